Source: an optimization exercise on an open RTL-to-GDS flow (aim: small area and a short achievable clock period). Production flows keep margins and buffers that such runs may drop.
At most, simulation tests tie the RTL to the original design; equivalence was not proved.
Runs are listed by start time; runs that overlapped did not see each other's results, and the first one shown may already differ from the original design.
The series may have gaps, and a smaller design here may also do less where the tests do not look.
The RTL of runs 2 to 4, 6, 12, 14, 15 and 19 to 22 was laid out without a check of its function.
Power is estimated from default activity; no workload was simulated.

==> flow/run.sh <==
#!/bin/bash
# synth_recipe.tcl (not shown) runs the flow's synth.tcl, then flattens the netlist and writes it again
# the make line also repeats each setting of config.mk as NAME=value (left out here)
make -C /OpenROAD-flow-scripts/flow DESIGN_CONFIG=/design/flow/config.mk WORK_HOME=/design/flow/orfs CLKGATE_MAP_FILE= SYNTH_SCRIPT=/design/flow/synth_recipe.tcl finish
==> flow/config.mk <==
export PLATFORM = sky130hd
export DESIGN_NAME = dec_addsub
export DESIGN_NICKNAME = dec_addsub
export VERILOG_FILES = /design/flow/design.v
export SDC_FILE = /design/flow/constraint.sdc
export NUM_CORES = 4
export LEC_CHECK = 0
export ABC_CLOCK_PERIOD_IN_PS = 55000
export CAP_MARGIN = 20
export CORE_MARGIN = 2
export CORE_UTILIZATION = 40
export SLEW_MARGIN = 20
==> flow/constraint.sdc <==
create_clock -name core_clock -period 70.0 [get_ports {clk}]
set_input_delay 14.0000 -clock core_clock [delete_from_list [all_inputs] [get_ports {clk}]]
set_output_delay 14.0000 -clock core_clock [all_outputs]
set_load 0.01 [all_outputs]
==> flow/design.v <==
module dec_addsub (
    input  wire         clk,
    input  wire         rst,
    input  wire         in_valid,
    input  wire [1:0]   in_op,
    input  wire [127:0] in_a,
    input  wire [127:0] in_b,
    output reg          out_valid,
    output reg  [127:0] out_result,
    output reg  [1:0]   out_cmp,
    output reg          out_ovf,
    output reg          out_dec_data
);
    localparam ND = 31;
    function valid_operand;
        input [127:0] x;
        integer k;
        begin
            valid_operand = (x[3:0] == 4'hc) || (x[3:0] == 4'hd) || (x[3:0] == 4'hf);
            for (k = 1; k <= ND; k = k + 1)
                if (x[4*k +: 4] > 4'd9) valid_operand = 1'b0;
        end
    endfunction
    wire [123:0] mag_a = in_a[127:4];
    wire [123:0] mag_b = in_b[127:4];
    wire a_zero = (mag_a == 124'd0);
    wire b_zero = (mag_b == 124'd0);
    wire neg_a  = (in_a[3:0] == 4'hd) && !a_zero;
    wire neg_b  = (in_b[3:0] == 4'hd) && !b_zero;
    wire data_err = !valid_operand(in_a) || !valid_operand(in_b);
    function [124:0] bcd_add;
        input [123:0] x;
        input [123:0] y;
        reg [4:0] s;
        reg c;
        integer k;
        begin
            c = 1'b0;
            for (k = 0; k < ND; k = k + 1) begin
                s = x[4*k +: 4] + y[4*k +: 4] + c;
                if (s > 5'd9) begin
                    s = s + 5'd6;
                    c = 1'b1;
                end else begin
                    c = 1'b0;
                end
                bcd_add[4*k +: 4] = s[3:0];
            end
            bcd_add[124] = c;
        end
    endfunction
    function [124:0] bcd_sub;
        input [123:0] x;
        input [123:0] y;
        reg [4:0] d;
        reg b;
        integer k;
        begin
            b = 1'b0;
            for (k = 0; k < ND; k = k + 1) begin
                d = {1'b0, x[4*k +: 4]} - {1'b0, y[4*k +: 4]} - b;
                if (d[4]) begin
                    d = d + 5'd10;
                    b = 1'b1;
                end else begin
                    b = 1'b0;
                end
                bcd_sub[4*k +: 4] = d[3:0];
            end
            bcd_sub[124] = b;
        end
    endfunction
    wire [124:0] sum_ab  = bcd_add(mag_a, mag_b);
    wire [124:0] diff_ab = bcd_sub(mag_a, mag_b);
    wire [124:0] diff_ba = bcd_sub(mag_b, mag_a);
    wire eff_neg_b = (in_op == 2'd1) ? !neg_b : neg_b;
    reg [123:0] r_mag;
    reg         r_neg;
    reg         r_ovf;
    reg [1:0]   r_cmp;
    always @* begin
        if (neg_a == eff_neg_b) begin
            r_mag = sum_ab[123:0];
            r_ovf = sum_ab[124];
            r_neg = neg_a;
        end else if (!diff_ab[124]) begin
            r_mag = diff_ab[123:0];
            r_ovf = 1'b0;
            r_neg = neg_a;
        end else begin
            r_mag = diff_ba[123:0];
            r_ovf = 1'b0;
            r_neg = eff_neg_b;
        end
        if (r_mag == 124'd0)
            r_neg = 1'b0;
        if (neg_a != neg_b)
            r_cmp = neg_a ? 2'b11 : 2'b01;
        else if (mag_a == mag_b)
            r_cmp = 2'b00;
        else if (diff_ab[124] ^ neg_a)
            r_cmp = 2'b11;
        else
            r_cmp = 2'b01;
    end
    always @(posedge clk) begin
        if (rst) begin
            out_valid    <= 1'b0;
            out_result   <= 128'd0;
            out_cmp      <= 2'b00;
            out_ovf      <= 1'b0;
            out_dec_data <= 1'b0;
        end else begin
            out_valid <= in_valid;
            if (in_valid) begin
                out_result   <= {r_mag, r_neg ? 4'hd : 4'hc};
                out_cmp      <= r_cmp;
                out_ovf      <= r_ovf && (in_op != 2'd2);
                out_dec_data <= data_err;
            end
        end
    end
endmodule
==> flow_results.org, run 1 <==
** Clock network
- Clock Pin Slew Worst Setup and Hold Paths :: 0.08 ns
- Number of hold-repair buffers added at the cts stage :: 0
- The longest clock path from root to sink contains 2 buffers.
- CTS tree :: done
- The later pin in the worst-skew pair is clocked with a latency of 0.52 ns.
- Number of sinks driven by the clock tree :: 131
- CTS root buf :: sky130_fd_sc_hd__clkbuf_16
- TritonCTS created 17 clock buffers.
- Maximum level of the CTS H-tree :: 4

** Synthesis
- Counting flops with an async set or reset pin after synthesis yields a share of 0%.
- Sorting the synthesized cells by area gives the leading types as sky130_fd_sc_hd__ha_1 23%, sky130_fd_sc_hd__fa_1 11%, sky130_fd_sc_hd__dfxtp_1 7.7%.
- The synthesized design contains about 130 register bits.
- The synthesized netlist devotes approximately 15% of its cell area to compound gates.
- Largest family of logic cells by synthesized area :: adder cells
- In the post-synthesis netlist, the cell with the most instances is sky130_fd_sc_hd__inv_1.
- Synthesized-area fraction occupied by adder cells :: roughly a third
- Number of cells produced by synthesis :: ~4300
- Of all cell types, the one taking the most synthesized area is sky130_fd_sc_hd__ha_1.
- For this run, the leading register cell type out of synthesis is sky130_fd_sc_hd__dfxtp_1.
- Most instantiated cells after synthesis :: 686 x sky130_fd_sc_hd__inv_1, 614 x sky130_fd_sc_hd__ha_1, 299 x sky130_fd_sc_hd__nor2_1
- After synthesis, flip-flops and latches occupy slightly below 8% of the total area.
- Number of synthesis warnings :: 1
- Xor/xnor share of the synthesized area :: 11.5%
- The portion of synthesized area spent on multiplexers is around 6.2%.
- Number of enable-type register cells in the synthesized netlist :: 0
- The average instance in the mapped netlist occupies between 7 and 8 sq um.
- The synthesized netlist devotes about 17% of its cell area to simple gates.
- The mapped netlist covers between 30000 and 40000 sq um.
- Number of different library cells in the post-synthesis netlist :: between 70 and 80
- Top-area cell type share of the netlist area :: 22.7%

** Setup path
- Along the worst path, the maximum fanout reaches 6.
- The most numerous cell type found on the critical path is sky130_fd_sc_hd__inv_1.
- The worst register-to-register path ends at out_result[0].
- STA classifies the critical path startpoint as a primary input.
- The critical path contains buffers and inverters numbering 80 combined.
- The worst setup path is captured at a register.
- WP data arrival :: a little under 70 ns
- Worst R2R Start :: out_result[0]
- The worst register-to-register path has a setup slack of ~68 ns.
- Data required, critical path :: about 70 ns
- R2R depth :: 7
- Kind of cell adding the most delay to the critical path :: adder cells
- The critical path is of the in -> reg type.
- Among all stages on the critical path, the largest delay is contributed by sky130_fd_sc_hd__clkdlybuf4s50_1.
- Largest stage delay, worst path :: 0.55 ns
- The critical path runs through a total of 267 cells.

** Power
- Across the VDD grid, the largest voltage drop is ~0.023 mV.
- Switching component of the power :: ~0.00051 W
- Of the total power, the share spent switching nets is 53.9%.
- The internal power of the cells totals about 0.00043 W.
- Sequential power share :: a little over 10%
- Static Leak :: ~19 nW
- Power per unit of standard cell area :: around 23 nW/um^2
- The share of total power dissipated in combinational logic is about four fifths.
- Clock network fraction of total power :: 11.4%

** Global route
- Total Routing Usage GR :: approximately a third
- The total overflow left after global routing is 0.
- The first global-routing pass estimated between 200 and 250 mm of wire.
- Antenna violations before repair :: 16
- Entering global routing, the biggest net connects 102 pins.
- Number of global-route vias before repair :: between 30000 and 40000

** Outcome
- The run finished with no timing, DRC or antenna violations.

** Layout
- Total area of sequential cells :: approximately 2600 sq um
- Net count of the finished layout :: roughly 5700
- Area of the multi-input gates :: between 20000 and 30000 sq um
- Area growth from synthesis to final layout :: 18.7%
- Post-route core utilization :: 48.0%
- Cells with a size suffix above 1 make up under 10% of the layout.
- Fill cells in the final layout number about 8400.

** STA
- Minimum clock period after layout :: ~67 ns
- Highest Clock Rate :: 0.0149 GHz
- Clk_skew :: 0 ns
- Final cycle utilization of the critical path :: a little over nine tenths
- The hold violation total from the final report was 0.
- Summed over all failing endpoints, the final setup total negative slack is 0 ns.
- Worst-case headroom to the max-slew limit :: about an eighth
- Max-slew violation total from the final report :: 0
- Transition time at the pin with the least slew margin :: 1.30 ns
- Setup violations remaining at the end of the flow were counted as 0.

** Die
- Die Span Y :: between 200 and 300 microns
- about 400 I/O pins were placed.
- Core box area :: about 84000 sq um
- Width of the die :: approximately 290 microns
- Once the floorplan was initialized, standard cells occupied roughly 40% of the core.
- The floorplan step defined a die boundary enclosing between 80000 and 90000 sq um.
- After floorplanning, the core was divided into around 110 placement rows.

** Drt
- The detailed router finished its first iteration with 3233 violations.
- Drt via density :: 5.73
- Iteration count of the initial detailed-routing pass :: 6
- Count of unresolved DRC violations after routing :: 0
- The detail route stage leaves a number of antenna-violating nets equal to 0.
- Total wire length :: approximately 150 mm
- Routed wire per std cell :: roughly 26 microns
- Summing over every cut layer, the via total after detailed routing is about 33000.

** Placed design
- Detailed placement ended at an HPWL of between 100 and 150 mm.
- Gpl congestion :: 1.03
- The count of buffers added on input and output ports is about 390.

** Min path
- The path class of the tightest hold or removal check is reg -> reg.
- The worst hold path passes through 2 cells.
- For hold timing, the worst endpoint is out_result[102].
- Hold Crit Start :: out_result[102]

** Run
- Max-cap violations in this run came to 0.
## through the flow
step | cells | total power [W] | hold slack [ns] | instance area [sq um] | setup WS, ns
finish | 5775 | 0.000943 | 0.466 | 40200 | 2.96
global route | 5769 | 0.00100 | 0.489 | 40200 | -0.413
CTS | 5740 | 0.000913 | 0.469 | 39600 | 0.0594
detailed placement | 5708 | 0.000799 | 0.459 | 39000 | -1.49
global placement | 5708 | 0.000797 | 0.458 | 39000 | -0.136
floorplan | 4275 | 0.000535 | 0.490 | 33900 | 4.50
## power groups by stage
stage / logic (W) / registers, W / clock network, W
2_1_floorplan: 0.000433 / 0.000103 / 0
3_3_place_gp: 0.000699 / 0.0000981 / 0
3_5_place_dp: 0.000701 / 0.0000981 / 0
6_report: 0.000739 / 0.0000968 / 0.000107
5_1_grt: 0.000793 / 0.0000981 / 0.000111
4_1_cts: 0.000706 / 0.0000968 / 0.000110
## cell families after synthesis
group / count (synthesis)
mux: 207
buf+inv: 805
other cells: 1
simple gates: 1070
flops: 131
fa+ha+maj: 797
xor+xnor: 428
compound gates: 836
## worst register-to-register path: cells and delay by family, from the launching register on
family          cells  cell delay, ns
simple gates        5            1.20
compound gates      2            0.50
flops               1            0.41
## flip-flops by register name (all words and copies together), names as in the netlist
register      cells
out_cmp           2
out_dec_data      1
out_ovf           1
out_result      126
out_valid         1
## cells in the final DEF, fill, tap and decap left out, types with 131 or more instances in the layout
cell type	n
sky130_fd_sc_hd__clkdlybuf4s50_1	387
sky130_fd_sc_hd__nand2_1	176
sky130_fd_sc_hd__nor2_1	296
sky130_fd_sc_hd__a21oi_1	228
sky130_fd_sc_hd__inv_1	684
sky130_fd_sc_hd__ha_1	614
sky130_fd_sc_hd__dfxtp_1	131
sky130_fd_sc_hd__xor2_1	160
sky130_fd_sc_hd__fa_1	181
sky130_fd_sc_hd__mux2i_1	175
sky130_fd_sc_hd__o21ai_0	226
sky130_fd_sc_hd__xnor2_1	231
## worst max-delay path by stage
stage,from,to,slack (ns)
2_1_floorplan,in_a[4],out_result[0],4.50
3_3_place_gp,in_a[5],out_result[0],-0.14
3_5_place_dp,in_a[5],out_result[0],-1.49
4_1_cts,in_a[5],out_result[0],0.06
5_1_grt,in_a[4],out_result[0],-0.41
6_report,in_a[4],out_result[0],2.96
## final cells by class
cell class              instances  area share (%)
diodes                          8          0.0498
well taps                    1134            3.53
clock buffers                  19            1.08
repair buffers                445            10.8
multi-input cells            3339            71.1
flip-flops and latches        131            6.52
inverters                     686            6.41
clock inverters                13           0.489
## metal layers
metal,wire [microns],share of wire (%),global-route usage (%),vias to the layer above
met5,102,0.068,0,-
met3,14200,9.4,6.80,363
li1,-,-,-,15300
met1,62700,42,45.3,15900
met2,64100,42,51.2,1532
met4,9820,6.5,19.6,16
## what timing repair did
| action | 4_1_cts | 5_1_grt |
|---|---|---|
| endpoints found under the setup margin | 4 | 13 |
| pin swaps | 0 | 27 |
| gates resized for setup | 9 | 59 |
| setup buffers | 0 | 27 |
==> run 2, diff against run 1 <==
==> flow/design.v (replaced) <==
module dec_addsub (
    input  wire         clk,
    input  wire         rst,
    input  wire         in_valid,
    input  wire [1:0]   in_op,
    input  wire [127:0] in_a,
    input  wire [127:0] in_b,
    output reg          out_valid,
    output wire [127:0] out_result,
    output wire [1:0]   out_cmp,
    output wire         out_ovf,
    output wire         out_dec_data
);
    localparam ND = 31;
    function valid_operand;
        input [127:0] x;
        integer k;
        begin
            valid_operand = (x[3:0] == 4'hc) || (x[3:0] == 4'hd) || (x[3:0] == 4'hf);
            for (k = 1; k <= ND; k = k + 1)
                if (x[4*k+3] & (x[4*k+2] | x[4*k+1])) valid_operand = 1'b0;
        end
    endfunction
    wire data_err = !valid_operand(in_a) || !valid_operand(in_b);
    wire sa  = (in_a[3:0] == 4'hd);
    wire sb  = (in_b[3:0] == 4'hd);
    wire sub = sa ^ sb ^ (in_op[0] | in_op[1]);
    wire [ND-1:0] g, p;
    wire [4:0]    z [0:ND-1];
    genvar k;
    generate
        for (k = 0; k < ND; k = k + 1) begin : dig
            wire [3:0] a = in_a[4*k+4 +: 4];
            wire [3:0] b = in_b[4*k+4 +: 4];
            wire [3:0] bc = {~(b[3] | b[2] | b[1]), b[2] ^ b[1], b[1], ~b[0]};
            wire [3:0] bb = sub ? bc : b;
            assign z[k] = a + bb;
            assign g[k] = (z[k] > 5'd9);
            assign p[k] = (z[k] == 5'd9);
        end
    endgenerate
    wire [ND-1:0] gl [0:5];
    wire [ND-1:0] pl [0:5];
    assign gl[0] = g;
    assign pl[0] = p;
    genvar l, i;
    generate
        for (l = 0; l < 5; l = l + 1) begin : lev
            for (i = 0; i < ND; i = i + 1) begin : node
                if ((i >> l) & 1) begin : comb
                    localparam integer J = ((i >> l) << l) - 1;
                    assign gl[l+1][i] = gl[l][i] | (pl[l][i] & gl[l][J]);
                    assign pl[l+1][i] = pl[l][i] & pl[l][J];
                end else begin : pass
                    assign gl[l+1][i] = gl[l][i];
                    assign pl[l+1][i] = pl[l][i];
                end
            end
        end
    endgenerate
    wire [ND-1:0] G = gl[5];
    wire [ND-1:0] P = pl[5];
    wire cout = G[ND-1];
    wire cin  = sub & cout;            
    wire [ND-1:0] c = {G[ND-2:0] | (P[ND-2:0] & {(ND-1){cin}}), cin};
    reg [123:0] r_dig;
    reg         r_inv, r_neg, r_ovf, r_dd;
    integer n;
    reg [4:0] t;
    always @(posedge clk) begin
        for (n = 0; n < ND; n = n + 1) begin
            t = z[n] + c[n];
            r_dig[4*n +: 4] <= (t > 5'd9) ? t[3:0] + 4'd6 : t[3:0];
        end
        r_inv <= sub & !cout;
        r_neg <= sa ^ (sub & !cout);
        r_ovf <= !sub & cout;
        r_dd  <= data_err;
    end
    always @(posedge clk)
        out_valid <= in_valid & !rst;
    reg [123:0] mag;
    reg         all0, all9;
    always @* begin
        all0 = 1'b1;
        all9 = 1'b1;
        for (n = 0; n < ND; n = n + 1) begin
            mag[4*n +: 4] = r_inv ? 4'd9 - r_dig[4*n +: 4] : r_dig[4*n +: 4];
            if (r_dig[4*n +: 4] != 4'd0) all0 = 1'b0;
            if (r_dig[4*n +: 4] != 4'd9) all9 = 1'b0;
        end
    end
    wire zero    = r_inv ? all9 : all0;
    wire nonzero = !zero | r_ovf;
    assign out_result   = {mag, 3'b110, r_neg & !zero};
    assign out_ovf      = r_ovf;
    assign out_cmp      = {r_neg & nonzero, nonzero};
    assign out_dec_data = r_dd;
endmodule
==> flow_results.org, run 2 <==
** Outcome
- Status: finished clean (unchanged).

** Synthesis
- Top post-synthesis cells by area :: sky130_fd_sc_hd__ha_1 20%, sky130_fd_sc_hd__dfxtp_1 14%, sky130_fd_sc_hd__xnor2_1 10% (was sky130_fd_sc_hd__ha_1 23%, sky130_fd_sc_hd__fa_1 11%, sky130_fd_sc_hd__dfxtp_1 7.7%)
- Number of cells produced by synthesis :: 2194 (was 4275)
- Proportion of register bits with asynchronous set or reset after synthesis :: 0% (unchanged)
- Number of enable-type register cells in the synthesized netlist :: 0 (unchanged)
- Netlist Area Pre-Place :: 17800 sq um (was 33900 sq um)
- Most numerous cell in the Yosys netlist :: sky130_fd_sc_hd__ha_1 (was sky130_fd_sc_hd__inv_1)
- Top_reg_cell synth :: sky130_fd_sc_hd__dfxtp_1 (unchanged)
- Most instantiated cells after synthesis :: 284 x sky130_fd_sc_hd__ha_1, 258 x sky130_fd_sc_hd__inv_1, 204 x sky130_fd_sc_hd__xnor2_1 (was 686 x sky130_fd_sc_hd__inv_1, 614 x sky130_fd_sc_hd__ha_1, 299 x sky130_fd_sc_hd__nor2_1)
- The average cell area after synthesis is 8.13 sq um (was 7.92 sq um).
- Top-area cell type share of the netlist area :: 19.9% (was 22.7%)
- The number of unique standard cell types used by synthesis was 97 (was 79).
- The largest area contributor in the synthesized netlist was sky130_fd_sc_hd__ha_1 (unchanged).
- The portion of the post-synthesis area used by sequential elements is 14.5% (was 7.75%).
- The warning count from the yosys run was 1 (unchanged).
- Post-synthesis register bit count :: 129 (was 131)

** STA
- Fin. Hold Viols :: 0 (unchanged)
- Worst-case headroom to the max-slew limit :: 27.0% (was 12.4%)
- Transition time at the pin with the least slew margin :: 1.09 ns (was 1.30 ns)
- Setup TNS after final layout :: 0 ns (unchanged)
- Minimum clock period after layout :: 21.67 ns (was 67.04 ns)
- The max-slew violation count came to 0 (unchanged).
- Number of setup violations in the final report :: 0 (unchanged)
- Final cycle utilization of the critical path :: 31.0% (was 95.8%)
- Highest Clock Rate :: 0.0462 GHz (was 0.0149 GHz)
- Unrepaired setup endpoints after global routing :: false

** Power
- IR Drop Worst-Case VDD :: 0.0210 mV (was 0.0232 mV)
- Power per unit of standard cell area :: 37.7 nW/um^2 (was 23.5 nW/um^2)
- The leakage power was 10.3 nW (was 18.5 nW).
- The final total power was 0.000859 W (was 0.000943 W).

** Run
- The number of maximum-capacitance violations is 0 (unchanged).

** Min path
- The worst min-delay path class is in -> reg (was reg -> reg).

** Drt
- The remaining number of nets flagged by the antenna check after routing is 0 (unchanged).
- Total wire length :: 67.0 mm (was 151 mm)
- The via count came to 17500 (was 33100).
- Drt via density :: 5.55 (was 5.73)
- The routed length per instance came to 21.3 microns (was 26.2 microns).
- The count of routing violations after the opening detailed-route iteration is 1273 (was 3233).
- The number of remaining DRC errors was 0 (unchanged).
- Iteration count of the initial detailed-routing pass :: 5 (was 6)

** Clock network
- The master cell of the clock root buffer is sky130_fd_sc_hd__clkbuf_16 (unchanged).
- Post-cts sizing count :: 0 (was 9)
- Maximum level of the CTS H-tree :: 4 (unchanged)
- The clock tree from TritonCTS was done (unchanged).
- The post-CTS setup buffer count was 0 (unchanged).
- The number of sinks handled by clock tree synthesis came to 129 (was 131).
- Clock Pin Slew Worst Setup and Hold Paths :: 0.06 ns (was 0.08 ns)
- Maximum number of buffers from clock root to sink :: 2 (unchanged)
- Number of hold-repair buffers added at the cts stage :: 0 (unchanged)
- Number of buffers inserted during clock tree synthesis :: 17 (unchanged)

** Setup path
- Worst-path cell with the longest stage delay :: sky130_fd_sc_hd__o311ai_1 (was sky130_fd_sc_hd__clkdlybuf4s50_1)
- The nature of the critical path endpoint is a register (unchanged).
- Startpoint Class :: primary input (unchanged)
- The largest fanout on the critical path was 53 (was 6).
- The largest stage delay on the critical path is 0.79 ns (was 0.55 ns).
- Kind of cell adding the most delay to the critical path :: compound AO/OA/AOI/OAI gates (was adder cells)
- The class of the most critical setup path is in -> reg (unchanged).
- Buf+Inv Stages, Crit Path :: 2 (was 80)
- The data required time at the worst endpoint was 70.34 ns (was 70.40 ns).
- The most common cell type on the critical path is sky130_fd_sc_hd__ha_1 (was sky130_fd_sc_hd__inv_1).
- The critical path arrival is 22.00 ns (was 67.44 ns).

** Layout
- The core utilization of the finished layout was 51.6% (was 48.0%).
- Max FFs per register :: 124 (was 126)
- The fraction of final layout cells with drive strength greater than 1 is 4.70% (was 4.45%).
- The post-layout instance count excluding filler cells came to 3148 (was 5775).
- Net count of the finished layout :: 3119 (was 5678)
- Most used cells in the layout excluding fill and tap cells :: 390 x sky130_fd_sc_hd__clkdlybuf4s50_1, 284 x sky130_fd_sc_hd__ha_1, 258 x sky130_fd_sc_hd__inv_1 (was 684 x sky130_fd_sc_hd__inv_1, 614 x sky130_fd_sc_hd__ha_1, 387 x sky130_fd_sc_hd__clkdlybuf4s50_1)
- Area growth from synthesis to final layout :: 27.5% (was 18.7%)
- The most common cell after layout, fill and taps aside is sky130_fd_sc_hd__clkdlybuf4s50_1 (was sky130_fd_sc_hd__inv_1).
- The most flop-heavy register was r_dig (was out_result).

** Global route
- The global-route wire length before repair is 100 mm (was 214 mm).
- Total Routing Usage GR :: 28.4% (was 34.1%)
- The number of antenna violations at the first check in global routing came to 2 (was 16).
- The remaining global-route overflow was 0 (unchanged).
- Number of global-route vias before repair :: 17300 (was 30900)
- Maximum number of pins on one net before global-route repair :: 98 (was 102)

** Die
- Area of the die :: 46300 sq um (was 87000 sq um)
- Width of the die :: 215 microns (was 295 microns)
- The number of standard-cell rows in the floorplan is 77 (was 106).
- Die Span Y :: 215 microns (was 295 microns)
- Initial Util :: 40.4% (was 40.5%)
- Core box area :: 44100 sq um (was 83700 sq um)
- Top-Level Pins :: 394 (unchanged)

** Placed design
- Post-DP HPWL :: 59.0 mm (was 127 mm)
- Number of buffers added on ports :: 390 (was 392)
- Gpl congestion :: 0.962 (was 1.03)
- The number of placed instances, taps included is 3115 (was 5708).
==> run 2: cell types whose count changed in the layout (fill, tap and decap cells not counted), sizes merged, moves of 103 or more <==
| cell | previous run | this run |
|---|---|---|
| a21oi | 233 | 98 |
| o21ai | 235 | 107 |
| fa | 183 | 31 |
| ha | 614 | 284 |
| nand2b | 121 | 18 |
| inv | 691 | 260 |
| xor2 | 181 | 67 |
| nor2 | 299 | 87 |
| mux2i | 175 | 33 |
==> run 2: final timing paths <==
kind                 from          to  slack, ns  cells after the start
setup / recovery  in_b[1]  r_dig[111]      48.33                     27
hold / removal        rst   out_valid      14.11                      2
==> run 2: cell type report <==
class,count,area [sq um]
flip-flops and latches,129,2590
repair buffers,396,3950
inverters,259,972
multi-input cells,1740,13900
fillers,4323,21400
clock inverters,11,136
diodes,1,2.50
well taps,592,741
clock buffers,20,457
==> run 2: metrics by stage <==
stage | hold WS, ns | setup slack, ns | area [sq um]
3_5_place_dp | 14.55 | 47.98 | 22200
4_1_cts | 14.10 | 48.40 | 22700
2_1_floorplan | 14.07 | 49.39 | 17900
3_3_place_gp | 14.55 | 48.11 | 22200
6_report | 14.11 | 48.33 | 22800
5_1_grt | 14.12 | 47.88 | 22800
==> run 2: per-layer routing <==
layer,GRT usage (%),vias up,wire [microns]
met5,0,-,13
met4,12.1,2,2890
met3,5.83,102,4380
met2,47.7,544,31000
met1,35.1,8247,28700
li1,-,8565,-
==> run 2: where the power goes <==
part           total [W]  switching (W)  leakage, nW  internal [W]
Combinational   0.000591       0.000311         8.91      0.000281
Clock          0.0000923      0.0000350        0.292     0.0000574
Sequential      0.000175      0.0000578         1.09      0.000117
Total           0.000859       0.000403         10.3      0.000455
==> run 2: kinds of logic after synthesis <==
| logic type | synth area share [%] |
|---|---|
| flip-flops | 14.5 |
| adder cells (fa/ha/maj) | 23.4 |
| AO/OA/AOI/OAI | 18.7 |
| other | 0.0421 |
| buffers and inverters | 7.60 |
| AND/OR/NAND/NOR | 18.3 |
| multiplexers | 3.93 |
| XOR/XNOR | 13.6 |
==> run 3, diff against run 2 <==
--- a/flow/design.v
+++ b/flow/design.v
@@ -26,17 +26,29 @@
     wire sb  = (in_b[3:0] == 4'hd);
     wire sub = sa ^ sb ^ (in_op[0] | in_op[1]);
     wire [ND-1:0] g, p;
-    wire [4:0]    z [0:ND-1];
+    wire [3:0]    s0 [0:ND-1];
     genvar k;
     generate
         for (k = 0; k < ND; k = k + 1) begin : dig
             wire [3:0] a = in_a[4*k+4 +: 4];
             wire [3:0] b = in_b[4*k+4 +: 4];
-            wire [3:0] bc = {~(b[3] | b[2] | b[1]), b[2] ^ b[1], b[1], ~b[0]};
-            wire [3:0] bb = sub ? bc : b;
-            assign z[k] = a + bb;
-            assign g[k] = (z[k] > 5'd9);
-            assign p[k] = (z[k] == 5'd9);
+            wire [3:0] bb = {sub ? ~(b[3] | b[2] | b[1]) : b[3],
+                             b[2] ^ (sub & b[1]), b[1], b[0] ^ sub};
+            wire [4:0] z;
+            wire [4:1] cy;
+            assign z[0]  = a[0] ^ bb[0];
+            assign cy[1] = a[0] & bb[0];
+            assign z[1]  = a[1] ^ bb[1] ^ cy[1];
+            assign cy[2] = (a[1] & bb[1]) | (a[1] & cy[1]) | (bb[1] & cy[1]);
+            assign z[2]  = a[2] ^ bb[2] ^ cy[2];
+            assign cy[3] = (a[2] & bb[2]) | (a[2] & cy[2]) | (bb[2] & cy[2]);
+            assign z[3]  = a[3] ^ bb[3] ^ cy[3];
+            assign cy[4] = (a[3] & bb[3]) | (a[3] & cy[3]) | (bb[3] & cy[3]);
+            assign z[4]  = cy[4];
+            assign g[k] = z[4] | (z[3] & (z[2] | z[1]));             
+            assign p[k] = z[3] & z[0] & !z[2] & !z[1] & !z[4];       
+            assign s0[k] = {z[3] ^ (g[k] & (z[2] | z[1])), z[2] ^ (g[k] & !z[1]),
+                            z[1] ^ g[k], z[0]};
         end
     endgenerate
     wire [ND-1:0] gl [0:5];
@@ -63,15 +75,22 @@
     wire cout = G[ND-1];
     wire cin  = sub & cout;            
     wire [ND-1:0] c = {G[ND-2:0] | (P[ND-2:0] & {(ND-1){cin}}), cin};
+    function [3:0] inc_digit;
+        input [3:0] d;
+        input ci;
+        begin
+            inc_digit[0] = d[0] ^ ci;
+            inc_digit[1] = d[1] ^ (ci & d[0] & !d[3]);
+            inc_digit[2] = d[2] ^ (ci & d[0] & d[1]);
+            inc_digit[3] = d[3] ^ (ci & d[0] & (d[3] | (d[2] & d[1])));
+        end
+    endfunction
     reg [123:0] r_dig;
     reg         r_inv, r_neg, r_ovf, r_dd;
     integer n;
-    reg [4:0] t;
     always @(posedge clk) begin
-        for (n = 0; n < ND; n = n + 1) begin
-            t = z[n] + c[n];
-            r_dig[4*n +: 4] <= (t > 5'd9) ? t[3:0] + 4'd6 : t[3:0];
-        end
+        for (n = 0; n < ND; n = n + 1)
+            r_dig[4*n +: 4] <= inc_digit(s0[n], c[n]);
         r_inv <= sub & !cout;
         r_neg <= sa ^ (sub & !cout);
         r_ovf <= !sub & cout;
@@ -79,15 +98,25 @@
     end
     always @(posedge clk)
         out_valid <= in_valid & !rst;
+    function [3:0] nine_comp;
+        input [3:0] d;
+        input inv;
+        begin
+            nine_comp[0] = d[0] ^ inv;
+            nine_comp[1] = d[1];
+            nine_comp[2] = d[2] ^ (inv & d[1]);
+            nine_comp[3] = inv ? !(d[3] | d[2] | d[1]) : d[3];
+        end
+    endfunction
     reg [123:0] mag;
     reg         all0, all9;
     always @* begin
         all0 = 1'b1;
         all9 = 1'b1;
         for (n = 0; n < ND; n = n + 1) begin
-            mag[4*n +: 4] = r_inv ? 4'd9 - r_dig[4*n +: 4] : r_dig[4*n +: 4];
+            mag[4*n +: 4] = nine_comp(r_dig[4*n +: 4], r_inv);
             if (r_dig[4*n +: 4] != 4'd0) all0 = 1'b0;
-            if (r_dig[4*n +: 4] != 4'd9) all9 = 1'b0;
+            if (!(r_dig[4*n+3] & r_dig[4*n])) all9 = 1'b0;
         end
     end
     wire zero    = r_inv ? all9 : all0;
==> flow_results.org, run 3 <==
** Power
- The share of power burned in the clock network was 14.9% (was 10.8%).
- Switching component of the power :: 0.000277 W (was 0.000403 W)
- Internal Power :: 0.000378 W (was 0.000455 W)
- Sum of internal, switching and leakage power :: 0.000655 W (was 0.000859 W)
- Fraction of power consumed by combinational cells :: 61.0% (was 68.9%)
- The worst vdd rail ir drop is 0.0245 mV (was 0.0210 mV).
- Sequential power share :: 24.2% (was 20.4%)
- Static Leak :: 7.21 nW (was 10.3 nW)
- The cell area power density is 37.2 nW/um^2 (was 37.7 nW/um^2).
- The fraction of power spent switching nets is 42.3% (was 47.0%).

** Synthesis
- Proportion of synthesized area in mux cells :: 2.96% (was 3.93%)
- Compound-cell area share of the yosys netlist :: 12.6% (was 18.7%)
- Top-area cell type share of the netlist area :: 20.1% (was 19.9%)
- The gate count of the mapped netlist is 1468 (was 2194).
- Xor/xnor share of the synthesized area :: 15.0% (was 13.6%)
- The synthesized-area fraction occupied by adder cells was 23.5% (was 23.4%).
- The share of flip-flops with an asynchronous set or reset was 0% (unchanged).
- The largest area contributor in the synthesized netlist is sky130_fd_sc_hd__dfxtp_1 (was sky130_fd_sc_hd__ha_1).
- Post-synthesis simple-gate area fraction :: 21.2% (was 18.3%)
- Most numerous cell in the Yosys netlist :: sky130_fd_sc_hd__dfxtp_1 (was sky130_fd_sc_hd__ha_1)
- Most instantiated cells after synthesis: 129 x sky130_fd_sc_hd__dfxtp_1, 125 x sky130_fd_sc_hd__xnor2_1, 121 x sky130_fd_sc_hd__nand2_1 (was 284 x sky130_fd_sc_hd__ha_1, 258 x sky130_fd_sc_hd__inv_1, 204 x sky130_fd_sc_hd__xnor2_1).
- Netlist Area Pre-Place :: 12900 sq um (was 17800 sq um)
- The warning count from the yosys run is 1 (unchanged).
- The average cell area after synthesis came to 8.76 sq um (was 8.13 sq um).
- The portion of the post-synthesis area used by sequential elements was 20.1% (was 14.5%).
- The number of flops mapped to enable cells by yosys is 0 (unchanged).
- Top post-synthesis cells by area :: sky130_fd_sc_hd__dfxtp_1 20%, sky130_fd_sc_hd__fa_1 14%, sky130_fd_sc_hd__ha_1 9.0% (was sky130_fd_sc_hd__ha_1 20%, sky130_fd_sc_hd__dfxtp_1 14%, sky130_fd_sc_hd__xnor2_1 10%)
- Number of different library cells in the post-synthesis netlist :: 65 (was 97)
- Post-synthesis register bit count :: 129 (unchanged)
- Top_reg_cell synth :: sky130_fd_sc_hd__dfxtp_1 (unchanged)
- The combinational family with the most area after synthesis was adder cells (unchanged).

** Setup path
- The largest fanout on the critical path was 47 (was 53).
- The critical path arrival was 21.65 ns (was 22.00 ns).
- The nature of the critical path endpoint was a register (unchanged).
- Data required, critical path :: 70.31 ns (was 70.34 ns)
- The class of the most critical setup path is in -> reg (unchanged).
- The kind of start point of the critical path is a primary input (unchanged).

** Placed design
- The worst-case setup slack after placement was 48.36 ns (was 47.98 ns).
- Gpl congestion :: 0.940 (was 0.962)
- Post-DP HPWL :: 42.5 mm (was 59.0 mm)
- Number of buffers added on ports :: 390 (unchanged)

** Run
- Max_cap viols :: 0 (unchanged)

** STA
- Setup TNS after final layout :: 0 ns (unchanged)
- The remaining max-slew budget at the tightest pin is 30.9% (was 27.0%).
- Max-slew violation total from the final report :: 0 (unchanged)
- Fin. Hold Viols :: 0 (unchanged)
- The final number of setup-violating endpoints was 0 (unchanged).
- Unrepaired setup endpoints after global routing: false (unchanged).
- Transition time at the pin with the least slew margin :: 1.03 ns (was 1.09 ns)
- Final cycle utilization of the critical path :: 30.5% (was 31.0%)
- The time the worst path needs with I/O delays and setup is 21.34 ns (was 21.67 ns).
- The highest clock rate was 0.0469 GHz (was 0.0462 GHz).
- The worst setup slack after layout came to 48.66 ns (was 48.33 ns).

** Die
- Top-Level Pins :: 394 (unchanged)
- Core box area :: 31600 sq um (was 44100 sq um)
- The die span in y was 183 microns (was 215 microns).
- Initial Util :: 40.7% (was 40.4%)
- The width of the chip is 183 microns (was 215 microns).
- Row count :: 65 (was 77)
- Area of the die :: 33600 sq um (was 46300 sq um)

** Min path
- The worst min-delay path class is in -> reg (unchanged).
- The destination of the worst hold path is out_valid (unchanged).
- The origin of the worst min-delay path was rst (unchanged).
- Worst Hold Path Cells :: 2 (unchanged)

** Global route
- Number of global-route vias before repair :: 12400 (was 17300)
- Wire length of the first global-routing pass :: 72.6 mm (was 100 mm)
- The number of antenna violations at the first check in global routing is 5 (was 2).
- The largest net degree at the start of global routing came to 58 (was 98).
- Total Routing Usage GR :: 29.3% (was 28.4%)
- Congestion Overflow GR :: 0 (unchanged)

** Drt
- The count of TritonRoute iterations in the first routing pass came to 5 (unchanged).
- Drt via density :: 5.42 (was 5.55)
- The number of remaining DRC errors was 0 (unchanged).
- The routed length per instance is 22.1 microns (was 21.3 microns).
- Routed Antenna Nets :: 0 (unchanged)
- The count of routing violations after the opening detailed-route iteration came to 841 (was 1273).
- The aggregate routed wire length was 49.5 mm (was 67.0 mm).
- Count of vias placed by the detailed router :: 12200 (was 17500)

** Clock network
- The post-CTS setup buffer count is 0 (unchanged).
- The clock slew at the register clock pins of the worst setup and hold paths was 0.06 ns (about the same).
- The number of sinks handled by clock tree synthesis was 129 (unchanged).
- The clock tree from TritonCTS is done (unchanged).
- Number of hold-repair buffers added at the cts stage :: 0 (unchanged)
- The number of buffers created by CTS came to 17 (unchanged).
- Maximum level of the CTS H-tree :: 4 (unchanged)
- CTS root buf :: sky130_fd_sc_hd__clkbuf_16 (unchanged)
- Post-cts sizing count :: 0 (unchanged)
- The worst-case clock buffer depth was 2 (unchanged).

** Layout
- Fraction of final layout cells sized beyond drive strength 1 :: 4.85% (was 4.70%)
- The number of flip-flops in the largest register is 124 (unchanged).
- The most common cell after layout, fill and taps aside is sky130_fd_sc_hd__clkdlybuf4s50_1 (unchanged).
- Area growth from synthesis to final layout :: 36.9% (was 27.5%)
- Net count of the finished layout :: 2269 (was 3119)
- Largest register by flop count :: r_dig (unchanged)
- Most used cells in the layout excluding fill and tap cells :: 390 x sky130_fd_sc_hd__clkdlybuf4s50_1, 128 x sky130_fd_sc_hd__dfxtp_1, 124 x sky130_fd_sc_hd__xnor2_1 (was 390 x sky130_fd_sc_hd__clkdlybuf4s50_1, 284 x sky130_fd_sc_hd__ha_1, 258 x sky130_fd_sc_hd__inv_1)

** Outcome
- Status :: finished clean (unchanged)
## run 3: cell types whose count changed after synthesis, sizes merged, moves of 31 or more
cell   change
a21oi     -55
a31oi     -33
and3      -34
fa        +62
ha       -191
inv      -199
mux2i     -31
nand3     -34
nor2b     -41
xnor2     -79
## run 3: cell type report
class / instances / area [sq um]
clock inverters: 12 / 181
multi-input cells: 1220 / 9720
repair buffers: 394 / 3930
clock buffers: 20 / 447
diodes: 3 / 7.51
inverters: 60 / 225
well taps: 402 / 503
fillers: 2889 / 14000
flip-flops and latches: 129 / 2590
## run 3: cell families (layout without fill, tap and decap cells)
family,Yosys count,after routing
compound gates,255,255
xor+xnor,220,220
fa+ha+maj,186,186
buf+inv,120,486
flops,129,129
mux,34,34
other cells,2,6
simple gates,522,522
## run 3: worst max-delay path by stage
stage	start	endpoint	slack (ns)	cells past startpoint
6_report	in_b[0]	r_dig[31]	48.66	23
5_1_grt	in_b[1]	r_dig[23]	48.21	24
4_1_cts	in_b[0]	r_dig[31]	48.75	23
3_5_place_dp	in_b[2]	r_dig[26]	48.36	22
3_3_place_gp	in_b[0]	r_dig[26]	48.38	22
2_1_floorplan	in_b[1]	r_dig[62]	50.21	23
## run 3: through the flow
| step | instances | hold WS (ns) | instance area [sq um] | util (%) |
|---|---|---|---|---|
| final | 2240 | 14.12 | 17600 | 55.7 |
| after global routing | 2238 | 14.12 | 17600 | 55.6 |
| after CTS | 2237 | 14.11 | 17600 | 55.6 |
| after detailed placement | 2205 | 14.55 | 17000 | 53.6 |
| after global placement | 2205 | 14.55 | 17000 | 53.6 |
| after floorplan | 1469 | 14.07 | 12900 | - |
## run 3: power by group through the flow
stage | combinational (W) | clock (W) | sequential, W
2_1_floorplan | 0.000236 | 0 | 0.000137
3_3_place_gp | 0.000395 | 0 | 0.000159
3_5_place_dp | 0.000396 | 0 | 0.000158
4_1_cts | 0.000400 | 0.0000983 | 0.000158
5_1_grt | 0.000433 | 0.000101 | 0.000162
6_report | 0.000399 | 0.0000973 | 0.000158
## run 3: per-layer routing
metal | share of wire, % | up-vias | global-route usage [%]
li1 | - | 5807 | -
met1 | 43 | 5814 | 36.9
met2 | 47 | 449 | 49.6
met3 | 6.9 | 75 | 6.35
met4 | 3.1 | 6 | 9.98
met5 | 0.061 | - | 0
## run 3: worst max-delay path, stage by stage
cell	delay [ns]
sky130_fd_sc_hd__clkdlybuf4s50_1	0.49
sky130_fd_sc_hd__nand4_1	0.25
sky130_fd_sc_hd__xor2_1	0.61
sky130_fd_sc_hd__xor2_4	0.78
sky130_fd_sc_hd__buf_4	0.64
sky130_fd_sc_hd__xnor2_1	0.14
sky130_fd_sc_hd__ha_1	0.22
sky130_fd_sc_hd__fa_1	0.38
sky130_fd_sc_hd__fa_1	0.39
sky130_fd_sc_hd__fa_1	0.50
sky130_fd_sc_hd__and3b_1	0.25
sky130_fd_sc_hd__a311oi_1	0.36
sky130_fd_sc_hd__nand2_1	0.16
sky130_fd_sc_hd__a221oi_1	0.49
sky130_fd_sc_hd__o31ai_4	0.17
sky130_fd_sc_hd__o211ai_1	0.23
sky130_fd_sc_hd__nand2_1	0.26
sky130_fd_sc_hd__a21oi_1	0.59
sky130_fd_sc_hd__o21bai_1	0.14
sky130_fd_sc_hd__ha_1	0.23
sky130_fd_sc_hd__nand2b_1	0.11
sky130_fd_sc_hd__nor2_1	0.06
sky130_fd_sc_hd__a21o_1	0.18
==> run 4, diff against run 3 <==
==> flow/flow/run.sh (new file) <==
#!/bin/bash
# Standard layout, with the smallest buffer on every input and output port.
set -euo pipefail
bash standard.sh BUFFER_PORTS_ARGS="-buffer_cell sky130_fd_sc_hd__buf_1" finish > standard.log 2>&1
==> flow/standard.sh (new file) <==
#!/bin/bash
# synth_recipe.tcl (not shown) runs the flow's synth.tcl, then flattens the netlist and writes it again
# the make line also repeats each setting of config.mk as NAME=value (left out here)
make -C /OpenROAD-flow-scripts/flow DESIGN_CONFIG=/design/flow/config.mk WORK_HOME=/design/flow/orfs CLKGATE_MAP_FILE= SYNTH_SCRIPT=/design/flow/synth_recipe.tcl "${@:-finish}"
removed: flow/run.sh
==> flow_results.org, run 4 <==
** Power
- The internal power came to 0.000309 W (was 0.000378 W).
- Sequential power share :: 26.8% (was 24.2%)
- IR Drop Worst-Case VDD :: 0.0205 mV (was 0.0245 mV)
- Static Leak :: 6.16 nW (was 7.21 nW)
- The fraction of power spent switching nets was 47.0% (was 42.3%).
- The final total power is 0.000582 W (was 0.000655 W).
- The share of power burned in the clock network is 16.9% (was 14.9%).
- The cell area power density came to 38.4 nW/um^2 (was 37.2 nW/um^2).
- Switching component of the power :: 0.000273 W (was 0.000277 W)
- The share of power burned in combinational logic was 56.2% (was 61.0%).

** Layout
- Most used cells in the layout excluding fill and tap cells :: 390 x sky130_fd_sc_hd__buf_1, 128 x sky130_fd_sc_hd__dfxtp_1, 124 x sky130_fd_sc_hd__xnor2_1 (was 390 x sky130_fd_sc_hd__clkdlybuf4s50_1, 128 x sky130_fd_sc_hd__dfxtp_1, 124 x sky130_fd_sc_hd__xnor2_1)
- Net count of the finished layout :: 2269 (unchanged)
- Most common library cell in the layout ignoring fill and taps :: sky130_fd_sc_hd__buf_1 (was sky130_fd_sc_hd__clkdlybuf4s50_1)
- The final-layout fill cell count came to 3085 (was 2889).
- The fraction of final layout cells with drive strength greater than 1 came to 4.90% (was 4.85%).
- Area growth from synthesis to final layout :: 18.0% (was 36.9%)
- Max FFs per register :: 124 (unchanged)
- The core utilization of the finished layout was 48.0% (was 55.7%).
- Largest register by flop count :: r_dig (unchanged)

** Min path
- Class of the most critical hold timing path :: in -> reg (unchanged)
- The hold path depth came to 2 (unchanged).
- The destination of the worst hold path is out_valid (unchanged).
- The origin of the worst min-delay path is rst (unchanged).

** Setup path
- Startpoint Class :: primary input (unchanged)
- The launching element of the worst setup path is in_b[1] (was in_b[0]).
- Critical Setup Path Class :: in -> reg (unchanged)
- Data required, critical path :: 70.30 ns (was 70.31 ns)
- WP data arrival :: 21.50 ns (was 21.65 ns)
- Critical Path Sink Type :: register (unchanged)
- The largest fanout on the critical path was 45 (was 47).

** Synthesis
- The warning count from the yosys run came to 1 (unchanged).
- The gate count of the mapped netlist was 1468 (unchanged).
- Average cell area after synthesis :: 8.76 sq um (unchanged)
- The largest area contributor in the synthesized netlist is sky130_fd_sc_hd__dfxtp_1 (unchanged).
- Number of enable-type register cells in the synthesized netlist :: 0 (unchanged)
- The primary flip-flop cell chosen by synthesis mapping is sky130_fd_sc_hd__dfxtp_1 (unchanged).
- The share of flip-flops with an asynchronous set or reset was 0% (unchanged).
- Netlist Area Pre-Place :: 12900 sq um (unchanged)
- Seq/Total Area, Yosys :: 20.1% (unchanged)
- Top post-synthesis cells by area :: sky130_fd_sc_hd__dfxtp_1 20%, sky130_fd_sc_hd__fa_1 14%, sky130_fd_sc_hd__ha_1 9.0% (unchanged)
- The number of storage elements in the synthesis netlist was 129 (unchanged).
- Top-area cell type share of the netlist area :: 20.1% (unchanged)
- Most numerous cell in the Yosys netlist :: sky130_fd_sc_hd__dfxtp_1 (unchanged)
- The number of unique standard cell types used by synthesis came to 65 (unchanged).
- Most instantiated cells after synthesis :: 129 x sky130_fd_sc_hd__dfxtp_1, 125 x sky130_fd_sc_hd__xnor2_1, 121 x sky130_fd_sc_hd__nand2_1 (unchanged)

** STA
- Final cycle utilization of the critical path :: 30.3% (was 30.5%)
- Highest Clock Rate :: 0.0472 GHz (was 0.0469 GHz)
- Max-slew violation total from the final report :: 0 (unchanged)
- Unrepaired setup endpoints after global routing: false (unchanged).
- The final-layout setup total negative slack is 0 ns (unchanged).
- The final worst hold slack came to 13.73 ns (was 14.12 ns).
- Worst-case headroom to the max-slew limit :: 32.8% (was 30.9%)
- The final number of setup-violating endpoints was 0 (unchanged).
- Fin. Hold Viols :: 0 (unchanged)
- Transition time at the pin with the least slew margin :: 0.998 ns (was 1.03 ns)
- Least setup slack across all paths after layout :: 48.80 ns (was 48.66 ns)
- Minimum clock period after layout :: 21.20 ns (was 21.34 ns)

** Global route
- The global router's overall resource usage came to 27.3% (was 29.3%).
- GR Util met3 :: 5.18% (was 6.35%)
- Number of global-route vias before repair :: 11800 (was 12400)
- The global-route wire length before repair is 68.1 mm (was 72.6 mm).
- Maximum number of pins on one net before global-route repair :: 68 (was 58)
- Met2 track demand over resource in global routing :: 46.6% (was 49.6%)
- Highest-utilization routing layer at the global route stage :: met2 (unchanged)
- Met1 track demand over resource in global routing :: 35.3% (was 36.9%)
- The remaining global-route overflow came to 0 (unchanged).
- Antenna violations before repair :: 1 (was 5)

** Die
- The effective utilization at floorplan came to 40.7% (unchanged).
- Top-Level Pins :: 394 (unchanged)
- The width of the chip came to 183 microns (unchanged).
- Row count :: 65 (unchanged)
- The core box area was 31600 sq um (unchanged).
- The die span in y came to 183 microns (unchanged).
- The total die area was 33600 sq um (unchanged).

** Clock network
- Number of hold-repair buffers added at the cts stage :: 0 (unchanged)
- The CTS H-tree depth was 4 (unchanged).
- Number of buffers inserted during clock tree synthesis :: 17 (unchanged)
- The post-CTS setup buffer count came to 0 (unchanged).
- The worst-case clock buffer depth came to 2 (unchanged).
- The master cell of the clock root buffer is sky130_fd_sc_hd__clkbuf_16 (unchanged).
- Number of sinks driven by the clock tree :: 129 (unchanged)
- CTS tree :: done (unchanged)
- The number of gates resized after cts was 0 (unchanged).
- Clock Pin Slew Worst Setup and Hold Paths :: 0.06 ns (about the same)

** Drt
- The average vias per placed instance was 5.49 (was 5.42).
- The count of routing violations after the opening detailed-route iteration was 733 (was 841).
- Iteration count of the initial detailed-routing pass :: 7 (was 5)
- The aggregate routed wire length came to 46.8 mm (was 49.5 mm).
- The remaining number of nets flagged by the antenna check after routing came to 0 (unchanged).
- Count of vias placed by the detailed router :: 12300 (was 12200)
- The routed length per instance is 20.9 microns (was 22.1 microns).
- The number of remaining DRC errors is 0 (unchanged).

** Run
- Max_cap viols :: 0 (unchanged)

** Placed design
- Post-DP HPWL :: 40.4 mm (was 42.5 mm)
- Number of buffers added on ports :: 390 (unchanged)
- The routability congestion estimate is 0.951 (was 0.940).
- The worst-case setup slack after placement was 48.35 ns (was 48.36 ns).

** Outcome
- Status: finished clean (unchanged).
run 4: cell types whose count changed in the layout (fill, tap and decap cells not counted), sizes merged:
cell,previous run,this run
buf,4,394
clkbuf,20,19
clkdlybuf4s50,390,0
clkinv,5,3
diode,3,1
inv,62,65
run 4: worst max-delay path by stage:
stage	depth (start not counted)	endpoint	slack (ns)
after floorplan	23	r_dig[62]	50.21
after global placement	24	r_dig[94]	48.47
after detailed placement	24	r_dig[94]	48.35
after CTS	24	r_dig[94]	48.77
after global routing	25	r_dig[95]	48.09
final	24	r_dig[94]	48.80
run 4: power by group through the flow:
stage	logic, W	clock network (W)	registers (W)
floorplan	0.000236	0	0.000137
global placement	0.000320	0	0.000157
detailed placement	0.000324	0	0.000156
CTS	0.000327	0.0000992	0.000155
global route	0.000359	0.000103	0.000160
finish	0.000327	0.0000986	0.000156
run 4: final cells by class:
cell class	instances	area, sq um	area share, %
clock buffers	19	443	2.92
clock inverters	13	200	1.32
diodes	1	2.50	0.0165
well taps	402	503	3.31
inverters	60	225	1.48
repair buffers	394	1490	9.84
flip-flops and latches	129	2590	17.0
multi-input cells	1220	9720	64.1
run 4: metal layers:
layer	vias up	part of all wire (%)
met5	-	0.028
met4	2	2.5
met3	67	7.2
met2	509	48
met1	5889	43
li1	5817	-
run 4: critical path: stages:
cell,delay [ns]
sky130_fd_sc_hd__buf_1,0.07
sky130_fd_sc_hd__inv_1,0.07
sky130_fd_sc_hd__nand4_1,0.20
sky130_fd_sc_hd__xor2_1,0.56
sky130_fd_sc_hd__xor2_4,0.78
sky130_fd_sc_hd__buf_4,0.47
sky130_fd_sc_hd__buf_4,0.59
sky130_fd_sc_hd__xnor2_1,0.13
sky130_fd_sc_hd__ha_1,0.22
sky130_fd_sc_hd__fa_1,0.38
sky130_fd_sc_hd__fa_1,0.38
sky130_fd_sc_hd__fa_1,0.55
sky130_fd_sc_hd__nor4b_1,0.59
sky130_fd_sc_hd__nand2_1,0.17
sky130_fd_sc_hd__nor3b_1,0.30
sky130_fd_sc_hd__o211ai_1,0.21
sky130_fd_sc_hd__a211oi_2,0.28
sky130_fd_sc_hd__nor2_1,0.12
sky130_fd_sc_hd__o311a_1,0.42
sky130_fd_sc_hd__o21a_1,0.26
sky130_fd_sc_hd__o31ai_1,0.22
sky130_fd_sc_hd__ha_1,0.22
sky130_fd_sc_hd__nand2b_1,0.10
sky130_fd_sc_hd__xor2_1,0.17
run 4: stage by stage:
stage,std cells,area (sq um)
floorplan,1469,12900
global placement,2205,14500
detailed placement,2205,14500
global route,2237,15200
CTS,2237,15200
finish,2238,15200
run 4: kinds of logic after synthesis:
group	count (synthesis)	synth area share, %
compound gates	255	12.6
xor+xnor	220	15.0
fa+ha+maj	186	23.5
buf+inv	120	4.58
flops	129	20.1
mux	34	2.96
other cells	2	0.0584
simple gates	522	21.2
==> run 5, diff against run 4 <==
--- a/flow/design.v
+++ b/flow/design.v
@@ -51,27 +51,389 @@
                             z[1] ^ g[k], z[0]};
         end
     endgenerate
-    wire [ND-1:0] gl [0:5];
-    wire [ND-1:0] pl [0:5];
-    assign gl[0] = g;
-    assign pl[0] = p;
-    genvar l, i;
-    generate
-        for (l = 0; l < 5; l = l + 1) begin : lev
-            for (i = 0; i < ND; i = i + 1) begin : node
-                if ((i >> l) & 1) begin : comb
-                    localparam integer J = ((i >> l) << l) - 1;
-                    assign gl[l+1][i] = gl[l][i] | (pl[l][i] & gl[l][J]);
-                    assign pl[l+1][i] = pl[l][i] & pl[l][J];
-                end else begin : pass
-                    assign gl[l+1][i] = gl[l][i];
-                    assign pl[l+1][i] = pl[l][i];
-                end
-            end
-        end
-    endgenerate
-    wire [ND-1:0] G = gl[5];
-    wire [ND-1:0] P = pl[5];
+    wire [ND-1:0] gp0, pp0;
+    wire [ND-1:0] gp1, pp1;
+    wire [ND-1:0] gp2, pp2;
+    wire [ND-1:0] gp3, pp3;
+    wire [ND-1:0] gp4, pp4;
+    wire [ND-1:0] gp5, pp5;
+    wire [ND-1:0] gp6, pp6;
+    assign gp0 = g;
+    assign pp0 = p;
+    assign gp1[0] = gp0[0];
+    assign pp1[0] = pp0[0];
+    assign gp1[1] = gp0[1] | (pp0[1] & gp0[0]);
+    assign pp1[1] = pp0[1] & pp0[0];
+    assign gp1[2] = gp0[2];
+    assign pp1[2] = pp0[2];
+    assign gp1[3] = gp0[3] | (pp0[3] & gp0[2]);
+    assign pp1[3] = pp0[3] & pp0[2];
+    assign gp1[4] = gp0[4];
+    assign pp1[4] = pp0[4];
+    assign gp1[5] = gp0[5] | (pp0[5] & gp0[4]);
+    assign pp1[5] = pp0[5] & pp0[4];
+    assign gp1[6] = gp0[6];
+    assign pp1[6] = pp0[6];
+    assign gp1[7] = gp0[7] | (pp0[7] & gp0[6]);
+    assign pp1[7] = pp0[7] & pp0[6];
+    assign gp1[8] = gp0[8];
+    assign pp1[8] = pp0[8];
+    assign gp1[9] = gp0[9] | (pp0[9] & gp0[8]);
+    assign pp1[9] = pp0[9] & pp0[8];
+    assign gp1[10] = gp0[10];
+    assign pp1[10] = pp0[10];
+    assign gp1[11] = gp0[11] | (pp0[11] & gp0[10]);
+    assign pp1[11] = pp0[11] & pp0[10];
+    assign gp1[12] = gp0[12];
+    assign pp1[12] = pp0[12];
+    assign gp1[13] = gp0[13] | (pp0[13] & gp0[12]);
+    assign pp1[13] = pp0[13] & pp0[12];
+    assign gp1[14] = gp0[14];
+    assign pp1[14] = pp0[14];
+    assign gp1[15] = gp0[15] | (pp0[15] & gp0[14]);
+    assign pp1[15] = pp0[15] & pp0[14];
+    assign gp1[16] = gp0[16];
+    assign pp1[16] = pp0[16];
+    assign gp1[17] = gp0[17] | (pp0[17] & gp0[16]);
+    assign pp1[17] = pp0[17] & pp0[16];
+    assign gp1[18] = gp0[18];
+    assign pp1[18] = pp0[18];
+    assign gp1[19] = gp0[19] | (pp0[19] & gp0[18]);
+    assign pp1[19] = pp0[19] & pp0[18];
+    assign gp1[20] = gp0[20];
+    assign pp1[20] = pp0[20];
+    assign gp1[21] = gp0[21] | (pp0[21] & gp0[20]);
+    assign pp1[21] = pp0[21] & pp0[20];
+    assign gp1[22] = gp0[22];
+    assign pp1[22] = pp0[22];
+    assign gp1[23] = gp0[23] | (pp0[23] & gp0[22]);
+    assign pp1[23] = pp0[23] & pp0[22];
+    assign gp1[24] = gp0[24];
+    assign pp1[24] = pp0[24];
+    assign gp1[25] = gp0[25] | (pp0[25] & gp0[24]);
+    assign pp1[25] = pp0[25] & pp0[24];
+    assign gp1[26] = gp0[26];
+    assign pp1[26] = pp0[26];
+    assign gp1[27] = gp0[27] | (pp0[27] & gp0[26]);
+    assign pp1[27] = pp0[27] & pp0[26];
+    assign gp1[28] = gp0[28];
+    assign pp1[28] = pp0[28];
+    assign gp1[29] = gp0[29] | (pp0[29] & gp0[28]);
+    assign pp1[29] = pp0[29] & pp0[28];
+    assign gp1[30] = gp0[30];
+    assign pp1[30] = pp0[30];
+    assign gp2[0] = gp1[0];
+    assign pp2[0] = pp1[0];
+    assign gp2[1] = gp1[1];
+    assign pp2[1] = pp1[1];
+    assign gp2[2] = gp1[2];
+    assign pp2[2] = pp1[2];
+    assign gp2[3] = gp1[3] | (pp1[3] & gp1[1]);
+    assign pp2[3] = pp1[3] & pp1[1];
+    assign gp2[4] = gp1[4];
+    assign pp2[4] = pp1[4];
+    assign gp2[5] = gp1[5] | (pp1[5] & gp1[3]);
+    assign pp2[5] = pp1[5] & pp1[3];
+    assign gp2[6] = gp1[6];
+    assign pp2[6] = pp1[6];
+    assign gp2[7] = gp1[7] | (pp1[7] & gp1[5]);
+    assign pp2[7] = pp1[7] & pp1[5];
+    assign gp2[8] = gp1[8];
+    assign pp2[8] = pp1[8];
+    assign gp2[9] = gp1[9] | (pp1[9] & gp1[7]);
+    assign pp2[9] = pp1[9] & pp1[7];
+    assign gp2[10] = gp1[10];
+    assign pp2[10] = pp1[10];
+    assign gp2[11] = gp1[11] | (pp1[11] & gp1[9]);
+    assign pp2[11] = pp1[11] & pp1[9];
+    assign gp2[12] = gp1[12];
+    assign pp2[12] = pp1[12];
+    assign gp2[13] = gp1[13] | (pp1[13] & gp1[11]);
+    assign pp2[13] = pp1[13] & pp1[11];
+    assign gp2[14] = gp1[14];
+    assign pp2[14] = pp1[14];
+    assign gp2[15] = gp1[15] | (pp1[15] & gp1[13]);
+    assign pp2[15] = pp1[15] & pp1[13];
+    assign gp2[16] = gp1[16];
+    assign pp2[16] = pp1[16];
+    assign gp2[17] = gp1[17] | (pp1[17] & gp1[15]);
+    assign pp2[17] = pp1[17] & pp1[15];
+    assign gp2[18] = gp1[18];
+    assign pp2[18] = pp1[18];
+    assign gp2[19] = gp1[19] | (pp1[19] & gp1[17]);
+    assign pp2[19] = pp1[19] & pp1[17];
+    assign gp2[20] = gp1[20];
+    assign pp2[20] = pp1[20];
+    assign gp2[21] = gp1[21] | (pp1[21] & gp1[19]);
+    assign pp2[21] = pp1[21] & pp1[19];
+    assign gp2[22] = gp1[22];
+    assign pp2[22] = pp1[22];
+    assign gp2[23] = gp1[23] | (pp1[23] & gp1[21]);
+    assign pp2[23] = pp1[23] & pp1[21];
+    assign gp2[24] = gp1[24];
+    assign pp2[24] = pp1[24];
+    assign gp2[25] = gp1[25] | (pp1[25] & gp1[23]);
+    assign pp2[25] = pp1[25] & pp1[23];
+    assign gp2[26] = gp1[26];
+    assign pp2[26] = pp1[26];
+    assign gp2[27] = gp1[27] | (pp1[27] & gp1[25]);
+    assign pp2[27] = pp1[27] & pp1[25];
+    assign gp2[28] = gp1[28];
+    assign pp2[28] = pp1[28];
+    assign gp2[29] = gp1[29] | (pp1[29] & gp1[27]);
+    assign pp2[29] = pp1[29] & pp1[27];
+    assign gp2[30] = gp1[30];
+    assign pp2[30] = pp1[30];
+    assign gp3[0] = gp2[0];
+    assign pp3[0] = pp2[0];
+    assign gp3[1] = gp2[1];
+    assign pp3[1] = pp2[1];
+    assign gp3[2] = gp2[2];
+    assign pp3[2] = pp2[2];
+    assign gp3[3] = gp2[3];
+    assign pp3[3] = pp2[3];
+    assign gp3[4] = gp2[4];
+    assign pp3[4] = pp2[4];
+    assign gp3[5] = gp2[5] | (pp2[5] & gp2[1]);
+    assign pp3[5] = pp2[5] & pp2[1];
+    assign gp3[6] = gp2[6];
+    assign pp3[6] = pp2[6];
+    assign gp3[7] = gp2[7] | (pp2[7] & gp2[3]);
+    assign pp3[7] = pp2[7] & pp2[3];
+    assign gp3[8] = gp2[8];
+    assign pp3[8] = pp2[8];
+    assign gp3[9] = gp2[9] | (pp2[9] & gp2[5]);
+    assign pp3[9] = pp2[9] & pp2[5];
+    assign gp3[10] = gp2[10];
+    assign pp3[10] = pp2[10];
+    assign gp3[11] = gp2[11] | (pp2[11] & gp2[7]);
+    assign pp3[11] = pp2[11] & pp2[7];
+    assign gp3[12] = gp2[12];
+    assign pp3[12] = pp2[12];
+    assign gp3[13] = gp2[13] | (pp2[13] & gp2[9]);
+    assign pp3[13] = pp2[13] & pp2[9];
+    assign gp3[14] = gp2[14];
+    assign pp3[14] = pp2[14];
+    assign gp3[15] = gp2[15] | (pp2[15] & gp2[11]);
+    assign pp3[15] = pp2[15] & pp2[11];
+    assign gp3[16] = gp2[16];
+    assign pp3[16] = pp2[16];
+    assign gp3[17] = gp2[17] | (pp2[17] & gp2[13]);
+    assign pp3[17] = pp2[17] & pp2[13];
+    assign gp3[18] = gp2[18];
+    assign pp3[18] = pp2[18];
+    assign gp3[19] = gp2[19] | (pp2[19] & gp2[15]);
+    assign pp3[19] = pp2[19] & pp2[15];
+    assign gp3[20] = gp2[20];
+    assign pp3[20] = pp2[20];
+    assign gp3[21] = gp2[21] | (pp2[21] & gp2[17]);
+    assign pp3[21] = pp2[21] & pp2[17];
+    assign gp3[22] = gp2[22];
+    assign pp3[22] = pp2[22];
+    assign gp3[23] = gp2[23] | (pp2[23] & gp2[19]);
+    assign pp3[23] = pp2[23] & pp2[19];
+    assign gp3[24] = gp2[24];
+    assign pp3[24] = pp2[24];
+    assign gp3[25] = gp2[25] | (pp2[25] & gp2[21]);
+    assign pp3[25] = pp2[25] & pp2[21];
+    assign gp3[26] = gp2[26];
+    assign pp3[26] = pp2[26];
+    assign gp3[27] = gp2[27] | (pp2[27] & gp2[23]);
+    assign pp3[27] = pp2[27] & pp2[23];
+    assign gp3[28] = gp2[28];
+    assign pp3[28] = pp2[28];
+    assign gp3[29] = gp2[29] | (pp2[29] & gp2[25]);
+    assign pp3[29] = pp2[29] & pp2[25];
+    assign gp3[30] = gp2[30];
+    assign pp3[30] = pp2[30];
+    assign gp4[0] = gp3[0];
+    assign pp4[0] = pp3[0];
+    assign gp4[1] = gp3[1];
+    assign pp4[1] = pp3[1];
+    assign gp4[2] = gp3[2];
+    assign pp4[2] = pp3[2];
+    assign gp4[3] = gp3[3];
+    assign pp4[3] = pp3[3];
+    assign gp4[4] = gp3[4];
+    assign pp4[4] = pp3[4];
+    assign gp4[5] = gp3[5];
+    assign pp4[5] = pp3[5];
+    assign gp4[6] = gp3[6];
+    assign pp4[6] = pp3[6];
+    assign gp4[7] = gp3[7];
+    assign pp4[7] = pp3[7];
+    assign gp4[8] = gp3[8];
+    assign pp4[8] = pp3[8];
+    assign gp4[9] = gp3[9] | (pp3[9] & gp3[1]);
+    assign pp4[9] = pp3[9] & pp3[1];
+    assign gp4[10] = gp3[10];
+    assign pp4[10] = pp3[10];
+    assign gp4[11] = gp3[11] | (pp3[11] & gp3[3]);
+    assign pp4[11] = pp3[11] & pp3[3];
+    assign gp4[12] = gp3[12];
+    assign pp4[12] = pp3[12];
+    assign gp4[13] = gp3[13] | (pp3[13] & gp3[5]);
+    assign pp4[13] = pp3[13] & pp3[5];
+    assign gp4[14] = gp3[14];
+    assign pp4[14] = pp3[14];
+    assign gp4[15] = gp3[15] | (pp3[15] & gp3[7]);
+    assign pp4[15] = pp3[15] & pp3[7];
+    assign gp4[16] = gp3[16];
+    assign pp4[16] = pp3[16];
+    assign gp4[17] = gp3[17] | (pp3[17] & gp3[9]);
+    assign pp4[17] = pp3[17] & pp3[9];
+    assign gp4[18] = gp3[18];
+    assign pp4[18] = pp3[18];
+    assign gp4[19] = gp3[19] | (pp3[19] & gp3[11]);
+    assign pp4[19] = pp3[19] & pp3[11];
+    assign gp4[20] = gp3[20];
+    assign pp4[20] = pp3[20];
+    assign gp4[21] = gp3[21] | (pp3[21] & gp3[13]);
+    assign pp4[21] = pp3[21] & pp3[13];
+    assign gp4[22] = gp3[22];
+    assign pp4[22] = pp3[22];
+    assign gp4[23] = gp3[23] | (pp3[23] & gp3[15]);
+    assign pp4[23] = pp3[23] & pp3[15];
+    assign gp4[24] = gp3[24];
+    assign pp4[24] = pp3[24];
+    assign gp4[25] = gp3[25] | (pp3[25] & gp3[17]);
+    assign pp4[25] = pp3[25] & pp3[17];
+    assign gp4[26] = gp3[26];
+    assign pp4[26] = pp3[26];
+    assign gp4[27] = gp3[27] | (pp3[27] & gp3[19]);
+    assign pp4[27] = pp3[27] & pp3[19];
+    assign gp4[28] = gp3[28];
+    assign pp4[28] = pp3[28];
+    assign gp4[29] = gp3[29] | (pp3[29] & gp3[21]);
+    assign pp4[29] = pp3[29] & pp3[21];
+    assign gp4[30] = gp3[30];
+    assign pp4[30] = pp3[30];
+    assign gp5[0] = gp4[0];
+    assign pp5[0] = pp4[0];
+    assign gp5[1] = gp4[1];
+    assign pp5[1] = pp4[1];
+    assign gp5[2] = gp4[2];
+    assign pp5[2] = pp4[2];
+    assign gp5[3] = gp4[3];
+    assign pp5[3] = pp4[3];
+    assign gp5[4] = gp4[4];
+    assign pp5[4] = pp4[4];
+    assign gp5[5] = gp4[5];
+    assign pp5[5] = pp4[5];
+    assign gp5[6] = gp4[6];
+    assign pp5[6] = pp4[6];
+    assign gp5[7] = gp4[7];
+    assign pp5[7] = pp4[7];
+    assign gp5[8] = gp4[8];
+    assign pp5[8] = pp4[8];
+    assign gp5[9] = gp4[9];
+    assign pp5[9] = pp4[9];
+    assign gp5[10] = gp4[10];
+    assign pp5[10] = pp4[10];
+    assign gp5[11] = gp4[11];
+    assign pp5[11] = pp4[11];
+    assign gp5[12] = gp4[12];
+    assign pp5[12] = pp4[12];
+    assign gp5[13] = gp4[13];
+    assign pp5[13] = pp4[13];
+    assign gp5[14] = gp4[14];
+    assign pp5[14] = pp4[14];
+    assign gp5[15] = gp4[15];
+    assign pp5[15] = pp4[15];
+    assign gp5[16] = gp4[16];
+    assign pp5[16] = pp4[16];
+    assign gp5[17] = gp4[17] | (pp4[17] & gp4[1]);
+    assign pp5[17] = pp4[17] & pp4[1];
+    assign gp5[18] = gp4[18];
+    assign pp5[18] = pp4[18];
+    assign gp5[19] = gp4[19] | (pp4[19] & gp4[3]);
+    assign pp5[19] = pp4[19] & pp4[3];
+    assign gp5[20] = gp4[20];
+    assign pp5[20] = pp4[20];
+    assign gp5[21] = gp4[21] | (pp4[21] & gp4[5]);
+    assign pp5[21] = pp4[21] & pp4[5];
+    assign gp5[22] = gp4[22];
+    assign pp5[22] = pp4[22];
+    assign gp5[23] = gp4[23] | (pp4[23] & gp4[7]);
+    assign pp5[23] = pp4[23] & pp4[7];
+    assign gp5[24] = gp4[24];
+    assign pp5[24] = pp4[24];
+    assign gp5[25] = gp4[25] | (pp4[25] & gp4[9]);
+    assign pp5[25] = pp4[25] & pp4[9];
+    assign gp5[26] = gp4[26];
+    assign pp5[26] = pp4[26];
+    assign gp5[27] = gp4[27] | (pp4[27] & gp4[11]);
+    assign pp5[27] = pp4[27] & pp4[11];
+    assign gp5[28] = gp4[28];
+    assign pp5[28] = pp4[28];
+    assign gp5[29] = gp4[29] | (pp4[29] & gp4[13]);
+    assign pp5[29] = pp4[29] & pp4[13];
+    assign gp5[30] = gp4[30];
+    assign pp5[30] = pp4[30];
+    assign gp6[0] = gp5[0];
+    assign pp6[0] = pp5[0];
+    assign gp6[1] = gp5[1];
+    assign pp6[1] = pp5[1];
+    assign gp6[2] = gp5[2] | (pp5[2] & gp5[1]);
+    assign pp6[2] = pp5[2] & pp5[1];
+    assign gp6[3] = gp5[3];
+    assign pp6[3] = pp5[3];
+    assign gp6[4] = gp5[4] | (pp5[4] & gp5[3]);
+    assign pp6[4] = pp5[4] & pp5[3];
+    assign gp6[5] = gp5[5];
+    assign pp6[5] = pp5[5];
+    assign gp6[6] = gp5[6] | (pp5[6] & gp5[5]);
+    assign pp6[6] = pp5[6] & pp5[5];
+    assign gp6[7] = gp5[7];
+    assign pp6[7] = pp5[7];
+    assign gp6[8] = gp5[8] | (pp5[8] & gp5[7]);
+    assign pp6[8] = pp5[8] & pp5[7];
+    assign gp6[9] = gp5[9];
+    assign pp6[9] = pp5[9];
+    assign gp6[10] = gp5[10] | (pp5[10] & gp5[9]);
+    assign pp6[10] = pp5[10] & pp5[9];
+    assign gp6[11] = gp5[11];
+    assign pp6[11] = pp5[11];
+    assign gp6[12] = gp5[12] | (pp5[12] & gp5[11]);
+    assign pp6[12] = pp5[12] & pp5[11];
+    assign gp6[13] = gp5[13];
+    assign pp6[13] = pp5[13];
+    assign gp6[14] = gp5[14] | (pp5[14] & gp5[13]);
+    assign pp6[14] = pp5[14] & pp5[13];
+    assign gp6[15] = gp5[15];
+    assign pp6[15] = pp5[15];
+    assign gp6[16] = gp5[16] | (pp5[16] & gp5[15]);
+    assign pp6[16] = pp5[16] & pp5[15];
+    assign gp6[17] = gp5[17];
+    assign pp6[17] = pp5[17];
+    assign gp6[18] = gp5[18] | (pp5[18] & gp5[17]);
+    assign pp6[18] = pp5[18] & pp5[17];
+    assign gp6[19] = gp5[19];
+    assign pp6[19] = pp5[19];
+    assign gp6[20] = gp5[20] | (pp5[20] & gp5[19]);
+    assign pp6[20] = pp5[20] & pp5[19];
+    assign gp6[21] = gp5[21];
+    assign pp6[21] = pp5[21];
+    assign gp6[22] = gp5[22] | (pp5[22] & gp5[21]);
+    assign pp6[22] = pp5[22] & pp5[21];
+    assign gp6[23] = gp5[23];
+    assign pp6[23] = pp5[23];
+    assign gp6[24] = gp5[24] | (pp5[24] & gp5[23]);
+    assign pp6[24] = pp5[24] & pp5[23];
+    assign gp6[25] = gp5[25];
+    assign pp6[25] = pp5[25];
+    assign gp6[26] = gp5[26] | (pp5[26] & gp5[25]);
+    assign pp6[26] = pp5[26] & pp5[25];
+    assign gp6[27] = gp5[27];
+    assign pp6[27] = pp5[27];
+    assign gp6[28] = gp5[28] | (pp5[28] & gp5[27]);
+    assign pp6[28] = pp5[28] & pp5[27];
+    assign gp6[29] = gp5[29];
+    assign pp6[29] = pp5[29];
+    assign gp6[30] = gp5[30] | (pp5[30] & gp5[29]);
+    assign pp6[30] = pp5[30] & pp5[29];
+    wire [ND-1:0] G = gp6;
+    wire [ND-1:0] P = pp6;
     wire cout = G[ND-1];
     wire cin  = sub & cout;            
     wire [ND-1:0] c = {G[ND-2:0] | (P[ND-2:0] & {(ND-1){cin}}), cin};
@@ -86,13 +448,14 @@
         end
     endfunction
     reg [123:0] r_dig;
-    reg         r_inv, r_neg, r_ovf, r_dd;
+    reg         r_inv, r_neg, r_ovf, r_eq, r_dd;
     integer n;
     always @(posedge clk) begin
         for (n = 0; n < ND; n = n + 1)
             r_dig[4*n +: 4] <= inc_digit(s0[n], c[n]);
         r_inv <= sub & !cout;
-        r_neg <= sa ^ (sub & !cout);
+        r_neg <= (sa ^ (sub & !cout)) & !(sub & P[ND-1]);
+        r_eq  <= sub & P[ND-1];        
         r_ovf <= !sub & cout;
         r_dd  <= data_err;
     end
@@ -109,17 +472,15 @@
         end
     endfunction
     reg [123:0] mag;
-    reg         all0, all9;
+    reg         all0;
     always @* begin
         all0 = 1'b1;
-        all9 = 1'b1;
         for (n = 0; n < ND; n = n + 1) begin
             mag[4*n +: 4] = nine_comp(r_dig[4*n +: 4], r_inv);
             if (r_dig[4*n +: 4] != 4'd0) all0 = 1'b0;
-            if (!(r_dig[4*n+3] & r_dig[4*n])) all9 = 1'b0;
         end
     end
-    wire zero    = r_inv ? all9 : all0;
+    wire zero    = r_eq | (!r_inv & all0);
     wire nonzero = !zero | r_ovf;
     assign out_result   = {mag, 3'b110, r_neg & !zero};
     assign out_ovf      = r_ovf;
==> flow_results.org, run 5 <==
** Clock network
- The number of sinks handled by clock tree synthesis was 130 (was 129).
- The clock tree from TritonCTS is done (unchanged).
- The post-CTS setup buffer count is 0 (unchanged).
- Number of buffers inserted during clock tree synthesis :: 17 (unchanged)
- Post-cts sizing count :: 0 (unchanged)
- The number of buffers added to fix hold violations after cts came to 0 (unchanged).
- The master cell of the clock root buffer is sky130_fd_sc_hd__clkbuf_16 (unchanged).
- The clock slew at the register clock pins of the worst setup and hold paths is 0.06 ns (about the same).
- The worst-case clock buffer depth came to 2 (unchanged).
- Maximum level of the CTS H-tree :: 4 (unchanged)

** Synthesis
- Top-area cell type share of the netlist area :: 20.5% (was 20.1%)
- The number of unique standard cell types used by synthesis came to 69 (was 65).
- Top post-synthesis cells by area :: sky130_fd_sc_hd__dfxtp_1 20%, sky130_fd_sc_hd__fa_1 15%, sky130_fd_sc_hd__ha_1 9.2% (was sky130_fd_sc_hd__dfxtp_1 20%, sky130_fd_sc_hd__fa_1 14%, sky130_fd_sc_hd__ha_1 9.0%)
- Dominant cell type by area after synthesis :: sky130_fd_sc_hd__dfxtp_1 (unchanged)
- The number of flops mapped to enable cells by yosys is 0 (unchanged).
- Most numerous cell in the Yosys netlist :: sky130_fd_sc_hd__dfxtp_1 (unchanged)
- Post-synthesis register bit count :: 130 (was 129)
- The gate count of the mapped netlist was 1444 (was 1468).
- Seq/Total Area, Yosys :: 20.5% (was 20.1%)
- Number of synthesis warnings :: 1 (unchanged)
- Average cell area after synthesis :: 8.81 sq um (was 8.76 sq um)
- The share of flip-flops with an asynchronous set or reset came to 0% (unchanged).
- Most instantiated cells after synthesis: 130 x sky130_fd_sc_hd__dfxtp_1, 126 x sky130_fd_sc_hd__xnor2_1, 123 x sky130_fd_sc_hd__nor2_1 (was 129 x sky130_fd_sc_hd__dfxtp_1, 125 x sky130_fd_sc_hd__xnor2_1, 121 x sky130_fd_sc_hd__nand2_1).
- Top_reg_cell synth :: sky130_fd_sc_hd__dfxtp_1 (unchanged)
- Netlist Area Pre-Place :: 12700 sq um (was 12900 sq um)

** Layout
- Largest register by flop count :: r_dig (unchanged)
- The cell area after layout came to 15000 sq um (was 15200 sq um).
- Net count of the finished layout :: 2248 (was 2269)
- Max FFs per register :: 124 (unchanged)
- The area growth from synthesis to layout came to 18.0% (about the same).
- The most common cell after layout, fill and taps aside was sky130_fd_sc_hd__buf_1 (unchanged).
- The fraction of final layout cells with drive strength greater than 1 is 5.24% (was 4.90%).
- Layout filler cell count :: 3140 (was 3085)
- Most used cells in the layout excluding fill and tap cells: 390 x sky130_fd_sc_hd__buf_1, 129 x sky130_fd_sc_hd__dfxtp_1, 124 x sky130_fd_sc_hd__xnor2_1 (was 390 x sky130_fd_sc_hd__buf_1, 128 x sky130_fd_sc_hd__dfxtp_1, 124 x sky130_fd_sc_hd__xnor2_1).

** Drt
- The number of remaining DRC errors is 0 (unchanged).
- Total wire length :: 42.1 mm (was 46.8 mm)
- Count of vias placed by the detailed router :: 11600 (was 12300)
- Iteration count of the initial detailed-routing pass :: 5 (was 7)
- Drt via density :: 5.24 (was 5.49)
- DR iter-0 viols :: 547 (was 733)
- Routed Antenna Nets :: 0 (unchanged)
- Routed wire per std cell :: 19.0 microns (was 20.9 microns)

** Die
- The number of I/O pins came to 394 (unchanged).
- The total die area was 33200 sq um (was 33600 sq um).
- The number of standard-cell rows in the floorplan was 65 (unchanged).
- The core box area is 31400 sq um (was 31600 sq um).
- The die span in y was 182 microns (was 183 microns).
- Width of the die :: 182 microns (was 183 microns)
- Initial Util :: 40.5% (was 40.7%)

** Placed design
- The worst-case setup slack after placement was 49.07 ns (was 48.35 ns).
- The HPWL after detailed placement came to 36.3 mm (was 40.4 mm).
- The area of placed instances came to 14400 sq um (was 14500 sq um).
- Number of buffers added on ports :: 390 (unchanged)
- The routability congestion estimate came to 0.923 (was 0.951).

** Power
- The leakage power was 6.15 nW (was 6.16 nW).
- Power per unit of standard cell area :: 37.6 nW/um^2 (was 38.4 nW/um^2)
- IR Drop Worst-Case VDD :: 0.0143 mV (was 0.0205 mV)

** STA
- Least setup slack across all paths after layout :: 49.55 ns (was 48.80 ns)
- The time the worst path needs with I/O delays and setup came to 20.45 ns (was 21.20 ns).
- The portion of the clock cycle consumed by the worst path in the final layout is 29.2% (was 30.3%).
- Max-slew violation total from the final report :: 0 (unchanged)
- Unrepaired setup endpoints after global routing: false (unchanged).
- Highest Clock Rate :: 0.0489 GHz (was 0.0472 GHz)
- The remaining max-slew budget at the tightest pin was 34.4% (was 32.8%).
- Fin. Hold Viols :: 0 (unchanged)
- Setup TNS after final layout :: 0 ns (unchanged)
- The slew at the pin closest to its max-slew limit was 0.973 ns (was 0.998 ns).
- The final number of setup-violating endpoints is 0 (unchanged).

** Min path
- The worst min-delay path class was in -> reg (unchanged).
- The hold path depth came to 2 (unchanged).

** Setup path
- Max Fanout on Critical Path :: 38 (was 45)
- The master of the slowest instance on the critical path was sky130_fd_sc_hd__buf_4 (was sky130_fd_sc_hd__xor2_4).
- The critical path arrival is 20.74 ns (was 21.50 ns).
- The kind of start point of the critical path is a primary input (unchanged).
- Data required, critical path :: 70.29 ns (was 70.30 ns)
- Largest stage delay, worst path :: 0.58 ns (was 0.78 ns)
- Critical Path Sink Type :: register (unchanged)
- Critical Setup Path Class :: in -> reg (unchanged)

** Global route
- The largest net degree at the start of global routing is 49 (was 68).
- Wire length of the first global-routing pass :: 63.3 mm (was 68.1 mm)
- Congestion Overflow GR :: 0 (unchanged)
- Antenna violations before repair :: 2 (was 1)
- Number of global-route vias before repair :: 11300 (was 11800)
- The global router's overall resource usage is 25.2% (was 27.3%).

** Run
- The number of maximum-capacitance violations came to 0 (unchanged).

** Outcome
- Status: finished clean (unchanged).
[run 5: changes by cell type after synthesis, moves of 4 or more]
cell / delta
sky130_fd_sc_hd__clkbuf_1: -5
sky130_fd_sc_hd__nand2_1: -9
sky130_fd_sc_hd__inv_2: -4
sky130_fd_sc_hd__nand4_1: -11
sky130_fd_sc_hd__o21a_1: -4
sky130_fd_sc_hd__o211ai_1: -4
sky130_fd_sc_hd__nor2_1: +9
sky130_fd_sc_hd__nor4bb_1: -5
sky130_fd_sc_hd__buf_1: +4
[run 5: worst max-delay path, delay by kind of cell]
kind	cells	cell delay (ns)
adder cells (fa/ha/maj)	5	1.77
buffers and inverters	3	1.08
XOR/XNOR	4	0.90
AND/OR/NAND/NOR	10	2.05
AO/OA/AOI/OAI	3	0.94
[run 5: through the flow]
stage / power (W) / hold WS, ns / instances / utilization [%]
2_1_floorplan: 0.000371 / 14.07 / 1445 / -
3_3_place_gp: 0.000464 / 14.15 / 2184 / 45.8
3_5_place_dp: 0.000468 / 14.16 / 2184 / 45.8
4_1_cts: 0.000566 / 13.71 / 2215 / 47.8
5_1_grt: 0.000607 / 13.73 / 2216 / 47.8
6_report: 0.000564 / 13.72 / 2217 / 47.8
[run 5: logic make-up after synthesis]
logic type | share of synthesized area, %
AND/OR/NAND/NOR | 20.8
AO/OA/AOI/OAI | 12.5
XOR/XNOR | 15.2
adder cells (fa/ha/maj) | 23.8
flip-flops | 20.5
buffers and inverters | 4.34
multiplexers | 2.82
other | 0.0591
[run 5: final cells by class]
cell class / count / area, sq um / area share (%)
Sequential cell: 130 / 2610 / 17.4
Clock inverter: 12 / 155 / 1.03
Antenna cell: 2 / 5.00 / 0.0334
Inverter: 54 / 203 / 1.35
Timing Repair Buffer: 395 / 1500 / 10.0
Multi-Input combinational cell: 1203 / 9580 / 63.8
Tap cell: 402 / 503 / 3.35
Clock buffer: 19 / 453 / 3.02
[run 5: worst paths after layout]
| kind | startpoint | to | slack [ns] |
|---|---|---|---|
| worst max-delay path | in_op[1] | r_dig[78] | 49.55 |
| worst min-delay path | rst | out_valid | 13.72 |
[run 5: where the power goes]
group / leakage (nW) / switching [W] / internal, W / total (W)
clock: 0.296 / 0.0000375 / 0.0000580 / 0.0000956
combinational: 4.76 / 0.000189 / 0.000134 / 0.000324
sequential: 1.09 / 0.0000305 / 0.000114 / 0.000145
total: 6.15 / 0.000258 / 0.000306 / 0.000564
[run 5: layer usage]
metal	up-vias	wire length (microns)	GRT usage [%]
li1	5730	-	-
met1	5493	18800	32.6
met2	358	20400	43.8
met3	42	2200	3.87
met4	2	749	6.74
met5	-	13	0
==> run 6, diff against run 5 <==
--- a/flow/design.v
+++ b/flow/design.v
@@ -25,8 +25,7 @@
     wire sa  = (in_a[3:0] == 4'hd);
     wire sb  = (in_b[3:0] == 4'hd);
     wire sub = sa ^ sb ^ (in_op[0] | in_op[1]);
-    wire [ND-1:0] g, p;
-    wire [3:0]    s0 [0:ND-1];
+    wire [4:0] z [0:ND-1];
     genvar k;
     generate
         for (k = 0; k < ND; k = k + 1) begin : dig
@@ -34,21 +33,45 @@
             wire [3:0] b = in_b[4*k+4 +: 4];
             wire [3:0] bb = {sub ? ~(b[3] | b[2] | b[1]) : b[3],
                              b[2] ^ (sub & b[1]), b[1], b[0] ^ sub};
-            wire [4:0] z;
             wire [4:1] cy;
-            assign z[0]  = a[0] ^ bb[0];
-            assign cy[1] = a[0] & bb[0];
-            assign z[1]  = a[1] ^ bb[1] ^ cy[1];
-            assign cy[2] = (a[1] & bb[1]) | (a[1] & cy[1]) | (bb[1] & cy[1]);
-            assign z[2]  = a[2] ^ bb[2] ^ cy[2];
-            assign cy[3] = (a[2] & bb[2]) | (a[2] & cy[2]) | (bb[2] & cy[2]);
-            assign z[3]  = a[3] ^ bb[3] ^ cy[3];
-            assign cy[4] = (a[3] & bb[3]) | (a[3] & cy[3]) | (bb[3] & cy[3]);
-            assign z[4]  = cy[4];
-            assign g[k] = z[4] | (z[3] & (z[2] | z[1]));             
-            assign p[k] = z[3] & z[0] & !z[2] & !z[1] & !z[4];       
-            assign s0[k] = {z[3] ^ (g[k] & (z[2] | z[1])), z[2] ^ (g[k] & !z[1]),
-                            z[1] ^ g[k], z[0]};
+            assign z[k][0] = a[0] ^ bb[0];
+            assign cy[1]   = a[0] & bb[0];
+            assign z[k][1] = a[1] ^ bb[1] ^ cy[1];
+            assign cy[2]   = (a[1] & bb[1]) | (a[1] & cy[1]) | (bb[1] & cy[1]);
+            assign z[k][2] = a[2] ^ bb[2] ^ cy[2];
+            assign cy[3]   = (a[2] & bb[2]) | (a[2] & cy[2]) | (bb[2] & cy[2]);
+            assign z[k][3] = a[3] ^ bb[3] ^ cy[3];
+            assign z[k][4] = (a[3] & bb[3]) | (a[3] & cy[3]) | (bb[3] & cy[3]);
+        end
+    endgenerate
+    function r_gn;
+        input [4:0] y;
+        r_gn = y[4] | (y[3] & (y[2] | y[1]));
+    endfunction
+    reg [3:0] r_s [0:ND-1];
+    reg [ND-1:0] r_g;
+    reg       r_sub, r_sa, r_dd;
+    integer n;
+    always @(posedge clk) begin
+        for (n = 0; n < ND; n = n + 1)
+        begin
+            r_g[n] <= z[n][4] | (z[n][3] & (z[n][2] | z[n][1]));     
+            r_s[n] <= {z[n][3] ^ (r_gn(z[n]) & (z[n][2] | z[n][1])),
+                       z[n][2] ^ (r_gn(z[n]) & !z[n][1]), z[n][1] ^ r_gn(z[n]), z[n][0]};
+        end
+        r_sub <= sub;
+        r_sa  <= sa;
+        r_dd  <= data_err;
+    end
+    always @(posedge clk)
+        out_valid <= in_valid & !rst;
+    wire [ND-1:0] g = r_g;
+    wire [ND-1:0] p;
+    wire [3:0]    s0 [0:ND-1];
+    generate
+        for (k = 0; k < ND; k = k + 1) begin : gpd
+            assign s0[k] = r_s[k];
+            assign p[k]  = r_s[k][3] & r_s[k][0];                   
         end
     endgenerate
     wire [ND-1:0] gp0, pp0;
@@ -435,8 +458,9 @@
     wire [ND-1:0] G = gp6;
     wire [ND-1:0] P = pp6;
     wire cout = G[ND-1];
-    wire cin  = sub & cout;            
+    wire cin  = r_sub & cout;          
     wire [ND-1:0] c = {G[ND-2:0] | (P[ND-2:0] & {(ND-1){cin}}), cin};
+    wire inv  = r_sub & !cout;         
     function [3:0] inc_digit;
         input [3:0] d;
         input ci;
@@ -447,43 +471,31 @@
             inc_digit[3] = d[3] ^ (ci & d[0] & (d[3] | (d[2] & d[1])));
         end
     endfunction
-    reg [123:0] r_dig;
-    reg         r_inv, r_neg, r_ovf, r_eq, r_dd;
-    integer n;
-    always @(posedge clk) begin
-        for (n = 0; n < ND; n = n + 1)
-            r_dig[4*n +: 4] <= inc_digit(s0[n], c[n]);
-        r_inv <= sub & !cout;
-        r_neg <= (sa ^ (sub & !cout)) & !(sub & P[ND-1]);
-        r_eq  <= sub & P[ND-1];        
-        r_ovf <= !sub & cout;
-        r_dd  <= data_err;
-    end
-    always @(posedge clk)
-        out_valid <= in_valid & !rst;
     function [3:0] nine_comp;
         input [3:0] d;
-        input inv;
+        input iv;
         begin
-            nine_comp[0] = d[0] ^ inv;
+            nine_comp[0] = d[0] ^ iv;
             nine_comp[1] = d[1];
-            nine_comp[2] = d[2] ^ (inv & d[1]);
-            nine_comp[3] = inv ? !(d[3] | d[2] | d[1]) : d[3];
+            nine_comp[2] = d[2] ^ (iv & d[1]);
+            nine_comp[3] = iv ? !(d[3] | d[2] | d[1]) : d[3];
         end
     endfunction
     reg [123:0] mag;
-    reg         all0;
+    reg         sum0;
     always @* begin
-        all0 = 1'b1;
+        sum0 = 1'b1;
         for (n = 0; n < ND; n = n + 1) begin
-            mag[4*n +: 4] = nine_comp(r_dig[4*n +: 4], r_inv);
-            if (r_dig[4*n +: 4] != 4'd0) all0 = 1'b0;
+            mag[4*n +: 4] = nine_comp(inc_digit(s0[n], c[n]), inv);
+            if (!(c[n] ? (s0[n][3] & s0[n][0]) : (s0[n] == 4'd0))) sum0 = 1'b0;
         end
     end
-    wire zero    = r_eq | (!r_inv & all0);
-    wire nonzero = !zero | r_ovf;
-    assign out_result   = {mag, 3'b110, r_neg & !zero};
-    assign out_ovf      = r_ovf;
-    assign out_cmp      = {r_neg & nonzero, nonzero};
+    wire zero    = r_sub ? P[ND-1] : sum0;
+    wire ovf     = !r_sub & cout;
+    wire neg     = r_sa ^ inv;
+    wire nonzero = !zero | ovf;
+    assign out_result   = {mag, 3'b110, neg & !zero};
+    assign out_ovf      = ovf;
+    assign out_cmp      = {neg & nonzero, nonzero};
     assign out_dec_data = r_dd;
 endmodule
==> flow_results.org, run 6 <==
** Placed design
- Gpl congestion :: 0.965 (was 0.923)
- Post-DP HPWL :: 41.3 mm (was 36.3 mm)
- Post-place setup slack :: 51.29 ns (was 49.07 ns)
- Number of buffers added on ports :: 390 (unchanged)
- Cell total after placement :: 2437 (was 2184)

** Setup path
- The kind of cell adding the most delay to the critical path is compound AO/OA/AOI/OAI gates (was simple AND/OR/NAND/NOR gates).
- The nature of the critical path endpoint was an output pin (was register).
- The data required time at the worst endpoint is 56.00 ns (was 70.29 ns).
- The largest stage delay on the critical path came to 0.64 ns (was 0.58 ns).
- Critical Setup Path Class :: reg -> out (was in -> reg)
- The largest fanout on the critical path came to 51 (was 38).
- The kind of start point of the critical path was a register (was primary input).
- Traced cell by cell, the critical path runs through a31oi_1 -> a211oi_1 -> a21boi_1 -> o31ai_1 -> nor2_1 -> nor2_1 -> nor2_1 -> and2_2 -> buf_4 -> a22oi_1 -> xnor2_1 -> buf_1.
- Most common cell type on the critical path :: sky130_fd_sc_hd__nor2_1
- The critical path arrival was 5.25 ns (was 20.74 ns).
- The master of the slowest instance on the critical path is sky130_fd_sc_hd__and2_2 (was sky130_fd_sc_hd__buf_4).
- The critical path buffer and inverter count is 2 (was 3).

** Clock network
- The CTS H-tree depth was 4 (unchanged).
- The number of buffers added to fix hold violations after cts came to 0 (unchanged).
- Number of buffers inserted during clock tree synthesis :: 17 (unchanged)
- The number of sinks handled by clock tree synthesis came to 159 (was 130).
- The post-CTS setup buffer count was 0 (unchanged).
- The worst-case clock buffer depth is 2 (unchanged).
- CTS tree :: done (unchanged)
- CTS root buf :: sky130_fd_sc_hd__clkbuf_16 (unchanged)
- Post-cts sizing count :: 0 (unchanged)
- Clock Pin Slew Worst Setup and Hold Paths :: 0.07 ns (was 0.06 ns)

** Power
- The share of power burned in combinational logic came to 57.3% (was 57.4%).
- Internal Power :: 0.000323 W (was 0.000306 W)
- The share of power burned in the clock network came to 14.9% (was 17.0%).
- Switching component of the power :: 0.000309 W (was 0.000258 W)
- The worst vdd rail ir drop was 0.0196 mV (was 0.0143 mV).
- Sum of internal, switching and leakage power :: 0.000631 W (was 0.000564 W)
- The fraction of power consumed by sequential logic was 27.8% (was 25.7%).
- The cell area power density is 38.1 nW/um^2 (was 37.6 nW/um^2).
- The leakage power came to 6.44 nW (was 6.15 nW).
- Switching Fraction :: 48.9% (was 45.7%)

** Synthesis
- Netlist Area Pre-Place :: 14100 sq um (was 12700 sq um)
- The primary flip-flop cell chosen by synthesis mapping is sky130_fd_sc_hd__dfxtp_1 (unchanged).
- Most numerous cell in the Yosys netlist :: sky130_fd_sc_hd__o21ai_0 (was sky130_fd_sc_hd__dfxtp_1)
- The number of unique standard cell types used by synthesis came to 67 (was 69).
- Top post-synthesis cells by area: sky130_fd_sc_hd__dfxtp_1 23%, sky130_fd_sc_hd__fa_1 13%, sky130_fd_sc_hd__xnor2_1 9.7% (was sky130_fd_sc_hd__dfxtp_1 20%, sky130_fd_sc_hd__fa_1 15%, sky130_fd_sc_hd__ha_1 9.2%).
- The average cell area after synthesis came to 8.64 sq um (was 8.81 sq um).
- Seq/Total Area, Yosys :: 22.6% (was 20.5%)
- The number of storage elements in the synthesis netlist came to 159 (was 130).
- Most instantiated cells after synthesis: 191 x sky130_fd_sc_hd__o21ai_0, 159 x sky130_fd_sc_hd__dfxtp_1, 156 x sky130_fd_sc_hd__xnor2_1 (was 130 x sky130_fd_sc_hd__dfxtp_1, 126 x sky130_fd_sc_hd__xnor2_1, 123 x sky130_fd_sc_hd__nor2_1).
- Top-area cell type share of the netlist area :: 22.6% (was 20.5%)
- The warning count from the yosys run was 2 (was 1).
- The largest area contributor in the synthesized netlist is sky130_fd_sc_hd__dfxtp_1 (unchanged).
- The gate count of the mapped netlist is 1631 (was 1444).
- The number of flops mapped to enable cells by yosys is 0 (unchanged).
- The share of flip-flops with an asynchronous set or reset came to 0% (unchanged).

** Drt
- Drt via density :: 5.59 (was 5.24)
- Count of vias placed by the detailed router :: 13800 (was 11600)
- Routed wire per std cell :: 19.9 microns (was 19.0 microns)
- The remaining number of nets flagged by the antenna check after routing is 0 (unchanged).
- Total wire length :: 49.2 mm (was 42.1 mm)
- DR iter-0 viols :: 838 (was 547)
- Count of unresolved DRC violations after routing :: 0 (unchanged)
- Iteration count of the initial detailed-routing pass :: 6 (was 5)

** Die
- Top-Level Pins :: 394 (unchanged)
- The width of the chip is 192 microns (was 182 microns).
- Core box area :: 34600 sq um (was 31400 sq um)
- Area of the die :: 36700 sq um (was 33200 sq um)
- The number of standard-cell rows in the floorplan was 68 (was 65).
- The effective utilization at floorplan was 40.7% (was 40.5%).
- Die Span Y :: 192 microns (was 182 microns)

** Layout
- Layout filler cell count :: 3438 (was 3140)
- The number of antenna diodes is 0 (was 2).
- The core utilization of the finished layout was 47.9% (was 47.8%).
- Area growth from synthesis to final layout :: 17.7% (was 18.0%)
- Fraction of final layout cells sized beyond drive strength 1 :: 2.88% (was 5.24%)
- Registers with the most flip-flops :: r_s: 124 flops, r_g: 31 flops
- Net count of the finished layout :: 2447 (was 2248)
- The post-layout instance count excluding filler cells is 2469 (was 2217).
- Largest register by flop count :: r_s (was r_dig)
- The register cell area after layout was 3180 sq um (was 2610 sq um).
- Most common library cell in the layout ignoring fill and taps :: sky130_fd_sc_hd__buf_1 (unchanged)
- The number of flip-flops in the largest register is 124 (unchanged).
- The multi-input logic area is 10500 sq um (was 9580 sq um).
- Most used cells in the layout excluding fill and tap cells: 390 x sky130_fd_sc_hd__buf_1, 191 x sky130_fd_sc_hd__o21ai_0, 159 x sky130_fd_sc_hd__dfxtp_1 (was 390 x sky130_fd_sc_hd__buf_1, 129 x sky130_fd_sc_hd__dfxtp_1, 124 x sky130_fd_sc_hd__xnor2_1).

** Global route
- Antenna violations before repair :: 0 (was 2)
- Maximum number of pins on one net before global-route repair :: 57 (was 49)
- Total Routing Usage GR :: 26.4% (was 25.2%)
- Wire length of the first global-routing pass :: 73.1 mm (was 63.3 mm)
- The number of global-route vias before repair came to 13100 (was 11300).
- Congestion Overflow GR :: 0 (unchanged)

** STA
- The slew at the pin closest to its max-slew limit was 1.24 ns (was 0.973 ns).
- The time the worst path needs with I/O delays and setup was 19.25 ns (was 20.45 ns).
- Worst-case headroom to the max-slew limit :: 16.4% (was 34.4%)
- Unrepaired setup endpoints after global routing: false (unchanged).
- The hold violation total from the final report is 0 (unchanged).
- The max-slew violation count was 0 (unchanged).
- Final cycle utilization of the critical path :: 27.5% (was 29.2%)
- Least setup slack across all paths after layout :: 50.75 ns (was 49.55 ns)
- Highest Clock Rate :: 0.0520 GHz (was 0.0489 GHz)
- The final number of setup-violating endpoints was 0 (unchanged).
- Setup TNS after final layout :: 0 ns (unchanged)

** Min path
- The destination of the worst hold path is out_valid (unchanged).
- The hold path depth came to 2 (unchanged).
- Class of the most critical hold timing path :: in -> reg (unchanged)
- Hold Crit Start :: rst (unchanged)

** Run
- Max_cap viols :: 0 (unchanged)

** Outcome
- Status :: finished clean (unchanged)
run 6: worst max-delay path by stage:
| stage | startpoint | end | slack [ns] | cells after the start |
|---|---|---|---|---|
| after CTS | r_s[1][3] | out_result[26] | 50.80 | 12 |
| after global placement | r_s[1][3] | out_result[46] | 51.37 | 12 |
| after floorplan | in_a[1] | r_s[15][2] | 52.49 | 15 |
| after detailed placement | r_s[1][3] | out_result[26] | 51.29 | 12 |
| after global routing | r_s[22][3] | out_result[94] | 50.46 | 13 |
| final | r_s[1][3] | out_result[46] | 50.75 | 12 |
run 6: kinds of logic (layout without fill, tap and decap cells):
family                   count (synthesis)  after routing  share of synthesized area [%]
flip-flops                             159            159                           22.6
adder cells (fa/ha/maj)                185            185                           21.4
AO/OA/AOI/OAI                          427            427                           18.9
other                                    2              3                         0.0533
AND/OR/NAND/NOR                        509            509                           19.3
XOR/XNOR                               216            216                           13.4
buffers and inverters                  121            503                           3.43
multiplexers                            12             12                          0.870
run 6: final cells by class:
type	instances	share of cell area [%]
Multi-Input combinational cell	1352	63.1
Sequential cell	159	19.2
Timing Repair Buffer	396	9.10
Tap cell	455	3.43
Clock buffer	19	2.73
Inverter	75	1.70
Clock inverter	13	0.777
run 6: routing by layer:
metal  GRT usage (%)  share of wire (%)  wire (microns)  vias up
li1                -                  -               -     6653
met5               0                  0               0        -
met3            3.33                5.8            2870       50
met4            7.28                2.2            1060        0
met2            45.0                 48           23500      491
met1            35.0                 44           21800     6603
run 6: power by group through the flow:
stage / Clock [W] / Sequential, W / Combinational [W]
6_report: 0.0000941 / 0.000176 / 0.000361
5_1_grt: 0.0000993 / 0.000181 / 0.000401
4_1_cts: 0.0000957 / 0.000174 / 0.000364
3_5_place_dp: 0 / 0.000175 / 0.000361
3_3_place_gp: 0 / 0.000175 / 0.000357
2_1_floorplan: 0 / 0.000158 / 0.000247
run 6: through the flow:
step                cell area, sq um  hold WS, ns
global placement               16000        14.15
floorplan                      14100        14.07
detailed placement             16000        14.16
CTS                            16600        13.69
global route                   16600        13.71
finish                         16600        13.71
==> run 7, diff against run 6 <==
==> flow/design.v: back to that of run 5 <==
==> flow/flow/run.sh (replaced) <==
#!/bin/bash
# Standard layout, with the smallest buffer on every input and output port,
# and timing repair asked for a setup slack of 51 ns.
set -euo pipefail
bash standard.sh BUFFER_PORTS_ARGS="-buffer_cell sky130_fd_sc_hd__buf_1" SETUP_SLACK_MARGIN=51 finish > standard.log 2>&1
==> flow_results.org, run 7 <==
** Synthesis
- Most instantiated cells after synthesis :: 130 x sky130_fd_sc_hd__dfxtp_1, 126 x sky130_fd_sc_hd__xnor2_1, 123 x sky130_fd_sc_hd__nor2_1 (was 191 x sky130_fd_sc_hd__o21ai_0, 159 x sky130_fd_sc_hd__dfxtp_1, 156 x sky130_fd_sc_hd__xnor2_1)
- Proportion of register bits with asynchronous set or reset after synthesis :: 0% (unchanged)
- The leading cell type by number of instances after synthesis is sky130_fd_sc_hd__dfxtp_1 (was sky130_fd_sc_hd__o21ai_0).
- Number of synthesis warnings :: 1 (was 2)
- Top-area cell type share of the netlist area :: 20.5% (was 22.6%)
- The primary flip-flop cell chosen by synthesis mapping was sky130_fd_sc_hd__dfxtp_1 (unchanged).
- The combined area of all synthesized cells came to 12700 sq um (was 14100 sq um).
- The portion of the post-synthesis area used by sequential elements was 20.5% (was 22.6%).
- Top post-synthesis cells by area :: sky130_fd_sc_hd__dfxtp_1 20%, sky130_fd_sc_hd__fa_1 15%, sky130_fd_sc_hd__ha_1 9.2% (was sky130_fd_sc_hd__dfxtp_1 23%, sky130_fd_sc_hd__fa_1 13%, sky130_fd_sc_hd__xnor2_1 9.7%)
- The number of unique standard cell types used by synthesis was 69 (was 67).
- The largest area contributor in the synthesized netlist is sky130_fd_sc_hd__dfxtp_1 (unchanged).
- Number of enable-type register cells in the synthesized netlist :: 0 (unchanged)
- Number of cells produced by synthesis :: 1444 (was 1631)
- Post-synthesis register bit count :: 130 (was 159)
- Average cell area after synthesis :: 8.81 sq um (was 8.64 sq um)

** Setup path
- The largest stage delay on the critical path came to 0.44 ns (was 0.64 ns).
- Startpoint Class :: primary input (was register)
- Most common cell type on the critical path :: sky130_fd_sc_hd__fa_2 (was sky130_fd_sc_hd__nor2_1)
- Critical Path Sink Type :: register (was output pin)
- The data required time at the worst endpoint is 70.32 ns (was 56.00 ns).
- Max Fanout on Critical Path :: 6 (was 51)
- The critical path buffer and inverter count is 4 (was 2).
- The kind of cell adding the most delay to the critical path was compound AO/OA/AOI/OAI gates (unchanged).
- The class of the most critical setup path was in -> reg (was reg -> out).
- The critical path arrival is 19.46 ns (was 5.25 ns).
- Worst-path cell with the longest stage delay :: sky130_fd_sc_hd__fa_2 (was sky130_fd_sc_hd__and2_2)

** Drt
- Total wire length :: 47.9 mm (was 49.2 mm)
- Drt via density :: 5.39 (was 5.59)
- The count of TritonRoute iterations in the first routing pass was 6 (unchanged).
- The count of routing violations after the opening detailed-route iteration was 751 (was 838).
- Routed wire per std cell :: 20.7 microns (was 19.9 microns)
- The remaining number of nets flagged by the antenna check after routing came to 0 (unchanged).
- Count of unresolved DRC violations after routing :: 0 (unchanged)
- The via count is 12500 (was 13800).

** Global route
- Congestion Overflow GR :: 0 (unchanged)
- The largest net degree at the start of global routing is 57 (unchanged).
- The number of global-route vias before repair came to 12200 (was 13100).
- Total Routing Usage GR :: 27.9% (was 26.4%)
- Wire length of the first global-routing pass :: 69.5 mm (was 73.1 mm)
- The number of antenna violations at the first check in global routing is 1 (was 0).

** Layout
- Layout filler cell count :: 2929 (was 3438)
- The most flop-heavy register was r_dig (was r_s).
- Net count of the finished layout :: 2345 (was 2447)
- Max FFs per register :: 124 (unchanged)
- Antenna diode count :: 0 (unchanged)
- The post-layout instance count excluding filler cells came to 2313 (was 2469).
- Most used cells in the layout excluding fill and tap cells: 388 x sky130_fd_sc_hd__buf_1, 129 x sky130_fd_sc_hd__dfxtp_1, 120 x sky130_fd_sc_hd__xnor2_1 (was 390 x sky130_fd_sc_hd__buf_1, 191 x sky130_fd_sc_hd__o21ai_0, 159 x sky130_fd_sc_hd__dfxtp_1).
- Area growth from synthesis to final layout :: 35.1% (was 17.7%)
- The most common cell after layout, fill and taps aside was sky130_fd_sc_hd__buf_1 (unchanged).
- The fraction of final layout cells with drive strength greater than 1 is 20.9% (was 2.88%).

** Die
- The core box area came to 31400 sq um (was 34600 sq um).
- Top-Level Pins :: 394 (unchanged)
- The die span in y is 182 microns (was 192 microns).
- Width of the die :: 182 microns (was 192 microns)
- The total die area is 33200 sq um (was 36700 sq um).
- The number of standard-cell rows in the floorplan was 65 (was 68).
- The effective utilization at floorplan came to 40.5% (was 40.7%).

** Clock network
- CTS tree :: done (unchanged)
- Number of sinks driven by the clock tree :: 130 (was 159)
- Maximum number of buffers from clock root to sink :: 2 (unchanged)
- The number of buffers created by CTS came to 17 (unchanged).
- The CTS H-tree depth came to 4 (unchanged).
- The master cell of the clock root buffer was sky130_fd_sc_hd__clkbuf_16 (unchanged).
- Clock Pin Slew Worst Setup and Hold Paths :: 0.06 ns (was 0.07 ns)

** Placed design
- Number of buffers added on ports :: 390 (unchanged)
- Post-DP HPWL :: 37.1 mm (was 41.3 mm)
- Cell total after placement :: 2184 (was 2437)
- The routability congestion estimate is 0.896 (was 0.965).

** Power
- Power per unit of standard cell area :: 37.0 nW/um^2 (was 38.1 nW/um^2)
- IR Drop Worst-Case VDD :: 0.0185 mV (was 0.0196 mV)
- The leakage power came to 6.89 nW (was 6.44 nW).

** STA
- The remaining max-slew budget at the tightest pin was 38.9% (was 16.4%).
- Transition time at the pin with the least slew margin :: 0.907 ns (was 1.24 ns)
- Number of setup violations in the final report :: 0 (unchanged)
- Minimum clock period after layout :: 19.14 ns (was 19.25 ns)
- Setup TNS after final layout :: 0 ns (unchanged)
- Max-slew violation total from the final report :: 0 (unchanged)
- The portion of the clock cycle consumed by the worst path in the final layout was 27.3% (was 27.5%).
- Fin. Hold Viols :: 0 (unchanged)
- Highest Clock Rate :: 0.0523 GHz (was 0.0520 GHz)
- Unrepaired setup endpoints after global routing :: true (was false)

** Run
- The number of maximum-capacitance violations came to 0 (unchanged).

** Outcome
- Status: finished clean (unchanged).

** Min path
- Class of the most critical hold timing path :: in -> reg (unchanged)
==> run 7: cell count changes in the layout (fill, tap and decap cells not counted), moves of 40 or more <==
cell | before | now
sky130_fd_sc_hd__buf_4 | 6 | 81
sky130_fd_sc_hd__fa_1 | 93 | 25
sky130_fd_sc_hd__or4_1 | 43 | 2
sky130_fd_sc_hd__nor2b_1 | 45 | 5
sky130_fd_sc_hd__fa_2 | 0 | 68
sky130_fd_sc_hd__o21ai_0 | 191 | 75
==> run 7: logic make-up after synthesis <==
| group | Yosys count | share of synthesized area (%) |
|---|---|---|
| other cells | 2 | 0.0591 |
| fa+ha+maj | 186 | 23.8 |
| flops | 130 | 20.5 |
| xor+xnor | 220 | 15.2 |
| mux | 32 | 2.82 |
| simple gates | 512 | 20.8 |
| compound gates | 250 | 12.5 |
| buf+inv | 112 | 4.34 |
==> run 7: what timing repair did <==
item                       CTS  global route
cloned                       6             0
hold buffers                 0             0
pin swaps                   72            58
setup endpoints to repair  127           109
gates resized for setup    138           127
setup buffers               62            29
==> run 7: metrics by stage <==
stage	setup WS [ns]	hold WS, ns	power (W)	utilization (%)	instance area [sq um]
final	50.86	13.72	0.000635	54.7	17200
after global routing	50.70	13.70	0.000677	54.7	17200
after CTS	50.89	13.70	0.000602	52.1	16400
after detailed placement	49.26	14.16	0.000474	46.1	14500
after global placement	49.39	14.15	0.000470	46.1	14500
after floorplan	50.95	14.07	0.000373	-	12900
==> run 7: power by group <==
part | internal [W] | switching (W)
Sequential | 0.000114 | 0.0000324
Combinational | 0.000174 | 0.000217
Clock | 0.0000614 | 0.0000368
==> run 7: final cells by class <==
type                            count  area (sq um)  share of cell area, %
Clock buffer                       19           453                   2.64
Multi-Input combinational cell   1203         10700                   62.4
Sequential cell                   130          2610                   15.2
Tap cell                          402           503                   2.93
Timing Repair Buffer              492          2510                   14.6
Clock inverter                     13           183                   1.06
Inverter                           54           215                   1.25
==> run 7: path summary, 6_finish.rpt <==
check | cells past startpoint | end | startpoint
hold / removal | 2 | out_valid | rst
setup / recovery | 27 | r_dig[103] | in_b[1]
==> run 7: layer usage <==
metal / track usage [%] / up-vias / wire [microns]
met1: 35.2 / 5999 / 20400
met4: 7.84 / 2 / 1150
met2: 48.8 / 470 / 23400
met5: 0 / - / 13
met3: 5.09 / 59 / 2890
li1: - / 5929 / -
==> run 8, diff against run 7 <==
==> flow/flow/run.sh (replaced) <==
#!/bin/bash
# Standard layout, with the smallest buffer on every input and output port,
# and timing repair asked for a setup slack of 50.5 ns.
set -euo pipefail
bash standard.sh BUFFER_PORTS_ARGS="-buffer_cell sky130_fd_sc_hd__buf_1" SETUP_SLACK_MARGIN=50.5 finish > standard.log 2>&1
==> flow_results.org, run 8 <==
** STA
- Highest Clock Rate :: 0.0518 GHz (was 0.0523 GHz)
- The final-layout setup total negative slack came to 0 ns (unchanged).
- The hold violation total from the final report came to 0 (unchanged).
- The portion of the clock cycle consumed by the worst path in the final layout is 27.6% (was 27.3%).
- Least setup slack across all paths after layout :: 50.69 ns (was 50.86 ns)
- The remaining max-slew budget at the tightest pin came to 35.6% (was 38.9%).
- Minimum clock period after layout :: 19.31 ns (was 19.14 ns)
- The final number of setup-violating endpoints was 0 (unchanged).
- Unrepaired setup endpoints after global routing: false (was true).
- Transition time at the pin with the least slew margin :: 0.956 ns (was 0.907 ns)
- Max-slew violation total from the final report :: 0 (unchanged)

** Global route
- Number of global-route vias before repair :: 11600 (was 12200)
- Wire length of the first global-routing pass :: 64.1 mm (was 69.5 mm)
- Total Routing Usage GR :: 25.3% (was 27.9%)
- Maximum number of pins on one net before global-route repair :: 50 (was 57)
- Congestion Overflow GR :: 0 (unchanged)
- The number of antenna violations at the first check in global routing was 5 (was 1).

** Synthesis
- Netlist Area Pre-Place :: 12700 sq um (unchanged)
- Average cell area after synthesis :: 8.81 sq um (unchanged)
- The leading cell type by number of instances after synthesis was sky130_fd_sc_hd__dfxtp_1 (unchanged).
- The largest area contributor in the synthesized netlist is sky130_fd_sc_hd__dfxtp_1 (unchanged).
- Seq/Total Area, Yosys :: 20.5% (unchanged)
- Most instantiated cells after synthesis :: 130 x sky130_fd_sc_hd__dfxtp_1, 126 x sky130_fd_sc_hd__xnor2_1, 123 x sky130_fd_sc_hd__nor2_1 (unchanged)
- Post-synthesis register bit count :: 130 (unchanged)
- The warning count from the yosys run was 1 (unchanged).
- Top post-synthesis cells by area: sky130_fd_sc_hd__dfxtp_1 20%, sky130_fd_sc_hd__fa_1 15%, sky130_fd_sc_hd__ha_1 9.2% (unchanged).
- The gate count of the mapped netlist is 1444 (unchanged).
- Number of enable-type register cells in the synthesized netlist :: 0 (unchanged)
- Proportion of register bits with asynchronous set or reset after synthesis :: 0% (unchanged)
- Number of different library cells in the post-synthesis netlist :: 69 (unchanged)
- Top_reg_cell synth :: sky130_fd_sc_hd__dfxtp_1 (unchanged)
- The share of Yosys cell area claimed by the top area cell type is 20.5% (unchanged).

** Setup path
- The kind of start point of the critical path is a primary input (unchanged).
- Critical Path Sink Type :: register (unchanged)
- The critical path arrival came to 19.60 ns (was 19.46 ns).
- Max Fanout on Critical Path :: 7 (was 6)
- The class of the most critical setup path was in -> reg (unchanged).
- The data required time at the worst endpoint is 70.30 ns (was 70.32 ns).

** Drt
- The via count is 11900 (was 12500).
- Iteration count of the initial detailed-routing pass :: 5 (was 6)
- Routed Antenna Nets :: 0 (unchanged)
- The average vias per placed instance was 5.29 (was 5.39).
- Count of unresolved DRC violations after routing :: 0 (unchanged)
- The count of routing violations after the opening detailed-route iteration is 520 (was 751).
- The routed length per instance was 19.6 microns (was 20.7 microns).
- Total wire length :: 43.9 mm (was 47.9 mm)

** Clock network
- The worst-case clock buffer depth was 2 (unchanged).
- The number of sinks handled by clock tree synthesis was 130 (unchanged).
- CTS tree :: done (unchanged)
- The number of buffers created by CTS was 17 (unchanged).
- CTS root buf :: sky130_fd_sc_hd__clkbuf_16 (unchanged)
- The clock slew at the register clock pins of the worst setup and hold paths was 0.07 ns (was 0.06 ns).
- The CTS H-tree depth is 4 (unchanged).

** Die
- The number of I/O pins is 394 (unchanged).
- The width of the chip is 182 microns (unchanged).
- The die span in y is 182 microns (unchanged).
- The total die area came to 33200 sq um (unchanged).
- The effective utilization at floorplan is 40.5% (unchanged).
- Core box area :: 31400 sq um (unchanged)
- The number of standard-cell rows in the floorplan is 65 (unchanged).

** Run
- Max_cap viols :: 0 (unchanged)

** Layout
- Post-route core utilization :: 49.4% (was 54.7%)
- Final cell count without fillers :: 2245 (was 2313)
- The most flop-heavy register is r_dig (unchanged).
- Most used cells in the layout excluding fill and tap cells :: 390 x sky130_fd_sc_hd__buf_1, 129 x sky130_fd_sc_hd__dfxtp_1, 124 x sky130_fd_sc_hd__xnor2_1 (was 388 x sky130_fd_sc_hd__buf_1, 129 x sky130_fd_sc_hd__dfxtp_1, 120 x sky130_fd_sc_hd__xnor2_1)
- Net count of the finished layout :: 2274 (was 2345)
- The area growth from synthesis to layout was 21.9% (was 35.1%).
- The most common cell after layout, fill and taps aside is sky130_fd_sc_hd__buf_1 (unchanged).
- Max FFs per register :: 124 (unchanged)
- Fraction of final layout cells sized beyond drive strength 1 :: 8.10% (was 20.9%)

** Power
- The leakage power was 6.36 nW (was 6.89 nW).
- The worst vdd rail ir drop was 0.0155 mV (was 0.0185 mV).
- Sum of internal, switching and leakage power :: 0.000570 W (was 0.000635 W)
- Power per unit of standard cell area :: 36.8 nW/um^2 (was 37.0 nW/um^2)

** Min path
- The worst min-delay path class is in -> reg (unchanged).

** Placed design
- The routability congestion estimate came to 0.945 (was 0.896).
- The HPWL after detailed placement is 36.3 mm (was 37.1 mm).
- Number of buffers added on ports :: 390 (unchanged)
- Post-place setup slack :: 49.26 ns (about the same)
- The number of placed instances, taps included came to 2185 (was 2184).

** Outcome
- Status :: finished clean (unchanged)
## run 8: changes by cell type in the layout (fill, tap and decap cells not counted), sizes merged
| cell | delta |
|---|---|
| buf | -70 |
| bufbuf | -4 |
| bufinv | -3 |
| clkbuf | +2 |
| clkinv | -1 |
| clkinvlp | -3 |
| diode | +3 |
| inv | +8 |
## run 8: kinds of logic after synthesis
family | share of synthesized area, %
AO/OA/AOI/OAI | 12.5
adder cells (fa/ha/maj) | 23.8
buffers and inverters | 4.34
multiplexers | 2.82
XOR/XNOR | 15.2
AND/OR/NAND/NOR | 20.8
flip-flops | 20.5
other | 0.0591
## run 8: where the power goes
group / switching, W / internal [W]
clock: 0.0000391 / 0.0000512
sequential: 0.0000319 / 0.000114
combinational: 0.000194 / 0.000140
## run 8: layout make-up
cell class	count	area (sq um)
flip-flops and latches	130	2610
repair buffers	421	1820
inverters	54	203
well taps	402	503
diodes	3	7.51
multi-input cells	1203	9770
clock inverters	14	144
clock buffers	18	439
fillers	3110	15900
## run 8: final timing paths
path | start | endpoint | slack, ns | cells past startpoint
max | in_b[1] | r_dig[22] | 50.69 | 25
min | rst | out_valid | 13.73 | 2
## run 8: critical path, cell delays in order
cell and delay, ns:
sky130_fd_sc_hd__buf_1 0.08, sky130_fd_sc_hd__inv_2 0.05, sky130_fd_sc_hd__nand4_1 0.17, sky130_fd_sc_hd__xor2_2 0.32, sky130_fd_sc_hd__xnor2_4 0.16, sky130_fd_sc_hd__buf_12 0.18, sky130_fd_sc_hd__buf_12 0.13, sky130_fd_sc_hd__xnor2_1 0.13
sky130_fd_sc_hd__ha_1 0.20, sky130_fd_sc_hd__fa_1 0.40, sky130_fd_sc_hd__fa_1 0.44, sky130_fd_sc_hd__fa_2 0.60, sky130_fd_sc_hd__nand3_1 0.10, sky130_fd_sc_hd__or4_4 0.54, sky130_fd_sc_hd__nor2_4 0.17, sky130_fd_sc_hd__nand4b_1 0.22
sky130_fd_sc_hd__buf_4 0.23, sky130_fd_sc_hd__o21a_1 0.20, sky130_fd_sc_hd__o21ai_2 0.34, sky130_fd_sc_hd__a21o_1 0.20, sky130_fd_sc_hd__nand2b_1 0.11, sky130_fd_sc_hd__o21ai_1 0.15, sky130_fd_sc_hd__ha_1 0.21, sky130_fd_sc_hd__nand2b_1 0.10
sky130_fd_sc_hd__xor2_1 0.17
## run 8: per-layer routing
metal | part of all wire, % | track usage, % | vias to the layer above
met5 | 0.061 | 0 | -
met4 | 2.1 | 7.65 | 4
met3 | 5.3 | 3.09 | 46
met2 | 48 | 43.9 | 363
met1 | 44 | 32.9 | 5683
li1 | - | - | 5782
## run 8: metrics by stage
step	cell area [sq um]	hold WS, ns
after CTS	15100	13.72
after global placement	14400	14.15
after floorplan	12700	14.07
after detailed placement	14400	14.16
after global routing	15500	13.73
final	15500	13.73
## run 8: what timing repair did
item	CTS	global route
hold buffers	0	0
setup endpoints to repair	117	78
cloned	0	4
setup buffers	2	19
gates resized for setup	17	30
pin swaps	1	13
==> run 9, diff against run 8 <==
==> flow/flow/run.sh (replaced) <==
#!/bin/bash
# Standard layout, with the smallest buffer on every input and output port,
# and timing repair asked for a setup slack of 50.0 ns.
set -euo pipefail
bash standard.sh BUFFER_PORTS_ARGS="-buffer_cell sky130_fd_sc_hd__buf_1" SETUP_SLACK_MARGIN=50.0 finish > standard.log 2>&1
==> flow_results.org, run 9 <==
** Outcome
- Status :: finished clean (unchanged)

** Synthesis
- The leading cell type by number of instances after synthesis was sky130_fd_sc_hd__dfxtp_1 (unchanged).
- Netlist Area Pre-Place :: 12700 sq um (unchanged)
- The warning count from the yosys run was 1 (unchanged).
- The number of flops mapped to enable cells by yosys came to 0 (unchanged).
- The average cell area after synthesis was 8.81 sq um (unchanged).
- The largest area contributor in the synthesized netlist was sky130_fd_sc_hd__dfxtp_1 (unchanged).
- Seq/Total Area, Yosys :: 20.5% (unchanged)
- The number of storage elements in the synthesis netlist is 130 (unchanged).
- The share of flip-flops with an asynchronous set or reset came to 0% (unchanged).
- Top-area cell type share of the netlist area :: 20.5% (unchanged)
- Top_reg_cell synth :: sky130_fd_sc_hd__dfxtp_1 (unchanged)
- Top post-synthesis cells by area :: sky130_fd_sc_hd__dfxtp_1 20%, sky130_fd_sc_hd__fa_1 15%, sky130_fd_sc_hd__ha_1 9.2% (unchanged)
- Most instantiated cells after synthesis: 130 x sky130_fd_sc_hd__dfxtp_1, 126 x sky130_fd_sc_hd__xnor2_1, 123 x sky130_fd_sc_hd__nor2_1 (unchanged).
- Number of different library cells in the post-synthesis netlist :: 69 (unchanged)
- Number of cells produced by synthesis :: 1444 (unchanged)

** Power
- The worst vdd rail ir drop came to 0.0143 mV (was 0.0155 mV).
- The leakage power is 6.19 nW (was 6.36 nW).
- Power per unit of standard cell area :: 37.5 nW/um^2 (was 36.8 nW/um^2)
- Sum of internal, switching and leakage power :: 0.000565 W (was 0.000570 W)

** Setup path
- The critical path arrival came to 19.88 ns (was 19.60 ns).
- The master of the slowest instance on the critical path is sky130_fd_sc_hd__fa_1 (was sky130_fd_sc_hd__fa_2).
- The kind of start point of the critical path is a primary input (unchanged).
- Critical Setup Path Class :: in -> reg (unchanged)
- Data required, critical path :: 70.29 ns (was 70.30 ns)
- The largest stage delay on the critical path is 0.48 ns (was 0.60 ns).
- In this design, the critical path's most frequently occurring cell is sky130_fd_sc_hd__fa_1.
- The nature of the critical path endpoint is a register (unchanged).
- The largest fanout on the critical path was 38 (was 7).
- The launching element of the worst setup path is in_b[1] (unchanged).

** Die
- The number of I/O pins came to 394 (unchanged).
- Area of the die :: 33200 sq um (unchanged)
- Die Span Y :: 182 microns (unchanged)
- Width of the die :: 182 microns (unchanged)
- Core box area :: 31400 sq um (unchanged)
- Initial Util :: 40.5% (unchanged)
- The number of standard-cell rows in the floorplan is 65 (unchanged).

** Global route
- Antenna violations before repair :: 2 (was 5)
- Total Routing Usage GR :: 25.2% (was 25.3%)
- Number of global-route vias before repair :: 11300 (was 11600)
- The remaining global-route overflow is 0 (unchanged).
- Wire length of the first global-routing pass :: 63.3 mm (was 64.1 mm)
- The largest net degree at the start of global routing came to 49 (was 50).

** Clock network
- The number of buffers added to fix hold violations after cts was 0 (unchanged).
- The number of sinks handled by clock tree synthesis came to 130 (unchanged).
- The worst-case clock buffer depth is 2 (unchanged).
- The CTS H-tree depth was 4 (unchanged).
- The clock tree from TritonCTS is done (unchanged).
- CTS root buf :: sky130_fd_sc_hd__clkbuf_16 (unchanged)
- The clock slew at the register clock pins of the worst setup and hold paths came to 0.07 ns (about the same).
- The number of buffers created by CTS was 17 (unchanged).

** Drt
- Routed wire per std cell :: 19.0 microns (was 19.6 microns)
- The count of routing violations after the opening detailed-route iteration came to 546 (was 520).
- The total length of routed met3 wires came to 2.25 mm (was 2.31 mm).
- The count of TritonRoute iterations in the first routing pass was 5 (unchanged).
- The wire length on met1 was 18.8 mm (was 19.5 mm).
- Routed Antenna Nets :: 0 (unchanged)
- The aggregate routed wire length came to 42.3 mm (was 43.9 mm).
- Drt via density :: 5.25 (was 5.29)
- The topmost layer with routed signal wires is met5 (unchanged).
- Met2 routed wirelength :: 20.5 mm (was 21.2 mm)
- The number of remaining DRC errors is 0 (unchanged).
- Count of vias placed by the detailed router :: 11700 (was 11900)

** Placed design
- The port buffer count was 390 (unchanged).
- The HPWL after detailed placement was 36.3 mm (about the same).
- The routability congestion estimate was 0.923 (was 0.945).

** STA
- Worst-case headroom to the max-slew limit :: 36.2% (was 35.6%)
- Highest Clock Rate :: 0.0511 GHz (was 0.0518 GHz)
- Final cycle utilization of the critical path :: 28.0% (was 27.6%)
- Max-slew violation total from the final report :: 0 (unchanged)
- The time the worst path needs with I/O delays and setup came to 19.58 ns (was 19.31 ns).
- The final-layout setup total negative slack was 0 ns (unchanged).
- Transition time at the pin with the least slew margin :: 0.947 ns (was 0.956 ns)
- The final number of setup-violating endpoints came to 0 (unchanged).
- Unrepaired setup endpoints after global routing :: false (unchanged)
- Fin. Hold Viols :: 0 (unchanged)

** Layout
- Most common library cell in the layout ignoring fill and taps :: sky130_fd_sc_hd__buf_1 (unchanged)
- The final-layout fill cell count is 3131 (was 3110).
- Most used cells in the layout excluding fill and tap cells :: 390 x sky130_fd_sc_hd__buf_1, 129 x sky130_fd_sc_hd__dfxtp_1, 124 x sky130_fd_sc_hd__xnor2_1 (unchanged)
- Area growth from synthesis to final layout :: 18.7% (was 21.9%)
- The number of flip-flops in the largest register was 124 (unchanged).
- The core utilization of the finished layout came to 48.1% (was 49.4%).
- The fraction of final layout cells with drive strength greater than 1 is 5.56% (was 8.10%).
- The final layout net count is 2250 (was 2274).
- Largest register by flop count :: r_dig (unchanged)

** Run
- Max_cap viols :: 0 (unchanged)

** Min path
- Hold Crit Start :: rst (unchanged)
- The hold path depth came to 2 (unchanged).
- The worst min-delay path class was in -> reg (unchanged).
run 9: cell count changes in the layout (fill, tap and decap cells not counted), moves of 4 or more:
cell,before,now
sky130_fd_sc_hd__buf_4,23,5
sky130_fd_sc_hd__fa_1,87,93
sky130_fd_sc_hd__fa_2,6,0
sky130_fd_sc_hd__clkbuf_16,21,17
run 9: final cells by class:
cell class | instances | area (sq um) | share of cell area (%)
multi-input combinational | 1203 | 9620 | 63.7
sequential | 130 | 2610 | 17.3
timing repair buffer | 397 | 1550 | 10.3
tap | 402 | 503 | 3.33
clock buffer | 19 | 453 | 3.00
inverter | 54 | 203 | 1.34
clock inverter | 12 | 155 | 1.03
antenna | 1 | 2.50 | 0.0166
run 9: cells by family after synthesis:
family	share of synthesized area, %
other	0.0591
adder cells (fa/ha/maj)	23.8
AO/OA/AOI/OAI	12.5
flip-flops	20.5
multiplexers	2.82
buffers and inverters	4.34
XOR/XNOR	15.2
AND/OR/NAND/NOR	20.8
run 9: worst paths after layout:
check                    to  slack, ns
setup / recovery  r_dig[78]      50.42
hold / removal    out_valid      13.72
run 9: worst max-delay path: cells and delay by family:
kind                       cells  cell delay [ns]
buffers and inverters          4             0.66
AOI/OAI and AO/OA              3             0.81
and+or+nand+nor               10             1.91
adders and majority gates      5             1.74
xor gates and xnor gates       4             0.73
run 9: where the power goes:
group          internal (W)  switching [W]
logic              0.000135       0.000190
registers          0.000114      0.0000304
clock network     0.0000580      0.0000379
run 9: what timing repair did:
item	CTS	global route
setup endpoints to repair	78	46
setup buffers	0	2
gates resized for setup	5	9
pin swaps	0	2
run 9: metal layers:
| layer | vias up | track usage (%) |
|---|---|---|
| li1 | 5736 | - |
| met1 | 5496 | 32.6 |
| met2 | 380 | 43.9 |
| met3 | 40 | 3.87 |
| met4 | 2 | 6.74 |
| met5 | - | 0 |
run 9: through the flow:
stage | hold WS [ns] | setup WS [ns] | instance area (sq um) | std cells
global route | 13.73 | 49.99 | 15100 | 2218
CTS | 13.71 | 50.06 | 15000 | 2215
finish | 13.72 | 50.42 | 15100 | 2218
floorplan | 14.07 | 50.32 | 12700 | 1445
global placement | 14.15 | 49.35 | 14400 | 2184
detailed placement | 14.16 | 49.07 | 14400 | 2184
==> run 10, diff against run 9 <==
--- a/flow/config.mk
+++ b/flow/config.mk
@@ -5,6 +5,7 @@
 export SDC_FILE = /design/flow/constraint.sdc
 export NUM_CORES = 4
 export LEC_CHECK = 0
+export ABC_AREA = 1
 export ABC_CLOCK_PERIOD_IN_PS = 55000
 export CAP_MARGIN = 20
 export CORE_MARGIN = 2
==> flow_results.org, run 10 <==
** STA
- The slew at the pin closest to its max-slew limit was 1.01 ns (was 0.947 ns).
- Highest Clock Rate :: 0.0519 GHz (was 0.0511 GHz)
- Minimum clock period after layout :: 19.26 ns (was 19.58 ns)
- The final-layout setup total negative slack came to 0 ns (unchanged).
- The remaining max-slew budget at the tightest pin was 32.0% (was 36.2%).
- Number of setup violations in the final report :: 0 (unchanged)
- The portion of the clock cycle consumed by the worst path in the final layout is 27.5% (was 28.0%).
- Unrepaired setup endpoints after global routing :: false (unchanged)
- WHS :: 13.74 ns (was 13.72 ns)
- The hold violation total from the final report was 0 (unchanged).
- The worst setup slack after layout is 50.74 ns (was 50.42 ns).
- The max-slew violation count is 0 (unchanged).

** Layout
- The final-layout fill cell count was 3448 (was 3131).
- The area growth from synthesis to layout is 16.7% (was 18.7%).
- Largest register by flop count :: r_dig (unchanged)
- The final layout net count came to 2632 (was 2250).
- Most used cells in the layout excluding fill and tap cells: 393 x sky130_fd_sc_hd__nand2_1, 390 x sky130_fd_sc_hd__buf_1, 204 x sky130_fd_sc_hd__inv_1 (was 390 x sky130_fd_sc_hd__buf_1, 129 x sky130_fd_sc_hd__dfxtp_1, 124 x sky130_fd_sc_hd__xnor2_1).
- Antenna diode count :: 0 (was 1)
- Total area of sequential cells :: 2610 sq um (unchanged)
- Post-route core utilization :: 47.6% (was 48.1%)
- The most common cell after layout, fill and taps aside is sky130_fd_sc_hd__nand2_1 (was sky130_fd_sc_hd__buf_1).
- The fraction of final layout cells with drive strength greater than 1 is 6.38% (was 5.56%).
- The number of flip-flops in the largest register was 124 (unchanged).
- Area of the multi-input gates :: 9850 sq um (was 9620 sq um)

** Clock network
- Number of sinks driven by the clock tree :: 130 (unchanged)
- Number of hold-repair buffers added at the cts stage :: 0 (unchanged)
- The CTS H-tree depth was 4 (unchanged).
- The master cell of the clock root buffer was sky130_fd_sc_hd__clkbuf_16 (unchanged).
- Post-cts sizing count :: 0 (was 5)
- The post-CTS setup buffer count is 0 (unchanged).
- Clock Pin Slew Worst Setup and Hold Paths :: 0.07 ns (about the same)
- The worst-case clock buffer depth was 2 (unchanged).
- CTS tree :: done (unchanged)
- The number of buffers created by CTS was 17 (unchanged).

** Placed design
- The HPWL after detailed placement was 41.5 mm (was 36.3 mm).
- The worst-case setup slack after placement was 50.32 ns (was 49.07 ns).
- The port buffer count was 390 (unchanged).
- The routability congestion estimate came to 0.903 (was 0.923).

** Outcome
- Status :: finished clean (unchanged)

** Drt
- The count of TritonRoute iterations in the first routing pass was 6 (was 5).
- Count of vias placed by the detailed router :: 13300 (was 11700)
- Drt via density :: 5.01 (was 5.25)
- Total wire length :: 48.7 mm (was 42.3 mm)
- Routed Antenna Nets :: 0 (unchanged)
- Routed wire per std cell :: 18.4 microns (was 19.0 microns)
- Count of unresolved DRC violations after routing :: 0 (unchanged)
- The count of routing violations after the opening detailed-route iteration came to 811 (was 546).

** Synthesis
- Most instantiated cells after synthesis :: 394 x sky130_fd_sc_hd__nand2_1, 204 x sky130_fd_sc_hd__inv_1, 143 x sky130_fd_sc_hd__o21ai_0 (was 130 x sky130_fd_sc_hd__dfxtp_1, 126 x sky130_fd_sc_hd__xnor2_1, 123 x sky130_fd_sc_hd__nor2_1)
- Top-area cell type share of the netlist area :: 19.0% (was 20.5%)
- The number of unique standard cell types used by synthesis is 49 (was 69).
- The combined area of all synthesized cells came to 13700 sq um (was 12700 sq um).
- Top_reg_cell synth :: sky130_fd_sc_hd__dfxtp_1 (unchanged)
- Number of cells produced by synthesis :: 1838 (was 1444)
- The number of flops mapped to enable cells by yosys was 0 (unchanged).
- The number of storage elements in the synthesis netlist was 130 (unchanged).
- The warning count from the yosys run came to 1 (unchanged).
- Average cell area after synthesis :: 7.46 sq um (was 8.81 sq um)
- The largest area contributor in the synthesized netlist is sky130_fd_sc_hd__dfxtp_1 (unchanged).
- The leading cell type by number of instances after synthesis was sky130_fd_sc_hd__nand2_1 (was sky130_fd_sc_hd__dfxtp_1).
- The portion of the post-synthesis area used by sequential elements came to 19.0% (was 20.5%).
- Top post-synthesis cells by area: sky130_fd_sc_hd__dfxtp_1 19%, sky130_fd_sc_hd__fa_1 14%, sky130_fd_sc_hd__nand2_1 11% (was sky130_fd_sc_hd__dfxtp_1 20%, sky130_fd_sc_hd__fa_1 15%, sky130_fd_sc_hd__ha_1 9.2%).
- Proportion of register bits with asynchronous set or reset after synthesis :: 0% (unchanged)

** Die
- The number of standard-cell rows in the floorplan was 67 (was 65).
- The core box area came to 33600 sq um (was 31400 sq um).
- The number of I/O pins was 394 (unchanged).
- The width of the chip is 189 microns (was 182 microns).
- Area of the die :: 35800 sq um (was 33200 sq um)
- The die span in y is 189 microns (was 182 microns).
- Initial Util :: 40.8% (was 40.5%)

** Global route
- Number of global-route vias before repair :: 13100 (was 11300)
- The global router's overall resource usage is 27.2% (was 25.2%).
- The largest net degree at the start of global routing was 67 (was 49).
- The global-route wire length before repair came to 73.6 mm (was 63.3 mm).
- Antenna violations before repair :: 0 (was 2)
- The remaining global-route overflow came to 0 (unchanged).

** Setup path
- The largest stage delay on the critical path came to 0.71 ns (was 0.48 ns).
- WP data arrival :: 19.62 ns (was 19.88 ns)
- The most common cell type on the critical path is sky130_fd_sc_hd__nand2_1 (was sky130_fd_sc_hd__fa_1).
- The data required time at the worst endpoint is 70.36 ns (was 70.29 ns).
- The master of the slowest instance on the critical path is sky130_fd_sc_hd__buf_4 (was sky130_fd_sc_hd__fa_1).
- Total stage count of the critical path :: 29 (was 26)
- The nature of the critical path endpoint was a register (unchanged).
- Startpoint Class :: primary input (unchanged)
- The largest fanout on the critical path is 66 (was 38).
- The critical path buffer and inverter count is 4 (unchanged).
- The class of the most critical setup path is in -> reg (unchanged).
- The kind of cell adding the most delay to the critical path was simple AND/OR/NAND/NOR gates (unchanged).

** Power
- The final total power is 0.000569 W (was 0.000565 W).
- Static Leak :: 6.70 nW (was 6.19 nW)
- The worst vdd rail ir drop was 0.0234 mV (was 0.0143 mV).
- The cell area power density came to 35.6 nW/um^2 (was 37.5 nW/um^2).

** Min path
- Worst Hold Path Cells :: 2 (unchanged)
- The worst min-delay path class was in -> reg (unchanged).

** Run
- Max_cap viols :: 0 (unchanged)
## run 10: final cells by class
cell class	instances	share of cell area [%]
Inverter	225	5.29
Multi-Input combinational cell	1417	61.5
Tap cell	448	3.50
Clock inverter	12	1.30
Clock buffer	18	2.74
Timing Repair Buffer	394	9.34
Sequential cell	130	16.3
## run 10: report_power, final
part,total (W),switching [W],internal (W),leakage (nW)
Sequential,0.000147,0.0000326,0.000114,1.09
Combinational,0.000321,0.000202,0.000119,5.30
Clock,0.000102,0.0000376,0.0000641,0.305
## run 10: per-stage QoR
step | area [sq um] | instances
final | 16000 | 2644
after global placement | 15400 | 2614
after global routing | 16000 | 2644
after detailed placement | 15400 | 2614
after floorplan | 13700 | 1839
after CTS | 16000 | 2644
## run 10: logic make-up (layout without fill, tap and decap cells)
| group | Yosys count | after routing | synth area share [%] |
|---|---|---|---|
| AO/OA/AOI/OAI | 246 | 246 | 10.1 |
| adder cells (fa/ha/maj) | 186 | 186 | 22.1 |
| buffers and inverters | 292 | 649 | 9.28 |
| AND/OR/NAND/NOR | 764 | 764 | 25.7 |
| flip-flops | 130 | 130 | 19.0 |
| XOR/XNOR | 218 | 218 | 13.9 |
| other | 2 | 3 | 0.0547 |
## run 10: layer usage
layer	vias up	GRT usage, %	routed length [microns]
met1	6215	35.7	21600
met3	57	2.93	2460
met5	-	0	0
met2	419	47.4	23500
li1	6564	-	-
met4	0	7.57	1100
## run 10: final timing paths
path | from | end | slack [ns]
worst max-delay path | in_b[1] | r_dig[87] | 50.74
worst min-delay path | rst | out_valid | 13.74
==> run 11, diff against run 10 <==
--- a/flow/config.mk
+++ b/flow/config.mk
@@ -5,9 +5,9 @@
 export SDC_FILE = /design/flow/constraint.sdc
 export NUM_CORES = 4
 export LEC_CHECK = 0
-export ABC_AREA = 1
 export ABC_CLOCK_PERIOD_IN_PS = 55000
 export CAP_MARGIN = 20
 export CORE_MARGIN = 2
 export CORE_UTILIZATION = 40
+export CTS_BUF_LIST = sky130_fd_sc_hd__clkbuf_8
 export SLEW_MARGIN = 20
==> flow_results.org, run 11 <==
** Placed design
- The HPWL after detailed placement came to 36.3 mm (was 41.5 mm).
- Number of buffers added on ports :: 390 (unchanged)
- The worst-case setup slack after placement is 49.07 ns (was 50.32 ns).
- The routability congestion estimate is 0.923 (was 0.903).
- The area of placed instances was 14400 sq um (was 15400 sq um).

** Setup path
- The kind of cell adding the most delay to the critical path was adder cells (was simple AND/OR/NAND/NOR gates).
- Critical Path Sink Type :: register (unchanged)
- The largest fanout on the critical path came to 24 (was 66).
- Critical Setup Path Class :: in -> reg (unchanged)
- The kind of start point of the critical path is a primary input (unchanged).
- Largest stage delay, worst path :: 0.51 ns (was 0.71 ns)
- WP data arrival :: 19.94 ns (was 19.62 ns)
- Most common cell type on the critical path :: sky130_fd_sc_hd__fa_1 (was sky130_fd_sc_hd__nand2_1)
- Buf+Inv Stages, Crit Path :: 3 (was 4)
- The data required time at the worst endpoint is 70.32 ns (was 70.36 ns).
- The master of the slowest instance on the critical path is sky130_fd_sc_hd__nor3_2 (was sky130_fd_sc_hd__buf_4).

** Clock network
- The number of sinks handled by clock tree synthesis is 130 (unchanged).
- Clock Pin Slew Worst Setup and Hold Paths :: 0.09 ns (was 0.07 ns)
- The number of buffers added to fix hold violations after cts came to 0 (unchanged).
- The clock tree from TritonCTS is done (unchanged).
- Maximum level of the CTS H-tree :: 4 (unchanged)
- The worst-case clock buffer depth is 2 (unchanged).
- Number of buffers inserted during clock tree synthesis :: 17 (unchanged)
- The master cell of the clock root buffer is sky130_fd_sc_hd__clkbuf_8 (was sky130_fd_sc_hd__clkbuf_16).

** Synthesis
- Most numerous cell in the Yosys netlist :: sky130_fd_sc_hd__dfxtp_1 (was sky130_fd_sc_hd__nand2_1)
- Xor/xnor share of the synthesized area :: 15.2% (was 13.9%)
- Most instantiated cells after synthesis :: 130 x sky130_fd_sc_hd__dfxtp_1, 126 x sky130_fd_sc_hd__xnor2_1, 123 x sky130_fd_sc_hd__nor2_1 (was 394 x sky130_fd_sc_hd__nand2_1, 204 x sky130_fd_sc_hd__inv_1, 143 x sky130_fd_sc_hd__o21ai_0)
- Dominant cell type by area after synthesis :: sky130_fd_sc_hd__dfxtp_1 (unchanged)
- Netlist Area Pre-Place :: 12700 sq um (was 13700 sq um)
- Number of synthesis warnings :: 1 (unchanged)
- The simple-gate portion of the synthesized area came to 20.8% (was 25.7%).
- The fraction of synthesized area in multiplexers came to 2.82% (was 0%).
- The average cell area after synthesis came to 8.81 sq um (was 7.46 sq um).
- Number of different library cells in the post-synthesis netlist :: 69 (was 49)
- The combinational family with the most area after synthesis was adder cells (was simple AND/OR/NAND/NOR gates).
- Post-synthesis register bit count :: 130 (unchanged)
- Top post-synthesis cells by area :: sky130_fd_sc_hd__dfxtp_1 20%, sky130_fd_sc_hd__fa_1 15%, sky130_fd_sc_hd__ha_1 9.2% (was sky130_fd_sc_hd__dfxtp_1 19%, sky130_fd_sc_hd__fa_1 14%, sky130_fd_sc_hd__nand2_1 11%)
- The portion of the post-synthesis area used by sequential elements was 20.5% (was 19.0%).
- Top_reg_cell synth :: sky130_fd_sc_hd__dfxtp_1 (unchanged)
- The share of Yosys cell area claimed by the top area cell type came to 20.5% (was 19.0%).
- Compound-cell area share of the yosys netlist :: 12.5% (was 10.1%)
- Proportion of register bits with asynchronous set or reset after synthesis :: 0% (unchanged)
- The number of flops mapped to enable cells by yosys is 0 (unchanged).
- Synthesized-area fraction occupied by adder cells :: 23.8% (was 22.1%)
- The gate count of the mapped netlist is 1444 (was 1838).

** Min path
- Class of the most critical hold timing path :: in -> reg (unchanged)

** Global route
- Total Routing Usage GR :: 25.2% (was 27.2%)
- Congestion Overflow GR :: 0 (unchanged)
- Wire length of the first global-routing pass :: 63.2 mm (was 73.6 mm)
- The number of global-route vias before repair came to 11200 (was 13100).
- The largest net degree at the start of global routing is 49 (was 67).
- The number of antenna violations at the first check in global routing is 2 (was 0).

** Layout
- Layout filler cell count :: 3149 (was 3448)
- The fraction of final layout cells with drive strength greater than 1 was 5.51% (was 6.38%).
- The cell area after layout came to 14900 sq um (was 16000 sq um).
- The register cell area after layout was 2610 sq um (unchanged).
- Max FFs per register :: 124 (unchanged)
- The most flop-heavy register is r_dig (unchanged).
- The final layout net count came to 2250 (was 2632).
- Area of the multi-input gates :: 9610 sq um (was 9850 sq um)
- Most used cells in the layout excluding fill and tap cells: 390 x sky130_fd_sc_hd__buf_1, 129 x sky130_fd_sc_hd__dfxtp_1, 124 x sky130_fd_sc_hd__xnor2_1 (was 393 x sky130_fd_sc_hd__nand2_1, 390 x sky130_fd_sc_hd__buf_1, 204 x sky130_fd_sc_hd__inv_1).
- Most common library cell in the layout ignoring fill and taps :: sky130_fd_sc_hd__buf_1 (was sky130_fd_sc_hd__nand2_1)
- The core utilization of the finished layout was 47.5% (was 47.6%).
- Area growth from synthesis to final layout :: 17.3% (was 16.7%)

** Drt
- DR iter-0 viols :: 474 (was 811)
- The routed length per instance came to 19.2 microns (was 18.4 microns).
- Drt via density :: 5.24 (was 5.01)
- The number of remaining DRC errors was 0 (unchanged).
- Routed Antenna Nets :: 0 (unchanged)
- Total wire length :: 42.6 mm (was 48.7 mm)
- Iteration count of the initial detailed-routing pass :: 5 (was 6)
- The via count was 11600 (was 13300).

** Outcome
- Status: finished clean (unchanged).

** Die
- The number of standard-cell rows in the floorplan came to 65 (was 67).
- Core box area :: 31400 sq um (was 33600 sq um)
- Top-Level Pins :: 394 (unchanged)
- The width of the chip was 182 microns (was 189 microns).
- Area of the die :: 33200 sq um (was 35800 sq um)
- The effective utilization at floorplan was 40.5% (was 40.8%).
- Die Span Y :: 182 microns (was 189 microns)

** STA
- The max-slew violation count was 0 (unchanged).
- Worst-case headroom to the max-slew limit :: 43.2% (was 32.0%)
- The slew at the pin closest to its max-slew limit is 0.846 ns (was 1.01 ns).
- The worst setup slack after layout is 50.39 ns (was 50.74 ns).
- Minimum clock period after layout :: 19.61 ns (was 19.26 ns)
- Number of setup violations in the final report :: 0 (unchanged)
- Final cycle utilization of the critical path :: 28.0% (was 27.5%)
- Highest Clock Rate :: 0.0510 GHz (was 0.0519 GHz)
- The hold violation total from the final report was 0 (unchanged).
- Unrepaired setup endpoints after global routing: false (unchanged).
- The final-layout setup total negative slack came to 0 ns (unchanged).

** Power
- Power per unit of standard cell area :: 36.3 nW/um^2 (was 35.6 nW/um^2)
- Static Leak :: 6.11 nW (was 6.70 nW)
- IR Drop Worst-Case VDD :: 0.0143 mV (was 0.0234 mV)

** Run
- The number of maximum-capacitance violations came to 0 (unchanged).
## run 11: changes by cell type after synthesis, sizes merged, moves of 31 or more
| cell | before | now |
|---|---|---|
| mux2 | 0 | 31 |
| nand2b | 0 | 46 |
| nor2 | 176 | 124 |
| o21ai | 150 | 91 |
| nand3 | 54 | 13 |
| nand2 | 410 | 112 |
| inv | 223 | 54 |
| a21o | 5 | 71 |
| nor4 | 20 | 55 |
## run 11: metal layers
layer / part of all wire, % / up-vias / GRT usage (%)
met5: 0.031 / - / 0
met4: 1.7 / 2 / 6.71
met3: 5.4 / 42 / 4.57
met2: 49 / 362 / 43.7
met1: 44 / 5497 / 32.4
li1: - / 5728 / -
## run 11: per-stage QoR
stage          total power, W  std cells  hold WS (ns)
2_1_floorplan        0.000371       1445         14.07
6_report             0.000541       2218         13.69
5_1_grt              0.000585       2218         13.67
4_1_cts              0.000543       2215         13.65
3_3_place_gp         0.000464       2184         14.15
3_5_place_dp         0.000468       2184         14.16
## run 11: layout make-up
type | count | area share (%)
Antenna cell | 1 | 0.0168
Clock inverter | 12 | 1.04
Timing Repair Buffer | 397 | 10.5
Tap cell | 402 | 3.37
Sequential cell | 130 | 17.5
Multi-Input combinational cell | 1203 | 64.5
Clock buffer | 19 | 1.75
Inverter | 54 | 1.36
## run 11: cell families (layout without fill, tap and decap cells)
logic type      after synthesis  after routing
mux                          32             32
buf+inv                     112            482
other cells                   2              4
fa+ha+maj                   186            186
simple gates                512            512
flops                       130            130
compound gates              250            250
xor+xnor                    220            220
## run 11: path summary, 6_finish.rpt
| kind | start | endpoint | depth (start not counted) |
|---|---|---|---|
| setup / recovery | in_b[1] | r_dig[78] | 25 |
| hold / removal | rst | out_valid | 2 |
## run 11: what timing repair did
item | in CTS | in global routing
pin swaps | 0 | 2
cloned | 0 | 1
gates resized for setup | 4 | 9
setup buffers | 0 | 1
endpoints found under the setup margin | 65 | 55
## run 11: report_power, final
group	leakage, nW	switching [W]	internal, W
registers	1.09	0.0000304	0.000114
logic	4.81	0.000190	0.000135
clock network	0.209	0.0000345	0.0000372
total	6.11	0.000255	0.000286
==> run 12, diff against run 11 <==
==> flow/design.v (replaced) <==
module dec_addsub (
    input  wire         clk,
    input  wire         rst,
    input  wire         in_valid,
    input  wire [1:0]   in_op,
    input  wire [127:0] in_a,
    input  wire [127:0] in_b,
    output reg          out_valid,
    output wire [127:0] out_result,
    output wire [1:0]   out_cmp,
    output wire         out_ovf,
    output wire         out_dec_data
);
    localparam ND = 31;
    function valid_operand;
        input [127:0] x;
        integer k;
        begin
            valid_operand = (x[3:0] == 4'hc) || (x[3:0] == 4'hd) || (x[3:0] == 4'hf);
            for (k = 1; k <= ND; k = k + 1)
                if (x[4*k+3] & (x[4*k+2] | x[4*k+1])) valid_operand = 1'b0;
        end
    endfunction
    wire data_err = !valid_operand(in_a) || !valid_operand(in_b);
    wire sa  = (in_a[3:0] == 4'hd);
    wire sb  = (in_b[3:0] == 4'hd);
    wire sub = sa ^ sb ^ (in_op[0] | in_op[1]);
    wire [4:0] z [0:ND-1];
    genvar k;
    generate
        for (k = 0; k < ND; k = k + 1) begin : dig
            wire [3:0] a = in_a[4*k+4 +: 4];
            wire [3:0] b = in_b[4*k+4 +: 4];
            wire [3:0] bb = {sub ? ~(b[3] | b[2] | b[1]) : b[3],
                             b[2] ^ (sub & b[1]), b[1], b[0] ^ sub};
            wire [4:1] cy;
            assign z[k][0] = a[0] ^ bb[0];
            assign cy[1]   = a[0] & bb[0];
            assign z[k][1] = a[1] ^ bb[1] ^ cy[1];
            assign cy[2]   = (a[1] & bb[1]) | (a[1] & cy[1]) | (bb[1] & cy[1]);
            assign z[k][2] = a[2] ^ bb[2] ^ cy[2];
            assign cy[3]   = (a[2] & bb[2]) | (a[2] & cy[2]) | (bb[2] & cy[2]);
            assign z[k][3] = a[3] ^ bb[3] ^ cy[3];
            assign z[k][4] = (a[3] & bb[3]) | (a[3] & cy[3]) | (bb[3] & cy[3]);
        end
    endgenerate
    function r_gn;
        input [4:0] y;
        r_gn = y[4] | (y[3] & (y[2] | y[1]));
    endfunction
    reg [3:0] r_s [0:ND-1];
    reg [ND-1:0] r_g;
    reg       r_sub, r_sa, r_dd;
    integer n;
    always @(posedge clk) begin
        for (n = 0; n < ND; n = n + 1)
        begin
            r_g[n] <= z[n][4] | (z[n][3] & (z[n][2] | z[n][1]));     
            r_s[n] <= {z[n][3] ^ (r_gn(z[n]) & (z[n][2] | z[n][1])),
                       z[n][2] ^ (r_gn(z[n]) & !z[n][1]), z[n][1] ^ r_gn(z[n]), z[n][0]};
        end
        r_sub <= sub;
        r_sa  <= sa;
        r_dd  <= data_err;
    end
    always @(posedge clk)
        out_valid <= in_valid & !rst;
    wire [ND-1:0] g = r_g;
    wire [ND-1:0] p;
    wire [3:0]    s0 [0:ND-1];
    generate
        for (k = 0; k < ND; k = k + 1) begin : gpd
            assign s0[k] = r_s[k];
            assign p[k]  = r_s[k][3] & r_s[k][0];                   
        end
    endgenerate
    wire [ND-1:0] gp0, pp0;
    wire [ND-1:0] gp1, pp1;
    wire [ND-1:0] gp2, pp2;
    wire [ND-1:0] gp3, pp3;
    wire [ND-1:0] gp4, pp4;
    wire [ND-1:0] gp5, pp5;
    assign gp0 = g;
    assign pp0 = p;
    assign gp1[0] = gp0[0];
    assign pp1[0] = pp0[0];
    assign gp1[1] = gp0[1] | (pp0[1] & gp0[0]);
    assign pp1[1] = pp0[1] & pp0[0];
    assign gp1[2] = gp0[2];
    assign pp1[2] = pp0[2];
    assign gp1[3] = gp0[3] | (pp0[3] & gp0[2]);
    assign pp1[3] = pp0[3] & pp0[2];
    assign gp1[4] = gp0[4];
    assign pp1[4] = pp0[4];
    assign gp1[5] = gp0[5] | (pp0[5] & gp0[4]);
    assign pp1[5] = pp0[5] & pp0[4];
    assign gp1[6] = gp0[6];
    assign pp1[6] = pp0[6];
    assign gp1[7] = gp0[7] | (pp0[7] & gp0[6]);
    assign pp1[7] = pp0[7] & pp0[6];
    assign gp1[8] = gp0[8];
    assign pp1[8] = pp0[8];
    assign gp1[9] = gp0[9] | (pp0[9] & gp0[8]);
    assign pp1[9] = pp0[9] & pp0[8];
    assign gp1[10] = gp0[10];
    assign pp1[10] = pp0[10];
    assign gp1[11] = gp0[11] | (pp0[11] & gp0[10]);
    assign pp1[11] = pp0[11] & pp0[10];
    assign gp1[12] = gp0[12];
    assign pp1[12] = pp0[12];
    assign gp1[13] = gp0[13] | (pp0[13] & gp0[12]);
    assign pp1[13] = pp0[13] & pp0[12];
    assign gp1[14] = gp0[14];
    assign pp1[14] = pp0[14];
    assign gp1[15] = gp0[15] | (pp0[15] & gp0[14]);
    assign pp1[15] = pp0[15] & pp0[14];
    assign gp1[16] = gp0[16];
    assign pp1[16] = pp0[16];
    assign gp1[17] = gp0[17] | (pp0[17] & gp0[16]);
    assign pp1[17] = pp0[17] & pp0[16];
    assign gp1[18] = gp0[18];
    assign pp1[18] = pp0[18];
    assign gp1[19] = gp0[19] | (pp0[19] & gp0[18]);
    assign pp1[19] = pp0[19] & pp0[18];
    assign gp1[20] = gp0[20];
    assign pp1[20] = pp0[20];
    assign gp1[21] = gp0[21] | (pp0[21] & gp0[20]);
    assign pp1[21] = pp0[21] & pp0[20];
    assign gp1[22] = gp0[22];
    assign pp1[22] = pp0[22];
    assign gp1[23] = gp0[23] | (pp0[23] & gp0[22]);
    assign pp1[23] = pp0[23] & pp0[22];
    assign gp1[24] = gp0[24];
    assign pp1[24] = pp0[24];
    assign gp1[25] = gp0[25] | (pp0[25] & gp0[24]);
    assign pp1[25] = pp0[25] & pp0[24];
    assign gp1[26] = gp0[26];
    assign pp1[26] = pp0[26];
    assign gp1[27] = gp0[27] | (pp0[27] & gp0[26]);
    assign pp1[27] = pp0[27] & pp0[26];
    assign gp1[28] = gp0[28];
    assign pp1[28] = pp0[28];
    assign gp1[29] = gp0[29] | (pp0[29] & gp0[28]);
    assign pp1[29] = pp0[29] & pp0[28];
    assign gp1[30] = gp0[30];
    assign pp1[30] = pp0[30];
    assign gp2[0] = gp1[0];
    assign pp2[0] = pp1[0];
    assign gp2[1] = gp1[1];
    assign pp2[1] = pp1[1];
    assign gp2[2] = gp1[2] | (pp1[2] & gp1[1]);
    assign pp2[2] = pp1[2] & pp1[1];
    assign gp2[3] = gp1[3] | (pp1[3] & gp1[1]);
    assign pp2[3] = pp1[3] & pp1[1];
    assign gp2[4] = gp1[4];
    assign pp2[4] = pp1[4];
    assign gp2[5] = gp1[5];
    assign pp2[5] = pp1[5];
    assign gp2[6] = gp1[6] | (pp1[6] & gp1[5]);
    assign pp2[6] = pp1[6] & pp1[5];
    assign gp2[7] = gp1[7] | (pp1[7] & gp1[5]);
    assign pp2[7] = pp1[7] & pp1[5];
    assign gp2[8] = gp1[8];
    assign pp2[8] = pp1[8];
    assign gp2[9] = gp1[9];
    assign pp2[9] = pp1[9];
    assign gp2[10] = gp1[10] | (pp1[10] & gp1[9]);
    assign pp2[10] = pp1[10] & pp1[9];
    assign gp2[11] = gp1[11] | (pp1[11] & gp1[9]);
    assign pp2[11] = pp1[11] & pp1[9];
    assign gp2[12] = gp1[12];
    assign pp2[12] = pp1[12];
    assign gp2[13] = gp1[13];
    assign pp2[13] = pp1[13];
    assign gp2[14] = gp1[14] | (pp1[14] & gp1[13]);
    assign pp2[14] = pp1[14] & pp1[13];
    assign gp2[15] = gp1[15] | (pp1[15] & gp1[13]);
    assign pp2[15] = pp1[15] & pp1[13];
    assign gp2[16] = gp1[16];
    assign pp2[16] = pp1[16];
    assign gp2[17] = gp1[17];
    assign pp2[17] = pp1[17];
    assign gp2[18] = gp1[18] | (pp1[18] & gp1[17]);
    assign pp2[18] = pp1[18] & pp1[17];
    assign gp2[19] = gp1[19] | (pp1[19] & gp1[17]);
    assign pp2[19] = pp1[19] & pp1[17];
    assign gp2[20] = gp1[20];
    assign pp2[20] = pp1[20];
    assign gp2[21] = gp1[21];
    assign pp2[21] = pp1[21];
    assign gp2[22] = gp1[22] | (pp1[22] & gp1[21]);
    assign pp2[22] = pp1[22] & pp1[21];
    assign gp2[23] = gp1[23] | (pp1[23] & gp1[21]);
    assign pp2[23] = pp1[23] & pp1[21];
    assign gp2[24] = gp1[24];
    assign pp2[24] = pp1[24];
    assign gp2[25] = gp1[25];
    assign pp2[25] = pp1[25];
    assign gp2[26] = gp1[26] | (pp1[26] & gp1[25]);
    assign pp2[26] = pp1[26] & pp1[25];
    assign gp2[27] = gp1[27] | (pp1[27] & gp1[25]);
    assign pp2[27] = pp1[27] & pp1[25];
    assign gp2[28] = gp1[28];
    assign pp2[28] = pp1[28];
    assign gp2[29] = gp1[29];
    assign pp2[29] = pp1[29];
    assign gp2[30] = gp1[30] | (pp1[30] & gp1[29]);
    assign pp2[30] = pp1[30] & pp1[29];
    assign gp3[0] = gp2[0];
    assign pp3[0] = pp2[0];
    assign gp3[1] = gp2[1];
    assign pp3[1] = pp2[1];
    assign gp3[2] = gp2[2];
    assign pp3[2] = pp2[2];
    assign gp3[3] = gp2[3];
    assign pp3[3] = pp2[3];
    assign gp3[4] = gp2[4] | (pp2[4] & gp2[3]);
    assign pp3[4] = pp2[4] & pp2[3];
    assign gp3[5] = gp2[5] | (pp2[5] & gp2[3]);
    assign pp3[5] = pp2[5] & pp2[3];
    assign gp3[6] = gp2[6] | (pp2[6] & gp2[3]);
    assign pp3[6] = pp2[6] & pp2[3];
    assign gp3[7] = gp2[7] | (pp2[7] & gp2[3]);
    assign pp3[7] = pp2[7] & pp2[3];
    assign gp3[8] = gp2[8];
    assign pp3[8] = pp2[8];
    assign gp3[9] = gp2[9];
    assign pp3[9] = pp2[9];
    assign gp3[10] = gp2[10];
    assign pp3[10] = pp2[10];
    assign gp3[11] = gp2[11];
    assign pp3[11] = pp2[11];
    assign gp3[12] = gp2[12] | (pp2[12] & gp2[11]);
    assign pp3[12] = pp2[12] & pp2[11];
    assign gp3[13] = gp2[13] | (pp2[13] & gp2[11]);
    assign pp3[13] = pp2[13] & pp2[11];
    assign gp3[14] = gp2[14] | (pp2[14] & gp2[11]);
    assign pp3[14] = pp2[14] & pp2[11];
    assign gp3[15] = gp2[15] | (pp2[15] & gp2[11]);
    assign pp3[15] = pp2[15] & pp2[11];
    assign gp3[16] = gp2[16];
    assign pp3[16] = pp2[16];
    assign gp3[17] = gp2[17];
    assign pp3[17] = pp2[17];
    assign gp3[18] = gp2[18];
    assign pp3[18] = pp2[18];
    assign gp3[19] = gp2[19];
    assign pp3[19] = pp2[19];
    assign gp3[20] = gp2[20] | (pp2[20] & gp2[19]);
    assign pp3[20] = pp2[20] & pp2[19];
    assign gp3[21] = gp2[21] | (pp2[21] & gp2[19]);
    assign pp3[21] = pp2[21] & pp2[19];
    assign gp3[22] = gp2[22] | (pp2[22] & gp2[19]);
    assign pp3[22] = pp2[22] & pp2[19];
    assign gp3[23] = gp2[23] | (pp2[23] & gp2[19]);
    assign pp3[23] = pp2[23] & pp2[19];
    assign gp3[24] = gp2[24];
    assign pp3[24] = pp2[24];
    assign gp3[25] = gp2[25];
    assign pp3[25] = pp2[25];
    assign gp3[26] = gp2[26];
    assign pp3[26] = pp2[26];
    assign gp3[27] = gp2[27];
    assign pp3[27] = pp2[27];
    assign gp3[28] = gp2[28] | (pp2[28] & gp2[27]);
    assign pp3[28] = pp2[28] & pp2[27];
    assign gp3[29] = gp2[29] | (pp2[29] & gp2[27]);
    assign pp3[29] = pp2[29] & pp2[27];
    assign gp3[30] = gp2[30] | (pp2[30] & gp2[27]);
    assign pp3[30] = pp2[30] & pp2[27];
    assign gp4[0] = gp3[0];
    assign pp4[0] = pp3[0];
    assign gp4[1] = gp3[1];
    assign pp4[1] = pp3[1];
    assign gp4[2] = gp3[2];
    assign pp4[2] = pp3[2];
    assign gp4[3] = gp3[3];
    assign pp4[3] = pp3[3];
    assign gp4[4] = gp3[4];
    assign pp4[4] = pp3[4];
    assign gp4[5] = gp3[5];
    assign pp4[5] = pp3[5];
    assign gp4[6] = gp3[6];
    assign pp4[6] = pp3[6];
    assign gp4[7] = gp3[7];
    assign pp4[7] = pp3[7];
    assign gp4[8] = gp3[8] | (pp3[8] & gp3[7]);
    assign pp4[8] = pp3[8] & pp3[7];
    assign gp4[9] = gp3[9] | (pp3[9] & gp3[7]);
    assign pp4[9] = pp3[9] & pp3[7];
    assign gp4[10] = gp3[10] | (pp3[10] & gp3[7]);
    assign pp4[10] = pp3[10] & pp3[7];
    assign gp4[11] = gp3[11] | (pp3[11] & gp3[7]);
    assign pp4[11] = pp3[11] & pp3[7];
    assign gp4[12] = gp3[12] | (pp3[12] & gp3[7]);
    assign pp4[12] = pp3[12] & pp3[7];
    assign gp4[13] = gp3[13] | (pp3[13] & gp3[7]);
    assign pp4[13] = pp3[13] & pp3[7];
    assign gp4[14] = gp3[14] | (pp3[14] & gp3[7]);
    assign pp4[14] = pp3[14] & pp3[7];
    assign gp4[15] = gp3[15] | (pp3[15] & gp3[7]);
    assign pp4[15] = pp3[15] & pp3[7];
    assign gp4[16] = gp3[16];
    assign pp4[16] = pp3[16];
    assign gp4[17] = gp3[17];
    assign pp4[17] = pp3[17];
    assign gp4[18] = gp3[18];
    assign pp4[18] = pp3[18];
    assign gp4[19] = gp3[19];
    assign pp4[19] = pp3[19];
    assign gp4[20] = gp3[20];
    assign pp4[20] = pp3[20];
    assign gp4[21] = gp3[21];
    assign pp4[21] = pp3[21];
    assign gp4[22] = gp3[22];
    assign pp4[22] = pp3[22];
    assign gp4[23] = gp3[23];
    assign pp4[23] = pp3[23];
    assign gp4[24] = gp3[24] | (pp3[24] & gp3[23]);
    assign pp4[24] = pp3[24] & pp3[23];
    assign gp4[25] = gp3[25] | (pp3[25] & gp3[23]);
    assign pp4[25] = pp3[25] & pp3[23];
    assign gp4[26] = gp3[26] | (pp3[26] & gp3[23]);
    assign pp4[26] = pp3[26] & pp3[23];
    assign gp4[27] = gp3[27] | (pp3[27] & gp3[23]);
    assign pp4[27] = pp3[27] & pp3[23];
    assign gp4[28] = gp3[28] | (pp3[28] & gp3[23]);
    assign pp4[28] = pp3[28] & pp3[23];
    assign gp4[29] = gp3[29] | (pp3[29] & gp3[23]);
    assign pp4[29] = pp3[29] & pp3[23];
    assign gp4[30] = gp3[30] | (pp3[30] & gp3[23]);
    assign pp4[30] = pp3[30] & pp3[23];
    assign gp5[0] = gp4[0];
    assign pp5[0] = pp4[0];
    assign gp5[1] = gp4[1];
    assign pp5[1] = pp4[1];
    assign gp5[2] = gp4[2];
    assign pp5[2] = pp4[2];
    assign gp5[3] = gp4[3];
    assign pp5[3] = pp4[3];
    assign gp5[4] = gp4[4];
    assign pp5[4] = pp4[4];
    assign gp5[5] = gp4[5];
    assign pp5[5] = pp4[5];
    assign gp5[6] = gp4[6];
    assign pp5[6] = pp4[6];
    assign gp5[7] = gp4[7];
    assign pp5[7] = pp4[7];
    assign gp5[8] = gp4[8];
    assign pp5[8] = pp4[8];
    assign gp5[9] = gp4[9];
    assign pp5[9] = pp4[9];
    assign gp5[10] = gp4[10];
    assign pp5[10] = pp4[10];
    assign gp5[11] = gp4[11];
    assign pp5[11] = pp4[11];
    assign gp5[12] = gp4[12];
    assign pp5[12] = pp4[12];
    assign gp5[13] = gp4[13];
    assign pp5[13] = pp4[13];
    assign gp5[14] = gp4[14];
    assign pp5[14] = pp4[14];
    assign gp5[15] = gp4[15];
    assign pp5[15] = pp4[15];
    assign gp5[16] = gp4[16] | (pp4[16] & gp4[15]);
    assign pp5[16] = pp4[16] & pp4[15];
    assign gp5[17] = gp4[17] | (pp4[17] & gp4[15]);
    assign pp5[17] = pp4[17] & pp4[15];
    assign gp5[18] = gp4[18] | (pp4[18] & gp4[15]);
    assign pp5[18] = pp4[18] & pp4[15];
    assign gp5[19] = gp4[19] | (pp4[19] & gp4[15]);
    assign pp5[19] = pp4[19] & pp4[15];
    assign gp5[20] = gp4[20] | (pp4[20] & gp4[15]);
    assign pp5[20] = pp4[20] & pp4[15];
    assign gp5[21] = gp4[21] | (pp4[21] & gp4[15]);
    assign pp5[21] = pp4[21] & pp4[15];
    assign gp5[22] = gp4[22] | (pp4[22] & gp4[15]);
    assign pp5[22] = pp4[22] & pp4[15];
    assign gp5[23] = gp4[23] | (pp4[23] & gp4[15]);
    assign pp5[23] = pp4[23] & pp4[15];
    assign gp5[24] = gp4[24] | (pp4[24] & gp4[15]);
    assign pp5[24] = pp4[24] & pp4[15];
    assign gp5[25] = gp4[25] | (pp4[25] & gp4[15]);
    assign pp5[25] = pp4[25] & pp4[15];
    assign gp5[26] = gp4[26] | (pp4[26] & gp4[15]);
    assign pp5[26] = pp4[26] & pp4[15];
    assign gp5[27] = gp4[27] | (pp4[27] & gp4[15]);
    assign pp5[27] = pp4[27] & pp4[15];
    assign gp5[28] = gp4[28] | (pp4[28] & gp4[15]);
    assign pp5[28] = pp4[28] & pp4[15];
    assign gp5[29] = gp4[29] | (pp4[29] & gp4[15]);
    assign pp5[29] = pp4[29] & pp4[15];
    assign gp5[30] = gp4[30] | (pp4[30] & gp4[15]);
    assign pp5[30] = pp4[30] & pp4[15];
    wire [ND-1:0] G = gp5;
    wire [ND-1:0] P = pp5;
    wire cout = G[ND-1];
    wire cin  = r_sub & cout;          
    wire [ND-1:0] c = {G[ND-2:0] | (P[ND-2:0] & {(ND-1){cin}}), cin};
    wire inv  = r_sub & !cout;         
    function [3:0] inc_digit;
        input [3:0] d;
        input ci;
        begin
            inc_digit[0] = d[0] ^ ci;
            inc_digit[1] = d[1] ^ (ci & d[0] & !d[3]);
            inc_digit[2] = d[2] ^ (ci & d[0] & d[1]);
            inc_digit[3] = d[3] ^ (ci & d[0] & (d[3] | (d[2] & d[1])));
        end
    endfunction
    function [3:0] nine_comp;
        input [3:0] d;
        input iv;
        begin
            nine_comp[0] = d[0] ^ iv;
            nine_comp[1] = d[1];
            nine_comp[2] = d[2] ^ (iv & d[1]);
            nine_comp[3] = iv ? !(d[3] | d[2] | d[1]) : d[3];
        end
    endfunction
    reg [123:0] mag;
    reg         sum0;
    always @* begin
        sum0 = 1'b1;
        for (n = 0; n < ND; n = n + 1) begin
            mag[4*n +: 4] = nine_comp(inc_digit(s0[n], c[n]), inv);
            if (!(c[n] ? (s0[n][3] & s0[n][0]) : (s0[n] == 4'd0))) sum0 = 1'b0;
        end
    end
    wire zero    = r_sub ? P[ND-1] : sum0;
    wire ovf     = !r_sub & cout;
    wire neg     = r_sa ^ inv;
    wire nonzero = !zero | ovf;
    assign out_result   = {mag, 3'b110, neg & !zero};
    assign out_ovf      = ovf;
    assign out_cmp      = {neg & nonzero, nonzero};
    assign out_dec_data = r_dd;
endmodule
==> flow/flow/run.sh (replaced) <==
#!/bin/bash
# Standard layout, with the smallest buffer on every input and output port,
# and timing repair asked for a setup slack of 50.5 ns.
set -euo pipefail
bash standard.sh BUFFER_PORTS_ARGS="-buffer_cell sky130_fd_sc_hd__buf_1" SETUP_SLACK_MARGIN=50.5 finish > standard.log 2>&1
--- a/flow/config.mk
+++ b/flow/config.mk
@@ -9,5 +9,4 @@
 export CAP_MARGIN = 20
 export CORE_MARGIN = 2
 export CORE_UTILIZATION = 40
-export CTS_BUF_LIST = sky130_fd_sc_hd__clkbuf_8
 export SLEW_MARGIN = 20
==> flow_results.org, run 12 <==
** Layout
- Largest register by flop count :: r_s (was r_dig)
- The final-layout fill cell count was 3391 (was 3149).
- Max FFs per register :: 124 (unchanged)
- Area growth from synthesis to final layout :: 17.9% (was 17.3%)
- The final layout net count came to 2414 (was 2250).
- Registers with the most flip-flops :: r_s: 124 flops, r_g: 31 flops
- The fraction of final layout cells with drive strength greater than 1 was 3.69% (was 5.51%).
- Most used cells in the layout excluding fill and tap cells: 390 x sky130_fd_sc_hd__buf_1, 185 x sky130_fd_sc_hd__xnor2_1, 178 x sky130_fd_sc_hd__nand2_1 (was 390 x sky130_fd_sc_hd__buf_1, 129 x sky130_fd_sc_hd__dfxtp_1, 124 x sky130_fd_sc_hd__xnor2_1).
- The cell area after layout came to 16300 sq um (was 14900 sq um).
- The most common cell after layout, fill and taps aside is sky130_fd_sc_hd__buf_1 (unchanged).

** Outcome
- Status :: finished clean (unchanged)

** Clock network
- The CTS H-tree depth came to 4 (unchanged).
- CTS tree :: done (unchanged)
- The number of buffers added to fix hold violations after cts was 0 (unchanged).
- Post-cts sizing count :: 0 (was 4)
- Clock Pin Slew Worst Setup and Hold Paths :: 0.07 ns (was 0.09 ns)
- The number of sinks handled by clock tree synthesis came to 159 (was 130).
- The worst-case clock buffer depth came to 2 (unchanged).
- CTS root buf :: sky130_fd_sc_hd__clkbuf_16 (was sky130_fd_sc_hd__clkbuf_8)
- Number of buffers inserted during clock tree synthesis :: 17 (unchanged)
- The post-CTS setup buffer count was 0 (unchanged).

** Drt
- Drt via density :: 5.37 (was 5.24)
- The detailed-routed wire length on met2 came to 22.3 mm (was 20.7 mm).
- The count of TritonRoute iterations in the first routing pass is 6 (was 5).
- The routed length per instance is 19.3 microns (was 19.2 microns).
- Met1 Wirelength :: 20.2 mm (was 18.8 mm)
- Count of vias placed by the detailed router :: 13000 (was 11600)
- The remaining number of nets flagged by the antenna check after routing came to 0 (unchanged).
- WL met3 :: 3.05 mm (was 2.30 mm)
- The topmost layer with routed signal wires is met5 (unchanged).
- Total wire length :: 47.0 mm (was 42.6 mm)
- The count of routing violations after the opening detailed-route iteration came to 1002 (was 474).
- Count of unresolved DRC violations after routing :: 0 (unchanged)

** STA
- Fin. Hold Viols :: 0 (unchanged)
- Setup TNS after final layout :: 0 ns (unchanged)
- The remaining max-slew budget at the tightest pin came to 32.8% (was 43.2%).
- The final worst hold slack was 13.71 ns (was 13.69 ns).
- Final cycle utilization of the critical path :: 27.0% (was 28.0%)
- Max-slew violation total from the final report :: 0 (unchanged)
- The final number of setup-violating endpoints is 0 (unchanged).
- The slew at the pin closest to its max-slew limit came to 0.998 ns (was 0.846 ns).
- The highest clock rate was 0.0529 GHz (was 0.0510 GHz).
- Unrepaired setup endpoints after global routing :: false (unchanged)
- The time the worst path needs with I/O delays and setup came to 18.91 ns (was 19.61 ns).
- Least setup slack across all paths after layout :: 51.09 ns (was 50.39 ns)

** Placed design
- Post-DP HPWL :: 39.7 mm (was 36.3 mm)
- The port buffer count is 390 (unchanged).
- The routability congestion estimate came to 0.926 (was 0.923).
- The worst-case setup slack after placement came to 51.57 ns (was 49.07 ns).
- Placed cell areas :: 15700 sq um (was 14400 sq um)

** Synthesis
- Top_reg_cell synth :: sky130_fd_sc_hd__dfxtp_1 (unchanged)
- Most instantiated cells after synthesis :: 185 x sky130_fd_sc_hd__xnor2_1, 179 x sky130_fd_sc_hd__nand2_1, 168 x sky130_fd_sc_hd__o21ai_0 (was 130 x sky130_fd_sc_hd__dfxtp_1, 126 x sky130_fd_sc_hd__xnor2_1, 123 x sky130_fd_sc_hd__nor2_1)
- Top-area cell type share of the netlist area :: 23.1% (was 20.5%)
- The largest area contributor in the synthesized netlist is sky130_fd_sc_hd__dfxtp_1 (unchanged).
- The number of unique standard cell types used by synthesis is 74 (was 69).
- Netlist Area Pre-Place :: 13800 sq um (was 12700 sq um)
- Average cell area after synthesis :: 8.65 sq um (was 8.81 sq um)
- The leading cell type by number of instances after synthesis was sky130_fd_sc_hd__xnor2_1 (was sky130_fd_sc_hd__dfxtp_1).
- The warning count from the yosys run is 2 (was 1).
- The number of storage elements in the synthesis netlist came to 159 (was 130).
- Top post-synthesis cells by area :: sky130_fd_sc_hd__dfxtp_1 23%, sky130_fd_sc_hd__fa_1 14%, sky130_fd_sc_hd__xnor2_1 12% (was sky130_fd_sc_hd__dfxtp_1 20%, sky130_fd_sc_hd__fa_1 15%, sky130_fd_sc_hd__ha_1 9.2%)
- Number of enable-type register cells in the synthesized netlist :: 0 (unchanged)
- Number of cells produced by synthesis :: 1593 (was 1444)
- The portion of the post-synthesis area used by sequential elements is 23.1% (was 20.5%).
- The share of flip-flops with an asynchronous set or reset was 0% (unchanged).

** Setup path
- WP data arrival :: 4.91 ns (was 19.94 ns)
- Max Fanout on Critical Path :: 8 (was 24)
- Worst-path cell with the longest stage delay :: sky130_fd_sc_hd__nor4_1 (was sky130_fd_sc_hd__nor3_2)
- Cell-by-cell trace of the critical path :: nand4_1 -> nor4_1 -> nand3_1 -> o31a_1 -> o21a_2 -> o21ai_0 -> mux2_2 -> nor4_1 -> nand4_1 -> nor4_2 -> nor3_1 -> buf_1
- Data required, critical path :: 56.00 ns (was 70.32 ns)
- Largest stage delay, worst path :: 0.81 ns (was 0.51 ns)
- Startpoint Class :: register (was primary input)
- The class of the most critical setup path was reg -> out (was in -> reg).
- The nature of the critical path endpoint is an output pin (was register).

** Min path
- The worst min-delay path class is in -> reg (unchanged).

** Global route
- The largest net degree at the start of global routing was 52 (was 49).
- Antenna violations before repair :: 5 (was 2)
- Number of global-route vias before repair :: 12500 (was 11200)
- Congestion Overflow GR :: 0 (unchanged)
- The global-route wire length before repair is 69.9 mm (was 63.2 mm).
- The global router's overall resource usage came to 25.7% (was 25.2%).

** Power
- The leakage power was 6.38 nW (was 6.11 nW).
- The worst vdd rail ir drop came to 0.0183 mV (was 0.0143 mV).
- The cell area power density came to 38.9 nW/um^2 (was 36.3 nW/um^2).

** Die
- The die span in y was 190 microns (was 182 microns).
- Area of the die :: 36000 sq um (was 33200 sq um)
- The core box area is 33700 sq um (was 31400 sq um).
- Initial Util :: 40.9% (was 40.5%)
- The number of standard-cell rows in the floorplan was 67 (was 65).
- Width of the die :: 190 microns (was 182 microns)
- The number of I/O pins came to 394 (unchanged).

** Run
- The number of maximum-capacitance violations is 0 (unchanged).
## run 12: cell count changes in the layout (fill, tap and decap cells not counted), sizes merged, moves of 25 or more
| cell | previous run | this run |
|---|---|---|
| xnor2 | 126 | 185 |
| a21o | 71 | 36 |
| nand2 | 112 | 179 |
| dfxtp | 130 | 159 |
| nor3b | 29 | 1 |
| nor2 | 124 | 99 |
| mux2 | 31 | 4 |
| o21ai | 91 | 170 |
| inv | 57 | 83 |
| xor2 | 94 | 34 |
| nand2b | 46 | 87 |
## run 12: cell type report
cell class	instances	area, sq um	area share, %
Tap cell	448	561	3.45
Clock inverter	14	124	0.762
Inverter	73	274	1.69
Multi-Input combinational cell	1322	10200	62.6
Clock buffer	18	429	2.64
Sequential cell	159	3180	19.6
Antenna cell	3	7.51	0.0462
Timing Repair Buffer	395	1500	9.24
## run 12: worst paths after layout
| path | start | cells after the start | endpoint |
|---|---|---|---|
| worst max-delay path | r_s[22][3] | 12 | out_result[0] |
| worst min-delay path | rst | 2 | out_valid |
## run 12: cell families (layout without fill, tap and decap cells)
family          after synthesis  in the layout  synth area share, %
buf+inv                     113            500                 3.27
mux                          11             11                0.835
fa+ha+maj                   185            185                 21.9
flops                       159            159                 23.1
other cells                   2              6               0.0545
compound gates              363            363                 17.0
xor+xnor                    219            219                 13.9
simple gates                541            541                 19.9
## run 12: per-stage QoR
step                instances  power, W  util, %
finish                   2432  0.000633     48.2
global route             2430  0.000682     48.2
CTS                      2429  0.000635     48.2
detailed placement       2397  0.000543     46.6
global placement         2397  0.000538     46.6
floorplan                1594  0.000413        -
## run 12: power breakdown
| part | leakage, nW | internal, W | switching [W] |
|---|---|---|---|
| logic | 4.77 | 0.000151 | 0.000220 |
| registers | 1.34 | 0.000126 | 0.0000449 |
| clock network | 0.274 | 0.0000470 | 0.0000435 |
| total | 6.38 | 0.000324 | 0.000309 |
## run 12: worst max-delay path: cells and delay by family (launching register included)
family / cells / cell delay (ns)
AND/OR/NAND/NOR: 7 / 2.66
AO/OA/AOI/OAI: 3 / 0.80
flip-flops: 1 / 0.46
multiplexers: 1 / 0.39
buffers and inverters: 1 / 0.16
## run 12: layer usage
metal,vias up,GRT usage (%)
li1,6371,-
met1,6188,32.6
met2,431,43.7
met3,56,4.87
met4,2,8.97
met5,-,0
==> run 13, diff against run 12 <==
==> flow/design.v: back to that of run 5 <==
==> flow/flow/run.sh (replaced) <==
#!/bin/bash
# Standard layout, with the smallest buffer on every input and output port,
# timing repair asked for a setup slack of 50 ns, and a clock tree of
# smaller buffers.
set -euo pipefail
bash standard.sh BUFFER_PORTS_ARGS="-buffer_cell sky130_fd_sc_hd__buf_1" SETUP_SLACK_MARGIN=50.0 CTS_ARGS="-sink_clustering_enable -repair_clock_nets -buf_list sky130_fd_sc_hd__clkbuf_8 -dont_use_dummy_load -sink_clustering_size 24 -sink_clustering_max_diameter 80" finish > standard.log 2>&1
==> flow_results.org, run 13 <==
** Outcome
- Status: finished clean (unchanged).

** Drt
- DR iter-0 viols :: 503 (was 1002)
- The total length of routed met3 wires is 2.30 mm (was 3.05 mm).
- Routed wire per std cell :: 19.3 microns (about the same)
- Met1 Wirelength :: 18.9 mm (was 20.2 mm)
- The topmost layer with routed signal wires is met5 (unchanged).
- Drt via density :: 5.27 (was 5.37)
- Total wire length :: 42.6 mm (was 47.0 mm)
- The detailed-routed wire length on met2 came to 20.7 mm (was 22.3 mm).
- Count of vias placed by the detailed router :: 11600 (was 13000)
- Routed Antenna Nets :: 0 (unchanged)
- The count of TritonRoute iterations in the first routing pass is 5 (was 6).
- The number of remaining DRC errors was 0 (unchanged).

** Run
- Max_cap viols :: 0 (unchanged)

** Synthesis
- The number of unique standard cell types used by synthesis is 69 (was 74).
- Largest family of logic cells by synthesized area :: adder cells (unchanged)
- Post-synthesis simple-gate area fraction :: 20.8% (was 19.9%)
- The warning count from the yosys run was 1 (was 2).
- Most instantiated cells after synthesis :: 130 x sky130_fd_sc_hd__dfxtp_1, 126 x sky130_fd_sc_hd__xnor2_1, 123 x sky130_fd_sc_hd__nor2_1 (was 185 x sky130_fd_sc_hd__xnor2_1, 179 x sky130_fd_sc_hd__nand2_1, 168 x sky130_fd_sc_hd__o21ai_0)
- The share of flip-flops with an asynchronous set or reset was 0% (unchanged).
- Top_reg_cell synth :: sky130_fd_sc_hd__dfxtp_1 (unchanged)
- Dominant cell type by area after synthesis :: sky130_fd_sc_hd__dfxtp_1 (unchanged)
- The combined area of all synthesized cells was 12700 sq um (was 13800 sq um).
- Post-synthesis register bit count :: 130 (was 159)
- The gate count of the mapped netlist is 1444 (was 1593).
- Compound-cell area share of the yosys netlist :: 12.5% (was 17.0%)
- Xor/xnor share of the synthesized area :: 15.2% (was 13.9%)
- Top post-synthesis cells by area :: sky130_fd_sc_hd__dfxtp_1 20%, sky130_fd_sc_hd__fa_1 15%, sky130_fd_sc_hd__ha_1 9.2% (was sky130_fd_sc_hd__dfxtp_1 23%, sky130_fd_sc_hd__fa_1 14%, sky130_fd_sc_hd__xnor2_1 12%)
- The synthesized-area fraction occupied by adder cells is 23.8% (was 21.9%).
- Average cell area after synthesis :: 8.81 sq um (was 8.65 sq um)
- Proportion of synthesized area in mux cells :: 2.82% (was 0.835%)
- Seq/Total Area, Yosys :: 20.5% (was 23.1%)
- The number of flops mapped to enable cells by yosys was 0 (unchanged).
- The share of Yosys cell area claimed by the top area cell type is 20.5% (was 23.1%).
- The leading cell type by number of instances after synthesis is sky130_fd_sc_hd__dfxtp_1 (was sky130_fd_sc_hd__xnor2_1).

** Layout
- Layout filler cell count :: 3164 (was 3391)
- Most common library cell in the layout ignoring fill and taps :: sky130_fd_sc_hd__buf_1 (unchanged)
- Net count of the finished layout :: 2250 (was 2414)
- Largest register by flop count :: r_dig (was r_s)
- Fraction of final layout cells sized beyond drive strength 1 :: 4.78% (was 3.69%)
- Most used cells in the layout excluding fill and tap cells: 390 x sky130_fd_sc_hd__buf_1, 129 x sky130_fd_sc_hd__dfxtp_1, 124 x sky130_fd_sc_hd__xnor2_1 (was 390 x sky130_fd_sc_hd__buf_1, 185 x sky130_fd_sc_hd__xnor2_1, 178 x sky130_fd_sc_hd__nand2_1).
- Max FFs per register :: 124 (unchanged)
- Area growth from synthesis to final layout :: 15.9% (was 17.9%)

** Clock network
- The CTS H-tree depth was 4 (unchanged).
- The number of sinks handled by clock tree synthesis is 130 (was 159).
- CTS root buf :: sky130_fd_sc_hd__clkbuf_8 (was sky130_fd_sc_hd__clkbuf_16)
- Maximum number of buffers from clock root to sink :: 2 (unchanged)
- CTS tree :: done (unchanged)
- The number of buffers added to fix hold violations after cts came to 0 (unchanged).
- Clock Pin Slew Worst Setup and Hold Paths :: 0.09 ns (was 0.07 ns)
- The number of buffers created by CTS was 17 (unchanged).

** Setup path
- The master of the slowest instance on the critical path was sky130_fd_sc_hd__fa_1 (was sky130_fd_sc_hd__nor4_1).
- The class of the most critical setup path is in -> reg (was reg -> out).
- Max Fanout on Critical Path :: 36 (was 8)
- Buf+Inv Stages, Crit Path :: 4 (was 1)
- The critical path arrival was 19.87 ns (was 4.91 ns).
- Data required, critical path :: 70.31 ns (was 56.00 ns)
- Startpoint Class :: primary input (was register)
- The nature of the critical path endpoint is a register (was output pin).
- Largest stage delay, worst path :: 0.48 ns (was 0.81 ns)
- By instance count, the cell type seen most on the critical path is sky130_fd_sc_hd__fa_1.
- Kind of cell adding the most delay to the critical path :: simple AND/OR/NAND/NOR gates (unchanged)

** Die
- Top-Level Pins :: 394 (unchanged)
- The width of the chip is 182 microns (was 190 microns).
- The effective utilization at floorplan is 40.5% (was 40.9%).
- The die span in y was 182 microns (was 190 microns).
- Row count :: 65 (was 67)
- The total die area came to 33200 sq um (was 36000 sq um).
- The core box area was 31400 sq um (was 33700 sq um).

** Global route
- The global-route wire length before repair is 63.0 mm (was 69.9 mm).
- The remaining global-route overflow was 0 (unchanged).
- The largest net degree at the start of global routing was 49 (was 52).
- Total Routing Usage GR :: 25.2% (was 25.7%)
- Number of global-route vias before repair :: 11200 (was 12500)
- The number of antenna violations at the first check in global routing came to 2 (was 5).

** STA
- The highest clock rate came to 0.0511 GHz (was 0.0529 GHz).
- The remaining max-slew budget at the tightest pin is 43.4% (was 32.8%).
- The final number of setup-violating endpoints came to 0 (unchanged).
- The final-layout setup total negative slack is 0 ns (unchanged).
- Unrepaired setup endpoints after global routing: true (was false).
- The max-slew violation count was 0 (unchanged).
- Minimum clock period after layout :: 19.57 ns (was 18.91 ns)
- Fin. Hold Viols :: 0 (unchanged)
- The slew at the pin closest to its max-slew limit came to 0.840 ns (was 0.998 ns).
- The portion of the clock cycle consumed by the worst path in the final layout was 28.0% (was 27.0%).

** Min path
- Class of the most critical hold timing path :: in -> reg (unchanged)

** Power
- Static Leak :: 6.04 nW (was 6.38 nW)
- The cell area power density came to 35.3 nW/um^2 (was 38.9 nW/um^2).
- The final total power was 0.000521 W (was 0.000633 W).
- IR Drop Worst-Case VDD :: 0.0143 mV (was 0.0183 mV)

** Placed design
- Gpl congestion :: 0.923 (was 0.926)
- Post-DP HPWL :: 36.3 mm (was 39.7 mm)
- Number of buffers added on ports :: 390 (unchanged)
-- run 13: changes by cell type after synthesis, sizes merged, moves of 29 or more --
cell	delta
nand2b	-41
nand2	-67
dfxtp	-29
xor2	+60
o21ai	-79
xnor2	-59
a21o	+35
-- run 13: per-stage QoR --
step           setup WS (ns)  utilization (%)  hold WS, ns  cells  area (sq um)
3_5_place_dp           49.07             45.8        14.16   2184         14400
2_1_floorplan          50.32                -        14.07   1445         12700
4_1_cts                50.02             46.6        13.66   2201         14600
3_3_place_gp           49.35             45.8        14.15   2184         14400
5_1_grt                49.98             46.9        13.68   2204         14700
6_report               50.43             46.9        13.69   2204         14700
-- run 13: final timing paths --
kind	startpoint	to	depth (start not counted)
setup / recovery	in_b[1]	r_dig[78]	26
hold / removal	rst	out_valid	2
-- run 13: power by group --
part	switching (W)	internal, W	total (W)
sequential	0.0000306	0.000114	0.000145
clock	0.0000291	0.0000214	0.0000505
combinational	0.000190	0.000135	0.000325
total	0.000250	0.000270	0.000521
-- run 13: cells by family after synthesis --
kind of cell | after synthesis
XOR/XNOR | 220
other | 2
multiplexers | 32
AO/OA/AOI/OAI | 250
flip-flops | 130
buffers and inverters | 112
AND/OR/NAND/NOR | 512
adder cells (fa/ha/maj) | 186
-- run 13: final cells by class --
| cell class | count | area (sq um) | area share (%) |
|---|---|---|---|
| multi-input cells | 1203 | 9620 | 65.3 |
| inverters | 54 | 203 | 1.38 |
| well taps | 402 | 503 | 3.41 |
| repair buffers | 397 | 1570 | 10.6 |
| clock buffers | 17 | 234 | 1.59 |
| diodes | 1 | 2.50 | 0.0170 |
| flip-flops and latches | 130 | 2610 | 17.7 |
-- run 13: layer usage --
layer  vias to the layer above  track usage, %
met5                         -               0
met4                         2            6.61
met3                        44            4.39
met2                       369            43.6
met1                      5489            32.3
li1                       5705               -
-- run 13: repair_timing --
item / 4_1_cts / 5_1_grt
setup endpoints to repair: 70 / 60
resized for setup: 4 / 10
pin swaps: 0 / 2
setup buffers: 0 / 1
cloned: 0 / 1
==> run 14, diff against run 13 <==
--- a/flow/design.v
+++ b/flow/design.v
@@ -22,8 +22,8 @@
         end
     endfunction
     wire data_err = !valid_operand(in_a) || !valid_operand(in_b);
-    wire sa  = (in_a[3:0] == 4'hd);
-    wire sb  = (in_b[3:0] == 4'hd);
+    wire sa  = in_a[0] & !in_a[1];
+    wire sb  = in_b[0] & !in_b[1];
     wire sub = sa ^ sb ^ (in_op[0] | in_op[1]);
     wire [ND-1:0] g, p;
     wire [3:0]    s0 [0:ND-1];
==> flow/flow/run.sh (replaced) <==
#!/bin/bash
# Standard layout, with the smallest buffer on every input and output port,
# timing repair asked for a setup slack of 50.0 ns, and a clock tree of
# clkbuf_8 buffers without dummy loads.
set -euo pipefail
bash standard.sh BUFFER_PORTS_ARGS="-buffer_cell sky130_fd_sc_hd__buf_1" SETUP_SLACK_MARGIN=50.0 \
  CTS_ARGS="-sink_clustering_enable -repair_clock_nets -buf_list sky130_fd_sc_hd__clkbuf_8 -dont_use_dummy_load" \
  finish > standard.log 2>&1
==> flow_results.org, run 14 <==
** Outcome
- Status :: finished clean (unchanged)

** Drt
- Routed Antenna Nets :: 0 (unchanged)
- Count of unresolved DRC violations after routing :: 0 (unchanged)
- The routed length per instance came to 20.0 microns (was 19.3 microns).
- The count of TritonRoute iterations in the first routing pass is 4 (was 5).
- DR iter-0 viols :: 649 (was 503)
- Total wire length :: 46.0 mm (was 42.6 mm)
- The average vias per placed instance came to 5.32 (was 5.27).
- Count of vias placed by the detailed router :: 12200 (was 11600)

** Placed design
- The routability congestion estimate is 0.912 (was 0.923).
- Cell total after placement :: 2274 (was 2184)
- Number of buffers added on ports :: 390 (unchanged)
- The HPWL after detailed placement came to 38.7 mm (was 36.3 mm).

** Setup path
- Data required, critical path :: 70.32 ns (was 70.31 ns)
- The kind of start point of the critical path is a primary input (unchanged).
- The nature of the critical path endpoint is a register (unchanged).
- The class of the most critical setup path is in -> reg (unchanged).
- The critical path arrival was 20.00 ns (was 19.87 ns).
- Max Fanout on Critical Path :: 23 (was 36)

** Layout
- Area growth from synthesis to final layout :: 16.0% (was 15.9%)
- The fraction of final layout cells with drive strength greater than 1 came to 4.37% (was 4.78%).
- Net count of the finished layout :: 2302 (was 2250)
- The number of flip-flops in the largest register was 124 (unchanged).
- The most common cell after layout, fill and taps aside is sky130_fd_sc_hd__buf_1 (unchanged).
- Largest register by flop count :: r_dig (unchanged)
- Most used cells in the layout excluding fill and tap cells: 390 x sky130_fd_sc_hd__buf_1, 129 x sky130_fd_sc_hd__dfxtp_1, 126 x sky130_fd_sc_hd__nor2_1 (was 390 x sky130_fd_sc_hd__buf_1, 129 x sky130_fd_sc_hd__dfxtp_1, 124 x sky130_fd_sc_hd__xnor2_1).
- Final cell count without fillers :: 2295 (was 2204)
- The number of antenna diodes is 0 (was 1).
- Layout filler cell count :: 3311 (was 3164)

** Clock network
- CTS tree :: done (unchanged)
- The CTS H-tree depth was 4 (unchanged).
- Number of buffers inserted during clock tree synthesis :: 17 (unchanged)
- Maximum number of buffers from clock root to sink :: 2 (unchanged)
- Clock Pin Slew Worst Setup and Hold Paths :: 0.08 ns (was 0.09 ns)
- Number of sinks driven by the clock tree :: 130 (unchanged)
- CTS root buf :: sky130_fd_sc_hd__clkbuf_8 (unchanged)
- The number of buffers added to fix hold violations after cts came to 0 (unchanged).

** Die
- The number of standard-cell rows in the floorplan was 66 (was 65).
- Core box area :: 32400 sq um (was 31400 sq um)
- The number of I/O pins is 394 (unchanged).
- The width of the chip is 185 microns (was 182 microns).
- The effective utilization at floorplan came to 40.4% (was 40.5%).
- Area of the die :: 34200 sq um (was 33200 sq um)
- Die Span Y :: 185 microns (was 182 microns)

** Synthesis
- Post-synthesis register bit count :: 130 (unchanged)
- Average cell area after synthesis :: 8.75 sq um (was 8.81 sq um)
- Netlist Area Pre-Place :: 13100 sq um (was 12700 sq um)
- Top-area cell type share of the netlist area :: 19.9% (was 20.5%)
- Number of enable-type register cells in the synthesized netlist :: 0 (unchanged)
- Most numerous cell in the Yosys netlist :: sky130_fd_sc_hd__dfxtp_1 (unchanged)
- Proportion of register bits with asynchronous set or reset after synthesis :: 0% (unchanged)
- Dominant cell type by area after synthesis :: sky130_fd_sc_hd__dfxtp_1 (unchanged)
- Number of different library cells in the post-synthesis netlist :: 67 (was 69)
- Number of cells produced by synthesis :: 1497 (was 1444)
- Most instantiated cells after synthesis: 130 x sky130_fd_sc_hd__dfxtp_1, 127 x sky130_fd_sc_hd__nor2_1, 127 x sky130_fd_sc_hd__xnor2_1 (was 130 x sky130_fd_sc_hd__dfxtp_1, 126 x sky130_fd_sc_hd__xnor2_1, 123 x sky130_fd_sc_hd__nor2_1).
- Top_reg_cell synth :: sky130_fd_sc_hd__dfxtp_1 (unchanged)
- Top post-synthesis cells by area: sky130_fd_sc_hd__dfxtp_1 20%, sky130_fd_sc_hd__fa_1 14%, sky130_fd_sc_hd__ha_1 8.9% (was sky130_fd_sc_hd__dfxtp_1 20%, sky130_fd_sc_hd__fa_1 15%, sky130_fd_sc_hd__ha_1 9.2%).
- The warning count from the yosys run is 1 (unchanged).
- Seq/Total Area, Yosys :: 19.9% (was 20.5%)

** STA
- The final number of setup-violating endpoints is 0 (unchanged).
- The final-layout setup total negative slack was 0 ns (unchanged).
- The max-slew violation count was 0 (unchanged).
- The hold violation total from the final report is 0 (unchanged).
- Final cycle utilization of the critical path :: 28.1% (was 28.0%)
- Unrepaired setup endpoints after global routing :: false (was true)
- The remaining max-slew budget at the tightest pin came to 44.1% (was 43.4%).
- The time the worst path needs with I/O delays and setup came to 19.68 ns (was 19.57 ns).
- Transition time at the pin with the least slew margin :: 0.832 ns (was 0.840 ns)
- Highest Clock Rate :: 0.0508 GHz (was 0.0511 GHz)

** Power
- The share of power burned in combinational logic was 64.9% (was 62.5%).
- The internal power came to 0.000284 W (was 0.000270 W).
- Switching Fraction :: 48.8% (was 48.0%)
- Power per unit of standard cell area :: 36.5 nW/um^2 (was 35.3 nW/um^2)
- Sequential power share :: 26.1% (was 27.8%)
- The switching power of the nets was 0.000270 W (was 0.000250 W).
- IR Drop Worst-Case VDD :: 0.0162 mV (was 0.0143 mV)
- The share of power burned in the clock network was 8.9% (was 9.7%).
- The leakage power came to 6.08 nW (was 6.04 nW).

** Min path
- Class of the most critical hold timing path :: in -> reg (unchanged)

** Global route
- The number of global-route vias before repair is 11800 (was 11200).
- Antenna violations before repair :: 0 (was 2)
- Wire length of the first global-routing pass :: 67.4 mm (was 63.0 mm)
- Maximum number of pins on one net before global-route repair :: 53 (was 49)
- Congestion Overflow GR :: 0 (unchanged)
- The global router's overall resource usage was 26.6% (was 25.2%).

** Run
- Max_cap viols :: 0 (unchanged)
==> run 14: cell type report <==
type	count	area, sq um	share of cell area [%]
clock buffers	17	234	1.54
inverters	62	233	1.53
multi-input cells	1246	9970	65.7
flip-flops and latches	130	2610	17.2
well taps	442	553	3.64
repair buffers	398	1590	10.4
==> run 14: cell families after synthesis <==
logic type	share of synthesized area (%)
AND/OR/NAND/NOR	21.6
AO/OA/AOI/OAI	13.3
XOR/XNOR	14.8
adder cells (fa/ha/maj)	23.1
flip-flops	19.9
buffers and inverters	4.51
multiplexers	2.74
other	0.0574
==> run 14: layer usage <==
layer | global-route usage (%) | up-vias | wire [microns]
met5 | 0 | - | 0
met4 | 7.75 | 0 | 1040
met3 | 4.01 | 45 | 2580
met2 | 46.6 | 413 | 22400
met1 | 33.8 | 5849 | 19900
li1 | - | 5905 | -
==> run 14: what timing repair did <==
action | in CTS | in global routing
cloned | 2 | 0
resized for setup | 4 | 3
pin swaps | 1 | 1
setup endpoints to repair | 39 | 14
setup buffers | 1 | 0
==> run 14: final timing paths <==
check	from	end	slack, ns	depth (start not counted)
max	in_a[0]	r_dig[7]	50.32	23
min	rst	out_valid	13.70	2
==> run 14: critical path, cell delays in order <==
cell                       delay [ns]
sky130_fd_sc_hd__buf_1           0.09
sky130_fd_sc_hd__nor2b_1         0.18
sky130_fd_sc_hd__xnor2_2         0.41
sky130_fd_sc_hd__xnor2_4         0.18
sky130_fd_sc_hd__buf_12          0.27
sky130_fd_sc_hd__xnor2_1         0.10
sky130_fd_sc_hd__ha_1            0.20
sky130_fd_sc_hd__fa_1            0.40
sky130_fd_sc_hd__fa_1            0.42
sky130_fd_sc_hd__fa_1            0.47
sky130_fd_sc_hd__or3_1           0.37
sky130_fd_sc_hd__a221oi_1        0.44
sky130_fd_sc_hd__o211ai_1        0.27
sky130_fd_sc_hd__o211ai_1        0.24
sky130_fd_sc_hd__nand3_1         0.17
sky130_fd_sc_hd__or3_1           0.44
sky130_fd_sc_hd__a41oi_2         0.43
sky130_fd_sc_hd__nor2_1          0.12
sky130_fd_sc_hd__a31o_1          0.24
sky130_fd_sc_hd__ha_1            0.21
sky130_fd_sc_hd__nand2b_1        0.12
sky130_fd_sc_hd__nor2_1          0.06
sky130_fd_sc_hd__a21o_1          0.17
==> run 14: per-stage QoR <==
step | hold slack [ns] | area (sq um) | total power (W) | setup WS [ns] | util (%)
floorplan | 14.07 | 13100 | 0.000393 | 50.38 | -
detailed placement | 14.16 | 14800 | 0.000498 | 49.14 | 45.8
finish | 13.70 | 15200 | 0.000554 | 50.32 | 46.9
global route | 13.70 | 15200 | 0.000598 | 50.03 | 46.9
CTS | 13.68 | 15200 | 0.000553 | 50.23 | 46.8
global placement | 14.16 | 14800 | 0.000494 | 49.26 | 45.8
==> run 14: power by group through the flow <==
stage          Sequential (W)  Clock [W]  Combinational [W]
5_1_grt              0.000148  0.0000531           0.000397
3_5_place_dp         0.000146          0           0.000353
3_3_place_gp         0.000145          0           0.000349
2_1_floorplan        0.000133          0           0.000260
4_1_cts              0.000144  0.0000503           0.000358
6_report             0.000145  0.0000495           0.000360
==> run 15, diff against run 14 <==
--- a/flow/design.v
+++ b/flow/design.v
@@ -22,8 +22,8 @@
         end
     endfunction
     wire data_err = !valid_operand(in_a) || !valid_operand(in_b);
-    wire sa  = in_a[0] & !in_a[1];
-    wire sb  = in_b[0] & !in_b[1];
+    wire sa  = (in_a[3:0] == 4'hd);
+    wire sb  = (in_b[3:0] == 4'hd);
     wire sub = sa ^ sb ^ (in_op[0] | in_op[1]);
     wire [ND-1:0] g, p;
     wire [3:0]    s0 [0:ND-1];
@@ -58,6 +58,9 @@
     wire [ND-1:0] gp4, pp4;
     wire [ND-1:0] gp5, pp5;
     wire [ND-1:0] gp6, pp6;
+    wire [ND-1:0] gp7, pp7;
+    wire [ND-1:0] gp8, pp8;
+    wire [ND-1:0] gp9, pp9;
     assign gp0 = g;
     assign pp0 = p;
     assign gp1[0] = gp0[0];
@@ -132,56 +135,56 @@
     assign pp2[3] = pp1[3] & pp1[1];
     assign gp2[4] = gp1[4];
     assign pp2[4] = pp1[4];
-    assign gp2[5] = gp1[5] | (pp1[5] & gp1[3]);
-    assign pp2[5] = pp1[5] & pp1[3];
+    assign gp2[5] = gp1[5];
+    assign pp2[5] = pp1[5];
     assign gp2[6] = gp1[6];
     assign pp2[6] = pp1[6];
     assign gp2[7] = gp1[7] | (pp1[7] & gp1[5]);
     assign pp2[7] = pp1[7] & pp1[5];
     assign gp2[8] = gp1[8];
     assign pp2[8] = pp1[8];
-    assign gp2[9] = gp1[9] | (pp1[9] & gp1[7]);
-    assign pp2[9] = pp1[9] & pp1[7];
+    assign gp2[9] = gp1[9];
+    assign pp2[9] = pp1[9];
     assign gp2[10] = gp1[10];
     assign pp2[10] = pp1[10];
     assign gp2[11] = gp1[11] | (pp1[11] & gp1[9]);
     assign pp2[11] = pp1[11] & pp1[9];
     assign gp2[12] = gp1[12];
     assign pp2[12] = pp1[12];
-    assign gp2[13] = gp1[13] | (pp1[13] & gp1[11]);
-    assign pp2[13] = pp1[13] & pp1[11];
+    assign gp2[13] = gp1[13];
+    assign pp2[13] = pp1[13];
     assign gp2[14] = gp1[14];
     assign pp2[14] = pp1[14];
     assign gp2[15] = gp1[15] | (pp1[15] & gp1[13]);
     assign pp2[15] = pp1[15] & pp1[13];
     assign gp2[16] = gp1[16];
     assign pp2[16] = pp1[16];
-    assign gp2[17] = gp1[17] | (pp1[17] & gp1[15]);
-    assign pp2[17] = pp1[17] & pp1[15];
+    assign gp2[17] = gp1[17];
+    assign pp2[17] = pp1[17];
     assign gp2[18] = gp1[18];
     assign pp2[18] = pp1[18];
     assign gp2[19] = gp1[19] | (pp1[19] & gp1[17]);
     assign pp2[19] = pp1[19] & pp1[17];
     assign gp2[20] = gp1[20];
     assign pp2[20] = pp1[20];
-    assign gp2[21] = gp1[21] | (pp1[21] & gp1[19]);
-    assign pp2[21] = pp1[21] & pp1[19];
+    assign gp2[21] = gp1[21];
+    assign pp2[21] = pp1[21];
     assign gp2[22] = gp1[22];
     assign pp2[22] = pp1[22];
     assign gp2[23] = gp1[23] | (pp1[23] & gp1[21]);
     assign pp2[23] = pp1[23] & pp1[21];
     assign gp2[24] = gp1[24];
     assign pp2[24] = pp1[24];
-    assign gp2[25] = gp1[25] | (pp1[25] & gp1[23]);
-    assign pp2[25] = pp1[25] & pp1[23];
+    assign gp2[25] = gp1[25];
+    assign pp2[25] = pp1[25];
     assign gp2[26] = gp1[26];
     assign pp2[26] = pp1[26];
     assign gp2[27] = gp1[27] | (pp1[27] & gp1[25]);
     assign pp2[27] = pp1[27] & pp1[25];
     assign gp2[28] = gp1[28];
     assign pp2[28] = pp1[28];
-    assign gp2[29] = gp1[29] | (pp1[29] & gp1[27]);
-    assign pp2[29] = pp1[29] & pp1[27];
+    assign gp2[29] = gp1[29];
+    assign pp2[29] = pp1[29];
     assign gp2[30] = gp1[30];
     assign pp2[30] = pp1[30];
     assign gp3[0] = gp2[0];
@@ -194,56 +197,56 @@
     assign pp3[3] = pp2[3];
     assign gp3[4] = gp2[4];
     assign pp3[4] = pp2[4];
-    assign gp3[5] = gp2[5] | (pp2[5] & gp2[1]);
-    assign pp3[5] = pp2[5] & pp2[1];
+    assign gp3[5] = gp2[5];
+    assign pp3[5] = pp2[5];
     assign gp3[6] = gp2[6];
     assign pp3[6] = pp2[6];
     assign gp3[7] = gp2[7] | (pp2[7] & gp2[3]);
     assign pp3[7] = pp2[7] & pp2[3];
     assign gp3[8] = gp2[8];
     assign pp3[8] = pp2[8];
-    assign gp3[9] = gp2[9] | (pp2[9] & gp2[5]);
-    assign pp3[9] = pp2[9] & pp2[5];
+    assign gp3[9] = gp2[9];
+    assign pp3[9] = pp2[9];
     assign gp3[10] = gp2[10];
     assign pp3[10] = pp2[10];
-    assign gp3[11] = gp2[11] | (pp2[11] & gp2[7]);
-    assign pp3[11] = pp2[11] & pp2[7];
+    assign gp3[11] = gp2[11];
+    assign pp3[11] = pp2[11];
     assign gp3[12] = gp2[12];
     assign pp3[12] = pp2[12];
-    assign gp3[13] = gp2[13] | (pp2[13] & gp2[9]);
-    assign pp3[13] = pp2[13] & pp2[9];
+    assign gp3[13] = gp2[13];
+    assign pp3[13] = pp2[13];
     assign gp3[14] = gp2[14];
     assign pp3[14] = pp2[14];
     assign gp3[15] = gp2[15] | (pp2[15] & gp2[11]);
     assign pp3[15] = pp2[15] & pp2[11];
     assign gp3[16] = gp2[16];
     assign pp3[16] = pp2[16];
-    assign gp3[17] = gp2[17] | (pp2[17] & gp2[13]);
-    assign pp3[17] = pp2[17] & pp2[13];
+    assign gp3[17] = gp2[17];
+    assign pp3[17] = pp2[17];
     assign gp3[18] = gp2[18];
     assign pp3[18] = pp2[18];
-    assign gp3[19] = gp2[19] | (pp2[19] & gp2[15]);
-    assign pp3[19] = pp2[19] & pp2[15];
+    assign gp3[19] = gp2[19];
+    assign pp3[19] = pp2[19];
     assign gp3[20] = gp2[20];
     assign pp3[20] = pp2[20];
-    assign gp3[21] = gp2[21] | (pp2[21] & gp2[17]);
-    assign pp3[21] = pp2[21] & pp2[17];
+    assign gp3[21] = gp2[21];
+    assign pp3[21] = pp2[21];
     assign gp3[22] = gp2[22];
     assign pp3[22] = pp2[22];
     assign gp3[23] = gp2[23] | (pp2[23] & gp2[19]);
     assign pp3[23] = pp2[23] & pp2[19];
     assign gp3[24] = gp2[24];
     assign pp3[24] = pp2[24];
-    assign gp3[25] = gp2[25] | (pp2[25] & gp2[21]);
-    assign pp3[25] = pp2[25] & pp2[21];
+    assign gp3[25] = gp2[25];
+    assign pp3[25] = pp2[25];
     assign gp3[26] = gp2[26];
     assign pp3[26] = pp2[26];
-    assign gp3[27] = gp2[27] | (pp2[27] & gp2[23]);
-    assign pp3[27] = pp2[27] & pp2[23];
+    assign gp3[27] = gp2[27];
+    assign pp3[27] = pp2[27];
     assign gp3[28] = gp2[28];
     assign pp3[28] = pp2[28];
-    assign gp3[29] = gp2[29] | (pp2[29] & gp2[25]);
-    assign pp3[29] = pp2[29] & pp2[25];
+    assign gp3[29] = gp2[29];
+    assign pp3[29] = pp2[29];
     assign gp3[30] = gp2[30];
     assign pp3[30] = pp2[30];
     assign gp4[0] = gp3[0];
@@ -264,48 +267,48 @@
     assign pp4[7] = pp3[7];
     assign gp4[8] = gp3[8];
     assign pp4[8] = pp3[8];
-    assign gp4[9] = gp3[9] | (pp3[9] & gp3[1]);
-    assign pp4[9] = pp3[9] & pp3[1];
+    assign gp4[9] = gp3[9];
+    assign pp4[9] = pp3[9];
     assign gp4[10] = gp3[10];
     assign pp4[10] = pp3[10];
-    assign gp4[11] = gp3[11] | (pp3[11] & gp3[3]);
-    assign pp4[11] = pp3[11] & pp3[3];
+    assign gp4[11] = gp3[11];
+    assign pp4[11] = pp3[11];
     assign gp4[12] = gp3[12];
     assign pp4[12] = pp3[12];
-    assign gp4[13] = gp3[13] | (pp3[13] & gp3[5]);
-    assign pp4[13] = pp3[13] & pp3[5];
+    assign gp4[13] = gp3[13];
+    assign pp4[13] = pp3[13];
     assign gp4[14] = gp3[14];
     assign pp4[14] = pp3[14];
     assign gp4[15] = gp3[15] | (pp3[15] & gp3[7]);
     assign pp4[15] = pp3[15] & pp3[7];
     assign gp4[16] = gp3[16];
     assign pp4[16] = pp3[16];
-    assign gp4[17] = gp3[17] | (pp3[17] & gp3[9]);
-    assign pp4[17] = pp3[17] & pp3[9];
+    assign gp4[17] = gp3[17];
+    assign pp4[17] = pp3[17];
     assign gp4[18] = gp3[18];
     assign pp4[18] = pp3[18];
-    assign gp4[19] = gp3[19] | (pp3[19] & gp3[11]);
-    assign pp4[19] = pp3[19] & pp3[11];
+    assign gp4[19] = gp3[19];
+    assign pp4[19] = pp3[19];
     assign gp4[20] = gp3[20];
     assign pp4[20] = pp3[20];
-    assign gp4[21] = gp3[21] | (pp3[21] & gp3[13]);
-    assign pp4[21] = pp3[21] & pp3[13];
+    assign gp4[21] = gp3[21];
+    assign pp4[21] = pp3[21];
     assign gp4[22] = gp3[22];
     assign pp4[22] = pp3[22];
-    assign gp4[23] = gp3[23] | (pp3[23] & gp3[15]);
-    assign pp4[23] = pp3[23] & pp3[15];
+    assign gp4[23] = gp3[23];
+    assign pp4[23] = pp3[23];
     assign gp4[24] = gp3[24];
     assign pp4[24] = pp3[24];
-    assign gp4[25] = gp3[25] | (pp3[25] & gp3[17]);
-    assign pp4[25] = pp3[25] & pp3[17];
+    assign gp4[25] = gp3[25];
+    assign pp4[25] = pp3[25];
     assign gp4[26] = gp3[26];
     assign pp4[26] = pp3[26];
-    assign gp4[27] = gp3[27] | (pp3[27] & gp3[19]);
-    assign pp4[27] = pp3[27] & pp3[19];
+    assign gp4[27] = gp3[27];
+    assign pp4[27] = pp3[27];
     assign gp4[28] = gp3[28];
     assign pp4[28] = pp3[28];
-    assign gp4[29] = gp3[29] | (pp3[29] & gp3[21]);
-    assign pp4[29] = pp3[29] & pp3[21];
+    assign gp4[29] = gp3[29];
+    assign pp4[29] = pp3[29];
     assign gp4[30] = gp3[30];
     assign pp4[30] = pp3[30];
     assign gp5[0] = gp4[0];
@@ -342,98 +345,284 @@
     assign pp5[15] = pp4[15];
     assign gp5[16] = gp4[16];
     assign pp5[16] = pp4[16];
-    assign gp5[17] = gp4[17] | (pp4[17] & gp4[1]);
-    assign pp5[17] = pp4[17] & pp4[1];
+    assign gp5[17] = gp4[17];
+    assign pp5[17] = pp4[17];
     assign gp5[18] = gp4[18];
     assign pp5[18] = pp4[18];
-    assign gp5[19] = gp4[19] | (pp4[19] & gp4[3]);
-    assign pp5[19] = pp4[19] & pp4[3];
+    assign gp5[19] = gp4[19];
+    assign pp5[19] = pp4[19];
     assign gp5[20] = gp4[20];
     assign pp5[20] = pp4[20];
-    assign gp5[21] = gp4[21] | (pp4[21] & gp4[5]);
-    assign pp5[21] = pp4[21] & pp4[5];
+    assign gp5[21] = gp4[21];
+    assign pp5[21] = pp4[21];
     assign gp5[22] = gp4[22];
     assign pp5[22] = pp4[22];
-    assign gp5[23] = gp4[23] | (pp4[23] & gp4[7]);
-    assign pp5[23] = pp4[23] & pp4[7];
+    assign gp5[23] = gp4[23];
+    assign pp5[23] = pp4[23];
     assign gp5[24] = gp4[24];
     assign pp5[24] = pp4[24];
-    assign gp5[25] = gp4[25] | (pp4[25] & gp4[9]);
-    assign pp5[25] = pp4[25] & pp4[9];
+    assign gp5[25] = gp4[25];
+    assign pp5[25] = pp4[25];
     assign gp5[26] = gp4[26];
     assign pp5[26] = pp4[26];
-    assign gp5[27] = gp4[27] | (pp4[27] & gp4[11]);
-    assign pp5[27] = pp4[27] & pp4[11];
+    assign gp5[27] = gp4[27];
+    assign pp5[27] = pp4[27];
     assign gp5[28] = gp4[28];
     assign pp5[28] = pp4[28];
-    assign gp5[29] = gp4[29] | (pp4[29] & gp4[13]);
-    assign pp5[29] = pp4[29] & pp4[13];
+    assign gp5[29] = gp4[29];
+    assign pp5[29] = pp4[29];
     assign gp5[30] = gp4[30];
     assign pp5[30] = pp4[30];
     assign gp6[0] = gp5[0];
     assign pp6[0] = pp5[0];
     assign gp6[1] = gp5[1];
     assign pp6[1] = pp5[1];
-    assign gp6[2] = gp5[2] | (pp5[2] & gp5[1]);
-    assign pp6[2] = pp5[2] & pp5[1];
+    assign gp6[2] = gp5[2];
+    assign pp6[2] = pp5[2];
     assign gp6[3] = gp5[3];
     assign pp6[3] = pp5[3];
-    assign gp6[4] = gp5[4] | (pp5[4] & gp5[3]);
-    assign pp6[4] = pp5[4] & pp5[3];
+    assign gp6[4] = gp5[4];
+    assign pp6[4] = pp5[4];
     assign gp6[5] = gp5[5];
     assign pp6[5] = pp5[5];
-    assign gp6[6] = gp5[6] | (pp5[6] & gp5[5]);
-    assign pp6[6] = pp5[6] & pp5[5];
+    assign gp6[6] = gp5[6];
+    assign pp6[6] = pp5[6];
     assign gp6[7] = gp5[7];
     assign pp6[7] = pp5[7];
-    assign gp6[8] = gp5[8] | (pp5[8] & gp5[7]);
-    assign pp6[8] = pp5[8] & pp5[7];
+    assign gp6[8] = gp5[8];
+    assign pp6[8] = pp5[8];
     assign gp6[9] = gp5[9];
     assign pp6[9] = pp5[9];
-    assign gp6[10] = gp5[10] | (pp5[10] & gp5[9]);
-    assign pp6[10] = pp5[10] & pp5[9];
+    assign gp6[10] = gp5[10];
+    assign pp6[10] = pp5[10];
     assign gp6[11] = gp5[11];
     assign pp6[11] = pp5[11];
-    assign gp6[12] = gp5[12] | (pp5[12] & gp5[11]);
-    assign pp6[12] = pp5[12] & pp5[11];
+    assign gp6[12] = gp5[12];
+    assign pp6[12] = pp5[12];
     assign gp6[13] = gp5[13];
     assign pp6[13] = pp5[13];
-    assign gp6[14] = gp5[14] | (pp5[14] & gp5[13]);
-    assign pp6[14] = pp5[14] & pp5[13];
+    assign gp6[14] = gp5[14];
+    assign pp6[14] = pp5[14];
     assign gp6[15] = gp5[15];
     assign pp6[15] = pp5[15];
-    assign gp6[16] = gp5[16] | (pp5[16] & gp5[15]);
-    assign pp6[16] = pp5[16] & pp5[15];
+    assign gp6[16] = gp5[16];
+    assign pp6[16] = pp5[16];
     assign gp6[17] = gp5[17];
     assign pp6[17] = pp5[17];
-    assign gp6[18] = gp5[18] | (pp5[18] & gp5[17]);
-    assign pp6[18] = pp5[18] & pp5[17];
+    assign gp6[18] = gp5[18];
+    assign pp6[18] = pp5[18];
     assign gp6[19] = gp5[19];
     assign pp6[19] = pp5[19];
-    assign gp6[20] = gp5[20] | (pp5[20] & gp5[19]);
-    assign pp6[20] = pp5[20] & pp5[19];
+    assign gp6[20] = gp5[20];
+    assign pp6[20] = pp5[20];
     assign gp6[21] = gp5[21];
     assign pp6[21] = pp5[21];
-    assign gp6[22] = gp5[22] | (pp5[22] & gp5[21]);
-    assign pp6[22] = pp5[22] & pp5[21];
-    assign gp6[23] = gp5[23];
-    assign pp6[23] = pp5[23];
-    assign gp6[24] = gp5[24] | (pp5[24] & gp5[23]);
-    assign pp6[24] = pp5[24] & pp5[23];
+    assign gp6[22] = gp5[22];
+    assign pp6[22] = pp5[22];
+    assign gp6[23] = gp5[23] | (pp5[23] & gp5[15]);
+    assign pp6[23] = pp5[23] & pp5[15];
+    assign gp6[24] = gp5[24];
+    assign pp6[24] = pp5[24];
     assign gp6[25] = gp5[25];
     assign pp6[25] = pp5[25];
-    assign gp6[26] = gp5[26] | (pp5[26] & gp5[25]);
-    assign pp6[26] = pp5[26] & pp5[25];
+    assign gp6[26] = gp5[26];
+    assign pp6[26] = pp5[26];
     assign gp6[27] = gp5[27];
     assign pp6[27] = pp5[27];
-    assign gp6[28] = gp5[28] | (pp5[28] & gp5[27]);
-    assign pp6[28] = pp5[28] & pp5[27];
+    assign gp6[28] = gp5[28];
+    assign pp6[28] = pp5[28];
     assign gp6[29] = gp5[29];
     assign pp6[29] = pp5[29];
-    assign gp6[30] = gp5[30] | (pp5[30] & gp5[29]);
-    assign pp6[30] = pp5[30] & pp5[29];
-    wire [ND-1:0] G = gp6;
-    wire [ND-1:0] P = pp6;
+    assign gp6[30] = gp5[30];
+    assign pp6[30] = pp5[30];
+    assign gp7[0] = gp6[0];
+    assign pp7[0] = pp6[0];
+    assign gp7[1] = gp6[1];
+    assign pp7[1] = pp6[1];
+    assign gp7[2] = gp6[2];
+    assign pp7[2] = pp6[2];
+    assign gp7[3] = gp6[3];
+    assign pp7[3] = pp6[3];
+    assign gp7[4] = gp6[4];
+    assign pp7[4] = pp6[4];
+    assign gp7[5] = gp6[5];
+    assign pp7[5] = pp6[5];
+    assign gp7[6] = gp6[6];
+    assign pp7[6] = pp6[6];
+    assign gp7[7] = gp6[7];
+    assign pp7[7] = pp6[7];
+    assign gp7[8] = gp6[8];
+    assign pp7[8] = pp6[8];
+    assign gp7[9] = gp6[9];
+    assign pp7[9] = pp6[9];
+    assign gp7[10] = gp6[10];
+    assign pp7[10] = pp6[10];
+    assign gp7[11] = gp6[11] | (pp6[11] & gp6[7]);
+    assign pp7[11] = pp6[11] & pp6[7];
+    assign gp7[12] = gp6[12];
+    assign pp7[12] = pp6[12];
+    assign gp7[13] = gp6[13];
+    assign pp7[13] = pp6[13];
+    assign gp7[14] = gp6[14];
+    assign pp7[14] = pp6[14];
+    assign gp7[15] = gp6[15];
+    assign pp7[15] = pp6[15];
+    assign gp7[16] = gp6[16];
+    assign pp7[16] = pp6[16];
+    assign gp7[17] = gp6[17];
+    assign pp7[17] = pp6[17];
+    assign gp7[18] = gp6[18];
+    assign pp7[18] = pp6[18];
+    assign gp7[19] = gp6[19] | (pp6[19] & gp6[15]);
+    assign pp7[19] = pp6[19] & pp6[15];
+    assign gp7[20] = gp6[20];
+    assign pp7[20] = pp6[20];
+    assign gp7[21] = gp6[21];
+    assign pp7[21] = pp6[21];
+    assign gp7[22] = gp6[22];
+    assign pp7[22] = pp6[22];
+    assign gp7[23] = gp6[23];
+    assign pp7[23] = pp6[23];
+    assign gp7[24] = gp6[24];
+    assign pp7[24] = pp6[24];
+    assign gp7[25] = gp6[25];
+    assign pp7[25] = pp6[25];
+    assign gp7[26] = gp6[26];
+    assign pp7[26] = pp6[26];
+    assign gp7[27] = gp6[27] | (pp6[27] & gp6[23]);
+    assign pp7[27] = pp6[27] & pp6[23];
+    assign gp7[28] = gp6[28];
+    assign pp7[28] = pp6[28];
+    assign gp7[29] = gp6[29];
+    assign pp7[29] = pp6[29];
+    assign gp7[30] = gp6[30];
+    assign pp7[30] = pp6[30];
+    assign gp8[0] = gp7[0];
+    assign pp8[0] = pp7[0];
+    assign gp8[1] = gp7[1];
+    assign pp8[1] = pp7[1];
+    assign gp8[2] = gp7[2];
+    assign pp8[2] = pp7[2];
+    assign gp8[3] = gp7[3];
+    assign pp8[3] = pp7[3];
+    assign gp8[4] = gp7[4];
+    assign pp8[4] = pp7[4];
+    assign gp8[5] = gp7[5] | (pp7[5] & gp7[3]);
+    assign pp8[5] = pp7[5] & pp7[3];
+    assign gp8[6] = gp7[6];
+    assign pp8[6] = pp7[6];
+    assign gp8[7] = gp7[7];
+    assign pp8[7] = pp7[7];
+    assign gp8[8] = gp7[8];
+    assign pp8[8] = pp7[8];
+    assign gp8[9] = gp7[9] | (pp7[9] & gp7[7]);
+    assign pp8[9] = pp7[9] & pp7[7];
+    assign gp8[10] = gp7[10];
+    assign pp8[10] = pp7[10];
+    assign gp8[11] = gp7[11];
+    assign pp8[11] = pp7[11];
+    assign gp8[12] = gp7[12];
+    assign pp8[12] = pp7[12];
+    assign gp8[13] = gp7[13] | (pp7[13] & gp7[11]);
+    assign pp8[13] = pp7[13] & pp7[11];
+    assign gp8[14] = gp7[14];
+    assign pp8[14] = pp7[14];
+    assign gp8[15] = gp7[15];
+    assign pp8[15] = pp7[15];
+    assign gp8[16] = gp7[16];
+    assign pp8[16] = pp7[16];
+    assign gp8[17] = gp7[17] | (pp7[17] & gp7[15]);
+    assign pp8[17] = pp7[17] & pp7[15];
+    assign gp8[18] = gp7[18];
+    assign pp8[18] = pp7[18];
+    assign gp8[19] = gp7[19];
+    assign pp8[19] = pp7[19];
+    assign gp8[20] = gp7[20];
+    assign pp8[20] = pp7[20];
+    assign gp8[21] = gp7[21] | (pp7[21] & gp7[19]);
+    assign pp8[21] = pp7[21] & pp7[19];
+    assign gp8[22] = gp7[22];
+    assign pp8[22] = pp7[22];
+    assign gp8[23] = gp7[23];
+    assign pp8[23] = pp7[23];
+    assign gp8[24] = gp7[24];
+    assign pp8[24] = pp7[24];
+    assign gp8[25] = gp7[25] | (pp7[25] & gp7[23]);
+    assign pp8[25] = pp7[25] & pp7[23];
+    assign gp8[26] = gp7[26];
+    assign pp8[26] = pp7[26];
+    assign gp8[27] = gp7[27];
+    assign pp8[27] = pp7[27];
+    assign gp8[28] = gp7[28];
+    assign pp8[28] = pp7[28];
+    assign gp8[29] = gp7[29] | (pp7[29] & gp7[27]);
+    assign pp8[29] = pp7[29] & pp7[27];
+    assign gp8[30] = gp7[30];
+    assign pp8[30] = pp7[30];
+    assign gp9[0] = gp8[0];
+    assign pp9[0] = pp8[0];
+    assign gp9[1] = gp8[1];
+    assign pp9[1] = pp8[1];
+    assign gp9[2] = gp8[2] | (pp8[2] & gp8[1]);
+    assign pp9[2] = pp8[2] & pp8[1];
+    assign gp9[3] = gp8[3];
+    assign pp9[3] = pp8[3];
+    assign gp9[4] = gp8[4] | (pp8[4] & gp8[3]);
+    assign pp9[4] = pp8[4] & pp8[3];
+    assign gp9[5] = gp8[5];
+    assign pp9[5] = pp8[5];
+    assign gp9[6] = gp8[6] | (pp8[6] & gp8[5]);
+    assign pp9[6] = pp8[6] & pp8[5];
+    assign gp9[7] = gp8[7];
+    assign pp9[7] = pp8[7];
+    assign gp9[8] = gp8[8] | (pp8[8] & gp8[7]);
+    assign pp9[8] = pp8[8] & pp8[7];
+    assign gp9[9] = gp8[9];
+    assign pp9[9] = pp8[9];
+    assign gp9[10] = gp8[10] | (pp8[10] & gp8[9]);
+    assign pp9[10] = pp8[10] & pp8[9];
+    assign gp9[11] = gp8[11];
+    assign pp9[11] = pp8[11];
+    assign gp9[12] = gp8[12] | (pp8[12] & gp8[11]);
+    assign pp9[12] = pp8[12] & pp8[11];
+    assign gp9[13] = gp8[13];
+    assign pp9[13] = pp8[13];
+    assign gp9[14] = gp8[14] | (pp8[14] & gp8[13]);
+    assign pp9[14] = pp8[14] & pp8[13];
+    assign gp9[15] = gp8[15];
+    assign pp9[15] = pp8[15];
+    assign gp9[16] = gp8[16] | (pp8[16] & gp8[15]);
+    assign pp9[16] = pp8[16] & pp8[15];
+    assign gp9[17] = gp8[17];
+    assign pp9[17] = pp8[17];
+    assign gp9[18] = gp8[18] | (pp8[18] & gp8[17]);
+    assign pp9[18] = pp8[18] & pp8[17];
+    assign gp9[19] = gp8[19];
+    assign pp9[19] = pp8[19];
+    assign gp9[20] = gp8[20] | (pp8[20] & gp8[19]);
+    assign pp9[20] = pp8[20] & pp8[19];
+    assign gp9[21] = gp8[21];
+    assign pp9[21] = pp8[21];
+    assign gp9[22] = gp8[22] | (pp8[22] & gp8[21]);
+    assign pp9[22] = pp8[22] & pp8[21];
+    assign gp9[23] = gp8[23];
+    assign pp9[23] = pp8[23];
+    assign gp9[24] = gp8[24] | (pp8[24] & gp8[23]);
+    assign pp9[24] = pp8[24] & pp8[23];
+    assign gp9[25] = gp8[25];
+    assign pp9[25] = pp8[25];
+    assign gp9[26] = gp8[26] | (pp8[26] & gp8[25]);
+    assign pp9[26] = pp8[26] & pp8[25];
+    assign gp9[27] = gp8[27];
+    assign pp9[27] = pp8[27];
+    assign gp9[28] = gp8[28] | (pp8[28] & gp8[27]);
+    assign pp9[28] = pp8[28] & pp8[27];
+    assign gp9[29] = gp8[29];
+    assign pp9[29] = pp8[29];
+    assign gp9[30] = gp8[30] | (pp8[30] & gp8[29]);
+    assign pp9[30] = pp8[30] & pp8[29];
+    wire [ND-1:0] G = gp9;
+    wire [ND-1:0] P = pp9;
     wire cout = G[ND-1];
     wire cin  = sub & cout;            
     wire [ND-1:0] c = {G[ND-2:0] | (P[ND-2:0] & {(ND-1){cin}}), cin};
--- a/flow/config.mk
+++ b/flow/config.mk
@@ -5,6 +5,7 @@
 export SDC_FILE = /design/flow/constraint.sdc
 export NUM_CORES = 4
 export LEC_CHECK = 0
+export ABC_AREA = 1
 export ABC_CLOCK_PERIOD_IN_PS = 55000
 export CAP_MARGIN = 20
 export CORE_MARGIN = 2
==> flow_results.org, run 15 <==
** Setup path
- Max Fanout on Critical Path :: 39 (was 23)
- Startpoint Class :: primary input (unchanged)
- The most common cell type on the critical path is sky130_fd_sc_hd__nand2_1 (was sky130_fd_sc_hd__fa_1).
- The largest stage delay on the critical path was 0.55 ns (was 0.47 ns).
- The data required time at the worst endpoint came to 70.38 ns (was 70.32 ns).
- The master of the slowest instance on the critical path was sky130_fd_sc_hd__fa_1 (unchanged).
- The nature of the critical path endpoint was a register (unchanged).
- The class of the most critical setup path is in -> reg (unchanged).
- WP data arrival :: 19.71 ns (was 20.00 ns)

** Layout
- The post-layout instance count excluding filler cells came to 2517 (was 2295).
- The multi-input logic area came to 9270 sq um (was 9970 sq um).
- The most common cell after layout, fill and taps aside is sky130_fd_sc_hd__buf_1 (unchanged).
- Net count of the finished layout :: 2522 (was 2302)
- Area growth from synthesis to final layout :: 14.5% (was 16.0%)
- The final-layout fill cell count was 3353 (was 3311).
- Most used cells in the layout excluding fill and tap cells: 390 x sky130_fd_sc_hd__buf_1, 340 x sky130_fd_sc_hd__nand2_1, 192 x sky130_fd_sc_hd__inv_1 (was 390 x sky130_fd_sc_hd__buf_1, 129 x sky130_fd_sc_hd__dfxtp_1, 126 x sky130_fd_sc_hd__nor2_1).
- The number of flip-flops in the largest register was 124 (unchanged).
- Largest register by flop count :: r_dig (unchanged)
- The cell area after layout was 14900 sq um (was 15200 sq um).
- The register cell area after layout was 2610 sq um (unchanged).
- The fraction of final layout cells with drive strength greater than 1 is 3.14% (was 4.37%).

** Clock network
- Number of sinks driven by the clock tree :: 130 (unchanged)
- The CTS H-tree depth is 4 (unchanged).
- The number of buffers added to fix hold violations after cts was 0 (unchanged).
- Clock Pin Slew Worst Setup and Hold Paths :: 0.09 ns (was 0.08 ns)
- The number of buffers created by CTS came to 17 (unchanged).
- CTS root buf :: sky130_fd_sc_hd__clkbuf_8 (unchanged)
- Post-cts sizing count :: 0 (was 4)
- The post-CTS setup buffer count was 0 (was 1).
- CTS tree :: done (unchanged)
- Maximum number of buffers from clock root to sink :: 2 (unchanged)

** Drt
- Count of unresolved DRC violations after routing :: 0 (unchanged)
- Routed Antenna Nets :: 0 (unchanged)
- The count of routing violations after the opening detailed-route iteration was 650 (was 649).
- The via count is 12600 (was 12200).
- Iteration count of the initial detailed-routing pass :: 5 (was 4)
- Drt via density :: 5.00 (was 5.32)
- The aggregate routed wire length is 45.3 mm (was 46.0 mm).
- The routed length per instance was 18.0 microns (was 20.0 microns).

** Power
- IR Drop Worst-Case VDD :: 0.0173 mV (was 0.0162 mV)
- Static Leak :: 6.25 nW (was 6.08 nW)
- Power per unit of standard cell area :: 33.6 nW/um^2 (was 36.5 nW/um^2)

** Placed design
- The port buffer count came to 390 (unchanged).
- Gpl congestion :: 0.928 (was 0.912)
- The area of placed instances was 14700 sq um (was 14800 sq um).
- The HPWL after detailed placement is 38.5 mm (was 38.7 mm).
- Cell total after placement :: 2498 (was 2274)
- Post-place setup slack :: 49.99 ns (was 49.14 ns)

** STA
- Unrepaired setup endpoints after global routing :: false (unchanged)
- Worst-case headroom to the max-slew limit :: 24.8% (was 44.1%)
- Minimum clock period after layout :: 19.33 ns (was 19.68 ns)
- The highest clock rate is 0.0517 GHz (was 0.0508 GHz).
- Max-slew violation total from the final report :: 0 (unchanged)
- The hold violation total from the final report came to 0 (unchanged).
- The worst setup slack after layout is 50.67 ns (was 50.32 ns).
- WHS :: 13.70 ns (about the same)
- Transition time at the pin with the least slew margin :: 1.13 ns (was 0.832 ns)
- Number of setup violations in the final report :: 0 (unchanged)
- Final cycle utilization of the critical path :: 27.6% (was 28.1%)
- Setup TNS after final layout :: 0 ns (unchanged)

** Synthesis
- The combined area of all synthesized cells was 13000 sq um (was 13100 sq um).
- Number of different library cells in the post-synthesis netlist :: 42 (was 67)
- Proportion of register bits with asynchronous set or reset after synthesis :: 0% (unchanged)
- The share of Yosys cell area claimed by the top area cell type came to 20.0% (was 19.9%).
- Top_reg_cell synth :: sky130_fd_sc_hd__dfxtp_1 (unchanged)
- The portion of the post-synthesis area used by sequential elements is 20.0% (was 19.9%).
- The largest area contributor in the synthesized netlist is sky130_fd_sc_hd__dfxtp_1 (unchanged).
- The warning count from the yosys run was 1 (unchanged).
- Most numerous cell in the Yosys netlist :: sky130_fd_sc_hd__nand2_1 (was sky130_fd_sc_hd__dfxtp_1)
- The number of flops mapped to enable cells by yosys is 0 (unchanged).
- The gate count of the mapped netlist came to 1729 (was 1497).
- Most instantiated cells after synthesis: 341 x sky130_fd_sc_hd__nand2_1, 194 x sky130_fd_sc_hd__inv_1, 160 x sky130_fd_sc_hd__nor2_1 (was 130 x sky130_fd_sc_hd__dfxtp_1, 127 x sky130_fd_sc_hd__nor2_1, 127 x sky130_fd_sc_hd__xnor2_1).
- Top post-synthesis cells by area: sky130_fd_sc_hd__dfxtp_1 20%, sky130_fd_sc_hd__fa_1 14%, sky130_fd_sc_hd__nand2_1 9.8% (was sky130_fd_sc_hd__dfxtp_1 20%, sky130_fd_sc_hd__fa_1 14%, sky130_fd_sc_hd__ha_1 8.9%).
- Average cell area after synthesis :: 7.53 sq um (was 8.75 sq um)
- The number of storage elements in the synthesis netlist came to 130 (unchanged).

** Die
- The die span in y was 184 microns (was 185 microns).
- The effective utilization at floorplan came to 40.3% (was 40.4%).
- Width of the die :: 184 microns (was 185 microns)
- Row count :: 66 (unchanged)
- Top-Level Pins :: 394 (unchanged)
- The total die area was 34000 sq um (was 34200 sq um).
- Core box area :: 32300 sq um (was 32400 sq um)

** Global route
- Number of global-route vias before repair :: 12200 (was 11800)
- Wire length of the first global-routing pass :: 66.0 mm (was 67.4 mm)
- The global router's overall resource usage came to 26.1% (was 26.6%).
- The number of antenna violations at the first check in global routing came to 3 (was 0).
- The largest net degree at the start of global routing came to 74 (was 53).
- The remaining global-route overflow is 0 (unchanged).

** Min path
- The worst min-delay path class was in -> reg (unchanged).
- The hold path depth came to 2 (unchanged).

** Outcome
- Status: finished clean (unchanged).

** Run
- The number of maximum-capacitance violations came to 0 (unchanged).
==> run 15: cell types whose count changed in the layout (fill, tap and decap cells not counted), sizes merged, moves of 30 or more <==
cell and change:
a21o -64, inv +135, mux2 -31, nand2 +228, nand2b -43, nand3 +45
nor2 +48, nor3b -30, nor4 -38, o21ai +57
==> run 15: through the flow <==
stage,util [%],total power (W)
detailed placement,45.4,0.000452
global route,46.2,0.000544
global placement,45.4,0.000448
CTS,46.1,0.000503
floorplan,-,0.000358
finish,46.2,0.000501
==> run 15: final timing paths <==
check              endpoint    start
setup / recovery  r_dig[95]  in_b[1]
hold / removal    out_valid      rst
==> run 15: logic make-up (layout without fill, tap and decap cells) <==
family | Yosys count | count (layout) | share of synthesized area [%]
other | 2 | 5 | 0.0577
AO/OA/AOI/OAI | 232 | 232 | 9.97
XOR/XNOR | 218 | 218 | 14.7
flip-flops | 130 | 130 | 20.0
AND/OR/NAND/NOR | 695 | 695 | 23.2
adder cells (fa/ha/maj) | 186 | 186 | 23.2
buffers and inverters | 266 | 609 | 8.92
==> run 15: cell type report <==
| class | instances | share of cell area (%) |
|---|---|---|
| Timing Repair Buffer | 394 | 10.1 |
| Antenna cell | 2 | 0.0336 |
| Inverter | 198 | 5.00 |
| Multi-Input combinational cell | 1334 | 62.1 |
| Sequential cell | 130 | 17.5 |
| Tap cell | 442 | 3.71 |
| Clock buffer | 17 | 1.57 |
==> run 15: report_power, final <==
part	switching [W]	internal, W
Combinational	0.000192	0.000116
Sequential	0.0000299	0.000114
Clock	0.0000279	0.0000214
==> run 15: metal layers <==
layer	GRT usage, %	vias up	part of all wire, %
met5	0	-	0.038
met4	9.15	2	2.8
met3	3.91	60	5.8
met2	46.2	434	49
met1	32.2	5881	43
li1	-	6216	-
==> run 15: critical path: cells and delay by family <==
family / cells / cell delay, ns
AOI/OAI and AO/OA: 1 / 0.09
buffers and inverters: 3 / 0.61
and+or+nand+nor: 24 / 2.84
xor gates and xnor gates: 2 / 0.35
adders and majority gates: 5 / 1.76
==> run 16, diff against run 15 <==
==> flow/design.v: back to that of run 5 <==
==> flow/flow/run.sh (replaced) <==
#!/bin/bash
# Standard layout, with the smallest buffer on every input and output port,
# timing repair asked for a setup slack of 50 ns, and a clock tree of
# smaller buffers.
set -euo pipefail
bash standard.sh BUFFER_PORTS_ARGS="-buffer_cell sky130_fd_sc_hd__buf_1" SETUP_SLACK_MARGIN=50.0 CTS_ARGS="-sink_clustering_enable -repair_clock_nets -buf_list sky130_fd_sc_hd__clkbuf_8 -dont_use_dummy_load" finish > standard.log 2>&1
--- a/flow/config.mk
+++ b/flow/config.mk
@@ -5,7 +5,6 @@
 export SDC_FILE = /design/flow/constraint.sdc
 export NUM_CORES = 4
 export LEC_CHECK = 0
-export ABC_AREA = 1
 export ABC_CLOCK_PERIOD_IN_PS = 55000
 export CAP_MARGIN = 20
 export CORE_MARGIN = 2
==> flow_results.org, run 16 <==
** Placed design
- The HPWL after detailed placement is 36.3 mm (was 38.5 mm).
- The routability congestion estimate came to 0.923 (was 0.928).
- The port buffer count came to 390 (unchanged).

** Setup path
- The kind of start point of the critical path was a primary input (unchanged).
- Max Fanout on Critical Path :: 36 (was 39)
- Critical Path Sink Type :: register (unchanged)
- The master of the slowest instance on the critical path is sky130_fd_sc_hd__fa_1 (unchanged).
- The critical path buffer and inverter count was 4 (was 3).
- Largest stage delay, worst path :: 0.48 ns (was 0.55 ns)
- Most common cell type on the critical path :: sky130_fd_sc_hd__fa_1 (was sky130_fd_sc_hd__nand2_1)
- Data required, critical path :: 70.31 ns (was 70.38 ns)
- Critical Setup Path Class :: in -> reg (unchanged)
- The launching element of the worst setup path is in_b[1] (unchanged).
- WP data arrival :: 19.87 ns (was 19.71 ns)
- Kind of cell adding the most delay to the critical path :: simple AND/OR/NAND/NOR gates (unchanged)

** Synthesis
- Number of cells produced by synthesis :: 1444 (was 1729)
- Post-synthesis register bit count :: 130 (unchanged)
- Top_reg_cell synth :: sky130_fd_sc_hd__dfxtp_1 (unchanged)
- Most instantiated cells after synthesis: 130 x sky130_fd_sc_hd__dfxtp_1, 126 x sky130_fd_sc_hd__xnor2_1, 123 x sky130_fd_sc_hd__nor2_1 (was 341 x sky130_fd_sc_hd__nand2_1, 194 x sky130_fd_sc_hd__inv_1, 160 x sky130_fd_sc_hd__nor2_1).
- The number of flops mapped to enable cells by yosys was 0 (unchanged).
- The leading cell type by number of instances after synthesis was sky130_fd_sc_hd__dfxtp_1 (was sky130_fd_sc_hd__nand2_1).
- Top post-synthesis cells by area: sky130_fd_sc_hd__dfxtp_1 20%, sky130_fd_sc_hd__fa_1 15%, sky130_fd_sc_hd__ha_1 9.2% (was sky130_fd_sc_hd__dfxtp_1 20%, sky130_fd_sc_hd__fa_1 14%, sky130_fd_sc_hd__nand2_1 9.8%).
- Average cell area after synthesis :: 8.81 sq um (was 7.53 sq um)
- The largest area contributor in the synthesized netlist is sky130_fd_sc_hd__dfxtp_1 (unchanged).
- The number of unique standard cell types used by synthesis came to 69 (was 42).
- The portion of the post-synthesis area used by sequential elements was 20.5% (was 20.0%).
- The warning count from the yosys run was 1 (unchanged).
- Netlist Area Pre-Place :: 12700 sq um (was 13000 sq um)
- Top-area cell type share of the netlist area :: 20.5% (was 20.0%)
- Proportion of register bits with asynchronous set or reset after synthesis :: 0% (unchanged)

** Layout
- Most used cells in the layout excluding fill and tap cells: 390 x sky130_fd_sc_hd__buf_1, 129 x sky130_fd_sc_hd__dfxtp_1, 124 x sky130_fd_sc_hd__xnor2_1 (was 390 x sky130_fd_sc_hd__buf_1, 340 x sky130_fd_sc_hd__nand2_1, 192 x sky130_fd_sc_hd__inv_1).
- The most flop-heavy register was r_dig (unchanged).
- Max FFs per register :: 124 (unchanged)
- Most common library cell in the layout ignoring fill and taps :: sky130_fd_sc_hd__buf_1 (unchanged)
- Fraction of final layout cells sized beyond drive strength 1 :: 4.78% (was 3.14%)
- Net count of the finished layout :: 2250 (was 2522)
- Layout filler cell count :: 3164 (was 3353)
- Area growth from synthesis to final layout :: 15.9% (was 14.5%)

** Global route
- The number of antenna violations at the first check in global routing came to 2 (was 3).
- The remaining global-route overflow came to 0 (unchanged).
- The global-route wire length before repair was 63.0 mm (was 66.0 mm).
- The largest net degree at the start of global routing was 49 (was 74).
- The global router's overall resource usage came to 25.2% (was 26.1%).
- The number of global-route vias before repair came to 11200 (was 12200).

** Drt
- Routed Antenna Nets :: 0 (unchanged)
- The routed length per instance was 19.3 microns (was 18.0 microns).
- The via count was 11600 (was 12600).
- The number of remaining DRC errors is 0 (unchanged).
- DR iter-0 viols :: 503 (was 650)
- The count of TritonRoute iterations in the first routing pass came to 5 (unchanged).
- The average vias per placed instance came to 5.27 (was 5.00).
- Total wire length :: 42.6 mm (was 45.3 mm)

** Clock network
- The number of buffers added to fix hold violations after cts was 0 (unchanged).
- Number of buffers inserted during clock tree synthesis :: 17 (unchanged)
- Number of sinks driven by the clock tree :: 130 (unchanged)
- The master cell of the clock root buffer is sky130_fd_sc_hd__clkbuf_8 (unchanged).
- Maximum number of buffers from clock root to sink :: 2 (unchanged)
- The clock slew at the register clock pins of the worst setup and hold paths came to 0.09 ns (about the same).
- The CTS H-tree depth came to 4 (unchanged).
- CTS tree :: done (unchanged)

** Outcome
- Status: finished clean (unchanged).

** STA
- Unrepaired setup endpoints after global routing: true (was false).
- Highest Clock Rate :: 0.0511 GHz (was 0.0517 GHz)
- WHS :: 13.69 ns (was 13.70 ns)
- The hold violation total from the final report was 0 (unchanged).
- The final-layout setup total negative slack came to 0 ns (unchanged).
- Max-slew violation total from the final report :: 0 (unchanged)
- The final number of setup-violating endpoints came to 0 (unchanged).
- Transition time at the pin with the least slew margin :: 0.840 ns (was 1.13 ns)
- The time the worst path needs with I/O delays and setup was 19.57 ns (was 19.33 ns).
- The portion of the clock cycle consumed by the worst path in the final layout is 28.0% (was 27.6%).
- Worst-case headroom to the max-slew limit :: 43.4% (was 24.8%)

** Die
- Initial Util :: 40.5% (was 40.3%)
- The number of standard-cell rows in the floorplan was 65 (was 66).
- The width of the chip was 182 microns (was 184 microns).
- Die Span Y :: 182 microns (was 184 microns)
- Top-Level Pins :: 394 (unchanged)
- Area of the die :: 33200 sq um (was 34000 sq um)
- Core box area :: 31400 sq um (was 32300 sq um)

** Power
- IR Drop Worst-Case VDD :: 0.0143 mV (was 0.0173 mV)
- The cell area power density is 35.3 nW/um^2 (was 33.6 nW/um^2).
- Static Leak :: 6.04 nW (was 6.25 nW)

** Min path
- The worst min-delay path class was in -> reg (unchanged).
- Hold Crit Start :: rst (unchanged)

** Run
- The number of maximum-capacitance violations came to 0 (unchanged).
-- run 16: metrics by stage --
step           instance area, sq um  util [%]  worst slack, ns  power [W]  instances
4_1_cts                       14600      46.6            50.02   0.000521       2201
3_5_place_dp                  14400      45.8            49.07   0.000468       2184
2_1_floorplan                 12700         -            50.32   0.000371       1445
5_1_grt                       14700      46.9            49.98   0.000563       2204
3_3_place_gp                  14400      45.8            49.35   0.000464       2184
6_report                      14700      46.9            50.43   0.000521       2204
-- run 16: power by group --
group          total [W]  leakage (nW)  internal (W)  switching (W)
clock network  0.0000505         0.122     0.0000214      0.0000291
logic           0.000325          4.83      0.000135       0.000190
registers       0.000145          1.09      0.000114      0.0000306
total           0.000521          6.04      0.000270       0.000250
-- run 16: final timing paths --
kind         to  slack [ns]  cells past startpoint
min   out_valid       13.69                      2
max   r_dig[78]       50.43                     26
-- run 16: kinds of logic (layout without fill, tap and decap cells) --
logic type | count (synthesis) | after routing | share of synthesized area, %
AO/OA/AOI/OAI | 250 | 250 | 12.5
XOR/XNOR | 220 | 220 | 15.2
adder cells (fa/ha/maj) | 186 | 186 | 23.8
buffers and inverters | 112 | 468 | 4.34
flip-flops | 130 | 130 | 20.5
multiplexers | 32 | 32 | 2.82
other | 2 | 4 | 0.0591
AND/OR/NAND/NOR | 512 | 512 | 20.8
-- run 16: final cells by class --
| type | count | area [sq um] | share of cell area, % |
|---|---|---|---|
| flip-flops and latches | 130 | 2610 | 17.7 |
| well taps | 402 | 503 | 3.41 |
| diodes | 1 | 2.50 | 0.0170 |
| inverters | 54 | 203 | 1.38 |
| multi-input cells | 1203 | 9620 | 65.3 |
| repair buffers | 397 | 1570 | 10.6 |
| clock buffers | 17 | 234 | 1.59 |
-- run 16: routing by layer --
| metal | share of wire [%] | GRT usage [%] |
|---|---|---|
| met4 | 1.7 | 6.61 |
| met5 | 0.031 | 0 |
| met3 | 5.4 | 4.39 |
| met1 | 44 | 32.3 |
| met2 | 48 | 43.6 |
-- run 16: what timing repair did --
item / CTS / global route
pin swaps: 0 / 2
gates cloned: 0 / 1
gates resized for setup: 4 / 10
setup endpoints to repair: 70 / 60
setup buffers: 0 / 1
==> run 17, diff against run 16 <==
==> flow/flow/run.sh (replaced) <==
#!/bin/bash
# Standard layout, with the smallest buffer on every input and output port,
# timing repair asked for a setup slack of 50.0 ns, and a clock tree of
# clkbuf_8 buffers without dummy loads.
set -euo pipefail
bash standard.sh BUFFER_PORTS_ARGS="-buffer_cell sky130_fd_sc_hd__buf_1" SETUP_SLACK_MARGIN=50.0 \
  CTS_ARGS="-sink_clustering_enable -repair_clock_nets -buf_list sky130_fd_sc_hd__clkbuf_8 -dont_use_dummy_load" \
  finish > standard.log 2>&1
--- a/flow/config.mk
+++ b/flow/config.mk
@@ -8,5 +8,6 @@
 export ABC_CLOCK_PERIOD_IN_PS = 55000
 export CAP_MARGIN = 20
 export CORE_MARGIN = 2
-export CORE_UTILIZATION = 40
+export CORE_UTILIZATION = 60
+export PLACE_DENSITY = 0.8
 export SLEW_MARGIN = 20
==> flow_results.org, run 17 <==
** Clock network
- The post-CTS setup buffer count is 0 (unchanged).
- The number of sinks handled by clock tree synthesis was 130 (unchanged).
- Number of buffers inserted during clock tree synthesis :: 17 (unchanged)
- The number of buffers added to fix hold violations after cts was 0 (unchanged).
- The clock slew at the register clock pins of the worst setup and hold paths is 0.08 ns (was 0.09 ns).
- Post-cts sizing count :: 2 (was 4)
- The master cell of the clock root buffer was sky130_fd_sc_hd__clkbuf_8 (unchanged).
- Maximum number of buffers from clock root to sink :: 2 (unchanged)
- The CTS H-tree depth is 4 (unchanged).
- CTS tree :: done (unchanged)

** Synthesis
- Top post-synthesis cells by area :: sky130_fd_sc_hd__dfxtp_1 20%, sky130_fd_sc_hd__fa_1 15%, sky130_fd_sc_hd__ha_1 9.2% (unchanged)
- Netlist Area Pre-Place :: 12700 sq um (unchanged)
- The warning count from the yosys run came to 1 (unchanged).
- Most instantiated cells after synthesis :: 130 x sky130_fd_sc_hd__dfxtp_1, 126 x sky130_fd_sc_hd__xnor2_1, 123 x sky130_fd_sc_hd__nor2_1 (unchanged)
- Top-area cell type share of the netlist area :: 20.5% (unchanged)
- The portion of the post-synthesis area used by sequential elements was 20.5% (unchanged).
- Number of cells produced by synthesis :: 1444 (unchanged)
- Number of different library cells in the post-synthesis netlist :: 69 (unchanged)
- Average cell area after synthesis :: 8.81 sq um (unchanged)
- The largest area contributor in the synthesized netlist is sky130_fd_sc_hd__dfxtp_1 (unchanged).
- Most numerous cell in the Yosys netlist :: sky130_fd_sc_hd__dfxtp_1 (unchanged)
- The number of flops mapped to enable cells by yosys is 0 (unchanged).
- Proportion of register bits with asynchronous set or reset after synthesis :: 0% (unchanged)
- Post-synthesis register bit count :: 130 (unchanged)
- Top_reg_cell synth :: sky130_fd_sc_hd__dfxtp_1 (unchanged)

** Placed design
- Gpl congestion :: 0.949 (was 0.923)
- Post-DP HPWL :: 33.9 mm (was 36.3 mm)
- The port buffer count was 390 (unchanged).
- Post-place setup slack :: 49.42 ns (was 49.07 ns)

** Layout
- The area growth from synthesis to layout came to 14.1% (was 15.9%).
- Net count of the finished layout :: 2247 (was 2250)
- Antenna diode count :: 0 (was 1)
- Most used cells in the layout excluding fill and tap cells :: 390 x sky130_fd_sc_hd__buf_1, 129 x sky130_fd_sc_hd__dfxtp_1, 124 x sky130_fd_sc_hd__xnor2_1 (unchanged)
- The fraction of final layout cells with drive strength greater than 1 came to 4.62% (was 4.78%).
- Max FFs per register :: 124 (unchanged)
- Most common library cell in the layout ignoring fill and taps :: sky130_fd_sc_hd__buf_1 (unchanged)
- Largest register by flop count :: r_dig (unchanged)

** Global route
- Number of global-route vias before repair :: 11800 (was 11200)
- Total Routing Usage GR :: 35.6% (was 25.2%)
- Maximum number of pins on one net before global-route repair :: 63 (was 49)
- The number of antenna violations at the first check in global routing is 2 (unchanged).
- The global-route wire length before repair was 60.4 mm (was 63.0 mm).
- The remaining global-route overflow was 0 (unchanged).

** Die
- Die Span Y :: 150 microns (was 182 microns)
- Top-Level Pins :: 394 (unchanged)
- Initial Util :: 60.9% (was 40.5%)
- The total die area was 22400 sq um (was 33200 sq um).
- Row count :: 53 (was 65)
- Core box area :: 20900 sq um (was 31400 sq um)
- The width of the chip came to 150 microns (was 182 microns).

** STA
- Setup TNS after final layout :: 0 ns (unchanged)
- The hold violation total from the final report was 0 (unchanged).
- Final cycle utilization of the critical path :: 28.1% (was 28.0%)
- The remaining max-slew budget at the tightest pin is 39.2% (was 43.4%).
- The worst setup slack after layout was 50.33 ns (was 50.43 ns).
- Minimum clock period after layout :: 19.67 ns (was 19.57 ns)
- Unrepaired setup endpoints after global routing :: false (was true)
- The highest clock rate came to 0.0508 GHz (was 0.0511 GHz).
- Number of setup violations in the final report :: 0 (unchanged)
- The slew at the pin closest to its max-slew limit came to 0.903 ns (was 0.840 ns).
- Max-slew violation total from the final report :: 0 (unchanged)

** Power
- Static Leak :: 6.00 nW (was 6.04 nW)
- Power per unit of standard cell area :: 35.7 nW/um^2 (was 35.3 nW/um^2)
- IR Drop Worst-Case VDD :: 0.0219 mV (was 0.0143 mV)

** Setup path
- The class of the most critical setup path is in -> reg (unchanged).
- The nature of the critical path endpoint was a register (unchanged).
- Buf+Inv Stages, Crit Path :: 3 (was 4)
- The critical path arrival is 19.98 ns (was 19.87 ns).
- The largest stage delay on the critical path is 0.47 ns (was 0.48 ns).
- Most common cell type on the critical path :: sky130_fd_sc_hd__fa_1 (unchanged)
- The kind of start point of the critical path is a primary input (unchanged).
- The largest fanout on the critical path is 62 (was 36).
- The kind of cell adding the most delay to the critical path is simple AND/OR/NAND/NOR gates (unchanged).
- Data required, critical path :: 70.30 ns (was 70.31 ns)
- Worst-path cell with the longest stage delay :: sky130_fd_sc_hd__fa_1 (unchanged)

** Drt
- The routed length per instance was 19.3 microns (about the same).
- The aggregate routed wire length is 39.9 mm (was 42.6 mm).
- Routed Antenna Nets :: 0 (unchanged)
- Count of vias placed by the detailed router :: 12100 (was 11600)
- The number of remaining DRC errors came to 0 (unchanged).
- The count of TritonRoute iterations in the first routing pass is 5 (unchanged).
- Drt via density :: 5.85 (was 5.27)
- The count of routing violations after the opening detailed-route iteration is 735 (was 503).

** Min path
- The worst min-delay path class is in -> reg (unchanged).
- The origin of the worst min-delay path is rst (unchanged).
- The destination of the worst hold path was out_valid (unchanged).
- Worst Hold Path Cells :: 2 (unchanged)

** Run
- Max_cap viols :: 0 (unchanged)

** Outcome
- Status :: finished clean (unchanged)
run 17: kinds of logic (layout without fill, tap and decap cells):
group | count (synthesis) | in the layout | synth area share [%]
simple gates | 512 | 512 | 20.8
mux | 32 | 32 | 2.82
buf+inv | 112 | 465 | 4.34
xor+xnor | 220 | 220 | 15.2
compound gates | 250 | 250 | 12.5
other cells | 2 | 3 | 0.0591
fa+ha+maj | 186 | 186 | 23.8
flops | 130 | 130 | 20.5
run 17: metal layers:
layer	wire length, microns	global-route usage (%)	vias up
li1	-	-	5698
met1	15700	42.9	5772
met2	19700	63.0	551
met3	3150	6.46	93
met4	1460	13.4	4
met5	24	0	-
run 17: layout make-up:
cell class	count	area, sq um
Sequential cell	130	2610
Fill cell	1737	6390
Clock buffer	17	234
Timing Repair Buffer	394	1510
Tap cell	275	344
Inverter	54	203
Multi-Input combinational cell	1203	9600
run 17: worst max-delay path by stage:
stage,from,end,slack [ns],cells past startpoint
2_1_floorplan,in_b[1],r_dig[103],50.32,26
3_3_place_gp,in_b[1],r_dig[78],49.65,25
3_5_place_dp,in_b[1],r_dig[78],49.42,25
4_1_cts,in_b[1],r_dig[78],50.19,25
5_1_grt,in_b[1],r_dig[79],50.04,26
6_report,in_b[1],r_dig[78],50.33,25
run 17: through the flow:
| stage | hold WS [ns] | cells | utilization, % | power, W | instance area (sq um) |
|---|---|---|---|---|---|
| after floorplan | 14.07 | 1445 | - | 0.000371 | 12700 |
| after global placement | 14.15 | 2056 | 68.1 | 0.000456 | 14200 |
| after detailed placement | 14.16 | 2056 | 68.1 | 0.000465 | 14200 |
| after CTS | 13.67 | 2073 | 69.3 | 0.000515 | 14500 |
| after global routing | 13.67 | 2073 | 69.4 | 0.000556 | 14500 |
| final | 13.69 | 2073 | 69.4 | 0.000518 | 14500 |
run 17: power by group:
part,switching (W),leakage [nW],internal (W)
Combinational,0.000190,4.78,0.000134
Sequential,0.0000316,1.09,0.000114
Clock,0.0000262,0.122,0.0000213
==> run 18, diff against run 17 <==
==> flow/flow/run.sh (replaced) <==
#!/bin/bash
# Standard layout, with the smallest buffer on every input and output port,
# timing repair asked for a setup slack of 50.15 ns, and a clock tree of
# clkbuf_8 buffers without dummy loads.
set -euo pipefail
bash standard.sh BUFFER_PORTS_ARGS="-buffer_cell sky130_fd_sc_hd__buf_1" SETUP_SLACK_MARGIN=50.15 \
  CTS_ARGS="-sink_clustering_enable -repair_clock_nets -buf_list sky130_fd_sc_hd__clkbuf_8 -dont_use_dummy_load" \
  finish > standard.log 2>&1
--- a/flow/config.mk
+++ b/flow/config.mk
@@ -8,6 +8,5 @@
 export ABC_CLOCK_PERIOD_IN_PS = 55000
 export CAP_MARGIN = 20
 export CORE_MARGIN = 2
-export CORE_UTILIZATION = 60
-export PLACE_DENSITY = 0.8
+export CORE_UTILIZATION = 40
 export SLEW_MARGIN = 20
==> flow_results.org, run 18 <==
** Clock network
- Number of sinks driven by the clock tree :: 130 (unchanged)
- CTS root buf :: sky130_fd_sc_hd__clkbuf_8 (unchanged)
- Maximum number of buffers from clock root to sink :: 2 (unchanged)
- The number of buffers added to fix hold violations after cts was 0 (unchanged).
- Maximum level of the CTS H-tree :: 4 (unchanged)
- Number of buffers inserted during clock tree synthesis :: 17 (unchanged)
- The clock slew at the register clock pins of the worst setup and hold paths is 0.09 ns (was 0.08 ns).
- CTS tree :: done (unchanged)

** STA
- Worst-case headroom to the max-slew limit :: 41.7% (was 39.2%)
- Fin. Hold Viols :: 0 (unchanged)
- Highest Clock Rate :: 0.0511 GHz (was 0.0508 GHz)
- Number of setup violations in the final report :: 0 (unchanged)
- The final-layout setup total negative slack is 0 ns (unchanged).
- Final cycle utilization of the critical path :: 28.0% (was 28.1%)
- Minimum clock period after layout :: 19.59 ns (was 19.67 ns)
- The max-slew violation count came to 0 (unchanged).
- The slew at the pin closest to its max-slew limit was 0.867 ns (was 0.903 ns).
- Unrepaired setup endpoints after global routing: false (unchanged).

** Global route
- The number of antenna violations at the first check in global routing came to 3 (was 2).
- The remaining global-route overflow is 0 (unchanged).
- The global router's overall resource usage was 25.2% (was 35.6%).
- Wire length of the first global-routing pass :: 63.1 mm (was 60.4 mm)
- GR Util met3 :: 4.59% (was 6.46%)
- Met1 track demand over resource in global routing :: 32.2% (was 42.9%)
- Highest-utilization routing layer at the global route stage :: met2 (unchanged)
- The largest net degree at the start of global routing came to 49 (was 63).
- The number of global-route vias before repair was 11200 (was 11800).
- Met2 track demand over resource in global routing :: 43.7% (was 63.0%)

** Synthesis
- Dominant cell type by area after synthesis :: sky130_fd_sc_hd__dfxtp_1 (unchanged)
- The share of Yosys cell area claimed by the top area cell type came to 20.5% (unchanged).
- Top_reg_cell synth :: sky130_fd_sc_hd__dfxtp_1 (unchanged)
- The number of storage elements in the synthesis netlist was 130 (unchanged).
- The number of unique standard cell types used by synthesis is 69 (unchanged).
- The share of flip-flops with an asynchronous set or reset is 0% (unchanged).
- Top post-synthesis cells by area :: sky130_fd_sc_hd__dfxtp_1 20%, sky130_fd_sc_hd__fa_1 15%, sky130_fd_sc_hd__ha_1 9.2% (unchanged)
- Seq/Total Area, Yosys :: 20.5% (unchanged)
- Most numerous cell in the Yosys netlist :: sky130_fd_sc_hd__dfxtp_1 (unchanged)
- The gate count of the mapped netlist was 1444 (unchanged).
- Average cell area after synthesis :: 8.81 sq um (unchanged)
- The combined area of all synthesized cells came to 12700 sq um (unchanged).
- The warning count from the yosys run is 1 (unchanged).
- The number of flops mapped to enable cells by yosys came to 0 (unchanged).
- Most instantiated cells after synthesis :: 130 x sky130_fd_sc_hd__dfxtp_1, 126 x sky130_fd_sc_hd__xnor2_1, 123 x sky130_fd_sc_hd__nor2_1 (unchanged)

** Setup path
- The launching element of the worst setup path was in_b[1] (unchanged).
- Max Fanout on Critical Path :: 19 (was 62)
- The kind of cell adding the most delay to the critical path is compound AO/OA/AOI/OAI gates (was simple AND/OR/NAND/NOR gates).
- The number of cells on the critical path came to 28 (was 25).
- The class of the most critical setup path was in -> reg (unchanged).
- The most common cell type on the critical path is sky130_fd_sc_hd__fa_1 (unchanged).
- Buf+Inv Stages, Crit Path :: 5 (was 3)
- The kind of start point of the critical path is a primary input (unchanged).
- The master of the slowest instance on the critical path was sky130_fd_sc_hd__fa_1 (unchanged).
- The nature of the critical path endpoint is a register (unchanged).
- The data required time at the worst endpoint came to 70.33 ns (was 70.30 ns).
- The critical path arrival came to 19.91 ns (was 19.98 ns).
- The largest stage delay on the critical path is 0.56 ns (was 0.47 ns).
- The last element of the critical path was r_dig[119] (was r_dig[78]).

** Power
- Power per unit of standard cell area :: 35.2 nW/um^2 (was 35.7 nW/um^2)
- The worst vdd rail ir drop came to 0.0143 mV (was 0.0219 mV).
- The final total power is 0.000523 W (was 0.000518 W).
- Static Leak :: 6.09 nW (was 6.00 nW)

** Drt
- The aggregate routed wire length is 43.1 mm (was 39.9 mm).
- The via count was 11700 (was 12100).
- The number of remaining DRC errors is 0 (unchanged).
- The average vias per placed instance is 5.29 (was 5.85).
- The count of TritonRoute iterations in the first routing pass came to 5 (unchanged).
- The routed length per instance is 19.5 microns (was 19.3 microns).
- DR iter-0 viols :: 512 (was 735)
- Routed Antenna Nets :: 0 (unchanged)

** Layout
- Net count of the finished layout :: 2258 (was 2247)
- The area growth from synthesis to layout was 16.7% (was 14.1%).
- Most common library cell in the layout ignoring fill and taps :: sky130_fd_sc_hd__buf_1 (unchanged)
- The post-layout instance count excluding filler cells was 2212 (was 2073).
- The final-layout fill cell count was 3149 (was 1737).
- Max FFs per register :: 124 (unchanged)
- The most flop-heavy register is r_dig (unchanged).
- Most used cells in the layout excluding fill and tap cells: 390 x sky130_fd_sc_hd__buf_1, 129 x sky130_fd_sc_hd__dfxtp_1, 124 x sky130_fd_sc_hd__xnor2_1 (unchanged).
- The core utilization of the finished layout is 47.3% (was 69.4%).
- The fraction of final layout cells with drive strength greater than 1 is 5.25% (was 4.62%).

** Outcome
- Status: finished clean (unchanged).

** Die
- The effective utilization at floorplan was 40.5% (was 60.9%).
- Area of the die :: 33200 sq um (was 22400 sq um)
- The number of standard-cell rows in the floorplan came to 65 (was 53).
- The width of the chip is 182 microns (was 150 microns).
- The number of I/O pins came to 394 (unchanged).
- The core box area was 31400 sq um (was 20900 sq um).
- Die Span Y :: 182 microns (was 150 microns)

** Run
- The number of maximum-capacitance violations is 0 (unchanged).

** Placed design
- Post-DP HPWL :: 36.3 mm (was 33.9 mm)
- The number of placed instances, taps included is 2184 (was 2056).
- Gpl congestion :: 0.923 (was 0.949)
- Number of buffers added on ports :: 390 (unchanged)

** Min path
- Class of the most critical hold timing path :: in -> reg (unchanged)
-- run 18: cell type report --
class	instances	area (sq um)	area share, %
clock buffer	17	234	1.58
inverter	54	203	1.37
multi-input combinational	1203	9640	65.0
sequential	130	2610	17.6
timing repair buffer	405	1650	11.1
antenna	1	2.50	0.0169
tap	402	503	3.39
-- run 18: how the worst min path moves through the flow --
stage               startpoint   endpoint  cells past startpoint
floorplan                  rst  out_valid                      1
global placement           rst  out_valid                      2
detailed placement         rst  out_valid                      2
CTS                        rst  out_valid                      2
global route               rst  out_valid                      2
finish                     rst  out_valid                      2
-- run 18: metrics by stage --
stage | hold slack [ns] | instance area, sq um | worst slack (ns)
CTS | 13.66 | 14700 | 50.17
finish | 13.69 | 14800 | 50.41
detailed placement | 14.16 | 14400 | 49.07
global route | 13.68 | 14800 | 50.13
global placement | 14.15 | 14400 | 49.35
floorplan | 14.07 | 12700 | 50.32
-- run 18: repair_timing --
| item | in CTS | in global routing |
|---|---|---|
| pin swaps | 0 | 4 |
| endpoints found under the setup margin | 95 | 61 |
| gates cloned | 0 | 2 |
| gates resized for setup | 6 | 13 |
| endpoints found under the hold margin | 0 | 0 |
| setup buffers | 0 | 8 |
-- run 18: cell families (layout without fill, tap and decap cells) --
group                    count (synthesis)  after routing  share of synthesized area [%]
AND/OR/NAND/NOR                        512            512                           20.8
flip-flops                             130            130                           20.5
AO/OA/AOI/OAI                          250            250                           12.5
adder cells (fa/ha/maj)                186            186                           23.8
multiplexers                            32             32                           2.82
buffers and inverters                  112            476                           4.34
XOR/XNOR                               220            220                           15.2
other                                    2              4                         0.0591
-- run 18: metal layers --
metal	part of all wire, %	wire length, microns	up-vias
li1	-	-	5724
met1	44	18900	5561
met2	49	20900	362
met3	5.6	2420	46
met4	1.9	825	4
met5	0.060	26	-
-- run 18: power by group --
group          internal [W]  total (W)  switching, W
clock             0.0000215  0.0000505     0.0000290
combinational      0.000136   0.000328      0.000192
sequential         0.000114   0.000145     0.0000305
total              0.000272   0.000523      0.000251
==> run 19, diff against run 18 <==
--- a/flow/design.v
+++ b/flow/design.v
@@ -132,56 +132,56 @@
     assign pp2[3] = pp1[3] & pp1[1];
     assign gp2[4] = gp1[4];
     assign pp2[4] = pp1[4];
-    assign gp2[5] = gp1[5] | (pp1[5] & gp1[3]);
-    assign pp2[5] = pp1[5] & pp1[3];
+    assign gp2[5] = gp1[5];
+    assign pp2[5] = pp1[5];
     assign gp2[6] = gp1[6];
     assign pp2[6] = pp1[6];
     assign gp2[7] = gp1[7] | (pp1[7] & gp1[5]);
     assign pp2[7] = pp1[7] & pp1[5];
     assign gp2[8] = gp1[8];
     assign pp2[8] = pp1[8];
-    assign gp2[9] = gp1[9] | (pp1[9] & gp1[7]);
-    assign pp2[9] = pp1[9] & pp1[7];
+    assign gp2[9] = gp1[9];
+    assign pp2[9] = pp1[9];
     assign gp2[10] = gp1[10];
     assign pp2[10] = pp1[10];
     assign gp2[11] = gp1[11] | (pp1[11] & gp1[9]);
     assign pp2[11] = pp1[11] & pp1[9];
     assign gp2[12] = gp1[12];
     assign pp2[12] = pp1[12];
-    assign gp2[13] = gp1[13] | (pp1[13] & gp1[11]);
-    assign pp2[13] = pp1[13] & pp1[11];
+    assign gp2[13] = gp1[13];
+    assign pp2[13] = pp1[13];
     assign gp2[14] = gp1[14];
     assign pp2[14] = pp1[14];
     assign gp2[15] = gp1[15] | (pp1[15] & gp1[13]);
     assign pp2[15] = pp1[15] & pp1[13];
     assign gp2[16] = gp1[16];
     assign pp2[16] = pp1[16];
-    assign gp2[17] = gp1[17] | (pp1[17] & gp1[15]);
-    assign pp2[17] = pp1[17] & pp1[15];
+    assign gp2[17] = gp1[17];
+    assign pp2[17] = pp1[17];
     assign gp2[18] = gp1[18];
     assign pp2[18] = pp1[18];
     assign gp2[19] = gp1[19] | (pp1[19] & gp1[17]);
     assign pp2[19] = pp1[19] & pp1[17];
     assign gp2[20] = gp1[20];
     assign pp2[20] = pp1[20];
-    assign gp2[21] = gp1[21] | (pp1[21] & gp1[19]);
-    assign pp2[21] = pp1[21] & pp1[19];
+    assign gp2[21] = gp1[21];
+    assign pp2[21] = pp1[21];
     assign gp2[22] = gp1[22];
     assign pp2[22] = pp1[22];
     assign gp2[23] = gp1[23] | (pp1[23] & gp1[21]);
     assign pp2[23] = pp1[23] & pp1[21];
     assign gp2[24] = gp1[24];
     assign pp2[24] = pp1[24];
-    assign gp2[25] = gp1[25] | (pp1[25] & gp1[23]);
-    assign pp2[25] = pp1[25] & pp1[23];
+    assign gp2[25] = gp1[25];
+    assign pp2[25] = pp1[25];
     assign gp2[26] = gp1[26];
     assign pp2[26] = pp1[26];
     assign gp2[27] = gp1[27] | (pp1[27] & gp1[25]);
     assign pp2[27] = pp1[27] & pp1[25];
     assign gp2[28] = gp1[28];
     assign pp2[28] = pp1[28];
-    assign gp2[29] = gp1[29] | (pp1[29] & gp1[27]);
-    assign pp2[29] = pp1[29] & pp1[27];
+    assign gp2[29] = gp1[29];
+    assign pp2[29] = pp1[29];
     assign gp2[30] = gp1[30];
     assign pp2[30] = pp1[30];
     assign gp3[0] = gp2[0];
@@ -194,56 +194,56 @@
     assign pp3[3] = pp2[3];
     assign gp3[4] = gp2[4];
     assign pp3[4] = pp2[4];
-    assign gp3[5] = gp2[5] | (pp2[5] & gp2[1]);
-    assign pp3[5] = pp2[5] & pp2[1];
+    assign gp3[5] = gp2[5] | (pp2[5] & gp2[3]);
+    assign pp3[5] = pp2[5] & pp2[3];
     assign gp3[6] = gp2[6];
     assign pp3[6] = pp2[6];
     assign gp3[7] = gp2[7] | (pp2[7] & gp2[3]);
     assign pp3[7] = pp2[7] & pp2[3];
     assign gp3[8] = gp2[8];
     assign pp3[8] = pp2[8];
-    assign gp3[9] = gp2[9] | (pp2[9] & gp2[5]);
-    assign pp3[9] = pp2[9] & pp2[5];
+    assign gp3[9] = gp2[9];
+    assign pp3[9] = pp2[9];
     assign gp3[10] = gp2[10];
     assign pp3[10] = pp2[10];
-    assign gp3[11] = gp2[11] | (pp2[11] & gp2[7]);
-    assign pp3[11] = pp2[11] & pp2[7];
+    assign gp3[11] = gp2[11];
+    assign pp3[11] = pp2[11];
     assign gp3[12] = gp2[12];
     assign pp3[12] = pp2[12];
-    assign gp3[13] = gp2[13] | (pp2[13] & gp2[9]);
-    assign pp3[13] = pp2[13] & pp2[9];
+    assign gp3[13] = gp2[13] | (pp2[13] & gp2[11]);
+    assign pp3[13] = pp2[13] & pp2[11];
     assign gp3[14] = gp2[14];
     assign pp3[14] = pp2[14];
     assign gp3[15] = gp2[15] | (pp2[15] & gp2[11]);
     assign pp3[15] = pp2[15] & pp2[11];
     assign gp3[16] = gp2[16];
     assign pp3[16] = pp2[16];
-    assign gp3[17] = gp2[17] | (pp2[17] & gp2[13]);
-    assign pp3[17] = pp2[17] & pp2[13];
+    assign gp3[17] = gp2[17];
+    assign pp3[17] = pp2[17];
     assign gp3[18] = gp2[18];
     assign pp3[18] = pp2[18];
-    assign gp3[19] = gp2[19] | (pp2[19] & gp2[15]);
-    assign pp3[19] = pp2[19] & pp2[15];
+    assign gp3[19] = gp2[19];
+    assign pp3[19] = pp2[19];
     assign gp3[20] = gp2[20];
     assign pp3[20] = pp2[20];
-    assign gp3[21] = gp2[21] | (pp2[21] & gp2[17]);
-    assign pp3[21] = pp2[21] & pp2[17];
+    assign gp3[21] = gp2[21] | (pp2[21] & gp2[19]);
+    assign pp3[21] = pp2[21] & pp2[19];
     assign gp3[22] = gp2[22];
     assign pp3[22] = pp2[22];
     assign gp3[23] = gp2[23] | (pp2[23] & gp2[19]);
     assign pp3[23] = pp2[23] & pp2[19];
     assign gp3[24] = gp2[24];
     assign pp3[24] = pp2[24];
-    assign gp3[25] = gp2[25] | (pp2[25] & gp2[21]);
-    assign pp3[25] = pp2[25] & pp2[21];
+    assign gp3[25] = gp2[25];
+    assign pp3[25] = pp2[25];
     assign gp3[26] = gp2[26];
     assign pp3[26] = pp2[26];
-    assign gp3[27] = gp2[27] | (pp2[27] & gp2[23]);
-    assign pp3[27] = pp2[27] & pp2[23];
+    assign gp3[27] = gp2[27];
+    assign pp3[27] = pp2[27];
     assign gp3[28] = gp2[28];
     assign pp3[28] = pp2[28];
-    assign gp3[29] = gp2[29] | (pp2[29] & gp2[25]);
-    assign pp3[29] = pp2[29] & pp2[25];
+    assign gp3[29] = gp2[29] | (pp2[29] & gp2[27]);
+    assign pp3[29] = pp2[29] & pp2[27];
     assign gp3[30] = gp2[30];
     assign pp3[30] = pp2[30];
     assign gp4[0] = gp3[0];
@@ -264,48 +264,48 @@
     assign pp4[7] = pp3[7];
     assign gp4[8] = gp3[8];
     assign pp4[8] = pp3[8];
-    assign gp4[9] = gp3[9] | (pp3[9] & gp3[1]);
-    assign pp4[9] = pp3[9] & pp3[1];
+    assign gp4[9] = gp3[9] | (pp3[9] & gp3[7]);
+    assign pp4[9] = pp3[9] & pp3[7];
     assign gp4[10] = gp3[10];
     assign pp4[10] = pp3[10];
-    assign gp4[11] = gp3[11] | (pp3[11] & gp3[3]);
-    assign pp4[11] = pp3[11] & pp3[3];
+    assign gp4[11] = gp3[11] | (pp3[11] & gp3[7]);
+    assign pp4[11] = pp3[11] & pp3[7];
     assign gp4[12] = gp3[12];
     assign pp4[12] = pp3[12];
-    assign gp4[13] = gp3[13] | (pp3[13] & gp3[5]);
-    assign pp4[13] = pp3[13] & pp3[5];
+    assign gp4[13] = gp3[13] | (pp3[13] & gp3[7]);
+    assign pp4[13] = pp3[13] & pp3[7];
     assign gp4[14] = gp3[14];
     assign pp4[14] = pp3[14];
     assign gp4[15] = gp3[15] | (pp3[15] & gp3[7]);
     assign pp4[15] = pp3[15] & pp3[7];
     assign gp4[16] = gp3[16];
     assign pp4[16] = pp3[16];
-    assign gp4[17] = gp3[17] | (pp3[17] & gp3[9]);
-    assign pp4[17] = pp3[17] & pp3[9];
+    assign gp4[17] = gp3[17];
+    assign pp4[17] = pp3[17];
     assign gp4[18] = gp3[18];
     assign pp4[18] = pp3[18];
-    assign gp4[19] = gp3[19] | (pp3[19] & gp3[11]);
-    assign pp4[19] = pp3[19] & pp3[11];
+    assign gp4[19] = gp3[19];
+    assign pp4[19] = pp3[19];
     assign gp4[20] = gp3[20];
     assign pp4[20] = pp3[20];
-    assign gp4[21] = gp3[21] | (pp3[21] & gp3[13]);
-    assign pp4[21] = pp3[21] & pp3[13];
+    assign gp4[21] = gp3[21];
+    assign pp4[21] = pp3[21];
     assign gp4[22] = gp3[22];
     assign pp4[22] = pp3[22];
-    assign gp4[23] = gp3[23] | (pp3[23] & gp3[15]);
-    assign pp4[23] = pp3[23] & pp3[15];
+    assign gp4[23] = gp3[23];
+    assign pp4[23] = pp3[23];
     assign gp4[24] = gp3[24];
     assign pp4[24] = pp3[24];
-    assign gp4[25] = gp3[25] | (pp3[25] & gp3[17]);
-    assign pp4[25] = pp3[25] & pp3[17];
+    assign gp4[25] = gp3[25] | (pp3[25] & gp3[23]);
+    assign pp4[25] = pp3[25] & pp3[23];
     assign gp4[26] = gp3[26];
     assign pp4[26] = pp3[26];
-    assign gp4[27] = gp3[27] | (pp3[27] & gp3[19]);
-    assign pp4[27] = pp3[27] & pp3[19];
+    assign gp4[27] = gp3[27] | (pp3[27] & gp3[23]);
+    assign pp4[27] = pp3[27] & pp3[23];
     assign gp4[28] = gp3[28];
     assign pp4[28] = pp3[28];
-    assign gp4[29] = gp3[29] | (pp3[29] & gp3[21]);
-    assign pp4[29] = pp3[29] & pp3[21];
+    assign gp4[29] = gp3[29] | (pp3[29] & gp3[23]);
+    assign pp4[29] = pp3[29] & pp3[23];
     assign gp4[30] = gp3[30];
     assign pp4[30] = pp3[30];
     assign gp5[0] = gp4[0];
@@ -342,32 +342,32 @@
     assign pp5[15] = pp4[15];
     assign gp5[16] = gp4[16];
     assign pp5[16] = pp4[16];
-    assign gp5[17] = gp4[17] | (pp4[17] & gp4[1]);
-    assign pp5[17] = pp4[17] & pp4[1];
+    assign gp5[17] = gp4[17] | (pp4[17] & gp4[15]);
+    assign pp5[17] = pp4[17] & pp4[15];
     assign gp5[18] = gp4[18];
     assign pp5[18] = pp4[18];
-    assign gp5[19] = gp4[19] | (pp4[19] & gp4[3]);
-    assign pp5[19] = pp4[19] & pp4[3];
+    assign gp5[19] = gp4[19] | (pp4[19] & gp4[15]);
+    assign pp5[19] = pp4[19] & pp4[15];
     assign gp5[20] = gp4[20];
     assign pp5[20] = pp4[20];
-    assign gp5[21] = gp4[21] | (pp4[21] & gp4[5]);
-    assign pp5[21] = pp4[21] & pp4[5];
+    assign gp5[21] = gp4[21] | (pp4[21] & gp4[15]);
+    assign pp5[21] = pp4[21] & pp4[15];
     assign gp5[22] = gp4[22];
     assign pp5[22] = pp4[22];
-    assign gp5[23] = gp4[23] | (pp4[23] & gp4[7]);
-    assign pp5[23] = pp4[23] & pp4[7];
+    assign gp5[23] = gp4[23] | (pp4[23] & gp4[15]);
+    assign pp5[23] = pp4[23] & pp4[15];
     assign gp5[24] = gp4[24];
     assign pp5[24] = pp4[24];
-    assign gp5[25] = gp4[25] | (pp4[25] & gp4[9]);
-    assign pp5[25] = pp4[25] & pp4[9];
+    assign gp5[25] = gp4[25] | (pp4[25] & gp4[15]);
+    assign pp5[25] = pp4[25] & pp4[15];
     assign gp5[26] = gp4[26];
     assign pp5[26] = pp4[26];
-    assign gp5[27] = gp4[27] | (pp4[27] & gp4[11]);
-    assign pp5[27] = pp4[27] & pp4[11];
+    assign gp5[27] = gp4[27] | (pp4[27] & gp4[15]);
+    assign pp5[27] = pp4[27] & pp4[15];
     assign gp5[28] = gp4[28];
     assign pp5[28] = pp4[28];
-    assign gp5[29] = gp4[29] | (pp4[29] & gp4[13]);
-    assign pp5[29] = pp4[29] & pp4[13];
+    assign gp5[29] = gp4[29] | (pp4[29] & gp4[15]);
+    assign pp5[29] = pp4[29] & pp4[15];
     assign gp5[30] = gp4[30];
     assign pp5[30] = pp4[30];
     assign gp6[0] = gp5[0];
==> flow/flow/run.sh (replaced) <==
#!/bin/bash
# Standard layout, with the smallest buffer on every input and output port,
# timing repair asked for a setup slack of 50.0 ns, and a clock tree of
# clkbuf_8 buffers without dummy loads.
set -euo pipefail
bash standard.sh BUFFER_PORTS_ARGS="-buffer_cell sky130_fd_sc_hd__buf_1" SETUP_SLACK_MARGIN=50.0 \
  CTS_ARGS="-sink_clustering_enable -repair_clock_nets -buf_list sky130_fd_sc_hd__clkbuf_8 -dont_use_dummy_load" \
  finish > standard.log 2>&1
==> flow_results.org, run 19 <==
** STA
- The time the worst path needs with I/O delays and setup was 19.74 ns (was 19.59 ns).
- The worst setup slack after layout came to 50.26 ns (was 50.41 ns).
- Number of setup violations in the final report :: 0 (unchanged)
- Fin. Hold Viols :: 0 (unchanged)
- Highest Clock Rate :: 0.0507 GHz (was 0.0511 GHz)
- Unrepaired setup endpoints after global routing :: true (was false)
- The final worst hold slack was 13.70 ns (was 13.69 ns).
- Setup TNS after final layout :: 0 ns (unchanged)
- Transition time at the pin with the least slew margin :: 0.873 ns (was 0.867 ns)
- Final cycle utilization of the critical path :: 28.2% (was 28.0%)
- The remaining max-slew budget at the tightest pin was 41.2% (was 41.7%).
- Max-slew violation total from the final report :: 0 (unchanged)

** Die
- The number of I/O pins was 394 (unchanged).
- Core box area :: 31600 sq um (was 31400 sq um)
- The effective utilization at floorplan was 40.8% (was 40.5%).
- The width of the chip came to 184 microns (was 182 microns).
- The number of standard-cell rows in the floorplan was 65 (unchanged).
- Die Span Y :: 184 microns (was 182 microns)
- Area of the die :: 33700 sq um (was 33200 sq um)

** Clock network
- Maximum number of buffers from clock root to sink :: 2 (unchanged)
- The master cell of the clock root buffer is sky130_fd_sc_hd__clkbuf_8 (unchanged).
- The clock slew at the register clock pins of the worst setup and hold paths was 0.07 ns (was 0.09 ns).
- The clock tree from TritonCTS is done (unchanged).
- The number of buffers created by CTS came to 17 (unchanged).
- Number of sinks driven by the clock tree :: 130 (unchanged)
- Maximum level of the CTS H-tree :: 4 (unchanged)

** Synthesis
- The largest area contributor in the synthesized netlist is sky130_fd_sc_hd__dfxtp_1 (unchanged).
- Post-synthesis register bit count :: 130 (unchanged)
- The portion of the post-synthesis area used by sequential elements came to 20.2% (was 20.5%).
- The leading cell type by number of instances after synthesis is sky130_fd_sc_hd__dfxtp_1 (unchanged).
- Number of cells produced by synthesis :: 1476 (was 1444)
- Number of enable-type register cells in the synthesized netlist :: 0 (unchanged)
- Number of synthesis warnings :: 1 (unchanged)
- Netlist Area Pre-Place :: 12900 sq um (was 12700 sq um)
- The share of Yosys cell area claimed by the top area cell type was 20.2% (was 20.5%).
- The average cell area after synthesis came to 8.74 sq um (was 8.81 sq um).
- The number of unique standard cell types used by synthesis is 62 (was 69).
- Top post-synthesis cells by area :: sky130_fd_sc_hd__dfxtp_1 20%, sky130_fd_sc_hd__fa_1 14%, sky130_fd_sc_hd__ha_1 9.0% (was sky130_fd_sc_hd__dfxtp_1 20%, sky130_fd_sc_hd__fa_1 15%, sky130_fd_sc_hd__ha_1 9.2%)
- The share of flip-flops with an asynchronous set or reset came to 0% (unchanged).
- Top_reg_cell synth :: sky130_fd_sc_hd__dfxtp_1 (unchanged)
- Most instantiated cells after synthesis: 130 x sky130_fd_sc_hd__dfxtp_1, 125 x sky130_fd_sc_hd__nor2_1, 125 x sky130_fd_sc_hd__xnor2_1 (was 130 x sky130_fd_sc_hd__dfxtp_1, 126 x sky130_fd_sc_hd__xnor2_1, 123 x sky130_fd_sc_hd__nor2_1).

** Power
- Sequential power share :: 27.9% (was 27.7%)
- The final total power is 0.000523 W (about the same).
- Switching Fraction :: 48.1% (was 48.0%)
- The share of power burned in combinational logic is 62.6% (was 62.7%).
- The share of power burned in the clock network was 9.4% (was 9.7%).
- Switching component of the power :: 0.000251 W (about the same)
- IR Drop Worst-Case VDD :: 0.0204 mV (was 0.0143 mV)
- Power per unit of standard cell area :: 35.0 nW/um^2 (was 35.2 nW/um^2)
- Static Leak :: 6.01 nW (was 6.09 nW)
- Internal Power :: 0.000272 W (about the same)

** Run
- Max_cap viols :: 0 (unchanged)

** Layout
- Area of the multi-input gates :: 9840 sq um (was 9640 sq um)
- The fraction of final layout cells with drive strength greater than 1 came to 4.91% (was 5.25%).
- Net count of the finished layout :: 2283 (was 2258)
- Most used cells in the layout excluding fill and tap cells :: 390 x sky130_fd_sc_hd__buf_1, 129 x sky130_fd_sc_hd__dfxtp_1, 125 x sky130_fd_sc_hd__nor2_1 (was 390 x sky130_fd_sc_hd__buf_1, 129 x sky130_fd_sc_hd__dfxtp_1, 124 x sky130_fd_sc_hd__xnor2_1)
- Total area of sequential cells :: 2610 sq um (unchanged)
- Final cell count without fillers :: 2239 (was 2212)
- The most flop-heavy register was r_dig (unchanged).
- Most common library cell in the layout ignoring fill and taps :: sky130_fd_sc_hd__buf_1 (unchanged)
- Area growth from synthesis to final layout :: 15.9% (was 16.7%)
- The final-layout fill cell count was 3174 (was 3149).
- The number of flip-flops in the largest register came to 124 (unchanged).

** Setup path
- Cell-by-cell trace of the critical path :: buf_1 -> nor2_1 -> xor2_4 -> xor2_4 -> buf_12 -> buf_12 -> xnor2_1 -> ha_1 -> fa_1 -> fa_1 -> fa_1 -> or4_1 -> or4_4 -> nor2_1 -> nand3_1 -> o21ba_4 -> a2111oi_4 -> nor2_4 -> a31oi_2 -> o31ai_1 -> ha_1 -> nand2b_1 -> xor2_1
- The largest fanout on the critical path was 49 (was 19).
- Critical Path Sink Type :: register (unchanged)
- The most common cell type on the critical path is sky130_fd_sc_hd__fa_1 (unchanged).
- The critical path buffer and inverter count is 3 (was 5).
- The kind of start point of the critical path was a primary input (unchanged).
- Largest stage delay, worst path :: 0.51 ns (was 0.56 ns)
- Data required, critical path :: 70.32 ns (was 70.33 ns)
- Worst setup path startpoint :: in_op[1] (was in_b[1])
- The master of the slowest instance on the critical path is sky130_fd_sc_hd__or4_1 (was sky130_fd_sc_hd__fa_1).
- Critical Setup Path Class :: in -> reg (unchanged)
- Kind of cell adding the most delay to the critical path :: simple AND/OR/NAND/NOR gates (was compound AO/OA/AOI/OAI gates)
- WP data arrival :: 20.06 ns (was 19.91 ns)

** Drt
- Drt via density :: 5.34 (was 5.29)
- The routed length per instance was 19.7 microns (was 19.5 microns).
- Count of unresolved DRC violations after routing :: 0 (unchanged)
- DR iter-0 viols :: 694 (was 512)
- The via count was 11900 (was 11700).
- The count of TritonRoute iterations in the first routing pass is 5 (unchanged).
- Routed Antenna Nets :: 0 (unchanged)
- The aggregate routed wire length is 44.2 mm (was 43.1 mm).

** Global route
- The number of global-route vias before repair came to 11700 (was 11200).
- Wire length of the first global-routing pass :: 65.4 mm (was 63.1 mm)
- The global router's overall resource usage was 25.8% (was 25.2%).
- The remaining global-route overflow is 0 (unchanged).
- The largest net degree at the start of global routing came to 64 (was 49).
- The number of antenna violations at the first check in global routing came to 5 (was 3).

** Min path
- Hold Crit Start :: rst (unchanged)
- The worst min-delay path class is in -> reg (unchanged).

** Placed design
- The routability congestion estimate was 0.931 (was 0.923).
- Post-place setup slack :: 48.71 ns (was 49.07 ns)
- The number of placed instances, taps included came to 2215 (was 2184).
- The port buffer count was 390 (unchanged).
- Post-DP HPWL :: 37.8 mm (was 36.3 mm)

** Outcome
- Status: finished clean (unchanged).
-- run 19: cell count changes in the layout (fill, tap and decap cells not counted), moves of 5 or more --
cell                      before  now
sky130_fd_sc_hd__o21ai_1      10    5
sky130_fd_sc_hd__nand4_1      38   43
sky130_fd_sc_hd__o21ai_0      79   88
sky130_fd_sc_hd__or2_1         8    2
sky130_fd_sc_hd__nand2_1     112  121
sky130_fd_sc_hd__o21a_1        4   10
-- run 19: final timing paths --
| check | cells past startpoint | end |
|---|---|---|
| max | 23 | r_dig[114] |
| min | 2 | out_valid |
-- run 19: cell type report --
class	count	share of cell area [%]
Multi-Input combinational cell	1234	65.8
Sequential cell	130	17.4
Timing Repair Buffer	398	10.4
Tap cell	402	3.36
Clock buffer	17	1.57
Inverter	55	1.38
Antenna cell	3	0.0502
-- run 19: cells by family after synthesis --
group / Yosys count / synth area share [%]
compound gates: 260 / 12.9
xor+xnor: 220 / 14.9
fa+ha+maj: 186 / 23.5
buf+inv: 113 / 4.31
flops: 130 / 20.2
mux: 31 / 2.71
other cells: 2 / 0.0582
simple gates: 534 / 21.5
-- run 19: power groups by stage --
stage,Combinational (W),Sequential (W),Clock [W]
floorplan,0.000239,0.000134,0
global placement,0.000321,0.000146,0
detailed placement,0.000324,0.000147,0
CTS,0.000328,0.000145,0.0000505
global route,0.000362,0.000150,0.0000532
finish,0.000328,0.000146,0.0000494
-- run 19: repair_timing --
action / CTS / global route
setup endpoints to repair: 123 / 75
hold buffers: 0 / 0
gates resized for setup: 10 / 9
setup buffers: 0 / 4
endpoints found under the hold margin: 0 / 0
pin swaps: 0 / 3
-- run 19: per-stage QoR --
stage	area, sq um	util, %
final	14900	47.3
after global placement	14600	46.1
after detailed placement	14600	46.1
after floorplan	12900	-
after global routing	14900	47.2
after CTS	14900	47.0
-- run 19: routing by layer --
metal / track usage [%] / vias to the layer above / part of all wire, %
met4: 5.89 / 4 / 1.7
li1: - / 5838 / -
met1: 32.8 / 5691 / 43
met5: 0 / - / 0.068
met3: 3.88 / 38 / 5.6
met2: 45.9 / 377 / 50
==> run 20, diff against run 19 <==
--- a/flow/design.v
+++ b/flow/design.v
@@ -57,7 +57,6 @@
     wire [ND-1:0] gp3, pp3;
     wire [ND-1:0] gp4, pp4;
     wire [ND-1:0] gp5, pp5;
-    wire [ND-1:0] gp6, pp6;
     assign gp0 = g;
     assign pp0 = p;
     assign gp1[0] = gp0[0];
@@ -126,64 +125,64 @@
     assign pp2[0] = pp1[0];
     assign gp2[1] = gp1[1];
     assign pp2[1] = pp1[1];
-    assign gp2[2] = gp1[2];
-    assign pp2[2] = pp1[2];
+    assign gp2[2] = gp1[2] | (pp1[2] & gp1[1]);
+    assign pp2[2] = pp1[2] & pp1[1];
     assign gp2[3] = gp1[3] | (pp1[3] & gp1[1]);
     assign pp2[3] = pp1[3] & pp1[1];
     assign gp2[4] = gp1[4];
     assign pp2[4] = pp1[4];
     assign gp2[5] = gp1[5];
     assign pp2[5] = pp1[5];
-    assign gp2[6] = gp1[6];
-    assign pp2[6] = pp1[6];
+    assign gp2[6] = gp1[6] | (pp1[6] & gp1[5]);
+    assign pp2[6] = pp1[6] & pp1[5];
     assign gp2[7] = gp1[7] | (pp1[7] & gp1[5]);
     assign pp2[7] = pp1[7] & pp1[5];
     assign gp2[8] = gp1[8];
     assign pp2[8] = pp1[8];
     assign gp2[9] = gp1[9];
     assign pp2[9] = pp1[9];
-    assign gp2[10] = gp1[10];
-    assign pp2[10] = pp1[10];
+    assign gp2[10] = gp1[10] | (pp1[10] & gp1[9]);
+    assign pp2[10] = pp1[10] & pp1[9];
     assign gp2[11] = gp1[11] | (pp1[11] & gp1[9]);
     assign pp2[11] = pp1[11] & pp1[9];
     assign gp2[12] = gp1[12];
     assign pp2[12] = pp1[12];
     assign gp2[13] = gp1[13];
     assign pp2[13] = pp1[13];
-    assign gp2[14] = gp1[14];
-    assign pp2[14] = pp1[14];
+    assign gp2[14] = gp1[14] | (pp1[14] & gp1[13]);
+    assign pp2[14] = pp1[14] & pp1[13];
     assign gp2[15] = gp1[15] | (pp1[15] & gp1[13]);
     assign pp2[15] = pp1[15] & pp1[13];
     assign gp2[16] = gp1[16];
     assign pp2[16] = pp1[16];
     assign gp2[17] = gp1[17];
     assign pp2[17] = pp1[17];
-    assign gp2[18] = gp1[18];
-    assign pp2[18] = pp1[18];
+    assign gp2[18] = gp1[18] | (pp1[18] & gp1[17]);
+    assign pp2[18] = pp1[18] & pp1[17];
     assign gp2[19] = gp1[19] | (pp1[19] & gp1[17]);
     assign pp2[19] = pp1[19] & pp1[17];
     assign gp2[20] = gp1[20];
     assign pp2[20] = pp1[20];
     assign gp2[21] = gp1[21];
     assign pp2[21] = pp1[21];
-    assign gp2[22] = gp1[22];
-    assign pp2[22] = pp1[22];
+    assign gp2[22] = gp1[22] | (pp1[22] & gp1[21]);
+    assign pp2[22] = pp1[22] & pp1[21];
     assign gp2[23] = gp1[23] | (pp1[23] & gp1[21]);
     assign pp2[23] = pp1[23] & pp1[21];
     assign gp2[24] = gp1[24];
     assign pp2[24] = pp1[24];
     assign gp2[25] = gp1[25];
     assign pp2[25] = pp1[25];
-    assign gp2[26] = gp1[26];
-    assign pp2[26] = pp1[26];
+    assign gp2[26] = gp1[26] | (pp1[26] & gp1[25]);
+    assign pp2[26] = pp1[26] & pp1[25];
     assign gp2[27] = gp1[27] | (pp1[27] & gp1[25]);
     assign pp2[27] = pp1[27] & pp1[25];
     assign gp2[28] = gp1[28];
     assign pp2[28] = pp1[28];
     assign gp2[29] = gp1[29];
     assign pp2[29] = pp1[29];
-    assign gp2[30] = gp1[30];
-    assign pp2[30] = pp1[30];
+    assign gp2[30] = gp1[30] | (pp1[30] & gp1[29]);
+    assign pp2[30] = pp1[30] & pp1[29];
     assign gp3[0] = gp2[0];
     assign pp3[0] = pp2[0];
     assign gp3[1] = gp2[1];
@@ -192,12 +191,12 @@
     assign pp3[2] = pp2[2];
     assign gp3[3] = gp2[3];
     assign pp3[3] = pp2[3];
-    assign gp3[4] = gp2[4];
-    assign pp3[4] = pp2[4];
+    assign gp3[4] = gp2[4] | (pp2[4] & gp2[3]);
+    assign pp3[4] = pp2[4] & pp2[3];
     assign gp3[5] = gp2[5] | (pp2[5] & gp2[3]);
     assign pp3[5] = pp2[5] & pp2[3];
-    assign gp3[6] = gp2[6];
-    assign pp3[6] = pp2[6];
+    assign gp3[6] = gp2[6] | (pp2[6] & gp2[3]);
+    assign pp3[6] = pp2[6] & pp2[3];
     assign gp3[7] = gp2[7] | (pp2[7] & gp2[3]);
     assign pp3[7] = pp2[7] & pp2[3];
     assign gp3[8] = gp2[8];
@@ -208,12 +207,12 @@
     assign pp3[10] = pp2[10];
     assign gp3[11] = gp2[11];
     assign pp3[11] = pp2[11];
-    assign gp3[12] = gp2[12];
-    assign pp3[12] = pp2[12];
+    assign gp3[12] = gp2[12] | (pp2[12] & gp2[11]);
+    assign pp3[12] = pp2[12] & pp2[11];
     assign gp3[13] = gp2[13] | (pp2[13] & gp2[11]);
     assign pp3[13] = pp2[13] & pp2[11];
-    assign gp3[14] = gp2[14];
-    assign pp3[14] = pp2[14];
+    assign gp3[14] = gp2[14] | (pp2[14] & gp2[11]);
+    assign pp3[14] = pp2[14] & pp2[11];
     assign gp3[15] = gp2[15] | (pp2[15] & gp2[11]);
     assign pp3[15] = pp2[15] & pp2[11];
     assign gp3[16] = gp2[16];
@@ -224,12 +223,12 @@
     assign pp3[18] = pp2[18];
     assign gp3[19] = gp2[19];
     assign pp3[19] = pp2[19];
-    assign gp3[20] = gp2[20];
-    assign pp3[20] = pp2[20];
+    assign gp3[20] = gp2[20] | (pp2[20] & gp2[19]);
+    assign pp3[20] = pp2[20] & pp2[19];
     assign gp3[21] = gp2[21] | (pp2[21] & gp2[19]);
     assign pp3[21] = pp2[21] & pp2[19];
-    assign gp3[22] = gp2[22];
-    assign pp3[22] = pp2[22];
+    assign gp3[22] = gp2[22] | (pp2[22] & gp2[19]);
+    assign pp3[22] = pp2[22] & pp2[19];
     assign gp3[23] = gp2[23] | (pp2[23] & gp2[19]);
     assign pp3[23] = pp2[23] & pp2[19];
     assign gp3[24] = gp2[24];
@@ -240,12 +239,12 @@
     assign pp3[26] = pp2[26];
     assign gp3[27] = gp2[27];
     assign pp3[27] = pp2[27];
-    assign gp3[28] = gp2[28];
-    assign pp3[28] = pp2[28];
+    assign gp3[28] = gp2[28] | (pp2[28] & gp2[27]);
+    assign pp3[28] = pp2[28] & pp2[27];
     assign gp3[29] = gp2[29] | (pp2[29] & gp2[27]);
     assign pp3[29] = pp2[29] & pp2[27];
-    assign gp3[30] = gp2[30];
-    assign pp3[30] = pp2[30];
+    assign gp3[30] = gp2[30] | (pp2[30] & gp2[27]);
+    assign pp3[30] = pp2[30] & pp2[27];
     assign gp4[0] = gp3[0];
     assign pp4[0] = pp3[0];
     assign gp4[1] = gp3[1];
@@ -262,20 +261,20 @@
     assign pp4[6] = pp3[6];
     assign gp4[7] = gp3[7];
     assign pp4[7] = pp3[7];
-    assign gp4[8] = gp3[8];
-    assign pp4[8] = pp3[8];
+    assign gp4[8] = gp3[8] | (pp3[8] & gp3[7]);
+    assign pp4[8] = pp3[8] & pp3[7];
     assign gp4[9] = gp3[9] | (pp3[9] & gp3[7]);
     assign pp4[9] = pp3[9] & pp3[7];
-    assign gp4[10] = gp3[10];
-    assign pp4[10] = pp3[10];
+    assign gp4[10] = gp3[10] | (pp3[10] & gp3[7]);
+    assign pp4[10] = pp3[10] & pp3[7];
     assign gp4[11] = gp3[11] | (pp3[11] & gp3[7]);
     assign pp4[11] = pp3[11] & pp3[7];
-    assign gp4[12] = gp3[12];
-    assign pp4[12] = pp3[12];
+    assign gp4[12] = gp3[12] | (pp3[12] & gp3[7]);
+    assign pp4[12] = pp3[12] & pp3[7];
     assign gp4[13] = gp3[13] | (pp3[13] & gp3[7]);
     assign pp4[13] = pp3[13] & pp3[7];
-    assign gp4[14] = gp3[14];
-    assign pp4[14] = pp3[14];
+    assign gp4[14] = gp3[14] | (pp3[14] & gp3[7]);
+    assign pp4[14] = pp3[14] & pp3[7];
     assign gp4[15] = gp3[15] | (pp3[15] & gp3[7]);
     assign pp4[15] = pp3[15] & pp3[7];
     assign gp4[16] = gp3[16];
@@ -294,20 +293,20 @@
     assign pp4[22] = pp3[22];
     assign gp4[23] = gp3[23];
     assign pp4[23] = pp3[23];
-    assign gp4[24] = gp3[24];
-    assign pp4[24] = pp3[24];
+    assign gp4[24] = gp3[24] | (pp3[24] & gp3[23]);
+    assign pp4[24] = pp3[24] & pp3[23];
     assign gp4[25] = gp3[25] | (pp3[25] & gp3[23]);
     assign pp4[25] = pp3[25] & pp3[23];
-    assign gp4[26] = gp3[26];
-    assign pp4[26] = pp3[26];
+    assign gp4[26] = gp3[26] | (pp3[26] & gp3[23]);
+    assign pp4[26] = pp3[26] & pp3[23];
     assign gp4[27] = gp3[27] | (pp3[27] & gp3[23]);
     assign pp4[27] = pp3[27] & pp3[23];
-    assign gp4[28] = gp3[28];
-    assign pp4[28] = pp3[28];
+    assign gp4[28] = gp3[28] | (pp3[28] & gp3[23]);
+    assign pp4[28] = pp3[28] & pp3[23];
     assign gp4[29] = gp3[29] | (pp3[29] & gp3[23]);
     assign pp4[29] = pp3[29] & pp3[23];
-    assign gp4[30] = gp3[30];
-    assign pp4[30] = pp3[30];
+    assign gp4[30] = gp3[30] | (pp3[30] & gp3[23]);
+    assign pp4[30] = pp3[30] & pp3[23];
     assign gp5[0] = gp4[0];
     assign pp5[0] = pp4[0];
     assign gp5[1] = gp4[1];
@@ -340,100 +339,38 @@
     assign pp5[14] = pp4[14];
     assign gp5[15] = gp4[15];
     assign pp5[15] = pp4[15];
-    assign gp5[16] = gp4[16];
-    assign pp5[16] = pp4[16];
+    assign gp5[16] = gp4[16] | (pp4[16] & gp4[15]);
+    assign pp5[16] = pp4[16] & pp4[15];
     assign gp5[17] = gp4[17] | (pp4[17] & gp4[15]);
     assign pp5[17] = pp4[17] & pp4[15];
-    assign gp5[18] = gp4[18];
-    assign pp5[18] = pp4[18];
+    assign gp5[18] = gp4[18] | (pp4[18] & gp4[15]);
+    assign pp5[18] = pp4[18] & pp4[15];
     assign gp5[19] = gp4[19] | (pp4[19] & gp4[15]);
     assign pp5[19] = pp4[19] & pp4[15];
-    assign gp5[20] = gp4[20];
-    assign pp5[20] = pp4[20];
+    assign gp5[20] = gp4[20] | (pp4[20] & gp4[15]);
+    assign pp5[20] = pp4[20] & pp4[15];
     assign gp5[21] = gp4[21] | (pp4[21] & gp4[15]);
     assign pp5[21] = pp4[21] & pp4[15];
-    assign gp5[22] = gp4[22];
-    assign pp5[22] = pp4[22];
+    assign gp5[22] = gp4[22] | (pp4[22] & gp4[15]);
+    assign pp5[22] = pp4[22] & pp4[15];
     assign gp5[23] = gp4[23] | (pp4[23] & gp4[15]);
     assign pp5[23] = pp4[23] & pp4[15];
-    assign gp5[24] = gp4[24];
-    assign pp5[24] = pp4[24];
+    assign gp5[24] = gp4[24] | (pp4[24] & gp4[15]);
+    assign pp5[24] = pp4[24] & pp4[15];
     assign gp5[25] = gp4[25] | (pp4[25] & gp4[15]);
     assign pp5[25] = pp4[25] & pp4[15];
-    assign gp5[26] = gp4[26];
-    assign pp5[26] = pp4[26];
+    assign gp5[26] = gp4[26] | (pp4[26] & gp4[15]);
+    assign pp5[26] = pp4[26] & pp4[15];
     assign gp5[27] = gp4[27] | (pp4[27] & gp4[15]);
     assign pp5[27] = pp4[27] & pp4[15];
-    assign gp5[28] = gp4[28];
-    assign pp5[28] = pp4[28];
+    assign gp5[28] = gp4[28] | (pp4[28] & gp4[15]);
+    assign pp5[28] = pp4[28] & pp4[15];
     assign gp5[29] = gp4[29] | (pp4[29] & gp4[15]);
     assign pp5[29] = pp4[29] & pp4[15];
-    assign gp5[30] = gp4[30];
-    assign pp5[30] = pp4[30];
-    assign gp6[0] = gp5[0];
-    assign pp6[0] = pp5[0];
-    assign gp6[1] = gp5[1];
-    assign pp6[1] = pp5[1];
-    assign gp6[2] = gp5[2] | (pp5[2] & gp5[1]);
-    assign pp6[2] = pp5[2] & pp5[1];
-    assign gp6[3] = gp5[3];
-    assign pp6[3] = pp5[3];
-    assign gp6[4] = gp5[4] | (pp5[4] & gp5[3]);
-    assign pp6[4] = pp5[4] & pp5[3];
-    assign gp6[5] = gp5[5];
-    assign pp6[5] = pp5[5];
-    assign gp6[6] = gp5[6] | (pp5[6] & gp5[5]);
-    assign pp6[6] = pp5[6] & pp5[5];
-    assign gp6[7] = gp5[7];
-    assign pp6[7] = pp5[7];
-    assign gp6[8] = gp5[8] | (pp5[8] & gp5[7]);
-    assign pp6[8] = pp5[8] & pp5[7];
-    assign gp6[9] = gp5[9];
-    assign pp6[9] = pp5[9];
-    assign gp6[10] = gp5[10] | (pp5[10] & gp5[9]);
-    assign pp6[10] = pp5[10] & pp5[9];
-    assign gp6[11] = gp5[11];
-    assign pp6[11] = pp5[11];
-    assign gp6[12] = gp5[12] | (pp5[12] & gp5[11]);
-    assign pp6[12] = pp5[12] & pp5[11];
-    assign gp6[13] = gp5[13];
-    assign pp6[13] = pp5[13];
-    assign gp6[14] = gp5[14] | (pp5[14] & gp5[13]);
-    assign pp6[14] = pp5[14] & pp5[13];
-    assign gp6[15] = gp5[15];
-    assign pp6[15] = pp5[15];
-    assign gp6[16] = gp5[16] | (pp5[16] & gp5[15]);
-    assign pp6[16] = pp5[16] & pp5[15];
-    assign gp6[17] = gp5[17];
-    assign pp6[17] = pp5[17];
-    assign gp6[18] = gp5[18] | (pp5[18] & gp5[17]);
-    assign pp6[18] = pp5[18] & pp5[17];
-    assign gp6[19] = gp5[19];
-    assign pp6[19] = pp5[19];
-    assign gp6[20] = gp5[20] | (pp5[20] & gp5[19]);
-    assign pp6[20] = pp5[20] & pp5[19];
-    assign gp6[21] = gp5[21];
-    assign pp6[21] = pp5[21];
-    assign gp6[22] = gp5[22] | (pp5[22] & gp5[21]);
-    assign pp6[22] = pp5[22] & pp5[21];
-    assign gp6[23] = gp5[23];
-    assign pp6[23] = pp5[23];
-    assign gp6[24] = gp5[24] | (pp5[24] & gp5[23]);
-    assign pp6[24] = pp5[24] & pp5[23];
-    assign gp6[25] = gp5[25];
-    assign pp6[25] = pp5[25];
-    assign gp6[26] = gp5[26] | (pp5[26] & gp5[25]);
-    assign pp6[26] = pp5[26] & pp5[25];
-    assign gp6[27] = gp5[27];
-    assign pp6[27] = pp5[27];
-    assign gp6[28] = gp5[28] | (pp5[28] & gp5[27]);
-    assign pp6[28] = pp5[28] & pp5[27];
-    assign gp6[29] = gp5[29];
-    assign pp6[29] = pp5[29];
-    assign gp6[30] = gp5[30] | (pp5[30] & gp5[29]);
-    assign pp6[30] = pp5[30] & pp5[29];
-    wire [ND-1:0] G = gp6;
-    wire [ND-1:0] P = pp6;
+    assign gp5[30] = gp4[30] | (pp4[30] & gp4[15]);
+    assign pp5[30] = pp4[30] & pp4[15];
+    wire [ND-1:0] G = gp5;
+    wire [ND-1:0] P = pp5;
     wire cout = G[ND-1];
     wire cin  = sub & cout;            
     wire [ND-1:0] c = {G[ND-2:0] | (P[ND-2:0] & {(ND-1){cin}}), cin};
==> flow_results.org, run 20 <==
** Outcome
- Status :: finished clean (unchanged)

** STA
- Highest Clock Rate :: 0.0507 GHz (about the same)
- Setup TNS after final layout :: 0 ns (unchanged)
- The slew at the pin closest to its max-slew limit was 0.890 ns (was 0.873 ns).
- Fin. Hold Viols :: 0 (unchanged)
- The max-slew violation count came to 0 (unchanged).
- Unrepaired setup endpoints after global routing: true (unchanged).
- The final worst hold slack came to 13.68 ns (was 13.70 ns).
- The final number of setup-violating endpoints was 0 (unchanged).
- Worst-case headroom to the max-slew limit :: 40.0% (was 41.2%)
- Minimum clock period after layout :: 19.73 ns (was 19.74 ns)
- Final cycle utilization of the critical path :: 28.2% (about the same)

** Synthesis
- Dominant cell type by area after synthesis :: sky130_fd_sc_hd__dfxtp_1 (unchanged)
- Top_reg_cell synth :: sky130_fd_sc_hd__dfxtp_1 (unchanged)
- The combined area of all synthesized cells was 12800 sq um (was 12900 sq um).
- The gate count of the mapped netlist is 1451 (was 1476).
- Number of different library cells in the post-synthesis netlist :: 64 (was 62)
- The number of flops mapped to enable cells by yosys came to 0 (unchanged).
- Proportion of register bits with asynchronous set or reset after synthesis :: 0% (unchanged)
- The share of Yosys cell area claimed by the top area cell type came to 20.4% (was 20.2%).
- Top post-synthesis cells by area: sky130_fd_sc_hd__dfxtp_1 20%, sky130_fd_sc_hd__fa_1 15%, sky130_fd_sc_hd__ha_1 9.1% (was sky130_fd_sc_hd__dfxtp_1 20%, sky130_fd_sc_hd__fa_1 14%, sky130_fd_sc_hd__ha_1 9.0%).
- The average cell area after synthesis was 8.80 sq um (was 8.74 sq um).
- The leading cell type by number of instances after synthesis was sky130_fd_sc_hd__dfxtp_1 (unchanged).
- Most instantiated cells after synthesis :: 130 x sky130_fd_sc_hd__dfxtp_1, 126 x sky130_fd_sc_hd__xnor2_1, 114 x sky130_fd_sc_hd__nor2_1 (was 130 x sky130_fd_sc_hd__dfxtp_1, 125 x sky130_fd_sc_hd__nor2_1, 125 x sky130_fd_sc_hd__xnor2_1)
- The portion of the post-synthesis area used by sequential elements was 20.4% (was 20.2%).
- The number of storage elements in the synthesis netlist is 130 (unchanged).
- Number of synthesis warnings :: 1 (unchanged)

** Global route
- The met2 track demand over resource in global routing was 44.6% (was 45.9%).
- The largest net degree at the start of global routing is 52 (was 64).
- Wire length of the first global-routing pass :: 63.8 mm (was 65.4 mm)
- The highest-utilization routing layer at the global route stage is met2 (unchanged).
- Met1 track demand over resource in global routing :: 31.0% (was 32.8%)
- Congestion Overflow GR :: 0 (unchanged)
- Antenna violations before repair :: 5 (unchanged)
- The number of global-route vias before repair was 11400 (was 11700).
- Total Routing Usage GR :: 25.7% (was 25.8%)
- The met3 global-route usage was 6.39% (was 3.88%).

** Power
- Fraction of power consumed by combinational cells :: 62.7% (was 62.6%)
- Switching component of the power :: 0.000250 W (was 0.000251 W)
- The cell area power density was 35.0 nW/um^2 (about the same).
- Clock network fraction of total power :: 9.3% (was 9.4%)
- The internal power was 0.000271 W (was 0.000272 W).
- Sequential power share :: 28.0% (was 27.9%)
- The worst vdd rail ir drop is 0.0178 mV (was 0.0204 mV).
- Switching Fraction :: 47.9% (was 48.1%)
- The leakage power is 6.13 nW (was 6.01 nW).

** Setup path
- WP data arrival :: 20.02 ns (was 20.06 ns)
- Total stage count of the critical path :: 26 (was 23)
- The kind of cell adding the most delay to the critical path was simple AND/OR/NAND/NOR gates (unchanged).
- The critical path buffer and inverter count came to 5 (was 3).
- The largest fanout on the critical path is 5 (was 49).
- The most common cell type on the critical path is sky130_fd_sc_hd__fa_1 (unchanged).
- The class of the most critical setup path is in -> reg (unchanged).
- Worst-path cell with the longest stage delay :: sky130_fd_sc_hd__or4_2 (was sky130_fd_sc_hd__or4_1)
- Critical Path Sink Type :: register (unchanged)
- The largest stage delay on the critical path came to 0.67 ns (was 0.51 ns).
- Data required, critical path :: 70.30 ns (was 70.32 ns)
- The kind of start point of the critical path is a primary input (unchanged).

** Die
- Width of the die :: 183 microns (was 184 microns)
- The total die area was 33400 sq um (was 33700 sq um).
- The number of I/O pins was 394 (unchanged).
- Core box area :: 31500 sq um (was 31600 sq um)
- The number of standard-cell rows in the floorplan was 65 (unchanged).
- Initial Util :: 40.5% (was 40.8%)
- Die Span Y :: 183 microns (was 184 microns)

** Drt
- The routed length per instance is 20.1 microns (was 19.7 microns).
- Drt via density :: 5.27 (was 5.34)
- The via count came to 11700 (was 11900).
- Routed Antenna Nets :: 0 (unchanged)
- The count of routing violations after the opening detailed-route iteration came to 629 (was 694).
- Count of unresolved DRC violations after routing :: 0 (unchanged)
- The aggregate routed wire length was 44.5 mm (was 44.2 mm).
- The count of TritonRoute iterations in the first routing pass was 5 (unchanged).

** Min path
- Worst Hold Path Cells :: 2 (unchanged)
- Hold Crit Start :: rst (unchanged)
- Class of the most critical hold timing path :: in -> reg (unchanged)
- Hold Path Sink :: out_valid (unchanged)

** Layout
- The final-layout fill cell count was 3142 (was 3174).
- Net count of the finished layout :: 2264 (was 2283)
- The most flop-heavy register is r_dig (unchanged).
- Area growth from synthesis to final layout :: 16.7% (was 15.9%)
- The number of flip-flops in the largest register came to 124 (unchanged).
- The post-layout instance count excluding filler cells is 2219 (was 2239).
- The most common cell after layout, fill and taps aside is sky130_fd_sc_hd__buf_1 (unchanged).
- Fraction of final layout cells sized beyond drive strength 1 :: 5.84% (was 4.91%)
- Most used cells in the layout excluding fill and tap cells :: 390 x sky130_fd_sc_hd__buf_1, 129 x sky130_fd_sc_hd__dfxtp_1, 124 x sky130_fd_sc_hd__xnor2_1 (was 390 x sky130_fd_sc_hd__buf_1, 129 x sky130_fd_sc_hd__dfxtp_1, 125 x sky130_fd_sc_hd__nor2_1)

** Clock network
- The number of buffers created by CTS came to 17 (unchanged).
- The CTS H-tree depth was 4 (unchanged).
- CTS root buf :: sky130_fd_sc_hd__clkbuf_8 (unchanged)
- The clock tree from TritonCTS is done (unchanged).
- The worst-case clock buffer depth came to 2 (unchanged).
- The number of sinks handled by clock tree synthesis is 130 (unchanged).
- Clock Pin Slew Worst Setup and Hold Paths :: 0.09 ns (was 0.07 ns)

** Placed design
- The HPWL after detailed placement is 37.5 mm (was 37.8 mm).
- Gpl congestion :: 0.899 (was 0.931)
- Number of buffers added on ports :: 390 (unchanged)
- Cell total after placement :: 2190 (was 2215)

** Run
- Max_cap viols :: 0 (unchanged)
## run 20: changes by cell type in the layout (fill, tap and decap cells not counted), moves of 6 or more
cell | previous run | this run
sky130_fd_sc_hd__a21oi_1 | 43 | 50
sky130_fd_sc_hd__inv_1 | 55 | 62
sky130_fd_sc_hd__nand2_1 | 121 | 109
sky130_fd_sc_hd__nand4_1 | 43 | 35
sky130_fd_sc_hd__nand4b_1 | 3 | 9
sky130_fd_sc_hd__nor2_1 | 125 | 114
sky130_fd_sc_hd__nor3_1 | 45 | 39
sky130_fd_sc_hd__nor4b_1 | 6 | 0
sky130_fd_sc_hd__or2_2 | 8 | 15
## run 20: power groups by stage
stage | Clock, W | Combinational (W) | Sequential, W
global route | 0.0000525 | 0.000360 | 0.000150
floorplan | 0 | 0.000236 | 0.000134
finish | 0.0000483 | 0.000327 | 0.000146
CTS | 0.0000501 | 0.000324 | 0.000146
global placement | 0 | 0.000317 | 0.000147
detailed placement | 0 | 0.000321 | 0.000147
## run 20: logic make-up after synthesis
kind of cell	Yosys count	synth area share [%]
and+or+nand+nor	504	20.7
AOI/OAI and AO/OA	256	12.6
buffers and inverters	121	4.59
xor gates and xnor gates	220	15.1
other	2	0.0588
adders and majority gates	186	23.7
muxes	32	2.81
DFF	130	20.4
## run 20: routing by layer
metal	vias to the layer above	routed length (microns)
met5	-	31
met4	4	1470
met3	65	3210
met2	416	21300
met1	5459	18500
li1	5741	-
## run 20: metrics by stage
step	worst slack, ns	area, sq um	utilization (%)	total power (W)
after floorplan	50.16	12800	-	0.000370
after global placement	49.00	14400	45.9	0.000464
after detailed placement	48.86	14400	45.9	0.000468
after CTS	50.03	14700	46.7	0.000520
after global routing	49.95	14900	47.3	0.000562
final	50.27	14900	47.3	0.000521
## run 20: how the worst max path moves through the flow
| stage | start | end |
|---|---|---|
| after global placement | in_op[1] | r_dig[58] |
| after global routing | in_b[1] | r_dig[62] |
| after floorplan | in_b[1] | r_dig[58] |
| after CTS | in_op[1] | r_dig[58] |
| final | in_b[3] | r_dig[58] |
| after detailed placement | in_op[1] | r_dig[14] |
## run 20: repair_timing
action                                 CTS  global route
resized for setup                        9            14
setup endpoints to repair              113            77
gates cloned                             0             3
setup buffers                            0             7
pin swaps                                0             3
endpoints found under the hold margin    0             0
hold buffers                             0             0
## run 20: cell type report
| type | instances | area (sq um) | share of cell area [%] |
|---|---|---|---|
| clock buffer | 17 | 234 | 1.57 |
| sequential | 130 | 2610 | 17.5 |
| multi-input combinational | 1201 | 9680 | 65.0 |
| timing repair buffer | 404 | 1630 | 11.0 |
| antenna | 2 | 5.00 | 0.0336 |
| inverter | 63 | 236 | 1.59 |
| tap | 402 | 503 | 3.38 |
==> run 21, diff against run 20 <==
--- a/flow/design.v
+++ b/flow/design.v
@@ -32,8 +32,8 @@
         for (k = 0; k < ND; k = k + 1) begin : dig
             wire [3:0] a = in_a[4*k+4 +: 4];
             wire [3:0] b = in_b[4*k+4 +: 4];
-            wire [3:0] bb = {sub ? ~(b[3] | b[2] | b[1]) : b[3],
-                             b[2] ^ (sub & b[1]), b[1], b[0] ^ sub};
+            wire [3:0] bb = {sub ? ~b[3] : b[3] ^ (b[2] | b[1]),
+                             ~(b[2] ^ (b[1] & ~sub)), ~b[1], b[0] ^ sub};
             wire [4:0] z;
             wire [4:1] cy;
             assign z[0]  = a[0] ^ bb[0];
@@ -45,10 +45,10 @@
             assign z[3]  = a[3] ^ bb[3] ^ cy[3];
             assign cy[4] = (a[3] & bb[3]) | (a[3] & cy[3]) | (bb[3] & cy[3]);
             assign z[4]  = cy[4];
-            assign g[k] = z[4] | (z[3] & (z[2] | z[1]));             
-            assign p[k] = z[3] & z[0] & !z[2] & !z[1] & !z[4];       
-            assign s0[k] = {z[3] ^ (g[k] & (z[2] | z[1])), z[2] ^ (g[k] & !z[1]),
-                            z[1] ^ g[k], z[0]};
+            assign g[k] = z[4];                               
+            assign p[k] = z[3] & z[2] & z[1] & z[0];          
+            assign s0[k] = {g[k] ? z[3] : ~(z[3] ^ (z[2] & z[1])),
+                            z[2] ^ (~g[k] & z[1]), z[1] ^ ~g[k], z[0]};
         end
     endgenerate
     wire [ND-1:0] gp0, pp0;
@@ -57,6 +57,10 @@
     wire [ND-1:0] gp3, pp3;
     wire [ND-1:0] gp4, pp4;
     wire [ND-1:0] gp5, pp5;
+    wire [ND-1:0] gp6, pp6;
+    wire [ND-1:0] gp7, pp7;
+    wire [ND-1:0] gp8, pp8;
+    wire [ND-1:0] gp9, pp9;
     assign gp0 = g;
     assign pp0 = p;
     assign gp1[0] = gp0[0];
@@ -125,64 +129,64 @@
     assign pp2[0] = pp1[0];
     assign gp2[1] = gp1[1];
     assign pp2[1] = pp1[1];
-    assign gp2[2] = gp1[2] | (pp1[2] & gp1[1]);
-    assign pp2[2] = pp1[2] & pp1[1];
+    assign gp2[2] = gp1[2];
+    assign pp2[2] = pp1[2];
     assign gp2[3] = gp1[3] | (pp1[3] & gp1[1]);
     assign pp2[3] = pp1[3] & pp1[1];
     assign gp2[4] = gp1[4];
     assign pp2[4] = pp1[4];
     assign gp2[5] = gp1[5];
     assign pp2[5] = pp1[5];
-    assign gp2[6] = gp1[6] | (pp1[6] & gp1[5]);
-    assign pp2[6] = pp1[6] & pp1[5];
+    assign gp2[6] = gp1[6];
+    assign pp2[6] = pp1[6];
     assign gp2[7] = gp1[7] | (pp1[7] & gp1[5]);
     assign pp2[7] = pp1[7] & pp1[5];
     assign gp2[8] = gp1[8];
     assign pp2[8] = pp1[8];
     assign gp2[9] = gp1[9];
     assign pp2[9] = pp1[9];
-    assign gp2[10] = gp1[10] | (pp1[10] & gp1[9]);
-    assign pp2[10] = pp1[10] & pp1[9];
+    assign gp2[10] = gp1[10];
+    assign pp2[10] = pp1[10];
     assign gp2[11] = gp1[11] | (pp1[11] & gp1[9]);
     assign pp2[11] = pp1[11] & pp1[9];
     assign gp2[12] = gp1[12];
     assign pp2[12] = pp1[12];
     assign gp2[13] = gp1[13];
     assign pp2[13] = pp1[13];
-    assign gp2[14] = gp1[14] | (pp1[14] & gp1[13]);
-    assign pp2[14] = pp1[14] & pp1[13];
+    assign gp2[14] = gp1[14];
+    assign pp2[14] = pp1[14];
     assign gp2[15] = gp1[15] | (pp1[15] & gp1[13]);
     assign pp2[15] = pp1[15] & pp1[13];
     assign gp2[16] = gp1[16];
     assign pp2[16] = pp1[16];
     assign gp2[17] = gp1[17];
     assign pp2[17] = pp1[17];
-    assign gp2[18] = gp1[18] | (pp1[18] & gp1[17]);
-    assign pp2[18] = pp1[18] & pp1[17];
+    assign gp2[18] = gp1[18];
+    assign pp2[18] = pp1[18];
     assign gp2[19] = gp1[19] | (pp1[19] & gp1[17]);
     assign pp2[19] = pp1[19] & pp1[17];
     assign gp2[20] = gp1[20];
     assign pp2[20] = pp1[20];
     assign gp2[21] = gp1[21];
     assign pp2[21] = pp1[21];
-    assign gp2[22] = gp1[22] | (pp1[22] & gp1[21]);
-    assign pp2[22] = pp1[22] & pp1[21];
+    assign gp2[22] = gp1[22];
+    assign pp2[22] = pp1[22];
     assign gp2[23] = gp1[23] | (pp1[23] & gp1[21]);
     assign pp2[23] = pp1[23] & pp1[21];
     assign gp2[24] = gp1[24];
     assign pp2[24] = pp1[24];
     assign gp2[25] = gp1[25];
     assign pp2[25] = pp1[25];
-    assign gp2[26] = gp1[26] | (pp1[26] & gp1[25]);
-    assign pp2[26] = pp1[26] & pp1[25];
+    assign gp2[26] = gp1[26];
+    assign pp2[26] = pp1[26];
     assign gp2[27] = gp1[27] | (pp1[27] & gp1[25]);
     assign pp2[27] = pp1[27] & pp1[25];
     assign gp2[28] = gp1[28];
     assign pp2[28] = pp1[28];
     assign gp2[29] = gp1[29];
     assign pp2[29] = pp1[29];
-    assign gp2[30] = gp1[30] | (pp1[30] & gp1[29]);
-    assign pp2[30] = pp1[30] & pp1[29];
+    assign gp2[30] = gp1[30];
+    assign pp2[30] = pp1[30];
     assign gp3[0] = gp2[0];
     assign pp3[0] = pp2[0];
     assign gp3[1] = gp2[1];
@@ -191,12 +195,12 @@
     assign pp3[2] = pp2[2];
     assign gp3[3] = gp2[3];
     assign pp3[3] = pp2[3];
-    assign gp3[4] = gp2[4] | (pp2[4] & gp2[3]);
-    assign pp3[4] = pp2[4] & pp2[3];
-    assign gp3[5] = gp2[5] | (pp2[5] & gp2[3]);
-    assign pp3[5] = pp2[5] & pp2[3];
-    assign gp3[6] = gp2[6] | (pp2[6] & gp2[3]);
-    assign pp3[6] = pp2[6] & pp2[3];
+    assign gp3[4] = gp2[4];
+    assign pp3[4] = pp2[4];
+    assign gp3[5] = gp2[5];
+    assign pp3[5] = pp2[5];
+    assign gp3[6] = gp2[6];
+    assign pp3[6] = pp2[6];
     assign gp3[7] = gp2[7] | (pp2[7] & gp2[3]);
     assign pp3[7] = pp2[7] & pp2[3];
     assign gp3[8] = gp2[8];
@@ -207,12 +211,12 @@
     assign pp3[10] = pp2[10];
     assign gp3[11] = gp2[11];
     assign pp3[11] = pp2[11];
-    assign gp3[12] = gp2[12] | (pp2[12] & gp2[11]);
-    assign pp3[12] = pp2[12] & pp2[11];
-    assign gp3[13] = gp2[13] | (pp2[13] & gp2[11]);
-    assign pp3[13] = pp2[13] & pp2[11];
-    assign gp3[14] = gp2[14] | (pp2[14] & gp2[11]);
-    assign pp3[14] = pp2[14] & pp2[11];
+    assign gp3[12] = gp2[12];
+    assign pp3[12] = pp2[12];
+    assign gp3[13] = gp2[13];
+    assign pp3[13] = pp2[13];
+    assign gp3[14] = gp2[14];
+    assign pp3[14] = pp2[14];
     assign gp3[15] = gp2[15] | (pp2[15] & gp2[11]);
     assign pp3[15] = pp2[15] & pp2[11];
     assign gp3[16] = gp2[16];
@@ -223,12 +227,12 @@
     assign pp3[18] = pp2[18];
     assign gp3[19] = gp2[19];
     assign pp3[19] = pp2[19];
-    assign gp3[20] = gp2[20] | (pp2[20] & gp2[19]);
-    assign pp3[20] = pp2[20] & pp2[19];
-    assign gp3[21] = gp2[21] | (pp2[21] & gp2[19]);
-    assign pp3[21] = pp2[21] & pp2[19];
-    assign gp3[22] = gp2[22] | (pp2[22] & gp2[19]);
-    assign pp3[22] = pp2[22] & pp2[19];
+    assign gp3[20] = gp2[20];
+    assign pp3[20] = pp2[20];
+    assign gp3[21] = gp2[21];
+    assign pp3[21] = pp2[21];
+    assign gp3[22] = gp2[22];
+    assign pp3[22] = pp2[22];
     assign gp3[23] = gp2[23] | (pp2[23] & gp2[19]);
     assign pp3[23] = pp2[23] & pp2[19];
     assign gp3[24] = gp2[24];
@@ -239,12 +243,12 @@
     assign pp3[26] = pp2[26];
     assign gp3[27] = gp2[27];
     assign pp3[27] = pp2[27];
-    assign gp3[28] = gp2[28] | (pp2[28] & gp2[27]);
-    assign pp3[28] = pp2[28] & pp2[27];
-    assign gp3[29] = gp2[29] | (pp2[29] & gp2[27]);
-    assign pp3[29] = pp2[29] & pp2[27];
-    assign gp3[30] = gp2[30] | (pp2[30] & gp2[27]);
-    assign pp3[30] = pp2[30] & pp2[27];
+    assign gp3[28] = gp2[28];
+    assign pp3[28] = pp2[28];
+    assign gp3[29] = gp2[29];
+    assign pp3[29] = pp2[29];
+    assign gp3[30] = gp2[30];
+    assign pp3[30] = pp2[30];
     assign gp4[0] = gp3[0];
     assign pp4[0] = pp3[0];
     assign gp4[1] = gp3[1];
@@ -261,20 +265,20 @@
     assign pp4[6] = pp3[6];
     assign gp4[7] = gp3[7];
     assign pp4[7] = pp3[7];
-    assign gp4[8] = gp3[8] | (pp3[8] & gp3[7]);
-    assign pp4[8] = pp3[8] & pp3[7];
-    assign gp4[9] = gp3[9] | (pp3[9] & gp3[7]);
-    assign pp4[9] = pp3[9] & pp3[7];
-    assign gp4[10] = gp3[10] | (pp3[10] & gp3[7]);
-    assign pp4[10] = pp3[10] & pp3[7];
-    assign gp4[11] = gp3[11] | (pp3[11] & gp3[7]);
-    assign pp4[11] = pp3[11] & pp3[7];
-    assign gp4[12] = gp3[12] | (pp3[12] & gp3[7]);
-    assign pp4[12] = pp3[12] & pp3[7];
-    assign gp4[13] = gp3[13] | (pp3[13] & gp3[7]);
-    assign pp4[13] = pp3[13] & pp3[7];
-    assign gp4[14] = gp3[14] | (pp3[14] & gp3[7]);
-    assign pp4[14] = pp3[14] & pp3[7];
+    assign gp4[8] = gp3[8];
+    assign pp4[8] = pp3[8];
+    assign gp4[9] = gp3[9];
+    assign pp4[9] = pp3[9];
+    assign gp4[10] = gp3[10];
+    assign pp4[10] = pp3[10];
+    assign gp4[11] = gp3[11];
+    assign pp4[11] = pp3[11];
+    assign gp4[12] = gp3[12];
+    assign pp4[12] = pp3[12];
+    assign gp4[13] = gp3[13];
+    assign pp4[13] = pp3[13];
+    assign gp4[14] = gp3[14];
+    assign pp4[14] = pp3[14];
     assign gp4[15] = gp3[15] | (pp3[15] & gp3[7]);
     assign pp4[15] = pp3[15] & pp3[7];
     assign gp4[16] = gp3[16];
@@ -293,20 +297,20 @@
     assign pp4[22] = pp3[22];
     assign gp4[23] = gp3[23];
     assign pp4[23] = pp3[23];
-    assign gp4[24] = gp3[24] | (pp3[24] & gp3[23]);
-    assign pp4[24] = pp3[24] & pp3[23];
-    assign gp4[25] = gp3[25] | (pp3[25] & gp3[23]);
-    assign pp4[25] = pp3[25] & pp3[23];
-    assign gp4[26] = gp3[26] | (pp3[26] & gp3[23]);
-    assign pp4[26] = pp3[26] & pp3[23];
-    assign gp4[27] = gp3[27] | (pp3[27] & gp3[23]);
-    assign pp4[27] = pp3[27] & pp3[23];
-    assign gp4[28] = gp3[28] | (pp3[28] & gp3[23]);
-    assign pp4[28] = pp3[28] & pp3[23];
-    assign gp4[29] = gp3[29] | (pp3[29] & gp3[23]);
-    assign pp4[29] = pp3[29] & pp3[23];
-    assign gp4[30] = gp3[30] | (pp3[30] & gp3[23]);
-    assign pp4[30] = pp3[30] & pp3[23];
+    assign gp4[24] = gp3[24];
+    assign pp4[24] = pp3[24];
+    assign gp4[25] = gp3[25];
+    assign pp4[25] = pp3[25];
+    assign gp4[26] = gp3[26];
+    assign pp4[26] = pp3[26];
+    assign gp4[27] = gp3[27];
+    assign pp4[27] = pp3[27];
+    assign gp4[28] = gp3[28];
+    assign pp4[28] = pp3[28];
+    assign gp4[29] = gp3[29];
+    assign pp4[29] = pp3[29];
+    assign gp4[30] = gp3[30];
+    assign pp4[30] = pp3[30];
     assign gp5[0] = gp4[0];
     assign pp5[0] = pp4[0];
     assign gp5[1] = gp4[1];
@@ -339,38 +343,286 @@
     assign pp5[14] = pp4[14];
     assign gp5[15] = gp4[15];
     assign pp5[15] = pp4[15];
-    assign gp5[16] = gp4[16] | (pp4[16] & gp4[15]);
-    assign pp5[16] = pp4[16] & pp4[15];
-    assign gp5[17] = gp4[17] | (pp4[17] & gp4[15]);
-    assign pp5[17] = pp4[17] & pp4[15];
-    assign gp5[18] = gp4[18] | (pp4[18] & gp4[15]);
-    assign pp5[18] = pp4[18] & pp4[15];
-    assign gp5[19] = gp4[19] | (pp4[19] & gp4[15]);
-    assign pp5[19] = pp4[19] & pp4[15];
-    assign gp5[20] = gp4[20] | (pp4[20] & gp4[15]);
-    assign pp5[20] = pp4[20] & pp4[15];
-    assign gp5[21] = gp4[21] | (pp4[21] & gp4[15]);
-    assign pp5[21] = pp4[21] & pp4[15];
-    assign gp5[22] = gp4[22] | (pp4[22] & gp4[15]);
-    assign pp5[22] = pp4[22] & pp4[15];
-    assign gp5[23] = gp4[23] | (pp4[23] & gp4[15]);
-    assign pp5[23] = pp4[23] & pp4[15];
-    assign gp5[24] = gp4[24] | (pp4[24] & gp4[15]);
-    assign pp5[24] = pp4[24] & pp4[15];
-    assign gp5[25] = gp4[25] | (pp4[25] & gp4[15]);
-    assign pp5[25] = pp4[25] & pp4[15];
-    assign gp5[26] = gp4[26] | (pp4[26] & gp4[15]);
-    assign pp5[26] = pp4[26] & pp4[15];
-    assign gp5[27] = gp4[27] | (pp4[27] & gp4[15]);
-    assign pp5[27] = pp4[27] & pp4[15];
-    assign gp5[28] = gp4[28] | (pp4[28] & gp4[15]);
-    assign pp5[28] = pp4[28] & pp4[15];
-    assign gp5[29] = gp4[29] | (pp4[29] & gp4[15]);
-    assign pp5[29] = pp4[29] & pp4[15];
-    assign gp5[30] = gp4[30] | (pp4[30] & gp4[15]);
-    assign pp5[30] = pp4[30] & pp4[15];
-    wire [ND-1:0] G = gp5;
-    wire [ND-1:0] P = pp5;
+    assign gp5[16] = gp4[16];
+    assign pp5[16] = pp4[16];
+    assign gp5[17] = gp4[17];
+    assign pp5[17] = pp4[17];
+    assign gp5[18] = gp4[18];
+    assign pp5[18] = pp4[18];
+    assign gp5[19] = gp4[19];
+    assign pp5[19] = pp4[19];
+    assign gp5[20] = gp4[20];
+    assign pp5[20] = pp4[20];
+    assign gp5[21] = gp4[21];
+    assign pp5[21] = pp4[21];
+    assign gp5[22] = gp4[22];
+    assign pp5[22] = pp4[22];
+    assign gp5[23] = gp4[23];
+    assign pp5[23] = pp4[23];
+    assign gp5[24] = gp4[24];
+    assign pp5[24] = pp4[24];
+    assign gp5[25] = gp4[25];
+    assign pp5[25] = pp4[25];
+    assign gp5[26] = gp4[26];
+    assign pp5[26] = pp4[26];
+    assign gp5[27] = gp4[27];
+    assign pp5[27] = pp4[27];
+    assign gp5[28] = gp4[28];
+    assign pp5[28] = pp4[28];
+    assign gp5[29] = gp4[29];
+    assign pp5[29] = pp4[29];
+    assign gp5[30] = gp4[30];
+    assign pp5[30] = pp4[30];
+    assign gp6[0] = gp5[0];
+    assign pp6[0] = pp5[0];
+    assign gp6[1] = gp5[1];
+    assign pp6[1] = pp5[1];
+    assign gp6[2] = gp5[2];
+    assign pp6[2] = pp5[2];
+    assign gp6[3] = gp5[3];
+    assign pp6[3] = pp5[3];
+    assign gp6[4] = gp5[4];
+    assign pp6[4] = pp5[4];
+    assign gp6[5] = gp5[5];
+    assign pp6[5] = pp5[5];
+    assign gp6[6] = gp5[6];
+    assign pp6[6] = pp5[6];
+    assign gp6[7] = gp5[7];
+    assign pp6[7] = pp5[7];
+    assign gp6[8] = gp5[8];
+    assign pp6[8] = pp5[8];
+    assign gp6[9] = gp5[9];
+    assign pp6[9] = pp5[9];
+    assign gp6[10] = gp5[10];
+    assign pp6[10] = pp5[10];
+    assign gp6[11] = gp5[11];
+    assign pp6[11] = pp5[11];
+    assign gp6[12] = gp5[12];
+    assign pp6[12] = pp5[12];
+    assign gp6[13] = gp5[13];
+    assign pp6[13] = pp5[13];
+    assign gp6[14] = gp5[14];
+    assign pp6[14] = pp5[14];
+    assign gp6[15] = gp5[15];
+    assign pp6[15] = pp5[15];
+    assign gp6[16] = gp5[16];
+    assign pp6[16] = pp5[16];
+    assign gp6[17] = gp5[17];
+    assign pp6[17] = pp5[17];
+    assign gp6[18] = gp5[18];
+    assign pp6[18] = pp5[18];
+    assign gp6[19] = gp5[19];
+    assign pp6[19] = pp5[19];
+    assign gp6[20] = gp5[20];
+    assign pp6[20] = pp5[20];
+    assign gp6[21] = gp5[21];
+    assign pp6[21] = pp5[21];
+    assign gp6[22] = gp5[22];
+    assign pp6[22] = pp5[22];
+    assign gp6[23] = gp5[23] | (pp5[23] & gp5[15]);
+    assign pp6[23] = pp5[23] & pp5[15];
+    assign gp6[24] = gp5[24];
+    assign pp6[24] = pp5[24];
+    assign gp6[25] = gp5[25];
+    assign pp6[25] = pp5[25];
+    assign gp6[26] = gp5[26];
+    assign pp6[26] = pp5[26];
+    assign gp6[27] = gp5[27];
+    assign pp6[27] = pp5[27];
+    assign gp6[28] = gp5[28];
+    assign pp6[28] = pp5[28];
+    assign gp6[29] = gp5[29];
+    assign pp6[29] = pp5[29];
+    assign gp6[30] = gp5[30];
+    assign pp6[30] = pp5[30];
+    assign gp7[0] = gp6[0];
+    assign pp7[0] = pp6[0];
+    assign gp7[1] = gp6[1];
+    assign pp7[1] = pp6[1];
+    assign gp7[2] = gp6[2];
+    assign pp7[2] = pp6[2];
+    assign gp7[3] = gp6[3];
+    assign pp7[3] = pp6[3];
+    assign gp7[4] = gp6[4];
+    assign pp7[4] = pp6[4];
+    assign gp7[5] = gp6[5];
+    assign pp7[5] = pp6[5];
+    assign gp7[6] = gp6[6];
+    assign pp7[6] = pp6[6];
+    assign gp7[7] = gp6[7];
+    assign pp7[7] = pp6[7];
+    assign gp7[8] = gp6[8];
+    assign pp7[8] = pp6[8];
+    assign gp7[9] = gp6[9];
+    assign pp7[9] = pp6[9];
+    assign gp7[10] = gp6[10];
+    assign pp7[10] = pp6[10];
+    assign gp7[11] = gp6[11] | (pp6[11] & gp6[7]);
+    assign pp7[11] = pp6[11] & pp6[7];
+    assign gp7[12] = gp6[12];
+    assign pp7[12] = pp6[12];
+    assign gp7[13] = gp6[13];
+    assign pp7[13] = pp6[13];
+    assign gp7[14] = gp6[14];
+    assign pp7[14] = pp6[14];
+    assign gp7[15] = gp6[15];
+    assign pp7[15] = pp6[15];
+    assign gp7[16] = gp6[16];
+    assign pp7[16] = pp6[16];
+    assign gp7[17] = gp6[17];
+    assign pp7[17] = pp6[17];
+    assign gp7[18] = gp6[18];
+    assign pp7[18] = pp6[18];
+    assign gp7[19] = gp6[19] | (pp6[19] & gp6[15]);
+    assign pp7[19] = pp6[19] & pp6[15];
+    assign gp7[20] = gp6[20];
+    assign pp7[20] = pp6[20];
+    assign gp7[21] = gp6[21];
+    assign pp7[21] = pp6[21];
+    assign gp7[22] = gp6[22];
+    assign pp7[22] = pp6[22];
+    assign gp7[23] = gp6[23];
+    assign pp7[23] = pp6[23];
+    assign gp7[24] = gp6[24];
+    assign pp7[24] = pp6[24];
+    assign gp7[25] = gp6[25];
+    assign pp7[25] = pp6[25];
+    assign gp7[26] = gp6[26];
+    assign pp7[26] = pp6[26];
+    assign gp7[27] = gp6[27] | (pp6[27] & gp6[23]);
+    assign pp7[27] = pp6[27] & pp6[23];
+    assign gp7[28] = gp6[28];
+    assign pp7[28] = pp6[28];
+    assign gp7[29] = gp6[29];
+    assign pp7[29] = pp6[29];
+    assign gp7[30] = gp6[30];
+    assign pp7[30] = pp6[30];
+    assign gp8[0] = gp7[0];
+    assign pp8[0] = pp7[0];
+    assign gp8[1] = gp7[1];
+    assign pp8[1] = pp7[1];
+    assign gp8[2] = gp7[2];
+    assign pp8[2] = pp7[2];
+    assign gp8[3] = gp7[3];
+    assign pp8[3] = pp7[3];
+    assign gp8[4] = gp7[4];
+    assign pp8[4] = pp7[4];
+    assign gp8[5] = gp7[5] | (pp7[5] & gp7[3]);
+    assign pp8[5] = pp7[5] & pp7[3];
+    assign gp8[6] = gp7[6];
+    assign pp8[6] = pp7[6];
+    assign gp8[7] = gp7[7];
+    assign pp8[7] = pp7[7];
+    assign gp8[8] = gp7[8];
+    assign pp8[8] = pp7[8];
+    assign gp8[9] = gp7[9] | (pp7[9] & gp7[7]);
+    assign pp8[9] = pp7[9] & pp7[7];
+    assign gp8[10] = gp7[10];
+    assign pp8[10] = pp7[10];
+    assign gp8[11] = gp7[11];
+    assign pp8[11] = pp7[11];
+    assign gp8[12] = gp7[12];
+    assign pp8[12] = pp7[12];
+    assign gp8[13] = gp7[13] | (pp7[13] & gp7[11]);
+    assign pp8[13] = pp7[13] & pp7[11];
+    assign gp8[14] = gp7[14];
+    assign pp8[14] = pp7[14];
+    assign gp8[15] = gp7[15];
+    assign pp8[15] = pp7[15];
+    assign gp8[16] = gp7[16];
+    assign pp8[16] = pp7[16];
+    assign gp8[17] = gp7[17] | (pp7[17] & gp7[15]);
+    assign pp8[17] = pp7[17] & pp7[15];
+    assign gp8[18] = gp7[18];
+    assign pp8[18] = pp7[18];
+    assign gp8[19] = gp7[19];
+    assign pp8[19] = pp7[19];
+    assign gp8[20] = gp7[20];
+    assign pp8[20] = pp7[20];
+    assign gp8[21] = gp7[21] | (pp7[21] & gp7[19]);
+    assign pp8[21] = pp7[21] & pp7[19];
+    assign gp8[22] = gp7[22];
+    assign pp8[22] = pp7[22];
+    assign gp8[23] = gp7[23];
+    assign pp8[23] = pp7[23];
+    assign gp8[24] = gp7[24];
+    assign pp8[24] = pp7[24];
+    assign gp8[25] = gp7[25] | (pp7[25] & gp7[23]);
+    assign pp8[25] = pp7[25] & pp7[23];
+    assign gp8[26] = gp7[26];
+    assign pp8[26] = pp7[26];
+    assign gp8[27] = gp7[27];
+    assign pp8[27] = pp7[27];
+    assign gp8[28] = gp7[28];
+    assign pp8[28] = pp7[28];
+    assign gp8[29] = gp7[29] | (pp7[29] & gp7[27]);
+    assign pp8[29] = pp7[29] & pp7[27];
+    assign gp8[30] = gp7[30];
+    assign pp8[30] = pp7[30];
+    assign gp9[0] = gp8[0];
+    assign pp9[0] = pp8[0];
+    assign gp9[1] = gp8[1];
+    assign pp9[1] = pp8[1];
+    assign gp9[2] = gp8[2] | (pp8[2] & gp8[1]);
+    assign pp9[2] = pp8[2] & pp8[1];
+    assign gp9[3] = gp8[3];
+    assign pp9[3] = pp8[3];
+    assign gp9[4] = gp8[4] | (pp8[4] & gp8[3]);
+    assign pp9[4] = pp8[4] & pp8[3];
+    assign gp9[5] = gp8[5];
+    assign pp9[5] = pp8[5];
+    assign gp9[6] = gp8[6] | (pp8[6] & gp8[5]);
+    assign pp9[6] = pp8[6] & pp8[5];
+    assign gp9[7] = gp8[7];
+    assign pp9[7] = pp8[7];
+    assign gp9[8] = gp8[8] | (pp8[8] & gp8[7]);
+    assign pp9[8] = pp8[8] & pp8[7];
+    assign gp9[9] = gp8[9];
+    assign pp9[9] = pp8[9];
+    assign gp9[10] = gp8[10] | (pp8[10] & gp8[9]);
+    assign pp9[10] = pp8[10] & pp8[9];
+    assign gp9[11] = gp8[11];
+    assign pp9[11] = pp8[11];
+    assign gp9[12] = gp8[12] | (pp8[12] & gp8[11]);
+    assign pp9[12] = pp8[12] & pp8[11];
+    assign gp9[13] = gp8[13];
+    assign pp9[13] = pp8[13];
+    assign gp9[14] = gp8[14] | (pp8[14] & gp8[13]);
+    assign pp9[14] = pp8[14] & pp8[13];
+    assign gp9[15] = gp8[15];
+    assign pp9[15] = pp8[15];
+    assign gp9[16] = gp8[16] | (pp8[16] & gp8[15]);
+    assign pp9[16] = pp8[16] & pp8[15];
+    assign gp9[17] = gp8[17];
+    assign pp9[17] = pp8[17];
+    assign gp9[18] = gp8[18] | (pp8[18] & gp8[17]);
+    assign pp9[18] = pp8[18] & pp8[17];
+    assign gp9[19] = gp8[19];
+    assign pp9[19] = pp8[19];
+    assign gp9[20] = gp8[20] | (pp8[20] & gp8[19]);
+    assign pp9[20] = pp8[20] & pp8[19];
+    assign gp9[21] = gp8[21];
+    assign pp9[21] = pp8[21];
+    assign gp9[22] = gp8[22] | (pp8[22] & gp8[21]);
+    assign pp9[22] = pp8[22] & pp8[21];
+    assign gp9[23] = gp8[23];
+    assign pp9[23] = pp8[23];
+    assign gp9[24] = gp8[24] | (pp8[24] & gp8[23]);
+    assign pp9[24] = pp8[24] & pp8[23];
+    assign gp9[25] = gp8[25];
+    assign pp9[25] = pp8[25];
+    assign gp9[26] = gp8[26] | (pp8[26] & gp8[25]);
+    assign pp9[26] = pp8[26] & pp8[25];
+    assign gp9[27] = gp8[27];
+    assign pp9[27] = pp8[27];
+    assign gp9[28] = gp8[28] | (pp8[28] & gp8[27]);
+    assign pp9[28] = pp8[28] & pp8[27];
+    assign gp9[29] = gp8[29];
+    assign pp9[29] = pp8[29];
+    assign gp9[30] = gp8[30] | (pp8[30] & gp8[29]);
+    assign pp9[30] = pp8[30] & pp8[29];
+    wire [ND-1:0] G = gp9;
+    wire [ND-1:0] P = pp9;
     wire cout = G[ND-1];
     wire cin  = sub & cout;            
     wire [ND-1:0] c = {G[ND-2:0] | (P[ND-2:0] & {(ND-1){cin}}), cin};
==> flow_results.org, run 21 <==
** Die
- Top-Level Pins :: 394 (unchanged)
- The die span in y came to 184 microns (was 183 microns).
- The number of standard-cell rows in the floorplan came to 65 (unchanged).
- Initial Util :: 40.7% (was 40.5%)
- Area of the die :: 33700 sq um (was 33400 sq um)
- Width of the die :: 184 microns (was 183 microns)
- The core box area is 31600 sq um (was 31500 sq um).

** Layout
- The most common cell after layout, fill and taps aside is sky130_fd_sc_hd__buf_1 (unchanged).
- The final-layout fill cell count came to 3142 (unchanged).
- The fraction of final layout cells with drive strength greater than 1 is 6.63% (was 5.84%).
- Net count of the finished layout :: 2303 (was 2264)
- The core utilization of the finished layout is 47.3% (about the same).
- The number of flip-flops in the largest register was 124 (unchanged).
- Most used cells in the layout excluding fill and tap cells: 390 x sky130_fd_sc_hd__buf_1, 209 x sky130_fd_sc_hd__xnor2_1, 172 x sky130_fd_sc_hd__inv_1 (was 390 x sky130_fd_sc_hd__buf_1, 129 x sky130_fd_sc_hd__dfxtp_1, 124 x sky130_fd_sc_hd__xnor2_1).
- Largest register by flop count :: r_dig (unchanged)
- Area growth from synthesis to final layout :: 16.0% (was 16.7%)
- The multi-input logic area was 9390 sq um (was 9680 sq um).
- Total area of sequential cells :: 2610 sq um (unchanged)

** Drt
- Total wire length :: 42.0 mm (was 44.5 mm)
- The routed length per instance came to 18.8 microns (was 20.1 microns).
- The number of remaining DRC errors was 0 (unchanged).
- The remaining number of nets flagged by the antenna check after routing is 0 (unchanged).
- The average vias per placed instance was 5.09 (was 5.27).
- The count of TritonRoute iterations in the first routing pass was 5 (unchanged).
- The via count came to 11400 (was 11700).
- The count of routing violations after the opening detailed-route iteration was 525 (was 629).

** Power
- The worst vdd rail ir drop was 0.0125 mV (was 0.0178 mV).
- Static Leak :: 6.03 nW (was 6.13 nW)
- Power per unit of standard cell area :: 31.8 nW/um^2 (was 35.0 nW/um^2)
- Sum of internal, switching and leakage power :: 0.000476 W (was 0.000521 W)

** STA
- Minimum clock period after layout :: 19.73 ns (about the same)
- The max-slew violation count is 0 (unchanged).
- The highest clock rate came to 0.0507 GHz (about the same).
- Setup TNS after final layout :: 0 ns (unchanged)
- The final worst hold slack is 13.71 ns (was 13.68 ns).
- Unrepaired setup endpoints after global routing :: true (unchanged)
- Final cycle utilization of the critical path :: 28.2% (about the same)
- Transition time at the pin with the least slew margin :: 1.03 ns (was 0.890 ns)
- Worst-case headroom to the max-slew limit :: 30.7% (was 40.0%)
- The worst setup slack after layout came to 50.27 ns (about the same).
- The final number of setup-violating endpoints was 0 (unchanged).
- Fin. Hold Viols :: 0 (unchanged)

** Clock network
- Number of sinks driven by the clock tree :: 130 (unchanged)
- Clock Pin Slew Worst Setup and Hold Paths :: 0.07 ns (was 0.09 ns)
- The clock tree from TritonCTS was done (unchanged).
- Number of buffers inserted during clock tree synthesis :: 17 (unchanged)
- Maximum level of the CTS H-tree :: 4 (unchanged)
- CTS root buf :: sky130_fd_sc_hd__clkbuf_8 (unchanged)
- The worst-case clock buffer depth was 2 (unchanged).

** Placed design
- Post-DP HPWL :: 36.5 mm (was 37.5 mm)
- Number of buffers added on ports :: 390 (unchanged)
- The worst-case setup slack after placement came to 48.60 ns (was 48.86 ns).
- Gpl congestion :: 0.883 (was 0.899)

** Outcome
- Status: finished clean (unchanged).

** Setup path
- Startpoint Class :: primary input (unchanged)
- The most common cell type on the critical path is sky130_fd_sc_hd__fa_1 (unchanged).
- WP data arrival :: 20.05 ns (was 20.02 ns)
- The largest stage delay on the critical path came to 0.55 ns (was 0.67 ns).
- Critical Setup Path Class :: in -> reg (unchanged)
- Critical Path Sink Type :: register (unchanged)
- Cell-by-cell trace of the critical path :: buf_1 -> and4b_2 -> xnor3_4 -> buf_12 -> buf_12 -> xnor2_1 -> ha_1 -> inv_1 -> fa_1 -> fa_1 -> fa_1 -> or4b_1 -> nand4b_1 -> nand3b_1 -> o31ai_4 -> o311a_1 -> o21ai_1 -> inv_2 -> a21boi_2 -> o41ai_2 -> ha_2 -> nand2_1 -> xnor2_1
- Data required, critical path :: 70.32 ns (was 70.30 ns)
- The master of the slowest instance on the critical path is sky130_fd_sc_hd__or4b_1 (was sky130_fd_sc_hd__or4_2).
- Max Fanout on Critical Path :: 53 (was 5)

** Synthesis
- The leading cell type by number of instances after synthesis is sky130_fd_sc_hd__xnor2_1 (was sky130_fd_sc_hd__dfxtp_1).
- Most instantiated cells after synthesis :: 209 x sky130_fd_sc_hd__xnor2_1, 172 x sky130_fd_sc_hd__inv_1, 165 x sky130_fd_sc_hd__nand2_1 (was 130 x sky130_fd_sc_hd__dfxtp_1, 126 x sky130_fd_sc_hd__xnor2_1, 114 x sky130_fd_sc_hd__nor2_1)
- Dominant cell type by area after synthesis :: sky130_fd_sc_hd__dfxtp_1 (unchanged)
- The combined area of all synthesized cells came to 12900 sq um (was 12800 sq um).
- Number of different library cells in the post-synthesis netlist :: 69 (was 64)
- The share of Yosys cell area claimed by the top area cell type was 20.2% (was 20.4%).
- Post-synthesis register bit count :: 130 (unchanged)
- Number of enable-type register cells in the synthesized netlist :: 0 (unchanged)
- Seq/Total Area, Yosys :: 20.2% (was 20.4%)
- Top_reg_cell synth :: sky130_fd_sc_hd__dfxtp_1 (unchanged)
- The share of flip-flops with an asynchronous set or reset came to 0% (unchanged).
- Number of synthesis warnings :: 1 (unchanged)
- Average cell area after synthesis :: 8.80 sq um (about the same)
- Number of cells produced by synthesis :: 1464 (was 1451)
- Top post-synthesis cells by area :: sky130_fd_sc_hd__dfxtp_1 20%, sky130_fd_sc_hd__fa_1 14%, sky130_fd_sc_hd__xnor2_1 14% (was sky130_fd_sc_hd__dfxtp_1 20%, sky130_fd_sc_hd__fa_1 15%, sky130_fd_sc_hd__ha_1 9.1%)

** Global route
- Wire length of the first global-routing pass :: 62.2 mm (was 63.8 mm)
- Antenna violations before repair :: 2 (was 5)
- Maximum number of pins on one net before global-route repair :: 60 (was 52)
- Number of global-route vias before repair :: 11300 (was 11400)
- Total Routing Usage GR :: 24.8% (was 25.7%)
- Congestion Overflow GR :: 0 (unchanged)

** Run
- Max_cap viols :: 0 (unchanged)

** Min path
- Worst Hold Path Cells :: 2 (unchanged)
- Class of the most critical hold timing path :: in -> reg (unchanged)
[run 21: cell types whose count changed in the layout (fill, tap and decap cells not counted), moves of 12 or more]
cell                       change
sky130_fd_sc_hd__a21oi_1      -12
sky130_fd_sc_hd__nand2b_1     -41
sky130_fd_sc_hd__ha_1         +29
sky130_fd_sc_hd__nor2_1       -81
sky130_fd_sc_hd__xnor2_1      +85
sky130_fd_sc_hd__xor2_1       -52
sky130_fd_sc_hd__a21o_1       -64
sky130_fd_sc_hd__nand4_1      +21
sky130_fd_sc_hd__inv_1       +110
sky130_fd_sc_hd__nand2_1      +56
sky130_fd_sc_hd__or2_2        +20
sky130_fd_sc_hd__nor4_1       -30
sky130_fd_sc_hd__nor3b_1      -30
[run 21: final timing paths]
path                    start        end  slack [ns]
worst max-delay path  in_b[1]  r_dig[85]       50.27
worst min-delay path      rst  out_valid       13.71
[run 21: worst max-delay path: cells and delay by family]
kind / cells / cell delay [ns]
AO/OA/AOI/OAI: 5 / 1.06
XOR/XNOR: 3 / 0.87
adder cells (fa/ha/maj): 5 / 1.73
buffers and inverters: 5 / 0.69
AND/OR/NAND/NOR: 5 / 1.63
[run 21: where the power goes]
part,internal [W],switching (W)
clock,0.0000214,0.0000282
combinational,0.000119,0.000166
sequential,0.000112,0.0000291
[run 21: per-stage QoR]
stage	std cells	instance area, sq um
5_1_grt	2226	14900
4_1_cts	2221	14800
2_1_floorplan	1465	12900
6_report	2230	15000
3_5_place_dp	2202	14500
3_3_place_gp	2202	14500
[run 21: cell families (layout without fill, tap and decap cells)]
kind of cell	after synthesis	after routing	share of synthesized area, %
buffers and inverters	232	590	7.78
AND/OR/NAND/NOR	415	415	17.0
flip-flops	130	130	20.2
AO/OA/AOI/OAI	186	186	8.61
XOR/XNOR	251	252	17.2
adder cells (fa/ha/maj)	216	216	26.4
multiplexers	32	32	2.79
other	2	7	0.0583
[run 21: timing repair]
item,4_1_cts,5_1_grt
gates cloned,1,0
hold buffers,0,0
pin swaps,1,3
endpoints found under the setup margin,125,61
gates resized for setup,7,12
setup buffers,1,5
[run 21: metal layers]
metal  share of wire, %  vias up  wire length [microns]  global-route usage [%]
met5                  0        -                      0                       0
met3                6.4       56                   2680                    4.18
met1                 43     5299                  18000                    31.0
met4                2.9        0                   1220                    9.02
met2                 48      407                  20200                    42.9
li1                   -     5598                      -                       -
[run 21: layout make-up]
class	instances	area share, %
diodes	4	0.0669
clock buffers	17	1.56
inverters	173	4.34
multi-input cells	1104	62.8
flip-flops and latches	130	17.4
well taps	402	3.36
repair buffers	400	10.5
==> run 22, diff against run 21 <==
==> flow/design.v (replaced) <==
module dec_addsub (
    input  wire         clk,
    input  wire         rst,
    input  wire         in_valid,
    input  wire [1:0]   in_op,
    input  wire [127:0] in_a,
    input  wire [127:0] in_b,
    output reg          out_valid,
    output wire [127:0] out_result,
    output wire [1:0]   out_cmp,
    output wire         out_ovf,
    output wire         out_dec_data
);
    localparam ND = 31;
    function valid_operand;
        input [127:0] x;
        integer k;
        begin
            valid_operand = (x[3:0] == 4'hc) || (x[3:0] == 4'hd) || (x[3:0] == 4'hf);
            for (k = 1; k <= ND; k = k + 1)
                if (x[4*k+3] & (x[4*k+2] | x[4*k+1])) valid_operand = 1'b0;
        end
    endfunction
    wire data_err = !valid_operand(in_a) || !valid_operand(in_b);
    wire sa  = (in_a[3:0] == 4'hd);
    wire sb  = (in_b[3:0] == 4'hd);
    wire sub = sa ^ sb ^ (in_op[0] | in_op[1]);
    wire [ND-1:0] g, p;
    wire [3:0]    s0 [0:ND-1];
    genvar k;
    generate
        for (k = 0; k < ND; k = k + 1) begin : dig
            wire [3:0] a = in_a[4*k+4 +: 4];
            wire [3:0] b = in_b[4*k+4 +: 4];
            wire [3:0] bb = {sub ? ~(b[3] | b[2] | b[1]) : b[3],
                             b[2] ^ (sub & b[1]), b[1], b[0] ^ sub};
            wire [4:0] z;
            wire [4:1] cy;
            assign z[0]  = a[0] ^ bb[0];
            assign cy[1] = a[0] & bb[0];
            assign z[1]  = a[1] ^ bb[1] ^ cy[1];
            assign cy[2] = (a[1] & bb[1]) | (a[1] & cy[1]) | (bb[1] & cy[1]);
            assign z[2]  = a[2] ^ bb[2] ^ cy[2];
            assign cy[3] = (a[2] & bb[2]) | (a[2] & cy[2]) | (bb[2] & cy[2]);
            assign z[3]  = a[3] ^ bb[3] ^ cy[3];
            assign cy[4] = (a[3] & bb[3]) | (a[3] & cy[3]) | (bb[3] & cy[3]);
            assign z[4]  = cy[4];
            assign g[k] = z[4] | (z[3] & (z[2] | z[1]));             
            assign p[k] = z[3] & z[0] & !z[2] & !z[1] & !z[4];       
            assign s0[k] = {z[3] ^ (g[k] & (z[2] | z[1])), z[2] ^ (g[k] & !z[1]),
                            z[1] ^ g[k], z[0]};
        end
    endgenerate
    wire [ND-1:0] gp0, pp0;
    wire [ND-1:0] gp1, pp1;
    wire [ND-1:0] gp2, pp2;
    wire [ND-1:0] gp3, pp3;
    wire [ND-1:0] gp4, pp4;
    wire [ND-1:0] gp5, pp5;
    wire [ND-1:0] gp6, pp6;
    assign gp0 = g;
    assign pp0 = p;
    assign gp1[0] = gp0[0];
    assign pp1[0] = pp0[0];
    assign gp1[1] = gp0[1] | (pp0[1] & gp0[0]);
    assign pp1[1] = pp0[1] & pp0[0];
    assign gp1[2] = gp0[2];
    assign pp1[2] = pp0[2];
    assign gp1[3] = gp0[3] | (pp0[3] & gp0[2]);
    assign pp1[3] = pp0[3] & pp0[2];
    assign gp1[4] = gp0[4];
    assign pp1[4] = pp0[4];
    assign gp1[5] = gp0[5] | (pp0[5] & gp0[4]);
    assign pp1[5] = pp0[5] & pp0[4];
    assign gp1[6] = gp0[6];
    assign pp1[6] = pp0[6];
    assign gp1[7] = gp0[7] | (pp0[7] & gp0[6]);
    assign pp1[7] = pp0[7] & pp0[6];
    assign gp1[8] = gp0[8];
    assign pp1[8] = pp0[8];
    assign gp1[9] = gp0[9] | (pp0[9] & gp0[8]);
    assign pp1[9] = pp0[9] & pp0[8];
    assign gp1[10] = gp0[10];
    assign pp1[10] = pp0[10];
    assign gp1[11] = gp0[11] | (pp0[11] & gp0[10]);
    assign pp1[11] = pp0[11] & pp0[10];
    assign gp1[12] = gp0[12];
    assign pp1[12] = pp0[12];
    assign gp1[13] = gp0[13] | (pp0[13] & gp0[12]);
    assign pp1[13] = pp0[13] & pp0[12];
    assign gp1[14] = gp0[14];
    assign pp1[14] = pp0[14];
    assign gp1[15] = gp0[15] | (pp0[15] & gp0[14]);
    assign pp1[15] = pp0[15] & pp0[14];
    assign gp1[16] = gp0[16];
    assign pp1[16] = pp0[16];
    assign gp1[17] = gp0[17] | (pp0[17] & gp0[16]);
    assign pp1[17] = pp0[17] & pp0[16];
    assign gp1[18] = gp0[18];
    assign pp1[18] = pp0[18];
    assign gp1[19] = gp0[19] | (pp0[19] & gp0[18]);
    assign pp1[19] = pp0[19] & pp0[18];
    assign gp1[20] = gp0[20];
    assign pp1[20] = pp0[20];
    assign gp1[21] = gp0[21] | (pp0[21] & gp0[20]);
    assign pp1[21] = pp0[21] & pp0[20];
    assign gp1[22] = gp0[22];
    assign pp1[22] = pp0[22];
    assign gp1[23] = gp0[23] | (pp0[23] & gp0[22]);
    assign pp1[23] = pp0[23] & pp0[22];
    assign gp1[24] = gp0[24];
    assign pp1[24] = pp0[24];
    assign gp1[25] = gp0[25] | (pp0[25] & gp0[24]);
    assign pp1[25] = pp0[25] & pp0[24];
    assign gp1[26] = gp0[26];
    assign pp1[26] = pp0[26];
    assign gp1[27] = gp0[27] | (pp0[27] & gp0[26]);
    assign pp1[27] = pp0[27] & pp0[26];
    assign gp1[28] = gp0[28];
    assign pp1[28] = pp0[28];
    assign gp1[29] = gp0[29] | (pp0[29] & gp0[28]);
    assign pp1[29] = pp0[29] & pp0[28];
    assign gp1[30] = gp0[30];
    assign pp1[30] = pp0[30];
    assign gp2[0] = gp1[0];
    assign pp2[0] = pp1[0];
    assign gp2[1] = gp1[1];
    assign pp2[1] = pp1[1];
    assign gp2[2] = gp1[2];
    assign pp2[2] = pp1[2];
    assign gp2[3] = gp1[3] | (pp1[3] & gp1[1]);
    assign pp2[3] = pp1[3] & pp1[1];
    assign gp2[4] = gp1[4];
    assign pp2[4] = pp1[4];
    assign gp2[5] = gp1[5] | (pp1[5] & gp1[3]);
    assign pp2[5] = pp1[5] & pp1[3];
    assign gp2[6] = gp1[6];
    assign pp2[6] = pp1[6];
    assign gp2[7] = gp1[7] | (pp1[7] & gp1[5]);
    assign pp2[7] = pp1[7] & pp1[5];
    assign gp2[8] = gp1[8];
    assign pp2[8] = pp1[8];
    assign gp2[9] = gp1[9] | (pp1[9] & gp1[7]);
    assign pp2[9] = pp1[9] & pp1[7];
    assign gp2[10] = gp1[10];
    assign pp2[10] = pp1[10];
    assign gp2[11] = gp1[11] | (pp1[11] & gp1[9]);
    assign pp2[11] = pp1[11] & pp1[9];
    assign gp2[12] = gp1[12];
    assign pp2[12] = pp1[12];
    assign gp2[13] = gp1[13] | (pp1[13] & gp1[11]);
    assign pp2[13] = pp1[13] & pp1[11];
    assign gp2[14] = gp1[14];
    assign pp2[14] = pp1[14];
    assign gp2[15] = gp1[15] | (pp1[15] & gp1[13]);
    assign pp2[15] = pp1[15] & pp1[13];
    assign gp2[16] = gp1[16];
    assign pp2[16] = pp1[16];
    assign gp2[17] = gp1[17] | (pp1[17] & gp1[15]);
    assign pp2[17] = pp1[17] & pp1[15];
    assign gp2[18] = gp1[18];
    assign pp2[18] = pp1[18];
    assign gp2[19] = gp1[19] | (pp1[19] & gp1[17]);
    assign pp2[19] = pp1[19] & pp1[17];
    assign gp2[20] = gp1[20];
    assign pp2[20] = pp1[20];
    assign gp2[21] = gp1[21] | (pp1[21] & gp1[19]);
    assign pp2[21] = pp1[21] & pp1[19];
    assign gp2[22] = gp1[22];
    assign pp2[22] = pp1[22];
    assign gp2[23] = gp1[23] | (pp1[23] & gp1[21]);
    assign pp2[23] = pp1[23] & pp1[21];
    assign gp2[24] = gp1[24];
    assign pp2[24] = pp1[24];
    assign gp2[25] = gp1[25] | (pp1[25] & gp1[23]);
    assign pp2[25] = pp1[25] & pp1[23];
    assign gp2[26] = gp1[26];
    assign pp2[26] = pp1[26];
    assign gp2[27] = gp1[27] | (pp1[27] & gp1[25]);
    assign pp2[27] = pp1[27] & pp1[25];
    assign gp2[28] = gp1[28];
    assign pp2[28] = pp1[28];
    assign gp2[29] = gp1[29] | (pp1[29] & gp1[27]);
    assign pp2[29] = pp1[29] & pp1[27];
    assign gp2[30] = gp1[30];
    assign pp2[30] = pp1[30];
    assign gp3[0] = gp2[0];
    assign pp3[0] = pp2[0];
    assign gp3[1] = gp2[1];
    assign pp3[1] = pp2[1];
    assign gp3[2] = gp2[2];
    assign pp3[2] = pp2[2];
    assign gp3[3] = gp2[3];
    assign pp3[3] = pp2[3];
    assign gp3[4] = gp2[4];
    assign pp3[4] = pp2[4];
    assign gp3[5] = gp2[5] | (pp2[5] & gp2[1]);
    assign pp3[5] = pp2[5] & pp2[1];
    assign gp3[6] = gp2[6];
    assign pp3[6] = pp2[6];
    assign gp3[7] = gp2[7] | (pp2[7] & gp2[3]);
    assign pp3[7] = pp2[7] & pp2[3];
    assign gp3[8] = gp2[8];
    assign pp3[8] = pp2[8];
    assign gp3[9] = gp2[9] | (pp2[9] & gp2[5]);
    assign pp3[9] = pp2[9] & pp2[5];
    assign gp3[10] = gp2[10];
    assign pp3[10] = pp2[10];
    assign gp3[11] = gp2[11] | (pp2[11] & gp2[7]);
    assign pp3[11] = pp2[11] & pp2[7];
    assign gp3[12] = gp2[12];
    assign pp3[12] = pp2[12];
    assign gp3[13] = gp2[13] | (pp2[13] & gp2[9]);
    assign pp3[13] = pp2[13] & pp2[9];
    assign gp3[14] = gp2[14];
    assign pp3[14] = pp2[14];
    assign gp3[15] = gp2[15] | (pp2[15] & gp2[11]);
    assign pp3[15] = pp2[15] & pp2[11];
    assign gp3[16] = gp2[16];
    assign pp3[16] = pp2[16];
    assign gp3[17] = gp2[17] | (pp2[17] & gp2[13]);
    assign pp3[17] = pp2[17] & pp2[13];
    assign gp3[18] = gp2[18];
    assign pp3[18] = pp2[18];
    assign gp3[19] = gp2[19] | (pp2[19] & gp2[15]);
    assign pp3[19] = pp2[19] & pp2[15];
    assign gp3[20] = gp2[20];
    assign pp3[20] = pp2[20];
    assign gp3[21] = gp2[21] | (pp2[21] & gp2[17]);
    assign pp3[21] = pp2[21] & pp2[17];
    assign gp3[22] = gp2[22];
    assign pp3[22] = pp2[22];
    assign gp3[23] = gp2[23] | (pp2[23] & gp2[19]);
    assign pp3[23] = pp2[23] & pp2[19];
    assign gp3[24] = gp2[24];
    assign pp3[24] = pp2[24];
    assign gp3[25] = gp2[25] | (pp2[25] & gp2[21]);
    assign pp3[25] = pp2[25] & pp2[21];
    assign gp3[26] = gp2[26];
    assign pp3[26] = pp2[26];
    assign gp3[27] = gp2[27] | (pp2[27] & gp2[23]);
    assign pp3[27] = pp2[27] & pp2[23];
    assign gp3[28] = gp2[28];
    assign pp3[28] = pp2[28];
    assign gp3[29] = gp2[29] | (pp2[29] & gp2[25]);
    assign pp3[29] = pp2[29] & pp2[25];
    assign gp3[30] = gp2[30];
    assign pp3[30] = pp2[30];
    assign gp4[0] = gp3[0];
    assign pp4[0] = pp3[0];
    assign gp4[1] = gp3[1];
    assign pp4[1] = pp3[1];
    assign gp4[2] = gp3[2];
    assign pp4[2] = pp3[2];
    assign gp4[3] = gp3[3];
    assign pp4[3] = pp3[3];
    assign gp4[4] = gp3[4];
    assign pp4[4] = pp3[4];
    assign gp4[5] = gp3[5];
    assign pp4[5] = pp3[5];
    assign gp4[6] = gp3[6];
    assign pp4[6] = pp3[6];
    assign gp4[7] = gp3[7];
    assign pp4[7] = pp3[7];
    assign gp4[8] = gp3[8];
    assign pp4[8] = pp3[8];
    assign gp4[9] = gp3[9] | (pp3[9] & gp3[1]);
    assign pp4[9] = pp3[9] & pp3[1];
    assign gp4[10] = gp3[10];
    assign pp4[10] = pp3[10];
    assign gp4[11] = gp3[11] | (pp3[11] & gp3[3]);
    assign pp4[11] = pp3[11] & pp3[3];
    assign gp4[12] = gp3[12];
    assign pp4[12] = pp3[12];
    assign gp4[13] = gp3[13] | (pp3[13] & gp3[5]);
    assign pp4[13] = pp3[13] & pp3[5];
    assign gp4[14] = gp3[14];
    assign pp4[14] = pp3[14];
    assign gp4[15] = gp3[15] | (pp3[15] & gp3[7]);
    assign pp4[15] = pp3[15] & pp3[7];
    assign gp4[16] = gp3[16];
    assign pp4[16] = pp3[16];
    assign gp4[17] = gp3[17] | (pp3[17] & gp3[9]);
    assign pp4[17] = pp3[17] & pp3[9];
    assign gp4[18] = gp3[18];
    assign pp4[18] = pp3[18];
    assign gp4[19] = gp3[19] | (pp3[19] & gp3[11]);
    assign pp4[19] = pp3[19] & pp3[11];
    assign gp4[20] = gp3[20];
    assign pp4[20] = pp3[20];
    assign gp4[21] = gp3[21] | (pp3[21] & gp3[13]);
    assign pp4[21] = pp3[21] & pp3[13];
    assign gp4[22] = gp3[22];
    assign pp4[22] = pp3[22];
    assign gp4[23] = gp3[23] | (pp3[23] & gp3[15]);
    assign pp4[23] = pp3[23] & pp3[15];
    assign gp4[24] = gp3[24];
    assign pp4[24] = pp3[24];
    assign gp4[25] = gp3[25] | (pp3[25] & gp3[17]);
    assign pp4[25] = pp3[25] & pp3[17];
    assign gp4[26] = gp3[26];
    assign pp4[26] = pp3[26];
    assign gp4[27] = gp3[27] | (pp3[27] & gp3[19]);
    assign pp4[27] = pp3[27] & pp3[19];
    assign gp4[28] = gp3[28];
    assign pp4[28] = pp3[28];
    assign gp4[29] = gp3[29] | (pp3[29] & gp3[21]);
    assign pp4[29] = pp3[29] & pp3[21];
    assign gp4[30] = gp3[30];
    assign pp4[30] = pp3[30];
    assign gp5[0] = gp4[0];
    assign pp5[0] = pp4[0];
    assign gp5[1] = gp4[1];
    assign pp5[1] = pp4[1];
    assign gp5[2] = gp4[2];
    assign pp5[2] = pp4[2];
    assign gp5[3] = gp4[3];
    assign pp5[3] = pp4[3];
    assign gp5[4] = gp4[4];
    assign pp5[4] = pp4[4];
    assign gp5[5] = gp4[5];
    assign pp5[5] = pp4[5];
    assign gp5[6] = gp4[6];
    assign pp5[6] = pp4[6];
    assign gp5[7] = gp4[7];
    assign pp5[7] = pp4[7];
    assign gp5[8] = gp4[8];
    assign pp5[8] = pp4[8];
    assign gp5[9] = gp4[9];
    assign pp5[9] = pp4[9];
    assign gp5[10] = gp4[10];
    assign pp5[10] = pp4[10];
    assign gp5[11] = gp4[11];
    assign pp5[11] = pp4[11];
    assign gp5[12] = gp4[12];
    assign pp5[12] = pp4[12];
    assign gp5[13] = gp4[13];
    assign pp5[13] = pp4[13];
    assign gp5[14] = gp4[14];
    assign pp5[14] = pp4[14];
    assign gp5[15] = gp4[15];
    assign pp5[15] = pp4[15];
    assign gp5[16] = gp4[16];
    assign pp5[16] = pp4[16];
    assign gp5[17] = gp4[17] | (pp4[17] & gp4[1]);
    assign pp5[17] = pp4[17] & pp4[1];
    assign gp5[18] = gp4[18];
    assign pp5[18] = pp4[18];
    assign gp5[19] = gp4[19] | (pp4[19] & gp4[3]);
    assign pp5[19] = pp4[19] & pp4[3];
    assign gp5[20] = gp4[20];
    assign pp5[20] = pp4[20];
    assign gp5[21] = gp4[21] | (pp4[21] & gp4[5]);
    assign pp5[21] = pp4[21] & pp4[5];
    assign gp5[22] = gp4[22];
    assign pp5[22] = pp4[22];
    assign gp5[23] = gp4[23] | (pp4[23] & gp4[7]);
    assign pp5[23] = pp4[23] & pp4[7];
    assign gp5[24] = gp4[24];
    assign pp5[24] = pp4[24];
    assign gp5[25] = gp4[25] | (pp4[25] & gp4[9]);
    assign pp5[25] = pp4[25] & pp4[9];
    assign gp5[26] = gp4[26];
    assign pp5[26] = pp4[26];
    assign gp5[27] = gp4[27] | (pp4[27] & gp4[11]);
    assign pp5[27] = pp4[27] & pp4[11];
    assign gp5[28] = gp4[28];
    assign pp5[28] = pp4[28];
    assign gp5[29] = gp4[29] | (pp4[29] & gp4[13]);
    assign pp5[29] = pp4[29] & pp4[13];
    assign gp5[30] = gp4[30];
    assign pp5[30] = pp4[30];
    assign gp6[0] = gp5[0];
    assign pp6[0] = pp5[0];
    assign gp6[1] = gp5[1];
    assign pp6[1] = pp5[1];
    assign gp6[2] = gp5[2] | (pp5[2] & gp5[1]);
    assign pp6[2] = pp5[2] & pp5[1];
    assign gp6[3] = gp5[3];
    assign pp6[3] = pp5[3];
    assign gp6[4] = gp5[4] | (pp5[4] & gp5[3]);
    assign pp6[4] = pp5[4] & pp5[3];
    assign gp6[5] = gp5[5];
    assign pp6[5] = pp5[5];
    assign gp6[6] = gp5[6] | (pp5[6] & gp5[5]);
    assign pp6[6] = pp5[6] & pp5[5];
    assign gp6[7] = gp5[7];
    assign pp6[7] = pp5[7];
    assign gp6[8] = gp5[8] | (pp5[8] & gp5[7]);
    assign pp6[8] = pp5[8] & pp5[7];
    assign gp6[9] = gp5[9];
    assign pp6[9] = pp5[9];
    assign gp6[10] = gp5[10] | (pp5[10] & gp5[9]);
    assign pp6[10] = pp5[10] & pp5[9];
    assign gp6[11] = gp5[11];
    assign pp6[11] = pp5[11];
    assign gp6[12] = gp5[12] | (pp5[12] & gp5[11]);
    assign pp6[12] = pp5[12] & pp5[11];
    assign gp6[13] = gp5[13];
    assign pp6[13] = pp5[13];
    assign gp6[14] = gp5[14] | (pp5[14] & gp5[13]);
    assign pp6[14] = pp5[14] & pp5[13];
    assign gp6[15] = gp5[15];
    assign pp6[15] = pp5[15];
    assign gp6[16] = gp5[16] | (pp5[16] & gp5[15]);
    assign pp6[16] = pp5[16] & pp5[15];
    assign gp6[17] = gp5[17];
    assign pp6[17] = pp5[17];
    assign gp6[18] = gp5[18] | (pp5[18] & gp5[17]);
    assign pp6[18] = pp5[18] & pp5[17];
    assign gp6[19] = gp5[19];
    assign pp6[19] = pp5[19];
    assign gp6[20] = gp5[20] | (pp5[20] & gp5[19]);
    assign pp6[20] = pp5[20] & pp5[19];
    assign gp6[21] = gp5[21];
    assign pp6[21] = pp5[21];
    assign gp6[22] = gp5[22] | (pp5[22] & gp5[21]);
    assign pp6[22] = pp5[22] & pp5[21];
    assign gp6[23] = gp5[23];
    assign pp6[23] = pp5[23];
    assign gp6[24] = gp5[24] | (pp5[24] & gp5[23]);
    assign pp6[24] = pp5[24] & pp5[23];
    assign gp6[25] = gp5[25];
    assign pp6[25] = pp5[25];
    assign gp6[26] = gp5[26] | (pp5[26] & gp5[25]);
    assign pp6[26] = pp5[26] & pp5[25];
    assign gp6[27] = gp5[27];
    assign pp6[27] = pp5[27];
    assign gp6[28] = gp5[28] | (pp5[28] & gp5[27]);
    assign pp6[28] = pp5[28] & pp5[27];
    assign gp6[29] = gp5[29];
    assign pp6[29] = pp5[29];
    assign gp6[30] = gp5[30] | (pp5[30] & gp5[29]);
    assign pp6[30] = pp5[30] & pp5[29];
    wire [ND-1:0] G = gp6;
    wire [ND-1:0] P = pp6;
    wire cout = G[ND-1];
    wire cin  = sub & cout;            
    wire [ND-1:0] c = {G[ND-2:0] | (P[ND-2:0] & {(ND-1){cin}}), cin};
    function [3:0] inc_digit;
        input [3:0] d;
        input ci;
        begin
            inc_digit[0] = d[0] ^ ci;
            inc_digit[1] = d[1] ^ (ci & d[0] & !d[3]);
            inc_digit[2] = d[2] ^ (ci & d[0] & d[1]);
            inc_digit[3] = d[3] ^ (ci & d[0] & (d[3] | (d[2] & d[1])));
        end
    endfunction
    function [3:0] nine_comp;
        input [3:0] d;
        input iv;
        begin
            nine_comp[0] = d[0] ^ iv;
            nine_comp[1] = d[1];
            nine_comp[2] = d[2] ^ (iv & d[1]);
            nine_comp[3] = iv ? !(d[3] | d[2] | d[1]) : d[3];
        end
    endfunction
    wire inv = sub & !cout;            
    reg [123:0] r_dig;
    reg         r_neg, r_ovf, r_dd;
    integer n;
    always @(posedge clk) begin
        for (n = 0; n < ND; n = n + 1)
            r_dig[4*n +: 4] <= nine_comp(inc_digit(s0[n], c[n]), inv);
        r_neg <= sa ^ inv;
        r_ovf <= !sub & cout;
        r_dd  <= data_err;
    end
    always @(posedge clk)
        out_valid <= in_valid & !rst;
    wire zero    = (r_dig == 124'd0);
    wire nonzero = !zero | r_ovf;
    assign out_result   = {r_dig, 3'b110, r_neg & !zero};
    assign out_ovf      = r_ovf;
    assign out_cmp      = {r_neg & nonzero, nonzero};
    assign out_dec_data = r_dd;
endmodule
==> flow_results.org, run 22 <==
** Synthesis
- Dominant cell type by area after synthesis :: sky130_fd_sc_hd__dfxtp_1 (unchanged)
- Number of different library cells in the post-synthesis netlist :: 75 (was 69)
- The share of flip-flops with an asynchronous set or reset is 0% (unchanged).
- Number of synthesis warnings :: 1 (unchanged)
- The combined area of all synthesized cells came to 13000 sq um (was 12900 sq um).
- The leading cell type by number of instances after synthesis was sky130_fd_sc_hd__o21ai_0 (was sky130_fd_sc_hd__xnor2_1).
- The number of flops mapped to enable cells by yosys was 0 (unchanged).
- Top post-synthesis cells by area :: sky130_fd_sc_hd__dfxtp_1 20%, sky130_fd_sc_hd__fa_1 14%, sky130_fd_sc_hd__xnor2_1 9.5% (was sky130_fd_sc_hd__dfxtp_1 20%, sky130_fd_sc_hd__fa_1 14%, sky130_fd_sc_hd__xnor2_1 14%)
- Top-area cell type share of the netlist area :: 19.7% (was 20.2%)
- Number of cells produced by synthesis :: 1479 (was 1464)
- The average cell area after synthesis is 8.81 sq um (was 8.80 sq um).
- The primary flip-flop cell chosen by synthesis mapping is sky130_fd_sc_hd__dfxtp_1 (unchanged).
- Most instantiated cells after synthesis: 147 x sky130_fd_sc_hd__o21ai_0, 141 x sky130_fd_sc_hd__xnor2_1, 128 x sky130_fd_sc_hd__dfxtp_1 (was 209 x sky130_fd_sc_hd__xnor2_1, 172 x sky130_fd_sc_hd__inv_1, 165 x sky130_fd_sc_hd__nand2_1).
- The number of storage elements in the synthesis netlist is 128 (was 130).
- Seq/Total Area, Yosys :: 19.7% (was 20.2%)

** Global route
- The remaining global-route overflow was 0 (unchanged).
- The number of global-route vias before repair is 12000 (was 11300).
- The global router's overall resource usage was 26.3% (was 24.8%).
- The global-route wire length before repair is 67.3 mm (was 62.2 mm).
- Maximum number of pins on one net before global-route repair :: 83 (was 60)
- Antenna violations before repair :: 1 (was 2)

** Layout
- The number of antenna diodes was 0 (was 4).
- Post-route core utilization :: 48.2% (was 47.3%)
- Area growth from synthesis to final layout :: 19.4% (was 16.0%)
- Most common library cell in the layout ignoring fill and taps :: sky130_fd_sc_hd__buf_1 (unchanged)
- The most flop-heavy register was r_dig (unchanged).
- Max FFs per register :: 124 (unchanged)
- Final instance area :: 15600 sq um (was 15000 sq um)
- Most used cells in the layout excluding fill and tap cells :: 390 x sky130_fd_sc_hd__buf_1, 145 x sky130_fd_sc_hd__o21ai_0, 139 x sky130_fd_sc_hd__xnor2_1 (was 390 x sky130_fd_sc_hd__buf_1, 209 x sky130_fd_sc_hd__xnor2_1, 172 x sky130_fd_sc_hd__inv_1)
- The fraction of final layout cells with drive strength greater than 1 came to 5.99% (was 6.63%).
- Net count of the finished layout :: 2319 (was 2303)

** Clock network
- Number of sinks driven by the clock tree :: 128 (was 130)
- Maximum level of the CTS H-tree :: 4 (unchanged)
- Number of hold-repair buffers added at the cts stage :: 0 (unchanged)
- The clock tree from TritonCTS was done (unchanged).
- The number of buffers created by CTS came to 17 (unchanged).
- CTS root buf :: sky130_fd_sc_hd__clkbuf_8 (unchanged)
- Maximum number of buffers from clock root to sink :: 2 (unchanged)
- Clock Pin Slew Worst Setup and Hold Paths :: 0.08 ns (was 0.07 ns)

** Setup path
- Critical Path Sink Type :: register (unchanged)
- The most common cell type on the critical path was sky130_fd_sc_hd__fa_1 (unchanged).
- The kind of cell adding the most delay to the critical path is simple AND/OR/NAND/NOR gates (was adder cells).
- Worst setup path startpoint :: in_b[1] (unchanged)
- Worst-path cell with the longest stage delay :: sky130_fd_sc_hd__or4_1 (was sky130_fd_sc_hd__or4b_1)
- Startpoint Class :: primary input (unchanged)
- The largest stage delay on the critical path was 0.55 ns (about the same).
- Critical Setup Path Class :: in -> reg (unchanged)
- The largest fanout on the critical path was 8 (was 53).
- WP data arrival :: 20.13 ns (was 20.05 ns)
- Data required, critical path :: 70.35 ns (was 70.32 ns)
- The critical path buffer and inverter count was 5 (unchanged).

** STA
- Worst-case headroom to the max-slew limit :: 25.8% (was 30.7%)
- Minimum clock period after layout :: 19.78 ns (was 19.73 ns)
- The highest clock rate is 0.0506 GHz (was 0.0507 GHz).
- The final-layout setup total negative slack was 0 ns (unchanged).
- WHS :: 13.71 ns (about the same)
- Max-slew violation total from the final report :: 0 (unchanged)
- Transition time at the pin with the least slew margin :: 1.10 ns (was 1.03 ns)
- Unrepaired setup endpoints after global routing: true (unchanged).
- The portion of the clock cycle consumed by the worst path in the final layout was 28.3% (was 28.2%).
- The final number of setup-violating endpoints came to 0 (unchanged).
- The hold violation total from the final report came to 0 (unchanged).

** Drt
- Count of vias placed by the detailed router :: 12600 (was 11400)
- Routed wire per std cell :: 19.7 microns (was 18.8 microns)
- The count of TritonRoute iterations in the first routing pass is 5 (unchanged).
- Routed Antenna Nets :: 0 (unchanged)
- Total wire length :: 45.7 mm (was 42.0 mm)
- The average vias per placed instance is 5.44 (was 5.09).
- The number of remaining DRC errors is 0 (unchanged).
- DR iter-0 viols :: 549 (was 525)

** Min path
- Hold Crit Start :: rst (unchanged)
- Class of the most critical hold timing path :: in -> reg (unchanged)

** Power
- The leakage power came to 5.95 nW (was 6.03 nW).
- Sequential power share :: 25.9% (was 29.6%)
- Switching component of the power :: 0.000256 W (was 0.000223 W)
- IR Drop Worst-Case VDD :: 0.0154 mV (was 0.0125 mV)
- Fraction of power consumed by combinational cells :: 64.9% (was 60.0%)
- The share of power burned in the clock network was 9.2% (was 10.4%).
- The fraction of power spent switching nets is 48.1% (was 47.0%).
- Power per unit of standard cell area :: 34.2 nW/um^2 (was 31.8 nW/um^2)
- The internal power came to 0.000276 W (was 0.000252 W).

** Die
- Area of the die :: 34000 sq um (was 33700 sq um)
- The effective utilization at floorplan came to 40.4% (was 40.7%).
- The number of standard-cell rows in the floorplan was 66 (was 65).
- The die span in y was 184 microns (about the same).
- Top-Level Pins :: 394 (unchanged)
- Width of the die :: 184 microns (about the same)
- The core box area was 32300 sq um (was 31600 sq um).

** Run
- Max_cap viols :: 0 (unchanged)

** Placed design
- Gpl congestion :: 0.905 (was 0.883)
- The HPWL after detailed placement came to 37.3 mm (was 36.5 mm).
- Placed cell areas :: 14900 sq um (was 14500 sq um)
- The port buffer count is 390 (unchanged).

** Outcome
- Status: finished clean (unchanged).
-- run 22: what timing repair did --
action | CTS | global route
pin swaps | 2 | 4
setup buffers | 1 | 9
setup endpoints to repair | 121 | 65
gates cloned | 3 | 2
resized for setup | 21 | 29
-- run 22: cell families (layout without fill, tap and decap cells) --
kind of cell | Yosys count | after routing | share of synthesized area, %
multiplexers | 2 | 2 | 0.163
AO/OA/AOI/OAI | 320 | 321 | 14.6
AND/OR/NAND/NOR | 497 | 497 | 20.9
other | 2 | 3 | 0.0576
buffers and inverters | 102 | 492 | 3.81
adder cells (fa/ha/maj) | 185 | 185 | 23.1
XOR/XNOR | 243 | 243 | 17.7
flip-flops | 128 | 128 | 19.7
-- run 22: cell type report --
| class | count | area [sq um] |
|---|---|---|
| fill | 3197 | 16700 |
| multi-input combinational | 1251 | 10200 |
| sequential | 128 | 2560 |
| timing repair buffer | 408 | 1750 |
| tap | 442 | 553 |
| inverter | 67 | 251 |
| clock buffer | 17 | 234 |
-- run 22: per-stage QoR --
stage | std cells | power (W) | setup slack [ns]
after detailed placement | 2281 | 0.000470 | 48.35
after CTS | 2302 | 0.000527 | 50.01
final | 2313 | 0.000532 | 50.22
after global placement | 2281 | 0.000466 | 48.54
after global routing | 2313 | 0.000577 | 49.93
after floorplan | 1480 | 0.000376 | 50.02
-- run 22: path summary, 6_finish.rpt --
kind                  slack [ns]  depth (start not counted)   endpoint
worst max-delay path       50.22                         27  r_dig[55]
worst min-delay path       13.71                          2  out_valid
-- run 22: routing by layer --
layer	track usage, %	vias to the layer above	wire length, microns	share of wire (%)
met4	7.42	2	1060	2.3
li1	-	6049	-	-
met1	35.0	6036	19900	44
met2	43.9	438	21800	48
met5	0	-	12	0.026
met3	4.35	47	2880	6.3
-- run 22: power by group through the flow --
stage,clock network [W],registers [W],logic (W)
floorplan,0,0.000146,0.000230
global placement,0,0.000140,0.000326
detailed placement,0,0.000139,0.000331
finish,0.0000490,0.000138,0.000345
CTS,0.0000502,0.000138,0.000339
global route,0.0000531,0.000141,0.000383
==> run 23, diff against run 22 <==
--- a/flow/design.v
+++ b/flow/design.v
@@ -447,32 +447,42 @@
             inc_digit[3] = d[3] ^ (ci & d[0] & (d[3] | (d[2] & d[1])));
         end
     endfunction
-    function [3:0] nine_comp;
-        input [3:0] d;
-        input iv;
-        begin
-            nine_comp[0] = d[0] ^ iv;
-            nine_comp[1] = d[1];
-            nine_comp[2] = d[2] ^ (iv & d[1]);
-            nine_comp[3] = iv ? !(d[3] | d[2] | d[1]) : d[3];
-        end
-    endfunction
-    wire inv = sub & !cout;            
     reg [123:0] r_dig;
-    reg         r_neg, r_ovf, r_dd;
+    reg         r_inv, r_neg, r_ovf, r_eq, r_dd;
     integer n;
     always @(posedge clk) begin
         for (n = 0; n < ND; n = n + 1)
-            r_dig[4*n +: 4] <= nine_comp(inc_digit(s0[n], c[n]), inv);
-        r_neg <= sa ^ inv;
+            r_dig[4*n +: 4] <= inc_digit(s0[n], c[n]);
+        r_inv <= sub & !cout;
+        r_neg <= (sa ^ (sub & !cout)) & !(sub & P[ND-1]);
+        r_eq  <= sub & P[ND-1];        
         r_ovf <= !sub & cout;
         r_dd  <= data_err;
     end
     always @(posedge clk)
         out_valid <= in_valid & !rst;
-    wire zero    = (r_dig == 124'd0);
+    function [3:0] nine_comp;
+        input [3:0] d;
+        input inv;
+        begin
+            nine_comp[0] = d[0] ^ inv;
+            nine_comp[1] = d[1];
+            nine_comp[2] = d[2] ^ (inv & d[1]);
+            nine_comp[3] = inv ? !(d[3] | d[2] | d[1]) : d[3];
+        end
+    endfunction
+    reg [123:0] mag;
+    reg         all0;
+    always @* begin
+        all0 = 1'b1;
+        for (n = 0; n < ND; n = n + 1) begin
+            mag[4*n +: 4] = nine_comp(r_dig[4*n +: 4], r_inv);
+            if (r_dig[4*n +: 4] != 4'd0) all0 = 1'b0;
+        end
+    end
+    wire zero    = r_eq | (!r_inv & all0);
     wire nonzero = !zero | r_ovf;
-    assign out_result   = {r_dig, 3'b110, r_neg & !zero};
+    assign out_result   = {mag, 3'b110, r_neg & !zero};
     assign out_ovf      = r_ovf;
     assign out_cmp      = {r_neg & nonzero, nonzero};
     assign out_dec_data = r_dd;
==> flow/flow/run.sh (replaced) <==
#!/bin/bash
# Standard layout, with the smallest buffer on every input and output port,
# timing repair asked for a setup slack of 50.0 ns, and a clock tree of
# clkbuf_4 and clkbuf_8 buffers without dummy loads.
set -euo pipefail
bash standard.sh BUFFER_PORTS_ARGS="-buffer_cell sky130_fd_sc_hd__buf_1" SETUP_SLACK_MARGIN=50.0 \
  CTS_ARGS="-sink_clustering_enable -repair_clock_nets -buf_list {sky130_fd_sc_hd__clkbuf_4 sky130_fd_sc_hd__clkbuf_8} -dont_use_dummy_load" \
  finish > standard.log 2>&1
==> flow_results.org, run 23 <==
** Power
- Power per unit of standard cell area :: 35.3 nW/um^2 (was 34.2 nW/um^2)
- Static Leak :: 6.04 nW (was 5.95 nW)
- The fraction of power spent switching nets was 48.0% (was 48.1%).
- Internal Power :: 0.000270 W (was 0.000276 W)
- Fraction of power consumed by combinational cells :: 62.5% (was 64.9%)
- The share of power burned in the clock network came to 9.7% (was 9.2%).
- The switching power of the nets was 0.000250 W (was 0.000256 W).
- Sequential power share :: 27.8% (was 25.9%)
- The worst vdd rail ir drop was 0.0143 mV (was 0.0154 mV).
- The final total power is 0.000521 W (was 0.000532 W).

** Global route
- The global router's overall resource usage came to 25.2% (was 26.3%).
- The number of antenna violations at the first check in global routing was 2 (was 1).
- Congestion Overflow GR :: 0 (unchanged)
- Number of global-route vias before repair :: 11200 (was 12000)
- Wire length of the first global-routing pass :: 63.0 mm (was 67.3 mm)
- Maximum number of pins on one net before global-route repair :: 49 (was 83)

** Setup path
- Startpoint Class :: primary input (unchanged)
- Max Fanout on Critical Path :: 36 (was 8)
- The critical path arrival came to 19.87 ns (was 20.13 ns).
- The nature of the critical path endpoint is a register (unchanged).
- Critical Setup Path Class :: in -> reg (unchanged)
- Data required, critical path :: 70.31 ns (was 70.35 ns)

** Placed design
- The area of placed instances is 14400 sq um (was 14900 sq um).
- Number of buffers added on ports :: 390 (unchanged)
- The HPWL after detailed placement was 36.3 mm (was 37.3 mm).
- The number of placed instances, taps included is 2184 (was 2281).
- The routability congestion estimate is 0.923 (was 0.905).

** Die
- The number of I/O pins came to 394 (unchanged).
- The effective utilization at floorplan is 40.5% (was 40.4%).
- The die span in y was 182 microns (was 184 microns).
- The width of the chip came to 182 microns (was 184 microns).
- Core box area :: 31400 sq um (was 32300 sq um)
- Area of the die :: 33200 sq um (was 34000 sq um)
- The number of standard-cell rows in the floorplan came to 65 (was 66).

** Min path
- The hold path depth came to 2 (unchanged).
- Hold Crit Start :: rst (unchanged)
- The destination of the worst hold path was out_valid (unchanged).
- The worst min-delay path class was in -> reg (unchanged).

** STA
- Transition time at the pin with the least slew margin :: 0.840 ns (was 1.10 ns)
- Max-slew violation total from the final report :: 0 (unchanged)
- Number of setup violations in the final report :: 0 (unchanged)
- The portion of the clock cycle consumed by the worst path in the final layout was 28.0% (was 28.3%).
- Worst-case headroom to the max-slew limit :: 43.4% (was 25.8%)
- WHS :: 13.69 ns (was 13.71 ns)
- Highest Clock Rate :: 0.0511 GHz (was 0.0506 GHz)
- The time the worst path needs with I/O delays and setup was 19.57 ns (was 19.78 ns).
- Unrepaired setup endpoints after global routing :: true (unchanged)
- Setup TNS after final layout :: 0 ns (unchanged)
- Fin. Hold Viols :: 0 (unchanged)

** Synthesis
- Most instantiated cells after synthesis: 130 x sky130_fd_sc_hd__dfxtp_1, 126 x sky130_fd_sc_hd__xnor2_1, 123 x sky130_fd_sc_hd__nor2_1 (was 147 x sky130_fd_sc_hd__o21ai_0, 141 x sky130_fd_sc_hd__xnor2_1, 128 x sky130_fd_sc_hd__dfxtp_1).
- Proportion of register bits with asynchronous set or reset after synthesis :: 0% (unchanged)
- The number of flops mapped to enable cells by yosys is 0 (unchanged).
- Post-synthesis register bit count :: 130 (was 128)
- Top_reg_cell synth :: sky130_fd_sc_hd__dfxtp_1 (unchanged)
- Top-area cell type share of the netlist area :: 20.5% (was 19.7%)
- The gate count of the mapped netlist is 1444 (was 1479).
- Dominant cell type by area after synthesis :: sky130_fd_sc_hd__dfxtp_1 (unchanged)
- Netlist Area Pre-Place :: 12700 sq um (was 13000 sq um)
- Top post-synthesis cells by area :: sky130_fd_sc_hd__dfxtp_1 20%, sky130_fd_sc_hd__fa_1 15%, sky130_fd_sc_hd__ha_1 9.2% (was sky130_fd_sc_hd__dfxtp_1 20%, sky130_fd_sc_hd__fa_1 14%, sky130_fd_sc_hd__xnor2_1 9.5%)
- The leading cell type by number of instances after synthesis is sky130_fd_sc_hd__dfxtp_1 (was sky130_fd_sc_hd__o21ai_0).
- Average cell area after synthesis :: 8.81 sq um (about the same)
- The number of unique standard cell types used by synthesis was 69 (was 75).
- Number of synthesis warnings :: 1 (unchanged)
- Seq/Total Area, Yosys :: 20.5% (was 19.7%)

** Layout
- Net count of the finished layout :: 2250 (was 2319)
- The final-layout fill cell count was 3164 (was 3197).
- Area growth from synthesis to final layout :: 15.9% (was 19.4%)
- The most flop-heavy register is r_dig (unchanged).
- Fraction of final layout cells sized beyond drive strength 1 :: 4.78% (was 5.99%)
- The most common cell after layout, fill and taps aside is sky130_fd_sc_hd__buf_1 (unchanged).
- The post-layout instance count excluding filler cells was 2204 (was 2313).
- Final instance area :: 14700 sq um (was 15600 sq um)
- Most used cells in the layout excluding fill and tap cells :: 390 x sky130_fd_sc_hd__buf_1, 129 x sky130_fd_sc_hd__dfxtp_1, 124 x sky130_fd_sc_hd__xnor2_1 (was 390 x sky130_fd_sc_hd__buf_1, 145 x sky130_fd_sc_hd__o21ai_0, 139 x sky130_fd_sc_hd__xnor2_1)
- Max FFs per register :: 124 (unchanged)

** Clock network
- The worst-case clock buffer depth was 2 (unchanged).
- The master cell of the clock root buffer was sky130_fd_sc_hd__clkbuf_8 (unchanged).
- The CTS H-tree depth came to 4 (unchanged).
- CTS tree :: done (unchanged)
- Number of buffers inserted during clock tree synthesis :: 17 (unchanged)
- The clock slew at the register clock pins of the worst setup and hold paths is 0.09 ns (was 0.08 ns).
- The number of sinks handled by clock tree synthesis came to 130 (was 128).

** Drt
- Iteration count of the initial detailed-routing pass :: 5 (unchanged)
- Count of vias placed by the detailed router :: 11600 (was 12600)
- Routed Antenna Nets :: 0 (unchanged)
- Count of unresolved DRC violations after routing :: 0 (unchanged)
- The routed length per instance is 19.3 microns (was 19.7 microns).
- Drt via density :: 5.27 (was 5.44)
- The aggregate routed wire length came to 42.6 mm (was 45.7 mm).
- DR iter-0 viols :: 503 (was 549)

** Outcome
- Status: finished clean (unchanged).

** Run
- Max_cap viols :: 0 (unchanged)
run 23: cell count changes after synthesis, moves of 14 or more:
cell                       delta
sky130_fd_sc_hd__xor2_2      -21
sky130_fd_sc_hd__xnor2_1     -15
sky130_fd_sc_hd__nand3_1     -33
sky130_fd_sc_hd__nand2b_1    +28
sky130_fd_sc_hd__nor2_1      +36
sky130_fd_sc_hd__o21ai_0     -68
sky130_fd_sc_hd__a21o_1      +31
sky130_fd_sc_hd__o22ai_1     -24
sky130_fd_sc_hd__nor4_1      -19
sky130_fd_sc_hd__buf_4       +29
sky130_fd_sc_hd__xor2_1      +14
sky130_fd_sc_hd__mux2_2      +30
sky130_fd_sc_hd__nand2_1     +23
run 23: power by group through the flow:
stage / combinational, W / sequential [W] / clock, W
after floorplan: 0.000237 / 0.000134 / 0
after global placement: 0.000319 / 0.000146 / 0
after detailed placement: 0.000322 / 0.000146 / 0
after CTS: 0.000325 / 0.000144 / 0.0000515
after global routing: 0.000360 / 0.000149 / 0.0000544
final: 0.000325 / 0.000145 / 0.0000505
run 23: final cells by class:
class	count	area (sq um)	area share, %
sequential	130	2610	17.7
timing repair buffer	397	1570	10.6
antenna	1	2.50	0.0170
inverter	54	203	1.38
tap	402	503	3.41
multi-input combinational	1203	9620	65.3
clock buffer	17	234	1.59
run 23: timing repair:
action	CTS	global route
hold buffers	0	0
setup buffers	0	1
resized for setup	4	10
gates cloned	0	1
pin swaps	0	2
setup endpoints to repair	70	60
run 23: how the worst max path moves through the flow:
| stage | slack, ns | start | depth (start not counted) | to |
|---|---|---|---|---|
| floorplan | 50.32 | in_b[1] | 26 | r_dig[103] |
| global placement | 49.35 | in_b[1] | 26 | r_dig[78] |
| detailed placement | 49.07 | in_op[1] | 25 | r_dig[78] |
| CTS | 50.02 | in_op[1] | 25 | r_dig[78] |
| global route | 49.98 | in_b[1] | 26 | r_dig[78] |
| finish | 50.43 | in_b[1] | 26 | r_dig[78] |
run 23: cell families after synthesis:
family / Yosys count / share of synthesized area, %
AND/OR/NAND/NOR: 512 / 20.8
AO/OA/AOI/OAI: 250 / 12.5
XOR/XNOR: 220 / 15.2
adder cells (fa/ha/maj): 186 / 23.8
flip-flops: 130 / 20.5
buffers and inverters: 112 / 4.34
multiplexers: 32 / 2.82
other: 2 / 0.0591
run 23: through the flow:
stage / setup WS [ns] / utilization [%]
after detailed placement: 49.07 / 45.8
after global routing: 49.98 / 46.9
after global placement: 49.35 / 45.8
after floorplan: 50.32 / -
final: 50.43 / 46.9
after CTS: 50.02 / 46.6
run 23: metal layers:
metal / track usage (%) / wire [microns] / vias up
li1: - / - / 5705
met5: 0 / 13 / -
met3: 4.39 / 2300 / 44
met1: 32.3 / 18900 / 5489
met2: 43.6 / 20700 / 369
met4: 6.61 / 741 / 2
run 23: worst max-delay path: stages:
cell and delay [ns]:
sky130_fd_sc_hd__buf_1 0.08, sky130_fd_sc_hd__inv_2 0.05, sky130_fd_sc_hd__nand4_1 0.14, sky130_fd_sc_hd__xor2_2 0.32
sky130_fd_sc_hd__xnor2_2 0.18, sky130_fd_sc_hd__buf_12 0.27, sky130_fd_sc_hd__buf_16 0.23, sky130_fd_sc_hd__xnor2_1 0.11
sky130_fd_sc_hd__ha_1 0.20, sky130_fd_sc_hd__fa_1 0.39, sky130_fd_sc_hd__fa_1 0.42, sky130_fd_sc_hd__fa_1 0.48
sky130_fd_sc_hd__nor3_1 0.27, sky130_fd_sc_hd__and4b_1 0.22, sky130_fd_sc_hd__nand4_1 0.16, sky130_fd_sc_hd__nor3_4 0.28
sky130_fd_sc_hd__nand4b_1 0.25, sky130_fd_sc_hd__nand2b_4 0.25, sky130_fd_sc_hd__a31oi_4 0.33, sky130_fd_sc_hd__a21oi_1 0.17
sky130_fd_sc_hd__nor2_1 0.13, sky130_fd_sc_hd__nor2_1 0.11, sky130_fd_sc_hd__o31ai_1 0.31, sky130_fd_sc_hd__ha_1 0.24
sky130_fd_sc_hd__nand2b_1 0.09, sky130_fd_sc_hd__xor2_1 0.16
==> run 24, diff against run 23 <==
==> flow/flow/run.sh (replaced) <==
#!/bin/bash
# Standard layout, with the smallest buffer on every input and output port,
# timing repair asked for a setup slack of 49.9 ns, and a clock tree of
# clkbuf_8 buffers without dummy loads.
set -euo pipefail
bash standard.sh BUFFER_PORTS_ARGS="-buffer_cell sky130_fd_sc_hd__buf_1" SETUP_SLACK_MARGIN=49.9 \
  CTS_ARGS="-sink_clustering_enable -repair_clock_nets -buf_list sky130_fd_sc_hd__clkbuf_8 -dont_use_dummy_load" \
  finish > standard.log 2>&1
==> flow_results.org, run 24 <==
** Outcome
- Status :: finished clean (unchanged)

** Synthesis
- The combined area of all synthesized cells was 12700 sq um (unchanged).
- Top-area cell type share of the netlist area :: 20.5% (unchanged)
- Top post-synthesis cells by area: sky130_fd_sc_hd__dfxtp_1 20%, sky130_fd_sc_hd__fa_1 15%, sky130_fd_sc_hd__ha_1 9.2% (unchanged).
- Top_reg_cell synth :: sky130_fd_sc_hd__dfxtp_1 (unchanged)
- The portion of the post-synthesis area used by sequential elements came to 20.5% (unchanged).
- The number of unique standard cell types used by synthesis is 69 (unchanged).
- Number of cells produced by synthesis :: 1444 (unchanged)
- Proportion of register bits with asynchronous set or reset after synthesis :: 0% (unchanged)
- Dominant cell type by area after synthesis :: sky130_fd_sc_hd__dfxtp_1 (unchanged)
- The average cell area after synthesis came to 8.81 sq um (unchanged).
- The number of storage elements in the synthesis netlist was 130 (unchanged).
- The warning count from the yosys run was 1 (unchanged).
- Most instantiated cells after synthesis :: 130 x sky130_fd_sc_hd__dfxtp_1, 126 x sky130_fd_sc_hd__xnor2_1, 123 x sky130_fd_sc_hd__nor2_1 (unchanged)
- Number of enable-type register cells in the synthesized netlist :: 0 (unchanged)
- The leading cell type by number of instances after synthesis is sky130_fd_sc_hd__dfxtp_1 (unchanged).

** Placed design
- Number of buffers added on ports :: 390 (unchanged)
- The HPWL after detailed placement came to 36.3 mm (unchanged).
- The number of placed instances, taps included was 2184 (unchanged).
- The routability congestion estimate is 0.923 (unchanged).
- The area of placed instances was 14400 sq um (unchanged).

** Setup path
- The largest fanout on the critical path was 38 (was 36).
- Data required, critical path :: 70.32 ns (was 70.31 ns)
- Cell-by-cell trace of the critical path :: buf_1 -> nor2_1 -> xor2_2 -> xnor2_2 -> buf_12 -> buf_12 -> xnor2_1 -> ha_1 -> fa_1 -> fa_1 -> fa_1 -> nor3_1 -> and4b_1 -> nand4_1 -> nor3_4 -> nand4b_1 -> o21a_1 -> o21ai_1 -> a21o_1 -> nand2b_1 -> o21ai_1 -> ha_1 -> nand2b_1 -> xor2_1
- The master of the slowest instance on the critical path is sky130_fd_sc_hd__o21ai_1 (was sky130_fd_sc_hd__fa_1).
- Critical Setup Path Class :: in -> reg (unchanged)
- Largest stage delay, worst path :: 0.60 ns (was 0.48 ns)
- The most common cell type on the critical path is sky130_fd_sc_hd__fa_1 (unchanged).
- The kind of start point of the critical path was a primary input (unchanged).
- WP data arrival :: 20.05 ns (was 19.87 ns)
- Critical Path Sink Type :: register (unchanged)

** Layout
- The fraction of final layout cells with drive strength greater than 1 came to 4.61% (was 4.78%).
- Most used cells in the layout excluding fill and tap cells :: 390 x sky130_fd_sc_hd__buf_1, 129 x sky130_fd_sc_hd__dfxtp_1, 124 x sky130_fd_sc_hd__xnor2_1 (unchanged)
- The final layout net count was 2248 (was 2250).
- The final-layout fill cell count is 3168 (was 3164).
- The most common cell after layout, fill and taps aside was sky130_fd_sc_hd__buf_1 (unchanged).
- Max FFs per register :: 124 (unchanged)
- The post-layout instance count excluding filler cells came to 2203 (was 2204).
- Final instance area :: 14700 sq um (about the same)
- Post-route core utilization :: 46.8% (was 46.9%)
- The most flop-heavy register is r_dig (unchanged).
- The area growth from synthesis to layout came to 15.5% (was 15.9%).

** Power
- The leakage power was 6.01 nW (was 6.04 nW).
- The internal power came to 0.000270 W (about the same).
- Fraction of power consumed by combinational cells :: 62.4% (was 62.5%)
- The cell area power density is 35.3 nW/um^2 (about the same).
- The fraction of power spent switching nets is 48.0% (about the same).
- The fraction of power consumed by sequential logic is 27.8% (about the same).
- The switching power of the nets was 0.000249 W (was 0.000250 W).
- The share of power burned in the clock network came to 9.7% (about the same).
- IR Drop Worst-Case VDD :: 0.0143 mV (about the same)

** STA
- Worst-case headroom to the max-slew limit :: 43.3% (was 43.4%)
- Max-slew violation total from the final report :: 0 (unchanged)
- Number of setup violations in the final report :: 0 (unchanged)
- The portion of the clock cycle consumed by the worst path in the final layout was 28.2% (was 28.0%).
- Transition time at the pin with the least slew margin :: 0.844 ns (was 0.840 ns)
- Setup TNS after final layout :: 0 ns (unchanged)
- The highest clock rate came to 0.0507 GHz (was 0.0511 GHz).
- Fin. Hold Viols :: 0 (unchanged)
- Unrepaired setup endpoints after global routing: false (was true).
- The time the worst path needs with I/O delays and setup was 19.73 ns (was 19.57 ns).

** Drt
- The count of TritonRoute iterations in the first routing pass came to 5 (unchanged).
- The routed length per instance is 19.1 microns (was 19.3 microns).
- Count of vias placed by the detailed router :: 11600 (about the same)
- The remaining number of nets flagged by the antenna check after routing was 0 (unchanged).
- The aggregate routed wire length is 42.1 mm (was 42.6 mm).
- The average vias per placed instance came to 5.25 (was 5.27).
- DR iter-0 viols :: 501 (was 503)
- The number of remaining DRC errors is 0 (unchanged).

** Clock network
- Maximum level of the CTS H-tree :: 4 (unchanged)
- The number of buffers added to fix hold violations after cts is 0 (unchanged).
- The clock slew at the register clock pins of the worst setup and hold paths came to 0.09 ns (about the same).
- The number of sinks handled by clock tree synthesis is 130 (unchanged).
- The clock tree from TritonCTS is done (unchanged).
- Maximum number of buffers from clock root to sink :: 2 (unchanged)
- CTS root buf :: sky130_fd_sc_hd__clkbuf_8 (unchanged)
- The number of buffers created by CTS came to 17 (unchanged).
- Post CTS Setup Buffer Count :: 0 (unchanged)

** Die
- The number of I/O pins was 394 (unchanged).
- The total die area came to 33200 sq um (unchanged).
- The number of standard-cell rows in the floorplan is 65 (unchanged).
- The core box area came to 31400 sq um (unchanged).
- Die Span Y :: 182 microns (unchanged)
- The width of the chip came to 182 microns (unchanged).
- Initial Util :: 40.5% (unchanged)

** Global route
- Maximum number of pins on one net before global-route repair :: 49 (unchanged)
- Total Routing Usage GR :: 25.2% (unchanged)
- Number of global-route vias before repair :: 11200 (unchanged)
- Antenna violations before repair :: 2 (unchanged)
- The remaining global-route overflow was 0 (unchanged).
- The global-route wire length before repair came to 63.0 mm (unchanged).

** Min path
- The worst min-delay path class was in -> reg (unchanged).

** Run
- Max_cap viols :: 0 (unchanged)
## run 24: cells by family (layout without fill, tap and decap cells)
kind of cell               after synthesis  count (layout)  share of synthesized area (%)
AOI/OAI and AO/OA                      250             250                           12.5
xor gates and xnor gates               220             220                           15.2
adders and majority gates              186             186                           23.8
buffers and inverters                  112             466                           4.34
DFF                                    130             130                           20.5
muxes                                   32              32                           2.82
other                                    2               5                         0.0591
and+or+nand+nor                        512             512                           20.8
## run 24: path summary, 6_finish.rpt
path	cells past startpoint	slack [ns]	from	to
min	2	13.69	rst	out_valid
max	24	50.27	in_op[1]	r_dig[22]
## run 24: power groups by stage
stage          combinational, W  sequential, W   clock, W
2_1_floorplan          0.000237       0.000134          0
3_3_place_gp           0.000319       0.000146          0
3_5_place_dp           0.000322       0.000146          0
4_1_cts                0.000325       0.000144  0.0000515
5_1_grt                0.000359       0.000149  0.0000544
6_report               0.000324       0.000144  0.0000504
## run 24: routing by layer
metal  part of all wire [%]  track usage (%)  up-vias  wire length [microns]
li1                       -                -     5712                      -
met1                     44             32.3     5449                  18700
met2                     48             43.6      360                  20400
met3                    5.4             4.39       43                   2290
met4                    1.7             6.61        2                    722
met5                  0.031                0        -                     13
## run 24: what timing repair did
action                     4_1_cts  5_1_grt
gates resized for setup          4        7
pin swaps                        0        0
setup endpoints to repair       47       44
## run 24: final cells by class
class                   instances  area, sq um  area share, %
multi-input cells            1203         9610           65.4
flip-flops and latches        130         2610           17.7
repair buffers                395         1530           10.4
well taps                     402          503           3.43
clock buffers                  17          234           1.59
inverters                      54          203           1.38
diodes                          2         5.00         0.0341
## run 24: per-stage QoR
step                hold slack [ns]  total power, W  worst slack, ns
floorplan                     14.07        0.000371            50.32
CTS                           13.66        0.000521            50.02
global route                  13.68        0.000562            49.91
detailed placement            14.16        0.000468            49.07
finish                        13.69        0.000519            50.27
global placement              14.15        0.000464            49.35
## run 24: worst max-delay path: cells and delay by family
| family | cells | cell delay [ns] |
|---|---|---|
| compound gates | 4 | 1.29 |
| xor+xnor | 4 | 0.76 |
| fa+ha+maj | 5 | 1.71 |
| buf+inv | 3 | 0.61 |
| simple gates | 8 | 1.65 |
==> run 25, diff against run 24 <==
==> flow/flow/run.sh (replaced) <==
#!/bin/bash
# Standard layout, with the smallest buffer on every input and output port,
# timing repair asked for a setup slack of 50.0 ns, and a clock tree of
# clkbuf_8 buffers without dummy loads.
set -euo pipefail
bash standard.sh BUFFER_PORTS_ARGS="-buffer_cell sky130_fd_sc_hd__buf_1" SETUP_SLACK_MARGIN=50.0 \
  CTS_ARGS="-sink_clustering_enable -repair_clock_nets -buf_list sky130_fd_sc_hd__clkbuf_8 -dont_use_dummy_load" \
  finish > standard.log 2>&1
--- a/flow/config.mk
+++ b/flow/config.mk
@@ -9,4 +9,6 @@
 export CAP_MARGIN = 20
 export CORE_MARGIN = 2
 export CORE_UTILIZATION = 40
+export GPL_ROUTABILITY_DRIVEN = 0
+export GPL_TIMING_DRIVEN = 0
 export SLEW_MARGIN = 20
==> flow_results.org, run 25 <==
** Die
- The width of the chip came to 182 microns (unchanged).
- The number of I/O pins was 394 (unchanged).
- The die span in y is 182 microns (unchanged).
- The core box area came to 31400 sq um (unchanged).
- The total die area came to 33200 sq um (unchanged).
- The effective utilization at floorplan is 40.5% (unchanged).
- The number of standard-cell rows in the floorplan came to 65 (unchanged).

** STA
- The slew at the pin closest to its max-slew limit came to 1.12 ns (was 0.844 ns).
- Unrepaired setup endpoints after global routing :: false (unchanged)
- Least setup slack across all paths after layout :: 50.22 ns (was 50.27 ns)
- The hold violation total from the final report came to 0 (unchanged).
- Setup TNS after final layout :: 0 ns (unchanged)
- The max-slew violation count came to 0 (unchanged).
- Highest Clock Rate :: 0.0506 GHz (was 0.0507 GHz)
- The final number of setup-violating endpoints came to 0 (unchanged).
- Minimum clock period after layout :: 19.78 ns (was 19.73 ns)
- Worst-case headroom to the max-slew limit :: 25.1% (was 43.3%)
- Final cycle utilization of the critical path :: 28.3% (was 28.2%)
- The final worst hold slack was 13.68 ns (was 13.69 ns).

** Synthesis
- The average cell area after synthesis was 8.81 sq um (unchanged).
- Number of different library cells in the post-synthesis netlist :: 69 (unchanged)
- The warning count from the yosys run was 1 (unchanged).
- The leading cell type by number of instances after synthesis was sky130_fd_sc_hd__dfxtp_1 (unchanged).
- The share of Yosys cell area claimed by the top area cell type came to 20.5% (unchanged).
- Proportion of register bits with asynchronous set or reset after synthesis :: 0% (unchanged)
- The gate count of the mapped netlist is 1444 (unchanged).
- The combined area of all synthesized cells is 12700 sq um (unchanged).
- Top post-synthesis cells by area: sky130_fd_sc_hd__dfxtp_1 20%, sky130_fd_sc_hd__fa_1 15%, sky130_fd_sc_hd__ha_1 9.2% (unchanged).
- Top_reg_cell synth :: sky130_fd_sc_hd__dfxtp_1 (unchanged)
- Post-synthesis register bit count :: 130 (unchanged)
- The portion of the post-synthesis area used by sequential elements is 20.5% (unchanged).
- The number of flops mapped to enable cells by yosys came to 0 (unchanged).
- Dominant cell type by area after synthesis :: sky130_fd_sc_hd__dfxtp_1 (unchanged)
- Most instantiated cells after synthesis :: 130 x sky130_fd_sc_hd__dfxtp_1, 126 x sky130_fd_sc_hd__xnor2_1, 123 x sky130_fd_sc_hd__nor2_1 (unchanged)

** Global route
- Antenna violations before repair :: 3 (was 2)
- Number of global-route vias before repair :: 11800 (was 11200)
- The global router's overall resource usage was 28.1% (was 25.2%).
- The remaining global-route overflow is 0 (unchanged).
- The global-route wire length before repair is 68.8 mm (was 63.0 mm).
- Maximum number of pins on one net before global-route repair :: 17 (was 49)

** Setup path
- The critical path arrival was 20.09 ns (was 20.05 ns).
- The data required time at the worst endpoint came to 70.31 ns (was 70.32 ns).
- The largest fanout on the critical path is 10 (was 38).
- The launching element of the worst setup path was in_b[1] (was in_op[1]).
- The nature of the critical path endpoint was a register (unchanged).
- The class of the most critical setup path was in -> reg (unchanged).
- The kind of start point of the critical path is a primary input (unchanged).

** Power
- Sequential power share :: 25.9% (was 27.8%)
- Sum of internal, switching and leakage power :: 0.000541 W (was 0.000519 W)
- Static Leak :: 6.24 nW (was 6.01 nW)
- The share of power burned in the clock network was 8.9% (was 9.7%).
- Internal Power :: 0.000283 W (was 0.000270 W)
- Fraction of power consumed by combinational cells :: 65.2% (was 62.4%)
- The cell area power density is 35.8 nW/um^2 (was 35.3 nW/um^2).
- IR Drop Worst-Case VDD :: 0.0163 mV (was 0.0143 mV)
- The switching power of the nets came to 0.000259 W (was 0.000249 W).
- The fraction of power spent switching nets came to 47.8% (was 48.0%).

** Layout
- The number of flip-flops in the largest register was 124 (unchanged).
- Total area of sequential cells :: 2600 sq um (was 2610 sq um)
- Most used cells in the layout excluding fill and tap cells: 393 x sky130_fd_sc_hd__buf_1, 130 x sky130_fd_sc_hd__dfxtp_1, 124 x sky130_fd_sc_hd__xnor2_1 (was 390 x sky130_fd_sc_hd__buf_1, 129 x sky130_fd_sc_hd__dfxtp_1, 124 x sky130_fd_sc_hd__xnor2_1).
- Final cell count without fillers :: 2258 (was 2203)
- The fraction of final layout cells with drive strength greater than 1 came to 7.07% (was 4.61%).
- The area growth from synthesis to layout was 18.9% (was 15.5%).
- The final-layout fill cell count came to 3184 (was 3168).
- The most common cell after layout, fill and taps aside was sky130_fd_sc_hd__buf_1 (unchanged).
- Net count of the finished layout :: 2303 (was 2248)
- The most flop-heavy register was r_dig (unchanged).
- Area of the multi-input gates :: 9700 sq um (was 9610 sq um)

** Clock network
- Number of sinks driven by the clock tree :: 130 (unchanged)
- Maximum level of the CTS H-tree :: 4 (unchanged)
- Number of buffers inserted during clock tree synthesis :: 17 (unchanged)
- The master cell of the clock root buffer is sky130_fd_sc_hd__clkbuf_8 (unchanged).
- Number of hold-repair buffers added at the cts stage :: 0 (unchanged)
- The worst-case clock buffer depth was 2 (unchanged).
- Clock Pin Slew Worst Setup and Hold Paths :: 0.09 ns (about the same)
- CTS tree :: done (unchanged)

** Drt
- The remaining number of nets flagged by the antenna check after routing came to 0 (unchanged).
- The routed length per instance was 20.9 microns (was 19.1 microns).
- The average vias per placed instance is 5.30 (was 5.25).
- The via count is 12000 (was 11600).
- The count of TritonRoute iterations in the first routing pass was 5 (unchanged).
- DR iter-0 viols :: 561 (was 501)
- Count of unresolved DRC violations after routing :: 0 (unchanged)
- The aggregate routed wire length was 47.2 mm (was 42.1 mm).

** Placed design
- The HPWL after detailed placement is 39.9 mm (was 36.3 mm).
- Number of buffers added on ports :: 390 (unchanged)
- Post-place setup slack :: 48.41 ns (was 49.07 ns)
- Cell total after placement :: 2237 (was 2184)

** Min path
- Class of the most critical hold timing path :: in -> reg (unchanged)
- The origin of the worst min-delay path is rst (unchanged).

** Run
- The number of maximum-capacitance violations is 0 (unchanged).

** Outcome
- Status: finished clean (unchanged).
[run 25: cell counts after synthesis]
No cell type changed its count.
[run 25: worst max-delay path: stages]
cell and delay, ns:
sky130_fd_sc_hd__buf_1 0.08, sky130_fd_sc_hd__inv_2 0.05, sky130_fd_sc_hd__nand4_1 0.23, sky130_fd_sc_hd__xor2_4 0.39, sky130_fd_sc_hd__xnor2_4 0.18, sky130_fd_sc_hd__clkbuf_8 0.27
sky130_fd_sc_hd__buf_8 0.23, sky130_fd_sc_hd__xnor2_1 0.09, sky130_fd_sc_hd__ha_1 0.19, sky130_fd_sc_hd__fa_1 0.39, sky130_fd_sc_hd__fa_1 0.42, sky130_fd_sc_hd__fa_1 0.47
sky130_fd_sc_hd__or2_2 0.33, sky130_fd_sc_hd__nor4_1 0.36, sky130_fd_sc_hd__nand4_1 0.24, sky130_fd_sc_hd__nand4b_1 0.36, sky130_fd_sc_hd__nand2b_4 0.25, sky130_fd_sc_hd__and3_4 0.19
sky130_fd_sc_hd__o21ai_2 0.23, sky130_fd_sc_hd__a21o_2 0.23, sky130_fd_sc_hd__a21bo_2 0.22, sky130_fd_sc_hd__a31o_1 0.18, sky130_fd_sc_hd__ha_1 0.20, sky130_fd_sc_hd__nand2b_1 0.10
sky130_fd_sc_hd__xor2_1 0.17
[run 25: final cells by class]
type	count	share of cell area, %
flip-flops and latches	130	17.2
well taps	402	3.33
plain buffers	58	2.65
clock buffers	17	1.55
repair buffers	392	9.78
multi-input cells	1203	64.1
inverters	54	1.34
diodes	2	0.0331
[run 25: power groups by stage]
stage	Combinational, W	Clock, W	Sequential [W]
after floorplan	0.000237	0	0.000134
after global placement	0.000345	0	0.000140
after detailed placement	0.000347	0	0.000141
after CTS	0.000351	0.0000495	0.000140
after global routing	0.000386	0.0000523	0.000144
final	0.000353	0.0000484	0.000140
[run 25: timing repair]
action / in CTS / in global routing
setup endpoints to repair: 123 / 26
resized for setup: 20 / 15
setup buffers: 0 / 2
gates cloned: 0 / 0
pin swaps: 0 / 4
[run 25: metal layers]
layer,track usage (%),up-vias,part of all wire (%)
met5,0,-,0.028
met4,7.97,2,2.7
met3,5.05,61,5.8
met2,48.5,401,48
met1,35.9,5712,43
li1,-,5795,-
[run 25: worst paths after layout]
kind	end	slack, ns	depth (start not counted)
setup / recovery	r_dig[110]	50.22	25
hold / removal	out_valid	13.68	2
[run 25: logic make-up (layout without fill, tap and decap cells)]
group	Yosys count	in the layout	share of synthesized area [%]
other cells	2	5	0.0591
fa+ha+maj	186	186	23.8
flops	130	130	20.5
buf+inv	112	521	4.34
xor+xnor	220	220	15.2
mux	32	32	2.82
compound gates	250	250	12.5
simple gates	512	512	20.8
[run 25: metrics by stage]
stage | util (%) | cell area [sq um]
2_1_floorplan | - | 12700
3_3_place_gp | 46.8 | 14700
3_5_place_dp | 46.8 | 14700
4_1_cts | 47.8 | 15000
5_1_grt | 48.2 | 15100
6_report | 48.2 | 15100

afterwards: timing with drivers on the ports:
No port has a modelled driver above. Below, the same layouts with a new extraction and two added sets of constraints. Step 1 assumes that a clkbuf_16 drives the clock port and a buf_2 every other input. Step 2, shift: input delay + t, output delay - t, t = (earliest + latest rising clock arrival at the registers) / 2. This alone moves slack from input paths to output paths. Three values: ideal ports, drivers, drivers and shift; two values: the first two.
| run | t, ns | setup WS [ns] | worst slew at a driven data input, ns |
|---|---|---|---|
| run 1 | 0.579 | 2.961 / 3.003 / 2.424 | 0.11 |
| run 2 | 0.473 | 48.332 / 48.359 / 47.887 | 0.07 |
| run 3 | 0.468 | 48.660 / 48.688 / 48.220 | 0.10 |
| run 4 | 0.471 | 48.800 / 48.826 / 48.355 | 0.10 |
| run 5 | 0.474 | 49.551 / 49.587 / 49.113 | 0.07 |
| run 6 | 0.486 | 50.752 / 50.699 / 51.185 | 0.07 |
| run 7 | 0.479 | 50.862 / 50.872 / 50.392 | 0.07 |
| run 8 | 0.464 | 50.692 / 50.720 / 50.257 | 0.10 |
| run 9 | 0.476 | 50.418 / 50.452 / 49.977 | 0.07 |
| run 10 | 0.475 | 50.742 / 50.774 / 50.299 | 0.07 |
| run 11 | 0.497 | 50.387 / 50.419 / 49.922 | 0.07 |
| run 12 | 0.477 | 51.091 / 51.040 / 51.518 | 0.10 |
| run 13 | 0.485 | 50.433 / 50.461 / 49.976 | 0.07 |
| run 14 | 0.478 | 50.321 / 50.346 / 49.869 | 0.08 |
| run 15 | 0.482 | 50.673 / 50.697 / 50.215 | 0.08 |
| run 16 | 0.485 | 50.433 / 50.461 / 49.976 | 0.07 |
| run 17 | 0.485 | 50.327 / 50.351 / 49.866 | 0.09 |
| run 18 | 0.484 | 50.413 / 50.444 / 49.960 | 0.07 |
| run 19 | 0.482 | 50.264 / 50.291 / 49.809 | 0.09 |
| run 20 | 0.486 | 50.273 / 50.250 / 49.764 | 0.11 |
| run 21 | 0.479 | 50.266 / 50.290 / 49.812 | 0.09 |
| run 22 | 0.478 | 50.223 / 50.254 / 49.777 | 0.06 |
| run 23 | 0.485 | 50.433 / 50.461 / 49.976 | 0.07 |
| run 24 | 0.482 | 50.275 / 50.304 / 49.822 | 0.07 |
| run 25 | 0.488 | 50.225 / 50.252 / 49.764 | 0.10 |
After both steps every run listed still meets setup and hold. The setup slack of run 1, which loses most, moves by +0.042 ns with the drivers and by -0.537 ns with both steps.
